From an optimization exercise on the open Yosys and OpenROAD flow, aimed at small area, a short achievable clock period and few clock cycles per item; shortcuts taken in it are not production practice. At most, simulation tests tie the RTL to the original design; equivalence was not proved. Order is by start time. A run may have started before the one above it ended, and the first run may already hold edits. Not every run is shown, and edits may drop behaviour that the tests do not exercise. Only the layout flow was run in runs 2 to 6, 9, 19 and 20; the RTL was not checked for function there. Power is estimated from default activity; no workload was simulated.

## flow/run.sh

```bash
#!/bin/bash
# synth_recipe.tcl (not shown) runs the flow's synth.tcl, then flattens the netlist and writes it again
# the make line also repeats each setting of config.mk as NAME=value (left out here)
make -C /OpenROAD-flow-scripts/flow DESIGN_CONFIG=/design/flow/config.mk WORK_HOME=/design/flow/orfs CLKGATE_MAP_FILE= SYNTH_SCRIPT=/design/flow/synth_recipe.tcl finish
```

## flow/constraint.sdc

```tcl
create_clock -name core_clock -period 18.0 [get_ports {clk}]
set_input_delay 3.6000 -clock core_clock [delete_from_list [all_inputs] [get_ports {clk}]]
set_output_delay 3.6000 -clock core_clock [all_outputs]
set_load 0.01 [all_outputs]
```

## flow/config.mk

```make
export PLATFORM = sky130hd
export DESIGN_NAME = anvil_bus_mac
export DESIGN_NICKNAME = anvil_bus_mac
export VERILOG_FILES = /design/flow/design.v
export SDC_FILE = /design/flow/constraint.sdc
export NUM_CORES = 4
export LEC_CHECK = 0
export CAP_MARGIN = 20
export CORE_MARGIN = 2
export CORE_UTILIZATION = 40
export PLACE_DENSITY = 0.6
export SLEW_MARGIN = 20
```

## flow/design.v

```verilog
module anvil_bus_mac (
    input  wire        clk,
    input  wire        rst,
    input  wire        in_valid,
    output wire        in_ready,
    input  wire [39:0] in_sample,    
    input  wire [23:0] in_gain,      
    input  wire        in_last,
    output reg         out_valid,
    input  wire        out_ready,
    output reg  [39:0] out_value,    
    output reg         out_clip
);
    localparam signed [45:0] MAX40 = 46'sh0000_7F_FFFF_FFFF;   
    localparam signed [45:0] MIN40 = -46'sh0000_80_0000_0000;  
    wire signed [63:0] prod = $signed(in_sample) * $signed(in_gain);
    wire signed [63:0] prod_bias = prod + (prod[63] ? 64'sd524287 : 64'sd524288);
    wire signed [43:0] prod_rnd  = prod_bias[63:20];
    wire               prod_hi   = prod_rnd > MAX40;
    wire               prod_lo   = prod_rnd < MIN40;
    wire signed [39:0] term      = prod_hi ? MAX40[39:0] :
                                   prod_lo ? MIN40[39:0] : prod_rnd[39:0];
    wire               term_clip = prod_hi | prod_lo;
    reg  signed [45:0] acc;
    reg                acc_clip;
    wire signed [45:0] sum      = acc + {{6{term[39]}}, term};
    wire               sum_hi   = sum > MAX40;
    wire               sum_lo   = sum < MIN40;
    wire        [39:0] sum_sat  = sum_hi ? MAX40[39:0] :
                                  sum_lo ? MIN40[39:0] : sum[39:0];
    assign in_ready = !out_valid || out_ready;
    wire accept = in_valid && in_ready;
    always @(posedge clk) begin
        if (rst) begin
            acc       <= 46'sd0;
            acc_clip  <= 1'b0;
            out_valid <= 1'b0;
            out_value <= 40'd0;
            out_clip  <= 1'b0;
        end else begin
            if (out_valid && out_ready)
                out_valid <= 1'b0;
            if (accept) begin
                if (in_last) begin
                    acc       <= 46'sd0;
                    acc_clip  <= 1'b0;
                    out_valid <= 1'b1;
                    out_value <= sum_sat;
                    out_clip  <= acc_clip | term_clip | sum_hi | sum_lo;
                end else begin
                    acc       <= sum;
                    acc_clip  <= acc_clip | term_clip;
                end
            end
        end
    end
endmodule
```

==> results of run 1 <==
logic make-up after synthesis:
family,count (synthesis),synth area share
DFF,89,0.04376
xor gates and xnor gates,145,0.03156
and+or+nand+nor,1489,0.1724
muxes,5,0.001229
adders and majority gates,1188,0.5421
buffers and inverters,1182,0.1109
AOI/OAI and AO/OA,574,0.09806
cells in the final DEF, fill, tap and decap left out, drive strengths merged, types with 9 or more instances in the layout:
cell           count
o211ai            15
clkbuf             9
xnor2             94
nand4             21
clkdlybuf4s50    104
o31ai             12
nor4               9
nand2            769
inv              933
nand2b            20
and3              17
a21o              57
a31oi             16
and2             312
fa               960
a21oi            130
nand3             54
o21ai            114
and4              10
o21a              25
a211oi            56
a22oi             45
nor3              24
buf              186
dfxtp             89
nor2             196
nor2b             17
xor2              50
o21bai            16
ha               228
a2111oi           11
registers in the layout (all words and copies together) (netlist names):
signal / cells
acc: 46
acc_clip: 1
out_clip: 1
out_valid: 1
out_value: 40
metal layers:
metal / routed length (microns) / part of all wire
met2: 53050 / 0.50
met3: 4500 / 0.042
met1: 47580 / 0.44
met4: 1981 / 0.018
met5: 13 / 0.00012
worst reg2reg max path, delay by kind of cell, from the launching register on:
kind	cells	cell delay, ns
AO/OA/AOI/OAI	7	1.55
XOR/XNOR	1	0.14
adder cells (fa/ha/maj)	2	0.45
buffers and inverters	1	0.21
flip-flops	1	0.34
AND/OR/NAND/NOR	7	1.65
per-stage QoR:
| step | utilization | instance area, sq um | hold WS, ns | std cells |
|---|---|---|---|---|
| final | 0.4407 | 44640 | 0.4703 | 6096 |
| after global routing | 0.4407 | 44640 | 0.5013 | 6096 |
| after CTS | 0.4401 | 44580 | 0.4741 | 6095 |
| after detailed placement | 0.4373 | 44300 | 0.4625 | 6081 |
| after global placement | 0.4373 | 44300 | 0.4565 | 6081 |
| after floorplan | - | 40720 | 0.4415 | 4672 |
area by class of cell:
class	instances	area [sq um]	area share
antenna	1	2.502	0.00005605
clock buffer	9	225.2	0.005045
clock inverter	5	56.30	0.001261
inverter	932	3498	0.07836
multi-input combinational	3401	34480	0.7724
sequential	89	1782	0.03991
tap	1368	1712	0.03834
timing repair buffer	291	2885	0.06463
repair_timing:
action                     4_1_cts  5_1_grt
setup endpoints to repair        0       41
hold buffers                     0        0
setup buffers                    0        0
gates resized for setup          0       14
path summary, 6_finish.rpt:
kind / to / startpoint
setup / recovery: out_value[34] / in_gain[0]
hold / removal: out_value[39] / out_value[39]
setup reg to reg: out_value[34] / acc[0]
hold reg to reg: out_value[39] / out_value[39]
==> summary.txt, run 1 <==
Detailed routing
  – Vias: 31474
  – Via/cell ratio: 5.163
  – Initial DRT Pass Iterations: 5
  – DR WL/cell: 17.57 microns
  – Final ANT Viol Nets: 0
  – Routed Wire Length: 107100 microns
  – Initial drt markers: 1874
  – Detailed-route DRC error count: 0

GRT
  – Met1 usage: 0.2930
  – Largest net degree at the start of global routing: 90
  – Gr busiest metal: met2
  – Met3 track demand over resource: 0.02122
  – Initial antenna violation count: 3
  – Vias in the first global route: 33665
  – Met2 global-route usage: 0.3708
  – Total GRT Usage: 0.2140
  – Global-route wire length before repair: 179400 microns
  – Final global-route overflow total: 0

STA
  – Slew HR: 0.3629
  – Final TNS setup: 0 ns
  – Crit share post-route: 0.9596
  – Tmin final: 17.27 ns
  – Worst Max-Slew Pin Slew: 0.9557 ns
  – Hold Fails Final Rpt: 0
  – Final worst setup slack: 0.7279 ns
  – F_max: 57.90 MHz
  – Final setup fails: 0
  – Final Max Tran Viols: 0
  – Unrepaired setup endpoints after global routing: no
  – Layout Skew: 0.01029 ns

Clock network
  – Clock sinks: 89
  – Clock transition at path regs: 0.06 ns
  – Root buffer cell: clkbuf_16
  – Num CTS Buffers: 9
  – H-tree levels: 3
  – CTS tree: built
  – Clk Latency, worst-skew pair: 0.35 ns
  – CTS Buffer Depth: 2

Status
  – Status: no timing/DRC/antenna violations

Finish
  – Layout filler cell count: 10068
  – Area grow syn2layout: 9.649%
  – Nets: 5981
  – Layout cell share with drive strength beyond 1: 0.05796

Worst setup path
  – Top delay family on crit path: adder cells
  – WP data required: 18.19 ns
  – Crit path launch type: input pin
  – Crit. End Element: flip-flop
  – CP Data Arrival Time: 17.46 ns
  – Reg2reg setup slack: 13.51 ns
  – Critical path type: input pin to flip-flop
  – Slowest cell on crit path: fa_1
  – R2R depth: 18
  – Critical Path Fanout Max: 40
  – Cell mode on critical path: fa_1
  – Worst Path Buf+Inv: 11
  – Critical path depth: 57
  – Crit path largest cell delay: 0.56 ns

Synth
  – Post-Synthesis Cells: 4672
  – EDFF count, synth: 0
  – Post-Synthesis Cell Area: 40720 sq um
  – Most frequent cell after synthesis: fa_1
  – Synth top area cells: fa_1, inv_1, nand2_1, ha_1, and2_1
  – Mapped Nets: 5929
  – Cell taking the most area after synthesis: fa_1
  – Netlist cell types: 102
  – FFs w/ async S/R, synth: 0
  – Top FF cell, synth: dfxtp_1
  – Top post-synthesis cells by count: fa_1, inv_1, nand2_1
  – Sequential cell area fraction in the yosys report: 0.04376
  – Register bit total from synthesis: 89
  – Top cell type's share of synthesized area: 0.4720
  – Syn_area_per_cell: 8.715 sq um
  – Yosys warnings: 1

Min path
  – Worst min path class: flip-flop to flip-flop
  – Hold Path Stages: 2

Placed design
  – Worst slack, placed: -0.1259 ns
  – I/O Buffers: 111
  – GP Congestion: 0.9223
  – Final HPWL DP: 91510 microns

Floorplan
  – Initial Util: 0.4019
  – DIE WIDTH: 323.0 microns
  – Die height: 323.0 microns
  – Core Box Area: 101300 sq um
  – # rows: 117
  – Die area: 104400 sq um
  – I/O pin cnt: 112

Run
  – Max cap viols: 0
Testbench counts, summed over its fixed seeds: cycles 77,841, items 4,800.
Power of run 1 is left out: the tool's default activity adds up to more than one toggle a clock period on the data nets, which glitch-free logic cannot reach.
==> run 2, diff against run 1 <==
==> flow/design.v (replaced) <==
module anvil_bus_mac (
    input  wire        clk,
    input  wire        rst,
    input  wire        in_valid,
    output wire        in_ready,
    input  wire [39:0] in_sample,    
    input  wire [23:0] in_gain,      
    input  wire        in_last,
    output reg         out_valid,
    input  wire        out_ready,
    output reg  [39:0] out_value,    
    output reg         out_clip
);
    localparam [39:0] MAX40 = 40'h7F_FFFF_FFFF;
    localparam [39:0] MIN40 = 40'h80_0000_0000;
    reg en;                       
    assign in_ready = en;
    reg [39:0] s_r;
    reg [23:0] g_r;
    reg        i_v, i_l;
    always @(posedge clk) begin
        if (en) begin
            s_r <= in_sample;
            g_r <= in_gain;
            i_l <= in_last;
        end
        if (rst)     i_v <= 1'b0;
        else if (en) i_v <= in_valid;
    end
    wire [11:0] bneg, bone, btwo;
    wire [24:0] gx = {g_r, 1'b0};
    genvar j;
    generate for (j = 0; j < 12; j = j + 1) begin : g_booth
        wire b2 = gx[2*j+2], b1 = gx[2*j+1], b0 = gx[2*j];
        assign bneg[j] = b2;
        assign bone[j] = b1 ^ b0;
        assign btwo[j] = (b2 & ~b1 & ~b0) | (~b2 & b1 & b0);
    end endgenerate
    wire [42:0] sx = {{2{s_r[39]}}, s_r, 1'b0};
    wire [41:0] pp0;
    wire [41:0] pp1;
    wire [41:0] pp2;
    wire [41:0] pp3;
    wire [41:0] pp4;
    wire [41:0] pp5;
    wire [41:0] pp6;
    wire [41:0] pp7;
    wire [41:0] pp8;
    wire [41:0] pp9;
    wire [41:0] pp10;
    wire [41:0] pp11;
    assign pp0 = (({42{bone[0]}} & sx[42:1]) | ({42{btwo[0]}} & sx[41:0])) ^ {42{bneg[0]}};
    assign pp1 = (({42{bone[1]}} & sx[42:1]) | ({42{btwo[1]}} & sx[41:0])) ^ {42{bneg[1]}};
    assign pp2 = (({42{bone[2]}} & sx[42:1]) | ({42{btwo[2]}} & sx[41:0])) ^ {42{bneg[2]}};
    assign pp3 = (({42{bone[3]}} & sx[42:1]) | ({42{btwo[3]}} & sx[41:0])) ^ {42{bneg[3]}};
    assign pp4 = (({42{bone[4]}} & sx[42:1]) | ({42{btwo[4]}} & sx[41:0])) ^ {42{bneg[4]}};
    assign pp5 = (({42{bone[5]}} & sx[42:1]) | ({42{btwo[5]}} & sx[41:0])) ^ {42{bneg[5]}};
    assign pp6 = (({42{bone[6]}} & sx[42:1]) | ({42{btwo[6]}} & sx[41:0])) ^ {42{bneg[6]}};
    assign pp7 = (({42{bone[7]}} & sx[42:1]) | ({42{btwo[7]}} & sx[41:0])) ^ {42{bneg[7]}};
    assign pp8 = (({42{bone[8]}} & sx[42:1]) | ({42{btwo[8]}} & sx[41:0])) ^ {42{bneg[8]}};
    assign pp9 = (({42{bone[9]}} & sx[42:1]) | ({42{btwo[9]}} & sx[41:0])) ^ {42{bneg[9]}};
    assign pp10 = (({42{bone[10]}} & sx[42:1]) | ({42{btwo[10]}} & sx[41:0])) ^ {42{bneg[10]}};
    assign pp11 = (({42{bone[11]}} & sx[42:1]) | ({42{btwo[11]}} & sx[41:0])) ^ {42{bneg[11]}};
    wire pneg = (s_r[39] ^ g_r[23]) & (|s_r) & (|g_r);
    wire f0s = ~(bneg[0] ^ ~pneg);
    wire f0c = bneg[0] | ~pneg;
    wire h0s = ~pp0[1];
    wire h0c = pp0[1];
    wire f1s = ~(bneg[1] ^ pp0[2]);
    wire f1c = bneg[1] | pp0[2];
    wire h1s = pp1[0] ^ h0c;
    wire h1c = pp1[0] & h0c;
    wire f2s = ~(pp0[3] ^ pp1[1]);
    wire f2c = pp0[3] | pp1[1];
    wire h2s = f1c ^ h1c;
    wire h2c = f1c & h1c;
    wire f3s = ~(bneg[2] ^ pp0[4]);
    wire f3c = bneg[2] | pp0[4];
    wire f4s = pp1[2] ^ pp2[0] ^ f2c;
    wire f4c = (pp1[2] & pp2[0]) | (pp1[2] & f2c) | (pp2[0] & f2c);
    wire h3s = f3s ^ h2c;
    wire h3c = f3s & h2c;
    wire f5s = ~(pp0[5] ^ pp1[3]);
    wire f5c = pp0[5] | pp1[3];
    wire f6s = pp2[1] ^ f3c ^ f5s;
    wire f6c = (pp2[1] & f3c) | (pp2[1] & f5s) | (f3c & f5s);
    wire h4s = f4c ^ h3c;
    wire h4c = f4c & h3c;
    wire f7s = ~(bneg[3] ^ pp0[6]);
    wire f7c = bneg[3] | pp0[6];
    wire f8s = pp1[4] ^ pp2[2] ^ pp3[0];
    wire f8c = (pp1[4] & pp2[2]) | (pp1[4] & pp3[0]) | (pp2[2] & pp3[0]);
    wire f9s = f5c ^ f7s ^ f8s;
    wire f9c = (f5c & f7s) | (f5c & f8s) | (f7s & f8s);
    wire h5s = f6c ^ h4c;
    wire h5c = f6c & h4c;
    wire f10s = ~(pp0[7] ^ pp1[5]);
    wire f10c = pp0[7] | pp1[5];
    wire f11s = pp2[3] ^ pp3[1] ^ f7c;
    wire f11c = (pp2[3] & pp3[1]) | (pp2[3] & f7c) | (pp3[1] & f7c);
    wire f12s = f10s ^ f8c ^ f11s;
    wire f12c = (f10s & f8c) | (f10s & f11s) | (f8c & f11s);
    wire h6s = f9c ^ h5c;
    wire h6c = f9c & h5c;
    wire f13s = ~(bneg[4] ^ pp0[8]);
    wire f13c = bneg[4] | pp0[8];
    wire f14s = pp1[6] ^ pp2[4] ^ pp3[2];
    wire f14c = (pp1[6] & pp2[4]) | (pp1[6] & pp3[2]) | (pp2[4] & pp3[2]);
    wire f15s = pp4[0] ^ f10c ^ f13s;
    wire f15c = (pp4[0] & f10c) | (pp4[0] & f13s) | (f10c & f13s);
    wire f16s = f14s ^ f11c ^ f15s;
    wire f16c = (f14s & f11c) | (f14s & f15s) | (f11c & f15s);
    wire h7s = f12c ^ f16s;
    wire h7c = f12c & f16s;
    wire f17s = ~(pp0[9] ^ pp1[7]);
    wire f17c = pp0[9] | pp1[7];
    wire f18s = pp2[5] ^ pp3[3] ^ pp4[1];
    wire f18c = (pp2[5] & pp3[3]) | (pp2[5] & pp4[1]) | (pp3[3] & pp4[1]);
    wire f19s = f13c ^ f17s ^ f14c;
    wire f19c = (f13c & f17s) | (f13c & f14c) | (f17s & f14c);
    wire f20s = f18s ^ f15c ^ f19s;
    wire f20c = (f18s & f15c) | (f18s & f19s) | (f15c & f19s);
    wire h8s = f16c ^ f20s;
    wire h8c = f16c & f20s;
    wire f21s = ~(bneg[5] ^ pp0[10]);
    wire f21c = bneg[5] | pp0[10];
    wire f22s = pp1[8] ^ pp2[6] ^ pp3[4];
    wire f22c = (pp1[8] & pp2[6]) | (pp1[8] & pp3[4]) | (pp2[6] & pp3[4]);
    wire f23s = pp4[2] ^ pp5[0] ^ f17c;
    wire f23c = (pp4[2] & pp5[0]) | (pp4[2] & f17c) | (pp5[0] & f17c);
    wire f24s = f21s ^ f18c ^ f22s;
    wire f24c = (f21s & f18c) | (f21s & f22s) | (f18c & f22s);
    wire f25s = f23s ^ f19c ^ f24s;
    wire f25c = (f23s & f19c) | (f23s & f24s) | (f19c & f24s);
    wire h9s = f20c ^ f25s;
    wire h9c = f20c & f25s;
    wire f26s = ~(pp0[11] ^ pp1[9]);
    wire f26c = pp0[11] | pp1[9];
    wire f27s = pp2[7] ^ pp3[5] ^ pp4[3];
    wire f27c = (pp2[7] & pp3[5]) | (pp2[7] & pp4[3]) | (pp3[5] & pp4[3]);
    wire f28s = pp5[1] ^ f21c ^ f26s;
    wire f28c = (pp5[1] & f21c) | (pp5[1] & f26s) | (f21c & f26s);
    wire f29s = f22c ^ f27s ^ f23c;
    wire f29c = (f22c & f27s) | (f22c & f23c) | (f27s & f23c);
    wire f30s = f28s ^ f24c ^ f29s;
    wire f30c = (f28s & f24c) | (f28s & f29s) | (f24c & f29s);
    wire h10s = f25c ^ f30s;
    wire h10c = f25c & f30s;
    wire f31s = ~(bneg[6] ^ pp0[12]);
    wire f31c = bneg[6] | pp0[12];
    wire f32s = pp1[10] ^ pp2[8] ^ pp3[6];
    wire f32c = (pp1[10] & pp2[8]) | (pp1[10] & pp3[6]) | (pp2[8] & pp3[6]);
    wire f33s = pp4[4] ^ pp5[2] ^ pp6[0];
    wire f33c = (pp4[4] & pp5[2]) | (pp4[4] & pp6[0]) | (pp5[2] & pp6[0]);
    wire f34s = f26c ^ f31s ^ f27c;
    wire f34c = (f26c & f31s) | (f26c & f27c) | (f31s & f27c);
    wire f35s = f32s ^ f33s ^ f28c;
    wire f35c = (f32s & f33s) | (f32s & f28c) | (f33s & f28c);
    wire f36s = f34s ^ f29c ^ f35s;
    wire f36c = (f34s & f29c) | (f34s & f35s) | (f29c & f35s);
    wire h11s = f30c ^ f36s;
    wire h11c = f30c & f36s;
    wire f37s = ~(pp0[13] ^ pp1[11]);
    wire f37c = pp0[13] | pp1[11];
    wire f38s = pp2[9] ^ pp3[7] ^ pp4[5];
    wire f38c = (pp2[9] & pp3[7]) | (pp2[9] & pp4[5]) | (pp3[7] & pp4[5]);
    wire f39s = pp5[3] ^ pp6[1] ^ f31c;
    wire f39c = (pp5[3] & pp6[1]) | (pp5[3] & f31c) | (pp6[1] & f31c);
    wire f40s = f37s ^ f32c ^ f33c;
    wire f40c = (f37s & f32c) | (f37s & f33c) | (f32c & f33c);
    wire f41s = f38s ^ f39s ^ f34c;
    wire f41c = (f38s & f39s) | (f38s & f34c) | (f39s & f34c);
    wire f42s = f40s ^ f35c ^ f41s;
    wire f42c = (f40s & f35c) | (f40s & f41s) | (f35c & f41s);
    wire h12s = f36c ^ f42s;
    wire h12c = f36c & f42s;
    wire f43s = ~(bneg[7] ^ pp0[14]);
    wire f43c = bneg[7] | pp0[14];
    wire f44s = pp1[12] ^ pp2[10] ^ pp3[8];
    wire f44c = (pp1[12] & pp2[10]) | (pp1[12] & pp3[8]) | (pp2[10] & pp3[8]);
    wire f45s = pp4[6] ^ pp5[4] ^ pp6[2];
    wire f45c = (pp4[6] & pp5[4]) | (pp4[6] & pp6[2]) | (pp5[4] & pp6[2]);
    wire f46s = pp7[0] ^ f37c ^ f43s;
    wire f46c = (pp7[0] & f37c) | (pp7[0] & f43s) | (f37c & f43s);
    wire f47s = f38c ^ f44s ^ f45s;
    wire f47c = (f38c & f44s) | (f38c & f45s) | (f44s & f45s);
    wire f48s = f39c ^ f46s ^ f40c;
    wire f48c = (f39c & f46s) | (f39c & f40c) | (f46s & f40c);
    wire f49s = f47s ^ f41c ^ f48s;
    wire f49c = (f47s & f41c) | (f47s & f48s) | (f41c & f48s);
    wire h13s = f42c ^ f49s;
    wire h13c = f42c & f49s;
    wire f50s = ~(pp0[15] ^ pp1[13]);
    wire f50c = pp0[15] | pp1[13];
    wire f51s = pp2[11] ^ pp3[9] ^ pp4[7];
    wire f51c = (pp2[11] & pp3[9]) | (pp2[11] & pp4[7]) | (pp3[9] & pp4[7]);
    wire f52s = pp5[5] ^ pp6[3] ^ pp7[1];
    wire f52c = (pp5[5] & pp6[3]) | (pp5[5] & pp7[1]) | (pp6[3] & pp7[1]);
    wire f53s = f43c ^ f50s ^ f44c;
    wire f53c = (f43c & f50s) | (f43c & f44c) | (f50s & f44c);
    wire f54s = f45c ^ f51s ^ f52s;
    wire f54c = (f45c & f51s) | (f45c & f52s) | (f51s & f52s);
    wire f55s = f46c ^ f47c ^ f53s;
    wire f55c = (f46c & f47c) | (f46c & f53s) | (f47c & f53s);
    wire f56s = f54s ^ f48c ^ f55s;
    wire f56c = (f54s & f48c) | (f54s & f55s) | (f48c & f55s);
    wire h14s = f49c ^ f56s;
    wire h14c = f49c & f56s;
    wire f57s = ~(bneg[8] ^ pp0[16]);
    wire f57c = bneg[8] | pp0[16];
    wire f58s = pp1[14] ^ pp2[12] ^ pp3[10];
    wire f58c = (pp1[14] & pp2[12]) | (pp1[14] & pp3[10]) | (pp2[12] & pp3[10]);
    wire f59s = pp4[8] ^ pp5[6] ^ pp6[4];
    wire f59c = (pp4[8] & pp5[6]) | (pp4[8] & pp6[4]) | (pp5[6] & pp6[4]);
    wire f60s = pp7[2] ^ pp8[0] ^ f50c;
    wire f60c = (pp7[2] & pp8[0]) | (pp7[2] & f50c) | (pp8[0] & f50c);
    wire f61s = f57s ^ f51c ^ f52c;
    wire f61c = (f57s & f51c) | (f57s & f52c) | (f51c & f52c);
    wire f62s = f58s ^ f59s ^ f60s;
    wire f62c = (f58s & f59s) | (f58s & f60s) | (f59s & f60s);
    wire f63s = f53c ^ f54c ^ f61s;
    wire f63c = (f53c & f54c) | (f53c & f61s) | (f54c & f61s);
    wire f64s = f62s ^ f55c ^ f63s;
    wire f64c = (f62s & f55c) | (f62s & f63s) | (f55c & f63s);
    wire h15s = f56c ^ f64s;
    wire h15c = f56c & f64s;
    wire f65s = ~(pp0[17] ^ pp1[15]);
    wire f65c = pp0[17] | pp1[15];
    wire f66s = pp2[13] ^ pp3[11] ^ pp4[9];
    wire f66c = (pp2[13] & pp3[11]) | (pp2[13] & pp4[9]) | (pp3[11] & pp4[9]);
    wire f67s = pp5[7] ^ pp6[5] ^ pp7[3];
    wire f67c = (pp5[7] & pp6[5]) | (pp5[7] & pp7[3]) | (pp6[5] & pp7[3]);
    wire f68s = pp8[1] ^ f57c ^ f65s;
    wire f68c = (pp8[1] & f57c) | (pp8[1] & f65s) | (f57c & f65s);
    wire f69s = f58c ^ f59c ^ f66s;
    wire f69c = (f58c & f59c) | (f58c & f66s) | (f59c & f66s);
    wire f70s = f67s ^ f60c ^ f68s;
    wire f70c = (f67s & f60c) | (f67s & f68s) | (f60c & f68s);
    wire f71s = f61c ^ f69s ^ f62c;
    wire f71c = (f61c & f69s) | (f61c & f62c) | (f69s & f62c);
    wire f72s = f70s ^ f63c ^ f71s;
    wire f72c = (f70s & f63c) | (f70s & f71s) | (f63c & f71s);
    wire h16s = f64c ^ h15c;
    wire h16c = f64c & h15c;
    wire f73s = ~(bneg[9] ^ pp0[18]);
    wire f73c = bneg[9] | pp0[18];
    wire f74s = pp1[16] ^ pp2[14] ^ pp3[12];
    wire f74c = (pp1[16] & pp2[14]) | (pp1[16] & pp3[12]) | (pp2[14] & pp3[12]);
    wire f75s = pp4[10] ^ pp5[8] ^ pp6[6];
    wire f75c = (pp4[10] & pp5[8]) | (pp4[10] & pp6[6]) | (pp5[8] & pp6[6]);
    wire f76s = pp7[4] ^ pp8[2] ^ pp9[0];
    wire f76c = (pp7[4] & pp8[2]) | (pp7[4] & pp9[0]) | (pp8[2] & pp9[0]);
    wire f77s = f65c ^ f73s ^ f66c;
    wire f77c = (f65c & f73s) | (f65c & f66c) | (f73s & f66c);
    wire f78s = f67c ^ f74s ^ f75s;
    wire f78c = (f67c & f74s) | (f67c & f75s) | (f74s & f75s);
    wire f79s = f76s ^ f68c ^ f69c;
    wire f79c = (f76s & f68c) | (f76s & f69c) | (f68c & f69c);
    wire f80s = f77s ^ f78s ^ f70c;
    wire f80c = (f77s & f78s) | (f77s & f70c) | (f78s & f70c);
    wire f81s = f79s ^ f71c ^ f80s;
    wire f81c = (f79s & f71c) | (f79s & f80s) | (f71c & f80s);
    wire h17s = f72c ^ f81s;
    wire h17c = f72c & f81s;
    wire f82s = pp0[19] ^ pp1[17] ^ pp2[15];
    wire f82c = (pp0[19] & pp1[17]) | (pp0[19] & pp2[15]) | (pp1[17] & pp2[15]);
    wire f83s = pp3[13] ^ pp4[11] ^ pp5[9];
    wire f83c = (pp3[13] & pp4[11]) | (pp3[13] & pp5[9]) | (pp4[11] & pp5[9]);
    wire f84s = pp6[7] ^ pp7[5] ^ pp8[3];
    wire f84c = (pp6[7] & pp7[5]) | (pp6[7] & pp8[3]) | (pp7[5] & pp8[3]);
    wire f85s = pp9[1] ^ f73c ^ f74c;
    wire f85c = (pp9[1] & f73c) | (pp9[1] & f74c) | (f73c & f74c);
    wire f86s = f75c ^ f76c ^ f82s;
    wire f86c = (f75c & f76c) | (f75c & f82s) | (f76c & f82s);
    wire f87s = f83s ^ f84s ^ f77c;
    wire f87c = (f83s & f84s) | (f83s & f77c) | (f84s & f77c);
    wire f88s = f78c ^ f85s ^ f86s;
    wire f88c = (f78c & f85s) | (f78c & f86s) | (f85s & f86s);
    wire f89s = f79c ^ f87s ^ f88s;
    wire f89c = (f79c & f87s) | (f79c & f88s) | (f87s & f88s);
    wire f90s = f80c ^ f89s ^ f81c;
    wire f90c = (f80c & f89s) | (f80c & f81c) | (f89s & f81c);
    wire f91s = bneg[10] ^ pp0[20] ^ pp1[18];
    wire f91c = (bneg[10] & pp0[20]) | (bneg[10] & pp1[18]) | (pp0[20] & pp1[18]);
    wire f92s = pp2[16] ^ pp3[14] ^ pp4[12];
    wire f92c = (pp2[16] & pp3[14]) | (pp2[16] & pp4[12]) | (pp3[14] & pp4[12]);
    wire f93s = pp5[10] ^ pp6[8] ^ pp7[6];
    wire f93c = (pp5[10] & pp6[8]) | (pp5[10] & pp7[6]) | (pp6[8] & pp7[6]);
    wire f94s = pp8[4] ^ pp9[2] ^ pp10[0];
    wire f94c = (pp8[4] & pp9[2]) | (pp8[4] & pp10[0]) | (pp9[2] & pp10[0]);
    wire f95s = f82c ^ f83c ^ f84c;
    wire f95c = (f82c & f83c) | (f82c & f84c) | (f83c & f84c);
    wire f96s = f91s ^ f92s ^ f93s;
    wire f96c = (f91s & f92s) | (f91s & f93s) | (f92s & f93s);
    wire f97s = f94s ^ f85c ^ f86c;
    wire f97c = (f94s & f85c) | (f94s & f86c) | (f85c & f86c);
    wire f98s = f95s ^ f96s ^ f87c;
    wire f98c = (f95s & f96s) | (f95s & f87c) | (f96s & f87c);
    wire f99s = f88c ^ f97s ^ f98s;
    wire f99c = (f88c & f97s) | (f88c & f98s) | (f97s & f98s);
    wire h18s = f89c ^ f99s;
    wire h18c = f89c & f99s;
    wire f100s = pp0[21] ^ pp1[19] ^ pp2[17];
    wire f100c = (pp0[21] & pp1[19]) | (pp0[21] & pp2[17]) | (pp1[19] & pp2[17]);
    wire f101s = pp3[15] ^ pp4[13] ^ pp5[11];
    wire f101c = (pp3[15] & pp4[13]) | (pp3[15] & pp5[11]) | (pp4[13] & pp5[11]);
    wire f102s = pp6[9] ^ pp7[7] ^ pp8[5];
    wire f102c = (pp6[9] & pp7[7]) | (pp6[9] & pp8[5]) | (pp7[7] & pp8[5]);
    wire f103s = pp9[3] ^ pp10[1] ^ f91c;
    wire f103c = (pp9[3] & pp10[1]) | (pp9[3] & f91c) | (pp10[1] & f91c);
    wire f104s = f92c ^ f93c ^ f94c;
    wire f104c = (f92c & f93c) | (f92c & f94c) | (f93c & f94c);
    wire f105s = f100s ^ f101s ^ f102s;
    wire f105c = (f100s & f101s) | (f100s & f102s) | (f101s & f102s);
    wire f106s = f95c ^ f96c ^ f103s;
    wire f106c = (f95c & f96c) | (f95c & f103s) | (f96c & f103s);
    wire f107s = f104s ^ f105s ^ f97c;
    wire f107c = (f104s & f105s) | (f104s & f97c) | (f105s & f97c);
    wire f108s = f106s ^ f98c ^ f107s;
    wire f108c = (f106s & f98c) | (f106s & f107s) | (f98c & f107s);
    wire h19s = f99c ^ f108s;
    wire h19c = f99c & f108s;
    wire f109s = bneg[11] ^ pp0[22] ^ pp1[20];
    wire f109c = (bneg[11] & pp0[22]) | (bneg[11] & pp1[20]) | (pp0[22] & pp1[20]);
    wire f110s = pp2[18] ^ pp3[16] ^ pp4[14];
    wire f110c = (pp2[18] & pp3[16]) | (pp2[18] & pp4[14]) | (pp3[16] & pp4[14]);
    wire f111s = pp5[12] ^ pp6[10] ^ pp7[8];
    wire f111c = (pp5[12] & pp6[10]) | (pp5[12] & pp7[8]) | (pp6[10] & pp7[8]);
    wire f112s = pp8[6] ^ pp9[4] ^ pp10[2];
    wire f112c = (pp8[6] & pp9[4]) | (pp8[6] & pp10[2]) | (pp9[4] & pp10[2]);
    wire f113s = pp11[0] ^ f100c ^ f101c;
    wire f113c = (pp11[0] & f100c) | (pp11[0] & f101c) | (f100c & f101c);
    wire f114s = f102c ^ f109s ^ f110s;
    wire f114c = (f102c & f109s) | (f102c & f110s) | (f109s & f110s);
    wire f115s = f111s ^ f112s ^ f103c;
    wire f115c = (f111s & f112s) | (f111s & f103c) | (f112s & f103c);
    wire f116s = f104c ^ f105c ^ f113s;
    wire f116c = (f104c & f105c) | (f104c & f113s) | (f105c & f113s);
    wire f117s = f114s ^ f106c ^ f115s;
    wire f117c = (f114s & f106c) | (f114s & f115s) | (f106c & f115s);
    wire f118s = f116s ^ f107c ^ f117s;
    wire f118c = (f116s & f107c) | (f116s & f117s) | (f107c & f117s);
    wire h20s = f108c ^ f118s;
    wire h20c = f108c & f118s;
    wire f119s = pp0[23] ^ pp1[21] ^ pp2[19];
    wire f119c = (pp0[23] & pp1[21]) | (pp0[23] & pp2[19]) | (pp1[21] & pp2[19]);
    wire f120s = pp3[17] ^ pp4[15] ^ pp5[13];
    wire f120c = (pp3[17] & pp4[15]) | (pp3[17] & pp5[13]) | (pp4[15] & pp5[13]);
    wire f121s = pp6[11] ^ pp7[9] ^ pp8[7];
    wire f121c = (pp6[11] & pp7[9]) | (pp6[11] & pp8[7]) | (pp7[9] & pp8[7]);
    wire f122s = pp9[5] ^ pp10[3] ^ pp11[1];
    wire f122c = (pp9[5] & pp10[3]) | (pp9[5] & pp11[1]) | (pp10[3] & pp11[1]);
    wire f123s = f109c ^ f110c ^ f111c;
    wire f123c = (f109c & f110c) | (f109c & f111c) | (f110c & f111c);
    wire f124s = f112c ^ f119s ^ f120s;
    wire f124c = (f112c & f119s) | (f112c & f120s) | (f119s & f120s);
    wire f125s = f121s ^ f122s ^ f113c;
    wire f125c = (f121s & f122s) | (f121s & f113c) | (f122s & f113c);
    wire f126s = f114c ^ f123s ^ f124s;
    wire f126c = (f114c & f123s) | (f114c & f124s) | (f123s & f124s);
    wire f127s = f115c ^ f116c ^ f125s;
    wire f127c = (f115c & f116c) | (f115c & f125s) | (f116c & f125s);
    wire f128s = f126s ^ f117c ^ f127s;
    wire f128c = (f126s & f117c) | (f126s & f127s) | (f117c & f127s);
    wire h21s = f118c ^ f128s;
    wire h21c = f118c & f128s;
    wire f129s = pp0[24] ^ pp1[22] ^ pp2[20];
    wire f129c = (pp0[24] & pp1[22]) | (pp0[24] & pp2[20]) | (pp1[22] & pp2[20]);
    wire f130s = pp3[18] ^ pp4[16] ^ pp5[14];
    wire f130c = (pp3[18] & pp4[16]) | (pp3[18] & pp5[14]) | (pp4[16] & pp5[14]);
    wire f131s = pp6[12] ^ pp7[10] ^ pp8[8];
    wire f131c = (pp6[12] & pp7[10]) | (pp6[12] & pp8[8]) | (pp7[10] & pp8[8]);
    wire f132s = pp9[6] ^ pp10[4] ^ pp11[2];
    wire f132c = (pp9[6] & pp10[4]) | (pp9[6] & pp11[2]) | (pp10[4] & pp11[2]);
    wire f133s = f119c ^ f120c ^ f121c;
    wire f133c = (f119c & f120c) | (f119c & f121c) | (f120c & f121c);
    wire f134s = f122c ^ f129s ^ f130s;
    wire f134c = (f122c & f129s) | (f122c & f130s) | (f129s & f130s);
    wire f135s = f131s ^ f132s ^ f123c;
    wire f135c = (f131s & f132s) | (f131s & f123c) | (f132s & f123c);
    wire f136s = f124c ^ f133s ^ f134s;
    wire f136c = (f124c & f133s) | (f124c & f134s) | (f133s & f134s);
    wire f137s = f125c ^ f135s ^ f126c;
    wire f137c = (f125c & f135s) | (f125c & f126c) | (f135s & f126c);
    wire f138s = f136s ^ f127c ^ f137s;
    wire f138c = (f136s & f127c) | (f136s & f137s) | (f127c & f137s);
    wire h22s = f128c ^ f138s;
    wire h22c = f128c & f138s;
    wire f139s = pp0[25] ^ pp1[23] ^ pp2[21];
    wire f139c = (pp0[25] & pp1[23]) | (pp0[25] & pp2[21]) | (pp1[23] & pp2[21]);
    wire f140s = pp3[19] ^ pp4[17] ^ pp5[15];
    wire f140c = (pp3[19] & pp4[17]) | (pp3[19] & pp5[15]) | (pp4[17] & pp5[15]);
    wire f141s = pp6[13] ^ pp7[11] ^ pp8[9];
    wire f141c = (pp6[13] & pp7[11]) | (pp6[13] & pp8[9]) | (pp7[11] & pp8[9]);
    wire f142s = pp9[7] ^ pp10[5] ^ pp11[3];
    wire f142c = (pp9[7] & pp10[5]) | (pp9[7] & pp11[3]) | (pp10[5] & pp11[3]);
    wire f143s = f129c ^ f130c ^ f131c;
    wire f143c = (f129c & f130c) | (f129c & f131c) | (f130c & f131c);
    wire f144s = f132c ^ f139s ^ f140s;
    wire f144c = (f132c & f139s) | (f132c & f140s) | (f139s & f140s);
    wire f145s = f141s ^ f142s ^ f133c;
    wire f145c = (f141s & f142s) | (f141s & f133c) | (f142s & f133c);
    wire f146s = f134c ^ f143s ^ f144s;
    wire f146c = (f134c & f143s) | (f134c & f144s) | (f143s & f144s);
    wire f147s = f135c ^ f145s ^ f136c;
    wire f147c = (f135c & f145s) | (f135c & f136c) | (f145s & f136c);
    wire f148s = f146s ^ f137c ^ f147s;
    wire f148c = (f146s & f137c) | (f146s & f147s) | (f137c & f147s);
    wire h23s = f138c ^ f148s;
    wire h23c = f138c & f148s;
    wire f149s = pp0[26] ^ pp1[24] ^ pp2[22];
    wire f149c = (pp0[26] & pp1[24]) | (pp0[26] & pp2[22]) | (pp1[24] & pp2[22]);
    wire f150s = pp3[20] ^ pp4[18] ^ pp5[16];
    wire f150c = (pp3[20] & pp4[18]) | (pp3[20] & pp5[16]) | (pp4[18] & pp5[16]);
    wire f151s = pp6[14] ^ pp7[12] ^ pp8[10];
    wire f151c = (pp6[14] & pp7[12]) | (pp6[14] & pp8[10]) | (pp7[12] & pp8[10]);
    wire f152s = pp9[8] ^ pp10[6] ^ pp11[4];
    wire f152c = (pp9[8] & pp10[6]) | (pp9[8] & pp11[4]) | (pp10[6] & pp11[4]);
    wire f153s = f139c ^ f140c ^ f141c;
    wire f153c = (f139c & f140c) | (f139c & f141c) | (f140c & f141c);
    wire f154s = f142c ^ f149s ^ f150s;
    wire f154c = (f142c & f149s) | (f142c & f150s) | (f149s & f150s);
    wire f155s = f151s ^ f152s ^ f143c;
    wire f155c = (f151s & f152s) | (f151s & f143c) | (f152s & f143c);
    wire f156s = f144c ^ f153s ^ f154s;
    wire f156c = (f144c & f153s) | (f144c & f154s) | (f153s & f154s);
    wire f157s = f145c ^ f155s ^ f146c;
    wire f157c = (f145c & f155s) | (f145c & f146c) | (f155s & f146c);
    wire f158s = f156s ^ f147c ^ f157s;
    wire f158c = (f156s & f147c) | (f156s & f157s) | (f147c & f157s);
    wire h24s = f148c ^ f158s;
    wire h24c = f148c & f158s;
    wire f159s = pp0[27] ^ pp1[25] ^ pp2[23];
    wire f159c = (pp0[27] & pp1[25]) | (pp0[27] & pp2[23]) | (pp1[25] & pp2[23]);
    wire f160s = pp3[21] ^ pp4[19] ^ pp5[17];
    wire f160c = (pp3[21] & pp4[19]) | (pp3[21] & pp5[17]) | (pp4[19] & pp5[17]);
    wire f161s = pp6[15] ^ pp7[13] ^ pp8[11];
    wire f161c = (pp6[15] & pp7[13]) | (pp6[15] & pp8[11]) | (pp7[13] & pp8[11]);
    wire f162s = pp9[9] ^ pp10[7] ^ pp11[5];
    wire f162c = (pp9[9] & pp10[7]) | (pp9[9] & pp11[5]) | (pp10[7] & pp11[5]);
    wire f163s = f149c ^ f150c ^ f151c;
    wire f163c = (f149c & f150c) | (f149c & f151c) | (f150c & f151c);
    wire f164s = f152c ^ f159s ^ f160s;
    wire f164c = (f152c & f159s) | (f152c & f160s) | (f159s & f160s);
    wire f165s = f161s ^ f162s ^ f153c;
    wire f165c = (f161s & f162s) | (f161s & f153c) | (f162s & f153c);
    wire f166s = f154c ^ f163s ^ f164s;
    wire f166c = (f154c & f163s) | (f154c & f164s) | (f163s & f164s);
    wire f167s = f155c ^ f165s ^ f156c;
    wire f167c = (f155c & f165s) | (f155c & f156c) | (f165s & f156c);
    wire f168s = f166s ^ f157c ^ f167s;
    wire f168c = (f166s & f157c) | (f166s & f167s) | (f157c & f167s);
    wire h25s = f158c ^ f168s;
    wire h25c = f158c & f168s;
    wire f169s = pp0[28] ^ pp1[26] ^ pp2[24];
    wire f169c = (pp0[28] & pp1[26]) | (pp0[28] & pp2[24]) | (pp1[26] & pp2[24]);
    wire f170s = pp3[22] ^ pp4[20] ^ pp5[18];
    wire f170c = (pp3[22] & pp4[20]) | (pp3[22] & pp5[18]) | (pp4[20] & pp5[18]);
    wire f171s = pp6[16] ^ pp7[14] ^ pp8[12];
    wire f171c = (pp6[16] & pp7[14]) | (pp6[16] & pp8[12]) | (pp7[14] & pp8[12]);
    wire f172s = pp9[10] ^ pp10[8] ^ pp11[6];
    wire f172c = (pp9[10] & pp10[8]) | (pp9[10] & pp11[6]) | (pp10[8] & pp11[6]);
    wire f173s = f159c ^ f160c ^ f161c;
    wire f173c = (f159c & f160c) | (f159c & f161c) | (f160c & f161c);
    wire f174s = f162c ^ f169s ^ f170s;
    wire f174c = (f162c & f169s) | (f162c & f170s) | (f169s & f170s);
    wire f175s = f171s ^ f172s ^ f163c;
    wire f175c = (f171s & f172s) | (f171s & f163c) | (f172s & f163c);
    wire f176s = f164c ^ f173s ^ f174s;
    wire f176c = (f164c & f173s) | (f164c & f174s) | (f173s & f174s);
    wire f177s = f165c ^ f175s ^ f166c;
    wire f177c = (f165c & f175s) | (f165c & f166c) | (f175s & f166c);
    wire f178s = f176s ^ f167c ^ f177s;
    wire f178c = (f176s & f167c) | (f176s & f177s) | (f167c & f177s);
    wire h26s = f168c ^ f178s;
    wire h26c = f168c & f178s;
    wire f179s = pp0[29] ^ pp1[27] ^ pp2[25];
    wire f179c = (pp0[29] & pp1[27]) | (pp0[29] & pp2[25]) | (pp1[27] & pp2[25]);
    wire f180s = pp3[23] ^ pp4[21] ^ pp5[19];
    wire f180c = (pp3[23] & pp4[21]) | (pp3[23] & pp5[19]) | (pp4[21] & pp5[19]);
    wire f181s = pp6[17] ^ pp7[15] ^ pp8[13];
    wire f181c = (pp6[17] & pp7[15]) | (pp6[17] & pp8[13]) | (pp7[15] & pp8[13]);
    wire f182s = pp9[11] ^ pp10[9] ^ pp11[7];
    wire f182c = (pp9[11] & pp10[9]) | (pp9[11] & pp11[7]) | (pp10[9] & pp11[7]);
    wire f183s = f169c ^ f170c ^ f171c;
    wire f183c = (f169c & f170c) | (f169c & f171c) | (f170c & f171c);
    wire f184s = f172c ^ f179s ^ f180s;
    wire f184c = (f172c & f179s) | (f172c & f180s) | (f179s & f180s);
    wire f185s = f181s ^ f182s ^ f173c;
    wire f185c = (f181s & f182s) | (f181s & f173c) | (f182s & f173c);
    wire f186s = f174c ^ f183s ^ f184s;
    wire f186c = (f174c & f183s) | (f174c & f184s) | (f183s & f184s);
    wire f187s = f175c ^ f185s ^ f176c;
    wire f187c = (f175c & f185s) | (f175c & f176c) | (f185s & f176c);
    wire f188s = f186s ^ f177c ^ f187s;
    wire f188c = (f186s & f177c) | (f186s & f187s) | (f177c & f187s);
    wire h27s = f178c ^ f188s;
    wire h27c = f178c & f188s;
    wire f189s = pp0[30] ^ pp1[28] ^ pp2[26];
    wire f189c = (pp0[30] & pp1[28]) | (pp0[30] & pp2[26]) | (pp1[28] & pp2[26]);
    wire f190s = pp3[24] ^ pp4[22] ^ pp5[20];
    wire f190c = (pp3[24] & pp4[22]) | (pp3[24] & pp5[20]) | (pp4[22] & pp5[20]);
    wire f191s = pp6[18] ^ pp7[16] ^ pp8[14];
    wire f191c = (pp6[18] & pp7[16]) | (pp6[18] & pp8[14]) | (pp7[16] & pp8[14]);
    wire f192s = pp9[12] ^ pp10[10] ^ pp11[8];
    wire f192c = (pp9[12] & pp10[10]) | (pp9[12] & pp11[8]) | (pp10[10] & pp11[8]);
    wire f193s = f179c ^ f180c ^ f181c;
    wire f193c = (f179c & f180c) | (f179c & f181c) | (f180c & f181c);
    wire f194s = f182c ^ f189s ^ f190s;
    wire f194c = (f182c & f189s) | (f182c & f190s) | (f189s & f190s);
    wire f195s = f191s ^ f192s ^ f183c;
    wire f195c = (f191s & f192s) | (f191s & f183c) | (f192s & f183c);
    wire f196s = f184c ^ f193s ^ f194s;
    wire f196c = (f184c & f193s) | (f184c & f194s) | (f193s & f194s);
    wire f197s = f185c ^ f195s ^ f186c;
    wire f197c = (f185c & f195s) | (f185c & f186c) | (f195s & f186c);
    wire f198s = f196s ^ f187c ^ f197s;
    wire f198c = (f196s & f187c) | (f196s & f197s) | (f187c & f197s);
    wire h28s = f188c ^ f198s;
    wire h28c = f188c & f198s;
    wire f199s = pp0[31] ^ pp1[29] ^ pp2[27];
    wire f199c = (pp0[31] & pp1[29]) | (pp0[31] & pp2[27]) | (pp1[29] & pp2[27]);
    wire f200s = pp3[25] ^ pp4[23] ^ pp5[21];
    wire f200c = (pp3[25] & pp4[23]) | (pp3[25] & pp5[21]) | (pp4[23] & pp5[21]);
    wire f201s = pp6[19] ^ pp7[17] ^ pp8[15];
    wire f201c = (pp6[19] & pp7[17]) | (pp6[19] & pp8[15]) | (pp7[17] & pp8[15]);
    wire f202s = pp9[13] ^ pp10[11] ^ pp11[9];
    wire f202c = (pp9[13] & pp10[11]) | (pp9[13] & pp11[9]) | (pp10[11] & pp11[9]);
    wire f203s = f189c ^ f190c ^ f191c;
    wire f203c = (f189c & f190c) | (f189c & f191c) | (f190c & f191c);
    wire f204s = f192c ^ f199s ^ f200s;
    wire f204c = (f192c & f199s) | (f192c & f200s) | (f199s & f200s);
    wire f205s = f201s ^ f202s ^ f193c;
    wire f205c = (f201s & f202s) | (f201s & f193c) | (f202s & f193c);
    wire f206s = f194c ^ f203s ^ f204s;
    wire f206c = (f194c & f203s) | (f194c & f204s) | (f203s & f204s);
    wire f207s = f195c ^ f205s ^ f196c;
    wire f207c = (f195c & f205s) | (f195c & f196c) | (f205s & f196c);
    wire f208s = f206s ^ f197c ^ f207s;
    wire f208c = (f206s & f197c) | (f206s & f207s) | (f197c & f207s);
    wire h29s = f198c ^ f208s;
    wire h29c = f198c & f208s;
    wire f209s = pp0[32] ^ pp1[30] ^ pp2[28];
    wire f209c = (pp0[32] & pp1[30]) | (pp0[32] & pp2[28]) | (pp1[30] & pp2[28]);
    wire f210s = pp3[26] ^ pp4[24] ^ pp5[22];
    wire f210c = (pp3[26] & pp4[24]) | (pp3[26] & pp5[22]) | (pp4[24] & pp5[22]);
    wire f211s = pp6[20] ^ pp7[18] ^ pp8[16];
    wire f211c = (pp6[20] & pp7[18]) | (pp6[20] & pp8[16]) | (pp7[18] & pp8[16]);
    wire f212s = pp9[14] ^ pp10[12] ^ pp11[10];
    wire f212c = (pp9[14] & pp10[12]) | (pp9[14] & pp11[10]) | (pp10[12] & pp11[10]);
    wire f213s = f199c ^ f200c ^ f201c;
    wire f213c = (f199c & f200c) | (f199c & f201c) | (f200c & f201c);
    wire f214s = f202c ^ f209s ^ f210s;
    wire f214c = (f202c & f209s) | (f202c & f210s) | (f209s & f210s);
    wire f215s = f211s ^ f212s ^ f203c;
    wire f215c = (f211s & f212s) | (f211s & f203c) | (f212s & f203c);
    wire f216s = f204c ^ f213s ^ f214s;
    wire f216c = (f204c & f213s) | (f204c & f214s) | (f213s & f214s);
    wire f217s = f205c ^ f215s ^ f206c;
    wire f217c = (f205c & f215s) | (f205c & f206c) | (f215s & f206c);
    wire f218s = f216s ^ f207c ^ f217s;
    wire f218c = (f216s & f207c) | (f216s & f217s) | (f207c & f217s);
    wire h30s = f208c ^ f218s;
    wire h30c = f208c & f218s;
    wire f219s = pp0[33] ^ pp1[31] ^ pp2[29];
    wire f219c = (pp0[33] & pp1[31]) | (pp0[33] & pp2[29]) | (pp1[31] & pp2[29]);
    wire f220s = pp3[27] ^ pp4[25] ^ pp5[23];
    wire f220c = (pp3[27] & pp4[25]) | (pp3[27] & pp5[23]) | (pp4[25] & pp5[23]);
    wire f221s = pp6[21] ^ pp7[19] ^ pp8[17];
    wire f221c = (pp6[21] & pp7[19]) | (pp6[21] & pp8[17]) | (pp7[19] & pp8[17]);
    wire f222s = pp9[15] ^ pp10[13] ^ pp11[11];
    wire f222c = (pp9[15] & pp10[13]) | (pp9[15] & pp11[11]) | (pp10[13] & pp11[11]);
    wire f223s = f209c ^ f210c ^ f211c;
    wire f223c = (f209c & f210c) | (f209c & f211c) | (f210c & f211c);
    wire f224s = f212c ^ f219s ^ f220s;
    wire f224c = (f212c & f219s) | (f212c & f220s) | (f219s & f220s);
    wire f225s = f221s ^ f222s ^ f213c;
    wire f225c = (f221s & f222s) | (f221s & f213c) | (f222s & f213c);
    wire f226s = f214c ^ f223s ^ f224s;
    wire f226c = (f214c & f223s) | (f214c & f224s) | (f223s & f224s);
    wire f227s = f215c ^ f225s ^ f216c;
    wire f227c = (f215c & f225s) | (f215c & f216c) | (f225s & f216c);
    wire f228s = f226s ^ f217c ^ f227s;
    wire f228c = (f226s & f217c) | (f226s & f227s) | (f217c & f227s);
    wire h31s = f218c ^ f228s;
    wire h31c = f218c & f228s;
    wire f229s = pp0[34] ^ pp1[32] ^ pp2[30];
    wire f229c = (pp0[34] & pp1[32]) | (pp0[34] & pp2[30]) | (pp1[32] & pp2[30]);
    wire f230s = pp3[28] ^ pp4[26] ^ pp5[24];
    wire f230c = (pp3[28] & pp4[26]) | (pp3[28] & pp5[24]) | (pp4[26] & pp5[24]);
    wire f231s = pp6[22] ^ pp7[20] ^ pp8[18];
    wire f231c = (pp6[22] & pp7[20]) | (pp6[22] & pp8[18]) | (pp7[20] & pp8[18]);
    wire f232s = pp9[16] ^ pp10[14] ^ pp11[12];
    wire f232c = (pp9[16] & pp10[14]) | (pp9[16] & pp11[12]) | (pp10[14] & pp11[12]);
    wire f233s = f219c ^ f220c ^ f221c;
    wire f233c = (f219c & f220c) | (f219c & f221c) | (f220c & f221c);
    wire f234s = f222c ^ f229s ^ f230s;
    wire f234c = (f222c & f229s) | (f222c & f230s) | (f229s & f230s);
    wire f235s = f231s ^ f232s ^ f223c;
    wire f235c = (f231s & f232s) | (f231s & f223c) | (f232s & f223c);
    wire f236s = f224c ^ f233s ^ f234s;
    wire f236c = (f224c & f233s) | (f224c & f234s) | (f233s & f234s);
    wire f237s = f225c ^ f235s ^ f226c;
    wire f237c = (f225c & f235s) | (f225c & f226c) | (f235s & f226c);
    wire f238s = f236s ^ f227c ^ f237s;
    wire f238c = (f236s & f227c) | (f236s & f237s) | (f227c & f237s);
    wire h32s = f228c ^ f238s;
    wire h32c = f228c & f238s;
    wire f239s = pp0[35] ^ pp1[33] ^ pp2[31];
    wire f239c = (pp0[35] & pp1[33]) | (pp0[35] & pp2[31]) | (pp1[33] & pp2[31]);
    wire f240s = pp3[29] ^ pp4[27] ^ pp5[25];
    wire f240c = (pp3[29] & pp4[27]) | (pp3[29] & pp5[25]) | (pp4[27] & pp5[25]);
    wire f241s = pp6[23] ^ pp7[21] ^ pp8[19];
    wire f241c = (pp6[23] & pp7[21]) | (pp6[23] & pp8[19]) | (pp7[21] & pp8[19]);
    wire f242s = pp9[17] ^ pp10[15] ^ pp11[13];
    wire f242c = (pp9[17] & pp10[15]) | (pp9[17] & pp11[13]) | (pp10[15] & pp11[13]);
    wire f243s = f229c ^ f230c ^ f231c;
    wire f243c = (f229c & f230c) | (f229c & f231c) | (f230c & f231c);
    wire f244s = f232c ^ f239s ^ f240s;
    wire f244c = (f232c & f239s) | (f232c & f240s) | (f239s & f240s);
    wire f245s = f241s ^ f242s ^ f233c;
    wire f245c = (f241s & f242s) | (f241s & f233c) | (f242s & f233c);
    wire f246s = f234c ^ f243s ^ f244s;
    wire f246c = (f234c & f243s) | (f234c & f244s) | (f243s & f244s);
    wire f247s = f235c ^ f245s ^ f236c;
    wire f247c = (f235c & f245s) | (f235c & f236c) | (f245s & f236c);
    wire f248s = f246s ^ f237c ^ f247s;
    wire f248c = (f246s & f237c) | (f246s & f247s) | (f237c & f247s);
    wire h33s = f238c ^ f248s;
    wire h33c = f238c & f248s;
    wire f249s = pp0[36] ^ pp1[34] ^ pp2[32];
    wire f249c = (pp0[36] & pp1[34]) | (pp0[36] & pp2[32]) | (pp1[34] & pp2[32]);
    wire f250s = pp3[30] ^ pp4[28] ^ pp5[26];
    wire f250c = (pp3[30] & pp4[28]) | (pp3[30] & pp5[26]) | (pp4[28] & pp5[26]);
    wire f251s = pp6[24] ^ pp7[22] ^ pp8[20];
    wire f251c = (pp6[24] & pp7[22]) | (pp6[24] & pp8[20]) | (pp7[22] & pp8[20]);
    wire f252s = pp9[18] ^ pp10[16] ^ pp11[14];
    wire f252c = (pp9[18] & pp10[16]) | (pp9[18] & pp11[14]) | (pp10[16] & pp11[14]);
    wire f253s = f239c ^ f240c ^ f241c;
    wire f253c = (f239c & f240c) | (f239c & f241c) | (f240c & f241c);
    wire f254s = f242c ^ f249s ^ f250s;
    wire f254c = (f242c & f249s) | (f242c & f250s) | (f249s & f250s);
    wire f255s = f251s ^ f252s ^ f243c;
    wire f255c = (f251s & f252s) | (f251s & f243c) | (f252s & f243c);
    wire f256s = f244c ^ f253s ^ f254s;
    wire f256c = (f244c & f253s) | (f244c & f254s) | (f253s & f254s);
    wire f257s = f245c ^ f255s ^ f246c;
    wire f257c = (f245c & f255s) | (f245c & f246c) | (f255s & f246c);
    wire f258s = f256s ^ f247c ^ f257s;
    wire f258c = (f256s & f247c) | (f256s & f257s) | (f247c & f257s);
    wire h34s = f248c ^ f258s;
    wire h34c = f248c & f258s;
    wire f259s = pp0[37] ^ pp1[35] ^ pp2[33];
    wire f259c = (pp0[37] & pp1[35]) | (pp0[37] & pp2[33]) | (pp1[35] & pp2[33]);
    wire f260s = pp3[31] ^ pp4[29] ^ pp5[27];
    wire f260c = (pp3[31] & pp4[29]) | (pp3[31] & pp5[27]) | (pp4[29] & pp5[27]);
    wire f261s = pp6[25] ^ pp7[23] ^ pp8[21];
    wire f261c = (pp6[25] & pp7[23]) | (pp6[25] & pp8[21]) | (pp7[23] & pp8[21]);
    wire f262s = pp9[19] ^ pp10[17] ^ pp11[15];
    wire f262c = (pp9[19] & pp10[17]) | (pp9[19] & pp11[15]) | (pp10[17] & pp11[15]);
    wire f263s = f249c ^ f250c ^ f251c;
    wire f263c = (f249c & f250c) | (f249c & f251c) | (f250c & f251c);
    wire f264s = f252c ^ f259s ^ f260s;
    wire f264c = (f252c & f259s) | (f252c & f260s) | (f259s & f260s);
    wire f265s = f261s ^ f262s ^ f253c;
    wire f265c = (f261s & f262s) | (f261s & f253c) | (f262s & f253c);
    wire f266s = f254c ^ f263s ^ f264s;
    wire f266c = (f254c & f263s) | (f254c & f264s) | (f263s & f264s);
    wire f267s = f255c ^ f265s ^ f256c;
    wire f267c = (f255c & f265s) | (f255c & f256c) | (f265s & f256c);
    wire f268s = f266s ^ f257c ^ f267s;
    wire f268c = (f266s & f257c) | (f266s & f267s) | (f257c & f267s);
    wire h35s = f258c ^ f268s;
    wire h35c = f258c & f268s;
    wire f269s = pp0[38] ^ pp1[36] ^ pp2[34];
    wire f269c = (pp0[38] & pp1[36]) | (pp0[38] & pp2[34]) | (pp1[36] & pp2[34]);
    wire f270s = pp3[32] ^ pp4[30] ^ pp5[28];
    wire f270c = (pp3[32] & pp4[30]) | (pp3[32] & pp5[28]) | (pp4[30] & pp5[28]);
    wire f271s = pp6[26] ^ pp7[24] ^ pp8[22];
    wire f271c = (pp6[26] & pp7[24]) | (pp6[26] & pp8[22]) | (pp7[24] & pp8[22]);
    wire f272s = pp9[20] ^ pp10[18] ^ pp11[16];
    wire f272c = (pp9[20] & pp10[18]) | (pp9[20] & pp11[16]) | (pp10[18] & pp11[16]);
    wire f273s = f259c ^ f260c ^ f261c;
    wire f273c = (f259c & f260c) | (f259c & f261c) | (f260c & f261c);
    wire f274s = f262c ^ f269s ^ f270s;
    wire f274c = (f262c & f269s) | (f262c & f270s) | (f269s & f270s);
    wire f275s = f271s ^ f272s ^ f263c;
    wire f275c = (f271s & f272s) | (f271s & f263c) | (f272s & f263c);
    wire f276s = f264c ^ f273s ^ f274s;
    wire f276c = (f264c & f273s) | (f264c & f274s) | (f273s & f274s);
    wire f277s = f265c ^ f275s ^ f266c;
    wire f277c = (f265c & f275s) | (f265c & f266c) | (f275s & f266c);
    wire f278s = f276s ^ f267c ^ f277s;
    wire f278c = (f276s & f267c) | (f276s & f277s) | (f267c & f277s);
    wire h36s = f268c ^ f278s;
    wire h36c = f268c & f278s;
    wire f279s = pp0[39] ^ pp1[37] ^ pp2[35];
    wire f279c = (pp0[39] & pp1[37]) | (pp0[39] & pp2[35]) | (pp1[37] & pp2[35]);
    wire f280s = pp3[33] ^ pp4[31] ^ pp5[29];
    wire f280c = (pp3[33] & pp4[31]) | (pp3[33] & pp5[29]) | (pp4[31] & pp5[29]);
    wire f281s = pp6[27] ^ pp7[25] ^ pp8[23];
    wire f281c = (pp6[27] & pp7[25]) | (pp6[27] & pp8[23]) | (pp7[25] & pp8[23]);
    wire f282s = pp9[21] ^ pp10[19] ^ pp11[17];
    wire f282c = (pp9[21] & pp10[19]) | (pp9[21] & pp11[17]) | (pp10[19] & pp11[17]);
    wire f283s = f269c ^ f270c ^ f271c;
    wire f283c = (f269c & f270c) | (f269c & f271c) | (f270c & f271c);
    wire f284s = f272c ^ f279s ^ f280s;
    wire f284c = (f272c & f279s) | (f272c & f280s) | (f279s & f280s);
    wire f285s = f281s ^ f282s ^ f273c;
    wire f285c = (f281s & f282s) | (f281s & f273c) | (f282s & f273c);
    wire f286s = f274c ^ f283s ^ f284s;
    wire f286c = (f274c & f283s) | (f274c & f284s) | (f283s & f284s);
    wire f287s = f275c ^ f285s ^ f276c;
    wire f287c = (f275c & f285s) | (f275c & f276c) | (f285s & f276c);
    wire f288s = f286s ^ f277c ^ f287s;
    wire f288c = (f286s & f277c) | (f286s & f287s) | (f277c & f287s);
    wire h37s = f278c ^ f288s;
    wire h37c = f278c & f288s;
    wire f289s = pp0[40] ^ pp1[38] ^ pp2[36];
    wire f289c = (pp0[40] & pp1[38]) | (pp0[40] & pp2[36]) | (pp1[38] & pp2[36]);
    wire f290s = pp3[34] ^ pp4[32] ^ pp5[30];
    wire f290c = (pp3[34] & pp4[32]) | (pp3[34] & pp5[30]) | (pp4[32] & pp5[30]);
    wire f291s = pp6[28] ^ pp7[26] ^ pp8[24];
    wire f291c = (pp6[28] & pp7[26]) | (pp6[28] & pp8[24]) | (pp7[26] & pp8[24]);
    wire f292s = pp9[22] ^ pp10[20] ^ pp11[18];
    wire f292c = (pp9[22] & pp10[20]) | (pp9[22] & pp11[18]) | (pp10[20] & pp11[18]);
    wire f293s = f279c ^ f280c ^ f281c;
    wire f293c = (f279c & f280c) | (f279c & f281c) | (f280c & f281c);
    wire f294s = f282c ^ f289s ^ f290s;
    wire f294c = (f282c & f289s) | (f282c & f290s) | (f289s & f290s);
    wire f295s = f291s ^ f292s ^ f283c;
    wire f295c = (f291s & f292s) | (f291s & f283c) | (f292s & f283c);
    wire f296s = f284c ^ f293s ^ f294s;
    wire f296c = (f284c & f293s) | (f284c & f294s) | (f293s & f294s);
    wire f297s = f285c ^ f295s ^ f286c;
    wire f297c = (f285c & f295s) | (f285c & f286c) | (f295s & f286c);
    wire f298s = f296s ^ f287c ^ f297s;
    wire f298c = (f296s & f287c) | (f296s & f297s) | (f287c & f297s);
    wire h38s = f288c ^ f298s;
    wire h38c = f288c & f298s;
    wire f299s = ~(~pp0[41] ^ pp1[39]);
    wire f299c = ~pp0[41] | pp1[39];
    wire f300s = pp2[37] ^ pp3[35] ^ pp4[33];
    wire f300c = (pp2[37] & pp3[35]) | (pp2[37] & pp4[33]) | (pp3[35] & pp4[33]);
    wire f301s = pp5[31] ^ pp6[29] ^ pp7[27];
    wire f301c = (pp5[31] & pp6[29]) | (pp5[31] & pp7[27]) | (pp6[29] & pp7[27]);
    wire f302s = pp8[25] ^ pp9[23] ^ pp10[21];
    wire f302c = (pp8[25] & pp9[23]) | (pp8[25] & pp10[21]) | (pp9[23] & pp10[21]);
    wire f303s = pp11[19] ^ f299s ^ f289c;
    wire f303c = (pp11[19] & f299s) | (pp11[19] & f289c) | (f299s & f289c);
    wire f304s = f290c ^ f291c ^ f292c;
    wire f304c = (f290c & f291c) | (f290c & f292c) | (f291c & f292c);
    wire f305s = f300s ^ f301s ^ f302s;
    wire f305c = (f300s & f301s) | (f300s & f302s) | (f301s & f302s);
    wire f306s = f293c ^ f294c ^ f303s;
    wire f306c = (f293c & f294c) | (f293c & f303s) | (f294c & f303s);
    wire f307s = f304s ^ f305s ^ f295c;
    wire f307c = (f304s & f305s) | (f304s & f295c) | (f305s & f295c);
    wire f308s = f296c ^ f306s ^ f307s;
    wire f308c = (f296c & f306s) | (f296c & f307s) | (f306s & f307s);
    wire f309s = f297c ^ f308s ^ f298c;
    wire f309c = (f297c & f308s) | (f297c & f298c) | (f308s & f298c);
    wire f310s = ~(pp1[40] ^ pp2[38]);
    wire f310c = pp1[40] | pp2[38];
    wire f311s = pp3[36] ^ pp4[34] ^ pp5[32];
    wire f311c = (pp3[36] & pp4[34]) | (pp3[36] & pp5[32]) | (pp4[34] & pp5[32]);
    wire f312s = pp6[30] ^ pp7[28] ^ pp8[26];
    wire f312c = (pp6[30] & pp7[28]) | (pp6[30] & pp8[26]) | (pp7[28] & pp8[26]);
    wire f313s = pp9[24] ^ pp10[22] ^ pp11[20];
    wire f313c = (pp9[24] & pp10[22]) | (pp9[24] & pp11[20]) | (pp10[22] & pp11[20]);
    wire f314s = f299c ^ f310s ^ f300c;
    wire f314c = (f299c & f310s) | (f299c & f300c) | (f310s & f300c);
    wire f315s = f301c ^ f302c ^ f311s;
    wire f315c = (f301c & f302c) | (f301c & f311s) | (f302c & f311s);
    wire f316s = f312s ^ f313s ^ f303c;
    wire f316c = (f312s & f313s) | (f312s & f303c) | (f313s & f303c);
    wire f317s = f304c ^ f305c ^ f314s;
    wire f317c = (f304c & f305c) | (f304c & f314s) | (f305c & f314s);
    wire f318s = f315s ^ f306c ^ f316s;
    wire f318c = (f315s & f306c) | (f315s & f316s) | (f306c & f316s);
    wire f319s = f317s ^ f307c ^ f318s;
    wire f319c = (f317s & f307c) | (f317s & f318s) | (f307c & f318s);
    wire h39s = f308c ^ f319s;
    wire h39c = f308c & f319s;
    wire f320s = ~pp1[41] ^ pp2[39] ^ pp3[37];
    wire f320c = (~pp1[41] & pp2[39]) | (~pp1[41] & pp3[37]) | (pp2[39] & pp3[37]);
    wire f321s = pp4[35] ^ pp5[33] ^ pp6[31];
    wire f321c = (pp4[35] & pp5[33]) | (pp4[35] & pp6[31]) | (pp5[33] & pp6[31]);
    wire f322s = pp7[29] ^ pp8[27] ^ pp9[25];
    wire f322c = (pp7[29] & pp8[27]) | (pp7[29] & pp9[25]) | (pp8[27] & pp9[25]);
    wire f323s = pp10[23] ^ pp11[21] ^ f310c;
    wire f323c = (pp10[23] & pp11[21]) | (pp10[23] & f310c) | (pp11[21] & f310c);
    wire f324s = f311c ^ f312c ^ f313c;
    wire f324c = (f311c & f312c) | (f311c & f313c) | (f312c & f313c);
    wire f325s = f320s ^ f321s ^ f322s;
    wire f325c = (f320s & f321s) | (f320s & f322s) | (f321s & f322s);
    wire f326s = f323s ^ f314c ^ f315c;
    wire f326c = (f323s & f314c) | (f323s & f315c) | (f314c & f315c);
    wire f327s = f324s ^ f325s ^ f316c;
    wire f327c = (f324s & f325s) | (f324s & f316c) | (f325s & f316c);
    wire f328s = f317c ^ f326s ^ f327s;
    wire f328c = (f317c & f326s) | (f317c & f327s) | (f326s & f327s);
    wire f329s = f318c ^ f328s ^ f319c;
    wire f329c = (f318c & f328s) | (f318c & f319c) | (f328s & f319c);
    wire f330s = ~(pp2[40] ^ pp3[38]);
    wire f330c = pp2[40] | pp3[38];
    wire f331s = pp4[36] ^ pp5[34] ^ pp6[32];
    wire f331c = (pp4[36] & pp5[34]) | (pp4[36] & pp6[32]) | (pp5[34] & pp6[32]);
    wire f332s = pp7[30] ^ pp8[28] ^ pp9[26];
    wire f332c = (pp7[30] & pp8[28]) | (pp7[30] & pp9[26]) | (pp8[28] & pp9[26]);
    wire f333s = pp10[24] ^ pp11[22] ^ f330s;
    wire f333c = (pp10[24] & pp11[22]) | (pp10[24] & f330s) | (pp11[22] & f330s);
    wire f334s = f320c ^ f321c ^ f322c;
    wire f334c = (f320c & f321c) | (f320c & f322c) | (f321c & f322c);
    wire f335s = f331s ^ f332s ^ f323c;
    wire f335c = (f331s & f332s) | (f331s & f323c) | (f332s & f323c);
    wire f336s = f333s ^ f324c ^ f325c;
    wire f336c = (f333s & f324c) | (f333s & f325c) | (f324c & f325c);
    wire f337s = f334s ^ f335s ^ f326c;
    wire f337c = (f334s & f335s) | (f334s & f326c) | (f335s & f326c);
    wire f338s = f336s ^ f327c ^ f337s;
    wire f338c = (f336s & f327c) | (f336s & f337s) | (f327c & f337s);
    wire h40s = f328c ^ f338s;
    wire h40c = f328c & f338s;
    wire f339s = ~pp2[41] ^ pp3[39] ^ pp4[37];
    wire f339c = (~pp2[41] & pp3[39]) | (~pp2[41] & pp4[37]) | (pp3[39] & pp4[37]);
    wire f340s = pp5[35] ^ pp6[33] ^ pp7[31];
    wire f340c = (pp5[35] & pp6[33]) | (pp5[35] & pp7[31]) | (pp6[33] & pp7[31]);
    wire f341s = pp8[29] ^ pp9[27] ^ pp10[25];
    wire f341c = (pp8[29] & pp9[27]) | (pp8[29] & pp10[25]) | (pp9[27] & pp10[25]);
    wire f342s = pp11[23] ^ f330c ^ f331c;
    wire f342c = (pp11[23] & f330c) | (pp11[23] & f331c) | (f330c & f331c);
    wire f343s = f332c ^ f339s ^ f340s;
    wire f343c = (f332c & f339s) | (f332c & f340s) | (f339s & f340s);
    wire f344s = f341s ^ f333c ^ f334c;
    wire f344c = (f341s & f333c) | (f341s & f334c) | (f333c & f334c);
    wire f345s = f342s ^ f343s ^ f335c;
    wire f345c = (f342s & f343s) | (f342s & f335c) | (f343s & f335c);
    wire f346s = f336c ^ f344s ^ f345s;
    wire f346c = (f336c & f344s) | (f336c & f345s) | (f344s & f345s);
    wire f347s = f337c ^ f346s ^ f338c;
    wire f347c = (f337c & f346s) | (f337c & f338c) | (f346s & f338c);
    wire f348s = ~(pp3[40] ^ pp4[38]);
    wire f348c = pp3[40] | pp4[38];
    wire f349s = pp5[36] ^ pp6[34] ^ pp7[32];
    wire f349c = (pp5[36] & pp6[34]) | (pp5[36] & pp7[32]) | (pp6[34] & pp7[32]);
    wire f350s = pp8[30] ^ pp9[28] ^ pp10[26];
    wire f350c = (pp8[30] & pp9[28]) | (pp8[30] & pp10[26]) | (pp9[28] & pp10[26]);
    wire f351s = pp11[24] ^ f348s ^ f339c;
    wire f351c = (pp11[24] & f348s) | (pp11[24] & f339c) | (f348s & f339c);
    wire f352s = f340c ^ f341c ^ f349s;
    wire f352c = (f340c & f341c) | (f340c & f349s) | (f341c & f349s);
    wire f353s = f350s ^ f342c ^ f343c;
    wire f353c = (f350s & f342c) | (f350s & f343c) | (f342c & f343c);
    wire f354s = f351s ^ f352s ^ f344c;
    wire f354c = (f351s & f352s) | (f351s & f344c) | (f352s & f344c);
    wire f355s = f353s ^ f345c ^ f354s;
    wire f355c = (f353s & f345c) | (f353s & f354s) | (f345c & f354s);
    wire h41s = f346c ^ f355s;
    wire h41c = f346c & f355s;
    wire f356s = ~pp3[41] ^ pp4[39] ^ pp5[37];
    wire f356c = (~pp3[41] & pp4[39]) | (~pp3[41] & pp5[37]) | (pp4[39] & pp5[37]);
    wire f357s = pp6[35] ^ pp7[33] ^ pp8[31];
    wire f357c = (pp6[35] & pp7[33]) | (pp6[35] & pp8[31]) | (pp7[33] & pp8[31]);
    wire f358s = pp9[29] ^ pp10[27] ^ pp11[25];
    wire f358c = (pp9[29] & pp10[27]) | (pp9[29] & pp11[25]) | (pp10[27] & pp11[25]);
    wire f359s = f348c ^ f349c ^ f350c;
    wire f359c = (f348c & f349c) | (f348c & f350c) | (f349c & f350c);
    wire f360s = f356s ^ f357s ^ f358s;
    wire f360c = (f356s & f357s) | (f356s & f358s) | (f357s & f358s);
    wire f361s = f351c ^ f352c ^ f359s;
    wire f361c = (f351c & f352c) | (f351c & f359s) | (f352c & f359s);
    wire f362s = f360s ^ f353c ^ f361s;
    wire f362c = (f360s & f353c) | (f360s & f361s) | (f353c & f361s);
    wire f363s = f354c ^ f362s ^ f355c;
    wire f363c = (f354c & f362s) | (f354c & f355c) | (f362s & f355c);
    wire f364s = ~(pp4[40] ^ pp5[38]);
    wire f364c = pp4[40] | pp5[38];
    wire f365s = pp6[36] ^ pp7[34] ^ pp8[32];
    wire f365c = (pp6[36] & pp7[34]) | (pp6[36] & pp8[32]) | (pp7[34] & pp8[32]);
    wire f366s = pp9[30] ^ pp10[28] ^ pp11[26];
    wire f366c = (pp9[30] & pp10[28]) | (pp9[30] & pp11[26]) | (pp10[28] & pp11[26]);
    wire f367s = f364s ^ f356c ^ f357c;
    wire f367c = (f364s & f356c) | (f364s & f357c) | (f356c & f357c);
    wire f368s = f358c ^ f365s ^ f366s;
    wire f368c = (f358c & f365s) | (f358c & f366s) | (f365s & f366s);
    wire f369s = f359c ^ f360c ^ f367s;
    wire f369c = (f359c & f360c) | (f359c & f367s) | (f360c & f367s);
    wire f370s = f368s ^ f361c ^ f369s;
    wire f370c = (f368s & f361c) | (f368s & f369s) | (f361c & f369s);
    wire h42s = f362c ^ f370s;
    wire h42c = f362c & f370s;
    wire f371s = ~pp4[41] ^ pp5[39] ^ pp6[37];
    wire f371c = (~pp4[41] & pp5[39]) | (~pp4[41] & pp6[37]) | (pp5[39] & pp6[37]);
    wire f372s = pp7[35] ^ pp8[33] ^ pp9[31];
    wire f372c = (pp7[35] & pp8[33]) | (pp7[35] & pp9[31]) | (pp8[33] & pp9[31]);
    wire f373s = pp10[29] ^ pp11[27] ^ f364c;
    wire f373c = (pp10[29] & pp11[27]) | (pp10[29] & f364c) | (pp11[27] & f364c);
    wire f374s = f365c ^ f366c ^ f371s;
    wire f374c = (f365c & f366c) | (f365c & f371s) | (f366c & f371s);
    wire f375s = f372s ^ f373s ^ f367c;
    wire f375c = (f372s & f373s) | (f372s & f367c) | (f373s & f367c);
    wire f376s = f368c ^ f374s ^ f369c;
    wire f376c = (f368c & f374s) | (f368c & f369c) | (f374s & f369c);
    wire f377s = f375s ^ f370c ^ f376s;
    wire f377c = (f375s & f370c) | (f375s & f376s) | (f370c & f376s);
    wire f378s = ~(pp5[40] ^ pp6[38]);
    wire f378c = pp5[40] | pp6[38];
    wire f379s = pp7[36] ^ pp8[34] ^ pp9[32];
    wire f379c = (pp7[36] & pp8[34]) | (pp7[36] & pp9[32]) | (pp8[34] & pp9[32]);
    wire f380s = pp10[30] ^ pp11[28] ^ f378s;
    wire f380c = (pp10[30] & pp11[28]) | (pp10[30] & f378s) | (pp11[28] & f378s);
    wire f381s = f371c ^ f372c ^ f379s;
    wire f381c = (f371c & f372c) | (f371c & f379s) | (f372c & f379s);
    wire f382s = f373c ^ f380s ^ f374c;
    wire f382c = (f373c & f380s) | (f373c & f374c) | (f380s & f374c);
    wire f383s = f381s ^ f375c ^ f382s;
    wire f383c = (f381s & f375c) | (f381s & f382s) | (f375c & f382s);
    wire h43s = f376c ^ f383s;
    wire h43c = f376c & f383s;
    wire f384s = ~pp5[41] ^ pp6[39] ^ pp7[37];
    wire f384c = (~pp5[41] & pp6[39]) | (~pp5[41] & pp7[37]) | (pp6[39] & pp7[37]);
    wire f385s = pp8[35] ^ pp9[33] ^ pp10[31];
    wire f385c = (pp8[35] & pp9[33]) | (pp8[35] & pp10[31]) | (pp9[33] & pp10[31]);
    wire f386s = pp11[29] ^ f378c ^ f379c;
    wire f386c = (pp11[29] & f378c) | (pp11[29] & f379c) | (f378c & f379c);
    wire f387s = f384s ^ f385s ^ f380c;
    wire f387c = (f384s & f385s) | (f384s & f380c) | (f385s & f380c);
    wire f388s = f381c ^ f386s ^ f387s;
    wire f388c = (f381c & f386s) | (f381c & f387s) | (f386s & f387s);
    wire f389s = f382c ^ f388s ^ f383c;
    wire f389c = (f382c & f388s) | (f382c & f383c) | (f388s & f383c);
    wire f390s = ~(pp6[40] ^ pp7[38]);
    wire f390c = pp6[40] | pp7[38];
    wire f391s = pp8[36] ^ pp9[34] ^ pp10[32];
    wire f391c = (pp8[36] & pp9[34]) | (pp8[36] & pp10[32]) | (pp9[34] & pp10[32]);
    wire f392s = pp11[30] ^ f390s ^ f384c;
    wire f392c = (pp11[30] & f390s) | (pp11[30] & f384c) | (f390s & f384c);
    wire f393s = f385c ^ f391s ^ f386c;
    wire f393c = (f385c & f391s) | (f385c & f386c) | (f391s & f386c);
    wire f394s = f392s ^ f387c ^ f393s;
    wire f394c = (f392s & f387c) | (f392s & f393s) | (f387c & f393s);
    wire h44s = f388c ^ f394s;
    wire h44c = f388c & f394s;
    wire f395s = ~pp6[41] ^ pp7[39] ^ pp8[37];
    wire f395c = (~pp6[41] & pp7[39]) | (~pp6[41] & pp8[37]) | (pp7[39] & pp8[37]);
    wire f396s = pp9[35] ^ pp10[33] ^ pp11[31];
    wire f396c = (pp9[35] & pp10[33]) | (pp9[35] & pp11[31]) | (pp10[33] & pp11[31]);
    wire f397s = f390c ^ f391c ^ f395s;
    wire f397c = (f390c & f391c) | (f390c & f395s) | (f391c & f395s);
    wire f398s = f396s ^ f392c ^ f397s;
    wire f398c = (f396s & f392c) | (f396s & f397s) | (f392c & f397s);
    wire f399s = f393c ^ f398s ^ f394c;
    wire f399c = (f393c & f398s) | (f393c & f394c) | (f398s & f394c);
    wire f400s = ~(pp7[40] ^ pp8[38]);
    wire f400c = pp7[40] | pp8[38];
    wire f401s = pp9[36] ^ pp10[34] ^ pp11[32];
    wire f401c = (pp9[36] & pp10[34]) | (pp9[36] & pp11[32]) | (pp10[34] & pp11[32]);
    wire f402s = f400s ^ f395c ^ f396c;
    wire f402c = (f400s & f395c) | (f400s & f396c) | (f395c & f396c);
    wire f403s = f401s ^ f397c ^ f402s;
    wire f403c = (f401s & f397c) | (f401s & f402s) | (f397c & f402s);
    wire h45s = f398c ^ f403s;
    wire h45c = f398c & f403s;
    wire f404s = ~pp7[41] ^ pp8[39] ^ pp9[37];
    wire f404c = (~pp7[41] & pp8[39]) | (~pp7[41] & pp9[37]) | (pp8[39] & pp9[37]);
    wire f405s = pp10[35] ^ pp11[33] ^ f400c;
    wire f405c = (pp10[35] & pp11[33]) | (pp10[35] & f400c) | (pp11[33] & f400c);
    wire f406s = f401c ^ f404s ^ f405s;
    wire f406c = (f401c & f404s) | (f401c & f405s) | (f404s & f405s);
    wire f407s = f402c ^ f406s ^ f403c;
    wire f407c = (f402c & f406s) | (f402c & f403c) | (f406s & f403c);
    wire f408s = ~(pp8[40] ^ pp9[38]);
    wire f408c = pp8[40] | pp9[38];
    wire f409s = pp10[36] ^ pp11[34] ^ f408s;
    wire f409c = (pp10[36] & pp11[34]) | (pp10[36] & f408s) | (pp11[34] & f408s);
    wire f410s = f404c ^ f405c ^ f409s;
    wire f410c = (f404c & f405c) | (f404c & f409s) | (f405c & f409s);
    wire h46s = f406c ^ f410s;
    wire h46c = f406c & f410s;
    wire f411s = ~pp8[41] ^ pp9[39] ^ pp10[37];
    wire f411c = (~pp8[41] & pp9[39]) | (~pp8[41] & pp10[37]) | (pp9[39] & pp10[37]);
    wire f412s = pp11[35] ^ f408c ^ f411s;
    wire f412c = (pp11[35] & f408c) | (pp11[35] & f411s) | (f408c & f411s);
    wire f413s = f409c ^ f412s ^ f410c;
    wire f413c = (f409c & f412s) | (f409c & f410c) | (f412s & f410c);
    wire f414s = ~(pp9[40] ^ pp10[38]);
    wire f414c = pp9[40] | pp10[38];
    wire f415s = pp11[36] ^ f414s ^ f411c;
    wire f415c = (pp11[36] & f414s) | (pp11[36] & f411c) | (f414s & f411c);
    wire h47s = f412c ^ f415s;
    wire h47c = f412c & f415s;
    wire f416s = ~pp9[41] ^ pp10[39] ^ pp11[37];
    wire f416c = (~pp9[41] & pp10[39]) | (~pp9[41] & pp11[37]) | (pp10[39] & pp11[37]);
    wire f417s = f414c ^ f416s ^ f415c;
    wire f417c = (f414c & f416s) | (f414c & f415c) | (f416s & f415c);
    wire f418s = ~(pp10[40] ^ pp11[38]);
    wire f418c = pp10[40] | pp11[38];
    wire h48s = f418s ^ f416c;
    wire h48c = f418s & f416c;
    wire f419s = ~pp10[41] ^ pp11[39] ^ f418c;
    wire f419c = (~pp10[41] & pp11[39]) | (~pp10[41] & f418c) | (pp11[39] & f418c);
    wire h49s = ~pp11[40];
    wire h49c = pp11[40];
    wire [63:0] rs = {~pp11[41], f419c, h48c, f417c, h47c, f413c, h46c, f407c, h45c, f399c, h44c, f389c, h43c, f377c, h42c, f363c, h41c, f347c, h40c, f329c, h39c, f309c, h38c, h37c, h36c, h35c, h34c, h33c, h32c, h31c, h30c, h29c, h28c, h27c, h26c, h25c, h24c, h23c, h22c, h21c, h20c, h19c, h18c, f90c, h17c, h16c, f72s, h14c, h13c, h12c, h11c, h10c, h9c, h8c, h7c, h6c, f12s, f9s, f6s, f4s, f2s, f1s, f0c, pp0[0]};
    wire [63:0] rc = {h49c, h49s, f419s, h48s, f417s, h47s, f413s, h46s, f407s, h45s, f399s, h44s, f389s, h43s, f377s, h42s, f363s, h41s, f347s, h40s, f329s, h39s, f309s, h38s, h37s, h36s, h35s, h34s, h33s, h32s, h31s, h30s, h29s, h28s, h27s, h26s, h25s, h24s, h23s, h22s, h21s, h20s, h19s, h18s, f90s, h17s, h16s, h15s, h14s, h13s, h12s, h11s, h10s, h9s, h8s, h7s, h6s, h5s, h4s, h3s, h2s, h1s, h0s, f0s};
    wire [20:0] lowsum = {1'b0, rs[19:0]} + {1'b0, rc[19:0]};
    reg [43:0] m_s, m_c;
    reg        m_k;
    reg        m_v, m_l;
    always @(posedge clk) begin
        if (en) begin
            m_s <= rs[63:20];
            m_c <= rc[63:20];
            m_k <= lowsum[20];
            m_l <= i_l;
        end
        if (rst)     m_v <= 1'b0;
        else if (en) m_v <= i_v;
    end
    wire [43:0] prnd = m_s + m_c + {43'd0, m_k};    
    wire        t_ovf  = ~(&prnd[43:39]) & (|prnd[43:39]);
    wire [39:0] term   = t_ovf ? (prnd[43] ? MIN40 : MAX40) : prnd[39:0];
    reg  [45:0] acc;
    reg         acc_clip;
    wire [45:0] sum    = acc + {{6{term[39]}}, term};
    wire        s_ovf  = ~(&sum[45:39]) & (|sum[45:39]);
    wire [39:0] sum_sat = s_ovf ? (sum[45] ? MIN40 : MAX40) : sum[39:0];
    wire take   = en & m_v;
    wire done   = take & m_l;
    wire drain  = out_valid & out_ready;
    wire ov_nxt = done | (out_valid & ~out_ready);
    wire mv_nxt = en ? i_v : m_v;
    wire ml_nxt = en ? i_l : m_l;
    always @(posedge clk) begin
        if (rst) begin
            acc       <= 46'd0;
            acc_clip  <= 1'b0;
            out_valid <= 1'b0;
            en        <= 1'b1;
        end else begin
            out_valid <= ov_nxt;
            en        <= ~(ov_nxt & mv_nxt & ml_nxt);
            if (take) begin
                if (m_l) begin
                    acc      <= 46'd0;
                    acc_clip <= 1'b0;
                end else begin
                    acc      <= sum;
                    acc_clip <= acc_clip | t_ovf;
                end
            end
        end
        if (done) begin
            out_value <= sum_sat;
            out_clip  <= acc_clip | t_ovf | s_ovf;
        end
    end
endmodule
--- a/flow/config.mk
+++ b/flow/config.mk
@@ -5,6 +5,7 @@
 export SDC_FILE = /design/flow/constraint.sdc
 export NUM_CORES = 4
 export LEC_CHECK = 0
+export ABC_AREA = 1
 export CAP_MARGIN = 20
 export CORE_MARGIN = 2
 export CORE_UTILIZATION = 40
==> summary.txt, run 2 <==
Status
  – Status: no timing/DRC/antenna violations

GRT
  – Met2 global-route usage: 0.3958 (+0.02495)
  – Global-route wire length before repair: 164700 microns (-8.2%)
  – Met3 track demand over resource: 0.03656 (+0.01533)
  – Gr busiest metal: met2
  – Largest net degree at the start of global routing: 68 (-24%)
  – Vias in the first global route: 28726 (-15%)
  – Final global-route overflow total: 0 (unchanged)
  – Met1 usage: 0.3246 (+0.03162)
  – Initial antenna violation count: 0 (-3)
  – Total GRT Usage: 0.2427 (+0.02864)

Synth
  – Top post-synthesis cells by count: nand2_1, inv_1, xor2_1
  – EDFF count, synth: 194 (+194)
  – Mapped Nets: 4572 (-23%)
  – Yosys warnings: 1 (unchanged)
  – Post-Synthesis Cell Area: 33600 sq um (-17%)
  – Sequential cell area fraction in the yosys report: 0.2044 (+0.1606)
  – FFs w/ async S/R, synth: 0 (unchanged)
  – Register bit total from synthesis: 246 (+180%)
  – Top cell type's share of synthesized area: 0.2341 (-0.2379)
  – Post-Synthesis Cells: 3925 (-16%)
  – Top FF cell, synth: edfxtp_1
  – Cell taking the most area after synthesis: fa_1
  – Syn_area_per_cell: 8.561 sq um (-1.8%)
  – Most frequent cell after synthesis: nand2_1
  – Netlist cell types: 48 (-53%)
  – Synth top area cells: fa_1, edfxtp_1, xor2_1, o22ai_1, ha_1

Finish
  – Layout cell share with drive strength beyond 1: 0.04953 (-0.008440)
  – Regs by FF count: acc (46), m_c (44), m_s (43)
  – Most flop-heavy register: acc
  – Layout Utilization: 0.4382 (-0.002495)
  – Most common cell after layout, fill and taps aside: nand2_1
  – Layout filler cell count: 8333 (-17%)
  – Max FFs per register: 46 (unchanged)
  – Ant diodes: 0 (-1)
  – Area grow syn2layout: 8.795%
  – Commonest non-fill, non-tap cells in the layout: nand2_1, inv_1, xor2_1, o22ai_1, fa_1
  – Nets: 4522 (-24%)

Detailed routing
  – Final ANT Viol Nets: 0 (unchanged)
  – Via/cell ratio: 5.614 (+8.7%)
  – Initial DRT Pass Iterations: 5 (unchanged)
  – Routed Wire Length: 104600 microns (-2.3%)
  – Initial drt markers: 2401 (+28%)
  – Vias: 27943 (-11%)
  – DR WL/cell: 21.02 microns (+20%)
  – Detailed-route DRC error count: 0 (unchanged)

Placed design
  – GP Congestion: 0.9464 (+2.6%)
  – Final HPWL DP: 77040 microns (-16%)
  – I/O Buffers: 111 (unchanged)

Floorplan
  – I/O pin cnt: 112 (unchanged)
  – Initial Util: 0.4028 (+0.0008613)
  – Core Box Area: 83420 sq um (-18%)
  – # rows: 106 (-9.4%)
  – DIE WIDTH: 293.8 microns (-9.0%)
  – Die height: 293.8 microns (-9.0%)
  – Die area: 86340 sq um (-17%)

Clock network
  – Post-CTS sizing: 0 (unchanged)
  – CTS tree: built
  – H-tree levels: 1 (-2)
  – Num CTS Buffers: 29 (+20)
  – Clock sinks: 246 (+180%)
  – CTS Buffer Depth: 3 (+1)
  – Post-CTS setup buffers: 0 (unchanged)
  – Root buffer cell: clkbuf_16
  – Clk Latency, worst-skew pair: 0.60 ns (+0.25 ns)
  – CTS Hold Bufs: 0 (unchanged)
  – Clock transition at path regs: 0.06 ns (about the same)

STA
  – Slew HR: 0.2270 (-0.1358)
  – Unrepaired setup endpoints after global routing: no
  – Layout Skew: 0.01653 ns (+0.006239 ns)
  – Final Max Tran Viols: 0 (unchanged)
  – F_max: 152.8 MHz (+160%)
  – Worst Max-Slew Pin Slew: 1.158 ns (+0.2025 ns)
  – Hold Fails Final Rpt: 0 (unchanged)
  – Tmin final: 6.544 ns (-10.73 ns)
  – Final setup fails: 0 (unchanged)
  – Crit share post-route: 0.3636 (-0.5960)
  – Final TNS setup: 0 ns (unchanged)

Worst setup path
  – WP data required: 18.31 ns (+0.12 ns)
  – Crit. End Element: flip-flop
  – R2R Path End: out_value[3]
  – Crit path launch type: flip-flop
  – Critical path type: flip-flop to flip-flop
  – Critical Path Fanout Max: 40 (unchanged)
  – Crit path largest cell delay: 0.87 ns (+0.31 ns)
  – Slowest cell on crit path: o21bai_4
  – Worst R2R Start: m_s[0]
  – CP Data Arrival Time: 6.86 ns (-10.60 ns)
  – Reg2reg setup slack: 11.46 ns (-2.05 ns)
  – Cell mode on critical path: nand2_1
  – R2R depth: 30 (+12)

Min path
  – Worst min path class: flip-flop to flip-flop
  – Hold Path Stages: 2 (unchanged)
  – Worst Hold End: acc[28]
  – Worst Min Path Start: acc[28]

Run
  – Max cap viols: 0 (unchanged)
run 2: cell count changes in the layout (fill, tap and decap cells not counted), sizes merged, moves of 44 or more:
cell,delta
fa,-567
xor2,+467
o22ai,+466
inv,-379
and2,-303
edfxtp,+194
nand2,-152
buf,-118
a21oi,+74
xnor2,-61
o21ai,-53
a21o,-47
a22oi,-45
a211oi,-44
run 2: through the flow:
step | worst slack [ns] | hold WS [ns] | cells | instance area [sq um]
after floorplan | 10.61 | 0.4452 | 3925 | 33600
after global placement | 11.56 | 0.4600 | 4922 | 35560
after detailed placement | 11.43 | 0.4651 | 4923 | 35580
after CTS | 11.39 | 0.4722 | 4976 | 36530
after global routing | 10.87 | 0.4870 | 4977 | 36560
final | 11.46 | 0.4697 | 4977 | 36560
run 2: cells by family (layout without fill, tap and decap cells):
logic type,count (synthesis),count (layout),share of synthesized area
buf+inv,810,782,0.09272
flops,246,246,0.2044
fa+ha+maj,578,578,0.3030
simple gates,951,951,0.1157
xor+xnor,550,550,0.1434
compound gates,790,790,0.1409
run 2: per-layer routing:
metal	vias to the layer above	part of all wire
li1	12837	-
met1	13413	0.42
met2	1408	0.46
met3	285	0.079
met4	0	0.043
met5	-	0
run 2: worst max-delay path by stage:
stage	cells after the start	to	slack (ns)	from
final	30	out_value[3]	11.46	m_s[0]
after global routing	28	out_value[18]	10.87	m_s[0]
after CTS	30	out_value[24]	11.39	m_s[0]
after detailed placement	30	out_value[24]	11.43	m_s[0]
after global placement	30	out_value[1]	11.56	m_s[0]
after floorplan	0	in_ready	10.61	en
run 2: layout make-up:
cell class	count	area (sq um)	share of cell area
tap	1080	1351	0.03696
clock buffer	37	785.8	0.02149
multi-input combinational	2869	23680	0.6477
sequential	246	6870	0.1879
clock inverter	16	161.4	0.004415
timing repair buffer	178	1642	0.04491
inverter	551	2068	0.05658
run 2: worst max-delay path, delay by kind of cell (launching register included):
| kind | cells | cell delay (ns) |
|---|---|---|
| AO/OA/AOI/OAI | 4 | 1.51 |
| flip-flops | 1 | 0.39 |
| adder cells (fa/ha/maj) | 4 | 1.62 |
| buffers and inverters | 1 | 0.07 |
| AND/OR/NAND/NOR | 21 | 2.63 |
Power of run 2 is not shown: the default activity estimate is doubtful for this run.
==> run 3, diff against run 2 <==
--- a/flow/config.mk
+++ b/flow/config.mk
@@ -5,7 +5,7 @@
 export SDC_FILE = /design/flow/constraint.sdc
 export NUM_CORES = 4
 export LEC_CHECK = 0
-export ABC_AREA = 1
+export ABC_CLOCK_PERIOD_IN_PS = 4500
 export CAP_MARGIN = 20
 export CORE_MARGIN = 2
 export CORE_UTILIZATION = 40
==> summary.txt, run 3 <==
STA
  – Final TNS setup: 0 ns (unchanged)
  – F_max: 117.6 MHz (-23%)
  – Worst Max-Slew Pin Slew: 1.175 ns (+0.01670 ns)
  – Final Max Tran Viols: 0 (unchanged)
  – Layout Skew: 0.05156 ns (+0.03503 ns)
  – Hold Fails Final Rpt: 0 (unchanged)
  – Final setup fails: 0 (unchanged)
  – Slew HR: 0.2139 (-0.01318)
  – Tmin final: 8.505 ns (+1.961 ns)
  – Unrepaired setup endpoints after global routing: no
  – Crit share post-route: 0.4725 (+0.1089)

Worst setup path
  – Crit path launch type: flip-flop
  – Crit. End Element: flip-flop
  – Critical Path Fanout Max: 39 (-2.5%)
  – Critical path type: flip-flop to flip-flop
  – WP data required: 18.31 ns (about the same)
  – CP Data Arrival Time: 8.81 ns (+1.95 ns)

Synth
  – Synth top area cells: fa_1, edfxtp_1, a21oi_1, ha_1, nand2_1
  – Adder-Cell Fraction of Synth Area: 0.2861 (-0.01689)
  – Largest family of logic cells by synthesized area: compound AO/OA/AOI/OAI gates
  – Netlist cell types: 82 (+71%)
  – Most frequent cell after synthesis: nand2_1
  – Top FF cell, synth: edfxtp_1
  – Mapped Nets: 6073 (+33%)
  – FFs w/ async S/R, synth: 0 (unchanged)
  – Xor/xnor share of the synthesized area: 0.03089 (-0.1125)
  – EDFF count, synth: 194 (unchanged)
  – Post-Synthesis Cells: 5426 (+38%)
  – Sequential cell area fraction in the yosys report: 0.1621 (-0.04230)
  – Register bit total from synthesis: 246 (unchanged)
  – Top post-synthesis cells by count: nand2_1, clkbuf_1, a21oi_1
  – Simple-gate area share of the yosys netlist: 0.1347 (+0.01909)
  – Post-Synthesis Cell Area: 42370 sq um (+26%)
  – Yosys warnings: 1 (unchanged)
  – Compound-Gate Fraction of Synth Area: 0.2968 (+0.1560)
  – Top cell type's share of synthesized area: 0.1857 (-0.04846)
  – Post-synthesis mux area share: 0.001447 (+0.001447)
  – Cell taking the most area after synthesis: fa_1
  – Syn_area_per_cell: 7.809 sq um (-8.8%)

Floorplan
  – Core Box Area: 105100 sq um (+26%)
  – DIE WIDTH: 329.5 microns (+12%)
  – Die area: 108500 sq um (+26%)
  – Initial Util: 0.4031 (about the same)
  – Die height: 329.5 microns (+12%)
  – I/O pin cnt: 112 (unchanged)
  – # rows: 119 (+12%)

GRT
  – Vias in the first global route: 37755 (+31%)
  – Final global-route overflow total: 0 (unchanged)
  – Global-route wire length before repair: 237100 microns (+44%)
  – Largest net degree at the start of global routing: 184 (+170%)
  – Initial antenna violation count: 0 (unchanged)
  – Total GRT Usage: 0.2816 (+0.03890)

Detailed routing
  – Detailed-route DRC error count: 0 (unchanged)
  – Routed Wire Length: 155900 microns (+49%)
  – Initial DRT Pass Iterations: 7 (+2)
  – Vias: 41049 (+47%)
  – DR WL/cell: 24.11 microns (+15%)
  – Final ANT Viol Nets: 0 (unchanged)
  – Via/cell ratio: 6.347 (+13%)
  – Initial drt markers: 4990 (+110%)

Clock network
  – Clk Latency, worst-skew pair: 0.62 ns (+0.02 ns)
  – Clock transition at path regs: 0.06 ns (about the same)
  – Num CTS Buffers: 35 (+21%)
  – Root buffer cell: clkbuf_16
  – CTS Hold Bufs: 0 (unchanged)
  – Clock sinks: 246 (unchanged)
  – H-tree levels: 2 (+1)
  – Post-CTS sizing: 0 (unchanged)
  – CTS tree: built
  – Post-CTS setup buffers: 0 (unchanged)
  – CTS Buffer Depth: 3 (unchanged)

Placed design
  – Placement-stage cell area: 43800 sq um (+23%)
  – I/O Buffers: 111 (unchanged)
  – Final HPWL DP: 105600 microns (+37%)
  – Dpl cells: 6402 (+30%)
  – GP Congestion: 0.9667 (+2.1%)

Finish
  – Max FFs per register: 46 (unchanged)
  – Commonest non-fill, non-tap cells in the layout: nand2_1, a21oi_1, nor2_1, fa_1, o21ai_0
  – Most flop-heavy register: acc
  – Layout filler cell count: 10617 (+27%)
  – Area grow syn2layout: 6.187%
  – Design area: 44990 sq um (+23%)
  – Layout cell share with drive strength beyond 1: 0.04414 (-0.005387)
  – Nets: 5695 (+26%)
  – Final Non-Filler Cells: 6467 (+30%)
  – Most common cell after layout, fill and taps aside: nand2_1
  – Regs by FF count: acc (46), m_c (44), m_s (43)

Pwr
  – Maximum VDD drop: 0.00009276 V
  – Overall Power: 7653 uW
  – Flop pwr share: 0.143
  – Psw: 3950 uW
  – Leakage: 0.01692 uW
  – Switching Fraction: 0.5161
  – Comb pwr share: 0.763
  – Power Density: 170.1 nW/um^2
  – Clock power frac: 0.094
  – Pint: 3703 uW

Run
  – Max cap viols: 0 (unchanged)

Status
  – Status: no timing/DRC/antenna violations

Min path
  – Worst min path class: flip-flop to flip-flop
==> run 3: cell types whose count changed in the layout (fill, tap and decap cells not counted), sizes merged, moves of 61 or more <==
cell | previous run | this run
a211oi | 12 | 161
a21oi | 204 | 520
a22oi | 0 | 211
buf | 68 | 129
inv | 554 | 320
maj3 | 0 | 194
nor2 | 195 | 417
nor2b | 0 | 137
o21ai | 61 | 365
o22ai | 468 | 252
o311a | 0 | 122
xor2 | 517 | 90
==> run 3: power by group through the flow <==
stage	clock, uW	sequential (uW)	combinational [uW]
finish	720	1090	5840
global route	763	1100	6530
floorplan	0	1100	3830
CTS	747	1100	5720
detailed placement	0	1110	5670
global placement	0	1100	5660
==> run 3: metrics by stage <==
step                hold slack, ns  setup slack [ns]  utilization
floorplan                   0.4601             10.60            -
global placement            0.4800             9.644       0.4167
detailed placement          0.4866             9.600       0.4167
CTS                         0.4967             9.586       0.4279
global route                0.5152             9.113       0.4280
finish                      0.4964             9.495       0.4280
==> run 3: kinds of logic (layout without fill, tap and decap cells) <==
family / after synthesis / after routing
compound gates: 1947 / 1947
simple gates: 1328 / 1328
buf+inv: 980 / 629
fa+ha+maj: 772 / 772
flops: 246 / 246
xor+xnor: 147 / 147
mux: 6 / 6
other cells: 0 / 1
==> run 3: area by class of cell <==
cell class	instances	area, sq um	share of cell area
Antenna cell	1	2.502	0.00005562
Clock buffer	40	914.6	0.02033
Clock inverter	24	267.8	0.005951
Inverter	326	1224	0.02720
Multi-Input combinational cell	4200	31840	0.7077
Sequential cell	246	6870	0.1527
Tap cell	1391	1740	0.03868
Timing Repair Buffer	239	2130	0.04733
==> run 3: worst max-delay path: stages (launching register included) <==
cell and delay (ns):
edfxtp_1 0.40, fa_1 0.47, fa_1 0.44, a211oi_1 0.30, nor3_1 0.15, o21ai_1 0.28, a21boi_0 0.27, a41oi_1 0.58
o21bai_1 0.18, xor2_1 0.18, or4_4 0.54, nand2_2 0.57, a21boi_0 0.20, ha_1 0.39, a21oi_1 0.15, o211ai_1 0.17
a211oi_1 0.70, a21oi_1 0.27, a211oi_2 0.51, o21ai_0 0.20, xor2_1 0.19, or3_1 0.41, o21bai_2 0.12, buf_4 0.35
a21oi_1 0.14
==> run 3: per-layer routing <==
layer,wire length [microns],part of all wire,up-vias,global-route usage
met5,0,0,-,0
met4,7502,0.048,0,0.1187
met3,16440,0.11,374,0.06178
met2,66630,0.43,2250,0.4221
met1,65320,0.42,19762,0.3906
li1,-,-,18663,-
==> run 3: path summary, 6_finish.rpt <==
check	slack (ns)	end	cells past startpoint	start
setup / recovery	9.49	out_value[5]	24	m_s[0]
hold reg to reg	0.50	acc_clip	2	acc_clip
setup reg to reg	9.49	out_value[5]	24	m_s[0]
hold / removal	0.50	acc_clip	2	acc_clip
==> run 4, diff against run 3 <==
--- a/flow/design.v
+++ b/flow/design.v
@@ -13,55 +13,47 @@
 );
     localparam [39:0] MAX40 = 40'h7F_FFFF_FFFF;
     localparam [39:0] MIN40 = 40'h80_0000_0000;
-    reg en;                       
-    assign in_ready = en;
+    reg en, ei, rdy;
+    assign in_ready = rdy;
+    wire [24:0] gx = {in_gain, 1'b0};
+    wire [11:0] dneg, done_, dtwo;
+    genvar j;
+    generate for (j = 0; j < 12; j = j + 1) begin : g_booth
+        wire b2 = gx[2*j+2], b1 = gx[2*j+1], b0 = gx[2*j];
+        assign dneg[j]  = b2;
+        assign done_[j] = b1 ^ b0;
+        assign dtwo[j]  = (b2 & ~b1 & ~b0) | (~b2 & b1 & b0);
+    end endgenerate
+    wire in_pneg = (in_sample[39] ^ in_gain[23]) & (|in_sample) & (|in_gain);
     reg [39:0] s_r;
-    reg [23:0] g_r;
+    reg [11:0] bneg, bone, btwo;
+    reg        pneg;
     reg        i_v, i_l;
     always @(posedge clk) begin
-        if (en) begin
-            s_r <= in_sample;
-            g_r <= in_gain;
-            i_l <= in_last;
+        if (ei) begin
+            s_r  <= in_sample;
+            bneg <= dneg;
+            bone <= done_;
+            btwo <= dtwo;
+            pneg <= in_pneg;
+            i_l  <= in_last;
         end
-        if (rst)     i_v <= 1'b0;
-        else if (en) i_v <= in_valid;
+        if (rst)      i_v <= 1'b0;
+        else if (rdy) i_v <= in_valid;
     end
-    wire [11:0] bneg, bone, btwo;
-    wire [24:0] gx = {g_r, 1'b0};
-    genvar j;
-    generate for (j = 0; j < 12; j = j + 1) begin : g_booth
-        wire b2 = gx[2*j+2], b1 = gx[2*j+1], b0 = gx[2*j];
-        assign bneg[j] = b2;
-        assign bone[j] = b1 ^ b0;
-        assign btwo[j] = (b2 & ~b1 & ~b0) | (~b2 & b1 & b0);
-    end endgenerate
     wire [42:0] sx = {{2{s_r[39]}}, s_r, 1'b0};
-    wire [41:0] pp0;
-    wire [41:0] pp1;
-    wire [41:0] pp2;
-    wire [41:0] pp3;
-    wire [41:0] pp4;
-    wire [41:0] pp5;
-    wire [41:0] pp6;
-    wire [41:0] pp7;
-    wire [41:0] pp8;
-    wire [41:0] pp9;
-    wire [41:0] pp10;
-    wire [41:0] pp11;
-    assign pp0 = (({42{bone[0]}} & sx[42:1]) | ({42{btwo[0]}} & sx[41:0])) ^ {42{bneg[0]}};
-    assign pp1 = (({42{bone[1]}} & sx[42:1]) | ({42{btwo[1]}} & sx[41:0])) ^ {42{bneg[1]}};
-    assign pp2 = (({42{bone[2]}} & sx[42:1]) | ({42{btwo[2]}} & sx[41:0])) ^ {42{bneg[2]}};
-    assign pp3 = (({42{bone[3]}} & sx[42:1]) | ({42{btwo[3]}} & sx[41:0])) ^ {42{bneg[3]}};
-    assign pp4 = (({42{bone[4]}} & sx[42:1]) | ({42{btwo[4]}} & sx[41:0])) ^ {42{bneg[4]}};
-    assign pp5 = (({42{bone[5]}} & sx[42:1]) | ({42{btwo[5]}} & sx[41:0])) ^ {42{bneg[5]}};
-    assign pp6 = (({42{bone[6]}} & sx[42:1]) | ({42{btwo[6]}} & sx[41:0])) ^ {42{bneg[6]}};
-    assign pp7 = (({42{bone[7]}} & sx[42:1]) | ({42{btwo[7]}} & sx[41:0])) ^ {42{bneg[7]}};
-    assign pp8 = (({42{bone[8]}} & sx[42:1]) | ({42{btwo[8]}} & sx[41:0])) ^ {42{bneg[8]}};
-    assign pp9 = (({42{bone[9]}} & sx[42:1]) | ({42{btwo[9]}} & sx[41:0])) ^ {42{bneg[9]}};
-    assign pp10 = (({42{bone[10]}} & sx[42:1]) | ({42{btwo[10]}} & sx[41:0])) ^ {42{bneg[10]}};
-    assign pp11 = (({42{bone[11]}} & sx[42:1]) | ({42{btwo[11]}} & sx[41:0])) ^ {42{bneg[11]}};
-    wire pneg = (s_r[39] ^ g_r[23]) & (|s_r) & (|g_r);
+    wire [41:0] pp0 = (({42{bone[0]}} & sx[42:1]) | ({42{btwo[0]}} & sx[41:0])) ^ {42{bneg[0]}};
+    wire [41:0] pp1 = (({42{bone[1]}} & sx[42:1]) | ({42{btwo[1]}} & sx[41:0])) ^ {42{bneg[1]}};
+    wire [41:0] pp2 = (({42{bone[2]}} & sx[42:1]) | ({42{btwo[2]}} & sx[41:0])) ^ {42{bneg[2]}};
+    wire [41:0] pp3 = (({42{bone[3]}} & sx[42:1]) | ({42{btwo[3]}} & sx[41:0])) ^ {42{bneg[3]}};
+    wire [41:0] pp4 = (({42{bone[4]}} & sx[42:1]) | ({42{btwo[4]}} & sx[41:0])) ^ {42{bneg[4]}};
+    wire [41:0] pp5 = (({42{bone[5]}} & sx[42:1]) | ({42{btwo[5]}} & sx[41:0])) ^ {42{bneg[5]}};
+    wire [41:0] pp6 = (({42{bone[6]}} & sx[42:1]) | ({42{btwo[6]}} & sx[41:0])) ^ {42{bneg[6]}};
+    wire [41:0] pp7 = (({42{bone[7]}} & sx[42:1]) | ({42{btwo[7]}} & sx[41:0])) ^ {42{bneg[7]}};
+    wire [41:0] pp8 = (({42{bone[8]}} & sx[42:1]) | ({42{btwo[8]}} & sx[41:0])) ^ {42{bneg[8]}};
+    wire [41:0] pp9 = (({42{bone[9]}} & sx[42:1]) | ({42{btwo[9]}} & sx[41:0])) ^ {42{bneg[9]}};
+    wire [41:0] pp10 = (({42{bone[10]}} & sx[42:1]) | ({42{btwo[10]}} & sx[41:0])) ^ {42{bneg[10]}};
+    wire [41:0] pp11 = (({42{bone[11]}} & sx[42:1]) | ({42{btwo[11]}} & sx[41:0])) ^ {42{bneg[11]}};
     wire f0s = ~(bneg[0] ^ ~pneg);
     wire f0c = bneg[0] | ~pneg;
     wire h0s = ~pp0[1];
@@ -1004,56 +996,75 @@
     wire h49c = pp11[40];
     wire [63:0] rs = {~pp11[41], f419c, h48c, f417c, h47c, f413c, h46c, f407c, h45c, f399c, h44c, f389c, h43c, f377c, h42c, f363c, h41c, f347c, h40c, f329c, h39c, f309c, h38c, h37c, h36c, h35c, h34c, h33c, h32c, h31c, h30c, h29c, h28c, h27c, h26c, h25c, h24c, h23c, h22c, h21c, h20c, h19c, h18c, f90c, h17c, h16c, f72s, h14c, h13c, h12c, h11c, h10c, h9c, h8c, h7c, h6c, f12s, f9s, f6s, f4s, f2s, f1s, f0c, pp0[0]};
     wire [63:0] rc = {h49c, h49s, f419s, h48s, f417s, h47s, f413s, h46s, f407s, h45s, f399s, h44s, f389s, h43s, f377s, h42s, f363s, h41s, f347s, h40s, f329s, h39s, f309s, h38s, h37s, h36s, h35s, h34s, h33s, h32s, h31s, h30s, h29s, h28s, h27s, h26s, h25s, h24s, h23s, h22s, h21s, h20s, h19s, h18s, f90s, h17s, h16s, h15s, h14s, h13s, h12s, h11s, h10s, h9s, h8s, h7s, h6s, h5s, h4s, h3s, h2s, h1s, h0s, f0s};
-    wire [20:0] lowsum = {1'b0, rs[19:0]} + {1'b0, rc[19:0]};
-    reg [43:0] m_s, m_c;
+    wire [14:0] lowsum = {1'b0, rs[13:0]} + {1'b0, rc[13:0]};
+    reg [49:0] m_s, m_c;
     reg        m_k;
     reg        m_v, m_l;
     always @(posedge clk) begin
         if (en) begin
-            m_s <= rs[63:20];
-            m_c <= rc[63:20];
-            m_k <= lowsum[20];
+            m_s <= rs[63:14];
+            m_c <= rc[63:14];
+            m_k <= lowsum[14];
             m_l <= i_l;
         end
         if (rst)     m_v <= 1'b0;
         else if (en) m_v <= i_v;
     end
-    wire [43:0] prnd = m_s + m_c + {43'd0, m_k};    
-    wire        t_ovf  = ~(&prnd[43:39]) & (|prnd[43:39]);
-    wire [39:0] term   = t_ovf ? (prnd[43] ? MIN40 : MAX40) : prnd[39:0];
+    wire [49:0] rsum = m_s + m_c + {49'd0, m_k};
+    wire [43:0] prnd = rsum[49:6];      
+    wire        t_ovf = ~(&prnd[43:39]) & (|prnd[43:39]);
+    wire [39:0] term  = t_ovf ? (prnd[43] ? MIN40 : MAX40) : prnd[39:0];
+    reg  [39:0] r_t;
+    reg         r_c;
+    reg         r_v, r_l;
+    always @(posedge clk) begin
+        if (en) begin
+            r_t <= term;
+            r_c <= t_ovf;
+            r_l <= m_l;
+        end
+        if (rst)     r_v <= 1'b0;
+        else if (en) r_v <= m_v;
+    end
     reg  [45:0] acc;
     reg         acc_clip;
-    wire [45:0] sum    = acc + {{6{term[39]}}, term};
-    wire        s_ovf  = ~(&sum[45:39]) & (|sum[45:39]);
+    wire [45:0] sum     = acc + {{6{r_t[39]}}, r_t};
+    wire        s_ovf   = ~(&sum[45:39]) & (|sum[45:39]);
     wire [39:0] sum_sat = s_ovf ? (sum[45] ? MIN40 : MAX40) : sum[39:0];
-    wire take   = en & m_v;
-    wire done   = take & m_l;
-    wire drain  = out_valid & out_ready;
-    wire ov_nxt = done | (out_valid & ~out_ready);
+    wire take   = en & r_v;
+    wire fin    = take & r_l;
+    wire ov_nxt = fin | (out_valid & ~out_ready);
+    wire rv_nxt = en ? m_v : r_v;
+    wire rl_nxt = en ? m_l : r_l;
+    wire iv_nxt = rdy ? in_valid : i_v;
     wire mv_nxt = en ? i_v : m_v;
-    wire ml_nxt = en ? i_l : m_l;
+    wire en_nxt = ~(ov_nxt & rv_nxt & rl_nxt);
     always @(posedge clk) begin
         if (rst) begin
             acc       <= 46'd0;
             acc_clip  <= 1'b0;
             out_valid <= 1'b0;
             en        <= 1'b1;
+            ei        <= 1'b1;
+            rdy       <= 1'b1;
         end else begin
             out_valid <= ov_nxt;
-            en        <= ~(ov_nxt & mv_nxt & ml_nxt);
+            en        <= en_nxt;
+            ei        <= en_nxt | ~iv_nxt;
+            rdy       <= en_nxt | (~iv_nxt & ~mv_nxt);
             if (take) begin
-                if (m_l) begin
+                if (r_l) begin
                     acc      <= 46'd0;
                     acc_clip <= 1'b0;
                 end else begin
                     acc      <= sum;
-                    acc_clip <= acc_clip | t_ovf;
+                    acc_clip <= acc_clip | r_c;
                 end
             end
         end
-        if (done) begin
+        if (fin) begin
             out_value <= sum_sat;
-            out_clip  <= acc_clip | t_ovf | s_ovf;
+            out_clip  <= acc_clip | r_c | s_ovf;
         end
     end
 endmodule
--- a/flow/config.mk
+++ b/flow/config.mk
@@ -5,7 +5,7 @@
 export SDC_FILE = /design/flow/constraint.sdc
 export NUM_CORES = 4
 export LEC_CHECK = 0
-export ABC_CLOCK_PERIOD_IN_PS = 4500
+export ABC_AREA = 1
 export CAP_MARGIN = 20
 export CORE_MARGIN = 2
 export CORE_UTILIZATION = 40
==> summary.txt, run 4 <==
Status
  – Status: no timing/DRC/antenna violations

Pwr
  – Power Density: 186.1 nW/um^2 (+9.4%)
  – Overall Power: 7505 uW (-1.9%)
  – Leakage: 0.01867 uW (+10%)
  – Maximum VDD drop: 0.0001078 V (+16%)

Synth
  – Top FF cell, synth: edfxtp_1
  – Most frequent cell after synthesis: nand2_1
  – Top post-synthesis cells by count: nand2_1, inv_1, xor2_1
  – FFs w/ async S/R, synth: 0 (unchanged)
  – Syn_area_per_cell: 8.476 sq um (+8.6%)
  – Post-Synthesis Cells: 4367 (-20%)
  – Netlist cell types: 47 (-43%)
  – Register bit total from synthesis: 316 (+28%)
  – Sequential cell area fraction in the yosys report: 0.2415 (+0.07941)
  – Cell taking the most area after synthesis: edfxtp_1
  – Post-Synthesis Cell Area: 37020 sq um (-13%)
  – Top cell type's share of synthesized area: 0.2117 (+0.02605)
  – Yosys warnings: 1 (unchanged)
  – Synth top area cells: edfxtp_1, fa_1, xor2_1, nand2_1, o22ai_1
  – EDFF count, synth: 261 (+35%)
  – Mapped Nets: 5013 (-17%)

Clock network
  – Root buffer cell: clkbuf_16
  – Num CTS Buffers: 38 (+8.6%)
  – CTS tree: built
  – Clock transition at path regs: 0.05 ns (about the same)
  – CTS Hold Bufs: 0 (unchanged)
  – Post-CTS sizing: 0 (unchanged)
  – H-tree levels: 2 (unchanged)
  – CTS Buffer Depth: 3 (unchanged)
  – Clock sinks: 316 (+28%)
  – Clk Latency, worst-skew pair: 0.59 ns (-0.03 ns)
  – Post-CTS setup buffers: 0 (unchanged)

Placed design
  – Worst slack, placed: 12.40 ns (+2.804 ns)
  – I/O Buffers: 111 (unchanged)
  – GP Congestion: 0.9320 (-3.6%)
  – Final HPWL DP: 80890 microns (-23%)

STA
  – Final worst setup slack: 12.36 ns (+2.869 ns)
  – Hold Fails Final Rpt: 0 (unchanged)
  – Crit share post-route: 0.3131 (-0.1594)
  – Final Max Tran Viols: 0 (unchanged)
  – Unrepaired setup endpoints after global routing: no
  – Worst Max-Slew Pin Slew: 1.245 ns (+0.06991 ns)
  – Final TNS setup: 0 ns (unchanged)
  – Slew HR: 0.1692 (-0.04462)
  – Tmin final: 5.636 ns (-2.869 ns)
  – Final setup fails: 0 (unchanged)
  – Hold Slack: 0.4270 ns (-0.06942 ns)
  – F_max: 177.4 MHz (+51%)
  – Layout Skew: 0.02015 ns (-0.03142 ns)

Worst setup path
  – WP data required: 18.33 ns (+0.02 ns)
  – Critical path type: flip-flop to flip-flop
  – Critical Path Fanout Max: 17 (-56%)
  – Crit path launch type: flip-flop
  – CP Data Arrival Time: 5.97 ns (-2.84 ns)
  – Crit. End Element: flip-flop

Detailed routing
  – Routed Wire Length: 116100 microns (-26%)
  – Initial DRT Pass Iterations: 6 (-1)
  – Final ANT Viol Nets: 0 (unchanged)
  – DR WL/cell: 20.97 microns (-13%)
  – Via/cell ratio: 5.474 (-14%)
  – Initial drt markers: 2961 (-41%)
  – Detailed-route DRC error count: 0 (unchanged)
  – Vias: 30310 (-26%)

GRT
  – Global-route wire length before repair: 177900 microns (-25%)
  – Initial antenna violation count: 1 (+1)
  – Largest net degree at the start of global routing: 77 (-58%)
  – Total GRT Usage: 0.2429 (-0.03865)
  – Vias in the first global route: 30356 (-20%)
  – Final global-route overflow total: 0 (unchanged)

Finish
  – Most flop-heavy register: m_c
  – Nets: 4967 (-13%)
  – Area grow syn2layout: 8.947%
  – Max FFs per register: 50 (+8.7%)
  – Register area: 8946 sq um (+30%)
  – Commonest non-fill, non-tap cells in the layout: nand2_1, inv_1, xor2_1, o22ai_1, fa_1
  – Layout cell share with drive strength beyond 1: 0.04574 (+0.001599)
  – Multi-input logic area: 24180 sq um (-24%)
  – Most common cell after layout, fill and taps aside: nand2_1
  – Layout Utilization: 0.4400 (+0.01195)
  – Layout filler cell count: 9147 (-14%)
  – Ant diodes: 0 (-1)
  – Regs by FF count: m_c (50), m_s (49), acc (46)

Floorplan
  – Core Box Area: 91660 sq um (-13%)
  – Die area: 94990 sq um (-12%)
  – Initial Util: 0.4038 (+0.0007600)
  – Die height: 308.2 microns (-6.5%)
  – # rows: 111 (-6.7%)
  – I/O pin cnt: 112 (unchanged)
  – DIE WIDTH: 308.2 microns (-6.5%)

Min path
  – Worst min path class: flip-flop to flip-flop

Run
  – Max cap viols: 0 (unchanged)
-- run 4: cell count changes after synthesis, sizes merged, moves of 122 or more --
cell / delta
clkbuf: -396
nor2b: -137
xor2: +441
nand2: +215
a21oi: -363
a211oi: -161
maj3: -194
nor2: -216
a22oi: -211
o22ai: +217
inv: +451
o21ai: -327
o311a: -122
-- run 4: area by class of cell --
class                      count  share of cell area
clock inverter                23            0.006050
multi-input combinational   3025              0.5997
sequential                   316              0.2218
timing repair buffer         170             0.03878
tap                         1186             0.03680
clock buffer                  47             0.02519
inverter                     770             0.07167
-- run 4: per-layer routing --
layer	GRT usage	vias to the layer above	share of wire
met4	0.1083	0	0.052
li1	-	13948	-
met2	0.3877	1639	0.44
met1	0.3141	14319	0.41
met3	0.05580	404	0.10
met5	0	-	0
-- run 4: path summary, 6_finish.rpt --
kind                               from  slack, ns  endpoint  depth (start not counted)
worst max register to register  bneg[1]      12.36   m_c[25]                         12
worst max-delay path            bneg[1]      12.36   m_c[25]                         12
worst min-delay path                i_l       0.43       m_l                          0
worst min register to register      i_l       0.43       m_l                          0
-- run 4: logic make-up (layout without fill, tap and decap cells) --
logic type                 Yosys count  in the layout  share of synthesized area
and+or+nand+nor                   1169           1169                     0.1284
buffers and inverters             1026           1010                     0.1055
AOI/OAI and AO/OA                  702            702                     0.1134
adders and majority gates          577            577                     0.2741
xor gates and xnor gates           567            567                     0.1342
DFF                                316            316                     0.2415
muxes                               10             10                   0.003008
-- run 4: critical path, stage by stage, from the launching register on --
cell	delay, ns
edfxtp_1	0.79
clkinv_1	0.86
buf_4	0.55
xor2_1	0.23
fa_1	0.52
inv_1	0.05
fa_1	0.49
inv_1	0.05
fa_1	0.45
fa_1	0.52
fa_1	0.54
inv_1	0.04
ha_1	0.28
-- run 4: where the power goes --
part           leakage (uW)  internal (uW)  switching [uW]
registers           0.00315           1390            78.1
logic                0.0149           2040            3210
clock network      0.000624            462             327
total                0.0187           3890            3620
-- run 4: stage by stage --
stage | instances | instance area (sq um)
final | 5537 | 40330
after global routing | 5537 | 40330
after CTS | 5536 | 40310
after detailed placement | 5466 | 39050
after global placement | 5465 | 39040
after floorplan | 4367 | 37020
==> run 5, diff against run 4 <==
--- a/flow/config.mk
+++ b/flow/config.mk
@@ -10,4 +10,4 @@
 export CORE_MARGIN = 2
 export CORE_UTILIZATION = 40
 export PLACE_DENSITY = 0.6
-export SLEW_MARGIN = 20
+export SLEW_MARGIN = 60
==> summary.txt, run 5 <==
Clock network
  – CTS Hold Bufs: 0 (unchanged)
  – Clock sinks: 316 (unchanged)
  – Post-CTS sizing: 0 (unchanged)
  – Num CTS Buffers: 38 (unchanged)
  – Clock transition at path regs: 0.05 ns (about the same)
  – CTS Buffer Depth: 3 (unchanged)
  – Root buffer cell: clkbuf_16
  – H-tree levels: 2 (unchanged)
  – Clk Latency, worst-skew pair: 0.60 ns (about the same)
  – Post-CTS setup buffers: 0 (unchanged)
  – CTS tree: built

Finish
  – Area grow syn2layout: 10.03%
  – Register area: 8946 sq um (unchanged)
  – Most common cell after layout, fill and taps aside: nand2_1
  – Commonest non-fill, non-tap cells in the layout: nand2_1, inv_1, xor2_1, o22ai_1, fa_1
  – Most flop-heavy register: m_c
  – Max FFs per register: 50 (unchanged)
  – Layout filler cell count: 9045 (-1.1%)
  – Regs by FF count: m_c (50), m_s (49), acc (46)
  – Multi-input logic area: 24240 sq um (+0.23%)
  – Nets: 4975 (+0.16%)
  – Layout cell share with drive strength beyond 1: 0.05278 (+0.007040)

Placed design
  – Final HPWL DP: 80910 microns (about the same)
  – I/O Buffers: 111 (unchanged)
  – GP Congestion: 0.9320 (unchanged)

Synth
  – FFs w/ async S/R, synth: 0 (unchanged)
  – Yosys warnings: 1 (unchanged)
  – Largest family of logic cells by synthesized area: adder cells
  – Syn_area_per_cell: 8.476 sq um (unchanged)
  – EDFF count, synth: 261 (unchanged)
  – Post-synthesis mux area share: 0.003008 (unchanged)
  – Compound-Gate Fraction of Synth Area: 0.1134 (unchanged)
  – Cell taking the most area after synthesis: edfxtp_1
  – Top FF cell, synth: edfxtp_1
  – Simple-gate area share of the yosys netlist: 0.1284 (unchanged)
  – Most frequent cell after synthesis: nand2_1
  – Netlist cell types: 47 (unchanged)
  – Synth top area cells: edfxtp_1, fa_1, xor2_1, nand2_1, o22ai_1
  – Xor/xnor share of the synthesized area: 0.1342 (unchanged)
  – Post-Synthesis Cell Area: 37020 sq um (unchanged)
  – Register bit total from synthesis: 316 (unchanged)
  – Adder-Cell Fraction of Synth Area: 0.2741 (unchanged)
  – Mapped Nets: 5013 (unchanged)
  – Post-Synthesis Cells: 4367 (unchanged)
  – Top cell type's share of synthesized area: 0.2117 (unchanged)
  – Sequential cell area fraction in the yosys report: 0.2415 (unchanged)
  – Top post-synthesis cells by count: nand2_1, inv_1, xor2_1

Floorplan
  – Core Box Area: 91660 sq um (unchanged)
  – Initial Util: 0.4038 (unchanged)
  – Die height: 308.2 microns (unchanged)
  – # rows: 111 (unchanged)
  – I/O pin cnt: 112 (unchanged)
  – DIE WIDTH: 308.2 microns (unchanged)
  – Die area: 94990 sq um (unchanged)

STA
  – Final setup fails: 0 (unchanged)
  – Hold Slack: 0.4232 ns (-0.003760 ns)
  – Unrepaired setup endpoints after global routing: no
  – Layout Skew: 0.03099 ns (+0.01084 ns)
  – Slew HR: 0.5717 (+0.4025)
  – Crit share post-route: 0.2815 (-0.03161)
  – Final TNS setup: 0 ns (unchanged)
  – Worst Max-Slew Pin Slew: 0.6424 ns (-0.6024 ns)
  – Tmin final: 5.067 ns (-0.5690 ns)
  – F_max: 197.3 MHz (+11%)
  – Hold Fails Final Rpt: 0 (unchanged)
  – Final Max Tran Viols: 0 (unchanged)

Worst setup path
  – CP Cell Sequence: clkdlybuf4s50_1
  – Crit path launch type: flip-flop
  – WP data required: 14.40 ns (-3.93 ns)
  – CP Data Arrival Time: 1.47 ns (-4.50 ns)
  – Worst Path Buf+Inv: 1 (-4)
  – Slowest cell on crit path: clkdlybuf4s50_1
  – Critical path depth: 1 (-11)
  – Critical path type: flip-flop to primary output
  – Crit path largest cell delay: 0.54 ns (-0.32 ns)
  – Critical Path Fanout Max: 3 (-14)
  – R2R depth: 13 (+1)
  – Top delay family on crit path: buffers and inverters
  – Crit. End Element: primary output

Pwr
  – Maximum VDD drop: 0.0001075 V (-0.31%)
  – Power Density: 185.4 nW/um^2 (-0.36%)
  – Leakage: 0.01878 uW (+0.60%)
  – Pint: 3935 uW (+1.2%)
  – Flop pwr share: 0.194 (about the same)
  – Comb pwr share: 0.697 (-0.003)
  – Overall Power: 7552 uW (+0.63%)
  – Switching Fraction: 0.4790 (-0.002771)
  – Clock power frac: 0.109 (+0.004)
  – Psw: 3617 uW (about the same)

Detailed routing
  – Detailed-route DRC error count: 0 (unchanged)
  – Vias: 30433 (+0.41%)
  – Initial DRT Pass Iterations: 6 (unchanged)
  – DR WL/cell: 21.02 microns (+0.22%)
  – Via/cell ratio: 5.488 (+0.26%)
  – Initial drt markers: 3000 (+1.3%)
  – Final ANT Viol Nets: 0 (unchanged)
  – Routed Wire Length: 116600 microns (+0.37%)

GRT
  – Total GRT Usage: 0.2435 (+0.0006239)
  – Largest net degree at the start of global routing: 74 (-3.9%)
  – Initial antenna violation count: 1 (unchanged)
  – Final global-route overflow total: 0 (unchanged)
  – Global-route wire length before repair: 178600 microns (+0.39%)
  – Vias in the first global route: 30798 (+1.5%)

Min path
  – Worst min path class: flip-flop to flip-flop
  – Hold Path Stages: 0 (unchanged)

Status
  – Status: no timing/DRC/antenna violations

Run
  – Max cap viols: 0 (unchanged)
-- run 5: cell counts after synthesis --
Identical to the previous run, type by type.
-- run 5: final cells by class --
type                       instances  area share
clock inverter                    21    0.007649
timing repair buffer             178     0.04313
sequential                       316      0.2196
tap                             1186     0.03643
multi-input combinational       3025      0.5952
inverter                         770     0.07314
clock buffer                      48     0.02479
antenna                            1  0.00006144
-- run 5: final timing paths --
path	endpoint	slack [ns]	startpoint
hold / removal	m_l	0.42	i_l
hold reg to reg	m_l	0.42	i_l
setup / recovery	in_ready	12.93	rdy
setup reg to reg	m_c[27]	13.11	bone[3]
-- run 5: power by group through the flow --
stage / sequential [uW] / combinational, uW / clock (uW)
floorplan: 1440 / 3700 / 0
global placement: 1480 / 5080 / 0
detailed placement: 1480 / 5240 / 0
CTS: 1470 / 5270 / 851
global route: 1480 / 6120 / 875
finish: 1470 / 5260 / 824
-- run 5: cell families after synthesis --
group	after synthesis
compound gates	702
xor+xnor	567
fa+ha+maj	577
buf+inv	1026
flops	316
mux	10
simple gates	1169
-- run 5: stage by stage --
| stage | setup slack (ns) | utilization | instance area (sq um) | instances |
|---|---|---|---|---|
| 3_3_place_gp | 12.40 | 0.4259 | 39040 | 5465 |
| 6_report | 12.93 | 0.4443 | 40730 | 5545 |
| 4_1_cts | 12.87 | 0.4428 | 40590 | 5540 |
| 3_5_place_dp | 12.44 | 0.4284 | 39270 | 5471 |
| 5_1_grt | 12.86 | 0.4443 | 40730 | 5544 |
| 2_1_floorplan | 11.16 | - | 37020 | 4367 |
-- run 5: routing by layer --
| metal | share of wire | up-vias | global-route usage | wire length [microns] |
|---|---|---|---|---|
| li1 | - | 13972 | - | - |
| met1 | 0.41 | 14317 | 0.3105 | 47280 |
| met2 | 0.44 | 1700 | 0.3846 | 50870 |
| met3 | 0.10 | 444 | 0.06452 | 11930 |
| met4 | 0.056 | 0 | 0.1149 | 6476 |
| met5 | 0 | - | 0 | 0 |
==> run 6, diff against run 5 <==
--- a/flow/config.mk
+++ b/flow/config.mk
@@ -6,8 +6,8 @@
 export NUM_CORES = 4
 export LEC_CHECK = 0
 export ABC_AREA = 1
-export CAP_MARGIN = 20
+export CAP_MARGIN = 60
 export CORE_MARGIN = 2
 export CORE_UTILIZATION = 40
 export PLACE_DENSITY = 0.6
-export SLEW_MARGIN = 60
+export SLEW_MARGIN = 85
==> summary.txt, run 6 <==
Status
  – Status: no timing/DRC/antenna violations

Synth
  – Mapped Nets: 5013 (unchanged)
  – Sequential cell area fraction in the yosys report: 0.2415 (unchanged)
  – Netlist cell types: 47 (unchanged)
  – Top cell type's share of synthesized area: 0.2117 (unchanged)
  – Top post-synthesis cells by count: nand2_1, inv_1, xor2_1
  – Cell taking the most area after synthesis: edfxtp_1
  – Syn_area_per_cell: 8.476 sq um (unchanged)
  – Register bit total from synthesis: 316 (unchanged)
  – Most frequent cell after synthesis: nand2_1
  – Top FF cell, synth: edfxtp_1
  – Yosys warnings: 1 (unchanged)
  – Post-Synthesis Cell Area: 37020 sq um (unchanged)
  – FFs w/ async S/R, synth: 0 (unchanged)
  – Post-Synthesis Cells: 4367 (unchanged)
  – EDFF count, synth: 261 (unchanged)
  – Synth top area cells: edfxtp_1, fa_1, xor2_1, nand2_1, o22ai_1

Finish
  – Max FFs per register: 50 (unchanged)
  – Ant diodes: 0 (-1)
  – Area grow syn2layout: 45.46%
  – Most common cell after layout, fill and taps aside: nand2_1
  – Most flop-heavy register: m_c
  – Final Non-Filler Cells: 5895 (+6.3%)
  – Commonest non-fill, non-tap cells in the layout: nand2_1, inv_1, fa_1, edfxtp_1, xor2_1
  – Layout cell share with drive strength beyond 1: 0.3005 (+0.2477)
  – Regs by FF count: m_c (50), m_s (49), acc (46)
  – Nets: 5326 (+7.1%)

Detailed routing
  – Final ANT Viol Nets: 0 (unchanged)
  – DR WL/cell: 27.49 microns (+31%)
  – Vias: 35332 (+16%)
  – Initial drt markers: 4297 (+43%)
  – Initial DRT Pass Iterations: 12 (+6)
  – Detailed-route DRC error count: 0 (unchanged)
  – Routed Wire Length: 162000 microns (+39%)
  – Via/cell ratio: 5.994 (+9.2%)

STA
  – Tmin final: 6.163 ns (+1.096 ns)
  – F_max: 162.3 MHz (-18%)
  – Final worst setup slack: 11.84 ns (-1.096 ns)
  – Unrepaired setup endpoints after global routing: no
  – Slew HR: 0.5976 (+0.02587)
  – Crit share post-route: 0.3424 (+0.06088)
  – Final Max Tran Viols: 0 (unchanged)
  – Hold Fails Final Rpt: 0 (unchanged)
  – Final setup fails: 0 (unchanged)
  – Layout Skew: 0.06288 ns (+0.03190 ns)
  – Worst Max-Slew Pin Slew: 0.6036 ns (-0.03881 ns)
  – Final TNS setup: 0 ns (unchanged)

GRT
  – Total GRT Usage: 0.2999 (+0.05634)
  – Vias in the first global route: 35876 (+16%)
  – Global-route wire length before repair: 214800 microns (+20%)
  – Initial antenna violation count: 2 (+1)
  – Final global-route overflow total: 0 (unchanged)
  – Largest net degree at the start of global routing: 32 (-57%)

Clock network
  – Post-CTS sizing: 0 (unchanged)
  – Clk Latency, worst-skew pair: 0.67 ns (+0.07 ns)
  – Root buffer cell: clkbuf_16
  – CTS Buffer Depth: 3 (unchanged)
  – CTS Hold Bufs: 0 (unchanged)
  – H-tree levels: 2 (unchanged)
  – Clock sinks: 316 (unchanged)
  – CTS tree: built
  – Num CTS Buffers: 39 (+2.6%)
  – Post-CTS setup buffers: 0 (unchanged)
  – Clock transition at path regs: 0.06 ns (about the same)

Worst setup path
  – Slowest cell on crit path: clkdlybuf4s50_1
  – Crit. End Element: flip-flop
  – Cell mode on critical path: buf_1
  – CP Data Arrival Time: 6.55 ns (+5.08 ns)
  – Top delay family on crit path: buffers and inverters
  – Crit path largest cell delay: 0.53 ns (about the same)
  – Crit path launch type: input pin
  – Critical Path Fanout Max: 2 (-1)
  – WP data required: 18.39 ns (+3.99 ns)
  – Critical path type: input pin to flip-flop
  – CP Cell Sequence: clkdlybuf4s50_1, nor4_2, clkdlybuf4s50_1, clkdlybuf4s50_1, clkdlybuf4s50_1, buf_1, buf_1, buf_1, buf_1, buf_1, buf_1, a311oi_2
  – Worst Path Buf+Inv: 10 (+9)

Pwr
  – Flop pwr share: 0.168 (-0.026)
  – Clock power frac: 0.094 (-0.015)
  – Leakage: 0.02298 uW (+22%)
  – Maximum VDD drop: 0.0001097 V (+2.1%)
  – Psw: 4327 uW (+20%)
  – Power Density: 162.2 nW/um^2 (-13%)
  – Comb pwr share: 0.738 (+0.041)
  – Pint: 4406 uW (+12%)
  – Switching Fraction: 0.4955 (+0.01650)

Placed design
  – Dpl cells: 5792 (+5.9%)
  – GP Congestion: 0.9320 (unchanged)
  – Worst slack, placed: 11.26 ns (-1.185 ns)
  – Final HPWL DP: 109100 microns (+35%)
  – I/O Buffers: 111 (unchanged)

Floorplan
  – DIE WIDTH: 308.2 microns (unchanged)
  – Core Box Area: 91660 sq um (unchanged)
  – # rows: 111 (unchanged)
  – I/O pin cnt: 112 (unchanged)
  – Die area: 94990 sq um (unchanged)
  – Initial Util: 0.4038 (unchanged)
  – Die height: 308.2 microns (unchanged)

Run
  – Max cap viols: 0 (unchanged)

Min path
  – Worst min path class: flip-flop to flip-flop
run 6: cell types whose count changed in the layout (fill, tap and decap cells not counted), sizes merged, moves of 5 or more:
cell	delta
buf	+276
clkbuf	+43
clkdlybuf4s15	+5
clkdlybuf4s18	+8
clkdlybuf4s50	+12
run 6: through the flow:
| step | cell area, sq um | total power (uW) | utilization | hold slack, ns |
|---|---|---|---|---|
| 6_report | 53840 | 8733 | 0.5874 | 0.4248 |
| 5_1_grt | 53840 | 9493 | 0.5874 | 0.4397 |
| 4_1_cts | 51010 | 8276 | 0.5565 | 0.4252 |
| 3_5_place_dp | 49700 | 7394 | 0.5422 | 0.4118 |
| 3_3_place_gp | 39040 | 6562 | 0.4259 | 0.4045 |
| 2_1_floorplan | 37020 | 5141 | - | 0.4003 |
run 6: cell type report:
class	count	area, sq um
clock buffer	49	1076
clock inverter	21	230.2
fill	6976	37820
inverter	770	3194
multi-input combinational	3025	31570
sequential	316	8946
tap	1186	1484
timing repair buffer	528	7345
run 6: path summary, 6_finish.rpt:
check	from	end	slack (ns)	cells past startpoint
worst min register to register	i_l	m_l	0.42	0
worst max register to register	bneg[1]	m_c[18]	12.18	17
worst max-delay path	in_sample[33]	pneg	11.84	12
worst min-delay path	i_l	m_l	0.42	0
run 6: kinds of logic after synthesis:
| group | Yosys count | share of synthesized area |
|---|---|---|
| adders and majority gates | 577 | 0.2741 |
| and+or+nand+nor | 1169 | 0.1284 |
| AOI/OAI and AO/OA | 702 | 0.1134 |
| DFF | 316 | 0.2415 |
| xor gates and xnor gates | 567 | 0.1342 |
| muxes | 10 | 0.003008 |
| buffers and inverters | 1026 | 0.1055 |
run 6: power groups by stage:
stage	Sequential (uW)	Combinational (uW)	Clock (uW)
after global placement	1480	5080	0
after global routing	1480	7150	864
final	1470	6440	825
after floorplan	1440	3700	0
after CTS	1470	5980	833
after detailed placement	1480	5910	0
run 6: metal layers:
| metal | global-route usage | routed length, microns |
|---|---|---|
| met5 | 0 | 206 |
| met4 | 0.2109 | 17140 |
| met3 | 0.1073 | 22470 |
| met2 | 0.4647 | 68670 |
| met1 | 0.3450 | 53550 |
## Run 7: large edit since run 6, in outline
flow/design.v: 1070 -> 1089 lines; modules unchanged: 0
  anvil_bus_mac: edited, 1070 -> 1070 lines, shown in part
  anvil_fa: new, 10 lines
  anvil_ha: new, 9 lines
==> module anvil_bus_mac, changes in run 7, first 49 of 1844 lines <==
@@ -24,10 +24,9 @@
         assign done_[j] = b1 ^ b0;
         assign dtwo[j]  = (b2 & ~b1 & ~b0) | (~b2 & b1 & b0);
     end endgenerate
-    wire in_pneg = (in_sample[39] ^ in_gain[23]) & (|in_sample) & (|in_gain);
     reg [39:0] s_r;
     reg [11:0] bneg, bone, btwo;
-    reg        pneg;
+    reg        gnz;           
     reg        i_v, i_l;
     always @(posedge clk) begin
         if (ei) begin
@@ -35,12 +34,13 @@
             bneg <= dneg;
             bone <= done_;
             btwo <= dtwo;
-            pneg <= in_pneg;
+            gnz  <= |in_gain;
             i_l  <= in_last;
         end
         if (rst)      i_v <= 1'b0;
         else if (rdy) i_v <= in_valid;
     end
+    wire pneg = (s_r[39] ^ bneg[11]) & (|s_r) & gnz;
     wire [42:0] sx = {{2{s_r[39]}}, s_r, 1'b0};
     wire [41:0] pp0 = (({42{bone[0]}} & sx[42:1]) | ({42{btwo[0]}} & sx[41:0])) ^ {42{bneg[0]}};
     wire [41:0] pp1 = (({42{bone[1]}} & sx[42:1]) | ({42{btwo[1]}} & sx[41:0])) ^ {42{bneg[1]}};
@@ -60,938 +60,938 @@
     wire h0c = pp0[1];
     wire f1s = ~(bneg[1] ^ pp0[2]);
     wire f1c = bneg[1] | pp0[2];
-    wire h1s = pp1[0] ^ h0c;
-    wire h1c = pp1[0] & h0c;
+    wire h1s, h1c;
+    anvil_ha u_h1 (.a(pp1[0]), .b(h0c), .s(h1s), .co(h1c));
     wire f2s = ~(pp0[3] ^ pp1[1]);
     wire f2c = pp0[3] | pp1[1];
-    wire h2s = f1c ^ h1c;
-    wire h2c = f1c & h1c;
+    wire h2s, h2c;
+    anvil_ha u_h2 (.a(f1c), .b(h1c), .s(h2s), .co(h2c));
     wire f3s = ~(bneg[2] ^ pp0[4]);
     wire f3c = bneg[2] | pp0[4];
-    wire f4s = pp1[2] ^ pp2[0] ^ f2c;
-    wire f4c = (pp1[2] & pp2[0]) | (pp1[2] & f2c) | (pp2[0] & f2c);
-    wire h3s = f3s ^ h2c;
-    wire h3c = f3s & h2c;
+    wire f4s, f4c;
+    anvil_fa u_f4 (.a(pp1[2]), .b(pp2[0]), .c(f2c), .s(f4s), .co(f4c));
==> module anvil_fa as of run 7 <==
module anvil_fa (
    input  wire a,
    input  wire b,
    input  wire c,
    output wire s,
    output wire co
);
    assign s  = a ^ b ^ c;
    assign co = (a & b) | (a & c) | (b & c);
endmodule
==> module anvil_ha as of run 7 <==
module anvil_ha (
    input  wire a,
    input  wire b,
    output wire s,
    output wire co
);
    assign s  = a ^ b;
    assign co = a & b;
endmodule
--- a/flow/config.mk
+++ b/flow/config.mk
@@ -6,8 +6,9 @@
 export NUM_CORES = 4
 export LEC_CHECK = 0
 export ABC_AREA = 1
-export CAP_MARGIN = 60
+export CAP_MARGIN = 20
 export CORE_MARGIN = 2
 export CORE_UTILIZATION = 40
 export PLACE_DENSITY = 0.6
-export SLEW_MARGIN = 85
+export SLEW_MARGIN = 60
+export SYNTH_HIERARCHICAL = 1
==> summary.txt, run 7 <==
Status
  – Status: no timing/DRC/antenna violations

Detailed routing
  – Routed Wire Length: 109700 microns (-32%)
  – Via/cell ratio: 5.565 (-7.1%)
  – Detailed-route DRC error count: 0 (unchanged)
  – Vias: 28533 (-19%)
  – DR WL/cell: 21.40 microns (-22%)
  – Initial drt markers: 2512 (-42%)
  – Final ANT Viol Nets: 0 (unchanged)
  – Initial DRT Pass Iterations: 5 (-7)

GRT
  – Largest net degree at the start of global routing: 74 (+130%)
  – Total GRT Usage: 0.2399 (-0.06002)
  – Initial antenna violation count: 2 (unchanged)
  – Global-route wire length before repair: 169800 microns (-21%)
  – Final global-route overflow total: 0 (unchanged)
  – Vias in the first global route: 29457 (-18%)

Pwr
  – Comb pwr share: 0.685 (-0.053)
  – Leakage: 0.01671 uW (-27%)
  – Switching Fraction: 0.4647 (-0.03077)
  – Flop pwr share: 0.201 (+0.033)
  – Power Density: 185.7 nW/um^2 (+14%)
  – Maximum VDD drop: 0.0001544 V (+41%)
  – Pint: 3887 uW (-12%)
  – Clock power frac: 0.114 (+0.020)
  – Psw: 3374 uW (-22%)

Worst setup path
  – WP data required: 14.40 ns (-3.99 ns)
  – Crit. End Element: primary output
  – Worst R2R Start: bone[1]
  – Top delay family on crit path: buffers and inverters
  – CP Data Arrival Time: 1.49 ns (-5.06 ns)
  – Crit path launch type: flip-flop
  – CP Cell Sequence: clkdlybuf4s50_1
  – R2R depth: 10 (-7)
  – R2R Path End: m_c[29]
  – Critical Path Fanout Max: 3 (+1)
  – Slowest cell on crit path: clkdlybuf4s50_1
  – Critical path type: flip-flop to primary output
  – Crit path largest cell delay: 0.54 ns (about the same)
  – Worst Path Buf+Inv: 1 (-9)
  – Reg2reg setup slack: 13.23 ns (+1.05 ns)

Synth
  – EDFF count, synth: 261 (unchanged)
  – FFs w/ async S/R, synth: 0 (unchanged)
  – Yosys warnings: 7 (+6)
  – Syn_area_per_cell: 8.903 sq um (+5.0%)
  – Top cell type's share of synthesized area: 0.2203 (+0.008589)
  – Top FF cell, synth: edfxtp_1
  – Register bit total from synthesis: 316 (unchanged)
  – Netlist cell types: 47 (unchanged)
  – Mapped Nets: 4646 (-7.3%)
  – Synth top area cells: fa_1, edfxtp_1, xor2_1, nand2_1, o22ai_1
  – Top post-synthesis cells by count: nand2_1, xor2_1, o22ai_1
  – Most frequent cell after synthesis: nand2_1
  – Post-Synthesis Cell Area: 35620 sq um (-3.8%)
  – Cell taking the most area after synthesis: fa_1
  – Post-Synthesis Cells: 4001 (-8.4%)
  – Sequential cell area fraction in the yosys report: 0.2509 (+0.009475)

Run
  – Max cap viols: 0 (unchanged)

Clock network
  – Clock transition at path regs: 0.06 ns (about the same)
  – Root buffer cell: clkbuf_16
  – CTS tree: built
  – Post-CTS setup buffers: 0 (unchanged)
  – Clk Latency, worst-skew pair: 0.59 ns (-0.08 ns)
  – Post-CTS sizing: 0 (unchanged)
  – CTS Buffer Depth: 3 (unchanged)
  – H-tree levels: 2 (unchanged)
  – Num CTS Buffers: 40 (+2.6%)
  – Clock sinks: 316 (unchanged)
  – CTS Hold Bufs: 0 (unchanged)

STA
  – F_max: 196.5 MHz (+21%)
  – Worst Max-Slew Pin Slew: 0.6320 ns (+0.02841 ns)
  – Final TNS setup: 0 ns (unchanged)
  – Tmin final: 5.088 ns (-1.075 ns)
  – Crit share post-route: 0.2827 (-0.05974)
  – Unrepaired setup endpoints after global routing: no
  – Hold Slack: 0.4290 ns (+0.004116 ns)
  – Hold Fails Final Rpt: 0 (unchanged)
  – Final Max Tran Viols: 0 (unchanged)
  – Slew HR: 0.5787 (-0.01894)
  – Layout Skew: 0.03185 ns (-0.03103 ns)
  – Final setup fails: 0 (unchanged)

Placed design
  – Placement-stage cell area: 37640 sq um (-24%)
  – I/O Buffers: 111 (unchanged)
  – Final HPWL DP: 77000 microns (-29%)
  – GP Congestion: 0.9624 (+3.3%)

Finish
  – Layout filler cell count: 8704 (+25%)
  – Design area: 39110 sq um (-27%)
  – Layout cell share with drive strength beyond 1: 0.05427 (-0.2462)
  – Area grow syn2layout: 9.793%
  – Ant diodes: 0 (unchanged)
  – Most flop-heavy register: m_c
  – Max FFs per register: 50 (unchanged)
  – Most common cell after layout, fill and taps aside: nand2_1
  – Regs by FF count: m_c (50), m_s (49), acc (46)
  – Commonest non-fill, non-tap cells in the layout: nand2_1, xor2_1, o22ai_1, fa_1, inv_1
  – Nets: 4576 (-14%)

Floorplan
  – DIE WIDTH: 302.4 microns (-1.9%)
  – I/O pin cnt: 112 (unchanged)
  – Initial Util: 0.4030 (-0.0007889)
  – # rows: 109 (-1.8%)
  – Core Box Area: 88370 sq um (-3.6%)
  – Die height: 302.4 microns (-1.9%)
  – Die area: 91450 sq um (-3.7%)

Min path
  – Worst Hold End: m_l
  – Worst min path class: flip-flop to flip-flop
  – Hold Path Stages: 0 (unchanged)
  – Worst Min Path Start: i_l
## run 7: kinds of logic after synthesis
group	after synthesis	synth area share
adder cells (fa/ha/maj)	576	0.2850
AND/OR/NAND/NOR	1168	0.1340
flip-flops	316	0.2509
buffers and inverters	662	0.07099
multiplexers	7	0.002178
XOR/XNOR	561	0.1379
AO/OA/AOI/OAI	711	0.1190
## run 7: power by group through the flow
stage	clock, uW	combinational [uW]	sequential, uW
floorplan	0	3320	1440
global placement	0	4770	1470
detailed placement	0	4860	1480
CTS	856	4910	1460
global route	879	5660	1480
finish	825	4970	1460
## run 7: layout make-up
type / instances / area [sq um] / area share
multi-input combinational: 3023 / 24200 / 0.6189
sequential: 316 / 8946 / 0.2288
inverter: 396 / 1572 / 0.04018
timing repair buffer: 154 / 1569 / 0.04012
tap: 1165 / 1458 / 0.03727
clock buffer: 51 / 1085 / 0.02774
clock inverter: 22 / 276.5 / 0.007071
## run 7: worst max-delay path by stage
stage	from	endpoint	slack [ns]	depth (start not counted)
after floorplan	en	rdy	11.16	7
after global placement	in_gain[19]	gnz	12.87	4
after detailed placement	in_gain[19]	gnz	12.88	4
after CTS	rdy	in_ready	12.87	1
after global routing	rdy	in_ready	12.85	1
final	rdy	in_ready	12.91	1
## run 7: stage by stage
step | utilization | setup slack [ns] | total power, uW | instances
finish | 0.4425 | 12.91 | 7261 | 5127
floorplan | - | 11.16 | 4756 | 4001
CTS | 0.4413 | 12.87 | 7230 | 5124
global placement | 0.4237 | 12.87 | 6246 | 5049
global route | 0.4425 | 12.85 | 8023 | 5127
detailed placement | 0.4259 | 12.88 | 6339 | 5051
## run 7: per-module statistics from Yosys (local to each module, per instance)
module	area, sq um	flops+latches
anvil_bus_mac	27190	316
anvil_fa	20.02	0
anvil_ha	12.51	0
## run 7: per-layer routing
metal | global-route usage | routed length [microns]
met5 | 0 | 23
met2 | 0.3789 | 49080
met3 | 0.06301 | 10350
met4 | 0.1154 | 5425
met1 | 0.3065 | 44850
Testbench counts for the RTL of run 7, summed over its fixed seeds: cycles 79,310, items 4,800.
==> run 8, diff against run 7 <==
==> flow/flow/run.sh (new file) <==
#!/bin/bash
# The standard layout, except that buffer_ports gives the ports
# sky130_fd_sc_hd__buf_2 buffers instead of the delay buffers it picks by
# default. Every port still gets its own buffer.
set -euo pipefail
bash standard.sh "BUFFER_PORTS_ARGS=-buffer_cell sky130_fd_sc_hd__buf_2" finish > standard.log 2>&1
==> flow/standard.sh (new file) <==
#!/bin/bash
# synth_recipe.tcl (not shown) runs the flow's synth.tcl, then flattens the netlist and writes it again
# the make line also repeats each setting of config.mk as NAME=value (left out here)
make -C /OpenROAD-flow-scripts/flow DESIGN_CONFIG=/design/flow/config.mk WORK_HOME=/design/flow/orfs CLKGATE_MAP_FILE= SYNTH_SCRIPT=/design/flow/synth_recipe.tcl "${@:-finish}"
removed: flow/run.sh
==> summary.txt, run 8 <==
STA
  – Tmin final: 4.746 ns (-0.3421 ns)
  – Worst Max-Slew Pin Slew: 0.6298 ns (-0.002269 ns)
  – Slew HR: 0.5802 (+0.001513)
  – Crit share post-route: 0.2637 (-0.01901)
  – Final worst setup slack: 13.25 ns (+0.3421 ns)
  – Unrepaired setup endpoints after global routing: no
  – Hold Fails Final Rpt: 0 (unchanged)
  – Final TNS setup: 0 ns (unchanged)
  – Final setup fails: 0 (unchanged)
  – F_max: 210.7 MHz (+7.2%)
  – Final Max Tran Viols: 0 (unchanged)
  – Layout Skew: 0.03904 ns (+0.007189 ns)

Floorplan
  – # rows: 109 (unchanged)
  – Die height: 302.4 microns (unchanged)
  – I/O pin cnt: 112 (unchanged)
  – Die area: 91450 sq um (unchanged)
  – Initial Util: 0.4030 (unchanged)
  – Core Box Area: 88370 sq um (unchanged)
  – DIE WIDTH: 302.4 microns (unchanged)

Pwr
  – Overall Power: 7108 uW (-2.1%)
  – Maximum VDD drop: 0.0001353 V (-12%)
  – Comb pwr share: 0.683 (-0.002)
  – Psw: 3306 uW (-2.0%)
  – Pint: 3802 uW (-2.2%)
  – Clock power frac: 0.111 (-0.003)
  – Leakage: 0.01666 uW (-0.28%)
  – Switching Fraction: 0.4650 (about the same)
  – Flop pwr share: 0.206 (+0.005)
  – Power Density: 185.0 nW/um^2 (-0.36%)

Clock network
  – Clk Latency, worst-skew pair: 0.60 ns (about the same)
  – Post-CTS sizing: 0 (unchanged)
  – CTS tree: built
  – Clock transition at path regs: 0.06 ns (about the same)
  – CTS Buffer Depth: 3 (unchanged)
  – Num CTS Buffers: 40 (unchanged)
  – CTS Hold Bufs: 0 (unchanged)
  – Post-CTS setup buffers: 0 (unchanged)
  – Clock sinks: 316 (unchanged)
  – H-tree levels: 2 (unchanged)
  – Root buffer cell: clkbuf_16

Detailed routing
  – Final ANT Viol Nets: 0 (unchanged)
  – DR WL/cell: 21.22 microns (-0.85%)
  – Vias: 28736 (+0.71%)
  – Detailed-route DRC error count: 0 (unchanged)
  – Initial DRT Pass Iterations: 6 (+1)
  – Initial drt markers: 2556 (+1.8%)
  – Routed Wire Length: 108700 microns (-0.93%)
  – Via/cell ratio: 5.609 (+0.79%)

GRT
  – Global-route wire length before repair: 169300 microns (-0.31%)
  – Largest net degree at the start of global routing: 84 (+14%)
  – Initial antenna violation count: 0 (-2)
  – Total GRT Usage: 0.2379 (-0.001947)
  – Vias in the first global route: 29455 (-0.0068%)
  – Final global-route overflow total: 0 (unchanged)

Synth
  – Top cell type's share of synthesized area: 0.2203 (unchanged)
  – Top post-synthesis cells by count: nand2_1, xor2_1, o22ai_1
  – Mapped Nets: 4646 (unchanged)
  – Most frequent cell after synthesis: nand2_1
  – Sequential cell area fraction in the yosys report: 0.2509 (unchanged)
  – Adder-Cell Fraction of Synth Area: 0.2850 (unchanged)
  – Xor/xnor share of the synthesized area: 0.1379 (unchanged)
  – Netlist cell types: 47 (unchanged)
  – Compound-Gate Fraction of Synth Area: 0.1190 (unchanged)
  – Largest family of logic cells by synthesized area: adder cells
  – Simple-gate area share of the yosys netlist: 0.1340 (unchanged)
  – EDFF count, synth: 261 (unchanged)
  – FFs w/ async S/R, synth: 0 (unchanged)
  – Yosys warnings: 7 (unchanged)
  – Top FF cell, synth: edfxtp_1
  – Syn_area_per_cell: 8.903 sq um (unchanged)
  – Cell taking the most area after synthesis: fa_1
  – Register bit total from synthesis: 316 (unchanged)
  – Post-Synthesis Cells: 4001 (unchanged)
  – Synth top area cells: fa_1, edfxtp_1, xor2_1, nand2_1, o22ai_1
  – Post-synthesis mux area share: 0.002178 (unchanged)
  – Post-Synthesis Cell Area: 35620 sq um (unchanged)

Worst setup path
  – CP Cell Sequence: buf_2
  – Crit. End Element: primary output
  – Crit path launch type: flip-flop
  – WP data required: 14.40 ns (about the same)
  – Crit path largest cell delay: 0.39 ns (-0.15 ns)
  – Critical Path Fanout Max: 1 (-2)
  – Slowest cell on crit path: edfxtp_1
  – Critical path type: flip-flop to primary output
  – Top delay family on crit path: flip-flops
  – CP Data Arrival Time: 1.15 ns (-0.34 ns)
  – Worst Path Buf+Inv: 1 (unchanged)

Run
  – Max cap viols: 0 (unchanged)

Finish
  – Regs by FF count: m_c (50), m_s (49), acc (46)
  – Most common cell after layout, fill and taps aside: nand2_1
  – Nets: 4572 (-0.087%)
  – Register area: 8946 sq um (unchanged)
  – Layout filler cell count: 8730 (+0.30%)
  – Commonest non-fill, non-tap cells in the layout: nand2_1, xor2_1, o22ai_1, fa_1, inv_1
  – Ant diodes: 0 (unchanged)
  – Multi-input logic area: 24190 sq um (about the same)
  – Area grow syn2layout: 7.872%
  – Max FFs per register: 50 (unchanged)
  – Layout cell share with drive strength beyond 1: 0.08135 (+0.02709)
  – Most flop-heavy register: m_c

Placed design
  – Worst slack, placed: 13.19 ns (+0.3114 ns)
  – GP Congestion: 0.9663 (+0.41%)
  – Final HPWL DP: 76930 microns (about the same)
  – I/O Buffers: 111 (unchanged)

Min path
  – Worst min path class: flip-flop to flip-flop

Status
  – Status: no timing/DRC/antenna violations
==> run 8: cell count changes in the layout (fill, tap and decap cells not counted), sizes merged <==
cell / change
buf: +105
clkinv: +6
clkbuf: +1
clkinvlp: -2
inv: -2
clkdlybuf4s50: -110
bufinv: -2
==> run 8: through the flow <==
stage	area (sq um)	hold WS, ns	util	cells
6_report	38420	0.4258	0.4348	5123
3_5_place_dp	37020	0.4061	0.4189	5046
3_3_place_gp	36860	0.4040	0.4171	5045
5_1_grt	38420	0.4313	0.4348	5123
4_1_cts	38300	0.4274	0.4334	5119
2_1_floorplan	35620	0.4003	-	4001
==> run 8: routing by layer <==
layer  GRT usage  wire length [microns]
met5           0                      0
met4      0.1122                   5274
met3     0.05958                  10640
met2      0.3697                  47890
met1      0.3119                  44910
==> run 8: final cells by class <==
| type | count | area share |
|---|---|---|
| clock buffers | 51 | 0.02768 |
| well taps | 1165 | 0.03794 |
| flip-flops and latches | 316 | 0.2328 |
| repair buffers | 150 | 0.02592 |
| multi-input cells | 3023 | 0.6295 |
| clock inverters | 22 | 0.005601 |
| inverters | 396 | 0.04051 |
==> run 8: final timing paths <==
kind         slack [ns]       endpoint          start  cells past startpoint
min                0.43            m_l            i_l                      0
min reg2reg        0.43            m_l            i_l                      0
max reg2reg       13.30        m_c[28]        bneg[0]                     10
max               13.25  out_value[32]  out_value[32]                      1
==> run 8: cells by family (layout without fill, tap and decap cells) <==
kind of cell    after synthesis  after routing
simple gates               1168           1168
mux                           7              7
fa+ha+maj                   576            576
flops                       316            316
xor+xnor                    561            561
buf+inv                     662            619
compound gates              711            711
==> run 8: Yosys stat by module, one instance, submodules excluded <==
module / cells / flip-flops and latches / copies in the design / area, sq um
anvil_bus_mac: 3562 / 316 / 1 / 27190
anvil_fa: 1 / 0 / 391 / 20.02
anvil_ha: 1 / 0 / 48 / 12.51
==> run 8: power by group through the flow <==
stage | Combinational [uW] | Sequential, uW | Clock [uW]
6_report | 4860 | 1460 | 787
5_1_grt | 5550 | 1480 | 841
4_1_cts | 4810 | 1470 | 814
3_5_place_dp | 4780 | 1480 | 0
3_3_place_gp | 4670 | 1480 | 0
2_1_floorplan | 3320 | 1440 | 0
==> run 9, diff against run 8 <==
--- a/flow/design.v
+++ b/flow/design.v
@@ -1036,7 +1036,6 @@
     wire ov_nxt = fin | (out_valid & ~out_ready);
     wire rv_nxt = en ? m_v : r_v;
     wire rl_nxt = en ? m_l : r_l;
-    wire iv_nxt = rdy ? in_valid : i_v;
     wire mv_nxt = en ? i_v : m_v;
     wire en_nxt = ~(ov_nxt & rv_nxt & rl_nxt);
     always @(posedge clk) begin
@@ -1050,8 +1049,8 @@
         end else begin
             out_valid <= ov_nxt;
             en        <= en_nxt;
-            ei        <= en_nxt | ~iv_nxt;
-            rdy       <= en_nxt | (~iv_nxt & ~mv_nxt);
+            ei        <= en_nxt | (~rdy & ~i_v);
+            rdy       <= en_nxt | (~rdy & ~i_v & ~mv_nxt);
             if (take) begin
                 if (r_l) begin
                     acc      <= 46'd0;
==> summary.txt, run 9 <==
Status
  – Status: no timing/DRC/antenna violations

STA
  – Hold Fails Final Rpt: 0 (unchanged)
  – Slew HR: 0.5776 (-0.002584)
  – Unrepaired setup endpoints after global routing: no
  – Crit share post-route: 0.2632 (-0.0004500)
  – Tmin final: 4.738 ns (-0.008100 ns)
  – Layout Skew: 0.01892 ns (-0.02012 ns)
  – Final setup fails: 0 (unchanged)
  – F_max: 211.1 MHz (+0.17%)
  – Final TNS setup: 0 ns (unchanged)
  – Worst Max-Slew Pin Slew: 0.6336 ns (+0.003876 ns)
  – Final Max Tran Viols: 0 (unchanged)

Synth
  – FFs w/ async S/R, synth: 0 (unchanged)
  – Top FF cell, synth: edfxtp_1
  – Top cell type's share of synthesized area: 0.2212 (+0.0008468)
  – Sequential cell area fraction in the yosys report: 0.2519 (+0.0009645)
  – Xor/xnor share of the synthesized area: 0.1382 (+0.0002834)
  – Syn_area_per_cell: 8.884 sq um (-0.21%)
  – Adder-Cell Fraction of Synth Area: 0.2860 (+0.001095)
  – Synth top area cells: fa_1, edfxtp_1, xor2_1, nand2_1, o22ai_1
  – Post-synthesis mux area share: 0.001587 (-0.0005911)
  – Largest family of logic cells by synthesized area: adder cells
  – Cell taking the most area after synthesis: fa_1
  – Netlist cell types: 44 (-6.4%)
  – Post-Synthesis Cells: 3994 (-0.17%)
  – Register bit total from synthesis: 316 (unchanged)
  – Mapped Nets: 4639 (-0.15%)
  – Simple-gate area share of the yosys netlist: 0.1312 (-0.002764)
  – Post-Synthesis Cell Area: 35480 sq um (-0.38%)
  – Most frequent cell after synthesis: nand2_1
  – EDFF count, synth: 261 (unchanged)
  – Top post-synthesis cells by count: nand2_1, xor2_1, o22ai_1
  – Compound-Gate Fraction of Synth Area: 0.1195 (+0.0005631)
  – Yosys warnings: 7 (unchanged)

GRT
  – Largest net degree at the start of global routing: 70 (-17%)
  – Final global-route overflow total: 0 (unchanged)
  – Global-route wire length before repair: 170800 microns (+0.93%)
  – Initial antenna violation count: 0 (unchanged)
  – Total GRT Usage: 0.2431 (+0.005207)
  – Vias in the first global route: 29193 (-0.89%)

Clock network
  – CTS Buffer Depth: 3 (unchanged)
  – Post-CTS setup buffers: 0 (unchanged)
  – Post-CTS sizing: 0 (unchanged)
  – Root buffer cell: clkbuf_16
  – Clk Latency, worst-skew pair: 0.59 ns (about the same)
  – CTS Hold Bufs: 0 (unchanged)
  – Clock transition at path regs: 0.06 ns (about the same)
  – Clock sinks: 316 (unchanged)
  – Num CTS Buffers: 40 (unchanged)
  – CTS tree: built
  – H-tree levels: 2 (unchanged)

Finish
  – Max FFs per register: 50 (unchanged)
  – Final Non-Filler Cells: 5135 (+0.23%)
  – Nets: 4585 (+0.28%)
  – Most flop-heavy register: m_c
  – Layout cell share with drive strength beyond 1: 0.07557 (-0.005787)
  – Area grow syn2layout: 8.622%
  – Ant diodes: 0 (unchanged)
  – Commonest non-fill, non-tap cells in the layout: nand2_1, xor2_1, o22ai_1, fa_1, inv_1
  – Regs by FF count: m_c (50), m_s (49), acc (46)
  – Most common cell after layout, fill and taps aside: nand2_1

Worst setup path
  – Crit path launch type: flip-flop
  – Critical path type: flip-flop to primary output
  – Critical Path Fanout Max: 1 (unchanged)
  – CP Data Arrival Time: 1.14 ns (about the same)
  – WP data required: 14.40 ns (about the same)
  – Worst Path Buf+Inv: 1 (unchanged)
  – Crit. End Element: primary output
  – Top delay family on crit path: flip-flops
  – R2R depth: 10 (unchanged)
  – Critical path depth: 1 (unchanged)
  – Slowest cell on crit path: edfxtp_1
  – Crit path largest cell delay: 0.39 ns (about the same)
  – CP Cell Sequence: buf_2

Detailed routing
  – Detailed-route DRC error count: 0 (unchanged)
  – Initial drt markers: 2835 (+11%)
  – Routed Wire Length: 110200 microns (+1.4%)
  – Vias: 28653 (-0.29%)
  – Initial DRT Pass Iterations: 5 (-1)
  – Final ANT Viol Nets: 0 (unchanged)
  – DR WL/cell: 21.47 microns (+1.2%)
  – Via/cell ratio: 5.580 (-0.52%)

Pwr
  – Psw: 3289 uW (-0.49%)
  – Clock power frac: 0.115 (+0.004)
  – Pint: 3859 uW (+1.5%)
  – Flop pwr share: 0.207 (about the same)
  – Maximum VDD drop: 0.0001048 V (-23%)
  – Comb pwr share: 0.678 (-0.005)
  – Switching Fraction: 0.4601 (-0.004904)
  – Leakage: 0.01668 uW (+0.10%)
  – Power Density: 185.5 nW/um^2 (+0.26%)

Floorplan
  – I/O pin cnt: 112 (unchanged)
  – # rows: 109 (unchanged)
  – Initial Util: 0.4027 (about the same)
  – Die height: 301.8 microns (-0.19%)
  – Die area: 91100 sq um (-0.38%)
  – Core Box Area: 88100 sq um (-0.31%)
  – DIE WIDTH: 301.8 microns (-0.19%)

Min path
  – Worst min path class: flip-flop to flip-flop
  – Hold Path Stages: 0 (unchanged)

Placed design
  – Dpl cells: 5059 (+0.26%)
  – I/O Buffers: 111 (unchanged)
  – GP Congestion: 0.9500 (-1.7%)
  – Final HPWL DP: 77900 microns (+1.3%)

Run
  – Max cap viols: 0 (unchanged)
## run 9: changes by cell type after synthesis, moves of 5 or more
cell	change
nand2_2	-21
nand3_1	+6
inv_2	-6
nand3_2	-5
inv_1	+8
nand2_1	+22
## run 9: metrics by stage
step / util / hold slack, ns / setup slack [ns] / instance area, sq um / total power [uW]
final: 0.4375 / 0.4286 / 13.26 / 38540 / 7149
after global routing: 0.4375 / 0.4522 / 13.21 / 38540 / 7965
after CTS: 0.4358 / 0.4260 / 13.21 / 38400 / 7181
after detailed placement: 0.4207 / 0.4124 / 13.30 / 37070 / 6323
after global placement: 0.4179 / 0.4030 / 13.06 / 36820 / 6138
after floorplan: - / 0.4003 / 11.39 / 35480 / 4828
## run 9: area by class of cell
class | count | area, sq um
Fill cell | 8772 | 49560
Multi-Input combinational cell | 3014 | 24050
Sequential cell | 316 | 8946
Inverter | 398 | 1558
Tap cell | 1165 | 1458
Timing Repair Buffer | 170 | 1197
Clock buffer | 48 | 1051
Clock inverter | 24 | 279.0
## run 9: power by group through the flow
stage | clock [uW] | sequential (uW) | combinational (uW)
after floorplan | 0 | 1440 | 3390
after global placement | 0 | 1490 | 4650
after detailed placement | 0 | 1490 | 4830
after CTS | 847 | 1470 | 4860
after global routing | 876 | 1490 | 5600
final | 822 | 1480 | 4850
## run 9: cells by family (layout without fill, tap and decap cells)
kind of cell / count (synthesis) / after routing
DFF: 316 / 316
and+or+nand+nor: 1162 / 1162
muxes: 5 / 5
buffers and inverters: 664 / 640
xor gates and xnor gates: 560 / 560
adders and majority gates: 576 / 576
AOI/OAI and AO/OA: 711 / 711
## run 9: per-layer routing
layer	track usage	routed length, microns	vias to the layer above
li1	-	-	13180
met2	0.3827	49230	1473
met3	0.05918	10820	305
met5	0	0	-
met4	0.1048	4820	0
met1	0.3194	45370	13695
## run 9: final timing paths
check / startpoint / end / slack, ns
min reg2reg: i_l / m_l / 0.43
max: out_value[34] / out_value[34] / 13.26
max reg2reg: bone[5] / m_c[9] / 13.36
min: i_l / m_l / 0.43
## run 9: per-module statistics from Yosys, one instance, submodules excluded
module / cells / area [sq um]
anvil_fa: 1 / 20.02
anvil_bus_mac: 3555 / 27050
anvil_ha: 1 / 12.51
==> run 10, diff against run 9 <==
--- a/flow/design.v
+++ b/flow/design.v
@@ -996,7 +996,76 @@
     wire h49c = pp11[40];
     wire [63:0] rs = {~pp11[41], f419c, h48c, f417c, h47c, f413c, h46c, f407c, h45c, f399c, h44c, f389c, h43c, f377c, h42c, f363c, h41c, f347c, h40c, f329c, h39c, f309c, h38c, h37c, h36c, h35c, h34c, h33c, h32c, h31c, h30c, h29c, h28c, h27c, h26c, h25c, h24c, h23c, h22c, h21c, h20c, h19c, h18c, f90c, h17c, h16c, f72s, h14c, h13c, h12c, h11c, h10c, h9c, h8c, h7c, h6c, f12s, f9s, f6s, f4s, f2s, f1s, f0c, pp0[0]};
     wire [63:0] rc = {h49c, h49s, f419s, h48s, f417s, h47s, f413s, h46s, f407s, h45s, f399s, h44s, f389s, h43s, f377s, h42s, f363s, h41s, f347s, h40s, f329s, h39s, f309s, h38s, h37s, h36s, h35s, h34s, h33s, h32s, h31s, h30s, h29s, h28s, h27s, h26s, h25s, h24s, h23s, h22s, h21s, h20s, h19s, h18s, f90s, h17s, h16s, h15s, h14s, h13s, h12s, h11s, h10s, h9s, h8s, h7s, h6s, h5s, h4s, h3s, h2s, h1s, h0s, f0s};
-    wire [14:0] lowsum = {1'b0, rs[13:0]} + {1'b0, rc[13:0]};
+    wire lo_p0 = rs[0] ^ rc[0];
+    wire lo_g0 = rs[0] & rc[0];
+    wire lo_p1 = rs[1] ^ rc[1];
+    wire lo_g1 = rs[1] & rc[1];
+    wire lo_p2 = rs[2] ^ rc[2];
+    wire lo_g2 = rs[2] & rc[2];
+    wire lo_p3 = rs[3] ^ rc[3];
+    wire lo_g3 = rs[3] & rc[3];
+    wire lo_p4 = rs[4] ^ rc[4];
+    wire lo_g4 = rs[4] & rc[4];
+    wire lo_p5 = rs[5] ^ rc[5];
+    wire lo_g5 = rs[5] & rc[5];
+    wire lo_p6 = rs[6] ^ rc[6];
+    wire lo_g6 = rs[6] & rc[6];
+    wire lo_p7 = rs[7] ^ rc[7];
+    wire lo_g7 = rs[7] & rc[7];
+    wire lo_p8 = rs[8] ^ rc[8];
+    wire lo_g8 = rs[8] & rc[8];
+    wire lo_p9 = rs[9] ^ rc[9];
+    wire lo_g9 = rs[9] & rc[9];
+    wire lo_p10 = rs[10] ^ rc[10];
+    wire lo_g10 = rs[10] & rc[10];
+    wire lo_p11 = rs[11] ^ rc[11];
+    wire lo_g11 = rs[11] & rc[11];
+    wire lo_p12 = rs[12] ^ rc[12];
+    wire lo_g12 = rs[12] & rc[12];
+    wire lo_p13 = rs[13] ^ rc[13];
+    wire lo_g13 = rs[13] & rc[13];
+    wire lo_G1 = lo_g1 | (lo_p1 & lo_g0);
+    wire lo_P1 = lo_p1 & lo_p0;
+    wire lo_G2 = lo_g3 | (lo_p3 & lo_g2);
+    wire lo_P2 = lo_p3 & lo_p2;
+    wire lo_G3 = lo_g5 | (lo_p5 & lo_g4);
+    wire lo_P3 = lo_p5 & lo_p4;
+    wire lo_G4 = lo_g7 | (lo_p7 & lo_g6);
+    wire lo_P4 = lo_p7 & lo_p6;
+    wire lo_G5 = lo_g9 | (lo_p9 & lo_g8);
+    wire lo_P5 = lo_p9 & lo_p8;
+    wire lo_G6 = lo_g11 | (lo_p11 & lo_g10);
+    wire lo_P6 = lo_p11 & lo_p10;
+    wire lo_G7 = lo_g13 | (lo_p13 & lo_g12);
+    wire lo_P7 = lo_p13 & lo_p12;
+    wire lo_G8 = lo_G2 | (lo_P2 & lo_G1);
+    wire lo_P8 = lo_P2 & lo_P1;
+    wire lo_G9 = lo_G4 | (lo_P4 & lo_G3);
+    wire lo_P9 = lo_P4 & lo_P3;
+    wire lo_G10 = lo_G6 | (lo_P6 & lo_G5);
+    wire lo_P10 = lo_P6 & lo_P5;
+    wire lo_G11 = lo_G9 | (lo_P9 & lo_G8);
+    wire lo_P11 = lo_P9 & lo_P8;
+    wire lo_G12 = lo_G10 | (lo_P10 & lo_G11);
+    wire lo_P12 = lo_P10 & lo_P11;
+    wire lo_G13 = lo_G3 | (lo_P3 & lo_G8);
+    wire lo_P13 = lo_P3 & lo_P8;
+    wire lo_G14 = lo_G5 | (lo_P5 & lo_G11);
+    wire lo_P14 = lo_P5 & lo_P11;
+    wire lo_G15 = lo_G7 | (lo_P7 & lo_G12);
+    wire lo_P15 = lo_P7 & lo_P12;
+    wire lo_G16 = lo_g2 | (lo_p2 & lo_G1);
+    wire lo_P16 = lo_p2 & lo_P1;
+    wire lo_G17 = lo_g4 | (lo_p4 & lo_G8);
+    wire lo_P17 = lo_p4 & lo_P8;
+    wire lo_G18 = lo_g6 | (lo_p6 & lo_G13);
+    wire lo_P18 = lo_p6 & lo_P13;
+    wire lo_G19 = lo_g8 | (lo_p8 & lo_G11);
+    wire lo_P19 = lo_p8 & lo_P11;
+    wire lo_G20 = lo_g10 | (lo_p10 & lo_G14);
+    wire lo_P20 = lo_p10 & lo_P14;
+    wire lo_G21 = lo_g12 | (lo_p12 & lo_G12);
+    wire lo_P21 = lo_p12 & lo_P12;
     reg [49:0] m_s, m_c;
     reg        m_k;
     reg        m_v, m_l;
@@ -1004,13 +1073,346 @@
         if (en) begin
             m_s <= rs[63:14];
             m_c <= rc[63:14];
-            m_k <= lowsum[14];
+            m_k <= lo_G15;
             m_l <= i_l;
         end
         if (rst)     m_v <= 1'b0;
         else if (en) m_v <= i_v;
     end
-    wire [49:0] rsum = m_s + m_c + {49'd0, m_k};
+    wire ra_p0 = m_s[0] ^ m_c[0];
+    wire ra_g0 = m_s[0] & m_c[0];
+    wire ra_p1 = m_s[1] ^ m_c[1];
+    wire ra_g1 = m_s[1] & m_c[1];
+    wire ra_p2 = m_s[2] ^ m_c[2];
+    wire ra_g2 = m_s[2] & m_c[2];
+    wire ra_p3 = m_s[3] ^ m_c[3];
+    wire ra_g3 = m_s[3] & m_c[3];
+    wire ra_p4 = m_s[4] ^ m_c[4];
+    wire ra_g4 = m_s[4] & m_c[4];
+    wire ra_p5 = m_s[5] ^ m_c[5];
+    wire ra_g5 = m_s[5] & m_c[5];
+    wire ra_p6 = m_s[6] ^ m_c[6];
+    wire ra_g6 = m_s[6] & m_c[6];
+    wire ra_p7 = m_s[7] ^ m_c[7];
+    wire ra_g7 = m_s[7] & m_c[7];
+    wire ra_p8 = m_s[8] ^ m_c[8];
+    wire ra_g8 = m_s[8] & m_c[8];
+    wire ra_p9 = m_s[9] ^ m_c[9];
+    wire ra_g9 = m_s[9] & m_c[9];
+    wire ra_p10 = m_s[10] ^ m_c[10];
+    wire ra_g10 = m_s[10] & m_c[10];
+    wire ra_p11 = m_s[11] ^ m_c[11];
+    wire ra_g11 = m_s[11] & m_c[11];
+    wire ra_p12 = m_s[12] ^ m_c[12];
+    wire ra_g12 = m_s[12] & m_c[12];
+    wire ra_p13 = m_s[13] ^ m_c[13];
+    wire ra_g13 = m_s[13] & m_c[13];
+    wire ra_p14 = m_s[14] ^ m_c[14];
+    wire ra_g14 = m_s[14] & m_c[14];
+    wire ra_p15 = m_s[15] ^ m_c[15];
+    wire ra_g15 = m_s[15] & m_c[15];
+    wire ra_p16 = m_s[16] ^ m_c[16];
+    wire ra_g16 = m_s[16] & m_c[16];
+    wire ra_p17 = m_s[17] ^ m_c[17];
+    wire ra_g17 = m_s[17] & m_c[17];
+    wire ra_p18 = m_s[18] ^ m_c[18];
+    wire ra_g18 = m_s[18] & m_c[18];
+    wire ra_p19 = m_s[19] ^ m_c[19];
+    wire ra_g19 = m_s[19] & m_c[19];
+    wire ra_p20 = m_s[20] ^ m_c[20];
+    wire ra_g20 = m_s[20] & m_c[20];
+    wire ra_p21 = m_s[21] ^ m_c[21];
+    wire ra_g21 = m_s[21] & m_c[21];
+    wire ra_p22 = m_s[22] ^ m_c[22];
+    wire ra_g22 = m_s[22] & m_c[22];
+    wire ra_p23 = m_s[23] ^ m_c[23];
+    wire ra_g23 = m_s[23] & m_c[23];
+    wire ra_p24 = m_s[24] ^ m_c[24];
+    wire ra_g24 = m_s[24] & m_c[24];
+    wire ra_p25 = m_s[25] ^ m_c[25];
+    wire ra_g25 = m_s[25] & m_c[25];
+    wire ra_p26 = m_s[26] ^ m_c[26];
+    wire ra_g26 = m_s[26] & m_c[26];
+    wire ra_p27 = m_s[27] ^ m_c[27];
+    wire ra_g27 = m_s[27] & m_c[27];
+    wire ra_p28 = m_s[28] ^ m_c[28];
+    wire ra_g28 = m_s[28] & m_c[28];
+    wire ra_p29 = m_s[29] ^ m_c[29];
+    wire ra_g29 = m_s[29] & m_c[29];
+    wire ra_p30 = m_s[30] ^ m_c[30];
+    wire ra_g30 = m_s[30] & m_c[30];
+    wire ra_p31 = m_s[31] ^ m_c[31];
+    wire ra_g31 = m_s[31] & m_c[31];
+    wire ra_p32 = m_s[32] ^ m_c[32];
+    wire ra_g32 = m_s[32] & m_c[32];
+    wire ra_p33 = m_s[33] ^ m_c[33];
+    wire ra_g33 = m_s[33] & m_c[33];
+    wire ra_p34 = m_s[34] ^ m_c[34];
+    wire ra_g34 = m_s[34] & m_c[34];
+    wire ra_p35 = m_s[35] ^ m_c[35];
+    wire ra_g35 = m_s[35] & m_c[35];
+    wire ra_p36 = m_s[36] ^ m_c[36];
+    wire ra_g36 = m_s[36] & m_c[36];
+    wire ra_p37 = m_s[37] ^ m_c[37];
+    wire ra_g37 = m_s[37] & m_c[37];
+    wire ra_p38 = m_s[38] ^ m_c[38];
+    wire ra_g38 = m_s[38] & m_c[38];
+    wire ra_p39 = m_s[39] ^ m_c[39];
+    wire ra_g39 = m_s[39] & m_c[39];
+    wire ra_p40 = m_s[40] ^ m_c[40];
+    wire ra_g40 = m_s[40] & m_c[40];
+    wire ra_p41 = m_s[41] ^ m_c[41];
+    wire ra_g41 = m_s[41] & m_c[41];
+    wire ra_p42 = m_s[42] ^ m_c[42];
+    wire ra_g42 = m_s[42] & m_c[42];
+    wire ra_p43 = m_s[43] ^ m_c[43];
+    wire ra_g43 = m_s[43] & m_c[43];
+    wire ra_p44 = m_s[44] ^ m_c[44];
+    wire ra_g44 = m_s[44] & m_c[44];
+    wire ra_p45 = m_s[45] ^ m_c[45];
+    wire ra_g45 = m_s[45] & m_c[45];
+    wire ra_p46 = m_s[46] ^ m_c[46];
+    wire ra_g46 = m_s[46] & m_c[46];
+    wire ra_p47 = m_s[47] ^ m_c[47];
+    wire ra_g47 = m_s[47] & m_c[47];
+    wire ra_p48 = m_s[48] ^ m_c[48];
+    wire ra_g48 = m_s[48] & m_c[48];
+    wire ra_p49 = m_s[49] ^ m_c[49];
+    wire ra_g49 = m_s[49] & m_c[49];
+    wire ra_gc = ra_g0 | (ra_p0 & m_k);
+    wire ra_G1 = ra_g1 | (ra_p1 & ra_gc);
+    wire ra_P1 = ra_p1 & ra_p0;
+    wire ra_G2 = ra_g3 | (ra_p3 & ra_g2);
+    wire ra_P2 = ra_p3 & ra_p2;
+    wire ra_G3 = ra_g5 | (ra_p5 & ra_g4);
+    wire ra_P3 = ra_p5 & ra_p4;
+    wire ra_G4 = ra_g7 | (ra_p7 & ra_g6);
+    wire ra_P4 = ra_p7 & ra_p6;
+    wire ra_G5 = ra_g9 | (ra_p9 & ra_g8);
+    wire ra_P5 = ra_p9 & ra_p8;
+    wire ra_G6 = ra_g11 | (ra_p11 & ra_g10);
+    wire ra_P6 = ra_p11 & ra_p10;
+    wire ra_G7 = ra_g13 | (ra_p13 & ra_g12);
+    wire ra_P7 = ra_p13 & ra_p12;
+    wire ra_G8 = ra_g15 | (ra_p15 & ra_g14);
+    wire ra_P8 = ra_p15 & ra_p14;
+    wire ra_G9 = ra_g17 | (ra_p17 & ra_g16);
+    wire ra_P9 = ra_p17 & ra_p16;
+    wire ra_G10 = ra_g19 | (ra_p19 & ra_g18);
+    wire ra_P10 = ra_p19 & ra_p18;
+    wire ra_G11 = ra_g21 | (ra_p21 & ra_g20);
+    wire ra_P11 = ra_p21 & ra_p20;
+    wire ra_G12 = ra_g23 | (ra_p23 & ra_g22);
+    wire ra_P12 = ra_p23 & ra_p22;
+    wire ra_G13 = ra_g25 | (ra_p25 & ra_g24);
+    wire ra_P13 = ra_p25 & ra_p24;
+    wire ra_G14 = ra_g27 | (ra_p27 & ra_g26);
+    wire ra_P14 = ra_p27 & ra_p26;
+    wire ra_G15 = ra_g29 | (ra_p29 & ra_g28);
+    wire ra_P15 = ra_p29 & ra_p28;
+    wire ra_G16 = ra_g31 | (ra_p31 & ra_g30);
+    wire ra_P16 = ra_p31 & ra_p30;
+    wire ra_G17 = ra_g33 | (ra_p33 & ra_g32);
+    wire ra_P17 = ra_p33 & ra_p32;
+    wire ra_G18 = ra_g35 | (ra_p35 & ra_g34);
+    wire ra_P18 = ra_p35 & ra_p34;
+    wire ra_G19 = ra_g37 | (ra_p37 & ra_g36);
+    wire ra_P19 = ra_p37 & ra_p36;
+    wire ra_G20 = ra_g39 | (ra_p39 & ra_g38);
+    wire ra_P20 = ra_p39 & ra_p38;
+    wire ra_G21 = ra_g41 | (ra_p41 & ra_g40);
+    wire ra_P21 = ra_p41 & ra_p40;
+    wire ra_G22 = ra_g43 | (ra_p43 & ra_g42);
+    wire ra_P22 = ra_p43 & ra_p42;
+    wire ra_G23 = ra_g45 | (ra_p45 & ra_g44);
+    wire ra_P23 = ra_p45 & ra_p44;
+    wire ra_G24 = ra_g47 | (ra_p47 & ra_g46);
+    wire ra_P24 = ra_p47 & ra_p46;
+    wire ra_G25 = ra_g49 | (ra_p49 & ra_g48);
+    wire ra_P25 = ra_p49 & ra_p48;
+    wire ra_G26 = ra_G2 | (ra_P2 & ra_G1);
+    wire ra_P26 = ra_P2 & ra_P1;
+    wire ra_G27 = ra_G4 | (ra_P4 & ra_G3);
+    wire ra_P27 = ra_P4 & ra_P3;
+    wire ra_G28 = ra_G6 | (ra_P6 & ra_G5);
+    wire ra_P28 = ra_P6 & ra_P5;
+    wire ra_G29 = ra_G8 | (ra_P8 & ra_G7);
+    wire ra_P29 = ra_P8 & ra_P7;
+    wire ra_G30 = ra_G10 | (ra_P10 & ra_G9);
+    wire ra_P30 = ra_P10 & ra_P9;
+    wire ra_G31 = ra_G12 | (ra_P12 & ra_G11);
+    wire ra_P31 = ra_P12 & ra_P11;
+    wire ra_G32 = ra_G14 | (ra_P14 & ra_G13);
+    wire ra_P32 = ra_P14 & ra_P13;
+    wire ra_G33 = ra_G16 | (ra_P16 & ra_G15);
+    wire ra_P33 = ra_P16 & ra_P15;
+    wire ra_G34 = ra_G18 | (ra_P18 & ra_G17);
+    wire ra_P34 = ra_P18 & ra_P17;
+    wire ra_G35 = ra_G20 | (ra_P20 & ra_G19);
+    wire ra_P35 = ra_P20 & ra_P19;
+    wire ra_G36 = ra_G22 | (ra_P22 & ra_G21);
+    wire ra_P36 = ra_P22 & ra_P21;
+    wire ra_G37 = ra_G24 | (ra_P24 & ra_G23);
+    wire ra_P37 = ra_P24 & ra_P23;
+    wire ra_G38 = ra_G27 | (ra_P27 & ra_G26);
+    wire ra_P38 = ra_P27 & ra_P26;
+    wire ra_G39 = ra_G29 | (ra_P29 & ra_G28);
+    wire ra_P39 = ra_P29 & ra_P28;
+    wire ra_G40 = ra_G31 | (ra_P31 & ra_G30);
+    wire ra_P40 = ra_P31 & ra_P30;
+    wire ra_G41 = ra_G33 | (ra_P33 & ra_G32);
+    wire ra_P41 = ra_P33 & ra_P32;
+    wire ra_G42 = ra_G35 | (ra_P35 & ra_G34);
+    wire ra_P42 = ra_P35 & ra_P34;
+    wire ra_G43 = ra_G37 | (ra_P37 & ra_G36);
+    wire ra_P43 = ra_P37 & ra_P36;
+    wire ra_G44 = ra_G39 | (ra_P39 & ra_G38);
+    wire ra_P44 = ra_P39 & ra_P38;
+    wire ra_G45 = ra_G41 | (ra_P41 & ra_G40);
+    wire ra_P45 = ra_P41 & ra_P40;
+    wire ra_G46 = ra_G43 | (ra_P43 & ra_G42);
+    wire ra_P46 = ra_P43 & ra_P42;
+    wire ra_G47 = ra_G45 | (ra_P45 & ra_G44);
+    wire ra_P47 = ra_P45 & ra_P44;
+    wire ra_G48 = ra_G46 | (ra_P46 & ra_G47);
+    wire ra_P48 = ra_P46 & ra_P47;
+    wire ra_G49 = ra_G40 | (ra_P40 & ra_G44);
+    wire ra_P49 = ra_P40 & ra_P44;
+    wire ra_G50 = ra_G42 | (ra_P42 & ra_G47);
+    wire ra_P50 = ra_P42 & ra_P47;
+    wire ra_G51 = ra_G28 | (ra_P28 & ra_G38);
+    wire ra_P51 = ra_P28 & ra_P38;
+    wire ra_G52 = ra_G30 | (ra_P30 & ra_G44);
+    wire ra_P52 = ra_P30 & ra_P44;
+    wire ra_G53 = ra_G32 | (ra_P32 & ra_G49);
+    wire ra_P53 = ra_P32 & ra_P49;
+    wire ra_G54 = ra_G34 | (ra_P34 & ra_G47);
+    wire ra_P54 = ra_P34 & ra_P47;
+    wire ra_G55 = ra_G36 | (ra_P36 & ra_G50);
+    wire ra_P55 = ra_P36 & ra_P50;
+    wire ra_G56 = ra_G3 | (ra_P3 & ra_G26);
+    wire ra_P56 = ra_P3 & ra_P26;
+    wire ra_G57 = ra_G5 | (ra_P5 & ra_G38);
+    wire ra_P57 = ra_P5 & ra_P38;
+    wire ra_G58 = ra_G7 | (ra_P7 & ra_G51);
+    wire ra_P58 = ra_P7 & ra_P51;
+    wire ra_G59 = ra_G9 | (ra_P9 & ra_G44);
+    wire ra_P59 = ra_P9 & ra_P44;
+    wire ra_G60 = ra_G11 | (ra_P11 & ra_G52);
+    wire ra_P60 = ra_P11 & ra_P52;
+    wire ra_G61 = ra_G13 | (ra_P13 & ra_G49);
+    wire ra_P61 = ra_P13 & ra_P49;
+    wire ra_G62 = ra_G15 | (ra_P15 & ra_G53);
+    wire ra_P62 = ra_P15 & ra_P53;
+    wire ra_G63 = ra_G17 | (ra_P17 & ra_G47);
+    wire ra_P63 = ra_P17 & ra_P47;
+    wire ra_G64 = ra_G19 | (ra_P19 & ra_G54);
+    wire ra_P64 = ra_P19 & ra_P54;
+    wire ra_G65 = ra_G21 | (ra_P21 & ra_G50);
+    wire ra_P65 = ra_P21 & ra_P50;
+    wire ra_G66 = ra_G23 | (ra_P23 & ra_G55);
+    wire ra_P66 = ra_P23 & ra_P55;
+    wire ra_G67 = ra_G25 | (ra_P25 & ra_G48);
+    wire ra_P67 = ra_P25 & ra_P48;
+    wire ra_G68 = ra_g2 | (ra_p2 & ra_G1);
+    wire ra_P68 = ra_p2 & ra_P1;
+    wire ra_G69 = ra_g4 | (ra_p4 & ra_G26);
+    wire ra_P69 = ra_p4 & ra_P26;
+    wire ra_G70 = ra_g6 | (ra_p6 & ra_G56);
+    wire ra_P70 = ra_p6 & ra_P56;
+    wire ra_G71 = ra_g8 | (ra_p8 & ra_G38);
+    wire ra_P71 = ra_p8 & ra_P38;
+    wire ra_G72 = ra_g10 | (ra_p10 & ra_G57);
+    wire ra_P72 = ra_p10 & ra_P57;
+    wire ra_G73 = ra_g12 | (ra_p12 & ra_G51);
+    wire ra_P73 = ra_p12 & ra_P51;
+    wire ra_G74 = ra_g14 | (ra_p14 & ra_G58);
+    wire ra_P74 = ra_p14 & ra_P58;
+    wire ra_G75 = ra_g16 | (ra_p16 & ra_G44);
+    wire ra_P75 = ra_p16 & ra_P44;
+    wire ra_G76 = ra_g18 | (ra_p18 & ra_G59);
+    wire ra_P76 = ra_p18 & ra_P59;
+    wire ra_G77 = ra_g20 | (ra_p20 & ra_G52);
+    wire ra_P77 = ra_p20 & ra_P52;
+    wire ra_G78 = ra_g22 | (ra_p22 & ra_G60);
+    wire ra_P78 = ra_p22 & ra_P60;
+    wire ra_G79 = ra_g24 | (ra_p24 & ra_G49);
+    wire ra_P79 = ra_p24 & ra_P49;
+    wire ra_G80 = ra_g26 | (ra_p26 & ra_G61);
+    wire ra_P80 = ra_p26 & ra_P61;
+    wire ra_G81 = ra_g28 | (ra_p28 & ra_G53);
+    wire ra_P81 = ra_p28 & ra_P53;
+    wire ra_G82 = ra_g30 | (ra_p30 & ra_G62);
+    wire ra_P82 = ra_p30 & ra_P62;
+    wire ra_G83 = ra_g32 | (ra_p32 & ra_G47);
+    wire ra_P83 = ra_p32 & ra_P47;
+    wire ra_G84 = ra_g34 | (ra_p34 & ra_G63);
+    wire ra_P84 = ra_p34 & ra_P63;
+    wire ra_G85 = ra_g36 | (ra_p36 & ra_G54);
+    wire ra_P85 = ra_p36 & ra_P54;
+    wire ra_G86 = ra_g38 | (ra_p38 & ra_G64);
+    wire ra_P86 = ra_p38 & ra_P64;
+    wire ra_G87 = ra_g40 | (ra_p40 & ra_G50);
+    wire ra_P87 = ra_p40 & ra_P50;
+    wire ra_G88 = ra_g42 | (ra_p42 & ra_G65);
+    wire ra_P88 = ra_p42 & ra_P65;
+    wire ra_G89 = ra_g44 | (ra_p44 & ra_G55);
+    wire ra_P89 = ra_p44 & ra_P55;
+    wire ra_G90 = ra_g46 | (ra_p46 & ra_G66);
+    wire ra_P90 = ra_p46 & ra_P66;
+    wire ra_G91 = ra_g48 | (ra_p48 & ra_G48);
+    wire ra_P91 = ra_p48 & ra_P48;
+    wire ra_s0 = ra_p0 ^ m_k;
+    wire ra_s1 = ra_p1 ^ ra_gc;
+    wire ra_s2 = ra_p2 ^ ra_G1;
+    wire ra_s3 = ra_p3 ^ ra_G68;
+    wire ra_s4 = ra_p4 ^ ra_G26;
+    wire ra_s5 = ra_p5 ^ ra_G69;
+    wire ra_s6 = ra_p6 ^ ra_G56;
+    wire ra_s7 = ra_p7 ^ ra_G70;
+    wire ra_s8 = ra_p8 ^ ra_G38;
+    wire ra_s9 = ra_p9 ^ ra_G71;
+    wire ra_s10 = ra_p10 ^ ra_G57;
+    wire ra_s11 = ra_p11 ^ ra_G72;
+    wire ra_s12 = ra_p12 ^ ra_G51;
+    wire ra_s13 = ra_p13 ^ ra_G73;
+    wire ra_s14 = ra_p14 ^ ra_G58;
+    wire ra_s15 = ra_p15 ^ ra_G74;
+    wire ra_s16 = ra_p16 ^ ra_G44;
+    wire ra_s17 = ra_p17 ^ ra_G75;
+    wire ra_s18 = ra_p18 ^ ra_G59;
+    wire ra_s19 = ra_p19 ^ ra_G76;
+    wire ra_s20 = ra_p20 ^ ra_G52;
+    wire ra_s21 = ra_p21 ^ ra_G77;
+    wire ra_s22 = ra_p22 ^ ra_G60;
+    wire ra_s23 = ra_p23 ^ ra_G78;
+    wire ra_s24 = ra_p24 ^ ra_G49;
+    wire ra_s25 = ra_p25 ^ ra_G79;
+    wire ra_s26 = ra_p26 ^ ra_G61;
+    wire ra_s27 = ra_p27 ^ ra_G80;
+    wire ra_s28 = ra_p28 ^ ra_G53;
+    wire ra_s29 = ra_p29 ^ ra_G81;
+    wire ra_s30 = ra_p30 ^ ra_G62;
+    wire ra_s31 = ra_p31 ^ ra_G82;
+    wire ra_s32 = ra_p32 ^ ra_G47;
+    wire ra_s33 = ra_p33 ^ ra_G83;
+    wire ra_s34 = ra_p34 ^ ra_G63;
+    wire ra_s35 = ra_p35 ^ ra_G84;
+    wire ra_s36 = ra_p36 ^ ra_G54;
+    wire ra_s37 = ra_p37 ^ ra_G85;
+    wire ra_s38 = ra_p38 ^ ra_G64;
+    wire ra_s39 = ra_p39 ^ ra_G86;
+    wire ra_s40 = ra_p40 ^ ra_G50;
+    wire ra_s41 = ra_p41 ^ ra_G87;
+    wire ra_s42 = ra_p42 ^ ra_G65;
+    wire ra_s43 = ra_p43 ^ ra_G88;
+    wire ra_s44 = ra_p44 ^ ra_G55;
+    wire ra_s45 = ra_p45 ^ ra_G89;
+    wire ra_s46 = ra_p46 ^ ra_G66;
+    wire ra_s47 = ra_p47 ^ ra_G90;
+    wire ra_s48 = ra_p48 ^ ra_G48;
+    wire ra_s49 = ra_p49 ^ ra_G91;
+    wire [49:0] rsum = {ra_s49, ra_s48, ra_s47, ra_s46, ra_s45, ra_s44, ra_s43, ra_s42, ra_s41, ra_s40, ra_s39, ra_s38, ra_s37, ra_s36, ra_s35, ra_s34, ra_s33, ra_s32, ra_s31, ra_s30, ra_s29, ra_s28, ra_s27, ra_s26, ra_s25, ra_s24, ra_s23, ra_s22, ra_s21, ra_s20, ra_s19, ra_s18, ra_s17, ra_s16, ra_s15, ra_s14, ra_s13, ra_s12, ra_s11, ra_s10, ra_s9, ra_s8, ra_s7, ra_s6, ra_s5, ra_s4, ra_s3, ra_s2, ra_s1, ra_s0};
     wire [43:0] prnd = rsum[49:6];      
     wire        t_ovf = ~(&prnd[43:39]) & (|prnd[43:39]);
     wire [39:0] term  = t_ovf ? (prnd[43] ? MIN40 : MAX40) : prnd[39:0];
@@ -1028,7 +1430,308 @@
     end
     reg  [45:0] acc;
     reg         acc_clip;
-    wire [45:0] sum     = acc + {{6{r_t[39]}}, r_t};
+    wire aa_p0 = acc[0] ^ r_t[0];
+    wire aa_g0 = acc[0] & r_t[0];
+    wire aa_p1 = acc[1] ^ r_t[1];
+    wire aa_g1 = acc[1] & r_t[1];
+    wire aa_p2 = acc[2] ^ r_t[2];
+    wire aa_g2 = acc[2] & r_t[2];
+    wire aa_p3 = acc[3] ^ r_t[3];
+    wire aa_g3 = acc[3] & r_t[3];
+    wire aa_p4 = acc[4] ^ r_t[4];
+    wire aa_g4 = acc[4] & r_t[4];
+    wire aa_p5 = acc[5] ^ r_t[5];
+    wire aa_g5 = acc[5] & r_t[5];
+    wire aa_p6 = acc[6] ^ r_t[6];
+    wire aa_g6 = acc[6] & r_t[6];
+    wire aa_p7 = acc[7] ^ r_t[7];
+    wire aa_g7 = acc[7] & r_t[7];
+    wire aa_p8 = acc[8] ^ r_t[8];
+    wire aa_g8 = acc[8] & r_t[8];
+    wire aa_p9 = acc[9] ^ r_t[9];
+    wire aa_g9 = acc[9] & r_t[9];
+    wire aa_p10 = acc[10] ^ r_t[10];
+    wire aa_g10 = acc[10] & r_t[10];
+    wire aa_p11 = acc[11] ^ r_t[11];
+    wire aa_g11 = acc[11] & r_t[11];
+    wire aa_p12 = acc[12] ^ r_t[12];
+    wire aa_g12 = acc[12] & r_t[12];
+    wire aa_p13 = acc[13] ^ r_t[13];
+    wire aa_g13 = acc[13] & r_t[13];
+    wire aa_p14 = acc[14] ^ r_t[14];
+    wire aa_g14 = acc[14] & r_t[14];
+    wire aa_p15 = acc[15] ^ r_t[15];
+    wire aa_g15 = acc[15] & r_t[15];
+    wire aa_p16 = acc[16] ^ r_t[16];
+    wire aa_g16 = acc[16] & r_t[16];
+    wire aa_p17 = acc[17] ^ r_t[17];
+    wire aa_g17 = acc[17] & r_t[17];
+    wire aa_p18 = acc[18] ^ r_t[18];
+    wire aa_g18 = acc[18] & r_t[18];
+    wire aa_p19 = acc[19] ^ r_t[19];
+    wire aa_g19 = acc[19] & r_t[19];
+    wire aa_p20 = acc[20] ^ r_t[20];
+    wire aa_g20 = acc[20] & r_t[20];
+    wire aa_p21 = acc[21] ^ r_t[21];
+    wire aa_g21 = acc[21] & r_t[21];
+    wire aa_p22 = acc[22] ^ r_t[22];
+    wire aa_g22 = acc[22] & r_t[22];
+    wire aa_p23 = acc[23] ^ r_t[23];
+    wire aa_g23 = acc[23] & r_t[23];
+    wire aa_p24 = acc[24] ^ r_t[24];
+    wire aa_g24 = acc[24] & r_t[24];
+    wire aa_p25 = acc[25] ^ r_t[25];
+    wire aa_g25 = acc[25] & r_t[25];
+    wire aa_p26 = acc[26] ^ r_t[26];
+    wire aa_g26 = acc[26] & r_t[26];
+    wire aa_p27 = acc[27] ^ r_t[27];
+    wire aa_g27 = acc[27] & r_t[27];
+    wire aa_p28 = acc[28] ^ r_t[28];
+    wire aa_g28 = acc[28] & r_t[28];
+    wire aa_p29 = acc[29] ^ r_t[29];
+    wire aa_g29 = acc[29] & r_t[29];
+    wire aa_p30 = acc[30] ^ r_t[30];
+    wire aa_g30 = acc[30] & r_t[30];
+    wire aa_p31 = acc[31] ^ r_t[31];
+    wire aa_g31 = acc[31] & r_t[31];
+    wire aa_p32 = acc[32] ^ r_t[32];
+    wire aa_g32 = acc[32] & r_t[32];
+    wire aa_p33 = acc[33] ^ r_t[33];
+    wire aa_g33 = acc[33] & r_t[33];
+    wire aa_p34 = acc[34] ^ r_t[34];
+    wire aa_g34 = acc[34] & r_t[34];
+    wire aa_p35 = acc[35] ^ r_t[35];
+    wire aa_g35 = acc[35] & r_t[35];
+    wire aa_p36 = acc[36] ^ r_t[36];
+    wire aa_g36 = acc[36] & r_t[36];
+    wire aa_p37 = acc[37] ^ r_t[37];
+    wire aa_g37 = acc[37] & r_t[37];
+    wire aa_p38 = acc[38] ^ r_t[38];
+    wire aa_g38 = acc[38] & r_t[38];
+    wire aa_p39 = acc[39] ^ r_t[39];
+    wire aa_g39 = acc[39] & r_t[39];
+    wire aa_p40 = acc[40] ^ r_t[39];
+    wire aa_g40 = acc[40] & r_t[39];
+    wire aa_p41 = acc[41] ^ r_t[39];
+    wire aa_g41 = acc[41] & r_t[39];
+    wire aa_p42 = acc[42] ^ r_t[39];
+    wire aa_g42 = acc[42] & r_t[39];
+    wire aa_p43 = acc[43] ^ r_t[39];
+    wire aa_g43 = acc[43] & r_t[39];
+    wire aa_p44 = acc[44] ^ r_t[39];
+    wire aa_g44 = acc[44] & r_t[39];
+    wire aa_p45 = acc[45] ^ r_t[39];
+    wire aa_g45 = acc[45] & r_t[39];
+    wire aa_G1 = aa_g1 | (aa_p1 & aa_g0);
+    wire aa_P1 = aa_p1 & aa_p0;
+    wire aa_G2 = aa_g3 | (aa_p3 & aa_g2);
+    wire aa_P2 = aa_p3 & aa_p2;
+    wire aa_G3 = aa_g5 | (aa_p5 & aa_g4);
+    wire aa_P3 = aa_p5 & aa_p4;
+    wire aa_G4 = aa_g7 | (aa_p7 & aa_g6);
+    wire aa_P4 = aa_p7 & aa_p6;
+    wire aa_G5 = aa_g9 | (aa_p9 & aa_g8);
+    wire aa_P5 = aa_p9 & aa_p8;
+    wire aa_G6 = aa_g11 | (aa_p11 & aa_g10);
+    wire aa_P6 = aa_p11 & aa_p10;
+    wire aa_G7 = aa_g13 | (aa_p13 & aa_g12);
+    wire aa_P7 = aa_p13 & aa_p12;
+    wire aa_G8 = aa_g15 | (aa_p15 & aa_g14);
+    wire aa_P8 = aa_p15 & aa_p14;
+    wire aa_G9 = aa_g17 | (aa_p17 & aa_g16);
+    wire aa_P9 = aa_p17 & aa_p16;
+    wire aa_G10 = aa_g19 | (aa_p19 & aa_g18);
+    wire aa_P10 = aa_p19 & aa_p18;
+    wire aa_G11 = aa_g21 | (aa_p21 & aa_g20);
+    wire aa_P11 = aa_p21 & aa_p20;
+    wire aa_G12 = aa_g23 | (aa_p23 & aa_g22);
+    wire aa_P12 = aa_p23 & aa_p22;
+    wire aa_G13 = aa_g25 | (aa_p25 & aa_g24);
+    wire aa_P13 = aa_p25 & aa_p24;
+    wire aa_G14 = aa_g27 | (aa_p27 & aa_g26);
+    wire aa_P14 = aa_p27 & aa_p26;
+    wire aa_G15 = aa_g29 | (aa_p29 & aa_g28);
+    wire aa_P15 = aa_p29 & aa_p28;
+    wire aa_G16 = aa_g31 | (aa_p31 & aa_g30);
+    wire aa_P16 = aa_p31 & aa_p30;
+    wire aa_G17 = aa_g33 | (aa_p33 & aa_g32);
+    wire aa_P17 = aa_p33 & aa_p32;
+    wire aa_G18 = aa_g35 | (aa_p35 & aa_g34);
+    wire aa_P18 = aa_p35 & aa_p34;
+    wire aa_G19 = aa_g37 | (aa_p37 & aa_g36);
+    wire aa_P19 = aa_p37 & aa_p36;
+    wire aa_G20 = aa_g39 | (aa_p39 & aa_g38);
+    wire aa_P20 = aa_p39 & aa_p38;
+    wire aa_G21 = aa_g41 | (aa_p41 & aa_g40);
+    wire aa_P21 = aa_p41 & aa_p40;
+    wire aa_G22 = aa_g43 | (aa_p43 & aa_g42);
+    wire aa_P22 = aa_p43 & aa_p42;
+    wire aa_G23 = aa_g45 | (aa_p45 & aa_g44);
+    wire aa_P23 = aa_p45 & aa_p44;
+    wire aa_G24 = aa_G2 | (aa_P2 & aa_G1);
+    wire aa_P24 = aa_P2 & aa_P1;
+    wire aa_G25 = aa_G4 | (aa_P4 & aa_G3);
+    wire aa_P25 = aa_P4 & aa_P3;
+    wire aa_G26 = aa_G6 | (aa_P6 & aa_G5);
+    wire aa_P26 = aa_P6 & aa_P5;
+    wire aa_G27 = aa_G8 | (aa_P8 & aa_G7);
+    wire aa_P27 = aa_P8 & aa_P7;
+    wire aa_G28 = aa_G10 | (aa_P10 & aa_G9);
+    wire aa_P28 = aa_P10 & aa_P9;
+    wire aa_G29 = aa_G12 | (aa_P12 & aa_G11);
+    wire aa_P29 = aa_P12 & aa_P11;
+    wire aa_G30 = aa_G14 | (aa_P14 & aa_G13);
+    wire aa_P30 = aa_P14 & aa_P13;
+    wire aa_G31 = aa_G16 | (aa_P16 & aa_G15);
+    wire aa_P31 = aa_P16 & aa_P15;
+    wire aa_G32 = aa_G18 | (aa_P18 & aa_G17);
+    wire aa_P32 = aa_P18 & aa_P17;
+    wire aa_G33 = aa_G20 | (aa_P20 & aa_G19);
+    wire aa_P33 = aa_P20 & aa_P19;
+    wire aa_G34 = aa_G22 | (aa_P22 & aa_G21);
+    wire aa_P34 = aa_P22 & aa_P21;
+    wire aa_G35 = aa_G25 | (aa_P25 & aa_G24);
+    wire aa_P35 = aa_P25 & aa_P24;
+    wire aa_G36 = aa_G27 | (aa_P27 & aa_G26);
+    wire aa_P36 = aa_P27 & aa_P26;
+    wire aa_G37 = aa_G29 | (aa_P29 & aa_G28);
+    wire aa_P37 = aa_P29 & aa_P28;
+    wire aa_G38 = aa_G31 | (aa_P31 & aa_G30);
+    wire aa_P38 = aa_P31 & aa_P30;
+    wire aa_G39 = aa_G33 | (aa_P33 & aa_G32);
+    wire aa_P39 = aa_P33 & aa_P32;
+    wire aa_G40 = aa_G36 | (aa_P36 & aa_G35);
+    wire aa_P40 = aa_P36 & aa_P35;
+    wire aa_G41 = aa_G38 | (aa_P38 & aa_G37);
+    wire aa_P41 = aa_P38 & aa_P37;
+    wire aa_G42 = aa_G41 | (aa_P41 & aa_G40);
+    wire aa_P42 = aa_P41 & aa_P40;
+    wire aa_G43 = aa_G37 | (aa_P37 & aa_G40);
+    wire aa_P43 = aa_P37 & aa_P40;
+    wire aa_G44 = aa_G39 | (aa_P39 & aa_G42);
+    wire aa_P44 = aa_P39 & aa_P42;
+    wire aa_G45 = aa_G26 | (aa_P26 & aa_G35);
+    wire aa_P45 = aa_P26 & aa_P35;
+    wire aa_G46 = aa_G28 | (aa_P28 & aa_G40);
+    wire aa_P46 = aa_P28 & aa_P40;
+    wire aa_G47 = aa_G30 | (aa_P30 & aa_G43);
+    wire aa_P47 = aa_P30 & aa_P43;
+    wire aa_G48 = aa_G32 | (aa_P32 & aa_G42);
+    wire aa_P48 = aa_P32 & aa_P42;
+    wire aa_G49 = aa_G34 | (aa_P34 & aa_G44);
+    wire aa_P49 = aa_P34 & aa_P44;
+    wire aa_G50 = aa_G3 | (aa_P3 & aa_G24);
+    wire aa_P50 = aa_P3 & aa_P24;
+    wire aa_G51 = aa_G5 | (aa_P5 & aa_G35);
+    wire aa_P51 = aa_P5 & aa_P35;
+    wire aa_G52 = aa_G7 | (aa_P7 & aa_G45);
+    wire aa_P52 = aa_P7 & aa_P45;
+    wire aa_G53 = aa_G9 | (aa_P9 & aa_G40);
+    wire aa_P53 = aa_P9 & aa_P40;
+    wire aa_G54 = aa_G11 | (aa_P11 & aa_G46);
+    wire aa_P54 = aa_P11 & aa_P46;
+    wire aa_G55 = aa_G13 | (aa_P13 & aa_G43);
+    wire aa_P55 = aa_P13 & aa_P43;
+    wire aa_G56 = aa_G15 | (aa_P15 & aa_G47);
+    wire aa_P56 = aa_P15 & aa_P47;
+    wire aa_G57 = aa_G17 | (aa_P17 & aa_G42);
+    wire aa_P57 = aa_P17 & aa_P42;
+    wire aa_G58 = aa_G19 | (aa_P19 & aa_G48);
+    wire aa_P58 = aa_P19 & aa_P48;
+    wire aa_G59 = aa_G21 | (aa_P21 & aa_G44);
+    wire aa_P59 = aa_P21 & aa_P44;
+    wire aa_G60 = aa_G23 | (aa_P23 & aa_G49);
+    wire aa_P60 = aa_P23 & aa_P49;
+    wire aa_G61 = aa_g2 | (aa_p2 & aa_G1);
+    wire aa_P61 = aa_p2 & aa_P1;
+    wire aa_G62 = aa_g4 | (aa_p4 & aa_G24);
+    wire aa_P62 = aa_p4 & aa_P24;
+    wire aa_G63 = aa_g6 | (aa_p6 & aa_G50);
+    wire aa_P63 = aa_p6 & aa_P50;
+    wire aa_G64 = aa_g8 | (aa_p8 & aa_G35);
+    wire aa_P64 = aa_p8 & aa_P35;
+    wire aa_G65 = aa_g10 | (aa_p10 & aa_G51);
+    wire aa_P65 = aa_p10 & aa_P51;
+    wire aa_G66 = aa_g12 | (aa_p12 & aa_G45);
+    wire aa_P66 = aa_p12 & aa_P45;
+    wire aa_G67 = aa_g14 | (aa_p14 & aa_G52);
+    wire aa_P67 = aa_p14 & aa_P52;
+    wire aa_G68 = aa_g16 | (aa_p16 & aa_G40);
+    wire aa_P68 = aa_p16 & aa_P40;
+    wire aa_G69 = aa_g18 | (aa_p18 & aa_G53);
+    wire aa_P69 = aa_p18 & aa_P53;
+    wire aa_G70 = aa_g20 | (aa_p20 & aa_G46);
+    wire aa_P70 = aa_p20 & aa_P46;
+    wire aa_G71 = aa_g22 | (aa_p22 & aa_G54);
+    wire aa_P71 = aa_p22 & aa_P54;
+    wire aa_G72 = aa_g24 | (aa_p24 & aa_G43);
+    wire aa_P72 = aa_p24 & aa_P43;
+    wire aa_G73 = aa_g26 | (aa_p26 & aa_G55);
+    wire aa_P73 = aa_p26 & aa_P55;
+    wire aa_G74 = aa_g28 | (aa_p28 & aa_G47);
+    wire aa_P74 = aa_p28 & aa_P47;
+    wire aa_G75 = aa_g30 | (aa_p30 & aa_G56);
+    wire aa_P75 = aa_p30 & aa_P56;
+    wire aa_G76 = aa_g32 | (aa_p32 & aa_G42);
+    wire aa_P76 = aa_p32 & aa_P42;
+    wire aa_G77 = aa_g34 | (aa_p34 & aa_G57);
+    wire aa_P77 = aa_p34 & aa_P57;
+    wire aa_G78 = aa_g36 | (aa_p36 & aa_G48);
+    wire aa_P78 = aa_p36 & aa_P48;
+    wire aa_G79 = aa_g38 | (aa_p38 & aa_G58);
+    wire aa_P79 = aa_p38 & aa_P58;
+    wire aa_G80 = aa_g40 | (aa_p40 & aa_G44);
+    wire aa_P80 = aa_p40 & aa_P44;
+    wire aa_G81 = aa_g42 | (aa_p42 & aa_G59);
+    wire aa_P81 = aa_p42 & aa_P59;
+    wire aa_G82 = aa_g44 | (aa_p44 & aa_G49);
+    wire aa_P82 = aa_p44 & aa_P49;
+    wire aa_s1 = aa_p1 ^ aa_g0;
+    wire aa_s2 = aa_p2 ^ aa_G1;
+    wire aa_s3 = aa_p3 ^ aa_G61;
+    wire aa_s4 = aa_p4 ^ aa_G24;
+    wire aa_s5 = aa_p5 ^ aa_G62;
+    wire aa_s6 = aa_p6 ^ aa_G50;
+    wire aa_s7 = aa_p7 ^ aa_G63;
+    wire aa_s8 = aa_p8 ^ aa_G35;
+    wire aa_s9 = aa_p9 ^ aa_G64;
+    wire aa_s10 = aa_p10 ^ aa_G51;
+    wire aa_s11 = aa_p11 ^ aa_G65;
+    wire aa_s12 = aa_p12 ^ aa_G45;
+    wire aa_s13 = aa_p13 ^ aa_G66;
+    wire aa_s14 = aa_p14 ^ aa_G52;
+    wire aa_s15 = aa_p15 ^ aa_G67;
+    wire aa_s16 = aa_p16 ^ aa_G40;
+    wire aa_s17 = aa_p17 ^ aa_G68;
+    wire aa_s18 = aa_p18 ^ aa_G53;
+    wire aa_s19 = aa_p19 ^ aa_G69;
+    wire aa_s20 = aa_p20 ^ aa_G46;
+    wire aa_s21 = aa_p21 ^ aa_G70;
+    wire aa_s22 = aa_p22 ^ aa_G54;
+    wire aa_s23 = aa_p23 ^ aa_G71;
+    wire aa_s24 = aa_p24 ^ aa_G43;
+    wire aa_s25 = aa_p25 ^ aa_G72;
+    wire aa_s26 = aa_p26 ^ aa_G55;
+    wire aa_s27 = aa_p27 ^ aa_G73;
+    wire aa_s28 = aa_p28 ^ aa_G47;
+    wire aa_s29 = aa_p29 ^ aa_G74;
+    wire aa_s30 = aa_p30 ^ aa_G56;
+    wire aa_s31 = aa_p31 ^ aa_G75;
+    wire aa_s32 = aa_p32 ^ aa_G42;
+    wire aa_s33 = aa_p33 ^ aa_G76;
+    wire aa_s34 = aa_p34 ^ aa_G57;
+    wire aa_s35 = aa_p35 ^ aa_G77;
+    wire aa_s36 = aa_p36 ^ aa_G48;
+    wire aa_s37 = aa_p37 ^ aa_G78;
+    wire aa_s38 = aa_p38 ^ aa_G58;
+    wire aa_s39 = aa_p39 ^ aa_G79;
+    wire aa_s40 = aa_p40 ^ aa_G44;
+    wire aa_s41 = aa_p41 ^ aa_G80;
+    wire aa_s42 = aa_p42 ^ aa_G59;
+    wire aa_s43 = aa_p43 ^ aa_G81;
+    wire aa_s44 = aa_p44 ^ aa_G49;
+    wire aa_s45 = aa_p45 ^ aa_G82;
+    wire [45:0] sum = {aa_s45, aa_s44, aa_s43, aa_s42, aa_s41, aa_s40, aa_s39, aa_s38, aa_s37, aa_s36, aa_s35, aa_s34, aa_s33, aa_s32, aa_s31, aa_s30, aa_s29, aa_s28, aa_s27, aa_s26, aa_s25, aa_s24, aa_s23, aa_s22, aa_s21, aa_s20, aa_s19, aa_s18, aa_s17, aa_s16, aa_s15, aa_s14, aa_s13, aa_s12, aa_s11, aa_s10, aa_s9, aa_s8, aa_s7, aa_s6, aa_s5, aa_s4, aa_s3, aa_s2, aa_s1, aa_p0};
     wire        s_ovf   = ~(&sum[45:39]) & (|sum[45:39]);
     wire [39:0] sum_sat = s_ovf ? (sum[45] ? MIN40 : MAX40) : sum[39:0];
     wire take   = en & r_v;
==> summary.txt, run 10 <==
STA
  – Worst Max-Slew Pin Slew: 0.6355 ns (+0.001890 ns)
  – Unrepaired setup endpoints after global routing: no
  – Crit share post-route: 0.2643 (+0.001050)
  – Hold Slack: 0.4227 ns (-0.005927 ns)
  – Final TNS setup: 0 ns (unchanged)
  – Final Max Tran Viols: 0 (unchanged)
  – Slew HR: 0.5718 (-0.005738)
  – Final setup fails: 0 (unchanged)
  – Hold Fails Final Rpt: 0 (unchanged)
  – F_max: 210.2 MHz (-0.40%)
  – Tmin final: 4.757 ns (+0.01890 ns)
  – Final worst setup slack: 13.24 ns (-0.01890 ns)
  – Layout Skew: 0.02668 ns (+0.007754 ns)

Worst setup path
  – Crit path largest cell delay: 0.42 ns (+0.03 ns)
  – Worst Path Buf+Inv: 1 (unchanged)
  – Critical path type: flip-flop to primary output
  – Critical Path Fanout Max: 1 (unchanged)
  – CP Data Arrival Time: 1.16 ns (+0.02 ns)
  – CP Cell Sequence: buf_2
  – Top delay family on crit path: flip-flops
  – Slowest cell on crit path: edfxtp_1
  – WP data required: 14.40 ns (about the same)
  – Crit. End Element: primary output
  – Crit path launch type: flip-flop

Detailed routing
  – Vias: 23359 (-18%)
  – Initial drt markers: 2260 (-20%)
  – Final ANT Viol Nets: 0 (unchanged)
  – Via/cell ratio: 5.670 (+1.6%)
  – Routed Wire Length: 92260 microns (-16%)
  – Initial DRT Pass Iterations: 6 (+1)
  – Detailed-route DRC error count: 0 (unchanged)
  – DR WL/cell: 22.39 microns (+4.3%)

Finish
  – Commonest non-fill, non-tap cells in the layout: xor2_1, o22ai_1, fa_1, edfxtp_1, inv_1
  – Final Non-Filler Cells: 4120 (-20%)
  – Ant diodes: 0 (unchanged)
  – Area grow syn2layout: 8.397%
  – Layout cell share with drive strength beyond 1: 0.09771 (+0.02215)
  – Design area: 35320 sq um (-8.3%)
  – Most common cell after layout, fill and taps aside: xor2_1
  – Most flop-heavy register: m_c
  – Nets: 3715 (-19%)
  – Regs by FF count: m_c (50), m_s (49), acc (46)
  – Max FFs per register: 50 (unchanged)

Clock network
  – CTS Hold Bufs: 0 (unchanged)
  – H-tree levels: 2 (unchanged)
  – Post-CTS sizing: 0 (unchanged)
  – Clock sinks: 316 (unchanged)
  – Clock transition at path regs: 0.06 ns (about the same)
  – Num CTS Buffers: 40 (unchanged)
  – Clk Latency, worst-skew pair: 0.59 ns (about the same)
  – CTS tree: built
  – CTS Buffer Depth: 3 (unchanged)
  – Root buffer cell: clkbuf_16
  – Post-CTS setup buffers: 0 (unchanged)

Synth
  – Syn_area_per_cell: 10.52 sq um (+18%)
  – Yosys warnings: 7 (unchanged)
  – Post-Synthesis Cell Area: 32590 sq um (-8.2%)
  – FFs w/ async S/R, synth: 0 (unchanged)
  – Simple-gate area share of the yosys netlist: 0.04546 (-0.08579)
  – Netlist cell types: 41 (-6.8%)
  – Sequential cell area fraction in the yosys report: 0.2743 (+0.02238)
  – Adder-Cell Fraction of Synth Area: 0.3373 (+0.05129)
  – Post-Synthesis Cells: 3098 (-22%)
  – Largest family of logic cells by synthesized area: adder cells
  – Top cell type's share of synthesized area: 0.2678 (+0.04668)
  – Compound-Gate Fraction of Synth Area: 0.1299 (+0.01039)
  – Synth top area cells: fa_1, edfxtp_1, xor2_1, o22ai_1, ha_1
  – Register bit total from synthesis: 316 (unchanged)
  – Mapped Nets: 3784 (-18%)
  – Top post-synthesis cells by count: xor2_1, o22ai_1, fa_1
  – Post-synthesis mux area share: 0.001728 (+0.0001410)
  – Cell taking the most area after synthesis: fa_1
  – EDFF count, synth: 261 (unchanged)
  – Xor/xnor share of the synthesized area: 0.1448 (+0.006560)
  – Top FF cell, synth: edfxtp_1
  – Most frequent cell after synthesis: xor2_1

Pwr
  – Maximum VDD drop: 0.0001331 V (+27%)
  – Leakage: 0.01449 uW (-13%)
  – Power Density: 184.0 nW/um^2 (-0.80%)

Run
  – Max cap viols: 0 (unchanged)

Placed design
  – Final HPWL DP: 62690 microns (-20%)
  – GP Congestion: 0.8519 (-10%)
  – Dpl cells: 4045 (-20%)
  – Placement-stage cell area: 33950 sq um (-8.4%)
  – I/O Buffers: 111 (unchanged)
  – Worst slack, placed: 13.29 ns (-0.007100 ns)

GRT
  – Largest net degree at the start of global routing: 69 (-1.4%)
  – Final global-route overflow total: 0 (unchanged)
  – Total GRT Usage: 0.2206 (-0.02252)
  – Initial antenna violation count: 2 (+2)
  – Vias in the first global route: 23909 (-18%)
  – Global-route wire length before repair: 142300 microns (-17%)

Floorplan
  – Die area: 83770 sq um (-8.1%)
  – Initial Util: 0.4046 (+0.001830)
  – # rows: 104 (-4.6%)
  – Die height: 289.4 microns (-4.1%)
  – Core Box Area: 80550 sq um (-8.6%)
  – I/O pin cnt: 112 (unchanged)
  – DIE WIDTH: 289.4 microns (-4.1%)

Min path
  – Worst min path class: flip-flop to flip-flop

Status
  – Status: no timing/DRC/antenna violations
## run 10: cell count changes after synthesis, sizes merged, moves of 44 or more
cell and delta:
fa +44, nand3 -44, nand2 -588, nor2 -134, o21ai +45, a21oi -70
inv -91
## run 10: metal layers
metal	global-route usage	share of wire	routed length, microns	up-vias
li1	-	-	-	10432
met1	0.3043	0.43	39790	11614
met2	0.3394	0.44	41020	1124
met3	0.05472	0.093	8550	185
met4	0.07423	0.031	2867	4
met5	0	0.00033	30	-
## run 10: kinds of logic after synthesis
family	count (synthesis)
compound gates	695
xor+xnor	537
fa+ha+maj	617
buf+inv	568
flops	316
mux	5
simple gates	360
## run 10: through the flow
step / util / total power [uW]
floorplan: - / 4332
global placement: 0.4192 / 5543
detailed placement: 0.4215 / 5681
CTS: 0.4378 / 6516
global route: 0.4385 / 7214
finish: 0.4385 / 6500
## run 10: power breakdown
group	leakage, uW	switching (uW)	internal [uW]
Combinational	0.0107	2390	1830
Sequential	0.00318	107	1390
Clock	0.000650	326	456
Total	0.0145	2820	3680
## run 10: path summary, 6_finish.rpt
path	start	end	slack, ns	depth (start not counted)
min	i_l	m_l	0.42	0
max reg2reg	btwo[1]	m_c[29]	13.33	10
min reg2reg	i_l	m_l	0.42	0
max	out_value[0]	out_value[0]	13.24	1
## run 10: area by class of cell
type	instances	area (sq um)
sequential	316	8946
clock inverter	21	200.2
clock buffer	52	1109
multi-input combinational	2214	21550
inverter	303	1201
fill	7594	45220
tap	1060	1326
timing repair buffer	154	992.2
## run 10: modules after synthesis (local to each module, per instance)
module / cells inside / area, sq um / copies in the design / flops+latches
anvil_bus_mac: 2659 / 24160 / 1 / 316
anvil_fa: 1 / 20.02 / 391 / 0
anvil_ha: 1 / 12.51 / 48 / 0
Testbench counts for the RTL of run 10, summed over its fixed seeds: cycles 79,310, items 4,800.
==> run 11, diff against run 10 <==
--- a/flow/config.mk
+++ b/flow/config.mk
@@ -8,7 +8,7 @@
 export ABC_AREA = 1
 export CAP_MARGIN = 20
 export CORE_MARGIN = 2
-export CORE_UTILIZATION = 40
-export PLACE_DENSITY = 0.6
+export CORE_UTILIZATION = 55
+export PLACE_DENSITY = 0.7
 export SLEW_MARGIN = 60
 export SYNTH_HIERARCHICAL = 1
==> summary.txt, run 11 <==
Detailed routing
  – Initial drt markers: 2649 (+17%)
  – DR WL/cell: 23.91 microns (+6.8%)
  – Detailed-route DRC error count: 0 (unchanged)
  – Routed Wire Length: 91480 microns (-0.85%)
  – Wl on met1: 34810 microns (-13%)
  – Final ANT Viol Nets: 0 (unchanged)
  – Vias: 24541 (+5.1%)
  – Top Metal Used: met4
  – Initial DRT Pass Iterations: 6 (unchanged)
  – Met2 WL: 40990 microns (about the same)
  – Via/cell ratio: 6.414 (+13%)
  – WL met3: 10730 microns (+25%)

Placed design
  – Placement-stage cell area: 33550 sq um (-1.2%)
  – I/O Buffers: 111 (unchanged)
  – GP Congestion: 0.9212 (+8.1%)
  – Final HPWL DP: 62000 microns (-1.1%)

GRT
  – Total GRT Usage: 0.3008 (+0.08017)
  – Final global-route overflow total: 0 (unchanged)
  – Global-route wire length before repair: 141700 microns (-0.43%)
  – Vias in the first global route: 26070 (+9.0%)
  – Largest net degree at the start of global routing: 68 (-1.4%)
  – Initial antenna violation count: 0 (-2)

Synth
  – Cell taking the most area after synthesis: fa_1
  – Post-Synthesis Cell Area: 32590 sq um (unchanged)
  – FFs w/ async S/R, synth: 0 (unchanged)
  – Netlist cell types: 41 (unchanged)
  – Most frequent cell after synthesis: xor2_1
  – Top FF cell, synth: edfxtp_1
  – Sequential cell area fraction in the yosys report: 0.2743 (unchanged)
  – Yosys warnings: 7 (unchanged)
  – Top post-synthesis cells by count: xor2_1, o22ai_1, fa_1
  – EDFF count, synth: 261 (unchanged)
  – Register bit total from synthesis: 316 (unchanged)
  – Top cell type's share of synthesized area: 0.2678 (unchanged)
  – Post-Synthesis Cells: 3098 (unchanged)
  – Mapped Nets: 3784 (unchanged)
  – Syn_area_per_cell: 10.52 sq um (unchanged)
  – Synth top area cells: fa_1, edfxtp_1, xor2_1, o22ai_1, ha_1

Clock network
  – Clock transition at path regs: 0.06 ns (about the same)
  – Clock sinks: 316 (unchanged)
  – Num CTS Buffers: 37 (-7.5%)
  – Root buffer cell: clkbuf_16
  – Post-CTS sizing: 0 (unchanged)
  – CTS Buffer Depth: 3 (unchanged)
  – CTS tree: built
  – Post-CTS setup buffers: 0 (unchanged)
  – CTS Hold Bufs: 0 (unchanged)
  – H-tree levels: 2 (unchanged)
  – Clk Latency, worst-skew pair: 0.58 ns (about the same)

Floorplan
  – Initial Util: 0.5542 (+0.1497)
  – Die area: 61210 sq um (-27%)
  – Die height: 247.4 microns (-15%)
  – Core Box Area: 58800 sq um (-27%)
  – I/O pin cnt: 112 (unchanged)
  – DIE WIDTH: 247.4 microns (-15%)
  – # rows: 89 (-14%)

Finish
  – Commonest non-fill, non-tap cells in the layout: xor2_1, o22ai_1, fa_1, edfxtp_1, inv_1
  – Regs by FF count: m_c (50), m_s (49), acc (46)
  – Area grow syn2layout: 6.973%
  – Most common cell after layout, fill and taps aside: xor2_1
  – Most flop-heavy register: m_c
  – Design area: 34860 sq um (-1.3%)
  – Nets: 3709 (-0.16%)
  – Max FFs per register: 50 (unchanged)
  – Layout cell share with drive strength beyond 1: 0.09502 (-0.002693)

Min path
  – Hold Path Stages: 0 (unchanged)
  – Worst min path class: flip-flop to flip-flop
  – Worst Min Path Start: i_l
  – Worst Hold End: m_l

STA
  – Final setup fails: 0 (unchanged)
  – Hold Fails Final Rpt: 0 (unchanged)
  – Slew HR: 0.5577 (-0.01416)
  – Worst Max-Slew Pin Slew: 0.6625 ns (+0.02699 ns)
  – Unrepaired setup endpoints after global routing: no
  – Final Max Tran Viols: 0 (unchanged)
  – Layout Skew: 0.03326 ns (+0.006587 ns)
  – F_max: 206.0 MHz (-2.0%)
  – Crit share post-route: 0.2697 (+0.005439)
  – Tmin final: 4.855 ns (+0.09790 ns)
  – Final TNS setup: 0 ns (unchanged)

Worst setup path
  – Reg2reg setup slack: 13.15 ns (-0.18 ns)
  – R2R depth: 16 (+6)
  – Crit. End Element: flip-flop
  – Cell mode on critical path: nand2_1
  – Top delay family on crit path: adder cells
  – Critical path depth: 16 (+15)
  – Worst Path Buf+Inv: 3 (+2)
  – Crit path largest cell delay: 0.63 ns (+0.21 ns)
  – CP Cell Sequence: buf_4, clkinv_1, xor2_1, ha_1, inv_1, fa_1, fa_1, fa_1, ha_1, ha_1, nand2_1, nor2_1, a211oi_1, nand2_1, nand2_1, nand2_1
  – Critical Path Fanout Max: 32 (+31)
  – WP data required: 18.29 ns (+3.89 ns)
  – Worst R2R Start: bneg[1]
  – CP Data Arrival Time: 5.14 ns (+3.98 ns)
  – Critical path type: flip-flop to flip-flop
  – R2R Path End: m_k
  – Slowest cell on crit path: clkinv_1
  – Crit path launch type: flip-flop

Pwr
  – Maximum VDD drop: 0.0001440 V (+8.2%)
  – Leakage: 0.01443 uW (-0.44%)
  – Power Density: 187.3 nW/um^2 (+1.8%)

Run
  – Max cap viols: 0 (unchanged)

Status
  – Status: no timing/DRC/antenna violations
run 11: cell counts after synthesis:
Identical to the previous run, type by type.
run 11: metal layers:
layer  GRT usage  up-vias
li1            -    10424
met1      0.3705    11977
met2      0.4686     1733
met3      0.1025      407
met4      0.1608        0
met5           0        -
run 11: per-module statistics from Yosys, one instance, submodules excluded:
module / cells inside / cell area [sq um]
anvil_bus_mac: 2659 / 24160
anvil_fa: 1 / 20.02
anvil_ha: 1 / 12.51
run 11: how the worst max path moves through the flow:
stage,start,end,slack [ns]
CTS,acc[0],out_value[3],13.22
finish,bneg[1],m_k,13.15
global placement,m_s[0],r_t[9],12.92
global route,acc[0],out_value[3],12.85
floorplan,en,out_clip,11.45
detailed placement,acc[0],out_value[3],13.23
run 11: power by group:
part | switching [uW] | total, uW | leakage [uW] | internal [uW]
combinational | 2450 | 4300 | 0.0106 | 1840
sequential | 104 | 1490 | 0.00318 | 1390
clock | 306 | 741 | 0.000597 | 435
total | 2860 | 6530 | 0.0144 | 3670
run 11: final cells by class:
type / instances / area, sq um
multi-input combinational: 2214 / 21530
sequential: 316 / 8946
antenna: 1 / 2.502
tap: 773 / 967.2
timing repair buffer: 151 / 999.7
clock inverter: 20 / 209.0
inverter: 303 / 1182
clock buffer: 48 / 1018
fill: 4829 / 23940
run 11: cell families after synthesis:
kind of cell	Yosys count	share of synthesized area
muxes	5	0.001728
adders and majority gates	617	0.3373
and+or+nand+nor	360	0.04546
buffers and inverters	568	0.06646
xor gates and xnor gates	537	0.1448
AOI/OAI and AO/OA	695	0.1299
DFF	316	0.2743
run 11: metrics by stage:
stage               std cells  utilization  hold WS (ns)  total power, uW  setup WS [ns]
floorplan                3098            -        0.4003             4332          11.45
global placement         3750       0.5674        0.4173             5495          12.92
detailed placement       3756       0.5707        0.4233             5708          13.23
CTS                      3824       0.5915        0.4331             6493          13.22
global route             3825       0.5928        0.4390             7145          12.85
finish                   3826       0.5929        0.4322             6531          13.15
==> run 12, diff against run 11 <==
--- a/flow/design.v
+++ b/flow/design.v
@@ -41,19 +41,19 @@
         else if (rdy) i_v <= in_valid;
     end
     wire pneg = (s_r[39] ^ bneg[11]) & (|s_r) & gnz;
-    wire [42:0] sx = {{2{s_r[39]}}, s_r, 1'b0};
-    wire [41:0] pp0 = (({42{bone[0]}} & sx[42:1]) | ({42{btwo[0]}} & sx[41:0])) ^ {42{bneg[0]}};
-    wire [41:0] pp1 = (({42{bone[1]}} & sx[42:1]) | ({42{btwo[1]}} & sx[41:0])) ^ {42{bneg[1]}};
-    wire [41:0] pp2 = (({42{bone[2]}} & sx[42:1]) | ({42{btwo[2]}} & sx[41:0])) ^ {42{bneg[2]}};
-    wire [41:0] pp3 = (({42{bone[3]}} & sx[42:1]) | ({42{btwo[3]}} & sx[41:0])) ^ {42{bneg[3]}};
-    wire [41:0] pp4 = (({42{bone[4]}} & sx[42:1]) | ({42{btwo[4]}} & sx[41:0])) ^ {42{bneg[4]}};
-    wire [41:0] pp5 = (({42{bone[5]}} & sx[42:1]) | ({42{btwo[5]}} & sx[41:0])) ^ {42{bneg[5]}};
-    wire [41:0] pp6 = (({42{bone[6]}} & sx[42:1]) | ({42{btwo[6]}} & sx[41:0])) ^ {42{bneg[6]}};
-    wire [41:0] pp7 = (({42{bone[7]}} & sx[42:1]) | ({42{btwo[7]}} & sx[41:0])) ^ {42{bneg[7]}};
-    wire [41:0] pp8 = (({42{bone[8]}} & sx[42:1]) | ({42{btwo[8]}} & sx[41:0])) ^ {42{bneg[8]}};
-    wire [41:0] pp9 = (({42{bone[9]}} & sx[42:1]) | ({42{btwo[9]}} & sx[41:0])) ^ {42{bneg[9]}};
-    wire [41:0] pp10 = (({42{bone[10]}} & sx[42:1]) | ({42{btwo[10]}} & sx[41:0])) ^ {42{bneg[10]}};
-    wire [41:0] pp11 = (({42{bone[11]}} & sx[42:1]) | ({42{btwo[11]}} & sx[41:0])) ^ {42{bneg[11]}};
+    wire [41:0] sx = {s_r[39], s_r, 1'b0};
+    wire [40:0] pp0 = (({41{bone[0]}} & sx[41:1]) | ({41{btwo[0]}} & sx[40:0])) ^ {41{bneg[0]}};
+    wire [40:0] pp1 = (({41{bone[1]}} & sx[41:1]) | ({41{btwo[1]}} & sx[40:0])) ^ {41{bneg[1]}};
+    wire [40:0] pp2 = (({41{bone[2]}} & sx[41:1]) | ({41{btwo[2]}} & sx[40:0])) ^ {41{bneg[2]}};
+    wire [40:0] pp3 = (({41{bone[3]}} & sx[41:1]) | ({41{btwo[3]}} & sx[40:0])) ^ {41{bneg[3]}};
+    wire [40:0] pp4 = (({41{bone[4]}} & sx[41:1]) | ({41{btwo[4]}} & sx[40:0])) ^ {41{bneg[4]}};
+    wire [40:0] pp5 = (({41{bone[5]}} & sx[41:1]) | ({41{btwo[5]}} & sx[40:0])) ^ {41{bneg[5]}};
+    wire [40:0] pp6 = (({41{bone[6]}} & sx[41:1]) | ({41{btwo[6]}} & sx[40:0])) ^ {41{bneg[6]}};
+    wire [40:0] pp7 = (({41{bone[7]}} & sx[41:1]) | ({41{btwo[7]}} & sx[40:0])) ^ {41{bneg[7]}};
+    wire [40:0] pp8 = (({41{bone[8]}} & sx[41:1]) | ({41{btwo[8]}} & sx[40:0])) ^ {41{bneg[8]}};
+    wire [40:0] pp9 = (({41{bone[9]}} & sx[41:1]) | ({41{btwo[9]}} & sx[40:0])) ^ {41{bneg[9]}};
+    wire [40:0] pp10 = (({41{bone[10]}} & sx[41:1]) | ({41{btwo[10]}} & sx[40:0])) ^ {41{bneg[10]}};
+    wire [40:0] pp11 = (({41{bone[11]}} & sx[41:1]) | ({41{btwo[11]}} & sx[40:0])) ^ {41{bneg[11]}};
     wire f0s = ~(bneg[0] ^ ~pneg);
     wire f0c = bneg[0] | ~pneg;
     wire h0s = ~pp0[1];
@@ -708,294 +708,272 @@
     anvil_fa u_f288 (.a(f286s), .b(f277c), .c(f287s), .s(f288s), .co(f288c));
     wire h37s, h37c;
     anvil_ha u_h37 (.a(f278c), .b(f288s), .s(h37s), .co(h37c));
-    wire f289s, f289c;
-    anvil_fa u_f289 (.a(pp0[40]), .b(pp1[38]), .c(pp2[36]), .s(f289s), .co(f289c));
+    wire f289s = ~(~pp0[40] ^ pp1[38]);
+    wire f289c = ~pp0[40] | pp1[38];
     wire f290s, f290c;
-    anvil_fa u_f290 (.a(pp3[34]), .b(pp4[32]), .c(pp5[30]), .s(f290s), .co(f290c));
+    anvil_fa u_f290 (.a(pp2[36]), .b(pp3[34]), .c(pp4[32]), .s(f290s), .co(f290c));
     wire f291s, f291c;
-    anvil_fa u_f291 (.a(pp6[28]), .b(pp7[26]), .c(pp8[24]), .s(f291s), .co(f291c));
+    anvil_fa u_f291 (.a(pp5[30]), .b(pp6[28]), .c(pp7[26]), .s(f291s), .co(f291c));
     wire f292s, f292c;
-    anvil_fa u_f292 (.a(pp9[22]), .b(pp10[20]), .c(pp11[18]), .s(f292s), .co(f292c));
+    anvil_fa u_f292 (.a(pp8[24]), .b(pp9[22]), .c(pp10[20]), .s(f292s), .co(f292c));
     wire f293s, f293c;
-    anvil_fa u_f293 (.a(f279c), .b(f280c), .c(f281c), .s(f293s), .co(f293c));
+    anvil_fa u_f293 (.a(pp11[18]), .b(f289s), .c(f279c), .s(f293s), .co(f293c));
     wire f294s, f294c;
-    anvil_fa u_f294 (.a(f282c), .b(f289s), .c(f290s), .s(f294s), .co(f294c));
+    anvil_fa u_f294 (.a(f280c), .b(f281c), .c(f282c), .s(f294s), .co(f294c));
     wire f295s, f295c;
-    anvil_fa u_f295 (.a(f291s), .b(f292s), .c(f283c), .s(f295s), .co(f295c));
+    anvil_fa u_f295 (.a(f290s), .b(f291s), .c(f292s), .s(f295s), .co(f295c));
     wire f296s, f296c;
-    anvil_fa u_f296 (.a(f284c), .b(f293s), .c(f294s), .s(f296s), .co(f296c));
+    anvil_fa u_f296 (.a(f283c), .b(f284c), .c(f293s), .s(f296s), .co(f296c));
     wire f297s, f297c;
-    anvil_fa u_f297 (.a(f285c), .b(f295s), .c(f286c), .s(f297s), .co(f297c));
+    anvil_fa u_f297 (.a(f294s), .b(f295s), .c(f285c), .s(f297s), .co(f297c));
     wire f298s, f298c;
-    anvil_fa u_f298 (.a(f296s), .b(f287c), .c(f297s), .s(f298s), .co(f298c));
-    wire h38s, h38c;
-    anvil_ha u_h38 (.a(f288c), .b(f298s), .s(h38s), .co(h38c));
-    wire f299s = ~(~pp0[41] ^ pp1[39]);
-    wire f299c = ~pp0[41] | pp1[39];
-    wire f300s, f300c;
-    anvil_fa u_f300 (.a(pp2[37]), .b(pp3[35]), .c(pp4[33]), .s(f300s), .co(f300c));
+    anvil_fa u_f298 (.a(f286c), .b(f296s), .c(f297s), .s(f298s), .co(f298c));
+    wire f299s, f299c;
+    anvil_fa u_f299 (.a(f287c), .b(f298s), .c(f288c), .s(f299s), .co(f299c));
+    wire f300s = ~(pp1[39] ^ pp2[37]);
+    wire f300c = pp1[39] | pp2[37];
     wire f301s, f301c;
-    anvil_fa u_f301 (.a(pp5[31]), .b(pp6[29]), .c(pp7[27]), .s(f301s), .co(f301c));
+    anvil_fa u_f301 (.a(pp3[35]), .b(pp4[33]), .c(pp5[31]), .s(f301s), .co(f301c));
     wire f302s, f302c;
-    anvil_fa u_f302 (.a(pp8[25]), .b(pp9[23]), .c(pp10[21]), .s(f302s), .co(f302c));
+    anvil_fa u_f302 (.a(pp6[29]), .b(pp7[27]), .c(pp8[25]), .s(f302s), .co(f302c));
     wire f303s, f303c;
-    anvil_fa u_f303 (.a(pp11[19]), .b(f299s), .c(f289c), .s(f303s), .co(f303c));
+    anvil_fa u_f303 (.a(pp9[23]), .b(pp10[21]), .c(pp11[19]), .s(f303s), .co(f303c));
     wire f304s, f304c;
-    anvil_fa u_f304 (.a(f290c), .b(f291c), .c(f292c), .s(f304s), .co(f304c));
+    anvil_fa u_f304 (.a(f289c), .b(f300s), .c(f290c), .s(f304s), .co(f304c));
     wire f305s, f305c;
-    anvil_fa u_f305 (.a(f300s), .b(f301s), .c(f302s), .s(f305s), .co(f305c));
+    anvil_fa u_f305 (.a(f291c), .b(f292c), .c(f301s), .s(f305s), .co(f305c));
     wire f306s, f306c;
-    anvil_fa u_f306 (.a(f293c), .b(f294c), .c(f303s), .s(f306s), .co(f306c));
+    anvil_fa u_f306 (.a(f302s), .b(f303s), .c(f293c), .s(f306s), .co(f306c));
     wire f307s, f307c;
-    anvil_fa u_f307 (.a(f304s), .b(f305s), .c(f295c), .s(f307s), .co(f307c));
+    anvil_fa u_f307 (.a(f294c), .b(f295c), .c(f304s), .s(f307s), .co(f307c));
     wire f308s, f308c;
-    anvil_fa u_f308 (.a(f296c), .b(f306s), .c(f307s), .s(f308s), .co(f308c));
+    anvil_fa u_f308 (.a(f305s), .b(f296c), .c(f306s), .s(f308s), .co(f308c));
     wire f309s, f309c;
-    anvil_fa u_f309 (.a(f297c), .b(f308s), .c(f298c), .s(f309s), .co(f309c));
-    wire f310s = ~(pp1[40] ^ pp2[38]);
-    wire f310c = pp1[40] | pp2[38];
+    anvil_fa u_f309 (.a(f307s), .b(f297c), .c(f308s), .s(f309s), .co(f309c));
+    wire h38s, h38c;
+    anvil_ha u_h38 (.a(f298c), .b(f309s), .s(h38s), .co(h38c));
+    wire f310s, f310c;
+    anvil_fa u_f310 (.a(~pp1[40]), .b(pp2[38]), .c(pp3[36]), .s(f310s), .co(f310c));
     wire f311s, f311c;
-    anvil_fa u_f311 (.a(pp3[36]), .b(pp4[34]), .c(pp5[32]), .s(f311s), .co(f311c));
+    anvil_fa u_f311 (.a(pp4[34]), .b(pp5[32]), .c(pp6[30]), .s(f311s), .co(f311c));
     wire f312s, f312c;
-    anvil_fa u_f312 (.a(pp6[30]), .b(pp7[28]), .c(pp8[26]), .s(f312s), .co(f312c));
+    anvil_fa u_f312 (.a(pp7[28]), .b(pp8[26]), .c(pp9[24]), .s(f312s), .co(f312c));
     wire f313s, f313c;
-    anvil_fa u_f313 (.a(pp9[24]), .b(pp10[22]), .c(pp11[20]), .s(f313s), .co(f313c));
+    anvil_fa u_f313 (.a(pp10[22]), .b(pp11[20]), .c(f300c), .s(f313s), .co(f313c));
     wire f314s, f314c;
-    anvil_fa u_f314 (.a(f299c), .b(f310s), .c(f300c), .s(f314s), .co(f314c));
+    anvil_fa u_f314 (.a(f301c), .b(f302c), .c(f303c), .s(f314s), .co(f314c));
     wire f315s, f315c;
-    anvil_fa u_f315 (.a(f301c), .b(f302c), .c(f311s), .s(f315s), .co(f315c));
+    anvil_fa u_f315 (.a(f310s), .b(f311s), .c(f312s), .s(f315s), .co(f315c));
     wire f316s, f316c;
-    anvil_fa u_f316 (.a(f312s), .b(f313s), .c(f303c), .s(f316s), .co(f316c));
+    anvil_fa u_f316 (.a(f313s), .b(f304c), .c(f305c), .s(f316s), .co(f316c));
     wire f317s, f317c;
-    anvil_fa u_f317 (.a(f304c), .b(f305c), .c(f314s), .s(f317s), .co(f317c));
+    anvil_fa u_f317 (.a(f314s), .b(f315s), .c(f306c), .s(f317s), .co(f317c));
     wire f318s, f318c;
-    anvil_fa u_f318 (.a(f315s), .b(f306c), .c(f316s), .s(f318s), .co(f318c));
+    anvil_fa u_f318 (.a(f307c), .b(f316s), .c(f317s), .s(f318s), .co(f318c));
     wire f319s, f319c;
-    anvil_fa u_f319 (.a(f317s), .b(f307c), .c(f318s), .s(f319s), .co(f319c));
-    wire h39s, h39c;
-    anvil_ha u_h39 (.a(f308c), .b(f319s), .s(h39s), .co(h39c));
-    wire f320s, f320c;
-    anvil_fa u_f320 (.a(~pp1[41]), .b(pp2[39]), .c(pp3[37]), .s(f320s), .co(f320c));
+    anvil_fa u_f319 (.a(f308c), .b(f318s), .c(f309c), .s(f319s), .co(f319c));
+    wire f320s = ~(pp2[39] ^ pp3[37]);
+    wire f320c = pp2[39] | pp3[37];
     wire f321s, f321c;
     anvil_fa u_f321 (.a(pp4[35]), .b(pp5[33]), .c(pp6[31]), .s(f321s), .co(f321c));
     wire f322s, f322c;
     anvil_fa u_f322 (.a(pp7[29]), .b(pp8[27]), .c(pp9[25]), .s(f322s), .co(f322c));
     wire f323s, f323c;
-    anvil_fa u_f323 (.a(pp10[23]), .b(pp11[21]), .c(f310c), .s(f323s), .co(f323c));
+    anvil_fa u_f323 (.a(pp10[23]), .b(pp11[21]), .c(f320s), .s(f323s), .co(f323c));
     wire f324s, f324c;
-    anvil_fa u_f324 (.a(f311c), .b(f312c), .c(f313c), .s(f324s), .co(f324c));
+    anvil_fa u_f324 (.a(f310c), .b(f311c), .c(f312c), .s(f324s), .co(f324c));
     wire f325s, f325c;
-    anvil_fa u_f325 (.a(f320s), .b(f321s), .c(f322s), .s(f325s), .co(f325c));
+    anvil_fa u_f325 (.a(f321s), .b(f322s), .c(f313c), .s(f325s), .co(f325c));
     wire f326s, f326c;
     anvil_fa u_f326 (.a(f323s), .b(f314c), .c(f315c), .s(f326s), .co(f326c));
     wire f327s, f327c;
     anvil_fa u_f327 (.a(f324s), .b(f325s), .c(f316c), .s(f327s), .co(f327c));
     wire f328s, f328c;
-    anvil_fa u_f328 (.a(f317c), .b(f326s), .c(f327s), .s(f328s), .co(f328c));
+    anvil_fa u_f328 (.a(f326s), .b(f317c), .c(f327s), .s(f328s), .co(f328c));
+    wire h39s, h39c;
+    anvil_ha u_h39 (.a(f318c), .b(f328s), .s(h39s), .co(h39c));
     wire f329s, f329c;
-    anvil_fa u_f329 (.a(f318c), .b(f328s), .c(f319c), .s(f329s), .co(f329c));
-    wire f330s = ~(pp2[40] ^ pp3[38]);
-    wire f330c = pp2[40] | pp3[38];
+    anvil_fa u_f329 (.a(~pp2[40]), .b(pp3[38]), .c(pp4[36]), .s(f329s), .co(f329c));
+    wire f330s, f330c;
+    anvil_fa u_f330 (.a(pp5[34]), .b(pp6[32]), .c(pp7[30]), .s(f330s), .co(f330c));
     wire f331s, f331c;
-    anvil_fa u_f331 (.a(pp4[36]), .b(pp5[34]), .c(pp6[32]), .s(f331s), .co(f331c));
+    anvil_fa u_f331 (.a(pp8[28]), .b(pp9[26]), .c(pp10[24]), .s(f331s), .co(f331c));
     wire f332s, f332c;
-    anvil_fa u_f332 (.a(pp7[30]), .b(pp8[28]), .c(pp9[26]), .s(f332s), .co(f332c));
+    anvil_fa u_f332 (.a(pp11[22]), .b(f320c), .c(f321c), .s(f332s), .co(f332c));
     wire f333s, f333c;
-    anvil_fa u_f333 (.a(pp10[24]), .b(pp11[22]), .c(f330s), .s(f333s), .co(f333c));
+    anvil_fa u_f333 (.a(f322c), .b(f329s), .c(f330s), .s(f333s), .co(f333c));
     wire f334s, f334c;
-    anvil_fa u_f334 (.a(f320c), .b(f321c), .c(f322c), .s(f334s), .co(f334c));
+    anvil_fa u_f334 (.a(f331s), .b(f323c), .c(f324c), .s(f334s), .co(f334c));
     wire f335s, f335c;
-    anvil_fa u_f335 (.a(f331s), .b(f332s), .c(f323c), .s(f335s), .co(f335c));
+    anvil_fa u_f335 (.a(f332s), .b(f333s), .c(f325c), .s(f335s), .co(f335c));
     wire f336s, f336c;
-    anvil_fa u_f336 (.a(f333s), .b(f324c), .c(f325c), .s(f336s), .co(f336c));
+    anvil_fa u_f336 (.a(f326c), .b(f334s), .c(f335s), .s(f336s), .co(f336c));
     wire f337s, f337c;
-    anvil_fa u_f337 (.a(f334s), .b(f335s), .c(f326c), .s(f337s), .co(f337c));
-    wire f338s, f338c;
-    anvil_fa u_f338 (.a(f336s), .b(f327c), .c(f337s), .s(f338s), .co(f338c));
-    wire h40s, h40c;
-    anvil_ha u_h40 (.a(f328c), .b(f338s), .s(h40s), .co(h40c));
+    anvil_fa u_f337 (.a(f327c), .b(f336s), .c(f328c), .s(f337s), .co(f337c));
+    wire f338s = ~(pp3[39] ^ pp4[37]);
+    wire f338c = pp3[39] | pp4[37];
     wire f339s, f339c;
-    anvil_fa u_f339 (.a(~pp2[41]), .b(pp3[39]), .c(pp4[37]), .s(f339s), .co(f339c));
+    anvil_fa u_f339 (.a(pp5[35]), .b(pp6[33]), .c(pp7[31]), .s(f339s), .co(f339c));
     wire f340s, f340c;
-    anvil_fa u_f340 (.a(pp5[35]), .b(pp6[33]), .c(pp7[31]), .s(f340s), .co(f340c));
+    anvil_fa u_f340 (.a(pp8[29]), .b(pp9[27]), .c(pp10[25]), .s(f340s), .co(f340c));
     wire f341s, f341c;
-    anvil_fa u_f341 (.a(pp8[29]), .b(pp9[27]), .c(pp10[25]), .s(f341s), .co(f341c));
+    anvil_fa u_f341 (.a(pp11[23]), .b(f338s), .c(f329c), .s(f341s), .co(f341c));
     wire f342s, f342c;
-    anvil_fa u_f342 (.a(pp11[23]), .b(f330c), .c(f331c), .s(f342s), .co(f342c));
+    anvil_fa u_f342 (.a(f330c), .b(f331c), .c(f339s), .s(f342s), .co(f342c));
     wire f343s, f343c;
-    anvil_fa u_f343 (.a(f332c), .b(f339s), .c(f340s), .s(f343s), .co(f343c));
+    anvil_fa u_f343 (.a(f340s), .b(f332c), .c(f333c), .s(f343s), .co(f343c));
     wire f344s, f344c;
-    anvil_fa u_f344 (.a(f341s), .b(f333c), .c(f334c), .s(f344s), .co(f344c));
+    anvil_fa u_f344 (.a(f341s), .b(f342s), .c(f334c), .s(f344s), .co(f344c));
     wire f345s, f345c;
-    anvil_fa u_f345 (.a(f342s), .b(f343s), .c(f335c), .s(f345s), .co(f345c));
+    anvil_fa u_f345 (.a(f343s), .b(f335c), .c(f344s), .s(f345s), .co(f345c));
+    wire h40s, h40c;
+    anvil_ha u_h40 (.a(f336c), .b(f345s), .s(h40s), .co(h40c));
     wire f346s, f346c;
-    anvil_fa u_f346 (.a(f336c), .b(f344s), .c(f345s), .s(f346s), .co(f346c));
+    anvil_fa u_f346 (.a(~pp3[40]), .b(pp4[38]), .c(pp5[36]), .s(f346s), .co(f346c));
     wire f347s, f347c;
-    anvil_fa u_f347 (.a(f337c), .b(f346s), .c(f338c), .s(f347s), .co(f347c));
-    wire f348s = ~(pp3[40] ^ pp4[38]);
-    wire f348c = pp3[40] | pp4[38];
+    anvil_fa u_f347 (.a(pp6[34]), .b(pp7[32]), .c(pp8[30]), .s(f347s), .co(f347c));
+    wire f348s, f348c;
+    anvil_fa u_f348 (.a(pp9[28]), .b(pp10[26]), .c(pp11[24]), .s(f348s), .co(f348c));
     wire f349s, f349c;
-    anvil_fa u_f349 (.a(pp5[36]), .b(pp6[34]), .c(pp7[32]), .s(f349s), .co(f349c));
+    anvil_fa u_f349 (.a(f338c), .b(f339c), .c(f340c), .s(f349s), .co(f349c));
     wire f350s, f350c;
-    anvil_fa u_f350 (.a(pp8[30]), .b(pp9[28]), .c(pp10[26]), .s(f350s), .co(f350c));
+    anvil_fa u_f350 (.a(f346s), .b(f347s), .c(f348s), .s(f350s), .co(f350c));
     wire f351s, f351c;
-    anvil_fa u_f351 (.a(pp11[24]), .b(f348s), .c(f339c), .s(f351s), .co(f351c));
+    anvil_fa u_f351 (.a(f341c), .b(f342c), .c(f349s), .s(f351s), .co(f351c));
     wire f352s, f352c;
-    anvil_fa u_f352 (.a(f340c), .b(f341c), .c(f349s), .s(f352s), .co(f352c));
+    anvil_fa u_f352 (.a(f350s), .b(f343c), .c(f351s), .s(f352s), .co(f352c));
     wire f353s, f353c;
-    anvil_fa u_f353 (.a(f350s), .b(f342c), .c(f343c), .s(f353s), .co(f353c));
-    wire f354s, f354c;
-    anvil_fa u_f354 (.a(f351s), .b(f352s), .c(f344c), .s(f354s), .co(f354c));
+    anvil_fa u_f353 (.a(f344c), .b(f352s), .c(f345c), .s(f353s), .co(f353c));
+    wire f354s = ~(pp4[39] ^ pp5[37]);
+    wire f354c = pp4[39] | pp5[37];
     wire f355s, f355c;
-    anvil_fa u_f355 (.a(f353s), .b(f345c), .c(f354s), .s(f355s), .co(f355c));
-    wire h41s, h41c;
-    anvil_ha u_h41 (.a(f346c), .b(f355s), .s(h41s), .co(h41c));
+    anvil_fa u_f355 (.a(pp6[35]), .b(pp7[33]), .c(pp8[31]), .s(f355s), .co(f355c));
     wire f356s, f356c;
-    anvil_fa u_f356 (.a(~pp3[41]), .b(pp4[39]), .c(pp5[37]), .s(f356s), .co(f356c));
+    anvil_fa u_f356 (.a(pp9[29]), .b(pp10[27]), .c(pp11[25]), .s(f356s), .co(f356c));
     wire f357s, f357c;
-    anvil_fa u_f357 (.a(pp6[35]), .b(pp7[33]), .c(pp8[31]), .s(f357s), .co(f357c));
+    anvil_fa u_f357 (.a(f354s), .b(f346c), .c(f347c), .s(f357s), .co(f357c));
     wire f358s, f358c;
-    anvil_fa u_f358 (.a(pp9[29]), .b(pp10[27]), .c(pp11[25]), .s(f358s), .co(f358c));
+    anvil_fa u_f358 (.a(f348c), .b(f355s), .c(f356s), .s(f358s), .co(f358c));
     wire f359s, f359c;
-    anvil_fa u_f359 (.a(f348c), .b(f349c), .c(f350c), .s(f359s), .co(f359c));
+    anvil_fa u_f359 (.a(f349c), .b(f350c), .c(f357s), .s(f359s), .co(f359c));
     wire f360s, f360c;
-    anvil_fa u_f360 (.a(f356s), .b(f357s), .c(f358s), .s(f360s), .co(f360c));
+    anvil_fa u_f360 (.a(f358s), .b(f351c), .c(f359s), .s(f360s), .co(f360c));
+    wire h41s, h41c;
+    anvil_ha u_h41 (.a(f352c), .b(f360s), .s(h41s), .co(h41c));
     wire f361s, f361c;
-    anvil_fa u_f361 (.a(f351c), .b(f352c), .c(f359s), .s(f361s), .co(f361c));
+    anvil_fa u_f361 (.a(~pp4[40]), .b(pp5[38]), .c(pp6[36]), .s(f361s), .co(f361c));
     wire f362s, f362c;
-    anvil_fa u_f362 (.a(f360s), .b(f353c), .c(f361s), .s(f362s), .co(f362c));
+    anvil_fa u_f362 (.a(pp7[34]), .b(pp8[32]), .c(pp9[30]), .s(f362s), .co(f362c));
     wire f363s, f363c;
-    anvil_fa u_f363 (.a(f354c), .b(f362s), .c(f355c), .s(f363s), .co(f363c));
-    wire f364s = ~(pp4[40] ^ pp5[38]);
-    wire f364c = pp4[40] | pp5[38];
+    anvil_fa u_f363 (.a(pp10[28]), .b(pp11[26]), .c(f354c), .s(f363s), .co(f363c));
+    wire f364s, f364c;
+    anvil_fa u_f364 (.a(f355c), .b(f356c), .c(f361s), .s(f364s), .co(f364c));
     wire f365s, f365c;
-    anvil_fa u_f365 (.a(pp6[36]), .b(pp7[34]), .c(pp8[32]), .s(f365s), .co(f365c));
+    anvil_fa u_f365 (.a(f362s), .b(f363s), .c(f357c), .s(f365s), .co(f365c));
     wire f366s, f366c;
-    anvil_fa u_f366 (.a(pp9[30]), .b(pp10[28]), .c(pp11[26]), .s(f366s), .co(f366c));
+    anvil_fa u_f366 (.a(f358c), .b(f364s), .c(f359c), .s(f366s), .co(f366c));
     wire f367s, f367c;
-    anvil_fa u_f367 (.a(f364s), .b(f356c), .c(f357c), .s(f367s), .co(f367c));
-    wire f368s, f368c;
-    anvil_fa u_f368 (.a(f358c), .b(f365s), .c(f366s), .s(f368s), .co(f368c));
+    anvil_fa u_f367 (.a(f365s), .b(f360c), .c(f366s), .s(f367s), .co(f367c));
+    wire f368s = ~(pp5[39] ^ pp6[37]);
+    wire f368c = pp5[39] | pp6[37];
     wire f369s, f369c;
-    anvil_fa u_f369 (.a(f359c), .b(f360c), .c(f367s), .s(f369s), .co(f369c));
+    anvil_fa u_f369 (.a(pp7[35]), .b(pp8[33]), .c(pp9[31]), .s(f369s), .co(f369c));
     wire f370s, f370c;
-    anvil_fa u_f370 (.a(f368s), .b(f361c), .c(f369s), .s(f370s), .co(f370c));
-    wire h42s, h42c;
-    anvil_ha u_h42 (.a(f362c), .b(f370s), .s(h42s), .co(h42c));
+    anvil_fa u_f370 (.a(pp10[29]), .b(pp11[27]), .c(f368s), .s(f370s), .co(f370c));
     wire f371s, f371c;
-    anvil_fa u_f371 (.a(~pp4[41]), .b(pp5[39]), .c(pp6[37]), .s(f371s), .co(f371c));
+    anvil_fa u_f371 (.a(f361c), .b(f362c), .c(f369s), .s(f371s), .co(f371c));
     wire f372s, f372c;
-    anvil_fa u_f372 (.a(pp7[35]), .b(pp8[33]), .c(pp9[31]), .s(f372s), .co(f372c));
+    anvil_fa u_f372 (.a(f363c), .b(f370s), .c(f364c), .s(f372s), .co(f372c));
     wire f373s, f373c;
-    anvil_fa u_f373 (.a(pp10[29]), .b(pp11[27]), .c(f364c), .s(f373s), .co(f373c));
+    anvil_fa u_f373 (.a(f371s), .b(f365c), .c(f372s), .s(f373s), .co(f373c));
+    wire h42s, h42c;
+    anvil_ha u_h42 (.a(f366c), .b(f373s), .s(h42s), .co(h42c));
     wire f374s, f374c;
-    anvil_fa u_f374 (.a(f365c), .b(f366c), .c(f371s), .s(f374s), .co(f374c));
+    anvil_fa u_f374 (.a(~pp5[40]), .b(pp6[38]), .c(pp7[36]), .s(f374s), .co(f374c));
     wire f375s, f375c;
-    anvil_fa u_f375 (.a(f372s), .b(f373s), .c(f367c), .s(f375s), .co(f375c));
+    anvil_fa u_f375 (.a(pp8[34]), .b(pp9[32]), .c(pp10[30]), .s(f375s), .co(f375c));
     wire f376s, f376c;
-    anvil_fa u_f376 (.a(f368c), .b(f374s), .c(f369c), .s(f376s), .co(f376c));
+    anvil_fa u_f376 (.a(pp11[28]), .b(f368c), .c(f369c), .s(f376s), .co(f376c));
     wire f377s, f377c;
-    anvil_fa u_f377 (.a(f375s), .b(f370c), .c(f376s), .s(f377s), .co(f377c));
-    wire f378s = ~(pp5[40] ^ pp6[38]);
-    wire f378c = pp5[40] | pp6[38];
+    anvil_fa u_f377 (.a(f374s), .b(f375s), .c(f370c), .s(f377s), .co(f377c));
+    wire f378s, f378c;
+    anvil_fa u_f378 (.a(f371c), .b(f376s), .c(f377s), .s(f378s), .co(f378c));
     wire f379s, f379c;
-    anvil_fa u_f379 (.a(pp7[36]), .b(pp8[34]), .c(pp9[32]), .s(f379s), .co(f379c));
-    wire f380s, f380c;
-    anvil_fa u_f380 (.a(pp10[30]), .b(pp11[28]), .c(f378s), .s(f380s), .co(f380c));
+    anvil_fa u_f379 (.a(f372c), .b(f378s), .c(f373c), .s(f379s), .co(f379c));
+    wire f380s = ~(pp6[39] ^ pp7[37]);
+    wire f380c = pp6[39] | pp7[37];
     wire f381s, f381c;
-    anvil_fa u_f381 (.a(f371c), .b(f372c), .c(f379s), .s(f381s), .co(f381c));
+    anvil_fa u_f381 (.a(pp8[35]), .b(pp9[33]), .c(pp10[31]), .s(f381s), .co(f381c));
     wire f382s, f382c;
-    anvil_fa u_f382 (.a(f373c), .b(f380s), .c(f374c), .s(f382s), .co(f382c));
+    anvil_fa u_f382 (.a(pp11[29]), .b(f380s), .c(f374c), .s(f382s), .co(f382c));
     wire f383s, f383c;
-    anvil_fa u_f383 (.a(f381s), .b(f375c), .c(f382s), .s(f383s), .co(f383c));
-    wire h43s, h43c;
-    anvil_ha u_h43 (.a(f376c), .b(f383s), .s(h43s), .co(h43c));
+    anvil_fa u_f383 (.a(f375c), .b(f381s), .c(f376c), .s(f383s), .co(f383c));
     wire f384s, f384c;
-    anvil_fa u_f384 (.a(~pp5[41]), .b(pp6[39]), .c(pp7[37]), .s(f384s), .co(f384c));
+    anvil_fa u_f384 (.a(f382s), .b(f377c), .c(f383s), .s(f384s), .co(f384c));
+    wire h43s, h43c;
+    anvil_ha u_h43 (.a(f378c), .b(f384s), .s(h43s), .co(h43c));
     wire f385s, f385c;
-    anvil_fa u_f385 (.a(pp8[35]), .b(pp9[33]), .c(pp10[31]), .s(f385s), .co(f385c));
+    anvil_fa u_f385 (.a(~pp6[40]), .b(pp7[38]), .c(pp8[36]), .s(f385s), .co(f385c));
     wire f386s, f386c;
-    anvil_fa u_f386 (.a(pp11[29]), .b(f378c), .c(f379c), .s(f386s), .co(f386c));
+    anvil_fa u_f386 (.a(pp9[34]), .b(pp10[32]), .c(pp11[30]), .s(f386s), .co(f386c));
     wire f387s, f387c;
-    anvil_fa u_f387 (.a(f384s), .b(f385s), .c(f380c), .s(f387s), .co(f387c));
+    anvil_fa u_f387 (.a(f380c), .b(f381c), .c(f385s), .s(f387s), .co(f387c));
     wire f388s, f388c;
-    anvil_fa u_f388 (.a(f381c), .b(f386s), .c(f387s), .s(f388s), .co(f388c));
+    anvil_fa u_f388 (.a(f386s), .b(f382c), .c(f387s), .s(f388s), .co(f388c));
     wire f389s, f389c;
-    anvil_fa u_f389 (.a(f382c), .b(f388s), .c(f383c), .s(f389s), .co(f389c));
-    wire f390s = ~(pp6[40] ^ pp7[38]);
-    wire f390c = pp6[40] | pp7[38];
+    anvil_fa u_f389 (.a(f383c), .b(f388s), .c(f384c), .s(f389s), .co(f389c));
+    wire f390s = ~(pp7[39] ^ pp8[37]);
+    wire f390c = pp7[39] | pp8[37];
     wire f391s, f391c;
-    anvil_fa u_f391 (.a(pp8[36]), .b(pp9[34]), .c(pp10[32]), .s(f391s), .co(f391c));
+    anvil_fa u_f391 (.a(pp9[35]), .b(pp10[33]), .c(pp11[31]), .s(f391s), .co(f391c));
     wire f392s, f392c;
-    anvil_fa u_f392 (.a(pp11[30]), .b(f390s), .c(f384c), .s(f392s), .co(f392c));
+    anvil_fa u_f392 (.a(f390s), .b(f385c), .c(f386c), .s(f392s), .co(f392c));
     wire f393s, f393c;
-    anvil_fa u_f393 (.a(f385c), .b(f391s), .c(f386c), .s(f393s), .co(f393c));
-    wire f394s, f394c;
-    anvil_fa u_f394 (.a(f392s), .b(f387c), .c(f393s), .s(f394s), .co(f394c));
+    anvil_fa u_f393 (.a(f391s), .b(f387c), .c(f392s), .s(f393s), .co(f393c));
     wire h44s, h44c;
-    anvil_ha u_h44 (.a(f388c), .b(f394s), .s(h44s), .co(h44c));
+    anvil_ha u_h44 (.a(f388c), .b(f393s), .s(h44s), .co(h44c));
+    wire f394s, f394c;
+    anvil_fa u_f394 (.a(~pp7[40]), .b(pp8[38]), .c(pp9[36]), .s(f394s), .co(f394c));
     wire f395s, f395c;
-    anvil_fa u_f395 (.a(~pp6[41]), .b(pp7[39]), .c(pp8[37]), .s(f395s), .co(f395c));
+    anvil_fa u_f395 (.a(pp10[34]), .b(pp11[32]), .c(f390c), .s(f395s), .co(f395c));
     wire f396s, f396c;
-    anvil_fa u_f396 (.a(pp9[35]), .b(pp10[33]), .c(pp11[31]), .s(f396s), .co(f396c));
+    anvil_fa u_f396 (.a(f391c), .b(f394s), .c(f395s), .s(f396s), .co(f396c));
     wire f397s, f397c;
-    anvil_fa u_f397 (.a(f390c), .b(f391c), .c(f395s), .s(f397s), .co(f397c));
-    wire f398s, f398c;
-    anvil_fa u_f398 (.a(f396s), .b(f392c), .c(f397s), .s(f398s), .co(f398c));
+    anvil_fa u_f397 (.a(f392c), .b(f396s), .c(f393c), .s(f397s), .co(f397c));
+    wire f398s = ~(pp8[39] ^ pp9[37]);
+    wire f398c = pp8[39] | pp9[37];
     wire f399s, f399c;
-    anvil_fa u_f399 (.a(f393c), .b(f398s), .c(f394c), .s(f399s), .co(f399c));
-    wire f400s = ~(pp7[40] ^ pp8[38]);
-    wire f400c = pp7[40] | pp8[38];
+    anvil_fa u_f399 (.a(pp10[35]), .b(pp11[33]), .c(f398s), .s(f399s), .co(f399c));
+    wire f400s, f400c;
+    anvil_fa u_f400 (.a(f394c), .b(f395c), .c(f399s), .s(f400s), .co(f400c));
+    wire h45s, h45c;
+    anvil_ha u_h45 (.a(f396c), .b(f400s), .s(h45s), .co(h45c));
     wire f401s, f401c;
-    anvil_fa u_f401 (.a(pp9[36]), .b(pp10[34]), .c(pp11[32]), .s(f401s), .co(f401c));
+    anvil_fa u_f401 (.a(~pp8[40]), .b(pp9[38]), .c(pp10[36]), .s(f401s), .co(f401c));
     wire f402s, f402c;
-    anvil_fa u_f402 (.a(f400s), .b(f395c), .c(f396c), .s(f402s), .co(f402c));
+    anvil_fa u_f402 (.a(pp11[34]), .b(f398c), .c(f401s), .s(f402s), .co(f402c));
     wire f403s, f403c;
-    anvil_fa u_f403 (.a(f401s), .b(f397c), .c(f402s), .s(f403s), .co(f403c));
-    wire h45s, h45c;
-    anvil_ha u_h45 (.a(f398c), .b(f403s), .s(h45s), .co(h45c));
-    wire f404s, f404c;
-    anvil_fa u_f404 (.a(~pp7[41]), .b(pp8[39]), .c(pp9[37]), .s(f404s), .co(f404c));
+    anvil_fa u_f403 (.a(f399c), .b(f402s), .c(f400c), .s(f403s), .co(f403c));
+    wire f404s = ~(pp9[39] ^ pp10[37]);
+    wire f404c = pp9[39] | pp10[37];
     wire f405s, f405c;
-    anvil_fa u_f405 (.a(pp10[35]), .b(pp11[33]), .c(f400c), .s(f405s), .co(f405c));
+    anvil_fa u_f405 (.a(pp11[35]), .b(f404s), .c(f401c), .s(f405s), .co(f405c));
+    wire h46s, h46c;
+    anvil_ha u_h46 (.a(f402c), .b(f405s), .s(h46s), .co(h46c));
     wire f406s, f406c;
-    anvil_fa u_f406 (.a(f401c), .b(f404s), .c(f405s), .s(f406s), .co(f406c));
+    anvil_fa u_f406 (.a(~pp9[40]), .b(pp10[38]), .c(pp11[36]), .s(f406s), .co(f406c));
     wire f407s, f407c;
-    anvil_fa u_f407 (.a(f402c), .b(f406s), .c(f403c), .s(f407s), .co(f407c));
-    wire f408s = ~(pp8[40] ^ pp9[38]);
-    wire f408c = pp8[40] | pp9[38];
-    wire f409s, f409c;
-    anvil_fa u_f409 (.a(pp10[36]), .b(pp11[34]), .c(f408s), .s(f409s), .co(f409c));
-    wire f410s, f410c;
-    anvil_fa u_f410 (.a(f404c), .b(f405c), .c(f409s), .s(f410s), .co(f410c));
-    wire h46s, h46c;
-    anvil_ha u_h46 (.a(f406c), .b(f410s), .s(h46s), .co(h46c));
-    wire f411s, f411c;
-    anvil_fa u_f411 (.a(~pp8[41]), .b(pp9[39]), .c(pp10[37]), .s(f411s), .co(f411c));
-    wire f412s, f412c;
-    anvil_fa u_f412 (.a(pp11[35]), .b(f408c), .c(f411s), .s(f412s), .co(f412c));
-    wire f413s, f413c;
-    anvil_fa u_f413 (.a(f409c), .b(f412s), .c(f410c), .s(f413s), .co(f413c));
-    wire f414s = ~(pp9[40] ^ pp10[38]);
-    wire f414c = pp9[40] | pp10[38];
-    wire f415s, f415c;
-    anvil_fa u_f415 (.a(pp11[36]), .b(f414s), .c(f411c), .s(f415s), .co(f415c));
+    anvil_fa u_f407 (.a(f404c), .b(f406s), .c(f405c), .s(f407s), .co(f407c));
+    wire f408s = ~(pp10[39] ^ pp11[37]);
+    wire f408c = pp10[39] | pp11[37];
     wire h47s, h47c;
-    anvil_ha u_h47 (.a(f412c), .b(f415s), .s(h47s), .co(h47c));
-    wire f416s, f416c;
-    anvil_fa u_f416 (.a(~pp9[41]), .b(pp10[39]), .c(pp11[37]), .s(f416s), .co(f416c));
-    wire f417s, f417c;
-    anvil_fa u_f417 (.a(f414c), .b(f416s), .c(f415c), .s(f417s), .co(f417c));
-    wire f418s = ~(pp10[40] ^ pp11[38]);
-    wire f418c = pp10[40] | pp11[38];
-    wire h48s, h48c;
-    anvil_ha u_h48 (.a(f418s), .b(f416c), .s(h48s), .co(h48c));
-    wire f419s, f419c;
-    anvil_fa u_f419 (.a(~pp10[41]), .b(pp11[39]), .c(f418c), .s(f419s), .co(f419c));
-    wire h49s = ~pp11[40];
-    wire h49c = pp11[40];
-    wire [63:0] rs = {~pp11[41], f419c, h48c, f417c, h47c, f413c, h46c, f407c, h45c, f399c, h44c, f389c, h43c, f377c, h42c, f363c, h41c, f347c, h40c, f329c, h39c, f309c, h38c, h37c, h36c, h35c, h34c, h33c, h32c, h31c, h30c, h29c, h28c, h27c, h26c, h25c, h24c, h23c, h22c, h21c, h20c, h19c, h18c, f90c, h17c, h16c, f72s, h14c, h13c, h12c, h11c, h10c, h9c, h8c, h7c, h6c, f12s, f9s, f6s, f4s, f2s, f1s, f0c, pp0[0]};
-    wire [63:0] rc = {h49c, h49s, f419s, h48s, f417s, h47s, f413s, h46s, f407s, h45s, f399s, h44s, f389s, h43s, f377s, h42s, f363s, h41s, f347s, h40s, f329s, h39s, f309s, h38s, h37s, h36s, h35s, h34s, h33s, h32s, h31s, h30s, h29s, h28s, h27s, h26s, h25s, h24s, h23s, h22s, h21s, h20s, h19s, h18s, f90s, h17s, h16s, h15s, h14s, h13s, h12s, h11s, h10s, h9s, h8s, h7s, h6s, h5s, h4s, h3s, h2s, h1s, h0s, f0s};
+    anvil_ha u_h47 (.a(f408s), .b(f406c), .s(h47s), .co(h47c));
+    wire f409s, f409c;
+    anvil_fa u_f409 (.a(~pp10[40]), .b(pp11[38]), .c(f408c), .s(f409s), .co(f409c));
+    wire h48s = ~pp11[39];
+    wire h48c = pp11[39];
+    wire [63:0] rs = {1'b1, ~pp11[40], f409c, h47c, f407c, h46c, f403c, h45c, f397c, h44c, f389c, h43c, f379c, h42c, f367c, h41c, f353c, h40c, f337c, h39c, f319c, h38c, f299c, h37c, h36c, h35c, h34c, h33c, h32c, h31c, h30c, h29c, h28c, h27c, h26c, h25c, h24c, h23c, h22c, h21c, h20c, h19c, h18c, f90c, h17c, h16c, f72s, h14c, h13c, h12c, h11c, h10c, h9c, h8c, h7c, h6c, f12s, f9s, f6s, f4s, f2s, f1s, f0c, pp0[0]};
+    wire [63:0] rc = {1'b0, h48c, h48s, f409s, h47s, f407s, h46s, f403s, h45s, f397s, h44s, f389s, h43s, f379s, h42s, f367s, h41s, f353s, h40s, f337s, h39s, f319s, h38s, f299s, h37s, h36s, h35s, h34s, h33s, h32s, h31s, h30s, h29s, h28s, h27s, h26s, h25s, h24s, h23s, h22s, h21s, h20s, h19s, h18s, f90s, h17s, h16s, h15s, h14s, h13s, h12s, h11s, h10s, h9s, h8s, h7s, h6s, h5s, h4s, h3s, h2s, h1s, h0s, f0s};
     wire lo_p0 = rs[0] ^ rc[0];
     wire lo_g0 = rs[0] & rc[0];
     wire lo_p1 = rs[1] ^ rc[1];
--- a/flow/config.mk
+++ b/flow/config.mk
@@ -8,7 +8,8 @@
 export ABC_AREA = 1
 export CAP_MARGIN = 20
 export CORE_MARGIN = 2
-export CORE_UTILIZATION = 55
-export PLACE_DENSITY = 0.7
+export CORE_UTILIZATION = 40
+export CTS_BUF_LIST = sky130_fd_sc_hd__clkbuf_8
+export PLACE_DENSITY = 0.6
 export SLEW_MARGIN = 60
 export SYNTH_HIERARCHICAL = 1
==> summary.txt, run 12 <==
Detailed routing
  – Detailed-route DRC error count: 0 (unchanged)
  – Final ANT Viol Nets: 0 (unchanged)
  – Top Metal Used: met4
  – DR WL/cell: 22.89 microns (-4.2%)
  – Routed Wire Length: 93180 microns (+1.9%)
  – Via/cell ratio: 5.743 (-10%)
  – Met2 WL: 40830 microns (-0.40%)
  – Initial drt markers: 2319 (-12%)
  – Wl on met1: 40050 microns (+15%)
  – Initial DRT Pass Iterations: 5 (-1)
  – WL met3: 8955 microns (-17%)
  – Vias: 23376 (-4.7%)

Pwr
  – Power Density: 179.5 nW/um^2 (-4.2%)
  – Comb pwr share: 0.648 (-0.010)
  – Leakage: 0.01441 uW (-0.11%)
  – Switching Fraction: 0.4346 (-0.004005)
  – Psw: 2721 uW (-5.0%)
  – Maximum VDD drop: 0.0001050 V (-27%)
  – Overall Power: 6262 uW (-4.1%)
  – Clock power frac: 0.118 (+0.005)
  – Pint: 3541 uW (-3.4%)
  – Flop pwr share: 0.234 (+0.005)

Worst setup path
  – Crit. End Element: primary output
  – Slowest cell on crit path: edfxtp_1
  – Top delay family on crit path: flip-flops
  – Crit path largest cell delay: 0.44 ns (-0.19 ns)
  – WP data required: 14.40 ns (-3.89 ns)
  – CP Cell Sequence: buf_2
  – CP Data Arrival Time: 1.29 ns (-3.85 ns)
  – Worst Path Buf+Inv: 1 (-2)
  – Crit path launch type: flip-flop
  – Critical Path Fanout Max: 1 (-97%)
  – Critical path type: flip-flop to primary output

Synth
  – Yosys warnings: 7 (unchanged)
  – Cell taking the most area after synthesis: fa_1
  – Netlist cell types: 42 (+2.4%)
  – EDFF count, synth: 260 (-0.38%)
  – FFs w/ async S/R, synth: 0 (unchanged)
  – Sequential cell area fraction in the yosys report: 0.2766 (+0.002339)
  – Post-Synthesis Cells: 3006 (-3.0%)
  – Most frequent cell after synthesis: xor2_1
  – Mapped Nets: 3681 (-2.7%)
  – Synth top area cells: fa_1, edfxtp_1, xor2_1, o22ai_1, ha_1
  – Register bit total from synthesis: 315 (-0.32%)
  – Top FF cell, synth: edfxtp_1
  – Top cell type's share of synthesized area: 0.2648 (-0.003022)
  – Top post-synthesis cells by count: xor2_1, o22ai_1, fa_1
  – Post-Synthesis Cell Area: 32200 sq um (-1.2%)
  – Syn_area_per_cell: 10.71 sq um (+1.8%)

Clock network
  – CTS Buffer Depth: 3 (unchanged)
  – Num CTS Buffers: 59 (+59%)
  – Clock sinks: 315 (-0.32%)
  – Root buffer cell: clkbuf_8
  – Clock transition at path regs: 0.06 ns (about the same)
  – CTS tree: built
  – H-tree levels: 2 (unchanged)
  – Post-CTS setup buffers: 0 (unchanged)
  – Clk Latency, worst-skew pair: 0.70 ns (+0.12 ns)
  – Post-CTS sizing: 0 (unchanged)
  – CTS Hold Bufs: 0 (unchanged)

Run
  – Max cap viols: 0 (unchanged)

Placed design
  – Final HPWL DP: 61830 microns (-0.27%)
  – Dpl cells: 3956 (+5.3%)
  – I/O Buffers: 111 (unchanged)
  – GP Congestion: 0.8677 (-5.8%)

Finish
  – Final Non-Filler Cells: 4070 (+6.4%)
  – Area grow syn2layout: 8.346%
  – Commonest non-fill, non-tap cells in the layout: xor2_1, o22ai_1, fa_1, edfxtp_1, inv_1
  – Layout cell share with drive strength beyond 1: 0.1054 (+0.01040)
  – Most common cell after layout, fill and taps aside: xor2_1
  – Nets: 3635 (-2.0%)
  – Regs by FF count: m_c (49), m_s (49), acc (46)

STA
  – Worst Max-Slew Pin Slew: 0.6505 ns (-0.01197 ns)
  – Slew HR: 0.5663 (+0.008626)
  – Hold Fails Final Rpt: 0 (unchanged)
  – Final setup fails: 0 (unchanged)
  – Layout Skew: 0.03834 ns (+0.005082 ns)
  – Tmin final: 4.894 ns (+0.03900 ns)
  – Crit share post-route: 0.2719 (+0.002167)
  – Final TNS setup: 0 ns (unchanged)
  – Final Max Tran Viols: 0 (unchanged)
  – Unrepaired setup endpoints after global routing: no
  – F_max: 204.3 MHz (-0.80%)

Floorplan
  – I/O pin cnt: 112 (unchanged)
  – Die area: 82790 sq um (+35%)
  – Die height: 287.7 microns (+16%)
  – Core Box Area: 80160 sq um (+36%)
  – Initial Util: 0.4018 (-0.1525)
  – DIE WIDTH: 287.7 microns (+16%)
  – # rows: 104 (+17%)

GRT
  – Total GRT Usage: 0.2264 (-0.07441)
  – Vias in the first global route: 24113 (-7.5%)
  – Largest net degree at the start of global routing: 72 (+5.9%)
  – Initial antenna violation count: 1 (+1)
  – Final global-route overflow total: 0 (unchanged)
  – Global-route wire length before repair: 144800 microns (+2.2%)

Min path
  – Worst min path class: flip-flop to flip-flop

Status
  – Status: no timing/DRC/antenna violations
run 12: cells by family (layout without fill, tap and decap cells):
family                     Yosys count  count (layout)  synth area share
AOI/OAI and AO/OA                  697             697            0.1360
adders and majority gates          606             606            0.3348
xor gates and xnor gates           535             535            0.1457
buffers and inverters              529             530           0.06349
and+or+nand+nor                    317             317           0.04095
DFF                                315             315            0.2766
muxes                                7               7          0.002448
other                                0               3                 0
run 12: worst paths after layout:
check / from / to / slack, ns / depth (start not counted)
min reg2reg: i_l / m_l / 0.43 / 0
min: i_l / m_l / 0.43 / 0
max reg2reg: s_r[0] / m_c[12] / 13.24 / 9
max: out_value[0] / out_value[0] / 13.11 / 1
run 12: per-module statistics from Yosys, one instance, submodules excluded:
module	area, sq um	cells	times used
anvil_bus_mac	23990	2578	1
anvil_fa	20.02	1	381
anvil_ha	12.51	1	47
run 12: power groups by stage:
stage / Combinational [uW] / Sequential [uW] / Clock [uW]
detailed placement: 4050 / 1480 / 0
CTS: 4080 / 1470 / 765
floorplan: 2800 / 1440 / 0
finish: 4060 / 1470 / 737
global placement: 3900 / 1480 / 0
global route: 4690 / 1490 / 792
run 12: metrics by stage:
step	worst slack (ns)	cell area [sq um]	utilization	hold WS, ns
after floorplan	11.48	32200	-	0.4003
after global placement	13.24	33370	0.4163	0.4122
after detailed placement	13.19	33540	0.4184	0.4148
after CTS	12.99	34780	0.4339	0.4380
after global routing	13.02	34890	0.4353	0.4408
final	13.11	34890	0.4353	0.4335
run 12: cell type report:
class	count	area (sq um)
antenna	3	7.507
fill	7665	45270
sequential	315	8916
clock buffer	68	935.9
clock inverter	40	306.5
multi-input combinational	2162	21300
tap	1060	1326
timing repair buffer	158	1039
inverter	264	1064
run 12: layer usage:
layer | global-route usage | vias up
li1 | - | 10290
met2 | 0.3451 | 1246
met4 | 0.08627 | 0
met1 | 0.3187 | 11623
met3 | 0.04406 | 217
met5 | 0 | -
Testbench counts for the RTL of run 12, summed over its fixed seeds: cycles 79,310, items 4,800.
==> run 13, diff against run 12 <==
--- a/flow/config.mk
+++ b/flow/config.mk
@@ -9,7 +9,6 @@
 export CAP_MARGIN = 20
 export CORE_MARGIN = 2
 export CORE_UTILIZATION = 40
-export CTS_BUF_LIST = sky130_fd_sc_hd__clkbuf_8
 export PLACE_DENSITY = 0.6
 export SLEW_MARGIN = 60
 export SYNTH_HIERARCHICAL = 1
==> summary.txt, run 13 <==
Floorplan
  – DIE WIDTH: 287.7 microns (unchanged)
  – Initial Util: 0.4018 (unchanged)
  – # rows: 104 (unchanged)
  – Core Box Area: 80160 sq um (unchanged)
  – Die area: 82790 sq um (unchanged)
  – Die height: 287.7 microns (unchanged)
  – I/O pin cnt: 112 (unchanged)

Min path
  – Worst Hold End: m_l
  – Worst Min Path Start: i_l
  – Hold Path Stages: 0 (unchanged)
  – Worst min path class: flip-flop to flip-flop

Synth
  – FFs w/ async S/R, synth: 0 (unchanged)
  – Post-Synthesis Cell Area: 32200 sq um (unchanged)
  – Syn_area_per_cell: 10.71 sq um (unchanged)
  – Post-Synthesis Cells: 3006 (unchanged)
  – Most frequent cell after synthesis: xor2_1
  – Register bit total from synthesis: 315 (unchanged)
  – Largest family of logic cells by synthesized area: adder cells
  – Post-synthesis mux area share: 0.002448 (unchanged)
  – Synth top area cells: fa_1, edfxtp_1, xor2_1, o22ai_1, ha_1
  – Cell taking the most area after synthesis: fa_1
  – Sequential cell area fraction in the yosys report: 0.2766 (unchanged)
  – Top FF cell, synth: edfxtp_1
  – Top post-synthesis cells by count: xor2_1, o22ai_1, fa_1
  – Top cell type's share of synthesized area: 0.2648 (unchanged)
  – Adder-Cell Fraction of Synth Area: 0.3348 (unchanged)
  – Xor/xnor share of the synthesized area: 0.1457 (unchanged)
  – Mapped Nets: 3681 (unchanged)
  – Simple-gate area share of the yosys netlist: 0.04095 (unchanged)
  – EDFF count, synth: 260 (unchanged)
  – Yosys warnings: 7 (unchanged)
  – Netlist cell types: 42 (unchanged)
  – Compound-Gate Fraction of Synth Area: 0.1360 (unchanged)

Placed design
  – Worst slack, placed: 13.19 ns (unchanged)
  – I/O Buffers: 111 (unchanged)
  – Final HPWL DP: 61830 microns (unchanged)
  – Dpl cells: 3956 (unchanged)
  – GP Congestion: 0.8677 (unchanged)
  – Placement-stage cell area: 33540 sq um (unchanged)

STA
  – Final setup fails: 0 (unchanged)
  – F_max: 208.2 MHz (+1.9%)
  – Unrepaired setup endpoints after global routing: no
  – Final TNS setup: 0 ns (unchanged)
  – Crit share post-route: 0.2668 (-0.005050)
  – Slew HR: 0.5605 (-0.005764)
  – Final worst setup slack: 13.20 ns (+0.09090 ns)
  – Tmin final: 4.803 ns (-0.09090 ns)
  – Final Max Tran Viols: 0 (unchanged)
  – Worst Max-Slew Pin Slew: 0.6523 ns (+0.001753 ns)
  – Layout Skew: 0.03335 ns (-0.004999 ns)
  – Hold Slack: 0.4346 ns (+0.001078 ns)
  – Hold Fails Final Rpt: 0 (unchanged)

Pwr
  – Leakage: 0.01434 uW (-0.48%)
  – Power Density: 180.2 nW/um^2 (+0.40%)
  – Maximum VDD drop: 0.0001045 V (-0.47%)

Clock network
  – Post-CTS sizing: 0 (unchanged)
  – Post-CTS setup buffers: 0 (unchanged)
  – Clock sinks: 315 (unchanged)
  – Root buffer cell: clkbuf_16
  – Clk Latency, worst-skew pair: 0.59 ns (-0.11 ns)
  – CTS tree: built
  – CTS Hold Bufs: 0 (unchanged)
  – CTS Buffer Depth: 3 (unchanged)
  – Num CTS Buffers: 39 (-34%)
  – Clock transition at path regs: 0.06 ns (about the same)
  – H-tree levels: 2 (unchanged)

Worst setup path
  – Crit path largest cell delay: 0.44 ns (about the same)
  – Worst R2R Start: s_r[0]
  – Slowest cell on crit path: edfxtp_1
  – R2R Path End: m_c[12]
  – Top delay family on crit path: flip-flops
  – CP Cell Sequence: buf_2
  – Reg2reg setup slack: 13.24 ns (about the same)
  – CP Data Arrival Time: 1.20 ns (-0.09 ns)
  – Worst Path Buf+Inv: 1 (unchanged)
  – WP data required: 14.40 ns (about the same)
  – Critical Path Fanout Max: 1 (unchanged)
  – Critical path type: flip-flop to primary output
  – Crit path launch type: flip-flop
  – R2R depth: 9 (unchanged)
  – Crit. End Element: primary output

Finish
  – Layout cell share with drive strength beyond 1: 0.09764 (-0.007778)
  – Commonest non-fill, non-tap cells in the layout: xor2_1, o22ai_1, fa_1, edfxtp_1, inv_1
  – Multi-input logic area: 21300 sq um (unchanged)
  – Area grow syn2layout: 8.338% (about the same)
  – Regs by FF count: m_c (49), m_s (49), acc (46)
  – Most common cell after layout, fill and taps aside: xor2_1
  – Nets: 3615 (-0.55%)
  – Design area: 34890 sq um (about the same)
  – Layout filler cell count: 7631 (-0.44%)
  – Register area: 8916 sq um (unchanged)
  – Final Non-Filler Cells: 4031 (-0.96%)

GRT
  – Vias in the first global route: 23951 (-0.67%)
  – Final global-route overflow total: 0 (unchanged)
  – Global-route wire length before repair: 144400 microns (-0.27%)
  – Total GRT Usage: 0.2258 (-0.0005369)
  – Largest net degree at the start of global routing: 72 (unchanged)
  – Initial antenna violation count: 1 (unchanged)

Status
  – Status: no timing/DRC/antenna violations

Detailed routing
  – Wl on met1: 39690 microns (-0.92%)
  – Vias: 23285 (-0.39%)
  – DR WL/cell: 23.03 microns (+0.59%)
  – Via/cell ratio: 5.776 (+0.57%)
  – Routed Wire Length: 92830 microns (-0.37%)
  – Met2 WL: 40880 microns (+0.12%)
  – Detailed-route DRC error count: 0 (unchanged)
  – WL met3: 8844 microns (-1.2%)
  – Top Metal Used: met5
  – Initial DRT Pass Iterations: 6 (+1)
  – Final ANT Viol Nets: 0 (unchanged)
  – Initial drt markers: 2409 (+3.9%)

Run
  – Max cap viols: 0 (unchanged)
## run 13: per-module statistics from Yosys, one instance, submodules excluded
module         cells  area [sq um]  flip-flops and latches  times used
anvil_fa           1         20.02                       0         381
anvil_bus_mac   2578         23990                     315           1
anvil_ha           1         12.51                       0          47
## run 13: power breakdown
part / total (uW) / leakage (uW) / switching, uW / internal (uW)
logic: 4050 / 0.0106 / 2290 / 1770
clock network: 766 / 0.000611 / 328 / 438
registers: 1470 / 0.00317 / 98.9 / 1370
total: 6290 / 0.0143 / 2710 / 3570
## run 13: cell families (layout without fill, tap and decap cells)
kind of cell	Yosys count	count (layout)
compound gates	697	697
xor+xnor	535	535
fa+ha+maj	606	606
buf+inv	529	493
flops	315	315
mux	7	7
other cells	0	1
simple gates	317	317
## run 13: final cells by class
cell class,count,area share
diodes,1,0.00007173
clock buffers,54,0.03073
clock inverters,17,0.004949
inverters,264,0.03048
multi-input cells,2162,0.6104
flip-flops and latches,315,0.2556
well taps,1060,0.03801
repair buffers,158,0.02977
## run 13: worst max path at each step
stage	startpoint	cells after the start	slack [ns]	endpoint
floorplan	en	3	11.48	out_clip
global placement	m_s[0]	26	13.24	r_t[1]
detailed placement	m_s[0]	26	13.19	r_t[1]
CTS	out_value[0]	1	13.09	out_value[0]
global route	m_s[0]	26	13.08	r_t[1]
finish	out_value[0]	1	13.20	out_value[0]
## run 13: per-layer routing
metal | track usage | vias up
met3 | 0.04429 | 213
li1 | - | 10247
met4 | 0.08472 | 2
met1 | 0.3184 | 11591
met5 | 0 | -
met2 | 0.3441 | 1232
## run 13: metrics by stage
| step | power, uW | utilization |
|---|---|---|
| 3_3_place_gp | 5376 | 0.4163 |
| 3_5_place_dp | 5527 | 0.4184 |
| 6_report | 6286 | 0.4353 |
| 2_1_floorplan | 4241 | - |
| 4_1_cts | 6338 | 0.4340 |
| 5_1_grt | 7002 | 0.4352 |
==> run 14, diff against run 13 <==
==> flow/flow/run.sh (replaced) <==
#!/bin/bash
# The standard layout, except:
# - buffer_ports gives the ports sky130_fd_sc_hd__buf_2 buffers instead of
#   the delay buffers it picks by default (every port still gets a buffer);
# - repair_timing works to a setup slack margin, so that it improves the
#   paths that already meet the clock period. The clock, its period and the
#   constraints are the standard flow's.
set -euo pipefail
bash standard.sh "BUFFER_PORTS_ARGS=-buffer_cell sky130_fd_sc_hd__buf_2" "SETUP_SLACK_MARGIN=13.3" finish > standard.log 2>&1
==> summary.txt, run 14 <==
STA
  – Unrepaired setup endpoints after global routing: yes
  – Final Max Tran Viols: 0 (unchanged)
  – Final setup fails: 0 (unchanged)
  – Final TNS setup: 0 ns (unchanged)
  – Layout Skew: 0.03836 ns (+0.005019 ns)
  – Final worst setup slack: 13.24 ns (+0.04040 ns)
  – Crit share post-route: 0.2646 (-0.002244)
  – Tmin final: 4.762 ns (-0.04040 ns)
  – Worst Max-Slew Pin Slew: 0.6851 ns (+0.03277 ns)
  – F_max: 210.0 MHz (+0.85%)
  – Slew HR: 0.5400 (-0.02053)
  – Hold Fails Final Rpt: 0 (unchanged)

Detailed routing
  – Via/cell ratio: 5.762 (-0.24%)
  – Routed Wire Length: 93210 microns (+0.41%)
  – Detailed-route DRC error count: 0 (unchanged)
  – DR WL/cell: 23.12 microns (+0.41%)
  – Initial drt markers: 2112 (-12%)
  – Initial DRT Pass Iterations: 6 (unchanged)
  – Vias: 23228 (-0.24%)
  – Final ANT Viol Nets: 0 (unchanged)

Clock network
  – H-tree levels: 2 (unchanged)
  – CTS Buffer Depth: 3 (unchanged)
  – Clock transition at path regs: 0.06 ns (about the same)
  – Num CTS Buffers: 39 (unchanged)
  – Root buffer cell: clkbuf_16
  – Clock sinks: 315 (unchanged)
  – CTS tree: built
  – Clk Latency, worst-skew pair: 0.59 ns (about the same)

Placed design
  – I/O Buffers: 111 (unchanged)
  – Dpl cells: 3953 (-0.076%)
  – Worst slack, placed: 13.29 ns (+0.1068 ns)
  – GP Congestion: 0.8658 (-0.22%)
  – Final HPWL DP: 62600 microns (+1.2%)

Finish
  – Layout filler cell count: 7722 (+1.2%)
  – Area grow syn2layout: 8.773%
  – Commonest non-fill, non-tap cells in the layout: xor2_1, o22ai_1, fa_1, edfxtp_1, inv_1
  – Ant diodes: 0 (-1)
  – Layout cell share with drive strength beyond 1: 0.1013 (+0.003670)
  – Nets: 3616 (+0.028%)
  – Layout Utilization: 0.4370 (+0.001748)
  – Final Non-Filler Cells: 4031 (unchanged)
  – Most common cell after layout, fill and taps aside: xor2_1
  – Regs by FF count: m_c (49), m_s (49), acc (46)

Synth
  – Syn_area_per_cell: 10.71 sq um (unchanged)
  – Top FF cell, synth: edfxtp_1
  – Synth top area cells: fa_1, edfxtp_1, xor2_1, o22ai_1, ha_1
  – Register bit total from synthesis: 315 (unchanged)
  – Yosys warnings: 7 (unchanged)
  – Mapped Nets: 3681 (unchanged)
  – Post-Synthesis Cells: 3006 (unchanged)
  – Top post-synthesis cells by count: xor2_1, o22ai_1, fa_1
  – Most frequent cell after synthesis: xor2_1
  – Top cell type's share of synthesized area: 0.2648 (unchanged)
  – Post-Synthesis Cell Area: 32200 sq um (unchanged)
  – FFs w/ async S/R, synth: 0 (unchanged)
  – Netlist cell types: 42 (unchanged)
  – EDFF count, synth: 260 (unchanged)
  – Sequential cell area fraction in the yosys report: 0.2766 (unchanged)
  – Cell taking the most area after synthesis: fa_1

GRT
  – Vias in the first global route: 23695 (-1.1%)
  – Initial antenna violation count: 0 (-1)
  – Final global-route overflow total: 0 (unchanged)
  – Total GRT Usage: 0.2253 (-0.0005020)
  – Global-route wire length before repair: 144000 microns (-0.32%)
  – Largest net degree at the start of global routing: 76 (+5.6%)

Pwr
  – Clock power frac: 0.130 (+0.008)
  – Comb pwr share: 0.638 (-0.007)
  – Psw: 2697 uW (-0.66%)
  – Flop pwr share: 0.232 (about the same)
  – Overall Power: 6321 uW (+0.56%)
  – Power Density: 180.5 nW/um^2 (+0.16%)
  – Maximum VDD drop: 0.0001126 V (+7.7%)
  – Switching Fraction: 0.4266 (-0.005238)
  – Leakage: 0.01439 uW (+0.33%)
  – Pint: 3625 uW (+1.5%)

Min path
  – Worst min path class: flip-flop to flip-flop

Worst setup path
  – CP Data Arrival Time: 1.16 ns (-0.04 ns)
  – Crit path launch type: flip-flop
  – Crit path largest cell delay: 0.41 ns (-0.03 ns)
  – WP data required: 14.40 ns (about the same)
  – Critical path type: flip-flop to primary output
  – CP Cell Sequence: buf_2
  – Critical Path Fanout Max: 1 (unchanged)
  – Reg2reg setup slack: 13.39 ns (+0.15 ns)
  – Slowest cell on crit path: edfxtp_1
  – Top delay family on crit path: flip-flops
  – Crit. End Element: primary output
  – Worst Path Buf+Inv: 1 (unchanged)

Floorplan
  – Core Box Area: 80160 sq um (unchanged)
  – DIE WIDTH: 287.7 microns (unchanged)
  – I/O pin cnt: 112 (unchanged)
  – # rows: 104 (unchanged)
  – Die height: 287.7 microns (unchanged)
  – Initial Util: 0.4018 (unchanged)
  – Die area: 82790 sq um (unchanged)

Status
  – Status: no timing/DRC/antenna violations

Run
  – Max cap viols: 0 (unchanged)
[run 14: power by group through the flow]
stage	registers, uW	clock network, uW	logic (uW)
final	1470	821	4030
after global routing	1490	873	4660
after CTS	1470	846	4070
after detailed placement	1480	0	4040
after global placement	1480	0	3900
after floorplan	1440	0	2800
[run 14: per-module statistics from Yosys (local to each module, per instance)]
module / flops+latches / cell area [sq um] / cells
anvil_ha: 0 / 12.51 / 1
anvil_bus_mac: 315 / 23990 / 2578
anvil_fa: 0 / 20.02 / 1
[run 14: area by class of cell]
class / instances / area, sq um / share of cell area
clock buffers: 49 / 1044 / 0.02979
clock inverters: 22 / 316.6 / 0.009037
inverters: 264 / 1076 / 0.03072
multi-input cells: 2162 / 21310 / 0.6082
flip-flops and latches: 315 / 8917 / 0.2546
well taps: 1060 / 1326 / 0.03786
repair buffers: 159 / 1044 / 0.02979
[run 14: final timing paths]
check                 from       endpoint  depth (start not counted)
max          out_value[17]  out_value[17]                          1
min                    i_l            m_l                          0
max reg2reg        bone[4]        m_c[26]                         10
min reg2reg            i_l            m_l                          0
[run 14: through the flow]
step	hold slack, ns	instance area, sq um
6_report	0.4219	35030
5_1_grt	0.4361	35030
4_1_cts	0.4198	34860
3_5_place_dp	0.4061	33490
3_3_place_gp	0.4355	33350
2_1_floorplan	0.4003	32210
[run 14: routing by layer]
layer,global-route usage,up-vias,part of all wire
met2,0.3385,1242,0.44
met1,0.3166,11491,0.43
met3,0.04881,251,0.092
met5,0,-,0
li1,-,10244,-
met4,0.09016,0,0.040
[run 14: logic make-up (layout without fill, tap and decap cells)]
kind of cell	Yosys count	in the layout	synth area share
adders and majority gates	606	606	0.3348
AOI/OAI and AO/OA	697	697	0.1360
xor gates and xnor gates	535	535	0.1457
DFF	315	315	0.2766
and+or+nand+nor	317	317	0.04095
buffers and inverters	529	494	0.06349
muxes	7	7	0.002448
[run 14: repair_timing]
item / CTS / global route
gates resized for setup: 2 / 9
endpoints found under the setup margin: 33 / 71
hold buffers: 0 / 0
setup buffers: 1 / 2
==> run 15, diff against run 14 <==
--- a/flow/flow/run.sh
+++ b/flow/flow/run.sh
@@ -6,4 +6,4 @@
 #   paths that already meet the clock period. The clock, its period and the
 #   constraints are the standard flow's.
 set -euo pipefail
-bash standard.sh "BUFFER_PORTS_ARGS=-buffer_cell sky130_fd_sc_hd__buf_2" "SETUP_SLACK_MARGIN=13.3" finish > standard.log 2>&1
+bash standard.sh "BUFFER_PORTS_ARGS=-buffer_cell sky130_fd_sc_hd__buf_2" "SETUP_SLACK_MARGIN=13.8" finish > standard.log 2>&1
==> summary.txt, run 15 <==
Status
  – Status: no timing/DRC/antenna violations

STA
  – Tmin final: 4.785 ns (+0.02310 ns)
  – F_max: 209.0 MHz (-0.48%)
  – Final Max Tran Viols: 0 (unchanged)
  – Worst Max-Slew Pin Slew: 0.6027 ns (-0.08231 ns)
  – Final TNS setup: 0 ns (unchanged)
  – Hold Fails Final Rpt: 0 (unchanged)
  – Slew HR: 0.5945 (+0.05445)
  – Crit share post-route: 0.2659 (+0.001283)
  – Hold Slack: 0.4213 ns (-0.0005700 ns)
  – Layout Skew: 0.02450 ns (-0.01386 ns)
  – Final worst setup slack: 13.21 ns (-0.02310 ns)
  – Final setup fails: 0 (unchanged)
  – Unrepaired setup endpoints after global routing: yes

Placed design
  – I/O Buffers: 111 (unchanged)
  – Worst slack, placed: 13.34 ns (+0.05230 ns)
  – GP Congestion: 0.8777 (+1.4%)
  – Dpl cells: 3952 (-0.025%)
  – Final HPWL DP: 62340 microns (-0.41%)

Clock network
  – Clock transition at path regs: 0.06 ns (about the same)
  – CTS Buffer Depth: 3 (unchanged)
  – Num CTS Buffers: 38 (-2.6%)
  – CTS tree: built
  – Clock sinks: 315 (unchanged)
  – Root buffer cell: clkbuf_16
  – Clk Latency, worst-skew pair: 0.58 ns (about the same)
  – H-tree levels: 2 (unchanged)

Detailed routing
  – Detailed-route DRC error count: 0 (unchanged)
  – Vias: 23794 (+2.4%)
  – Routed Wire Length: 96300 microns (+3.3%)
  – Via/cell ratio: 5.818 (+0.96%)
  – DR WL/cell: 23.54 microns (+1.8%)
  – Final ANT Viol Nets: 0 (unchanged)
  – Initial DRT Pass Iterations: 6 (unchanged)
  – Initial drt markers: 2401 (+14%)

Synth
  – Post-Synthesis Cell Area: 32200 sq um (unchanged)
  – Xor/xnor share of the synthesized area: 0.1457 (unchanged)
  – Sequential cell area fraction in the yosys report: 0.2766 (unchanged)
  – Top post-synthesis cells by count: xor2_1, o22ai_1, fa_1
  – Register bit total from synthesis: 315 (unchanged)
  – Simple-gate area share of the yosys netlist: 0.04095 (unchanged)
  – Top cell type's share of synthesized area: 0.2648 (unchanged)
  – Compound-Gate Fraction of Synth Area: 0.1360 (unchanged)
  – Post-Synthesis Cells: 3006 (unchanged)
  – Mapped Nets: 3681 (unchanged)
  – Top FF cell, synth: edfxtp_1
  – Largest family of logic cells by synthesized area: adder cells
  – Adder-Cell Fraction of Synth Area: 0.3348 (unchanged)
  – Yosys warnings: 7 (unchanged)
  – Netlist cell types: 42 (unchanged)
  – Synth top area cells: fa_1, edfxtp_1, xor2_1, o22ai_1, ha_1
  – Syn_area_per_cell: 10.71 sq um (unchanged)
  – EDFF count, synth: 260 (unchanged)
  – Most frequent cell after synthesis: xor2_1
  – Post-synthesis mux area share: 0.002448 (unchanged)
  – FFs w/ async S/R, synth: 0 (unchanged)
  – Cell taking the most area after synthesis: fa_1

Floorplan
  – Core Box Area: 80160 sq um (unchanged)
  – Initial Util: 0.4018 (unchanged)
  – Die height: 287.7 microns (unchanged)
  – # rows: 104 (unchanged)
  – DIE WIDTH: 287.7 microns (unchanged)
  – I/O pin cnt: 112 (unchanged)
  – Die area: 82790 sq um (unchanged)

Finish
  – Commonest non-fill, non-tap cells in the layout: xor2_1, o22ai_1, fa_1, edfxtp_1, inv_1
  – Final Non-Filler Cells: 4090 (+1.5%)
  – Ant diodes: 0 (unchanged)
  – Layout cell share with drive strength beyond 1: 0.1317 (+0.03037)
  – Regs by FF count: m_c (49), m_s (49), acc (46)
  – Area grow syn2layout: 12.29%
  – Most common cell after layout, fill and taps aside: xor2_1
  – Nets: 3675 (+1.6%)

Worst setup path
  – Crit path launch type: flip-flop
  – Top delay family on crit path: flip-flops
  – R2R depth: 15 (+5)
  – WP data required: 14.40 ns (about the same)
  – Critical path type: flip-flop to primary output
  – CP Cell Sequence: buf_2
  – CP Data Arrival Time: 1.19 ns (+0.03 ns)
  – Critical path depth: 1 (unchanged)
  – Slowest cell on crit path: edfxtp_1
  – Crit path largest cell delay: 0.44 ns (+0.03 ns)
  – Critical Path Fanout Max: 1 (unchanged)
  – Worst Path Buf+Inv: 1 (unchanged)
  – Crit. End Element: primary output

Pwr
  – Maximum VDD drop: 0.00009357 V (-17%)
  – Switching Fraction: 0.4283 (+0.001741)
  – Leakage: 0.01484 uW (+3.1%)
  – Flop pwr share: 0.232 (about the same)
  – Psw: 2720 uW (+0.87%)
  – Comb pwr share: 0.646 (+0.008)
  – Power Density: 175.6 nW/um^2 (-2.7%)
  – Clock power frac: 0.122 (-0.008)
  – Pint: 3630 uW (+0.15%)

GRT
  – Largest net degree at the start of global routing: 77 (+1.3%)
  – Total GRT Usage: 0.2241 (-0.001246)
  – Global-route wire length before repair: 143200 microns (-0.53%)
  – Initial antenna violation count: 0 (unchanged)
  – Vias in the first global route: 23603 (-0.39%)
  – Final global-route overflow total: 0 (unchanged)

Min path
  – Hold Path Stages: 0 (unchanged)
  – Worst min path class: flip-flop to flip-flop

Run
  – Max cap viols: 0 (unchanged)
==> run 15: cell types whose count changed in the layout (fill, tap and decap cells not counted), sizes merged <==
| cell | previous run | this run |
|---|---|---|
| clkinv | 33 | 24 |
| buf | 154 | 200 |
| inv | 246 | 253 |
| nand2 | 148 | 149 |
| clkinvlp | 2 | 7 |
| clkbuf | 54 | 62 |
| bufinv | 5 | 6 |
==> run 15: metrics by stage <==
step / total power (uW) / instance area (sq um) / utilization
floorplan: 4242 / 32300 / -
global placement: 5333 / 33410 / 0.4168
detailed placement: 5465 / 33550 / 0.4186
CTS: 6304 / 35180 / 0.4389
global route: 7040 / 36160 / 0.4511
finish: 6350 / 36160 / 0.4511
==> run 15: modules after synthesis (local to each module, per instance) <==
module | copies in the design | cells
anvil_fa | 381 | 1
anvil_ha | 47 | 1
anvil_bus_mac | 1 | 2578
==> run 15: per-layer routing <==
| layer | global-route usage | up-vias | wire length (microns) |
|---|---|---|---|
| met5 | 0 | - | 0 |
| met4 | 0.07513 | 0 | 3477 |
| met3 | 0.04739 | 229 | 10220 |
| met2 | 0.3422 | 1395 | 42360 |
| met1 | 0.3165 | 11791 | 40240 |
| li1 | - | 10379 | - |
==> run 15: logic make-up after synthesis <==
| logic type | count (synthesis) |
|---|---|
| adder cells (fa/ha/maj) | 606 |
| flip-flops | 315 |
| AO/OA/AOI/OAI | 697 |
| XOR/XNOR | 535 |
| buffers and inverters | 529 |
| AND/OR/NAND/NOR | 317 |
| multiplexers | 7 |
==> run 15: final cells by class <==
type                            instances  area [sq um]
Fill cell                            7515         43990
Multi-Input combinational cell       2163         21520
Sequential cell                       315          8919
Timing Repair Buffer                  211          1834
Tap cell                             1060          1326
Inverter                              264          1265
Clock buffer                           51          1040
Clock inverter                         19         217.7
Timing Repair inverter                  7         40.04
==> run 15: path summary, 6_finish.rpt <==
| kind | startpoint | to | slack, ns |
|---|---|---|---|
| setup / recovery | out_value[0] | out_value[0] | 13.21 |
| hold / removal | i_l | m_l | 0.42 |
| setup reg to reg | bneg[1] | m_k | 13.83 |
| hold reg to reg | i_l | m_l | 0.42 |
==> run 15: power by group through the flow <==
| stage | Sequential (uW) | Clock [uW] | Combinational [uW] |
|---|---|---|---|
| after floorplan | 1440 | 0 | 2800 |
| after global placement | 1480 | 0 | 3850 |
| after detailed placement | 1480 | 0 | 3980 |
| after CTS | 1470 | 804 | 4030 |
| after global routing | 1490 | 829 | 4720 |
| final | 1470 | 776 | 4100 |
==> run 15: timing repair <==
item	in CTS	in global routing
endpoints found under the setup margin	151	161
setup buffers	14	36
hold buffers	0	0
gates cloned	2	14
resized for setup	75	151
pin swaps	0	14
==> run 16, diff against run 15 <==
--- a/flow/flow/run.sh
+++ b/flow/flow/run.sh
@@ -6,4 +6,4 @@
 #   paths that already meet the clock period. The clock, its period and the
 #   constraints are the standard flow's.
 set -euo pipefail
-bash standard.sh "BUFFER_PORTS_ARGS=-buffer_cell sky130_fd_sc_hd__buf_2" "SETUP_SLACK_MARGIN=13.8" finish > standard.log 2>&1
+bash standard.sh "BUFFER_PORTS_ARGS=-buffer_cell sky130_fd_sc_hd__buf_2" "SETUP_SLACK_MARGIN=13.3" finish > standard.log 2>&1
--- a/flow/config.mk
+++ b/flow/config.mk
@@ -9,6 +9,8 @@
 export CAP_MARGIN = 20
 export CORE_MARGIN = 2
 export CORE_UTILIZATION = 40
+export CTS_CLUSTER_DIAMETER = 150
+export CTS_CLUSTER_SIZE = 32
 export PLACE_DENSITY = 0.6
 export SLEW_MARGIN = 60
 export SYNTH_HIERARCHICAL = 1
==> summary.txt, run 16 <==
Finish
  – Commonest non-fill, non-tap cells in the layout: xor2_1, o22ai_1, fa_1, edfxtp_1, inv_1
  – Regs by FF count: m_c (49), m_s (49), acc (46)
  – Ant diodes: 0 (unchanged)
  – Most common cell after layout, fill and taps aside: xor2_1
  – Final Non-Filler Cells: 3985 (-2.6%)
  – Design area: 34130 sq um (-5.6%)
  – Layout filler cell count: 7781 (+3.5%)
  – Area grow syn2layout: 5.972%
  – Register area: 8917 sq um (about the same)
  – Layout cell share with drive strength beyond 1: 0.08889 (-0.04279)
  – Nets: 3592 (-2.3%)
  – Multi-input logic area: 21310 sq um (-1.0%)

Worst setup path
  – R2R Path End: m_c[26]
  – R2R depth: 10 (-5)
  – Crit path launch: out_value[17]
  – Crit path largest cell delay: 0.43 ns (about the same)
  – Reg2reg setup slack: 13.40 ns (-0.43 ns)
  – CP Data Arrival Time: 1.14 ns (-0.05 ns)
  – Worst R2R Start: bone[4]
  – Critical path type: flip-flop to primary output
  – CP Cell Sequence: buf_2
  – Crit. End Element: primary output
  – Worst Path Buf+Inv: 1 (unchanged)
  – Crit path launch type: flip-flop
  – Slowest cell on crit path: edfxtp_1
  – WP data required: 14.40 ns (about the same)
  – Critical Path Fanout Max: 1 (unchanged)
  – Top delay family on crit path: flip-flops

STA
  – Crit share post-route: 0.2631 (-0.002767)
  – Final setup fails: 0 (unchanged)
  – Layout Skew: 0.03749 ns (+0.01299 ns)
  – Hold Fails Final Rpt: 0 (unchanged)
  – Final TNS setup: 0 ns (unchanged)
  – Slew HR: 0.5867 (-0.007729)
  – Unrepaired setup endpoints after global routing: yes
  – F_max: 211.2 MHz (+1.1%)
  – Worst Max-Slew Pin Slew: 0.6199 ns (+0.01715 ns)
  – Final worst setup slack: 13.26 ns (+0.04980 ns)
  – Tmin final: 4.736 ns (-0.04980 ns)
  – Final Max Tran Viols: 0 (unchanged)

GRT
  – Largest net degree at the start of global routing: 76 (-1.3%)
  – Global-route wire length before repair: 142800 microns (-0.29%)
  – Vias in the first global route: 23349 (-1.1%)
  – Final global-route overflow total: 0 (unchanged)
  – Total GRT Usage: 0.2226 (-0.001522)
  – Initial antenna violation count: 0 (unchanged)

Placed design
  – GP Congestion: 0.8658 (-1.4%)
  – Placement-stage cell area: 33490 sq um (-0.19%)
  – I/O Buffers: 111 (unchanged)
  – Dpl cells: 3953 (+0.025%)
  – Final HPWL DP: 62600 microns (+0.42%)
  – Worst slack, placed: 13.29 ns (-0.05230 ns)

Synth
  – Post-Synthesis Cell Area: 32200 sq um (unchanged)
  – Largest family of logic cells by synthesized area: adder cells
  – Adder-Cell Fraction of Synth Area: 0.3348 (unchanged)
  – Xor/xnor share of the synthesized area: 0.1457 (unchanged)
  – Post-synthesis mux area share: 0.002448 (unchanged)
  – Netlist cell types: 42 (unchanged)
  – Post-Synthesis Cells: 3006 (unchanged)
  – Top cell type's share of synthesized area: 0.2648 (unchanged)
  – FFs w/ async S/R, synth: 0 (unchanged)
  – Top FF cell, synth: edfxtp_1
  – Top post-synthesis cells by count: xor2_1, o22ai_1, fa_1
  – Synth top area cells: fa_1, edfxtp_1, xor2_1, o22ai_1, ha_1
  – Simple-gate area share of the yosys netlist: 0.04095 (unchanged)
  – Yosys warnings: 7 (unchanged)
  – Sequential cell area fraction in the yosys report: 0.2766 (unchanged)
  – Most frequent cell after synthesis: xor2_1
  – Register bit total from synthesis: 315 (unchanged)
  – Cell taking the most area after synthesis: fa_1
  – Compound-Gate Fraction of Synth Area: 0.1360 (unchanged)
  – EDFF count, synth: 260 (unchanged)
  – Mapped Nets: 3681 (unchanged)
  – Syn_area_per_cell: 10.71 sq um (unchanged)

Detailed routing
  – Final ANT Viol Nets: 0 (unchanged)
  – DR WL/cell: 23.25 microns (-1.3%)
  – Detailed-route DRC error count: 0 (unchanged)
  – Initial drt markers: 2230 (-7.1%)
  – Vias: 22965 (-3.5%)
  – Via/cell ratio: 5.763 (-0.94%)
  – Routed Wire Length: 92640 microns (-3.8%)
  – Initial DRT Pass Iterations: 5 (-1)

Min path
  – Worst min path class: flip-flop to flip-flop
  – Worst Hold End: m_l
  – Hold Path Stages: 0 (unchanged)
  – Worst Min Path Start: i_l

Floorplan
  – Die area: 82790 sq um (unchanged)
  – Initial Util: 0.4018 (unchanged)
  – DIE WIDTH: 287.7 microns (unchanged)
  – # rows: 104 (unchanged)
  – Die height: 287.7 microns (unchanged)
  – I/O pin cnt: 112 (unchanged)
  – Core Box Area: 80160 sq um (unchanged)

Clock network
  – Clock transition at path regs: 0.11 ns (+0.05 ns)
  – Clock sinks: 315 (unchanged)
  – CTS Buffer Depth: 3 (unchanged)
  – Root buffer cell: clkbuf_16
  – CTS Hold Bufs: 0 (unchanged)
  – CTS tree: built
  – Clk Latency, worst-skew pair: 0.57 ns (about the same)
  – Num CTS Buffers: 14 (-63%)
  – H-tree levels: 1 (-1)

Run
  – Max cap viols: 0 (unchanged)

Pwr
  – Power Density: 172.8 nW/um^2 (-1.6%)
  – Leakage: 0.01395 uW (-6.0%)
  – Overall Power: 5898 uW (-7.1%)
  – Maximum VDD drop: 0.00008344 V (-11%)

Status
  – Status: no timing/DRC/antenna violations
## run 16: changes by cell type in the layout (fill, tap and decap cells not counted), moves of 7 or more
cell       previous run  this run
clkbuf_16            46        15
buf_4                50        29
o21ai_0              41        60
buf_12               20         3
o21ai_1              46        29
inv_4                30        15
clkinv_2              8        20
inv_1               197       207
nor2_1               91       100
inv_6                13         5
nor2_4                9         1
clkinv_4              8         1
nand2_1             137       144
## run 16: per-layer routing
metal  global-route usage  share of wire  routed length [microns]
met5                    0              0                        0
met4              0.07889          0.037                     3444
met3              0.04374          0.092                     8545
met2               0.3386           0.44                    40500
met1               0.3160           0.43                    40150
## run 16: timing repair
| action | 4_1_cts | 5_1_grt |
|---|---|---|
| gates resized for setup | 2 | 12 |
| setup buffers | 0 | 4 |
| endpoints found under the setup margin | 28 | 88 |
## run 16: how the worst max path moves through the flow
stage | to | slack [ns] | cells past startpoint
finish | out_value[17] | 13.26 | 1
global route | out_value[17] | 13.21 | 1
CTS | out_value[17] | 13.23 | 1
detailed placement | gnz | 13.29 | 4
global placement | ei | 12.97 | 7
floorplan | acc[33] | 13.49 | 4
## run 16: area by class of cell
| cell class | instances | area share |
|---|---|---|
| timing repair buffer | 160 | 0.03098 |
| multi-input combinational | 2162 | 0.6243 |
| inverter | 264 | 0.03168 |
| sequential | 315 | 0.2613 |
| tap | 1060 | 0.03886 |
| clock inverter | 4 | 0.001320 |
| clock buffer | 20 | 0.01155 |
## run 16: per-module statistics from Yosys, one instance, submodules excluded
| module | times used | cells inside | flip-flops and latches | cell area, sq um |
|---|---|---|---|---|
| anvil_bus_mac | 1 | 2578 | 315 | 23990 |
| anvil_fa | 381 | 1 | 0 | 20.02 |
| anvil_ha | 47 | 1 | 0 | 12.51 |
## run 16: through the flow
stage	hold slack (ns)	util
2_1_floorplan	0.4003	-
3_5_place_dp	0.4061	0.4178
4_1_cts	0.4322	0.4234
3_3_place_gp	0.4355	0.4161
6_report	0.4330	0.4257
5_1_grt	0.4503	0.4257
## run 16: cells by family after synthesis
logic type | Yosys count
AO/OA/AOI/OAI | 697
buffers and inverters | 529
adder cells (fa/ha/maj) | 606
multiplexers | 7
flip-flops | 315
AND/OR/NAND/NOR | 317
XOR/XNOR | 535
## run 16: report_power, final
| group | internal, uW | leakage, uW | switching (uW) |
|---|---|---|---|
| combinational | 1770 | 0.0106 | 2260 |
| clock | 162 | 0.000213 | 244 |
| sequential | 1360 | 0.00317 | 99.3 |
| total | 3290 | 0.0139 | 2600 |
==> run 17, diff against run 16 <==
--- a/flow/config.mk
+++ b/flow/config.mk
@@ -9,8 +9,8 @@
 export CAP_MARGIN = 20
 export CORE_MARGIN = 2
 export CORE_UTILIZATION = 40
-export CTS_CLUSTER_DIAMETER = 150
-export CTS_CLUSTER_SIZE = 32
+export CTS_CLUSTER_DIAMETER = 100
+export CTS_CLUSTER_SIZE = 24
 export PLACE_DENSITY = 0.6
 export SLEW_MARGIN = 60
 export SYNTH_HIERARCHICAL = 1
==> summary.txt, run 17 <==
Synth
  – Mapped Nets: 3681 (unchanged)
  – Netlist cell types: 42 (unchanged)
  – Syn_area_per_cell: 10.71 sq um (unchanged)
  – Top post-synthesis cells by count: xor2_1, o22ai_1, fa_1
  – Sequential cell area fraction in the yosys report: 0.2766 (unchanged)
  – Yosys warnings: 7 (unchanged)
  – Register bit total from synthesis: 315 (unchanged)
  – Post-Synthesis Cell Area: 32200 sq um (unchanged)
  – Top FF cell, synth: edfxtp_1
  – EDFF count, synth: 260 (unchanged)
  – FFs w/ async S/R, synth: 0 (unchanged)
  – Synth top area cells: fa_1, edfxtp_1, xor2_1, o22ai_1, ha_1
  – Cell taking the most area after synthesis: fa_1
  – Post-Synthesis Cells: 3006 (unchanged)
  – Most frequent cell after synthesis: xor2_1
  – Top cell type's share of synthesized area: 0.2648 (unchanged)

Detailed routing
  – DR WL/cell: 23.21 microns (-0.17%)
  – Initial drt markers: 2310 (+3.6%)
  – Initial DRT Pass Iterations: 6 (+1)
  – Vias: 23048 (+0.36%)
  – Detailed-route DRC error count: 0 (unchanged)
  – Final ANT Viol Nets: 0 (unchanged)
  – Via/cell ratio: 5.774 (+0.19%)
  – Routed Wire Length: 92640 microns (about the same)

Run
  – Max cap viols: 0 (unchanged)

Finish
  – Area grow syn2layout: 6.419%
  – Design area: 34270 sq um (+0.42%)
  – Layout cell share with drive strength beyond 1: 0.09106 (+0.002175)
  – Most common cell after layout, fill and taps aside: xor2_1
  – Commonest non-fill, non-tap cells in the layout: xor2_1, o22ai_1, fa_1, edfxtp_1, inv_1
  – Nets: 3594 (+0.056%)
  – Regs by FF count: m_c (49), m_s (49), acc (46)
  – Layout Utilization: 0.4275 (+0.001795)
  – Ant diodes: 0 (unchanged)
  – Layout filler cell count: 7773 (-0.10%)

STA
  – F_max: 210.8 MHz (-0.20%)
  – Layout Skew: 0.03661 ns (-0.0008786 ns)
  – Hold Fails Final Rpt: 0 (unchanged)
  – Tmin final: 4.745 ns (+0.009300 ns)
  – Final TNS setup: 0 ns (unchanged)
  – Crit share post-route: 0.2636 (+0.0005167)
  – Slew HR: 0.5913 (+0.004603)
  – Final Max Tran Viols: 0 (unchanged)
  – Final setup fails: 0 (unchanged)
  – Unrepaired setup endpoints after global routing: yes
  – Worst Max-Slew Pin Slew: 0.6130 ns (-0.006904 ns)

Placed design
  – Final HPWL DP: 62600 microns (unchanged)
  – I/O Buffers: 111 (unchanged)
  – GP Congestion: 0.8658 (unchanged)
  – Placement-stage cell area: 33490 sq um (unchanged)

Status
  – Status: no timing/DRC/antenna violations

Worst setup path
  – Top delay family on crit path: flip-flops
  – CP Cell Sequence: buf_2
  – WP data required: 14.40 ns (about the same)
  – Critical path depth: 1 (unchanged)
  – Slowest cell on crit path: edfxtp_1
  – Crit path launch: out_value[17]
  – Critical path type: flip-flop to primary output
  – CP Data Arrival Time: 1.14 ns (about the same)
  – Worst R2R Start: s_r[39]
  – R2R depth: 9 (-1)
  – Critical Path Fanout Max: 1 (unchanged)
  – Crit path largest cell delay: 0.43 ns (about the same)
  – Worst Path Buf+Inv: 1 (unchanged)
  – Crit. End Element: primary output
  – Crit path launch type: flip-flop

Clock network
  – Clock sinks: 315 (unchanged)
  – CTS Buffer Depth: 3 (unchanged)
  – CTS tree: built
  – CTS Hold Bufs: 0 (unchanged)
  – Clock transition at path regs: 0.10 ns (about the same)
  – H-tree levels: 1 (unchanged)
  – Clk Latency, worst-skew pair: 0.57 ns (about the same)
  – Root buffer cell: clkbuf_16
  – Num CTS Buffers: 19 (+5)

GRT
  – Total GRT Usage: 0.2228 (+0.0002675)
  – Initial antenna violation count: 0 (unchanged)
  – Largest net degree at the start of global routing: 76 (unchanged)
  – Final global-route overflow total: 0 (unchanged)
  – Vias in the first global route: 23387 (+0.16%)
  – Global-route wire length before repair: 142900 microns (+0.12%)

Floorplan
  – Die area: 82790 sq um (unchanged)
  – DIE WIDTH: 287.7 microns (unchanged)
  – Die height: 287.7 microns (unchanged)
  – I/O pin cnt: 112 (unchanged)
  – Core Box Area: 80160 sq um (unchanged)
  – # rows: 104 (unchanged)
  – Initial Util: 0.4018 (unchanged)

Pwr
  – Power Density: 174.2 nW/um^2 (+0.80%)
  – Psw: 2622 uW (+0.67%)
  – Comb pwr share: 0.674 (-0.009)
  – Switching Fraction: 0.4392 (-0.002418)
  – Flop pwr share: 0.245 (-0.003)
  – Pint: 3348 uW (+1.7%)
  – Maximum VDD drop: 0.0001333 V (+60%)
  – Clock power frac: 0.081 (+0.012)
  – Leakage: 0.01403 uW (+0.59%)

Min path
  – Hold Path Stages: 0 (unchanged)
  – Worst min path class: flip-flop to flip-flop
  – Worst Min Path Start: i_l
-- run 17: cell counts after synthesis --
No cell type changed its count.
-- run 17: repair_timing --
item,4_1_cts,5_1_grt
gates resized for setup,2,10
cloned,0,0
endpoints found under the setup margin,33,85
setup buffers,0,1
-- run 17: kinds of logic (layout without fill, tap and decap cells) --
logic type                 after synthesis  after routing  share of synthesized area
xor gates and xnor gates               535            535                     0.1457
DFF                                    315            315                     0.2766
adders and majority gates              606            606                     0.3348
muxes                                    7              7                   0.002448
buffers and inverters                  529            455                    0.06349
and+or+nand+nor                        317            317                    0.04095
AOI/OAI and AO/OA                      697            697                     0.1360
-- run 17: metrics by stage --
step	hold slack (ns)	setup slack (ns)	total power [uW]	instances
after floorplan	0.4003	13.49	4241	3006
after global placement	0.4355	12.97	5377	3952
after detailed placement	0.4061	13.29	5524	3953
after CTS	0.4293	13.22	6038	3987
after global routing	0.4470	13.21	6659	3992
final	0.4311	13.26	5970	3992
-- run 17: per-layer routing --
metal	vias up	routed length (microns)	track usage
li1	10161	-	-
met1	11474	39930	0.3158
met2	1186	40490	0.3385
met3	227	8509	0.04461
met4	0	3710	0.08031
met5	-	0	0
-- run 17: area by class of cell --
class,count,area (sq um),area share
clock buffers,24,498.0,0.01453
clock inverters,10,112.6,0.003286
inverters,264,1077,0.03143
multi-input cells,2162,21310,0.6217
flip-flops and latches,315,8917,0.2602
well taps,1060,1326,0.03870
repair buffers,157,1033,0.03016
-- run 17: worst paths after layout --
| kind | end | slack (ns) |
|---|---|---|
| worst min-delay path | m_l | 0.43 |
| worst min register to register | m_l | 0.43 |
| worst max register to register | m_c[28] | 13.39 |
| worst max-delay path | out_value[17] | 13.26 |
-- run 17: power groups by stage --
stage / Sequential (uW) / Clock (uW) / Combinational [uW]
after floorplan: 1440 / 0 / 2800
after global placement: 1480 / 0 / 3900
after detailed placement: 1480 / 0 / 4040
after CTS: 1470 / 503 / 4070
after global routing: 1480 / 524 / 4650
final: 1460 / 482 / 4020
-- run 17: modules after synthesis, one instance, submodules excluded --
| module | cells | cell area [sq um] |
|---|---|---|
| anvil_ha | 1 | 12.51 |
| anvil_fa | 1 | 20.02 |
| anvil_bus_mac | 2578 | 23990 |
==> run 18, diff against run 17 <==
--- a/flow/config.mk
+++ b/flow/config.mk
@@ -12,5 +12,5 @@
 export CTS_CLUSTER_DIAMETER = 100
 export CTS_CLUSTER_SIZE = 24
 export PLACE_DENSITY = 0.6
-export SLEW_MARGIN = 60
+export SLEW_MARGIN = 20
 export SYNTH_HIERARCHICAL = 1
==> summary.txt, run 18 <==
Placed design
  – Worst slack, placed: 12.96 ns (-0.3295 ns)
  – I/O Buffers: 111 (unchanged)
  – Final HPWL DP: 62460 microns (-0.21%)
  – Placement-stage cell area: 33350 sq um (-0.41%)
  – GP Congestion: 0.8658 (unchanged)

Clock network
  – Clock transition at path regs: 0.09 ns (about the same)
  – Root buffer cell: clkbuf_16
  – H-tree levels: 1 (unchanged)
  – CTS tree: built
  – Clk Latency, worst-skew pair: 0.57 ns (about the same)
  – Clock sinks: 315 (unchanged)
  – CTS Buffer Depth: 3 (unchanged)
  – Num CTS Buffers: 19 (unchanged)
  – CTS Hold Bufs: 0 (unchanged)

Worst setup path
  – Slowest cell on crit path: edfxtp_1
  – Crit path launch: out_value[17]
  – Crit path launch type: flip-flop
  – Crit path largest cell delay: 0.41 ns (-0.02 ns)
  – Critical path type: flip-flop to primary output
  – Worst R2R Start: s_r[39]
  – CP Cell Sequence: buf_2
  – Top delay family on crit path: flip-flops
  – Worst Path Buf+Inv: 1 (unchanged)
  – Critical Path Fanout Max: 1 (unchanged)
  – Crit. End Element: primary output
  – CP Data Arrival Time: 1.13 ns (about the same)
  – WP data required: 14.40 ns (about the same)

Finish
  – Multi-input logic area: 21280 sq um (-0.11%)
  – Ant diodes: 0 (unchanged)
  – Area grow syn2layout: 6.096%
  – Regs by FF count: m_c (49), m_s (49), acc (46)
  – Layout cell share with drive strength beyond 1: 0.08955 (-0.001517)
  – Design area: 34170 sq um (-0.30%)
  – Nets: 3599 (+0.14%)
  – Layout filler cell count: 7746 (-0.35%)
  – Commonest non-fill, non-tap cells in the layout: xor2_1, o22ai_1, fa_1, edfxtp_1, inv_1
  – Most common cell after layout, fill and taps aside: xor2_1
  – Register area: 8917 sq um (unchanged)

Pwr
  – Pint: 3347 uW (about the same)
  – Psw: 2632 uW (+0.37%)
  – Power Density: 175.0 nW/um^2 (+0.45%)
  – Flop pwr share: 0.245 (about the same)
  – Overall Power: 5978 uW (+0.14%)
  – Leakage: 0.01399 uW (-0.29%)
  – Comb pwr share: 0.675 (about the same)
  – Maximum VDD drop: 0.0001289 V (-3.3%)
  – Switching Fraction: 0.4402 (+0.001006)
  – Clock power frac: 0.080 (about the same)

STA
  – Layout Skew: 0.03142 ns (-0.005199 ns)
  – Slew HR: 0.2801 (-0.3113)
  – Final TNS setup: 0 ns (unchanged)
  – Crit share post-route: 0.2627 (-0.0009333)
  – F_max: 211.5 MHz (+0.35%)
  – Worst Max-Slew Pin Slew: 1.080 ns (+0.4669 ns)
  – Hold Fails Final Rpt: 0 (unchanged)
  – Final worst setup slack: 13.27 ns (+0.01680 ns)
  – Tmin final: 4.728 ns (-0.01680 ns)
  – Hold Slack: 0.4342 ns (+0.003094 ns)
  – Unrepaired setup endpoints after global routing: yes
  – Final Max Tran Viols: 0 (unchanged)
  – Final setup fails: 0 (unchanged)

Floorplan
  – Initial Util: 0.4018 (unchanged)
  – Die height: 287.7 microns (unchanged)
  – Core Box Area: 80160 sq um (unchanged)
  – # rows: 104 (unchanged)
  – I/O pin cnt: 112 (unchanged)
  – DIE WIDTH: 287.7 microns (unchanged)
  – Die area: 82790 sq um (unchanged)

GRT
  – Met2 global-route usage: 0.3394 (+0.0009615)
  – Initial antenna violation count: 1 (+1)
  – Total GRT Usage: 0.2245 (+0.001634)
  – Gr busiest metal: met2
  – Met1 usage: 0.3194 (+0.003592)
  – Vias in the first global route: 23717 (+1.4%)
  – Final global-route overflow total: 0 (unchanged)
  – Met3 track demand over resource: 0.04501 (+0.0003962)
  – Global-route wire length before repair: 144200 microns (+0.85%)
  – Largest net degree at the start of global routing: 76 (unchanged)

Synth
  – FFs w/ async S/R, synth: 0 (unchanged)
  – Yosys warnings: 7 (unchanged)
  – EDFF count, synth: 260 (unchanged)
  – Mapped Nets: 3681 (unchanged)
  – Sequential cell area fraction in the yosys report: 0.2766 (unchanged)
  – Netlist cell types: 42 (unchanged)
  – Post-Synthesis Cells: 3006 (unchanged)
  – Post-Synthesis Cell Area: 32200 sq um (unchanged)
  – Top post-synthesis cells by count: xor2_1, o22ai_1, fa_1
  – Register bit total from synthesis: 315 (unchanged)
  – Most frequent cell after synthesis: xor2_1
  – Syn_area_per_cell: 10.71 sq um (unchanged)
  – Synth top area cells: fa_1, edfxtp_1, xor2_1, o22ai_1, ha_1
  – Cell taking the most area after synthesis: fa_1
  – Top cell type's share of synthesized area: 0.2648 (unchanged)
  – Top FF cell, synth: edfxtp_1

Min path
  – Worst min path class: flip-flop to flip-flop
  – Worst Min Path Start: i_l

Detailed routing
  – Initial DRT Pass Iterations: 5 (-1)
  – Detailed-route DRC error count: 0 (unchanged)
  – Initial drt markers: 2366 (+2.4%)
  – DR WL/cell: 23.13 microns (-0.31%)
  – Final ANT Viol Nets: 0 (unchanged)
  – Routed Wire Length: 92470 microns (-0.19%)
  – Via/cell ratio: 5.747 (-0.47%)
  – Vias: 22969 (-0.34%)

Run
  – Max cap viols: 0 (unchanged)

Status
  – Status: no timing/DRC/antenna violations
[run 18: area by class of cell]
cell class,instances,area share
clock inverters,10,0.003332
inverters,264,0.03036
repair buffers,162,0.02904
flip-flops and latches,315,0.2610
multi-input cells,2162,0.6229
well taps,1060,0.03882
clock buffers,24,0.01458
[run 18: power by group through the flow]
| stage | logic [uW] | clock network (uW) | registers (uW) |
|---|---|---|---|
| final | 4030 | 481 | 1470 |
| after CTS | 4060 | 504 | 1470 |
| after global routing | 4650 | 525 | 1490 |
| after global placement | 3900 | 0 | 1480 |
| after detailed placement | 4030 | 0 | 1480 |
| after floorplan | 2800 | 0 | 1440 |
[run 18: cells by family after synthesis]
| group | count (synthesis) | synth area share |
|---|---|---|
| compound gates | 697 | 0.1360 |
| xor+xnor | 535 | 0.1457 |
| fa+ha+maj | 606 | 0.3348 |
| buf+inv | 529 | 0.06349 |
| flops | 315 | 0.2766 |
| mux | 7 | 0.002448 |
| simple gates | 317 | 0.04095 |
[run 18: final timing paths]
path / slack (ns) / depth (start not counted) / to
max: 13.27 / 1 / out_value[17]
min: 0.43 / 0 / m_l
max reg2reg: 13.38 / 9 / m_c[28]
min reg2reg: 0.43 / 0 / m_l
[run 18: modules after synthesis (local to each module, per instance)]
module | cells inside | cell area, sq um | flops+latches
anvil_ha | 1 | 12.51 | 0
anvil_fa | 1 | 20.02 | 0
anvil_bus_mac | 2578 | 23990 | 315
[run 18: routing by layer]
metal / vias up / wire, microns
met5: - / 0
met4: 0 / 3413
met3: 214 / 8289
met2: 1190 / 40600
met1: 11385 / 40170
li1: 10180 / -
[run 18: timing repair]
item                                    4_1_cts  5_1_grt
gates resized for setup                       6       25
endpoints found under the setup margin       70      130
endpoints found under the hold margin         0        0
setup buffers                                 0       10
[run 18: metrics by stage]
step,std cells,util
floorplan,3006,-
global placement,3952,0.4161
detailed placement,3952,0.4161
CTS,3986,0.4240
global route,3997,0.4262
finish,3997,0.4262
==> run 19, diff against run 18 <==
--- a/flow/design.v
+++ b/flow/design.v
@@ -1002,6 +1002,18 @@
     wire lo_g12 = rs[12] & rc[12];
     wire lo_p13 = rs[13] ^ rc[13];
     wire lo_g13 = rs[13] & rc[13];
+    wire lo_p14 = rs[14] ^ rc[14];
+    wire lo_g14 = rs[14] & rc[14];
+    wire lo_p15 = rs[15] ^ rc[15];
+    wire lo_g15 = rs[15] & rc[15];
+    wire lo_p16 = rs[16] ^ rc[16];
+    wire lo_g16 = rs[16] & rc[16];
+    wire lo_p17 = rs[17] ^ rc[17];
+    wire lo_g17 = rs[17] & rc[17];
+    wire lo_p18 = rs[18] ^ rc[18];
+    wire lo_g18 = rs[18] & rc[18];
+    wire lo_p19 = rs[19] ^ rc[19];
+    wire lo_g19 = rs[19] & rc[19];
     wire lo_G1 = lo_g1 | (lo_p1 & lo_g0);
     wire lo_P1 = lo_p1 & lo_p0;
     wire lo_G2 = lo_g3 | (lo_p3 & lo_g2);
@@ -1016,42 +1028,66 @@
     wire lo_P6 = lo_p11 & lo_p10;
     wire lo_G7 = lo_g13 | (lo_p13 & lo_g12);
     wire lo_P7 = lo_p13 & lo_p12;
-    wire lo_G8 = lo_G2 | (lo_P2 & lo_G1);
-    wire lo_P8 = lo_P2 & lo_P1;
-    wire lo_G9 = lo_G4 | (lo_P4 & lo_G3);
-    wire lo_P9 = lo_P4 & lo_P3;
-    wire lo_G10 = lo_G6 | (lo_P6 & lo_G5);
-    wire lo_P10 = lo_P6 & lo_P5;
-    wire lo_G11 = lo_G9 | (lo_P9 & lo_G8);
-    wire lo_P11 = lo_P9 & lo_P8;
-    wire lo_G12 = lo_G10 | (lo_P10 & lo_G11);
-    wire lo_P12 = lo_P10 & lo_P11;
-    wire lo_G13 = lo_G3 | (lo_P3 & lo_G8);
-    wire lo_P13 = lo_P3 & lo_P8;
-    wire lo_G14 = lo_G5 | (lo_P5 & lo_G11);
-    wire lo_P14 = lo_P5 & lo_P11;
-    wire lo_G15 = lo_G7 | (lo_P7 & lo_G12);
-    wire lo_P15 = lo_P7 & lo_P12;
-    wire lo_G16 = lo_g2 | (lo_p2 & lo_G1);
-    wire lo_P16 = lo_p2 & lo_P1;
-    wire lo_G17 = lo_g4 | (lo_p4 & lo_G8);
-    wire lo_P17 = lo_p4 & lo_P8;
-    wire lo_G18 = lo_g6 | (lo_p6 & lo_G13);
-    wire lo_P18 = lo_p6 & lo_P13;
-    wire lo_G19 = lo_g8 | (lo_p8 & lo_G11);
-    wire lo_P19 = lo_p8 & lo_P11;
-    wire lo_G20 = lo_g10 | (lo_p10 & lo_G14);
-    wire lo_P20 = lo_p10 & lo_P14;
-    wire lo_G21 = lo_g12 | (lo_p12 & lo_G12);
-    wire lo_P21 = lo_p12 & lo_P12;
-    reg [49:0] m_s, m_c;
+    wire lo_G8 = lo_g15 | (lo_p15 & lo_g14);
+    wire lo_P8 = lo_p15 & lo_p14;
+    wire lo_G9 = lo_g17 | (lo_p17 & lo_g16);
+    wire lo_P9 = lo_p17 & lo_p16;
+    wire lo_G10 = lo_g19 | (lo_p19 & lo_g18);
+    wire lo_P10 = lo_p19 & lo_p18;
+    wire lo_G11 = lo_G2 | (lo_P2 & lo_G1);
+    wire lo_P11 = lo_P2 & lo_P1;
+    wire lo_G12 = lo_G4 | (lo_P4 & lo_G3);
+    wire lo_P12 = lo_P4 & lo_P3;
+    wire lo_G13 = lo_G6 | (lo_P6 & lo_G5);
+    wire lo_P13 = lo_P6 & lo_P5;
+    wire lo_G14 = lo_G8 | (lo_P8 & lo_G7);
+    wire lo_P14 = lo_P8 & lo_P7;
+    wire lo_G15 = lo_G10 | (lo_P10 & lo_G9);
+    wire lo_P15 = lo_P10 & lo_P9;
+    wire lo_G16 = lo_G12 | (lo_P12 & lo_G11);
+    wire lo_P16 = lo_P12 & lo_P11;
+    wire lo_G17 = lo_G14 | (lo_P14 & lo_G13);
+    wire lo_P17 = lo_P14 & lo_P13;
+    wire lo_G18 = lo_G17 | (lo_P17 & lo_G16);
+    wire lo_P18 = lo_P17 & lo_P16;
+    wire lo_G19 = lo_G13 | (lo_P13 & lo_G16);
+    wire lo_P19 = lo_P13 & lo_P16;
+    wire lo_G20 = lo_G15 | (lo_P15 & lo_G18);
+    wire lo_P20 = lo_P15 & lo_P18;
+    wire lo_G21 = lo_G3 | (lo_P3 & lo_G11);
+    wire lo_P21 = lo_P3 & lo_P11;
+    wire lo_G22 = lo_G5 | (lo_P5 & lo_G16);
+    wire lo_P22 = lo_P5 & lo_P16;
+    wire lo_G23 = lo_G7 | (lo_P7 & lo_G19);
+    wire lo_P23 = lo_P7 & lo_P19;
+    wire lo_G24 = lo_G9 | (lo_P9 & lo_G18);
+    wire lo_P24 = lo_P9 & lo_P18;
+    wire lo_G25 = lo_g2 | (lo_p2 & lo_G1);
+    wire lo_P25 = lo_p2 & lo_P1;
+    wire lo_G26 = lo_g4 | (lo_p4 & lo_G11);
+    wire lo_P26 = lo_p4 & lo_P11;
+    wire lo_G27 = lo_g6 | (lo_p6 & lo_G21);
+    wire lo_P27 = lo_p6 & lo_P21;
+    wire lo_G28 = lo_g8 | (lo_p8 & lo_G16);
+    wire lo_P28 = lo_p8 & lo_P16;
+    wire lo_G29 = lo_g10 | (lo_p10 & lo_G22);
+    wire lo_P29 = lo_p10 & lo_P22;
+    wire lo_G30 = lo_g12 | (lo_p12 & lo_G19);
+    wire lo_P30 = lo_p12 & lo_P19;
+    wire lo_G31 = lo_g14 | (lo_p14 & lo_G23);
+    wire lo_P31 = lo_p14 & lo_P23;
+    wire lo_G32 = lo_g16 | (lo_p16 & lo_G18);
+    wire lo_P32 = lo_p16 & lo_P18;
+    wire lo_G33 = lo_g18 | (lo_p18 & lo_G24);
+    wire lo_P33 = lo_p18 & lo_P24;
+    reg [43:0] m_s, m_c;
     reg        m_k;
     reg        m_v, m_l;
     always @(posedge clk) begin
         if (en) begin
-            m_s <= rs[63:14];
-            m_c <= rc[63:14];
-            m_k <= lo_G15;
+            m_s <= rs[63:20];
+            m_c <= rc[63:20];
+            m_k <= lo_G20;
             m_l <= i_l;
         end
         if (rst)     m_v <= 1'b0;
@@ -1145,18 +1181,6 @@
     wire ra_g42 = m_s[42] & m_c[42];
     wire ra_p43 = m_s[43] ^ m_c[43];
     wire ra_g43 = m_s[43] & m_c[43];
-    wire ra_p44 = m_s[44] ^ m_c[44];
-    wire ra_g44 = m_s[44] & m_c[44];
-    wire ra_p45 = m_s[45] ^ m_c[45];
-    wire ra_g45 = m_s[45] & m_c[45];
-    wire ra_p46 = m_s[46] ^ m_c[46];
-    wire ra_g46 = m_s[46] & m_c[46];
-    wire ra_p47 = m_s[47] ^ m_c[47];
-    wire ra_g47 = m_s[47] & m_c[47];
-    wire ra_p48 = m_s[48] ^ m_c[48];
-    wire ra_g48 = m_s[48] & m_c[48];
-    wire ra_p49 = m_s[49] ^ m_c[49];
-    wire ra_g49 = m_s[49] & m_c[49];
     wire ra_gc = ra_g0 | (ra_p0 & m_k);
     wire ra_G1 = ra_g1 | (ra_p1 & ra_gc);
     wire ra_P1 = ra_p1 & ra_p0;
@@ -1202,196 +1226,166 @@
     wire ra_P21 = ra_p41 & ra_p40;
     wire ra_G22 = ra_g43 | (ra_p43 & ra_g42);
     wire ra_P22 = ra_p43 & ra_p42;
-    wire ra_G23 = ra_g45 | (ra_p45 & ra_g44);
-    wire ra_P23 = ra_p45 & ra_p44;
-    wire ra_G24 = ra_g47 | (ra_p47 & ra_g46);
-    wire ra_P24 = ra_p47 & ra_p46;
-    wire ra_G25 = ra_g49 | (ra_p49 & ra_g48);
-    wire ra_P25 = ra_p49 & ra_p48;
-    wire ra_G26 = ra_G2 | (ra_P2 & ra_G1);
-    wire ra_P26 = ra_P2 & ra_P1;
-    wire ra_G27 = ra_G4 | (ra_P4 & ra_G3);
-    wire ra_P27 = ra_P4 & ra_P3;
-    wire ra_G28 = ra_G6 | (ra_P6 & ra_G5);
-    wire ra_P28 = ra_P6 & ra_P5;
-    wire ra_G29 = ra_G8 | (ra_P8 & ra_G7);
-    wire ra_P29 = ra_P8 & ra_P7;
-    wire ra_G30 = ra_G10 | (ra_P10 & ra_G9);
-    wire ra_P30 = ra_P10 & ra_P9;
-    wire ra_G31 = ra_G12 | (ra_P12 & ra_G11);
-    wire ra_P31 = ra_P12 & ra_P11;
-    wire ra_G32 = ra_G14 | (ra_P14 & ra_G13);
-    wire ra_P32 = ra_P14 & ra_P13;
-    wire ra_G33 = ra_G16 | (ra_P16 & ra_G15);
-    wire ra_P33 = ra_P16 & ra_P15;
-    wire ra_G34 = ra_G18 | (ra_P18 & ra_G17);
-    wire ra_P34 = ra_P18 & ra_P17;
-    wire ra_G35 = ra_G20 | (ra_P20 & ra_G19);
-    wire ra_P35 = ra_P20 & ra_P19;
-    wire ra_G36 = ra_G22 | (ra_P22 & ra_G21);
-    wire ra_P36 = ra_P22 & ra_P21;
-    wire ra_G37 = ra_G24 | (ra_P24 & ra_G23);
-    wire ra_P37 = ra_P24 & ra_P23;
-    wire ra_G38 = ra_G27 | (ra_P27 & ra_G26);
-    wire ra_P38 = ra_P27 & ra_P26;
-    wire ra_G39 = ra_G29 | (ra_P29 & ra_G28);
-    wire ra_P39 = ra_P29 & ra_P28;
-    wire ra_G40 = ra_G31 | (ra_P31 & ra_G30);
-    wire ra_P40 = ra_P31 & ra_P30;
-    wire ra_G41 = ra_G33 | (ra_P33 & ra_G32);
-    wire ra_P41 = ra_P33 & ra_P32;
-    wire ra_G42 = ra_G35 | (ra_P35 & ra_G34);
-    wire ra_P42 = ra_P35 & ra_P34;
-    wire ra_G43 = ra_G37 | (ra_P37 & ra_G36);
-    wire ra_P43 = ra_P37 & ra_P36;
-    wire ra_G44 = ra_G39 | (ra_P39 & ra_G38);
-    wire ra_P44 = ra_P39 & ra_P38;
-    wire ra_G45 = ra_G41 | (ra_P41 & ra_G40);
-    wire ra_P45 = ra_P41 & ra_P40;
-    wire ra_G46 = ra_G43 | (ra_P43 & ra_G42);
-    wire ra_P46 = ra_P43 & ra_P42;
-    wire ra_G47 = ra_G45 | (ra_P45 & ra_G44);
-    wire ra_P47 = ra_P45 & ra_P44;
-    wire ra_G48 = ra_G46 | (ra_P46 & ra_G47);
-    wire ra_P48 = ra_P46 & ra_P47;
-    wire ra_G49 = ra_G40 | (ra_P40 & ra_G44);
-    wire ra_P49 = ra_P40 & ra_P44;
-    wire ra_G50 = ra_G42 | (ra_P42 & ra_G47);
-    wire ra_P50 = ra_P42 & ra_P47;
-    wire ra_G51 = ra_G28 | (ra_P28 & ra_G38);
-    wire ra_P51 = ra_P28 & ra_P38;
-    wire ra_G52 = ra_G30 | (ra_P30 & ra_G44);
-    wire ra_P52 = ra_P30 & ra_P44;
-    wire ra_G53 = ra_G32 | (ra_P32 & ra_G49);
-    wire ra_P53 = ra_P32 & ra_P49;
-    wire ra_G54 = ra_G34 | (ra_P34 & ra_G47);
-    wire ra_P54 = ra_P34 & ra_P47;
-    wire ra_G55 = ra_G36 | (ra_P36 & ra_G50);
-    wire ra_P55 = ra_P36 & ra_P50;
-    wire ra_G56 = ra_G3 | (ra_P3 & ra_G26);
-    wire ra_P56 = ra_P3 & ra_P26;
-    wire ra_G57 = ra_G5 | (ra_P5 & ra_G38);
-    wire ra_P57 = ra_P5 & ra_P38;
-    wire ra_G58 = ra_G7 | (ra_P7 & ra_G51);
-    wire ra_P58 = ra_P7 & ra_P51;
-    wire ra_G59 = ra_G9 | (ra_P9 & ra_G44);
-    wire ra_P59 = ra_P9 & ra_P44;
-    wire ra_G60 = ra_G11 | (ra_P11 & ra_G52);
-    wire ra_P60 = ra_P11 & ra_P52;
-    wire ra_G61 = ra_G13 | (ra_P13 & ra_G49);
-    wire ra_P61 = ra_P13 & ra_P49;
-    wire ra_G62 = ra_G15 | (ra_P15 & ra_G53);
-    wire ra_P62 = ra_P15 & ra_P53;
-    wire ra_G63 = ra_G17 | (ra_P17 & ra_G47);
-    wire ra_P63 = ra_P17 & ra_P47;
-    wire ra_G64 = ra_G19 | (ra_P19 & ra_G54);
-    wire ra_P64 = ra_P19 & ra_P54;
-    wire ra_G65 = ra_G21 | (ra_P21 & ra_G50);
-    wire ra_P65 = ra_P21 & ra_P50;
-    wire ra_G66 = ra_G23 | (ra_P23 & ra_G55);
-    wire ra_P66 = ra_P23 & ra_P55;
-    wire ra_G67 = ra_G25 | (ra_P25 & ra_G48);
-    wire ra_P67 = ra_P25 & ra_P48;
-    wire ra_G68 = ra_g2 | (ra_p2 & ra_G1);
-    wire ra_P68 = ra_p2 & ra_P1;
-    wire ra_G69 = ra_g4 | (ra_p4 & ra_G26);
-    wire ra_P69 = ra_p4 & ra_P26;
-    wire ra_G70 = ra_g6 | (ra_p6 & ra_G56);
-    wire ra_P70 = ra_p6 & ra_P56;
-    wire ra_G71 = ra_g8 | (ra_p8 & ra_G38);
-    wire ra_P71 = ra_p8 & ra_P38;
-    wire ra_G72 = ra_g10 | (ra_p10 & ra_G57);
-    wire ra_P72 = ra_p10 & ra_P57;
-    wire ra_G73 = ra_g12 | (ra_p12 & ra_G51);
-    wire ra_P73 = ra_p12 & ra_P51;
-    wire ra_G74 = ra_g14 | (ra_p14 & ra_G58);
-    wire ra_P74 = ra_p14 & ra_P58;
-    wire ra_G75 = ra_g16 | (ra_p16 & ra_G44);
-    wire ra_P75 = ra_p16 & ra_P44;
-    wire ra_G76 = ra_g18 | (ra_p18 & ra_G59);
-    wire ra_P76 = ra_p18 & ra_P59;
-    wire ra_G77 = ra_g20 | (ra_p20 & ra_G52);
-    wire ra_P77 = ra_p20 & ra_P52;
-    wire ra_G78 = ra_g22 | (ra_p22 & ra_G60);
-    wire ra_P78 = ra_p22 & ra_P60;
-    wire ra_G79 = ra_g24 | (ra_p24 & ra_G49);
-    wire ra_P79 = ra_p24 & ra_P49;
-    wire ra_G80 = ra_g26 | (ra_p26 & ra_G61);
-    wire ra_P80 = ra_p26 & ra_P61;
-    wire ra_G81 = ra_g28 | (ra_p28 & ra_G53);
-    wire ra_P81 = ra_p28 & ra_P53;
-    wire ra_G82 = ra_g30 | (ra_p30 & ra_G62);
-    wire ra_P82 = ra_p30 & ra_P62;
-    wire ra_G83 = ra_g32 | (ra_p32 & ra_G47);
-    wire ra_P83 = ra_p32 & ra_P47;
-    wire ra_G84 = ra_g34 | (ra_p34 & ra_G63);
-    wire ra_P84 = ra_p34 & ra_P63;
-    wire ra_G85 = ra_g36 | (ra_p36 & ra_G54);
-    wire ra_P85 = ra_p36 & ra_P54;
-    wire ra_G86 = ra_g38 | (ra_p38 & ra_G64);
-    wire ra_P86 = ra_p38 & ra_P64;
-    wire ra_G87 = ra_g40 | (ra_p40 & ra_G50);
-    wire ra_P87 = ra_p40 & ra_P50;
-    wire ra_G88 = ra_g42 | (ra_p42 & ra_G65);
-    wire ra_P88 = ra_p42 & ra_P65;
-    wire ra_G89 = ra_g44 | (ra_p44 & ra_G55);
-    wire ra_P89 = ra_p44 & ra_P55;
-    wire ra_G90 = ra_g46 | (ra_p46 & ra_G66);
-    wire ra_P90 = ra_p46 & ra_P66;
-    wire ra_G91 = ra_g48 | (ra_p48 & ra_G48);
-    wire ra_P91 = ra_p48 & ra_P48;
+    wire ra_G23 = ra_G2 | (ra_P2 & ra_G1);
+    wire ra_P23 = ra_P2 & ra_P1;
+    wire ra_G24 = ra_G4 | (ra_P4 & ra_G3);
+    wire ra_P24 = ra_P4 & ra_P3;
+    wire ra_G25 = ra_G6 | (ra_P6 & ra_G5);
+    wire ra_P25 = ra_P6 & ra_P5;
+    wire ra_G26 = ra_G8 | (ra_P8 & ra_G7);
+    wire ra_P26 = ra_P8 & ra_P7;
+    wire ra_G27 = ra_G10 | (ra_P10 & ra_G9);
+    wire ra_P27 = ra_P10 & ra_P9;
+    wire ra_G28 = ra_G12 | (ra_P12 & ra_G11);
+    wire ra_P28 = ra_P12 & ra_P11;
+    wire ra_G29 = ra_G14 | (ra_P14 & ra_G13);
+    wire ra_P29 = ra_P14 & ra_P13;
+    wire ra_G30 = ra_G16 | (ra_P16 & ra_G15);
+    wire ra_P30 = ra_P16 & ra_P15;
+    wire ra_G31 = ra_G18 | (ra_P18 & ra_G17);
+    wire ra_P31 = ra_P18 & ra_P17;
+    wire ra_G32 = ra_G20 | (ra_P20 & ra_G19);
+    wire ra_P32 = ra_P20 & ra_P19;
+    wire ra_G33 = ra_G22 | (ra_P22 & ra_G21);
+    wire ra_P33 = ra_P22 & ra_P21;
+    wire ra_G34 = ra_G24 | (ra_P24 & ra_G23);
+    wire ra_P34 = ra_P24 & ra_P23;
+    wire ra_G35 = ra_G26 | (ra_P26 & ra_G25);
+    wire ra_P35 = ra_P26 & ra_P25;
+    wire ra_G36 = ra_G28 | (ra_P28 & ra_G27);
+    wire ra_P36 = ra_P28 & ra_P27;
+    wire ra_G37 = ra_G30 | (ra_P30 & ra_G29);
+    wire ra_P37 = ra_P30 & ra_P29;
+    wire ra_G38 = ra_G32 | (ra_P32 & ra_G31);
+    wire ra_P38 = ra_P32 & ra_P31;
+    wire ra_G39 = ra_G35 | (ra_P35 & ra_G34);
+    wire ra_P39 = ra_P35 & ra_P34;
+    wire ra_G40 = ra_G37 | (ra_P37 & ra_G36);
+    wire ra_P40 = ra_P37 & ra_P36;
+    wire ra_G41 = ra_G40 | (ra_P40 & ra_G39);
+    wire ra_P41 = ra_P40 & ra_P39;
+    wire ra_G42 = ra_G36 | (ra_P36 & ra_G39);
+    wire ra_P42 = ra_P36 & ra_P39;
+    wire ra_G43 = ra_G38 | (ra_P38 & ra_G41);
+    wire ra_P43 = ra_P38 & ra_P41;
+    wire ra_G44 = ra_G25 | (ra_P25 & ra_G34);
+    wire ra_P44 = ra_P25 & ra_P34;
+    wire ra_G45 = ra_G27 | (ra_P27 & ra_G39);
+    wire ra_P45 = ra_P27 & ra_P39;
+    wire ra_G46 = ra_G29 | (ra_P29 & ra_G42);
+    wire ra_P46 = ra_P29 & ra_P42;
+    wire ra_G47 = ra_G31 | (ra_P31 & ra_G41);
+    wire ra_P47 = ra_P31 & ra_P41;
+    wire ra_G48 = ra_G33 | (ra_P33 & ra_G43);
+    wire ra_P48 = ra_P33 & ra_P43;
+    wire ra_G49 = ra_G3 | (ra_P3 & ra_G23);
+    wire ra_P49 = ra_P3 & ra_P23;
+    wire ra_G50 = ra_G5 | (ra_P5 & ra_G34);
+    wire ra_P50 = ra_P5 & ra_P34;
+    wire ra_G51 = ra_G7 | (ra_P7 & ra_G44);
+    wire ra_P51 = ra_P7 & ra_P44;
+    wire ra_G52 = ra_G9 | (ra_P9 & ra_G39);
+    wire ra_P52 = ra_P9 & ra_P39;
+    wire ra_G53 = ra_G11 | (ra_P11 & ra_G45);
+    wire ra_P53 = ra_P11 & ra_P45;
+    wire ra_G54 = ra_G13 | (ra_P13 & ra_G42);
+    wire ra_P54 = ra_P13 & ra_P42;
+    wire ra_G55 = ra_G15 | (ra_P15 & ra_G46);
+    wire ra_P55 = ra_P15 & ra_P46;
+    wire ra_G56 = ra_G17 | (ra_P17 & ra_G41);
+    wire ra_P56 = ra_P17 & ra_P41;
+    wire ra_G57 = ra_G19 | (ra_P19 & ra_G47);
+    wire ra_P57 = ra_P19 & ra_P47;
+    wire ra_G58 = ra_G21 | (ra_P21 & ra_G43);
+    wire ra_P58 = ra_P21 & ra_P43;
+    wire ra_G59 = ra_g2 | (ra_p2 & ra_G1);
+    wire ra_P59 = ra_p2 & ra_P1;
+    wire ra_G60 = ra_g4 | (ra_p4 & ra_G23);
+    wire ra_P60 = ra_p4 & ra_P23;
+    wire ra_G61 = ra_g6 | (ra_p6 & ra_G49);
+    wire ra_P61 = ra_p6 & ra_P49;
+    wire ra_G62 = ra_g8 | (ra_p8 & ra_G34);
+    wire ra_P62 = ra_p8 & ra_P34;
+    wire ra_G63 = ra_g10 | (ra_p10 & ra_G50);
+    wire ra_P63 = ra_p10 & ra_P50;
+    wire ra_G64 = ra_g12 | (ra_p12 & ra_G44);
+    wire ra_P64 = ra_p12 & ra_P44;
+    wire ra_G65 = ra_g14 | (ra_p14 & ra_G51);
+    wire ra_P65 = ra_p14 & ra_P51;
+    wire ra_G66 = ra_g16 | (ra_p16 & ra_G39);
+    wire ra_P66 = ra_p16 & ra_P39;
+    wire ra_G67 = ra_g18 | (ra_p18 & ra_G52);
+    wire ra_P67 = ra_p18 & ra_P52;
+    wire ra_G68 = ra_g20 | (ra_p20 & ra_G45);
+    wire ra_P68 = ra_p20 & ra_P45;
+    wire ra_G69 = ra_g22 | (ra_p22 & ra_G53);
+    wire ra_P69 = ra_p22 & ra_P53;
+    wire ra_G70 = ra_g24 | (ra_p24 & ra_G42);
+    wire ra_P70 = ra_p24 & ra_P42;
+    wire ra_G71 = ra_g26 | (ra_p26 & ra_G54);
+    wire ra_P71 = ra_p26 & ra_P54;
+    wire ra_G72 = ra_g28 | (ra_p28 & ra_G46);
+    wire ra_P72 = ra_p28 & ra_P46;
+    wire ra_G73 = ra_g30 | (ra_p30 & ra_G55);
+    wire ra_P73 = ra_p30 & ra_P55;
+    wire ra_G74 = ra_g32 | (ra_p32 & ra_G41);
+    wire ra_P74 = ra_p32 & ra_P41;
+    wire ra_G75 = ra_g34 | (ra_p34 & ra_G56);
+    wire ra_P75 = ra_p34 & ra_P56;
+    wire ra_G76 = ra_g36 | (ra_p36 & ra_G47);
+    wire ra_P76 = ra_p36 & ra_P47;
+    wire ra_G77 = ra_g38 | (ra_p38 & ra_G57);
+    wire ra_P77 = ra_p38 & ra_P57;
+    wire ra_G78 = ra_g40 | (ra_p40 & ra_G43);
+    wire ra_P78 = ra_p40 & ra_P43;
+    wire ra_G79 = ra_g42 | (ra_p42 & ra_G58);
+    wire ra_P79 = ra_p42 & ra_P58;
     wire ra_s0 = ra_p0 ^ m_k;
     wire ra_s1 = ra_p1 ^ ra_gc;
     wire ra_s2 = ra_p2 ^ ra_G1;
-    wire ra_s3 = ra_p3 ^ ra_G68;
-    wire ra_s4 = ra_p4 ^ ra_G26;
-    wire ra_s5 = ra_p5 ^ ra_G69;
-    wire ra_s6 = ra_p6 ^ ra_G56;
-    wire ra_s7 = ra_p7 ^ ra_G70;
-    wire ra_s8 = ra_p8 ^ ra_G38;
-    wire ra_s9 = ra_p9 ^ ra_G71;
-    wire ra_s10 = ra_p10 ^ ra_G57;
-    wire ra_s11 = ra_p11 ^ ra_G72;
-    wire ra_s12 = ra_p12 ^ ra_G51;
-    wire ra_s13 = ra_p13 ^ ra_G73;
-    wire ra_s14 = ra_p14 ^ ra_G58;
-    wire ra_s15 = ra_p15 ^ ra_G74;
-    wire ra_s16 = ra_p16 ^ ra_G44;
-    wire ra_s17 = ra_p17 ^ ra_G75;
-    wire ra_s18 = ra_p18 ^ ra_G59;
-    wire ra_s19 = ra_p19 ^ ra_G76;
-    wire ra_s20 = ra_p20 ^ ra_G52;
-    wire ra_s21 = ra_p21 ^ ra_G77;
-    wire ra_s22 = ra_p22 ^ ra_G60;
-    wire ra_s23 = ra_p23 ^ ra_G78;
-    wire ra_s24 = ra_p24 ^ ra_G49;
-    wire ra_s25 = ra_p25 ^ ra_G79;
-    wire ra_s26 = ra_p26 ^ ra_G61;
-    wire ra_s27 = ra_p27 ^ ra_G80;
-    wire ra_s28 = ra_p28 ^ ra_G53;
-    wire ra_s29 = ra_p29 ^ ra_G81;
-    wire ra_s30 = ra_p30 ^ ra_G62;
-    wire ra_s31 = ra_p31 ^ ra_G82;
-    wire ra_s32 = ra_p32 ^ ra_G47;
-    wire ra_s33 = ra_p33 ^ ra_G83;
-    wire ra_s34 = ra_p34 ^ ra_G63;
-    wire ra_s35 = ra_p35 ^ ra_G84;
-    wire ra_s36 = ra_p36 ^ ra_G54;
-    wire ra_s37 = ra_p37 ^ ra_G85;
-    wire ra_s38 = ra_p38 ^ ra_G64;
-    wire ra_s39 = ra_p39 ^ ra_G86;
-    wire ra_s40 = ra_p40 ^ ra_G50;
-    wire ra_s41 = ra_p41 ^ ra_G87;
-    wire ra_s42 = ra_p42 ^ ra_G65;
-    wire ra_s43 = ra_p43 ^ ra_G88;
-    wire ra_s44 = ra_p44 ^ ra_G55;
-    wire ra_s45 = ra_p45 ^ ra_G89;
-    wire ra_s46 = ra_p46 ^ ra_G66;
-    wire ra_s47 = ra_p47 ^ ra_G90;
-    wire ra_s48 = ra_p48 ^ ra_G48;
-    wire ra_s49 = ra_p49 ^ ra_G91;
-    wire [49:0] rsum = {ra_s49, ra_s48, ra_s47, ra_s46, ra_s45, ra_s44, ra_s43, ra_s42, ra_s41, ra_s40, ra_s39, ra_s38, ra_s37, ra_s36, ra_s35, ra_s34, ra_s33, ra_s32, ra_s31, ra_s30, ra_s29, ra_s28, ra_s27, ra_s26, ra_s25, ra_s24, ra_s23, ra_s22, ra_s21, ra_s20, ra_s19, ra_s18, ra_s17, ra_s16, ra_s15, ra_s14, ra_s13, ra_s12, ra_s11, ra_s10, ra_s9, ra_s8, ra_s7, ra_s6, ra_s5, ra_s4, ra_s3, ra_s2, ra_s1, ra_s0};
-    wire [43:0] prnd = rsum[49:6];      
+    wire ra_s3 = ra_p3 ^ ra_G59;
+    wire ra_s4 = ra_p4 ^ ra_G23;
+    wire ra_s5 = ra_p5 ^ ra_G60;
+    wire ra_s6 = ra_p6 ^ ra_G49;
+    wire ra_s7 = ra_p7 ^ ra_G61;
+    wire ra_s8 = ra_p8 ^ ra_G34;
+    wire ra_s9 = ra_p9 ^ ra_G62;
+    wire ra_s10 = ra_p10 ^ ra_G50;
+    wire ra_s11 = ra_p11 ^ ra_G63;
+    wire ra_s12 = ra_p12 ^ ra_G44;
+    wire ra_s13 = ra_p13 ^ ra_G64;
+    wire ra_s14 = ra_p14 ^ ra_G51;
+    wire ra_s15 = ra_p15 ^ ra_G65;
+    wire ra_s16 = ra_p16 ^ ra_G39;
+    wire ra_s17 = ra_p17 ^ ra_G66;
+    wire ra_s18 = ra_p18 ^ ra_G52;
+    wire ra_s19 = ra_p19 ^ ra_G67;
+    wire ra_s20 = ra_p20 ^ ra_G45;
+    wire ra_s21 = ra_p21 ^ ra_G68;
+    wire ra_s22 = ra_p22 ^ ra_G53;
+    wire ra_s23 = ra_p23 ^ ra_G69;
+    wire ra_s24 = ra_p24 ^ ra_G42;
+    wire ra_s25 = ra_p25 ^ ra_G70;
+    wire ra_s26 = ra_p26 ^ ra_G54;
+    wire ra_s27 = ra_p27 ^ ra_G71;
+    wire ra_s28 = ra_p28 ^ ra_G46;
+    wire ra_s29 = ra_p29 ^ ra_G72;
+    wire ra_s30 = ra_p30 ^ ra_G55;
+    wire ra_s31 = ra_p31 ^ ra_G73;
+    wire ra_s32 = ra_p32 ^ ra_G41;
+    wire ra_s33 = ra_p33 ^ ra_G74;
+    wire ra_s34 = ra_p34 ^ ra_G56;
+    wire ra_s35 = ra_p35 ^ ra_G75;
+    wire ra_s36 = ra_p36 ^ ra_G47;
+    wire ra_s37 = ra_p37 ^ ra_G76;
+    wire ra_s38 = ra_p38 ^ ra_G57;
+    wire ra_s39 = ra_p39 ^ ra_G77;
+    wire ra_s40 = ra_p40 ^ ra_G43;
+    wire ra_s41 = ra_p41 ^ ra_G78;
+    wire ra_s42 = ra_p42 ^ ra_G58;
+    wire ra_s43 = ra_p43 ^ ra_G79;
+    wire [43:0] rsum = {ra_s43, ra_s42, ra_s41, ra_s40, ra_s39, ra_s38, ra_s37, ra_s36, ra_s35, ra_s34, ra_s33, ra_s32, ra_s31, ra_s30, ra_s29, ra_s28, ra_s27, ra_s26, ra_s25, ra_s24, ra_s23, ra_s22, ra_s21, ra_s20, ra_s19, ra_s18, ra_s17, ra_s16, ra_s15, ra_s14, ra_s13, ra_s12, ra_s11, ra_s10, ra_s9, ra_s8, ra_s7, ra_s6, ra_s5, ra_s4, ra_s3, ra_s2, ra_s1, ra_s0};
+    wire [43:0] prnd = rsum[43:0];      
     wire        t_ovf = ~(&prnd[43:39]) & (|prnd[43:39]);
     wire [39:0] term  = t_ovf ? (prnd[43] ? MIN40 : MAX40) : prnd[39:0];
     reg  [39:0] r_t;
==> summary.txt, run 19 <==
Placed design
  – GP Congestion: 0.8986 (+3.8%)
  – I/O Buffers: 111 (unchanged)
  – Placement-stage cell area: 33400 sq um (+0.16%)
  – Final HPWL DP: 63190 microns (+1.2%)

Worst setup path
  – Crit. End Element: primary output
  – Critical Path Fanout Max: 1 (unchanged)
  – CP Data Arrival Time: 1.17 ns (+0.04 ns)
  – Worst Path Buf+Inv: 1 (unchanged)
  – Crit path launch type: flip-flop
  – Crit path largest cell delay: 0.43 ns (+0.02 ns)
  – Slowest cell on crit path: edfxtp_1
  – Critical path type: flip-flop to primary output
  – WP data required: 14.40 ns (about the same)
  – CP Cell Sequence: buf_2
  – Top delay family on crit path: flip-flops

Detailed routing
  – Initial drt markers: 2537 (+7.2%)
  – Initial DRT Pass Iterations: 5 (unchanged)
  – DR WL/cell: 22.36 microns (-3.4%)
  – WL met3: 9776 microns (+18%)
  – Routed Wire Length: 93920 microns (+1.6%)
  – Detailed-route DRC error count: 0 (unchanged)
  – Top Metal Used: met5
  – Met2 WL: 41200 microns (+1.5%)
  – Via/cell ratio: 5.645 (-1.8%)
  – Wl on met1: 39920 microns (-0.61%)
  – Final ANT Viol Nets: 0 (unchanged)
  – Vias: 23714 (+3.2%)

STA
  – F_max: 209.5 MHz (-0.93%)
  – Final setup fails: 0 (unchanged)
  – Tmin final: 4.772 ns (+0.04430 ns)
  – Hold Fails Final Rpt: 0 (unchanged)
  – Slew HR: 0.2776 (-0.002459)
  – Worst Max-Slew Pin Slew: 1.084 ns (+0.003689 ns)
  – Final TNS setup: 0 ns (unchanged)
  – Final Max Tran Viols: 0 (unchanged)
  – Crit share post-route: 0.2651 (+0.002461)
  – Unrepaired setup endpoints after global routing: yes
  – Layout Skew: 0.02944 ns (-0.001974 ns)

Run
  – Max cap viols: 0 (unchanged)

Finish
  – Multi-input logic area: 21350 sq um (+0.32%)
  – Regs by FF count: acc (46), m_c (43), m_s (43)
  – Area grow syn2layout: 7.760%
  – Max FFs per register: 46
  – Most flop-heavy register: acc
  – Most common cell after layout, fill and taps aside: xor2_1
  – Design area: 34730 sq um (+1.7%)
  – Ant diodes: 0 (unchanged)
  – Nets: 3801 (+5.6%)
  – Register area: 8558 sq um (-4.0%)
  – Layout filler cell count: 7765 (+0.25%)
  – Commonest non-fill, non-tap cells in the layout: xor2_1, o22ai_1, fa_1, nand2_1, inv_1
  – Layout cell share with drive strength beyond 1: 0.1076 (+0.01806)

Synth
  – Post-Synthesis Cell Area: 32230 sq um (about the same)
  – Mapped Nets: 3822 (+3.8%)
  – Cell taking the most area after synthesis: fa_1
  – Most frequent cell after synthesis: xor2_1
  – Synth top area cells: fa_1, edfxtp_1, xor2_1, o22ai_1, ha_1
  – FFs w/ async S/R, synth: 0 (unchanged)
  – Top cell type's share of synthesized area: 0.2652 (+0.0003949)
  – EDFF count, synth: 248 (-4.6%)
  – Top FF cell, synth: edfxtp_1
  – Top post-synthesis cells by count: xor2_1, o22ai_1, fa_1
  – Yosys warnings: 7 (unchanged)
  – Syn_area_per_cell: 10.24 sq um (-4.4%)
  – Sequential cell area fraction in the yosys report: 0.2652 (-0.01142)
  – Register bit total from synthesis: 303 (-3.8%)
  – Netlist cell types: 43 (+2.4%)
  – Post-Synthesis Cells: 3148 (+4.7%)

Pwr
  – Maximum VDD drop: 0.0001541 V (+20%)
  – Leakage: 0.01430 uW (+2.3%)
  – Power Density: 177.2 nW/um^2 (+1.3%)

GRT
  – Final global-route overflow total: 0 (unchanged)
  – Global-route wire length before repair: 144000 microns (about the same)
  – Vias in the first global route: 23534 (-0.77%)
  – Total GRT Usage: 0.2245 (about the same)
  – Initial antenna violation count: 2 (+1)
  – Largest net degree at the start of global routing: 71 (-6.6%)

Status
  – Status: no timing/DRC/antenna violations

Clock network
  – Num CTS Buffers: 20 (+1)
  – CTS Hold Bufs: 0 (unchanged)
  – CTS Buffer Depth: 3 (unchanged)
  – Clock transition at path regs: 0.09 ns (about the same)
  – Clock sinks: 303 (-3.8%)
  – H-tree levels: 1 (unchanged)
  – CTS tree: built
  – Root buffer cell: clkbuf_16
  – Clk Latency, worst-skew pair: 0.60 ns (+0.03 ns)

Floorplan
  – Initial Util: 0.4021 (about the same)
  – Die area: 82860 sq um (about the same)
  – I/O pin cnt: 112 (unchanged)
  – # rows: 104 (unchanged)
  – Die height: 287.9 microns (about the same)
  – DIE WIDTH: 287.9 microns (about the same)
  – Core Box Area: 80160 sq um (unchanged)

Min path
  – Worst min path class: flip-flop to flip-flop
-- run 19: cell type report --
| class | instances | area share |
|---|---|---|
| Multi-Input combinational cell | 2243 | 0.6147 |
| Sequential cell | 303 | 0.2464 |
| Timing Repair Buffer | 212 | 0.04060 |
| Inverter | 335 | 0.03919 |
| Tap cell | 1060 | 0.03819 |
| Clock buffer | 24 | 0.01484 |
| Clock inverter | 12 | 0.004215 |
| Timing Repair inverter | 12 | 0.001873 |
-- run 19: report_power, final --
group	switching, uW	internal, uW	leakage [uW]	total, uW
combinational	2400	1860	0.0110	4260
sequential	94.9	1290	0.00303	1390
clock	285	221	0.000322	506
total	2780	3370	0.0143	6150
-- run 19: path summary, 6_finish.rpt --
check / from / to / slack, ns / cells past startpoint
worst max register to register: bneg[7] / m_k / 13.27 / 14
worst min register to register: i_l / m_l / 0.44 / 0
worst max-delay path: out_value[6] / out_value[6] / 13.23 / 1
worst min-delay path: i_l / m_l / 0.44 / 0
-- run 19: what timing repair did --
| item | 4_1_cts | 5_1_grt |
|---|---|---|
| pin swaps | 0 | 1 |
| gates cloned | 7 | 5 |
| endpoints found under the hold margin | 0 | 0 |
| setup endpoints to repair | 56 | 154 |
| resized for setup | 17 | 46 |
| setup buffers | 24 | 27 |
-- run 19: worst reg2reg max path: cells and delay by family (launching register included) --
family	cells	cell delay, ns
AO/OA/AOI/OAI	2	0.29
adder cells (fa/ha/maj)	7	2.50
buffers and inverters	3	1.09
flip-flops	1	0.47
AND/OR/NAND/NOR	2	0.12
-- run 19: modules after synthesis (local to each module, per instance) --
module / flip-flops and latches / cells / times used
anvil_bus_mac: 303 / 2720 / 1
anvil_ha: 0 / 1 / 47
anvil_fa: 0 / 1 / 381
-- run 19: cells by family (layout without fill, tap and decap cells) --
group	Yosys count	in the layout	share of synthesized area
AOI/OAI and AO/OA	677	677	0.1277
adders and majority gates	605	605	0.3343
buffers and inverters	602	595	0.07368
xor gates and xnor gates	534	534	0.1458
and+or+nand+nor	425	425	0.05260
DFF	303	303	0.2652
muxes	2	2	0.0006987
-- run 19: layer usage --
layer	global-route usage	up-vias
met5	0	-
met3	0.05357	198
met1	0.3152	11735
met2	0.3439	1238
li1	-	10539
met4	0.06801	4
-- run 19: per-stage QoR --
step	power (uW)	worst slack [ns]	instances	utilization	hold WS, ns
2_1_floorplan	4334	13.31	3148	-	0.4003
3_3_place_gp	5520	12.94	4102	0.4167	0.4067
3_5_place_dp	5642	12.86	4102	0.4167	0.4100
4_1_cts	6195	13.18	4169	0.4284	0.4459
5_1_grt	6934	13.10	4201	0.4333	0.4488
6_report	6154	13.23	4201	0.4333	0.4433
==> run 20, diff against run 19 <==
--- a/flow/design.v
+++ b/flow/design.v
@@ -15,32 +15,28 @@
     localparam [39:0] MIN40 = 40'h80_0000_0000;
     reg en, ei, rdy;
     assign in_ready = rdy;
-    wire [24:0] gx = {in_gain, 1'b0};
-    wire [11:0] dneg, done_, dtwo;
-    genvar j;
-    generate for (j = 0; j < 12; j = j + 1) begin : g_booth
-        wire b2 = gx[2*j+2], b1 = gx[2*j+1], b0 = gx[2*j];
-        assign dneg[j]  = b2;
-        assign done_[j] = b1 ^ b0;
-        assign dtwo[j]  = (b2 & ~b1 & ~b0) | (~b2 & b1 & b0);
-    end endgenerate
     reg [39:0] s_r;
-    reg [11:0] bneg, bone, btwo;
-    reg        gnz;           
+    reg [23:0] g_r;
     reg        i_v, i_l;
     always @(posedge clk) begin
         if (ei) begin
             s_r  <= in_sample;
-            bneg <= dneg;
-            bone <= done_;
-            btwo <= dtwo;
-            gnz  <= |in_gain;
+            g_r  <= in_gain;
             i_l  <= in_last;
         end
         if (rst)      i_v <= 1'b0;
         else if (rdy) i_v <= in_valid;
     end
-    wire pneg = (s_r[39] ^ bneg[11]) & (|s_r) & gnz;
+    wire [24:0] gx = {g_r, 1'b0};
+    wire [11:0] bneg, bone, btwo;
+    genvar j;
+    generate for (j = 0; j < 12; j = j + 1) begin : g_booth
+        wire b2 = gx[2*j+2], b1 = gx[2*j+1], b0 = gx[2*j];
+        assign bneg[j] = b2;
+        assign bone[j] = b1 ^ b0;
+        assign btwo[j] = (b2 & ~b1 & ~b0) | (~b2 & b1 & b0);
+    end endgenerate
+    wire pneg = (s_r[39] ^ g_r[23]) & (|s_r) & (|g_r);
     wire [41:0] sx = {s_r[39], s_r, 1'b0};
     wire [40:0] pp0 = (({41{bone[0]}} & sx[41:1]) | ({41{btwo[0]}} & sx[40:0])) ^ {41{bneg[0]}};
     wire [40:0] pp1 = (({41{bone[1]}} & sx[41:1]) | ({41{btwo[1]}} & sx[40:0])) ^ {41{bneg[1]}};
==> summary.txt, run 20 <==
Finish
  – Ant diodes: 0 (unchanged)
  – Regs by FF count: acc (46), m_c (43), m_s (43)
  – Area grow syn2layout: 15.56%
  – Nets: 3815 (+0.37%)
  – Most flop-heavy register: acc
  – Most common cell after layout, fill and taps aside: xor2_1
  – Layout cell share with drive strength beyond 1: 0.1690 (+0.06138)
  – Max FFs per register: 46 (unchanged)
  – Commonest non-fill, non-tap cells in the layout: xor2_1, o22ai_1, fa_1, edfxtp_1, inv_1

Detailed routing
  – Detailed-route DRC error count: 0 (unchanged)
  – Final ANT Viol Nets: 0 (unchanged)
  – Initial DRT Pass Iterations: 9 (+4)
  – DR WL/cell: 24.87 microns (+11%)
  – Routed Wire Length: 104600 microns (+11%)
  – Initial drt markers: 3172 (+25%)
  – Via/cell ratio: 5.899 (+4.5%)
  – Vias: 24801 (+4.6%)

Min path
  – Hold Path Stages: 0 (unchanged)
  – Worst min path class: flip-flop to flip-flop

Synth
  – Mapped Nets: 3707 (-3.0%)
  – Sequential cell area fraction in the yosys report: 0.2572 (-0.007988)
  – EDFF count, synth: 235 (-5.2%)
  – Yosys warnings: 7 (unchanged)
  – Post-Synthesis Cell Area: 31710 sq um (-1.6%)
  – Register bit total from synthesis: 290 (-4.3%)
  – Top cell type's share of synthesized area: 0.2695 (+0.004321)
  – Cell taking the most area after synthesis: fa_1
  – Post-Synthesis Cells: 3033 (-3.7%)
  – FFs w/ async S/R, synth: 0 (unchanged)
  – Netlist cell types: 45 (+4.7%)
  – Top post-synthesis cells by count: xor2_1, o22ai_1, fa_1
  – Most frequent cell after synthesis: xor2_1
  – Syn_area_per_cell: 10.46 sq um (+2.1%)
  – Synth top area cells: fa_1, edfxtp_1, xor2_1, o22ai_1, ha_1
  – Top FF cell, synth: edfxtp_1

Worst setup path
  – Crit. End Element: flip-flop
  – Reg2reg setup slack: 13.18 ns (-0.09 ns)
  – Critical path type: flip-flop to flip-flop
  – Crit path launch type: flip-flop
  – Setup crit end: m_c[4]
  – Critical Path Fanout Max: 12 (+11)
  – R2R Path End: m_c[4]
  – Worst R2R Start: s_r[10]
  – Crit path launch: s_r[10]
  – WP data required: 18.30 ns (+3.90 ns)
  – R2R depth: 9 (-5)
  – CP Data Arrival Time: 5.13 ns (+3.96 ns)

Clock network
  – Clock sinks: 290 (-4.3%)
  – Clk Latency, worst-skew pair: 0.58 ns (-0.02 ns)
  – Num CTS Buffers: 19 (-5.0%)
  – CTS Buffer Depth: 3 (unchanged)
  – H-tree levels: 1 (unchanged)
  – CTS Hold Bufs: 0 (unchanged)
  – Root buffer cell: clkbuf_16
  – Clock transition at path regs: 0.10 ns (about the same)
  – CTS tree: built

Floorplan
  – # rows: 103 (-0.96%)
  – Initial Util: 0.4028 (+0.0006638)
  – Die height: 285.6 microns (-0.79%)
  – I/O pin cnt: 112 (unchanged)
  – Core Box Area: 78740 sq um (-1.8%)
  – DIE WIDTH: 285.6 microns (-0.79%)
  – Die area: 81550 sq um (-1.6%)

STA
  – Tmin final: 4.822 ns (+0.04930 ns)
  – F_max: 207.4 MHz (-1.0%)
  – Layout Skew: 0.05037 ns (+0.02092 ns)
  – Hold Fails Final Rpt: 0 (unchanged)
  – Final Max Tran Viols: 0 (unchanged)
  – Unrepaired setup endpoints after global routing: yes
  – Slew HR: 0.2911 (+0.01350)
  – Worst Max-Slew Pin Slew: 1.062 ns (-0.02142 ns)
  – Final TNS setup: 0 ns (unchanged)
  – Crit share post-route: 0.2679 (+0.002739)
  – Final setup fails: 0 (unchanged)

GRT
  – Vias in the first global route: 24569 (+4.4%)
  – Final global-route overflow total: 0 (unchanged)
  – Largest net degree at the start of global routing: 65 (-8.5%)
  – Total GRT Usage: 0.2437 (+0.01918)
  – Global-route wire length before repair: 152100 microns (+5.6%)
  – Initial antenna violation count: 1 (-1)

Run
  – Max cap viols: 0 (unchanged)

Pwr
  – Overall Power: 6222 uW (+1.1%)
  – Power Density: 169.8 nW/um^2 (-4.2%)
  – Leakage: 0.01508 uW (+5.4%)
  – Maximum VDD drop: 0.0001157 V (-25%)

Status
  – Status: no timing/DRC/antenna violations

Placed design
  – Final HPWL DP: 62280 microns (-1.4%)
  – I/O Buffers: 111 (unchanged)
  – GP Congestion: 0.9289 (+3.4%)
run 20: cell types whose count changed in the layout (fill, tap and decap cells not counted), sizes merged, moves of 11 or more:
cell | before | now
buf | 212 | 303
inv | 320 | 239
nand2 | 304 | 234
a2bb2oi | 0 | 38
a21oi | 89 | 57
nor2 | 75 | 107
bufbuf | 0 | 29
clkinvlp | 35 | 53
edfxtp | 248 | 235
xor2 | 522 | 510
a211oi | 4 | 15
run 20: layout make-up:
class                   instances  area (sq um)
fillers                      7177         42090
flip-flops and latches        290          8167
clock inverters                11         157.7
multi-input cells            2205         21780
clock buffers                  23         490.5
inverters                     274          1172
repair inverters               15         105.1
well taps                    1050          1314
repair buffers                336          3458
run 20: per-module statistics from Yosys (local to each module, per instance):
module         flops+latches  cell area, sq um  cells
anvil_bus_mac            290             23500   2605
anvil_fa                   0             20.02      1
anvil_ha                   0             12.51      1
run 20: what timing repair did:
action | CTS | global route
gates cloned | 39 | 12
setup endpoints to repair | 130 | 140
setup buffers | 87 | 49
pin swaps | 23 | 34
gates resized for setup | 155 | 78
run 20: per-stage QoR:
stage | utilization | cells | hold slack (ns) | instance area [sq um] | worst slack [ns]
after floorplan | - | 3033 | 0.4003 | 31720 | 13.36
after global placement | 0.4171 | 3983 | 0.4051 | 32850 | 11.95
after detailed placement | 0.4171 | 3983 | 0.4092 | 32850 | 11.93
after CTS | 0.4552 | 4143 | 0.4326 | 35850 | 13.20
after global routing | 0.4654 | 4204 | 0.4631 | 36650 | 13.11
final | 0.4654 | 4204 | 0.4312 | 36650 | 13.18
run 20: metal layers:
layer / GRT usage / up-vias / wire length, microns
met2: 0.3649 / 1692 / 43510
met5: 0.006977 / - / 151
met3: 0.07233 / 430 / 13530
met1: 0.3258 / 12087 / 41070
met4: 0.1093 / 6 / 6301
li1: - / 10586 / -
run 20: worst min path at each step:
stage,from,to,slack [ns]
3_5_place_dp,i_l,m_l,0.41
5_1_grt,i_l,m_l,0.46
6_report,i_l,m_l,0.43
4_1_cts,i_l,m_l,0.43
3_3_place_gp,i_l,m_l,0.41
2_1_floorplan,i_l,m_l,0.40
run 20: logic make-up after synthesis:
logic type               count (synthesis)  synth area share
adder cells (fa/ha/maj)                605            0.3398
XOR/XNOR                               522            0.1449
buffers and inverters                  542           0.07137
AND/OR/NAND/NOR                        381           0.04892
flip-flops                             290            0.2572
AO/OA/AOI/OAI                          693            0.1378
run 20: critical path: stages (launching register included):
cell and delay (ns):
edfxtp_1 0.62, clkinvlp_2 0.74, o22ai_1 0.41, xor2_1 0.25
fa_1 0.45, fa_1 0.40, fa_1 0.46, fa_1 0.45
fa_1 0.44, ha_1 0.32
run 20: report_power, final:
group | switching [uW] | internal [uW]
registers | 94.9 | 1260
logic | 2410 | 1970
clock network | 260 | 222
total | 2760 | 3460
==> run 21, diff against run 20 <==
==> flow/design.v: back to that of run 12 <==
--- a/flow/config.mk
+++ b/flow/config.mk
@@ -11,6 +11,6 @@
 export CORE_UTILIZATION = 40
 export CTS_CLUSTER_DIAMETER = 100
 export CTS_CLUSTER_SIZE = 24
-export PLACE_DENSITY = 0.6
+export PLACE_DENSITY = 0.75
 export SLEW_MARGIN = 20
 export SYNTH_HIERARCHICAL = 1
==> summary.txt, run 21 <==
Finish
  – Regs by FF count: m_c (49), m_s (49), acc (46)
  – Commonest non-fill, non-tap cells in the layout: xor2_1, o22ai_1, fa_1, edfxtp_1, inv_1
  – Nets: 3588 (-6.0%)
  – Layout Utilization: 0.4252 (-0.04025)
  – Most common cell after layout, fill and taps aside: xor2_1
  – Area grow syn2layout: 5.832%
  – Layout cell share with drive strength beyond 1: 0.08544 (-0.08355)
  – Final Non-Filler Cells: 3986 (-5.2%)
  – Ant diodes: 0 (unchanged)

Synth
  – Post-Synthesis Cell Area: 32200 sq um (+1.5%)
  – Synth top area cells: fa_1, edfxtp_1, xor2_1, o22ai_1, ha_1
  – Cell taking the most area after synthesis: fa_1
  – Top FF cell, synth: edfxtp_1
  – Post-Synthesis Cells: 3006 (-0.89%)
  – Netlist cell types: 42 (-6.7%)
  – Sequential cell area fraction in the yosys report: 0.2766 (+0.01940)
  – Syn_area_per_cell: 10.71 sq um (+2.5%)
  – Mapped Nets: 3681 (-0.70%)
  – FFs w/ async S/R, synth: 0 (unchanged)
  – Most frequent cell after synthesis: xor2_1
  – EDFF count, synth: 260 (+11%)
  – Yosys warnings: 7 (unchanged)
  – Register bit total from synthesis: 315 (+8.6%)
  – Top post-synthesis cells by count: xor2_1, o22ai_1, fa_1
  – Top cell type's share of synthesized area: 0.2648 (-0.004716)

Detailed routing
  – DR WL/cell: 22.05 microns (-11%)
  – Final ANT Viol Nets: 0 (unchanged)
  – Routed Wire Length: 87890 microns (-16%)
  – Vias: 23591 (-4.9%)
  – Initial DRT Pass Iterations: 8 (-1)
  – Initial drt markers: 2497 (-21%)
  – Detailed-route DRC error count: 0 (unchanged)
  – Via/cell ratio: 5.918 (+0.32%)

Pwr
  – Power Density: 177.7 nW/um^2 (+4.7%)
  – Psw: 2678 uW (-3.1%)
  – Maximum VDD drop: 0.0001022 V (-12%)
  – Pint: 3380 uW (-2.2%)
  – Leakage: 0.01394 uW (-7.6%)
  – Flop pwr share: 0.242 (+0.024)
  – Switching Fraction: 0.4421 (-0.002223)
  – Comb pwr share: 0.674 (-0.030)
  – Clock power frac: 0.084 (+0.007)

Clock network
  – Clock transition at path regs: 0.10 ns (about the same)
  – CTS Buffer Depth: 3 (unchanged)
  – H-tree levels: 1 (unchanged)
  – CTS tree: built
  – Clock sinks: 315 (+8.6%)
  – Root buffer cell: clkbuf_16
  – Num CTS Buffers: 20 (+1)
  – Clk Latency, worst-skew pair: 0.59 ns (about the same)

STA
  – Tmin final: 4.750 ns (-0.07190 ns)
  – Slew HR: 0.2971 (+0.005953)
  – Final setup fails: 0 (unchanged)
  – Hold Fails Final Rpt: 0 (unchanged)
  – Unrepaired setup endpoints after global routing: yes
  – Worst Max-Slew Pin Slew: 1.053 ns (-0.008920 ns)
  – Final Max Tran Viols: 0 (unchanged)
  – Crit share post-route: 0.2639 (-0.003994)
  – Final TNS setup: 0 ns (unchanged)
  – F_max: 210.5 MHz (+1.5%)
  – Layout Skew: 0.03314 ns (-0.01722 ns)

Floorplan
  – # rows: 104 (+0.97%)
  – DIE WIDTH: 287.7 microns (+0.76%)
  – Die height: 287.7 microns (+0.76%)
  – I/O pin cnt: 112 (unchanged)
  – Initial Util: 0.4018 (-0.001007)
  – Die area: 82790 sq um (+1.5%)
  – Core Box Area: 80160 sq um (+1.8%)

Placed design
  – GP Congestion: 0.8846 (-4.8%)
  – Dpl cells: 3950 (-0.83%)
  – Final HPWL DP: 60260 microns (-3.2%)
  – I/O Buffers: 111 (unchanged)

GRT
  – Vias in the first global route: 24089 (-2.0%)
  – Final global-route overflow total: 0 (unchanged)
  – Initial antenna violation count: 2 (+1)
  – Global-route wire length before repair: 137200 microns (-9.8%)
  – Total GRT Usage: 0.2098 (-0.03389)
  – Largest net degree at the start of global routing: 65 (unchanged)

Worst setup path
  – Worst R2R Start: bone[6]
  – CP Data Arrival Time: 1.15 ns (-3.98 ns)
  – Crit path launch type: flip-flop
  – R2R depth: 9 (unchanged)
  – R2R Path End: m_c[28]
  – Crit path largest cell delay: 0.42 ns (-0.32 ns)
  – Reg2reg setup slack: 13.36 ns (+0.18 ns)
  – Slowest cell on crit path: edfxtp_1
  – Worst Path Buf+Inv: 1 (unchanged)
  – Top delay family on crit path: flip-flops
  – Critical Path Fanout Max: 1 (-11)
  – Critical path type: flip-flop to primary output
  – WP data required: 14.40 ns (-3.90 ns)
  – CP Cell Sequence: buf_2
  – Crit. End Element: primary output

Min path
  – Worst Min Path Start: i_l
  – Worst Hold End: m_l
  – Worst min path class: flip-flop to flip-flop
  – Hold Path Stages: 0 (unchanged)

Status
  – Status: no timing/DRC/antenna violations

Run
  – Max cap viols: 0 (unchanged)
[run 21: cell count changes after synthesis, sizes merged, moves of 9 or more]
cell / delta
a211oi: -13
nand2: -83
a21oi: -12
inv: -9
nand3: +12
xor2: +11
edfxtp: +25
clkbuf: +84
buf: -87
a21o: +13
nand4: +15
[run 21: metrics by stage]
step,area [sq um],hold WS [ns],setup WS [ns],power (uW)
floorplan,32210,0.4003,13.49,4241
global placement,33330,0.4052,12.96,5291
detailed placement,33330,0.4070,12.98,5535
CTS,34010,0.4308,13.20,6093
global route,34080,0.4537,13.19,6731
finish,34080,0.4309,13.25,6058
[run 21: layout make-up]
cell class,instances,area [sq um]
clock buffer,25,519.2
clock inverter,10,150.1
fill,7527,46080
inverter,264,1023
multi-input combinational,2162,21270
sequential,315,8919
tap,1060,1326
timing repair buffer,150,872.1
[run 21: worst max-delay path by stage]
stage | start | endpoint | depth (start not counted)
6_report | out_value[37] | out_value[37] | 1
5_1_grt | out_value[37] | out_value[37] | 1
4_1_cts | out_value[7] | out_value[7] | 1
3_5_place_dp | rst | ei | 7
3_3_place_gp | rst | ei | 7
2_1_floorplan | rst | acc[33] | 4
[run 21: routing by layer]
layer,global-route usage,up-vias,wire [microns]
met2,0.3237,1616,39060
li1,-,10166,-
met3,0.04865,299,9838
met1,0.2838,11510,35020
met5,0,-,0
met4,0.08795,0,3968
[run 21: power groups by stage]
stage               combinational (uW)  clock [uW]  sequential (uW)
floorplan                         2800           0             1440
global placement                  3810           0             1480
detailed placement                4050           0             1480
CTS                               4100         528             1460
global route                      4700         552             1480
finish                            4080         510             1460
[run 21: cell families (layout without fill, tap and decap cells)]
logic type               count (synthesis)  in the layout  share of synthesized area
adder cells (fa/ha/maj)                606            606                     0.3348
AND/OR/NAND/NOR                        317            317                    0.04095
multiplexers                             7              7                   0.002448
XOR/XNOR                               535            535                     0.1457
flip-flops                             315            315                     0.2766
buffers and inverters                  529            449                    0.06349
AO/OA/AOI/OAI                          697            697                     0.1360
[run 21: per-module statistics from Yosys, one instance, submodules excluded]
module	cells inside	cell area, sq um	flip-flops and latches
anvil_bus_mac	2578	23990	315
anvil_fa	1	20.02	0
anvil_ha	1	12.51	0
[run 21: timing repair]
item / CTS / global route
setup buffers: 0 / 1
gates resized for setup: 3 / 18
hold buffers: 0 / 0
endpoints found under the setup margin: 50 / 99
Testbench counts for the RTL of run 21, summed over its fixed seeds: cycles 79,310, items 4,800.
==> run 22, diff against run 21 <==
--- a/flow/config.mk
+++ b/flow/config.mk
@@ -8,9 +8,9 @@
 export ABC_AREA = 1
 export CAP_MARGIN = 20
 export CORE_MARGIN = 2
-export CORE_UTILIZATION = 40
+export CORE_UTILIZATION = 50
 export CTS_CLUSTER_DIAMETER = 100
 export CTS_CLUSTER_SIZE = 24
-export PLACE_DENSITY = 0.75
+export PLACE_DENSITY = 0.65
 export SLEW_MARGIN = 20
 export SYNTH_HIERARCHICAL = 1
==> summary.txt, run 22 <==
GRT
  – Met2 global-route usage: 0.4284 (+0.1047)
  – Met1 usage: 0.3637 (+0.07995)
  – Global-route wire length before repair: 141700 microns (+3.3%)
  – Gr busiest metal: met2
  – Met3 track demand over resource: 0.05467 (+0.006019)
  – Total GRT Usage: 0.2710 (+0.06117)
  – Vias in the first global route: 25081 (+4.1%)
  – Final global-route overflow total: 0 (unchanged)
  – Largest net degree at the start of global routing: 78 (+20%)
  – Initial antenna violation count: 0 (-2)

Synth
  – Sequential cell area fraction in the yosys report: 0.2766 (unchanged)
  – Cell taking the most area after synthesis: fa_1
  – Top cell type's share of synthesized area: 0.2648 (unchanged)
  – Register bit total from synthesis: 315 (unchanged)
  – Post-Synthesis Cell Area: 32200 sq um (unchanged)
  – Syn_area_per_cell: 10.71 sq um (unchanged)
  – Synth top area cells: fa_1, edfxtp_1, xor2_1, o22ai_1, ha_1
  – Yosys warnings: 7 (unchanged)
  – Post-Synthesis Cells: 3006 (unchanged)
  – Netlist cell types: 42 (unchanged)
  – Mapped Nets: 3681 (unchanged)
  – Top FF cell, synth: edfxtp_1
  – EDFF count, synth: 260 (unchanged)
  – Most frequent cell after synthesis: xor2_1
  – FFs w/ async S/R, synth: 0 (unchanged)
  – Top post-synthesis cells by count: xor2_1, o22ai_1, fa_1

Worst setup path
  – CP Data Arrival Time: 1.12 ns (-0.03 ns)
  – Critical path depth: 1 (unchanged)
  – Crit path launch type: flip-flop
  – Critical path type: flip-flop to primary output
  – Slowest cell on crit path: edfxtp_1
  – Crit path largest cell delay: 0.40 ns (-0.02 ns)
  – CP Cell Sequence: buf_2
  – WP data required: 14.40 ns (about the same)
  – Top delay family on crit path: flip-flops
  – Worst Path Buf+Inv: 1 (unchanged)
  – R2R depth: 9 (unchanged)
  – Crit. End Element: primary output
  – Critical Path Fanout Max: 1 (unchanged)

Finish
  – Nets: 3589 (+0.028%)
  – Commonest non-fill, non-tap cells in the layout: xor2_1, o22ai_1, fa_1, edfxtp_1, inv_1
  – Regs by FF count: m_c (49), m_s (49), acc (46)
  – Design area: 33920 sq um (-0.48%)
  – Most common cell after layout, fill and taps aside: xor2_1
  – Ant diodes: 0 (unchanged)
  – Area grow syn2layout: 5.327%
  – Layout filler cell count: 5579 (-26%)
  – Layout Utilization: 0.5290 (+0.1038)
  – Layout cell share with drive strength beyond 1: 0.08644 (+0.0009957)

Pwr
  – Comb pwr share: 0.676 (+0.002)
  – Pint: 3436 uW (+1.7%)
  – Maximum VDD drop: 0.0001233 V (+21%)
  – Flop pwr share: 0.238 (-0.004)
  – Leakage: 0.01396 uW (+0.13%)
  – Clock power frac: 0.087 (+0.003)
  – Power Density: 181.6 nW/um^2 (+2.2%)
  – Psw: 2724 uW (+1.7%)
  – Switching Fraction: 0.4422 (about the same)

STA
  – Tmin final: 4.719 ns (-0.03070 ns)
  – Final Max Tran Viols: 0 (unchanged)
  – Final TNS setup: 0 ns (unchanged)
  – Crit share post-route: 0.2622 (-0.001706)
  – Slew HR: 0.2986 (+0.001548)
  – Layout Skew: 0.02842 ns (-0.004721 ns)
  – Worst Max-Slew Pin Slew: 1.051 ns (-0.002693 ns)
  – Final setup fails: 0 (unchanged)
  – F_max: 211.9 MHz (+0.65%)
  – Unrepaired setup endpoints after global routing: yes
  – Hold Fails Final Rpt: 0 (unchanged)

Floorplan
  – Initial Util: 0.5023 (+0.1005)
  – Die height: 257.8 microns (-10%)
  – # rows: 93 (-11%)
  – DIE WIDTH: 257.8 microns (-10%)
  – I/O pin cnt: 112 (unchanged)
  – Die area: 66450 sq um (-20%)
  – Core Box Area: 64120 sq um (-20%)

Detailed routing
  – DR WL/cell: 23.99 microns (+8.8%)
  – Initial DRT Pass Iterations: 6 (-2)
  – Detailed-route DRC error count: 0 (unchanged)
  – Vias: 23681 (+0.38%)
  – Initial drt markers: 2602 (+4.2%)
  – Final ANT Viol Nets: 0 (unchanged)
  – Via/cell ratio: 6.262 (+5.8%)
  – Routed Wire Length: 90740 microns (+3.2%)

Min path
  – Hold Path Stages: 0 (unchanged)
  – Worst min path class: flip-flop to flip-flop

Clock network
  – H-tree levels: 1 (unchanged)
  – CTS Buffer Depth: 3 (unchanged)
  – CTS tree: built
  – Num CTS Buffers: 20 (unchanged)
  – CTS Hold Bufs: 0 (unchanged)
  – Clk Latency, worst-skew pair: 0.58 ns (about the same)
  – Clock transition at path regs: 0.09 ns (about the same)
  – Root buffer cell: clkbuf_16
  – Clock sinks: 315 (unchanged)

Placed design
  – GP Congestion: 0.8664 (-2.1%)
  – I/O Buffers: 111 (unchanged)
  – Placement-stage cell area: 33050 sq um (-0.84%)
  – Final HPWL DP: 61020 microns (+1.3%)

Run
  – Max cap viols: 0 (unchanged)

Status
  – Status: no timing/DRC/antenna violations
-- run 22: layout make-up --
cell class	instances	area [sq um]	share of cell area
clock buffer	25	561.8	0.01656
clock inverter	10	166.4	0.004906
inverter	264	1050	0.03095
multi-input combinational	2162	21270	0.6271
sequential	315	8917	0.2629
tap	855	1070	0.03154
timing repair buffer	151	883.3	0.02604
-- run 22: path summary, 6_finish.rpt --
kind	end	start	slack [ns]
worst max register to register	m_c[30]	btwo[7]	13.39
worst min register to register	m_l	i_l	0.44
worst min-delay path	m_l	i_l	0.44
worst max-delay path	out_value[0]	out_value[0]	13.28
-- run 22: what timing repair did --
| action | in CTS | in global routing |
|---|---|---|
| setup buffers | 0 | 4 |
| gates resized for setup | 2 | 37 |
| endpoints found under the setup margin | 45 | 126 |
| endpoints found under the hold margin | 0 | 0 |
-- run 22: power by group through the flow --
stage | Combinational (uW) | Sequential, uW | Clock, uW
2_1_floorplan | 2800 | 1440 | 0
3_3_place_gp | 3920 | 1470 | 0
4_1_cts | 4140 | 1460 | 551
5_1_grt | 4770 | 1480 | 572
3_5_place_dp | 4100 | 1480 | 0
6_report | 4160 | 1460 | 535
-- run 22: metrics by stage --
stage | std cells | hold WS (ns) | setup WS [ns] | power, uW
final | 3782 | 0.4392 | 13.28 | 6161
after global routing | 3782 | 0.4595 | 13.20 | 6826
after CTS | 3777 | 0.4477 | 13.22 | 6152
after detailed placement | 3742 | 0.4130 | 12.96 | 5584
after global placement | 3742 | 0.4267 | 12.96 | 5393
after floorplan | 3006 | 0.4003 | 13.49 | 4241
-- run 22: cells by family after synthesis --
kind of cell,share of synthesized area
flip-flops,0.2766
buffers and inverters,0.06349
multiplexers,0.002448
AO/OA/AOI/OAI,0.1360
AND/OR/NAND/NOR,0.04095
adder cells (fa/ha/maj),0.3348
XOR/XNOR,0.1457
-- run 22: layer usage --
metal	routed length [microns]	share of wire
met1	36670	0.40
met2	40730	0.45
met3	8996	0.099
met4	4340	0.048
met5	0	0
-- run 22: modules after synthesis, one instance, submodules excluded --
module,flip-flops and latches,times used,cell area (sq um),cells
anvil_bus_mac,315,1,23990,2578
anvil_fa,0,381,20.02,1
anvil_ha,0,47,12.51,1

## what the ideal ports hide
No port has a modelled driver above. Below, the same layouts with a new extraction and two added sets of constraints.
Step 1 (the two cells are an assumption about what drives the block):
set clk [get_ports {clk}]
set_driving_cell -lib_cell sky130_fd_sc_hd__clkbuf_16 $clk
set_driving_cell -lib_cell sky130_fd_sc_hd__buf_2 [delete_from_list [all_inputs] $clk]
Step 2 adds t to the input delays and takes it off the output delays; t is the mean of the earliest and latest rising clock arrival at the registers after step 1. Input paths then give back, and output paths get back, about the clock's delay inside the block.
Slacks: ideal ports / drivers / drivers and shift; pairs: ideal ports / drivers.
run	t, ns	setup WS [ns]	pins driven straight from the clock port
run 1	0.392	0.728 / 0.743 / 0.351	1
run 2	0.655	11.456 / 11.456 / 11.456	1
run 3	0.666	9.495 / 9.495 / 9.495	1
run 4	0.645	12.364 / 12.364 / 12.364	1
run 5	0.657	12.933 / 12.864 / 12.565	1
run 6	0.705	11.837 / 11.872 / 11.167	1
run 7	0.639	12.912 / 12.851 / 12.920	1
run 8	0.645	13.254 / 13.193 / 13.207	1
run 9	0.639	13.262 / 13.201 / 13.310	1
run 10	0.630	13.243 / 13.186 / 13.274	1
run 11	0.626	13.145 / 13.145 / 13.145	1
run 12	0.752	13.106 / 13.040 / 13.237	1
run 13	0.643	13.197 / 13.131 / 13.241	1
run 14	0.639	13.238 / 13.172 / 13.296	1
run 15	0.632	13.215 / 13.150 / 13.361	1
run 16	0.621	13.264 / 13.195 / 13.327	1
run 17	0.618	13.255 / 13.188 / 13.326	1
run 18	0.623	13.272 / 13.205 / 12.961	1
run 19	0.653	13.228 / 13.160 / 12.929	1
run 20	0.625	13.178 / 13.178 / 13.134	1
run 21	0.621	13.250 / 13.193 / 13.031	1
run 22	0.628	13.281 / 13.221 / 12.939	1
After both steps every run listed still meets setup and hold. The setup slack of run 6, which loses most, moves by +0.035 ns with the drivers and by -0.670 ns with both steps.
